This is an optimization exercise on Yosys and OpenROAD, whose aim is small area and a short achievable clock period, not a production implementation.
RTL that was checked went through simulation tests only; none was proved equivalent to the original.
Order is by start time. A run may have started before the one above it ended, and the first run may already hold edits.
The series may have gaps, and a smaller design here may also do less where the tests do not look.
No functional check of the RTL was part of runs 5, 11 to 14 and 28 to 31.
No activity file was given, so power comes from the tool's default toggle rates.

$ cat design/flow/constraint.sdc
create_clock -name core_clock -period 175.0 [get_ports {clk}]
set_input_delay 35.0000 -clock core_clock [delete_from_list [all_inputs] [get_ports {clk}]]
set_output_delay 35.0000 -clock core_clock [all_outputs]
set_load 0.01 [all_outputs]
$ cat design/flow/design.v
module lc8b10b_slot (
    input  wire         clk,
    input  wire         rst,         
    input  wire         in_valid,
    input  wire         in_entry,    
    input  wire [159:0] in_sym,
    output wire         out_valid,
    output reg  [159:0] out_sym,     
    output reg  [127:0] out_data,    
    output reg  [15:0]  out_k,       
    output reg  [15:0]  out_err      
);
  function [9:0] d6;
    input [5:0] s;
    begin
      d6[0] = (s == 6'b000101) |
              (s == 6'b000111) |
              (s == 6'b001001) |
              (s == 6'b010001) |
              (s == 6'b010100) |
              (s == 6'b010111) |
              (s == 6'b011101) |
              (s == 6'b100010) |
              (s == 6'b100011) |
              (s == 6'b100101) |
              (s == 6'b100110) |
              (s == 6'b101000) |
              (s == 6'b101001) |
              (s == 6'b101010) |
              (s == 6'b101011) |
              (s == 6'b101100) |
              (s == 6'b101110) |
              (s == 6'b110001) |
              (s == 6'b110010) |
              (s == 6'b110100) |
              (s == 6'b110110) |
              (s == 6'b111000) |
              (s == 6'b111010);
      d6[1] = (s == 6'b000101) |
              (s == 6'b000111) |
              (s == 6'b001001) |
              (s == 6'b010010) |
              (s == 6'b010011) |
              (s == 6'b010100) |
              (s == 6'b010101) |
              (s == 6'b010110) |
              (s == 6'b010111) |
              (s == 6'b011001) |
              (s == 6'b011010) |
              (s == 6'b011100) |
              (s == 6'b011110) |
              (s == 6'b100001) |
              (s == 6'b101000) |
              (s == 6'b101011) |
              (s == 6'b101101) |
              (s == 6'b110001) |
              (s == 6'b110010) |
              (s == 6'b110100) |
              (s == 6'b110110) |
              (s == 6'b111000) |
              (s == 6'b111010);
      d6[2] = (s == 6'b000101) |
              (s == 6'b000111) |
              (s == 6'b001010) |
              (s == 6'b001011) |
              (s == 6'b001101) |
              (s == 6'b001110) |
              (s == 6'b001111) |
              (s == 6'b010001) |
              (s == 6'b010100) |
              (s == 6'b010111) |
              (s == 6'b011001) |
              (s == 6'b011010) |
              (s == 6'b011100) |
              (s == 6'b011110) |
              (s == 6'b100001) |
              (s == 6'b101000) |
              (s == 6'b101001) |
              (s == 6'b101010) |
              (s == 6'b101011) |
              (s == 6'b101100) |
              (s == 6'b101110) |
              (s == 6'b110000) |
              (s == 6'b110101) |
              (s == 6'b111000) |
              (s == 6'b111010);
      d6[3] = (s == 6'b000110) |
              (s == 6'b001001) |
              (s == 6'b001100) |
              (s == 6'b001101) |
              (s == 6'b001110) |
              (s == 6'b001111) |
              (s == 6'b010001) |
              (s == 6'b010100) |
              (s == 6'b010101) |
              (s == 6'b010110) |
              (s == 6'b010111) |
              (s == 6'b011100) |
              (s == 6'b011110) |
              (s == 6'b100001) |
              (s == 6'b100101) |
              (s == 6'b100110) |
              (s == 6'b101000) |
              (s == 6'b101011) |
              (s == 6'b101100) |
              (s == 6'b101110) |
              (s == 6'b110000) |
              (s == 6'b110011) |
              (s == 6'b110100) |
              (s == 6'b110110) |
              (s == 6'b111001);
      d6[4] = (s == 6'b000101) |
              (s == 6'b001001) |
              (s == 6'b001011) |
              (s == 6'b001100) |
              (s == 6'b001110) |
              (s == 6'b001111) |
              (s == 6'b010001) |
              (s == 6'b010011) |
              (s == 6'b010100) |
              (s == 6'b010110) |
              (s == 6'b011010) |
              (s == 6'b011011) |
              (s == 6'b011110) |
              (s == 6'b100001) |
              (s == 6'b100011) |
              (s == 6'b100100) |
              (s == 6'b100110) |
              (s == 6'b101010) |
              (s == 6'b101011) |
              (s == 6'b101110) |
              (s == 6'b110000) |
              (s == 6'b110010) |
              (s == 6'b110011) |
              (s == 6'b110110) |
              (s == 6'b111010);
      d6[5] = (s == 6'b000101) |
              (s == 6'b001001) |
              (s == 6'b010001) |
              (s == 6'b011110) |
              (s == 6'b100001) |
              (s == 6'b101110) |
              (s == 6'b110110) |
              (s == 6'b111010);
      d6[6] = (s == 6'b001011) |
              (s == 6'b010011) |
              (s == 6'b011100) |
              (s == 6'b100011) |
              (s == 6'b101100) |
              (s == 6'b110100);
      d6[7] = (s == 6'b001111) |
              (s == 6'b110000);
      d6[8] = (s == 6'b000101) |
              (s == 6'b000110) |
              (s == 6'b000111) |
              (s == 6'b001001) |
              (s == 6'b001010) |
              (s == 6'b001011) |
              (s == 6'b001100) |
              (s == 6'b001101) |
              (s == 6'b001110) |
              (s == 6'b010001) |
              (s == 6'b010010) |
              (s == 6'b010011) |
              (s == 6'b010100) |
              (s == 6'b010101) |
              (s == 6'b010110) |
              (s == 6'b011000) |
              (s == 6'b011001) |
              (s == 6'b011010) |
              (s == 6'b011100) |
              (s == 6'b100001) |
              (s == 6'b100010) |
              (s == 6'b100011) |
              (s == 6'b100100) |
              (s == 6'b100101) |
              (s == 6'b100110) |
              (s == 6'b101000) |
              (s == 6'b101001) |
              (s == 6'b101010) |
              (s == 6'b101100) |
              (s == 6'b110000) |
              (s == 6'b110001) |
              (s == 6'b110010) |
              (s == 6'b110100);
      d6[9] = (s == 6'b001011) |
              (s == 6'b001101) |
              (s == 6'b001110) |
              (s == 6'b001111) |
              (s == 6'b010011) |
              (s == 6'b010101) |
              (s == 6'b010110) |
              (s == 6'b010111) |
              (s == 6'b011001) |
              (s == 6'b011010) |
              (s == 6'b011011) |
              (s == 6'b011100) |
              (s == 6'b011101) |
              (s == 6'b011110) |
              (s == 6'b100011) |
              (s == 6'b100101) |
              (s == 6'b100110) |
              (s == 6'b100111) |
              (s == 6'b101001) |
              (s == 6'b101010) |
              (s == 6'b101011) |
              (s == 6'b101100) |
              (s == 6'b101101) |
              (s == 6'b101110) |
              (s == 6'b110001) |
              (s == 6'b110010) |
              (s == 6'b110011) |
              (s == 6'b110100) |
              (s == 6'b110101) |
              (s == 6'b110110) |
              (s == 6'b111000) |
              (s == 6'b111001) |
              (s == 6'b111010);
    end
  endfunction
  reg [159:0] r_sym;
  reg         r_valid, r_entry;
  reg         st_n, st_p, st_t;
  assign out_valid = r_valid;
  reg [15:0] okn, okp, gn, gp, dfl, kk;
  reg [7:0]  byt [0:15];
  reg [9:0]  msk [0:15];
  reg [16:0] pn, pp, pt;
  reg [16:0] qn, qp, qt;
  reg [9:0] w;
  reg [5:0] c6;
  reg [3:0] c4;
  reg [9:0] dd;
  reg [2:0] n6;
  reg [2:0] n4;
  reg       u6, s6, u4, s4, xa7n, xa7p, k28, ok40, ok41, a6, y3c, sw, mfj, mgh, bad, nw;
  reg       d4n, d4p;
  reg [2:0] y;
  integer   i, l, m;
  always @* begin
    for (i = 0; i < 16; i = i + 1) begin
      w  = r_sym[10*i +: 10];
      c6 = {w[0], w[1], w[2], w[3], w[4], w[5]};
      c4 = {w[6], w[7], w[8], w[9]};
      dd = d6(c6);
      n6 = {2'b0, w[0]} + {2'b0, w[1]} + {2'b0, w[2]} + {2'b0, w[3]} + {2'b0, w[4]} + {2'b0, w[5]};
      n4 = {2'b0, w[6]} + {2'b0, w[7]} + {2'b0, w[8]} + {2'b0, w[9]};
      u6 = (n6 != 3'd3);
      s6 = (n6 > 3'd3);
      u4 = (n4 != 3'd2);
      s4 = (n4 > 3'd2);
      k28  = dd[7];
      xa7n = dd[6] & w[4];
      xa7p = dd[6] & ~w[4];
      d4n = (c4 == 4'b1011) | (c4 == 4'b1001) | (c4 == 4'b0101) | (c4 == 4'b1100) |
            (c4 == 4'b1101) | (c4 == 4'b1010) | (c4 == 4'b0110);
      d4p = (c4 == 4'b0100) | (c4 == 4'b1001) | (c4 == 4'b0101) | (c4 == 4'b0011) |
            (c4 == 4'b0010) | (c4 == 4'b1010) | (c4 == 4'b0110);
      ok40 = d4n | ((c4 == 4'b1110) & ~(xa7n | k28)) | ((c4 == 4'b0111) & (xa7n | dd[5] | k28));
      ok41 = d4p | ((c4 == 4'b0001) & ~(xa7p | k28)) | ((c4 == 4'b1000) & (xa7p | dd[5] | k28));
      okn[i] = dd[9] & (u6 ? ok41 : ok40);
      okp[i] = dd[8] & (u6 ? ok40 : ok41);
      y[0] = ~((c4 == 4'b1011) | (c4 == 4'b0100) | (c4 == 4'b0101) | (c4 == 4'b1101) |
               (c4 == 4'b0010) | (c4 == 4'b0110));
      y[1] = ~((c4 == 4'b1011) | (c4 == 4'b0100) | (c4 == 4'b1001) | (c4 == 4'b1101) |
               (c4 == 4'b0010) | (c4 == 4'b1010));
      y[2] = ~((c4 == 4'b1011) | (c4 == 4'b0100) | (c4 == 4'b1001) | (c4 == 4'b0101) |
               (c4 == 4'b1100) | (c4 == 4'b0011));
      if (k28 & w[0] & (w[6] ^ w[7]) & (w[8] ^ w[9]))
        y = ~y;
      byt[i] = {y, dd[4:0]};
      kk[i]  = k28 | (dd[5] & ((c4 == 4'b0111) | (c4 == 4'b1000)));
      gn[i]  = u4 ? ~s4 : (u6 & ~s6);
      gp[i]  = u4 ?  s4 : (u6 &  s6);
      dfl[i] = u6 ^ u4;
      a6  = ~(dd[9] & dd[8]);
      y3c = (c4 == 4'b1100) | (c4 == 4'b0011);
      sw  = dd[6] & u4 & ~(w[7] ^ w[8]);
      mfj = (u4 & ~sw) | y3c | k28;
      mgh = u4 | y3c | k28;
      msk[i] = {mfj, mgh, mgh, mfj, {6{a6}}};
    end
    pn[0] = st_n & ~r_entry;
    pp[0] = st_p & ~r_entry;
    pn[16:1] = gn;
    pp[16:1] = gp;
    for (l = 0; l < 5; l = l + 1) begin
      qn = pn;
      qp = pp;
      for (i = 0; i < 17; i = i + 1)
        if ((i >> l) & 1) begin
          m = ((i >> l) << l) - 1;
          pn[i] = qn[i] | (~qp[i] & qn[m]);
          pp[i] = qp[i] | (~qn[i] & qp[m]);
        end
    end
    for (i = 0; i < 16; i = i + 1) begin
      bad = ~((~pp[i] & okn[i]) | (~pn[i] & okp[i]));
      out_err[i] = bad;
      dfl[i] = dfl[i] & ~bad;
      out_k[i] = kk[i] | bad;
      out_data[8*i +: 8] = bad ? 8'hFE : byt[i];
    end
    pt[0] = st_t & ~r_entry;
    pt[16:1] = dfl;
    for (l = 0; l < 5; l = l + 1) begin
      qt = pt;
      for (i = 0; i < 17; i = i + 1)
        if ((i >> l) & 1) begin
          m = ((i >> l) << l) - 1;
          pt[i] = qt[i] ^ qt[m];
        end
    end
    for (i = 0; i < 16; i = i + 1) begin
      w  = r_sym[10*i +: 10];
      nw = pt[i] ? ~okp[i] : ~okn[i];
      if (out_err[i])
        out_sym[10*i +: 10] = {pt[i], pt[i], pt[i], ~pt[i], pt[i], ~pt[i], ~pt[i], ~pt[i], ~pt[i], pt[i]};
      else
        out_sym[10*i +: 10] = w ^ (msk[i] & {10{nw}});
    end
  end
  always @(posedge clk) begin
    r_sym   <= in_sym;
    r_entry <= in_entry;
    if (rst) begin
      r_valid <= 1'b0;
      st_n    <= 1'b0;
      st_p    <= 1'b0;
      st_t    <= 1'b0;
    end else begin
      r_valid <= in_valid;
      if (r_valid) begin
        st_n <= pn[16];
        st_p <= pp[16];
        st_t <= pt[16];
      end
    end
  end
endmodule
$ cat design/flow/config.mk
export PLATFORM = sky130hd
export DESIGN_NAME = lc8b10b_slot
export DESIGN_NICKNAME = lc8b10b_slot
export VERILOG_FILES = /design/flow/design.v
export SDC_FILE = /design/flow/constraint.sdc
export NUM_CORES = 4
export LEC_CHECK = 0
export CAP_MARGIN = 20
export CORE_MARGIN = 2
export CORE_UTILIZATION = 40
export SLEW_MARGIN = 20
$ cat design/flow/run.sh
#!/bin/bash
# synth_recipe.tcl (not shown) runs the flow's synth.tcl, then flattens the netlist and writes it again
# the make line also repeats each setting of config.mk as NAME=value (left out here)
make -C /OpenROAD-flow-scripts/flow DESIGN_CONFIG=/design/flow/config.mk WORK_HOME=/design/flow/orfs CLKGATE_MAP_FILE= SYNTH_SCRIPT=/design/flow/synth_recipe.tcl finish
==> results of run 1 <==
[logic make-up (layout without fill, tap and decap cells)]
kind of cell	after synthesis	in the layout	synth area share, %
AOI/OAI and AO/OA	1678	1678	33.0
xor gates and xnor gates	181	181	5.31
adders and majority gates	322	322	13.5
buffers and inverters	632	880	7.31
DFF	165	165	9.90
muxes	88	88	2.84
other	0	4	0
and+or+nand+nor	1809	1809	28.1
[per-layer routing]
| layer | GRT usage, % | wire length [um] | up-vias |
|---|---|---|---|
| li1 | - | - | 18500 |
| met1 | 37.2 | 54300 | 18300 |
| met2 | 46.8 | 59600 | 1859 |
| met3 | 5.68 | 10900 | 208 |
| met4 | 10.4 | 4140 | 8 |
| met5 | 0 | 46 | - |
[worst paths after layout]
kind | end | depth (start not counted) | slack, ps
setup / recovery | out_sym[144] | 19 | 130810
setup reg to reg | st_t$_SDFFE_PP0P_ | 18 | 167290
hold / removal | st_p$_SDFFE_PP0P_ | 2 | 600
hold reg to reg | st_p$_SDFFE_PP0P_ | 2 | 600
[Yosys cell counts, types with 48 or more instances]
master	count	area [sq um]
dfxtp_1	165	3300
o31ai_1	48	360
mux2i_1	67	671
nand2_1	494	1850
a22oi_1	64	480
inv_1	272	1020
nor3_1	93	465
xor2_1	70	613
clkbuf_1	271	1020
nand3_1	169	846
a211oi_1	80	601
a31oi_1	156	976
a21oi_1	360	1800
o22ai_1	80	500
and2_1	67	419
or3_1	94	588
xnor2_1	97	850
ha_1	258	3230
nand4_1	61	382
o21ai_0	400	2000
o211ai_1	51	383
fa_1	64	1280
and3_1	50	313
nor2b_1	112	701
nand2b_1	111	694
nor2_1	311	1170
[registers in the layout (all words and copies together), names as in the netlist]
signal   cells
r_entry      1
r_sym      160
r_valid      1
st_n         1
st_p         1
st_t         1
[through the flow]
stage / worst slack, ps / cell area (sq um)
global placement: 131360 / 38700
CTS: 130510 / 39300
finish: 130810 / 39300
floorplan: 133930 / 33400
global route: 130210 / 39300
detailed placement: 131140 / 38700
[final cells by class]
cell class	instances	area, sq um
Fill cell	8380	43000
Clock buffer	18	429
Tap cell	1070	1340
Clock inverter	14	155
Timing Repair Buffer	550	5340
Inverter	298	1120
Antenna cell	4	10.0
Multi-Input combinational cell	4078	27600
Sequential cell	165	3300
[worst register-to-register path: cells and delay by family, from the launching register on]
family	cells	cell delay (ps)
simple gates	3	580
compound gates	4	1690
xor+xnor	5	2620
flops	1	860
fa+ha+maj	3	1230
buf+inv	3	620
[power by group through the flow]
stage	clock network [mW]	logic (mW)	registers [mW]
CTS	0.0430	0.341	0.0436
global route	0.0441	0.367	0.0440
finish	0.0413	0.343	0.0436
detailed placement	0	0.339	0.0445
floorplan	0	0.180	0.0429
global placement	0	0.339	0.0444
==> impl_metrics.ini, run 1 <==
[run_status]
outcome = no timing/DRC/antenna violations

[synth]
syn_nets = 5361
yosysUniqueCellTypes = 108
synth_area_sq_um = 33400
synth_seq_cells = 165
ys_warn_count = 3
synthFlopType = dfxtp_1
syn_area_per_cell_sq_um = 6.84
synth-async-reset-ratio_pct = 0
yosysSeqAreaShare_pct = 9.90
syn_inst = 4875
synth-edff-count = 0

[power_and_ir_drop]
clockPowerShare_pct = 9.7
ir_drop_mv = 0.0183
power_density_nw_per_um2 = 10.9
swShare_pct = 49.0
leakagePower_nw = 15.2
p_total_mw = 0.428
pwr-share-seq_pct = 10.2
switchingPower_mw = 0.210
pwr-share-comb_pct = 80.1
power.internal_mw = 0.218

[detailed_routing]
vias = 38900
final_antenna_net_count = 0
dr.pass1.iters = 6
wire_per_inst_um = 20.8
wirelength_mm = 129
first_iter_violations = 4278
vias_per_cell = 6.27
drc_errors = 0

[critical_path]
path_delay_family = XOR/XNOR gates
worst_setup_path_start_kind = flop
critPathKind = flop to primary output
max_stage_delay_ps = 1150
arrival_ps = 9190
path_max_fanout = 25
crit_chain = clkinv_1 -> fa_1 -> inv_1 -> ha_1 -> inv_1 -> fa_1 -> nor2b_1 -> a31oi_1 -> nand2_1 -> a21o_1 -> o32ai_4 -> nand2_1 -> xnor2_1 -> xnor3_1 -> xnor3_1 -> mux2i_2 -> nor2_1 -> o311ai_1 -> clkdlybuf4s50_1
crit_start = r_sym[25]$_DFF_P_
critPathRequiredTime_ps = 140000
endpoint_kind = primary output
critPathSlowestCell = xnor3_1
r2r-start = r_sym[25]$_DFF_P_
critPathBufInv = 4

[sta]
fmax_mhz = 22.6
fin_tns_setup_ps = 0
hold_violations = 0
relSlewSlack_pct = 25.6
fin_crit_sh_pct = 25.3
worst_pin_slew_ps = 1120
maxSlewViolCount = 0
grt_setup_unrepaired = no
hold_slack_ps = 603
setup-violations-final = 0
skew_ps = 18.6
period_needed_ps = 44190

[global_routing]
grt.overflow.total = 0
grt_max_degree = 48
grt_pass1_wl_mm = 199
grt_pass1_vias = 35100
antenna_found_initial = 8
grt_usage_pct = 28.6

[floorplanning]
dieWidth_um = 293
die_area_sq_um = 85700
num_rows = 105
io_pins = 485
initial_core_util_pct = 40.5
core_sq_um = 82400
dieHeight_um = 293

[clock_tree]
cts-htree-levels = 4
cts_resized = 0
cts_sinks = 165
insertion_delay_ps = 540
cts_tree = built
post_cts_buffers = 0
clockBufferDepth = 2
cts.clk_slew.worst_paths_ps = 80
cts_made_buffers = 17
clockRootBuffer = clkbuf_16
hold_buffers = 0

[placement]
dp_hpwl_mm = 98.6
globalplace.congestion = 0.963
dpl.cell_count = 6160
io_buffers = 484

[final_layout]
final_common_cell = nand2_1
areaGrowthSynthToFinish_pct = 17.9
final_util_pct = 47.8
layout-drive-gt1-share_pct = 4.06
final_cell_mix = nand2_1 (494), clkdlybuf4s50_1 (484), o21ai_0 (400), a21oi_1 (360), nor2_1 (311)
nNetsFinal = 5596
final_cells = 6197

[min_path]
hold_path.class = flop to flop
hp-start = st_p$_SDFFE_PP0P_

[run]
cap_violations = 0
==> run 2, diff against run 1 <==
==> design/flow/design.v (replaced) <==
module lc8b10b_slot (
    input  wire         clk,
    input  wire         rst,         
    input  wire         in_valid,
    input  wire         in_entry,    
    input  wire [159:0] in_sym,
    output wire         out_valid,
    output reg  [159:0] out_sym,     
    output reg  [127:0] out_data,    
    output reg  [15:0]  out_k,       
    output reg  [15:0]  out_err      
);
  reg [159:0] r_sym;
  reg [15:0]  r_err, r_okn;
  reg         r_valid, r_entry;
  reg         st_n, st_p, st_t;
  assign out_valid = r_valid;
  wire [15:0]  okn, okp, gn, gp;    
  wire [127:0] byt;                 
  wire [15:0]  kk, dfl, a6, mfj, mgh;
  genvar g;
  generate
    for (g = 0; g < 16; g = g + 1) begin : sym
      lc_rx_sym rx (.w(in_sym[10*g +: 10]), .okn(okn[g]), .okp(okp[g]), .gn(gn[g]), .gp(gp[g]));
      lc_tx_sym tx (.w(r_sym[10*g +: 10]), .byt(byt[8*g +: 8]), .kk(kk[g]), .dfl(dfl[g]),
                    .a6(a6[g]), .mfj(mfj[g]), .mgh(mgh[g]));
    end
  endgenerate
  reg [16:0] pn, pp, pt;
  reg [16:0] qn, qp, qt;
  reg [15:0] bad;
  reg [9:0]  w, msk;
  reg        nw, t;
  integer    i, l, m;
  always @* begin
    pn = {gn, st_n & ~in_entry};
    pp = {gp, st_p & ~in_entry};
    for (l = 0; l < 5; l = l + 1) begin
      qn = pn;
      qp = pp;
      for (i = 0; i < 17; i = i + 1)
        if ((i >> l) & 1) begin
          m = ((i >> l) << l) - 1;
          pn[i] = qn[i] | (~qp[i] & qn[m]);
          pp[i] = qp[i] | (~qn[i] & qp[m]);
        end
    end
    for (i = 0; i < 16; i = i + 1)
      bad[i] = ~((~pp[i] & okn[i]) | (~pn[i] & okp[i]));
  end
  always @* begin
    pt = {dfl & ~r_err, st_t & ~r_entry};
    for (l = 0; l < 5; l = l + 1) begin
      qt = pt;
      for (i = 0; i < 17; i = i + 1)
        if ((i >> l) & 1) begin
          m = ((i >> l) << l) - 1;
          pt[i] = qt[i] ^ qt[m];
        end
    end
    for (i = 0; i < 16; i = i + 1) begin
      out_err[i] = r_err[i];
      out_k[i]   = kk[i] | r_err[i];
      out_data[8*i +: 8] = r_err[i] ? 8'hFE : byt[8*i +: 8];
      w   = r_sym[10*i +: 10];
      msk = {mfj[i], mgh[i], mgh[i], mfj[i], {6{a6[i]}}};
      nw  = ~(pt[i] ^ r_okn[i]);
      t   = pt[i];
      if (r_err[i])
        out_sym[10*i +: 10] = {t, t, t, ~t, t, ~t, ~t, ~t, ~t, t};    
      else
        out_sym[10*i +: 10] = w ^ (msk & {10{nw}});
    end
  end
  always @(posedge clk) begin
    r_sym   <= in_sym;
    r_entry <= in_entry;
    r_err   <= bad;
    r_okn   <= okn;
    if (rst) begin
      r_valid <= 1'b0;
      st_n    <= 1'b0;
      st_p    <= 1'b0;
      st_t    <= 1'b0;
    end else begin
      r_valid <= in_valid;
      if (in_valid) begin
        st_n <= pn[16];
        st_p <= pp[16];
      end
      if (r_valid)
        st_t <= pt[16];
    end
  end
endmodule
module lc_rx_sym (input wire [9:0] w, output wire okn, output wire okp, output wire gn, output wire gp);
  wire new_n15, new_n16, new_n17, new_n18, new_n19, new_n20, new_n21, new_n22;
  wire new_n23, new_n24, new_n25, new_n26, new_n27, new_n28, new_n29, new_n30;
  wire new_n31, new_n32, new_n33, new_n34, new_n35, new_n36, new_n37, new_n38;
  wire new_n39, new_n40, new_n41, new_n42, new_n43, new_n44, new_n45, new_n46;
  wire new_n47, new_n48, new_n49, new_n50, new_n51, new_n52, new_n53, new_n54;
  wire new_n55, new_n56, new_n57, new_n58, new_n59, new_n60, new_n61, new_n62;
  wire new_n63, new_n64, new_n65, new_n66, new_n68, new_n69, new_n70, new_n71;
  wire new_n72, new_n73, new_n74, new_n75, new_n77, new_n78, new_n79, new_n80;
  wire new_n82, new_n83;
  assign new_n15 = w[4] & w[5];
  assign new_n16 = w[2] & w[3];
  assign new_n17 = w[0] & w[1];
  assign new_n18 = ~new_n16 & ~new_n17;
  assign new_n19 = ~w[2] & ~w[3];
  assign new_n20 = ~w[0] & ~w[1];
  assign new_n21 = ~new_n19 & ~new_n20;
  assign new_n22 = ~new_n18 & new_n21;
  assign new_n23 = ~new_n15 & ~new_n22;
  assign new_n24 = new_n18 & ~new_n21;
  assign new_n25 = ~w[4] & ~w[5];
  assign new_n26 = ~new_n24 & ~new_n25;
  assign new_n27 = ~new_n23 & new_n26;
  assign new_n28 = w[6] & w[7];
  assign new_n29 = ~w[6] & ~w[7];
  assign new_n30 = ~w[8] & ~w[9];
  assign new_n31 = ~new_n29 & ~new_n30;
  assign new_n32 = ~new_n28 & ~new_n31;
  assign new_n33 = new_n19 & new_n25;
  assign new_n34 = ~new_n15 & ~new_n33;
  assign new_n35 = ~w[4] & new_n24;
  assign new_n36 = new_n34 & ~new_n35;
  assign new_n37 = ~w[6] & ~new_n36;
  assign new_n38 = ~w[9] & new_n34;
  assign new_n39 = w[7] & w[8];
  assign new_n40 = ~new_n38 & new_n39;
  assign new_n41 = ~new_n37 & new_n40;
  assign new_n42 = ~new_n32 & ~new_n41;
  assign new_n43 = ~new_n27 & ~new_n42;
  assign new_n44 = w[8] & w[9];
  assign new_n45 = ~new_n28 & ~new_n44;
  assign new_n46 = ~new_n29 & ~new_n45;
  assign new_n47 = new_n15 & new_n16;
  assign new_n48 = ~new_n25 & ~new_n47;
  assign new_n49 = w[4] & new_n22;
  assign new_n50 = new_n48 & ~new_n49;
  assign new_n51 = w[6] & ~new_n50;
  assign new_n52 = w[9] & new_n48;
  assign new_n53 = ~w[7] & ~w[8];
  assign new_n54 = ~new_n52 & new_n53;
  assign new_n55 = ~new_n51 & new_n54;
  assign new_n56 = ~new_n46 & ~new_n55;
  assign new_n57 = new_n27 & ~new_n56;
  assign new_n58 = w[5] & new_n49;
  assign new_n59 = new_n23 & ~new_n26;
  assign new_n60 = ~w[2] & new_n20;
  assign new_n61 = w[2] & new_n17;
  assign new_n62 = w[3] & new_n61;
  assign new_n63 = ~new_n60 & ~new_n62;
  assign new_n64 = ~new_n59 & new_n63;
  assign new_n65 = ~new_n58 & new_n64;
  assign new_n66 = ~new_n57 & new_n65;
  assign okn = ~new_n43 & new_n66;
  assign new_n68 = ~new_n56 & ~new_n59;
  assign new_n69 = ~new_n42 & new_n59;
  assign new_n70 = ~w[5] & new_n35;
  assign new_n71 = ~w[3] & new_n60;
  assign new_n72 = ~new_n61 & ~new_n71;
  assign new_n73 = ~new_n27 & new_n72;
  assign new_n74 = ~new_n70 & new_n73;
  assign new_n75 = ~new_n69 & new_n74;
  assign okp = ~new_n68 & new_n75;
  assign new_n77 = ~new_n59 & ~new_n71;
  assign new_n78 = new_n31 & ~new_n45;
  assign new_n79 = ~new_n77 & ~new_n78;
  assign new_n80 = ~new_n31 & new_n45;
  assign gn = new_n79 | new_n80;
  assign new_n82 = ~new_n62 & ~new_n78;
  assign new_n83 = ~new_n27 & new_n82;
  assign gp = ~new_n80 & ~new_n83;
endmodule
module lc_tx_sym (input wire [9:0] w, output wire [7:0] byt, output wire kk, output wire dfl, output wire a6, output wire mfj, output wire mgh);
  wire new_n24, new_n25, new_n26, new_n27, new_n28, new_n29, new_n30, new_n31;
  wire new_n32, new_n33, new_n34, new_n35, new_n36, new_n37, new_n38, new_n39;
  wire new_n40, new_n41, new_n42, new_n43, new_n44, new_n45, new_n46, new_n47;
  wire new_n48, new_n49, new_n50, new_n51, new_n52, new_n53, new_n54, new_n55;
  wire new_n56, new_n57, new_n58, new_n59, new_n60, new_n62, new_n63, new_n64;
  wire new_n65, new_n66, new_n67, new_n68, new_n69, new_n70, new_n71, new_n72;
  wire new_n73, new_n74, new_n75, new_n76, new_n77, new_n78, new_n79, new_n80;
  wire new_n81, new_n82, new_n83, new_n84, new_n85, new_n86, new_n87, new_n89;
  wire new_n90, new_n91, new_n92, new_n93, new_n94, new_n95, new_n96, new_n97;
  wire new_n98, new_n100, new_n101, new_n102, new_n103, new_n104, new_n105, new_n106;
  wire new_n107, new_n108, new_n109, new_n110, new_n111, new_n113, new_n114, new_n115;
  wire new_n116, new_n117, new_n118, new_n119, new_n120, new_n121, new_n122, new_n124;
  wire new_n125, new_n126, new_n127, new_n128, new_n129, new_n130, new_n131, new_n132;
  wire new_n133, new_n134, new_n135, new_n136, new_n137, new_n138, new_n140, new_n141;
  wire new_n142, new_n143, new_n144, new_n145, new_n146, new_n147, new_n148, new_n149;
  wire new_n151, new_n152, new_n153, new_n155, new_n156, new_n157, new_n158, new_n159;
  wire new_n161, new_n162, new_n163, new_n164, new_n168, new_n169;
  assign new_n24 = ~w[2] & w[4];
  assign new_n25 = w[1] & ~new_n24;
  assign new_n26 = w[3] & w[5];
  assign new_n27 = ~new_n25 & ~new_n26;
  assign new_n28 = ~w[3] & ~w[5];
  assign new_n29 = ~new_n27 & ~new_n28;
  assign new_n30 = ~w[2] & ~w[4];
  assign new_n31 = ~w[5] & ~new_n30;
  assign new_n32 = ~w[3] & w[4];
  assign new_n33 = w[3] & ~w[4];
  assign new_n34 = ~new_n32 & ~new_n33;
  assign new_n35 = ~w[1] & w[5];
  assign new_n36 = ~new_n34 & new_n35;
  assign new_n37 = ~new_n31 & ~new_n36;
  assign new_n38 = w[0] & ~new_n37;
  assign new_n39 = ~new_n29 & new_n38;
  assign new_n40 = w[1] & w[3];
  assign new_n41 = ~w[5] & new_n40;
  assign new_n42 = new_n30 & new_n41;
  assign new_n43 = w[1] & w[2];
  assign new_n44 = ~w[1] & ~w[2];
  assign new_n45 = ~new_n43 & ~new_n44;
  assign new_n46 = w[0] & w[1];
  assign new_n47 = ~new_n45 & ~new_n46;
  assign new_n48 = w[3] & ~new_n47;
  assign new_n49 = ~w[3] & ~new_n45;
  assign new_n50 = ~w[4] & w[5];
  assign new_n51 = ~new_n49 & new_n50;
  assign new_n52 = ~new_n48 & new_n51;
  assign new_n53 = ~new_n42 & ~new_n52;
  assign new_n54 = w[0] & w[3];
  assign new_n55 = ~w[0] & ~w[3];
  assign new_n56 = ~new_n54 & ~new_n55;
  assign new_n57 = w[5] & new_n56;
  assign new_n58 = ~new_n32 & new_n57;
  assign new_n59 = new_n24 & new_n58;
  assign new_n60 = new_n53 & ~new_n59;
  assign byt[0] = new_n39 | ~new_n60;
  assign new_n62 = w[4] & w[5];
  assign new_n63 = ~new_n54 & ~new_n62;
  assign new_n64 = w[4] & new_n63;
  assign new_n65 = ~new_n43 & new_n63;
  assign new_n66 = ~w[4] & ~w[5];
  assign new_n67 = ~new_n44 & ~new_n55;
  assign new_n68 = ~new_n66 & new_n67;
  assign new_n69 = ~new_n65 & new_n68;
  assign new_n70 = new_n65 & ~new_n68;
  assign new_n71 = ~new_n69 & ~new_n70;
  assign new_n72 = ~new_n62 & ~new_n66;
  assign new_n73 = ~new_n45 & ~new_n56;
  assign new_n74 = ~new_n72 & new_n73;
  assign new_n75 = new_n71 & ~new_n74;
  assign new_n76 = ~new_n64 & ~new_n75;
  assign new_n77 = w[1] & ~new_n76;
  assign new_n78 = ~w[5] & ~new_n56;
  assign new_n79 = ~w[4] & ~new_n57;
  assign new_n80 = ~new_n78 & new_n79;
  assign new_n81 = w[2] & ~w[3];
  assign new_n82 = new_n80 & new_n81;
  assign new_n83 = new_n36 & ~new_n71;
  assign new_n84 = ~new_n41 & ~new_n58;
  assign new_n85 = ~w[2] & ~new_n84;
  assign new_n86 = ~new_n83 & ~new_n85;
  assign new_n87 = ~new_n82 & new_n86;
  assign byt[1] = new_n77 | ~new_n87;
  assign new_n89 = w[2] & new_n26;
  assign new_n90 = w[1] & ~new_n89;
  assign new_n91 = new_n80 & new_n90;
  assign new_n92 = w[0] & ~w[5];
  assign new_n93 = ~new_n32 & ~new_n92;
  assign new_n94 = ~w[1] & ~new_n93;
  assign new_n95 = ~new_n64 & ~new_n94;
  assign new_n96 = w[2] & ~new_n95;
  assign new_n97 = ~new_n25 & new_n58;
  assign new_n98 = ~new_n96 & ~new_n97;
  assign byt[2] = new_n91 | ~new_n98;
  assign new_n100 = w[0] & w[5];
  assign new_n101 = ~w[3] & ~new_n100;
  assign new_n102 = ~new_n80 & new_n101;
  assign new_n103 = ~w[4] & new_n100;
  assign new_n104 = ~new_n31 & ~new_n45;
  assign new_n105 = ~new_n103 & new_n104;
  assign new_n106 = ~new_n26 & ~new_n92;
  assign new_n107 = new_n43 & ~new_n106;
  assign new_n108 = ~new_n32 & new_n100;
  assign new_n109 = new_n45 & new_n108;
  assign new_n110 = ~new_n107 & ~new_n109;
  assign new_n111 = ~new_n105 & new_n110;
  assign byt[3] = ~new_n102 & new_n111;
  assign new_n113 = ~w[4] & new_n75;
  assign new_n114 = w[1] & new_n26;
  assign new_n115 = w[0] & new_n29;
  assign new_n116 = ~new_n114 & ~new_n115;
  assign new_n117 = ~new_n113 & new_n116;
  assign new_n118 = ~w[0] & new_n44;
  assign new_n119 = new_n53 & new_n118;
  assign new_n120 = new_n28 & ~new_n46;
  assign new_n121 = ~new_n75 & new_n120;
  assign new_n122 = ~new_n119 & ~new_n121;
  assign byt[4] = new_n117 & new_n122;
  assign new_n124 = new_n34 & ~new_n72;
  assign new_n125 = ~w[8] & w[9];
  assign new_n126 = w[8] & ~w[9];
  assign new_n127 = ~new_n125 & ~new_n126;
  assign new_n128 = w[6] & ~w[7];
  assign new_n129 = ~w[6] & w[7];
  assign new_n130 = ~new_n128 & ~new_n129;
  assign new_n131 = new_n127 & ~new_n130;
  assign new_n132 = ~w[7] & ~w[8];
  assign new_n133 = w[7] & w[8];
  assign new_n134 = ~new_n132 & ~new_n133;
  assign new_n135 = new_n72 & ~new_n134;
  assign new_n136 = new_n131 & new_n135;
  assign new_n137 = ~new_n75 & new_n136;
  assign new_n138 = ~new_n124 & ~new_n137;
  assign kk = byt[4] & ~new_n138;
  assign new_n140 = w[1] & kk;
  assign new_n141 = ~new_n127 & ~new_n130;
  assign new_n142 = new_n140 & new_n141;
  assign new_n143 = new_n131 & new_n134;
  assign new_n144 = ~w[6] & ~w[9];
  assign new_n145 = ~new_n125 & ~new_n144;
  assign new_n146 = ~new_n143 & new_n145;
  assign new_n147 = ~new_n132 & ~new_n146;
  assign new_n148 = new_n142 & ~new_n147;
  assign new_n149 = ~new_n142 & new_n147;
  assign byt[5] = ~new_n148 & ~new_n149;
  assign new_n151 = ~new_n140 & new_n141;
  assign new_n152 = new_n147 & ~new_n151;
  assign new_n153 = ~new_n147 & new_n151;
  assign byt[6] = ~new_n152 & ~new_n153;
  assign new_n155 = ~new_n125 & new_n134;
  assign new_n156 = ~new_n141 & ~new_n155;
  assign new_n157 = ~new_n126 & ~new_n142;
  assign new_n158 = new_n126 & new_n142;
  assign new_n159 = ~new_n157 & ~new_n158;
  assign byt[7] = new_n156 | new_n159;
  assign new_n161 = new_n134 & new_n146;
  assign new_n162 = ~new_n141 & ~new_n161;
  assign new_n163 = ~new_n75 & new_n162;
  assign new_n164 = new_n75 & ~new_n162;
  assign dfl = ~new_n163 & ~new_n164;
  assign a6 = ~new_n75 | new_n124;
  assign mgh = kk | ~new_n141;
  assign new_n168 = ~new_n72 & ~new_n134;
  assign new_n169 = ~a6 & new_n168;
  assign mfj = mgh & ~new_n169;
endmodule
--- a/design/flow/config.mk
+++ b/design/flow/config.mk
@@ -5,6 +5,7 @@
 export SDC_FILE = /design/flow/constraint.sdc
 export NUM_CORES = 4
 export LEC_CHECK = 0
+export ABC_AREA = 1
 export CAP_MARGIN = 20
 export CORE_MARGIN = 2
 export CORE_UTILIZATION = 40
==> run 2 against run 1 <==
Compared with the run above: sequential share of layout area grew 4.7 points; critical endpoint is now out_sym[81]; non-clock buffer count shrank 66; clock power grew 2%; synthesized cell count shrank 14%; still clean; routed wire length shrank 29%; largest cell class unchanged; highest routed layer unchanged; final area shrank 23%; synthesized area shrank 28%; register-to-register slack gained 4200 ps.
==> impl_metrics.ini, run 2 <==
[run_status]
outcome = no timing/DRC/antenna violations

[floorplanning]
dieHeight_um = 249
die_area_sq_um = 62000
io_pins = 485
initial_core_util_pct = 40.6
dieWidth_um = 249
core_sq_um = 59200
num_rows = 89

[critical_path]
critPathKind = flop to primary output
endpoint_kind = primary output
worst_setup_path_start_kind = flop
path_max_fanout = 13
r2r-end = st_t$_SDFFE_PP0P_
r2r_cells = 21
critPathRequiredTime_ps = 140000
r2r-start = r_sym[61]$_DFF_P_
r2r_slack_ps = 171480
arrival_ps = 4990

[min_path]
hp-start = r_valid$_SDFF_PP0_
whs_endpoint = st_t$_SDFFE_PP0P_
min_path_cells = 3
hold_path.class = flop to flop

[sta]
worst_pin_slew_ps = 1000
relSlewSlack_pct = 32.5
fin_tns_setup_ps = 0
setup-violations-final = 0
hold_slack_ps = 543
maxSlewViolCount = 0
fmax_mhz = 25.0
fin_crit_sh_pct = 22.8
grt_setup_unrepaired = no
period_needed_ps = 39990
skew_ps = 9.90
hold_violations = 0

[synth]
ys_warn_count = 1
synth_area_sq_um = 24000
synth_top_area_share_pct = 16.8
yosysUniqueCellTypes = 57
yosysSeqAreaShare_pct = 16.4
syn_area_per_cell_sq_um = 5.70
synth_top_cell_by_area = nand2_1
syn_nets = 4554
synth-edff-count = 0
syn_inst = 4214
yosysMostFrequentCell = nand2_1
yosys-top-cells-count = nand2_1 (1076), inv_1 (599), nand3_1 (537)
synth_seq_cells = 197
synthFlopType = dfxtp_1
synth_area_leaders = nand2_1 (17%), dfxtp_1 (16%), nand3_1 (11%)
synth-async-reset-ratio_pct = 0

[detailed_routing]
wirelength_mm = 92.3
first_iter_violations = 2414
vias_per_cell = 5.44
vias = 29700
wire_per_inst_um = 16.9
dr.pass1.iters = 6
final_antenna_net_count = 0
drc_errors = 0

[global_routing]
grt_pass1_wl_mm = 146
busiest_layer = met2
grt_usage_pct = 28.8
grt_util_met2_pct = 47.6
use_met3_pct = 5.03
antenna_found_initial = 13
grt_max_degree = 21
grt_pass1_vias = 27200
groute.layer.met1.usage_pct = 37.1
grt.overflow.total = 0

[clock_tree]
post_cts_buffers = 0
clockBufferDepth = 2
cts_tree = built
cts-htree-levels = 4
cts_resized = 0
cts.clk_slew.worst_paths_ps = 80
insertion_delay_ps = 510
cts_sinks = 197
hold_buffers = 0
clockRootBuffer = clkbuf_16
cts_made_buffers = 17

[final_layout]
final_common_cell = nand2_1
top_regs = r_sym: 160 flops, r_err: 16 flops, r_okn: 16 flops
final_cell_mix = nand2_1 (1076), inv_1 (599), nand3_1 (537), clkdlybuf4s50_1 (484), nor2_1 (395)
areaGrowthSynthToFinish_pct = 25.4
largest_register_ffs = 160
regMostFlops = r_sym
nNetsFinal = 4996
layout-drive-gt1-share_pct = 2.91

[power_and_ir_drop]
ir_drop_mv = 0.00859
power_density_nw_per_um2 = 11.4
leakagePower_nw = 14.8

[placement]
globalplace.congestion = 0.970
io_buffers = 484
dp_hpwl_mm = 76.9

[run]
cap_violations = 0
[run 2: changes by cell type in the layout (fill, tap and decap cells not counted), sizes merged, moves of 82 or more]
cell,previous run,this run
nor2b,112,0
ha,258,176
xnor2,100,15
or3,95,0
a31oi,156,30
nand2,494,1122
nor2,311,401
a21oi,360,229
nand3,169,545
nand2b,111,0
inv,286,625
[run 2: critical path, stage by stage (launching register included)]
cell             delay (ps)
dfxtp_1                 480
clkinv_1                300
ha_1                    320
nor2_1                   90
nand2_1                  50
nand3_1                  80
nand2_1                  90
nor2_1                  380
nand2_1                 130
nand3_1                 140
nand2_1                  70
nand2_1                 100
nand2_1                  70
nand2_2                  70
nand2_1                  60
nand2_2                 380
nand2_1                 230
nand2_2                 120
nand2_1                  60
nand2_2                 200
nand2_1                 180
nand2_1                 110
nand3_1                  90
nand2_1                 110
clkdlybuf4s50_1         550
[run 2: layer usage]
metal / part of all wire [%] / wire (um)
met1: 44 / 40800
met2: 46 / 42000
met3: 6.6 / 6090
met4: 3.6 / 3310
met5: 0.079 / 73
[run 2: cell families after synthesis]
kind of cell	share of synthesized area (%)
adder cells (fa/ha/maj)	9.16
flip-flops	16.4
AO/OA/AOI/OAI	20.9
buffers and inverters	11.4
XOR/XNOR	1.92
AND/OR/NAND/NOR	40.2
[run 2: how the worst max path moves through the flow]
stage          slack (ps)              start  depth (start not counted)           end
2_1_floorplan      137160  r_sym[15]$_DFF_P_                         22  out_sym[100]
3_3_place_gp       135540  r_sym[61]$_DFF_P_                         24   out_sym[81]
3_5_place_dp       135630  r_sym[61]$_DFF_P_                         24  out_sym[138]
4_1_cts            135050  r_sym[61]$_DFF_P_                         24   out_sym[81]
5_1_grt            134580  r_sym[61]$_DFF_P_                         24  out_sym[134]
6_report           135010  r_sym[61]$_DFF_P_                         24   out_sym[81]
[run 2: report_power, final]
part	internal (mW)	switching [mW]
Clock	0.0219	0.0201
Combinational	0.104	0.141
Sequential	0.0486	0.00790
Total	0.175	0.169
[run 2: metrics by stage]
step	setup slack, ps	cell area, sq um	utilization (%)	instances	total power [mW]
floorplan	137160	24000	-	4214	0.187
global placement	135540	29500	49.8	5410	0.303
detailed placement	135630	29500	49.8	5410	0.302
CTS	135050	30100	50.8	5442	0.345
global route	134580	30100	50.9	5449	0.369
finish	135010	30100	50.9	5450	0.344
[run 2: area by class of cell]
type,instances,area (sq um)
Antenna cell,8,20.0
Clock inverter,13,146
Multi-Input combinational cell,3312,17300
Tap cell,773,967
Clock buffer,19,453
Inverter,644,2420
Timing Repair Buffer,484,4840
Sequential cell,197,3940
Fill cell,6183,29100
==> run 3, diff against run 2 <==
==> design/flow/design.v (replaced) <==
module lc8b10b_slot (
    input  wire         clk,
    input  wire         rst,         
    input  wire         in_valid,
    input  wire         in_entry,    
    input  wire [159:0] in_sym,
    output wire         out_valid,
    output reg  [159:0] out_sym,     
    output reg  [127:0] out_data,    
    output reg  [15:0]  out_k,       
    output reg  [15:0]  out_err      
);
  reg [159:0] r_sym;
  reg [15:0]  r_err, r_okn;
  reg         r_valid, r_entry;
  reg         st_n, st_p, st_t;
  assign out_valid = r_valid;
  wire [15:0]  okn, okp, gn, gp;    
  wire [127:0] byt;                 
  wire [15:0]  kk, dfl, a6, mfj, mgh;
  genvar g;
  generate
    for (g = 0; g < 16; g = g + 1) begin : sym
      lc_rx_sym rx (.w(in_sym[10*g +: 10]), .okn(okn[g]), .okp(okp[g]), .gn(gn[g]), .gp(gp[g]));
      lc_tx_sym tx (.w(r_sym[10*g +: 10]), .byt(byt[8*g +: 8]), .kk(kk[g]), .dfl(dfl[g]),
                    .a6(a6[g]), .mfj(mfj[g]), .mgh(mgh[g]));
    end
  endgenerate
  reg [16:0] pn, pp, pt;
  reg [16:0] qn, qp, qt;
  reg [15:0] bad;
  reg [9:0]  w, msk;
  reg        nw;
  reg [159:0] sym_n;
  integer    i, l, m;
  always @* begin
    pn = {gn, st_n & ~in_entry};
    pp = {gp, st_p & ~in_entry};
    for (l = 0; l < 5; l = l + 1) begin
      qn = pn;
      qp = pp;
      for (i = 0; i < 17; i = i + 1)
        if ((i >> l) & 1) begin
          m = ((i >> l) << l) - 1;
          pn[i] = qn[i] | (~qp[i] & qn[m]);
          pp[i] = qp[i] | (~qn[i] & qp[m]);
        end
    end
    for (i = 0; i < 16; i = i + 1) begin
      bad[i] = ~((~pp[i] & okn[i]) | (~pn[i] & okp[i]));
      sym_n[10*i +: 10] = bad[i] ? 10'b0001011110 : in_sym[10*i +: 10];
    end
  end
  always @* begin
    pt = {dfl, st_t & ~r_entry};
    for (l = 0; l < 5; l = l + 1) begin
      qt = pt;
      for (i = 0; i < 17; i = i + 1)
        if ((i >> l) & 1) begin
          m = ((i >> l) << l) - 1;
          pt[i] = qt[i] ^ qt[m];
        end
    end
    for (i = 0; i < 16; i = i + 1) begin
      out_err[i] = r_err[i];
      out_k[i]   = kk[i];
      out_data[8*i +: 8] = byt[8*i +: 8];
      w   = r_sym[10*i +: 10];
      msk = {mfj[i], mgh[i], mgh[i], mfj[i], {6{a6[i]}}};
      nw  = ~(pt[i] ^ r_okn[i]);
      out_sym[10*i +: 10] = w ^ (msk & {10{nw}});
    end
  end
  always @(posedge clk) begin
    r_sym   <= sym_n;
    r_entry <= in_entry;
    r_err   <= bad;
    r_okn   <= okn | bad;
    if (rst) begin
      r_valid <= 1'b0;
      st_n    <= 1'b0;
      st_p    <= 1'b0;
      st_t    <= 1'b0;
    end else begin
      r_valid <= in_valid;
      if (in_valid) begin
        st_n <= pn[16];
        st_p <= pp[16];
      end
      if (r_valid)
        st_t <= pt[16];
    end
  end
endmodule
module lc_rx_sym (input wire [9:0] w, output wire okn, output wire okp, output wire gn, output wire gp);
  wire new_n15, new_n16, new_n17, new_n18, new_n19, new_n20, new_n21, new_n22;
  wire new_n23, new_n24, new_n25, new_n26, new_n27, new_n28, new_n29, new_n30;
  wire new_n31, new_n32, new_n33, new_n34, new_n35, new_n36, new_n37, new_n38;
  wire new_n39, new_n40, new_n41, new_n42, new_n43, new_n44, new_n45, new_n46;
  wire new_n47, new_n48, new_n49, new_n50, new_n51, new_n52, new_n53, new_n54;
  wire new_n55, new_n56, new_n57, new_n58, new_n59, new_n60, new_n61, new_n62;
  wire new_n63, new_n64, new_n65, new_n66, new_n68, new_n69, new_n70, new_n71;
  wire new_n72, new_n73, new_n74, new_n75, new_n77, new_n78, new_n79, new_n80;
  wire new_n82, new_n83;
  assign new_n15 = w[4] & w[5];
  assign new_n16 = w[2] & w[3];
  assign new_n17 = w[0] & w[1];
  assign new_n18 = ~new_n16 & ~new_n17;
  assign new_n19 = ~w[2] & ~w[3];
  assign new_n20 = ~w[0] & ~w[1];
  assign new_n21 = ~new_n19 & ~new_n20;
  assign new_n22 = ~new_n18 & new_n21;
  assign new_n23 = ~new_n15 & ~new_n22;
  assign new_n24 = new_n18 & ~new_n21;
  assign new_n25 = ~w[4] & ~w[5];
  assign new_n26 = ~new_n24 & ~new_n25;
  assign new_n27 = ~new_n23 & new_n26;
  assign new_n28 = w[6] & w[7];
  assign new_n29 = ~w[6] & ~w[7];
  assign new_n30 = ~w[8] & ~w[9];
  assign new_n31 = ~new_n29 & ~new_n30;
  assign new_n32 = ~new_n28 & ~new_n31;
  assign new_n33 = new_n19 & new_n25;
  assign new_n34 = ~new_n15 & ~new_n33;
  assign new_n35 = ~w[4] & new_n24;
  assign new_n36 = new_n34 & ~new_n35;
  assign new_n37 = ~w[6] & ~new_n36;
  assign new_n38 = ~w[9] & new_n34;
  assign new_n39 = w[7] & w[8];
  assign new_n40 = ~new_n38 & new_n39;
  assign new_n41 = ~new_n37 & new_n40;
  assign new_n42 = ~new_n32 & ~new_n41;
  assign new_n43 = ~new_n27 & ~new_n42;
  assign new_n44 = w[8] & w[9];
  assign new_n45 = ~new_n28 & ~new_n44;
  assign new_n46 = ~new_n29 & ~new_n45;
  assign new_n47 = new_n15 & new_n16;
  assign new_n48 = ~new_n25 & ~new_n47;
  assign new_n49 = w[4] & new_n22;
  assign new_n50 = new_n48 & ~new_n49;
  assign new_n51 = w[6] & ~new_n50;
  assign new_n52 = w[9] & new_n48;
  assign new_n53 = ~w[7] & ~w[8];
  assign new_n54 = ~new_n52 & new_n53;
  assign new_n55 = ~new_n51 & new_n54;
  assign new_n56 = ~new_n46 & ~new_n55;
  assign new_n57 = new_n27 & ~new_n56;
  assign new_n58 = w[5] & new_n49;
  assign new_n59 = new_n23 & ~new_n26;
  assign new_n60 = ~w[2] & new_n20;
  assign new_n61 = w[2] & new_n17;
  assign new_n62 = w[3] & new_n61;
  assign new_n63 = ~new_n60 & ~new_n62;
  assign new_n64 = ~new_n59 & new_n63;
  assign new_n65 = ~new_n58 & new_n64;
  assign new_n66 = ~new_n57 & new_n65;
  assign okn = ~new_n43 & new_n66;
  assign new_n68 = ~new_n56 & ~new_n59;
  assign new_n69 = ~new_n42 & new_n59;
  assign new_n70 = ~w[5] & new_n35;
  assign new_n71 = ~w[3] & new_n60;
  assign new_n72 = ~new_n61 & ~new_n71;
  assign new_n73 = ~new_n27 & new_n72;
  assign new_n74 = ~new_n70 & new_n73;
  assign new_n75 = ~new_n69 & new_n74;
  assign okp = ~new_n68 & new_n75;
  assign new_n77 = ~new_n59 & ~new_n71;
  assign new_n78 = new_n31 & ~new_n45;
  assign new_n79 = ~new_n77 & ~new_n78;
  assign new_n80 = ~new_n31 & new_n45;
  assign gn = new_n79 | new_n80;
  assign new_n82 = ~new_n62 & ~new_n78;
  assign new_n83 = ~new_n27 & new_n82;
  assign gp = ~new_n80 & ~new_n83;
endmodule
module lc_tx_sym (input wire [9:0] w, output wire [7:0] byt, output wire kk, output wire dfl, output wire a6, output wire mfj, output wire mgh);
  wire new_n24, new_n25, new_n26, new_n27, new_n28, new_n29, new_n30, new_n31;
  wire new_n32, new_n33, new_n34, new_n35, new_n36, new_n37, new_n38, new_n39;
  wire new_n40, new_n41, new_n42, new_n43, new_n44, new_n45, new_n46, new_n47;
  wire new_n48, new_n49, new_n50, new_n51, new_n52, new_n53, new_n54, new_n55;
  wire new_n56, new_n58, new_n59, new_n60, new_n61, new_n62, new_n63, new_n64;
  wire new_n65, new_n66, new_n68, new_n69, new_n70, new_n71, new_n72, new_n73;
  wire new_n74, new_n75, new_n76, new_n77, new_n78, new_n79, new_n81, new_n82;
  wire new_n83, new_n84, new_n85, new_n86, new_n87, new_n88, new_n89, new_n90;
  wire new_n91, new_n92, new_n94, new_n95, new_n96, new_n97, new_n98, new_n99;
  wire new_n100, new_n101, new_n102, new_n104, new_n105, new_n106, new_n107, new_n108;
  wire new_n109, new_n110, new_n111, new_n112, new_n113, new_n115, new_n116, new_n117;
  wire new_n118, new_n119, new_n120, new_n121, new_n122, new_n123, new_n124, new_n125;
  wire new_n126, new_n127, new_n128, new_n129, new_n131, new_n132, new_n133, new_n134;
  wire new_n135, new_n136, new_n137, new_n139, new_n140, new_n141, new_n142, new_n143;
  wire new_n144, new_n146, new_n147, new_n148, new_n149, new_n150, new_n151, new_n153;
  wire new_n154, new_n155, new_n156, new_n157, new_n159, new_n160, new_n161, new_n162;
  wire new_n163, new_n164, new_n165, new_n166;
  assign new_n24 = w[0] & w[2];
  assign new_n25 = ~w[0] & ~w[2];
  assign new_n26 = ~new_n24 & ~new_n25;
  assign new_n27 = w[1] & new_n26;
  assign new_n28 = ~new_n24 & ~new_n27;
  assign new_n29 = w[3] & w[5];
  assign new_n30 = ~w[3] & ~w[5];
  assign new_n31 = ~new_n29 & ~new_n30;
  assign new_n32 = w[4] & ~new_n31;
  assign new_n33 = ~w[1] & new_n25;
  assign new_n34 = ~w[4] & ~new_n29;
  assign new_n35 = ~new_n33 & ~new_n34;
  assign new_n36 = ~new_n32 & new_n35;
  assign new_n37 = new_n28 & new_n36;
  assign new_n38 = ~w[0] & ~w[3];
  assign new_n39 = ~w[2] & ~w[4];
  assign new_n40 = ~new_n38 & new_n39;
  assign new_n41 = ~w[5] & ~new_n40;
  assign new_n42 = ~new_n37 & ~new_n41;
  assign new_n43 = w[0] & ~new_n42;
  assign new_n44 = w[1] & new_n29;
  assign new_n45 = w[2] & w[4];
  assign new_n46 = ~w[1] & ~new_n45;
  assign new_n47 = ~w[1] & new_n24;
  assign new_n48 = ~new_n46 & ~new_n47;
  assign new_n49 = ~w[3] & ~new_n48;
  assign new_n50 = ~new_n44 & ~new_n49;
  assign new_n51 = ~new_n40 & ~new_n50;
  assign new_n52 = new_n29 & new_n33;
  assign new_n53 = w[1] & new_n31;
  assign new_n54 = new_n39 & new_n53;
  assign new_n55 = ~new_n52 & ~new_n54;
  assign new_n56 = ~new_n51 & new_n55;
  assign byt[0] = new_n43 | ~new_n56;
  assign new_n58 = ~w[3] & ~w[4];
  assign new_n59 = ~w[5] & new_n58;
  assign new_n60 = new_n43 & new_n59;
  assign new_n61 = w[5] & new_n26;
  assign new_n62 = ~w[1] & ~w[5];
  assign new_n63 = ~new_n58 & ~new_n62;
  assign new_n64 = ~new_n61 & new_n63;
  assign new_n65 = new_n58 & new_n61;
  assign new_n66 = ~new_n64 & ~new_n65;
  assign byt[1] = new_n60 | ~new_n66;
  assign new_n68 = ~w[0] & new_n29;
  assign new_n69 = ~new_n45 & ~new_n68;
  assign new_n70 = ~w[1] & ~new_n69;
  assign new_n71 = w[0] & new_n58;
  assign new_n72 = ~new_n53 & new_n71;
  assign new_n73 = ~new_n70 & ~new_n72;
  assign new_n74 = ~w[0] & ~w[4];
  assign new_n75 = w[2] & ~w[5];
  assign new_n76 = ~new_n44 & ~new_n75;
  assign new_n77 = ~new_n74 & ~new_n76;
  assign new_n78 = new_n53 & new_n74;
  assign new_n79 = ~new_n77 & ~new_n78;
  assign byt[2] = ~new_n73 | ~new_n79;
  assign new_n81 = ~w[4] & new_n28;
  assign new_n82 = ~w[4] & new_n26;
  assign new_n83 = ~new_n46 & ~new_n82;
  assign new_n84 = w[5] & ~new_n83;
  assign new_n85 = ~new_n81 & new_n84;
  assign new_n86 = w[1] & w[2];
  assign new_n87 = ~w[4] & ~new_n86;
  assign new_n88 = ~new_n30 & ~new_n38;
  assign new_n89 = ~new_n87 & ~new_n88;
  assign new_n90 = new_n40 & new_n62;
  assign new_n91 = ~new_n52 & ~new_n90;
  assign new_n92 = ~new_n89 & new_n91;
  assign byt[3] = ~new_n85 & new_n92;
  assign new_n94 = new_n30 & new_n39;
  assign new_n95 = ~new_n81 & ~new_n94;
  assign new_n96 = ~new_n36 & ~new_n95;
  assign new_n97 = ~w[2] & ~new_n31;
  assign new_n98 = new_n28 & new_n97;
  assign new_n99 = ~new_n25 & ~new_n38;
  assign new_n100 = new_n62 & ~new_n99;
  assign new_n101 = w[4] & ~new_n100;
  assign new_n102 = ~new_n98 & new_n101;
  assign byt[4] = new_n96 | new_n102;
  assign new_n104 = ~w[8] & w[9];
  assign new_n105 = w[7] & ~new_n104;
  assign new_n106 = w[6] & ~new_n105;
  assign new_n107 = w[8] & w[9];
  assign new_n108 = ~new_n94 & ~new_n107;
  assign new_n109 = ~new_n106 & ~new_n108;
  assign new_n110 = w[6] & ~w[9];
  assign new_n111 = ~w[7] & ~w[8];
  assign new_n112 = ~new_n110 & ~new_n111;
  assign new_n113 = ~new_n94 & ~new_n112;
  assign byt[5] = new_n109 | new_n113;
  assign new_n115 = w[7] & w[8];
  assign new_n116 = ~new_n94 & ~new_n115;
  assign new_n117 = ~w[9] & ~new_n59;
  assign new_n118 = ~w[6] & ~new_n117;
  assign new_n119 = new_n116 & ~new_n118;
  assign new_n120 = new_n94 & new_n112;
  assign new_n121 = ~new_n119 & ~new_n120;
  assign new_n122 = w[8] & ~w[9];
  assign new_n123 = ~new_n104 & ~new_n122;
  assign new_n124 = w[6] & ~w[7];
  assign new_n125 = ~w[6] & w[7];
  assign new_n126 = ~new_n124 & ~new_n125;
  assign new_n127 = ~new_n123 & ~new_n126;
  assign new_n128 = ~new_n110 & ~new_n115;
  assign new_n129 = ~new_n127 & ~new_n128;
  assign byt[6] = new_n121 | new_n129;
  assign new_n131 = ~new_n94 & new_n122;
  assign new_n132 = ~new_n111 & ~new_n115;
  assign new_n133 = new_n123 & new_n132;
  assign new_n134 = ~new_n122 & ~new_n133;
  assign new_n135 = ~new_n131 & ~new_n134;
  assign new_n136 = w[9] & ~new_n126;
  assign new_n137 = new_n116 & new_n136;
  assign byt[7] = ~new_n135 & ~new_n137;
  assign new_n139 = new_n29 & new_n45;
  assign new_n140 = ~new_n94 & ~new_n139;
  assign new_n141 = ~w[4] & ~w[8];
  assign new_n142 = w[4] & w[9];
  assign new_n143 = ~new_n141 & ~new_n142;
  assign new_n144 = new_n134 & new_n143;
  assign kk = ~new_n140 | new_n144;
  assign new_n146 = new_n126 & new_n133;
  assign new_n147 = ~new_n127 & ~new_n146;
  assign new_n148 = ~new_n27 & byt[1];
  assign new_n149 = ~new_n47 & ~byt[1];
  assign new_n150 = ~new_n36 & ~new_n149;
  assign new_n151 = ~new_n148 & new_n150;
  assign a6 = ~new_n37 & ~new_n151;
  assign new_n153 = ~new_n45 & ~new_n87;
  assign new_n154 = ~new_n73 & new_n153;
  assign new_n155 = a6 & ~new_n154;
  assign new_n156 = new_n147 & ~new_n155;
  assign new_n157 = ~new_n147 & new_n155;
  assign dfl = new_n156 | new_n157;
  assign new_n159 = w[3] & new_n115;
  assign new_n160 = ~new_n28 & new_n159;
  assign new_n161 = ~new_n126 & ~new_n133;
  assign new_n162 = ~w[3] & ~w[7];
  assign new_n163 = new_n104 & new_n162;
  assign new_n164 = new_n28 & new_n163;
  assign new_n165 = ~new_n161 & ~new_n164;
  assign new_n166 = ~new_n160 & new_n165;
  assign mfj = kk | new_n166;
  assign mgh = ~new_n127 | ~new_n140;
endmodule
==> design/flow/flow/run.sh (new file) <==
#!/bin/bash
# The standard layout (standard.sh), with three changes to how it is made:
# - synthesis maps with ABC's area-only mapping (flow/abc_map.script) instead of
#   ORFS's script, through flow/synth.tcl, which is synth_recipe.tcl with only
#   the ABC script swapped;
# - no full/half-adder extraction before ABC (ADDER_MAP_FILE empty);
# - ports are buffered with sky130_fd_sc_hd__buf_1.
# Each tool's output goes to the ORFS logs under orfs/logs; make's own output
# to flow_make.log here.
set -euo pipefail
W=$(pwd)
export FLOW_ABC_SCRIPT=$W/flow/abc_map.script
bash standard.sh "SYNTH_SCRIPT=$W/flow/synth.tcl" "ADDER_MAP_FILE=" \
  "BUFFER_PORTS_ARGS=-buffer_cell sky130_fd_sc_hd__buf_1" finish > flow_make.log 2>&1
test -s out/final.def
==> design/flow/flow/abc_map.script (new file) <==
strash; dch; map -a; topo; stime -c
==> design/flow/flow/synth.tcl (new file) <==
# The standard flow's synthesis script (synth_recipe.tcl) with ABC's mapping script replaced
# by the one named in FLOW_ABC_SCRIPT.
proc synth {args} { yosys synth -nofsm -noshare {*}$args }
proc abc {args} {
  set i [lsearch -exact $args -script]
  if { $i >= 0 } { lset args [expr {$i + 1}] $::env(FLOW_ABC_SCRIPT) }
  yosys abc {*}$args
}
source $::env(SCRIPTS_DIR)/synth.tcl
# left out here: clear keep_hierarchy, flatten, clean up, hide names made inside functions, write 1_2_yosys.v
==> design/flow/standard.sh (new file) <==
#!/bin/bash
# synth_recipe.tcl (not shown) runs the flow's synth.tcl, then flattens the netlist and writes it again
# the make line also repeats each setting of config.mk as NAME=value (left out here)
make -C /OpenROAD-flow-scripts/flow DESIGN_CONFIG=/design/flow/config.mk WORK_HOME=/design/flow/orfs CLKGATE_MAP_FILE= SYNTH_SCRIPT=/design/flow/synth_recipe.tcl "${@:-finish}"
--- a/design/flow/config.mk
+++ b/design/flow/config.mk
@@ -5,7 +5,6 @@
 export SDC_FILE = /design/flow/constraint.sdc
 export NUM_CORES = 4
 export LEC_CHECK = 0
-export ABC_AREA = 1
 export CAP_MARGIN = 20
 export CORE_MARGIN = 2
 export CORE_UTILIZATION = 40
removed: design/flow/run.sh
==> run 3 against run 2 <==
Compared with the run above: still clean; synthesized cell count is 17% lower; sequential cell count is the same; maximum frequency down 4.2%; count of clock-buffer cells in the layout shrank 1; routed wire length fell by 21%; via count fell by 15%; critical path type unchanged; largest cell class unchanged.
==> impl_metrics.ini, run 3 <==
[detailed_routing]
wl_met1_mm = 32.2
vias_per_cell = 5.39
wirelength_mm = 73.2
wl_met2_mm = 33.2
wire_per_inst_um = 15.6
vias = 25300
route.top_layer_used = met5
final_antenna_net_count = 0
first_iter_violations = 2180
drc_errors = 0
dr.pass1.iters = 6
dr_wl_met3_mm = 5.38

[clock_tree]
cts_made_buffers = 17
cts_resized = 0
cts_tree = built
insertion_delay_ps = 490
clockRootBuffer = clkbuf_16
cts_sinks = 197
cts.clk_slew.worst_paths_ps = 80
post_cts_buffers = 0
clockBufferDepth = 2
hold_buffers = 0
cts-htree-levels = 4

[sta]
fin_tns_setup_ps = 0
maxSlewViolCount = 0
relSlewSlack_pct = 34.8
skew_ps = 14.3
hold_violations = 0
grt_setup_unrepaired = no
setup-violations-final = 0
fmax_mhz = 24.0
worst_pin_slew_ps = 976
fin_crit_sh_pct = 23.8
period_needed_ps = 41720

[synth]
synth-edff-count = 0
synth_top_cell_by_area = dfxtp_1
yosysMostFrequentCell = nor2_1
ys_warn_count = 1
synth_top_area_share_pct = 19.7
yosys-top-cells-count = nor2_1 (762), clkinv_1 (626), nand2_1 (537)
synthFlopType = dfxtp_1
syn_nets = 3673
syn_area_per_cell_sq_um = 5.71
synth_seq_cells = 197
synth-async-reset-ratio_pct = 0
yosysSeqAreaShare_pct = 19.7
synth_area_leaders = dfxtp_1 (20%), nor2_1 (14%), clkinv_1 (12%)
syn_inst = 3509
synth_area_sq_um = 20000
yosysUniqueCellTypes = 40

[critical_path]
critPathRequiredTime_ps = 140000
critPathKind = flop to primary output
path_max_fanout = 10
critPathSlowestCell = nand2_1
endpoint_kind = primary output
path_delay_family = simple AND/OR/NAND/NOR gates
max_stage_delay_ps = 560
arrival_ps = 6720
critPathBufInv = 5
worst_setup_path_start_kind = flop

[global_routing]
antenna_found_initial = 20
grt_pass1_wl_mm = 116
grt_pass1_vias = 22600
grt_max_degree = 19
grt_usage_pct = 27.1
grt.overflow.total = 0

[final_layout]
nNetsFinal = 4161
final_common_cell = nor2_1
largest_register_ffs = 160
top_regs = r_sym: 160 flops, r_err: 16 flops, r_okn: 16 flops
layout-drive-gt1-share_pct = 2.24
areaGrowthSynthToFinish_pct = 15.8
final_cell_mix = nor2_1 (762), clkinv_1 (626), nand2_1 (537), buf_1 (484), a21oi_1 (300)
regMostFlops = r_sym
fill_cells = 5546

[floorplanning]
initial_core_util_pct = 40.2
core_sq_um = 49900
dieHeight_um = 228
dieWidth_um = 228
die_area_sq_um = 51900
io_pins = 485
num_rows = 82

[placement]
io_buffers = 484
globalplace.congestion = 1.01
dp_hpwl_mm = 61.1

[run_status]
outcome = no timing/DRC/antenna violations

[run]
cap_violations = 0

[min_path]
hold_path.class = flop to flop
[run 3: final cells by class]
type / instances / area [sq um] / area share (%)
timing repair buffer: 485 / 1820 / 7.86
multi-input combinational: 2670 / 13600 / 58.7
inverter: 626 / 2350 / 10.1
sequential: 197 / 3940 / 17.0
antenna: 14 / 35.0 / 0.151
clock inverter: 14 / 144 / 0.620
tap: 672 / 841 / 3.62
clock buffer: 18 / 439 / 1.89
[run 3: cells by family after synthesis]
| group | after synthesis | share of synthesized area, % |
|---|---|---|
| AO/OA/AOI/OAI | 875 | 26.5 |
| XOR/XNOR | 230 | 10.0 |
| adder cells (fa/ha/maj) | 1 | 0.0499 |
| buffers and inverters | 642 | 12.3 |
| flip-flops | 197 | 19.7 |
| AND/OR/NAND/NOR | 1564 | 31.4 |
[run 3: path summary, 6_finish.rpt]
kind / startpoint / end / slack, ps / depth (start not counted)
setup / recovery: r_sym[5]$_SDFF_PP0_ / out_sym[149] / 133280 / 25
hold / removal: r_valid$_SDFF_PP0_ / st_t$_SDFFE_PP0P_ / 470 / 1
setup reg to reg: r_sym[5]$_SDFF_PP0_ / st_t$_SDFFE_PP0P_ / 169400 / 23
hold reg to reg: r_valid$_SDFF_PP0_ / st_t$_SDFFE_PP0P_ / 470 / 1
[run 3: metal layers]
| layer | vias to the layer above | global-route usage (%) |
|---|---|---|
| li1 | 12800 | - |
| met1 | 11400 | 35.4 |
| met2 | 1014 | 44.1 |
| met3 | 127 | 5.53 |
| met4 | 12 | 9.50 |
| met5 | - | 0 |
[run 3: through the flow]
stage	utilization, %	cells	setup slack, ps	hold slack (ps)	instance area [sq um]
6_report	46.6	4696	133280	469	23200
5_1_grt	46.5	4694	132790	528	23200
2_1_floorplan	-	3509	135330	490	20000
4_1_cts	46.5	4682	133320	477	23200
3_3_place_gp	45.3	4650	133870	443	22600
3_5_place_dp	45.3	4650	133920	462	22600
[run 3: worst reg2reg max path: cells and delay by family, from the launching register on]
kind,cells,cell delay (ps)
simple gates,8,2080
xor+xnor,4,1400
compound gates,7,980
buf+inv,4,610
flops,1,420
Power of run 3 is not shown: the default activity estimate is doubtful for this run.
==> run 4, diff against run 3 <==
--- a/design/flow/flow/run.sh
+++ b/design/flow/flow/run.sh
@@ -11,5 +11,5 @@
 W=$(pwd)
 export FLOW_ABC_SCRIPT=$W/flow/abc_map.script
 bash standard.sh "SYNTH_SCRIPT=$W/flow/synth.tcl" "ADDER_MAP_FILE=" \
-  "BUFFER_PORTS_ARGS=-buffer_cell sky130_fd_sc_hd__buf_1" finish > flow_make.log 2>&1
+  "BUFFER_PORTS_ARGS=-buffer_cell sky130_fd_sc_hd__buf_1" SETUP_SLACK_MARGIN=135 finish > flow_make.log 2>&1
 test -s out/final.def
==> run 4 against run 3 <==
Compared with the run above: sequential cell count did not move; global-route usage rose by 0.32 points; cell count rose by 1.4%; synthesized cell count did not move; critical path depth fell by 1; count of clock-buffer cells in the layout did not move; first-iteration DRC count fell by 6.9%; critical endpoint unchanged.
==> impl_metrics.ini, run 4 <==
[clock_tree]
clockRootBuffer = clkbuf_16
clockBufferDepth = 2
cts_tree = built
cts-htree-levels = 4
cts_made_buffers = 17
cts.clk_slew.worst_paths_ps = 70
hold_buffers = 0
insertion_delay_ps = 490
cts_sinks = 197

[critical_path]
max_stage_delay_ps = 370
path_delay_family = XOR/XNOR gates
path_max_fanout = 7
endpoint_kind = primary output
critPathSlowestCell = dfxtp_2
critPathKind = flop to primary output
r2r_cells = 22
r2r_slack_ps = 170980
arrival_ps = 4710
critPathRequiredTime_ps = 140000
crit_chain = inv_2 -> nor2_4 -> nor2_1 -> clkinv_1 -> a21oi_2 -> clkinv_1 -> nor2_2 -> o21a_1 -> nand3_1 -> nand2_1 -> o21ai_0 -> a31oi_1 -> o21ai_1 -> xnor2_1 -> xor2_1 -> xnor2_1 -> or2_4 -> nand2_8 -> xor2_2 -> xor2_2 -> buf_4 -> o21ai_4 -> xor2_1 -> buf_2
worst_setup_path_start_kind = flop
crit_start = r_sym[43]$_SDFF_PP1_
critPathBufInv = 5
r2r-start = r_sym[43]$_SDFF_PP1_
r2r-end = st_t$_SDFFE_PP0P_

[placement]
dp_hpwl_mm = 61.1
io_buffers = 484
globalplace.congestion = 1.01

[final_layout]
final_cell_mix = nor2_1 (735), clkinv_1 (583), nand2_1 (527), buf_1 (475), a21oi_1 (278)
nNetsFinal = 4226
layout-drive-gt1-share_pct = 8.47
top_regs = r_sym: 160 flops, r_err: 16 flops, r_okn: 16 flops
areaGrowthSynthToFinish_pct = 22.7
largest_register_ffs = 160
final_common_cell = nor2_1
regMostFlops = r_sym

[global_routing]
grt_pass1_vias = 22800
antenna_found_initial = 21
grt.overflow.total = 0
grt_max_degree = 19
grt_usage_pct = 27.4
grt_pass1_wl_mm = 117

[floorplanning]
core_sq_um = 49900
initial_core_util_pct = 40.2
dieWidth_um = 228
die_area_sq_um = 51900
dieHeight_um = 228
num_rows = 82
io_pins = 485

[detailed_routing]
first_iter_violations = 2030
vias = 25700
dr.pass1.iters = 7
wire_per_inst_um = 15.7
drc_errors = 0
vias_per_cell = 5.39
final_antenna_net_count = 0
wirelength_mm = 74.9

[synth]
synth_area_sq_um = 20000
synth-edff-count = 0
synth_seq_cells = 197
synth_top_area_share_pct = 19.7
yosysMostFrequentCell = nor2_1
synthFlopType = dfxtp_1
yosys-top-cells-count = nor2_1 (762), clkinv_1 (626), nand2_1 (537)
yosysUniqueCellTypes = 40
ys_warn_count = 1
syn_nets = 3673
synth_top_cell_by_area = dfxtp_1
syn_area_per_cell_sq_um = 5.71
yosysSeqAreaShare_pct = 19.7
synth_area_leaders = dfxtp_1 (20%), nor2_1 (14%), clkinv_1 (12%)
synth-async-reset-ratio_pct = 0
syn_inst = 3509

[min_path]
whs_endpoint = st_t$_SDFFE_PP0P_
min_path_cells = 1
hp-start = r_valid$_SDFF_PP0_
hold_path.class = flop to flop

[sta]
fmax_mhz = 25.2
hold_violations = 0
worst_pin_slew_ps = 732
fin_crit_sh_pct = 22.7
grt_setup_unrepaired = no
maxSlewViolCount = 0
setup-violations-final = 0
skew_ps = 14.5
fin_tns_setup_ps = 0
relSlewSlack_pct = 50.7
period_needed_ps = 39710

[run_status]
outcome = no timing/DRC/antenna violations

[run]
cap_violations = 0
## run 4: cell counts after synthesis
No cell type changed its count.
## run 4: repair_timing
action / CTS / global route
setup buffers: 15 / 49
gates resized for setup: 104 / 159
endpoints found under the setup margin: 129 / 116
gates cloned: 1 / 0
pin swaps: 15 / 50
## run 4: routing by layer
metal  track usage, %  share of wire, %  vias to the layer above
li1                 -                 -                    12900
met1             35.7                43                    11600
met2             44.8                46                     1035
met3             5.43               7.4                      147
met4             9.95               3.4                       12
met5                0              0.11                        -
## run 4: cells by family (layout without fill, tap and decap cells)
group,Yosys count,after routing,synth area share (%)
AO/OA/AOI/OAI,875,875,26.5
XOR/XNOR,230,230,10.0
adder cells (fa/ha/maj),1,1,0.0499
buffers and inverters,642,1207,12.3
flip-flops,197,197,19.7
other,0,14,0
AND/OR/NAND/NOR,1564,1565,31.4
## run 4: cell type report
class,count,area (sq um)
timing repair buffer,549,2330
multi-input combinational,2671,14400
inverter,626,2420
clock buffer,18,439
antenna,14,35.0
tap,672,841
fill,5432,25300
sequential,197,4010
clock inverter,14,144
## run 4: through the flow
stage | area, sq um | instances | hold WS (ps) | util, % | setup WS, ps
finish | 24600 | 4761 | 469 | 49.3 | 135290
global route | 24600 | 4760 | 528 | 49.3 | 134960
CTS | 23700 | 4698 | 477 | 47.5 | 134990
detailed placement | 22600 | 4650 | 462 | 45.3 | 133920
global placement | 22600 | 4650 | 443 | 45.3 | 133870
floorplan | 20000 | 3509 | 490 | - | 135330
## run 4: worst reg2reg max path: stages, from the launching register on
cell	delay (ps)
dfxtp_2	370
inv_2	120
nor2_4	70
nor2_1	90
clkinv_1	120
a21oi_2	180
clkinv_1	120
nor2_2	120
o21a_1	130
nand3_1	90
nand2_1	90
o21ai_0	80
a31oi_1	280
o21ai_1	160
xnor2_1	310
xor2_1	270
xnor2_1	200
or2_4	270
nand2_8	150
xnor2_4	260
buf_4	150
xor2_1	190
a21oi_1	90
## run 4: worst max-delay path by stage
stage                         to  slack, ps  cells past startpoint
finish              out_sym[149]     135290                     24
global route        out_sym[159]     134960                     23
CTS                 out_sym[105]     134990                     21
detailed placement  out_sym[149]     133920                     25
global placement    out_sym[149]     133870                     25
floorplan           out_sym[150]     135330                     24
Power of run 4 is left out: the tool's default activity adds up to more than one toggle a clock period on the data nets, which glitch-free logic cannot reach.
==> run 5, diff against run 4 <==
==> design/flow/design.v (replaced) <==
module lc8b10b_slot (
    input  wire         clk,
    input  wire         rst,         
    input  wire         in_valid,
    input  wire         in_entry,    
    input  wire [159:0] in_sym,
    output wire         out_valid,
    output reg  [159:0] out_sym,     
    output reg  [127:0] out_data,    
    output reg  [15:0]  out_k,       
    output reg  [15:0]  out_err      
);
  reg [159:0] r_sym;
  reg [15:0]  r_err, r_okn, r_dfl;
  reg         r_valid, r_entry;
  reg         st_n, st_p, st_t;
  assign out_valid = r_valid;
  wire [15:0]  okn, okp, gn, gp, dfl;    
  wire [127:0] byt;                 
  wire [15:0]  kk, a6, mfj, mgh;
  genvar g;
  generate
    for (g = 0; g < 16; g = g + 1) begin : sym
      lc_rx_sym rx (.w(in_sym[10*g +: 10]), .okn(okn[g]), .okp(okp[g]), .gn(gn[g]), .gp(gp[g]),
                    .dfl(dfl[g]));
      lc_tx_sym tx (.w(r_sym[10*g +: 10]), .byt(byt[8*g +: 8]), .kk(kk[g]),
                    .a6(a6[g]), .mfj(mfj[g]), .mgh(mgh[g]));
    end
  endgenerate
  reg [16:0] pn, pp, pt;
  reg [16:0] qn, qp, qt;
  reg [15:0] bad;
  reg [9:0]  w, msk;
  reg        nw;
  reg [159:0] sym_n;
  integer    i, l, m;
  always @* begin
    pn = {gn, st_n & ~in_entry};
    pp = {gp, st_p & ~in_entry};
    for (l = 0; l < 5; l = l + 1) begin
      qn = pn;
      qp = pp;
      for (i = 0; i < 17; i = i + 1)
        if ((i >> l) & 1) begin
          m = ((i >> l) << l) - 1;
          pn[i] = qn[i] | (~qp[i] & qn[m]);
          pp[i] = qp[i] | (~qn[i] & qp[m]);
        end
    end
    for (i = 0; i < 16; i = i + 1) begin
      bad[i] = ~((~pp[i] & okn[i]) | (~pn[i] & okp[i]));
      sym_n[10*i +: 10] = bad[i] ? 10'b0001011110 : in_sym[10*i +: 10];
    end
  end
  always @* begin
    pt = {r_dfl, st_t & ~r_entry};
    for (l = 0; l < 5; l = l + 1) begin
      qt = pt;
      for (i = 0; i < 17; i = i + 1)
        if ((i >> l) & 1) begin
          m = ((i >> l) << l) - 1;
          pt[i] = qt[i] ^ qt[m];
        end
    end
    for (i = 0; i < 16; i = i + 1) begin
      out_err[i] = r_err[i];
      out_k[i]   = kk[i];
      out_data[8*i +: 8] = byt[8*i +: 8];
      w   = r_sym[10*i +: 10];
      msk = {mfj[i], mgh[i], mgh[i], mfj[i], {6{a6[i]}}};
      nw  = ~(pt[i] ^ r_okn[i]);
      out_sym[10*i +: 10] = w ^ (msk & {10{nw}});
    end
  end
  always @(posedge clk) begin
    r_sym   <= sym_n;
    r_entry <= in_entry;
    r_err   <= bad;
    r_okn   <= okn | bad;
    r_dfl   <= dfl & ~bad;    
    if (rst) begin
      r_valid <= 1'b0;
      st_n    <= 1'b0;
      st_p    <= 1'b0;
      st_t    <= 1'b0;
    end else begin
      r_valid <= in_valid;
      if (in_valid) begin
        st_n <= pn[16];
        st_p <= pp[16];
      end
      if (r_valid)
        st_t <= pt[16];
    end
  end
endmodule
module lc_rx_sym (input wire [9:0] w, output wire okn, output wire okp, output wire gn, output wire gp, output wire dfl);
  wire new_n16, new_n17, new_n18, new_n19, new_n20, new_n21, new_n22, new_n23;
  wire new_n24, new_n25, new_n26, new_n27, new_n28, new_n29, new_n30, new_n31;
  wire new_n32, new_n33, new_n34, new_n35, new_n36, new_n37, new_n38, new_n39;
  wire new_n40, new_n41, new_n42, new_n43, new_n44, new_n45, new_n46, new_n47;
  wire new_n48, new_n49, new_n50, new_n51, new_n52, new_n53, new_n54, new_n55;
  wire new_n56, new_n57, new_n58, new_n59, new_n60, new_n61, new_n62, new_n63;
  wire new_n64, new_n65, new_n66, new_n67, new_n68, new_n69, new_n70, new_n71;
  wire new_n72, new_n73, new_n75, new_n76, new_n77, new_n78, new_n80, new_n81;
  wire new_n82, new_n83, new_n84, new_n87;
  assign new_n16 = ~w[4] & ~w[5];
  assign new_n17 = w[2] & w[3];
  assign new_n18 = w[0] & w[1];
  assign new_n19 = ~new_n17 & ~new_n18;
  assign new_n20 = ~w[0] & ~w[1];
  assign new_n21 = ~w[2] & ~w[3];
  assign new_n22 = ~new_n20 & ~new_n21;
  assign new_n23 = new_n19 & ~new_n22;
  assign new_n24 = ~new_n16 & ~new_n23;
  assign new_n25 = ~new_n19 & new_n22;
  assign new_n26 = w[4] & w[5];
  assign new_n27 = new_n17 & new_n26;
  assign new_n28 = ~new_n16 & ~new_n27;
  assign new_n29 = new_n23 & ~new_n28;
  assign new_n30 = w[2] & new_n18;
  assign new_n31 = new_n20 & new_n21;
  assign new_n32 = ~new_n30 & ~new_n31;
  assign new_n33 = ~new_n29 & new_n32;
  assign new_n34 = new_n26 & new_n33;
  assign new_n35 = ~new_n25 & ~new_n34;
  assign new_n36 = new_n24 & ~new_n35;
  assign new_n37 = w[3] & new_n30;
  assign new_n38 = ~new_n36 & ~new_n37;
  assign new_n39 = w[6] & w[7];
  assign new_n40 = w[8] & w[9];
  assign new_n41 = ~new_n39 & ~new_n40;
  assign new_n42 = ~w[6] & ~w[7];
  assign new_n43 = ~new_n41 & ~new_n42;
  assign new_n44 = w[4] & new_n25;
  assign new_n45 = new_n28 & ~new_n44;
  assign new_n46 = w[6] & ~new_n45;
  assign new_n47 = w[9] & new_n28;
  assign new_n48 = ~w[7] & ~w[8];
  assign new_n49 = ~new_n47 & new_n48;
  assign new_n50 = ~new_n46 & new_n49;
  assign new_n51 = ~new_n43 & ~new_n50;
  assign new_n52 = ~new_n38 & new_n51;
  assign new_n53 = ~new_n24 & new_n35;
  assign new_n54 = new_n38 & ~new_n53;
  assign new_n55 = ~w[8] & ~w[9];
  assign new_n56 = ~new_n42 & ~new_n55;
  assign new_n57 = ~new_n39 & ~new_n56;
  assign new_n58 = new_n16 & new_n21;
  assign new_n59 = ~new_n26 & ~new_n58;
  assign new_n60 = ~w[4] & new_n23;
  assign new_n61 = new_n59 & ~new_n60;
  assign new_n62 = ~w[6] & ~new_n61;
  assign new_n63 = ~w[9] & new_n59;
  assign new_n64 = w[7] & w[8];
  assign new_n65 = ~new_n63 & new_n64;
  assign new_n66 = ~new_n62 & new_n65;
  assign new_n67 = ~new_n57 & ~new_n66;
  assign new_n68 = new_n54 & new_n67;
  assign new_n69 = ~new_n52 & ~new_n68;
  assign new_n70 = new_n25 & ~new_n59;
  assign new_n71 = ~w[2] & new_n20;
  assign new_n72 = ~new_n37 & ~new_n71;
  assign new_n73 = ~new_n70 & new_n72;
  assign okn = ~new_n69 & new_n73;
  assign new_n75 = ~new_n51 & ~new_n53;
  assign new_n76 = new_n53 & ~new_n67;
  assign new_n77 = new_n33 & ~new_n36;
  assign new_n78 = ~new_n76 & new_n77;
  assign okp = ~new_n75 & new_n78;
  assign new_n80 = ~new_n41 & new_n56;
  assign new_n81 = new_n41 & ~new_n56;
  assign new_n82 = ~new_n80 & ~new_n81;
  assign new_n83 = new_n54 & new_n82;
  assign new_n84 = new_n38 & ~new_n80;
  assign gp = ~new_n81 & ~new_n84;
  assign gn = ~new_n83 & ~gp;
  assign new_n87 = ~new_n54 & ~new_n82;
  assign dfl = ~new_n83 & ~new_n87;
endmodule
module lc_tx_sym (input wire [9:0] w, output wire [7:0] byt, output wire kk, output wire a6, output wire mfj, output wire mgh);
  wire new_n23, new_n24, new_n25, new_n26, new_n27, new_n28, new_n29, new_n30;
  wire new_n31, new_n32, new_n33, new_n34, new_n35, new_n36, new_n37, new_n38;
  wire new_n39, new_n40, new_n41, new_n42, new_n44, new_n45, new_n46, new_n47;
  wire new_n48, new_n49, new_n50, new_n51, new_n52, new_n53, new_n54, new_n56;
  wire new_n57, new_n58, new_n59, new_n60, new_n61, new_n62, new_n63, new_n64;
  wire new_n66, new_n67, new_n68, new_n69, new_n70, new_n71, new_n72, new_n73;
  wire new_n74, new_n75, new_n76, new_n77, new_n78, new_n79, new_n80, new_n81;
  wire new_n82, new_n83, new_n85, new_n86, new_n87, new_n88, new_n89, new_n90;
  wire new_n91, new_n92, new_n93, new_n94, new_n95, new_n96, new_n98, new_n99;
  wire new_n100, new_n101, new_n102, new_n103, new_n104, new_n105, new_n106, new_n107;
  wire new_n108, new_n110, new_n111, new_n112, new_n113, new_n114, new_n115, new_n116;
  wire new_n117, new_n118, new_n119, new_n120, new_n121, new_n123, new_n124, new_n125;
  wire new_n126, new_n127, new_n128, new_n130, new_n131, new_n132, new_n133, new_n134;
  wire new_n135, new_n136, new_n138, new_n139, new_n140, new_n141, new_n142, new_n144;
  wire new_n145, new_n146, new_n147, new_n148, new_n149, new_n150, new_n151, new_n152;
  wire new_n153, new_n155, new_n156;
  assign new_n23 = ~w[2] & ~w[4];
  assign new_n24 = w[3] & w[5];
  assign new_n25 = ~w[1] & new_n24;
  assign new_n26 = ~w[3] & ~w[5];
  assign new_n27 = ~new_n24 & ~new_n26;
  assign new_n28 = w[1] & new_n27;
  assign new_n29 = ~new_n25 & ~new_n28;
  assign new_n30 = new_n23 & ~new_n29;
  assign new_n31 = w[1] & w[5];
  assign new_n32 = w[0] & ~new_n31;
  assign new_n33 = ~new_n24 & ~new_n32;
  assign new_n34 = ~new_n23 & ~new_n25;
  assign new_n35 = ~new_n33 & new_n34;
  assign new_n36 = ~w[3] & ~w[4];
  assign new_n37 = w[2] & ~new_n36;
  assign new_n38 = w[3] & ~w[5];
  assign new_n39 = ~w[0] & ~w[1];
  assign new_n40 = ~new_n38 & new_n39;
  assign new_n41 = ~new_n37 & new_n40;
  assign new_n42 = ~new_n35 & ~new_n41;
  assign byt[0] = new_n30 | ~new_n42;
  assign new_n44 = ~w[1] & ~new_n36;
  assign new_n45 = w[0] & w[2];
  assign new_n46 = new_n36 & ~new_n45;
  assign new_n47 = ~w[5] & ~new_n46;
  assign new_n48 = ~new_n44 & new_n47;
  assign new_n49 = ~w[0] & ~w[2];
  assign new_n50 = ~new_n45 & ~new_n49;
  assign new_n51 = ~new_n36 & new_n50;
  assign new_n52 = new_n36 & ~new_n50;
  assign new_n53 = w[5] & ~new_n52;
  assign new_n54 = ~new_n51 & new_n53;
  assign byt[1] = new_n48 | new_n54;
  assign new_n56 = ~w[0] & ~w[4];
  assign new_n57 = new_n24 & ~new_n32;
  assign new_n58 = ~w[4] & new_n24;
  assign new_n59 = ~w[2] & ~new_n36;
  assign new_n60 = ~new_n31 & ~new_n59;
  assign new_n61 = ~new_n58 & new_n60;
  assign new_n62 = ~new_n57 & ~new_n61;
  assign new_n63 = ~new_n56 & ~new_n62;
  assign new_n64 = ~new_n29 & new_n56;
  assign byt[2] = new_n63 | new_n64;
  assign new_n66 = ~w[0] & ~w[3];
  assign new_n67 = w[1] & new_n45;
  assign new_n68 = ~w[4] & ~new_n67;
  assign new_n69 = w[5] & new_n68;
  assign new_n70 = ~new_n66 & ~new_n69;
  assign new_n71 = w[1] & ~new_n49;
  assign new_n72 = ~new_n45 & ~new_n71;
  assign new_n73 = ~new_n70 & ~new_n72;
  assign new_n74 = ~new_n26 & ~new_n66;
  assign new_n75 = ~new_n68 & ~new_n74;
  assign new_n76 = w[0] & ~w[4];
  assign new_n77 = w[5] & new_n76;
  assign new_n78 = w[4] & ~w[5];
  assign new_n79 = ~w[1] & ~w[2];
  assign new_n80 = ~new_n66 & new_n79;
  assign new_n81 = ~new_n78 & new_n80;
  assign new_n82 = ~new_n77 & new_n81;
  assign new_n83 = ~new_n75 & ~new_n82;
  assign byt[3] = ~new_n73 & new_n83;
  assign new_n85 = w[4] & new_n27;
  assign new_n86 = ~new_n58 & new_n72;
  assign new_n87 = ~new_n85 & new_n86;
  assign new_n88 = ~w[0] & new_n79;
  assign new_n89 = ~new_n87 & ~new_n88;
  assign new_n90 = ~w[2] & w[3];
  assign new_n91 = w[5] & ~new_n90;
  assign new_n92 = w[4] & ~new_n91;
  assign new_n93 = ~new_n89 & ~new_n92;
  assign new_n94 = new_n23 & new_n26;
  assign new_n95 = ~w[4] & ~new_n94;
  assign new_n96 = new_n89 & ~new_n95;
  assign byt[4] = new_n93 | new_n96;
  assign new_n98 = ~w[7] & ~w[8];
  assign new_n99 = w[6] & ~w[9];
  assign new_n100 = ~new_n98 & ~new_n99;
  assign new_n101 = ~new_n94 & ~new_n100;
  assign new_n102 = w[8] & w[9];
  assign new_n103 = w[6] & ~w[7];
  assign new_n104 = new_n102 & ~new_n103;
  assign new_n105 = w[7] & ~w[9];
  assign new_n106 = w[6] & ~new_n105;
  assign new_n107 = new_n94 & ~new_n106;
  assign new_n108 = ~new_n104 & ~new_n107;
  assign byt[5] = new_n101 | ~new_n108;
  assign new_n110 = ~w[9] & ~new_n94;
  assign new_n111 = ~w[4] & new_n26;
  assign new_n112 = new_n110 & ~new_n111;
  assign new_n113 = new_n94 & new_n100;
  assign new_n114 = w[6] & ~new_n94;
  assign new_n115 = ~new_n113 & ~new_n114;
  assign new_n116 = ~new_n112 & new_n115;
  assign new_n117 = ~w[9] & new_n94;
  assign new_n118 = w[7] & w[8];
  assign new_n119 = ~new_n117 & new_n118;
  assign new_n120 = ~w[8] & new_n99;
  assign new_n121 = ~new_n119 & ~new_n120;
  assign byt[6] = new_n116 | ~new_n121;
  assign new_n123 = ~w[6] & w[7];
  assign new_n124 = ~new_n103 & ~new_n123;
  assign new_n125 = ~new_n94 & ~new_n124;
  assign new_n126 = ~w[8] & ~new_n125;
  assign new_n127 = ~new_n110 & ~new_n126;
  assign new_n128 = ~new_n105 & ~new_n127;
  assign byt[7] = new_n119 | new_n128;
  assign new_n130 = w[7] & new_n102;
  assign new_n131 = new_n95 & ~new_n130;
  assign new_n132 = w[2] & new_n24;
  assign new_n133 = ~w[8] & ~w[9];
  assign new_n134 = ~w[7] & new_n133;
  assign new_n135 = w[4] & ~new_n134;
  assign new_n136 = ~new_n132 & new_n135;
  assign kk = ~new_n131 & ~new_n136;
  assign new_n138 = ~w[3] & new_n78;
  assign new_n139 = ~new_n72 & ~new_n138;
  assign new_n140 = ~new_n67 & ~new_n139;
  assign new_n141 = new_n27 & new_n68;
  assign new_n142 = ~new_n140 & ~new_n141;
  assign a6 = ~new_n89 | new_n142;
  assign new_n144 = ~w[3] & new_n98;
  assign new_n145 = new_n72 & new_n144;
  assign new_n146 = ~new_n123 & ~new_n145;
  assign new_n147 = w[9] & ~new_n146;
  assign new_n148 = ~new_n102 & new_n103;
  assign new_n149 = w[3] & ~new_n72;
  assign new_n150 = w[6] & ~new_n149;
  assign new_n151 = new_n118 & ~new_n150;
  assign new_n152 = ~new_n148 & ~new_n151;
  assign new_n153 = ~new_n147 & new_n152;
  assign mfj = kk | new_n153;
  assign new_n155 = ~new_n102 & ~new_n133;
  assign new_n156 = ~new_n124 & new_n155;
  assign mgh = kk | ~new_n156;
endmodule
--- a/design/flow/flow/run.sh
+++ b/design/flow/flow/run.sh
@@ -11,5 +11,5 @@
 W=$(pwd)
 export FLOW_ABC_SCRIPT=$W/flow/abc_map.script
 bash standard.sh "SYNTH_SCRIPT=$W/flow/synth.tcl" "ADDER_MAP_FILE=" \
-  "BUFFER_PORTS_ARGS=-buffer_cell sky130_fd_sc_hd__buf_1" SETUP_SLACK_MARGIN=135 finish > flow_make.log 2>&1
+  "BUFFER_PORTS_ARGS=-buffer_cell sky130_fd_sc_hd__buf_1" finish > flow_make.log 2>&1
 test -s out/final.def
==> run 5 against run 4 <==
Compared with the run above: routed wire length decreased by 11%; critical path depth down 7; hold slack worse by 6.3 ps; utilization decreased by 1.5 points; via count fell by 6.8%; cell count down 3.1%.
==> impl_metrics.ini, run 5 <==
[run_status]
outcome = no timing/DRC/antenna violations

[critical_path]
r2r-start = st_t$_SDFFE_PP0P_
path_max_fanout = 6
path_delay_family = XOR/XNOR gates
endpoint_kind = primary output
r2r_cells = 14
arrival_ps = 5130
crit_top_cell = nand2_1
critPathKind = flop to primary output
cp_num_cells = 17
critPathRequiredTime_ps = 140000
r2r_slack_ps = 171130
r2r-end = st_t$_SDFFE_PP0P_
critPathBufInv = 4
worst_setup_path_start_kind = flop
crit_chain = clkinv_1 -> nor2_1 -> nand2_1 -> nand2_1 -> nand2_1 -> nand2_1 -> clkinv_1 -> xor2_2 -> xnor2_1 -> xor2_1 -> xor2_1 -> xnor2_1 -> clkinv_1 -> or2_2 -> o211ai_1 -> xor2_1 -> buf_1
critPathSlowestCell = xor2_2
max_stage_delay_ps = 720

[final_layout]
multi_input_area_sq_um = 13000
regArea_sq_um = 4260
final_cells = 4612
regMostFlops = r_sym
layout-drive-gt1-share_pct = 2.84
largest_register_ffs = 160
areaGrowthSynthToFinish_pct = 17.8
final_cell_mix = nor2_1 (830), clkinv_1 (661), buf_1 (484), nand2_1 (378), a21oi_1 (317)
final_common_cell = nor2_1
fill_cells = 5368
nNetsFinal = 4083

[floorplanning]
num_rows = 81
dieWidth_um = 227
initial_core_util_pct = 40.6
core_sq_um = 49100
die_area_sq_um = 51500
io_pins = 485
dieHeight_um = 227

[synth]
syn_inst = 3421
synth_seq_cells = 213
synth_area_leaders = dfxtp_1 (21%), nor2_1 (16%), clkinv_1 (12%)
synthFlopType = dfxtp_1
syn_area_per_cell_sq_um = 5.82
synth-edff-count = 0
yosysMostFrequentCell = nor2_1
yosysSeqAreaShare_pct = 21.4
synth_top_area_share_pct = 21.4
syn_nets = 3585
ys_warn_count = 1
yosysUniqueCellTypes = 41
synth-async-reset-ratio_pct = 0
synth_area_sq_um = 19900
synth_top_cell_by_area = dfxtp_1
yosys-top-cells-count = nor2_1 (830), clkinv_1 (661), nand2_1 (378)

[sta]
period_needed_ps = 40130
maxSlewViolCount = 0
fin_crit_sh_pct = 22.9
fmax_mhz = 24.9
grt_setup_unrepaired = no
fin_tns_setup_ps = 0
worst_pin_slew_ps = 1020
skew_ps = 13.0
hold_violations = 0
relSlewSlack_pct = 31.3
setup-violations-final = 0

[power_and_ir_drop]
leakagePower_nw = 8.51
ir_drop_mv = 0.0193
power_density_nw_per_um2 = 17.5

[detailed_routing]
final_antenna_net_count = 0
vias_per_cell = 5.19
vias = 23900
dr.pass1.iters = 6
wire_per_inst_um = 14.5
drc_errors = 0
wirelength_mm = 67.0
first_iter_violations = 1656

[global_routing]
grt_max_degree = 14
grt_pass1_vias = 20900
grt_pass1_wl_mm = 104
grt.overflow.total = 0
antenna_found_initial = 13
grt_usage_pct = 24.5

[placement]
dp_hpwl_mm = 55.7
io_buffers = 484
dpl.cell_count = 4553
globalplace.congestion = 0.980

[run]
cap_violations = 0

[clock_tree]
cts_resized = 0
cts_tree = built
hold_buffers = 0
cts.clk_slew.worst_paths_ps = 60
clockBufferDepth = 3
clockRootBuffer = clkbuf_16
cts_sinks = 213
post_cts_buffers = 0
cts-htree-levels = 1
insertion_delay_ps = 560
cts_made_buffers = 28

[min_path]
whs_endpoint = st_t$_SDFFE_PP0P_
hold_path.class = flop to flop
min_path_cells = 1
hp-start = r_valid$_SDFF_PP0_
[run 5: cell count changes after synthesis, moves of 18 or more]
cell | before | now
a22oi_1 | 9 | 71
a31oi_1 | 67 | 22
clkinv_1 | 626 | 661
nand2_1 | 537 | 378
nand3_1 | 142 | 60
nand4_1 | 18 | 0
nor2_1 | 762 | 830
nor3_1 | 47 | 67
o21ai_0 | 188 | 241
o221ai_1 | 10 | 42
o22ai_1 | 91 | 35
xnor2_1 | 45 | 19
[run 5: how the worst max path moves through the flow]
stage / slack [ps] / from / to
2_1_floorplan: 136370 / in_sym[35] / r_sym[73]$_SDFF_PP1_
3_3_place_gp: 134840 / in_sym[24] / r_sym[113]$_SDFF_PN1_
3_5_place_dp: 134630 / in_sym[24] / r_sym[113]$_SDFF_PN1_
4_1_cts: 134670 / st_t$_SDFFE_PP0P_ / out_sym[155]
5_1_grt: 134400 / st_t$_SDFFE_PP0P_ / out_sym[152]
6_report: 134870 / st_t$_SDFFE_PP0P_ / out_sym[152]
[run 5: cell type report]
class | count | share of cell area [%]
sequential | 213 | 18.2
antenna | 7 | 0.0747
clock inverter | 15 | 0.806
clock buffer | 37 | 3.44
multi-input combinational | 2531 | 55.6
timing repair buffer | 484 | 7.75
inverter | 661 | 10.6
tap | 664 | 3.54
[run 5: logic make-up (layout without fill, tap and decap cells)]
| group | Yosys count | in the layout | share of synthesized area, % |
|---|---|---|---|
| XOR/XNOR | 207 | 207 | 9.11 |
| multiplexers | 1 | 1 | 0.0503 |
| other | 0 | 7 | 0 |
| buffers and inverters | 677 | 1197 | 13.1 |
| flip-flops | 213 | 213 | 21.4 |
| AO/OA/AOI/OAI | 915 | 915 | 27.9 |
| AND/OR/NAND/NOR | 1408 | 1408 | 28.4 |
[run 5: layer usage]
metal / track usage, % / vias to the layer above / routed length [um]
met1: 32.9 / 10600 / 30500
met2: 39.3 / 787 / 29300
met5: 0 / - / 72
met4: 7.44 / 12 / 1790
met3: 5.15 / 116 / 5310
li1: - / 12400 / -
[run 5: stage by stage]
stage | area [sq um] | setup WS [ps] | hold WS [ps] | total power, mW | utilization (%)
after floorplan | 19900 | 136370 | 439 | 0.245 | -
after global placement | 22400 | 134840 | 460 | 0.351 | 45.7
after detailed placement | 22400 | 134630 | 456 | 0.351 | 45.7
after CTS | 23400 | 134670 | 465 | 0.414 | 47.8
after global routing | 23400 | 134400 | 489 | 0.446 | 47.8
final | 23400 | 134870 | 463 | 0.411 | 47.8
[run 5: power breakdown]
| group | switching (mW) | internal, mW | total, mW |
|---|---|---|---|
| combinational | 0.193 | 0.0872 | 0.281 |
| clock | 0.0230 | 0.0382 | 0.0612 |
| sequential | 0.0118 | 0.0572 | 0.0691 |
| total | 0.228 | 0.183 | 0.411 |
==> run 6, diff against run 5 <==
--- a/design/flow/design.v
+++ b/design/flow/design.v
@@ -27,48 +27,57 @@
                     .a6(a6[g]), .mfj(mfj[g]), .mgh(mgh[g]));
     end
   endgenerate
-  reg [16:0] pn, pp, pt;
-  reg [16:0] qn, qp, qt;
+  reg [15:0] gn2, gp2, qn, qp, ft, qt;    
+  reg [15:0] pn, pp;                      
   reg [15:0] bad;
+  reg        sn, sp, t0;
   reg [9:0]  w, msk;
   reg        nw;
   reg [159:0] sym_n;
   integer    i, l, m;
   always @* begin
-    pn = {gn, st_n & ~in_entry};
-    pp = {gp, st_p & ~in_entry};
-    for (l = 0; l < 5; l = l + 1) begin
-      qn = pn;
-      qp = pp;
-      for (i = 0; i < 17; i = i + 1)
+    gn2 = gn;
+    gp2 = gp;
+    for (l = 0; l < 4; l = l + 1) begin
+      qn = gn2;
+      qp = gp2;
+      for (i = 0; i < 16; i = i + 1)
         if ((i >> l) & 1) begin
           m = ((i >> l) << l) - 1;
-          pn[i] = qn[i] | (~qp[i] & qn[m]);
-          pp[i] = qp[i] | (~qn[i] & qp[m]);
+          gn2[i] = qn[i] | (~qp[i] & qn[m]);
+          gp2[i] = qp[i] | (~qn[i] & qp[m]);
         end
     end
+    sn = st_n & ~in_entry;
+    sp = st_p & ~in_entry;
+    pn = {gn2[14:0] | (~gp2[14:0] & {15{sn}}), sn};
+    pp = {gp2[14:0] | (~gn2[14:0] & {15{sp}}), sp};
     for (i = 0; i < 16; i = i + 1) begin
       bad[i] = ~((~pp[i] & okn[i]) | (~pn[i] & okp[i]));
       sym_n[10*i +: 10] = bad[i] ? 10'b0001011110 : in_sym[10*i +: 10];
     end
   end
   always @* begin
-    pt = {r_dfl, st_t & ~r_entry};
-    for (l = 0; l < 5; l = l + 1) begin
-      qt = pt;
-      for (i = 0; i < 17; i = i + 1)
+    ft = r_dfl;
+    for (l = 0; l < 4; l = l + 1) begin
+      qt = ft;
+      for (i = 0; i < 16; i = i + 1)
         if ((i >> l) & 1) begin
           m = ((i >> l) << l) - 1;
-          pt[i] = qt[i] ^ qt[m];
+          ft[i] = qt[i] ^ qt[m];
         end
     end
+    t0 = st_t & ~r_entry;
     for (i = 0; i < 16; i = i + 1) begin
       out_err[i] = r_err[i];
       out_k[i]   = kk[i];
       out_data[8*i +: 8] = byt[8*i +: 8];
       w   = r_sym[10*i +: 10];
       msk = {mfj[i], mgh[i], mgh[i], mfj[i], {6{a6[i]}}};
-      nw  = ~(pt[i] ^ r_okn[i]);
+      if (i == 0)
+        nw = ~(t0 ^ r_okn[i]);
+      else
+        nw = ~(ft[i-1] ^ (t0 ^ r_okn[i]));
       out_sym[10*i +: 10] = w ^ (msk & {10{nw}});
     end
   end
@@ -86,11 +95,11 @@
     end else begin
       r_valid <= in_valid;
       if (in_valid) begin
-        st_n <= pn[16];
-        st_p <= pp[16];
+        st_n <= gn2[15] | (~gp2[15] & sn);
+        st_p <= gp2[15] | (~gn2[15] & sp);
       end
       if (r_valid)
-        st_t <= pt[16];
+        st_t <= t0 ^ ft[15];
     end
   end
 endmodule
--- a/design/flow/flow/run.sh
+++ b/design/flow/flow/run.sh
@@ -1,6 +1,6 @@
 #!/bin/bash
 # The standard layout (standard.sh), with three changes to how it is made:
-# - synthesis maps with ABC's area-only mapping (flow/abc_map.script) instead of
+# - synthesis maps with ABC's &nf mapper (flow/abc_map.script) instead of
 #   ORFS's script, through flow/synth.tcl, which is synth_recipe.tcl with only
 #   the ABC script swapped;
 # - no full/half-adder extraction before ABC (ADDER_MAP_FILE empty);
==> design/flow/flow/abc_map.script (replaced) <==
strash; &get -n; &nf -R 1000; &put; topo; stime -c
==> run 6 against run 5 <==
Compared with the run above: still clean; sequential share of layout area about the same; combinational power increased by 8.5%; synthesized cell count decreased by 16%; global-route usage increased by 0.33 points; clock skew increased by 9.0 ps; final area decreased by 0.21%; critical path type is now primary input to flop.
==> impl_metrics.ini, run 6 <==
[synth]
synth_area_leaders = dfxtp_1 (22%), xnor2_1 (10%), a21oi_1 (6.9%)
synth_seq_cells = 213
synth_compound_area_share_pct = 35.6
yosysMostFrequentCell = nor2_1
synthFlopType = dfxtp_1
synth.mux.area_fraction_pct = 0.152
ys_warn_count = 1
synth_area_sq_um = 19800
yosys-top-cells-count = nor2_1 (349), nand2_1 (338), a21oi_1 (272)
synthSimpleGateAreaFrac_pct = 29.2
synth_comb_area_leader = compound AO/OA/AOI/OAI gates
yosysSeqAreaShare_pct = 21.5
synth-async-reset-ratio_pct = 0
syn_area_per_cell_sq_um = 6.88
synth-xor-area-share_pct = 11.4
yosysUniqueCellTypes = 40
syn_inst = 2878
synth_top_area_share_pct = 21.5
syn_nets = 3042
synth_fa_ha_area_share_pct = 0
synth-edff-count = 0
synth_top_cell_by_area = dfxtp_1

[detailed_routing]
wire_per_inst_um = 16.7
vias_per_cell = 5.75
dr.pass1.iters = 5
wirelength_mm = 67.9
drc_errors = 0
final_antenna_net_count = 0
first_iter_violations = 1532
vias = 23400

[critical_path]
critPathKind = primary input to flop
r2r_slack_ps = 172230
worstSetupEndpoint = r_sym[132]$_SDFF_PN1_
r2r_cells = 7
path_max_fanout = 12
arrival_ps = 40350
worst_setup_path_start_kind = primary input
r2r-end = st_t$_SDFFE_PP0P_
crit_start = in_sym[4]
r2r-start = r_dfl[0]$_DFF_P_
crit_chain = buf_1 -> and2_0 -> a31oi_1 -> o31ai_1 -> clkinv_1 -> a21oi_1 -> o31ai_1 -> o21ai_0 -> o21a_1 -> o31ai_1 -> o21ai_0 -> clkinv_1 -> o21ai_1 -> clkinv_1 -> nor2_1 -> nor3_1 -> a21oi_1 -> or2_0
max_stage_delay_ps = 880
critPathSlowestCell = o21ai_1
critPathRequiredTime_ps = 175500
endpoint_kind = flop

[floorplanning]
die_area_sq_um = 51300
dieWidth_um = 226
core_sq_um = 48800
io_pins = 485
dieHeight_um = 226
num_rows = 81
initial_core_util_pct = 40.5

[clock_tree]
cts_tree = built
post_cts_buffers = 0
cts_made_buffers = 28
clockBufferDepth = 3
clockRootBuffer = clkbuf_16
hold_buffers = 0
cts.clk_slew.worst_paths_ps = 60
cts_resized = 0
cts_sinks = 213
insertion_delay_ps = 560
cts-htree-levels = 1

[final_layout]
final_cell_mix = buf_1 (484), nor2_1 (349), nand2_1 (338), a21oi_1 (272), xnor2_1 (229)
final_util_pct = 47.9
multi_input_area_sq_um = 15200
regArea_sq_um = 4260
fill_cells = 5098
areaGrowthSynthToFinish_pct = 18.2
final_cells = 4071
regMostFlops = r_sym
nNetsFinal = 3543
final_common_cell = buf_1
largest_register_ffs = 160
layout-drive-gt1-share_pct = 1.74

[global_routing]
grt_pass1_wl_mm = 106
grt.overflow.total = 0
grt_max_degree = 18
grt_usage_pct = 24.8
antenna_found_initial = 14
grt_pass1_vias = 20800

[placement]
dp_hpwl_mm = 53.3
dpl.cell_count = 4012
globalplace.congestion = 0.919
io_buffers = 484

[sta]
fin_crit_sh_pct = 22.8
hold_slack_ps = 513
worst_pin_slew_ps = 1090
hold_violations = 0
period_needed_ps = 39850
fmax_mhz = 25.1
relSlewSlack_pct = 26.9
setup-violations-final = 0
skew_ps = 22.0
grt_setup_unrepaired = no
maxSlewViolCount = 0
fin_tns_setup_ps = 0

[run_status]
outcome = no timing/DRC/antenna violations

[power_and_ir_drop]
leakagePower_nw = 7.76
power_density_nw_per_um2 = 18.9
ir_drop_mv = 0.0203
p_total_mw = 0.443

[run]
cap_violations = 0

[min_path]
hold_path.class = flop to flop
[run 6: changes by cell type in the layout (fill, tap and decap cells not counted), moves of 93 or more]
cell      change
nand2b_1    +104
xnor2_1     +210
o31ai_1      +93
clkinv_1    -580
nor2b_1      +99
xor2_1      -160
nor2_1      -481
[run 6: area by class of cell]
class / instances / area share, %
clock inverter: 12 / 0.717
sequential: 213 / 18.2
timing repair buffer: 487 / 7.85
clock buffer: 39 / 3.52
tap: 664 / 3.55
multi-input combinational: 2568 / 64.8
antenna: 7 / 0.0749
inverter: 81 / 1.30
[run 6: critical path: cells and delay by family]
family	cells	cell delay, ps
buffers and inverters	4	890
AND/OR/NAND/NOR	4	730
AO/OA/AOI/OAI	10	3720
[run 6: logic make-up (layout without fill, tap and decap cells)]
| logic type | count (synthesis) | count (layout) |
|---|---|---|
| buffers and inverters | 97 | 619 |
| XOR/XNOR | 257 | 257 |
| other | 0 | 7 |
| multiplexers | 3 | 3 |
| AND/OR/NAND/NOR | 1219 | 1219 |
| AO/OA/AOI/OAI | 1089 | 1089 |
| flip-flops | 213 | 213 |
[run 6: where the power goes]
group          switching (mW)  internal (mW)
sequential             0.0201         0.0569
clock                  0.0223         0.0384
combinational           0.190          0.115
[run 6: worst min-delay path by stage]
stage,cells past startpoint,to,slack [ps],from
2_1_floorplan,2,st_t$_SDFFE_PP0P_,450,st_t$_SDFFE_PP0P_
3_3_place_gp,2,st_t$_SDFFE_PP0P_,490,st_t$_SDFFE_PP0P_
3_5_place_dp,2,st_t$_SDFFE_PP0P_,490,st_t$_SDFFE_PP0P_
4_1_cts,2,st_t$_SDFFE_PP0P_,510,st_t$_SDFFE_PP0P_
5_1_grt,2,st_t$_SDFFE_PP0P_,550,st_t$_SDFFE_PP0P_
6_report,2,st_t$_SDFFE_PP0P_,510,st_t$_SDFFE_PP0P_
[run 6: layer usage]
metal  GRT usage (%)  share of wire, %  up-vias
met5               0              0.16        -
met4            8.64               3.4       16
met3            5.03               6.8      140
met2            41.7                47      747
met1            31.5                43    10800
li1                -                 -    11700
[run 6: per-stage QoR]
stage          cell area [sq um]  setup WS (ps)
6_report                   23400         135150
5_1_grt                    23400         134420
4_1_cts                    23300         135110
3_5_place_dp               22400         134500
3_3_place_gp               22400         134690
2_1_floorplan              19800         136350
==> run 7, diff against run 6 <==
--- a/design/flow/flow/run.sh
+++ b/design/flow/flow/run.sh
@@ -11,5 +11,5 @@
 W=$(pwd)
 export FLOW_ABC_SCRIPT=$W/flow/abc_map.script
 bash standard.sh "SYNTH_SCRIPT=$W/flow/synth.tcl" "ADDER_MAP_FILE=" \
-  "BUFFER_PORTS_ARGS=-buffer_cell sky130_fd_sc_hd__buf_1" finish > flow_make.log 2>&1
+  "BUFFER_PORTS_ARGS=-buffer_cell sky130_fd_sc_hd__buf_1" SETUP_SLACK_MARGIN=136 finish > flow_make.log 2>&1
 test -s out/final.def
==> run 7 against run 6 <==
Compared with the run above: cell count grew 0.20%; register-to-register slack gained 390 ps; sequential cell count did not move; non-clock buffer count up 7; synthesized cell count unchanged; synthesized area stayed put; global-route usage about the same; combinational power increased by 3%; die area unchanged; power up 1.8%; routed wire length increased by 0.32%; hold slack is essentially flat; critical endpoint is now r_sym[104]$_SDFF_PN1_; largest cell class unchanged.
==> impl_metrics.ini, run 7 <==
[synth]
syn_inst = 2878
synth-async-reset-ratio_pct = 0
yosys-top-cells-count = nor2_1 (349), nand2_1 (338), a21oi_1 (272)
yosysMostFrequentCell = nor2_1
yosysUniqueCellTypes = 40
syn_nets = 3042
synth_area_sq_um = 19800
synth_top_cell_by_area = dfxtp_1
synth_area_leaders = dfxtp_1 (22%), xnor2_1 (10%), a21oi_1 (6.9%)
synthFlopType = dfxtp_1
synth_top_area_share_pct = 21.5
synth_seq_cells = 213
syn_area_per_cell_sq_um = 6.88
yosysSeqAreaShare_pct = 21.5
synth-edff-count = 0
ys_warn_count = 1

[detailed_routing]
vias = 23400
final_antenna_net_count = 0
wirelength_mm = 68.1
first_iter_violations = 1399
wire_per_inst_um = 16.7
vias_per_cell = 5.74
dr.pass1.iters = 5
drc_errors = 0

[sta]
grt_setup_unrepaired = no
period_needed_ps = 38560
hold_violations = 0
worst_pin_slew_ps = 1080
fin_crit_sh_pct = 22.0
skew_ps = 22.6
relSlewSlack_pct = 27.2
fin_tns_setup_ps = 0
worst_slack_ps = 136440
setup-violations-final = 0
fmax_mhz = 25.9
hold_slack_ps = 514
maxSlewViolCount = 0

[critical_path]
r2r-start = st_n$_SDFFE_PP0P_
cp_num_cells = 18
crit_start = in_sym[34]
critPathBufInv = 3
worst_setup_path_start_kind = primary input
r2r_slack_ps = 172620
endpoint_kind = flop
critPathKind = primary input to flop
max_stage_delay_ps = 420
crit_chain = buf_1 -> and2_0 -> a31oi_1 -> o31a_1 -> a21oi_1 -> nor3_1 -> a21o_1 -> o21ai_0 -> a21boi_0 -> o21ai_0 -> o21ai_2 -> clkinv_1 -> o21ai_4 -> buf_12 -> a21oi_1 -> a211oi_1 -> a31oi_4 -> or2_0
path_delay_family = compound AO/OA/AOI/OAI gates
path_max_fanout = 12
arrival_ps = 38990
critPathSlowestCell = a211oi_1
r2r_cells = 4
critPathRequiredTime_ps = 175430
worstSetupEndpoint = r_sym[104]$_SDFF_PN1_
r2r-end = r_sym[76]$_SDFF_PP1_

[global_routing]
grt.overflow.total = 0
grt_max_degree = 18
grt_pass1_wl_mm = 106
grt_pass1_vias = 20800
grt_usage_pct = 24.8
antenna_found_initial = 14

[floorplanning]
die_area_sq_um = 51300
num_rows = 81
dieWidth_um = 226
core_sq_um = 48800
io_pins = 485
initial_core_util_pct = 40.5
dieHeight_um = 226

[placement]
dpl.cell_count = 4012
dpl_worst_slack_ps = 134500
dp_hpwl_mm = 53.3
io_buffers = 484
globalplace.congestion = 0.919

[power_and_ir_drop]
pwr-share-comb_pct = 69.4
power_density_nw_per_um2 = 19.1
ir_drop_mv = 0.0204
clockPowerShare_pct = 13.5
leakagePower_nw = 7.83
switchingPower_mw = 0.235
swShare_pct = 52.1
pwr-share-seq_pct = 17.1
power.internal_mw = 0.216

[final_layout]
regMostFlops = r_sym
nNetsFinal = 3550
fill_cells = 5097
final_cell_mix = buf_1 (484), nor2_1 (349), nand2_1 (338), a21oi_1 (267), xnor2_1 (228)
final_common_cell = buf_1
final_cells = 4079
final_util_pct = 48.3
largest_register_ffs = 160
areaGrowthSynthToFinish_pct = 19.2
layout-drive-gt1-share_pct = 2.35

[clock_tree]
cts-htree-levels = 1
cts_made_buffers = 28
clockBufferDepth = 3
cts.clk_slew.worst_paths_ps = 60
cts_tree = built
hold_buffers = 0
insertion_delay_ps = 560
clockRootBuffer = clkbuf_16
cts_sinks = 213

[run_status]
outcome = no timing/DRC/antenna violations

[run]
cap_violations = 0

[min_path]
hold_path.class = flop to flop
==> run 7: cell counts after synthesis <==
No cell type changed its count.
==> run 7: how the worst min path moves through the flow <==
stage / cells past startpoint / endpoint / slack [ps] / from
after detailed placement: 2 / st_t$_SDFFE_PP0P_ / 490 / st_t$_SDFFE_PP0P_
after floorplan: 2 / st_t$_SDFFE_PP0P_ / 450 / st_t$_SDFFE_PP0P_
after CTS: 2 / st_t$_SDFFE_PP0P_ / 510 / st_t$_SDFFE_PP0P_
after global routing: 2 / st_t$_SDFFE_PP0P_ / 550 / st_t$_SDFFE_PP0P_
after global placement: 2 / st_t$_SDFFE_PP0P_ / 490 / st_t$_SDFFE_PP0P_
final: 2 / st_t$_SDFFE_PP0P_ / 510 / st_t$_SDFFE_PP0P_
==> run 7: layer usage <==
layer	track usage [%]	vias up	share of wire (%)	routed length (um)
li1	-	11700	-	-
met1	31.5	10900	43	29400
met2	41.7	698	47	31800
met3	5.04	134	6.6	4480
met4	8.66	14	3.3	2250
met5	0	-	0.12	83
==> run 7: area by class of cell <==
class / count / area [sq um] / area share [%]
clock inverter: 12 / 168 / 0.711
multi-input combinational: 2568 / 15300 / 64.7
timing repair buffer: 494 / 1930 / 8.17
tap: 664 / 831 / 3.52
sequential: 213 / 4260 / 18.1
antenna: 8 / 20.0 / 0.0848
clock buffer: 39 / 823 / 3.49
inverter: 81 / 304 / 1.29
==> run 7: worst register-to-register path: stages (launching register included) <==
cell     delay [ps]
dfxtp_1         340
nor2b_1         840
a21oi_1         200
a21oi_1         740
or2_0           200
==> run 7: kinds of logic (layout without fill, tap and decap cells) <==
kind of cell    after synthesis  after routing  share of synthesized area [%]
mux                           3              3                          0.152
xor+xnor                    257            257                           11.4
simple gates               1219           1219                           29.2
compound gates             1089           1089                           35.6
buf+inv                      97            626                           2.14
other cells                   0              8                              0
flops                       213            213                           21.5
==> run 7: per-stage QoR <==
step,area [sq um],power (mW)
after global routing,23600,0.486
after global placement,22400,0.378
after detailed placement,22400,0.382
final,23600,0.451
after floorplan,19800,0.275
after CTS,23400,0.446
==> run 7: power groups by stage <==
stage | clock network [mW] | registers, mW | logic, mW
2_1_floorplan | 0 | 0.0722 | 0.203
3_3_place_gp | 0 | 0.0771 | 0.301
4_1_cts | 0.0623 | 0.0763 | 0.307
5_1_grt | 0.0644 | 0.0790 | 0.343
3_5_place_dp | 0 | 0.0773 | 0.304
6_report | 0.0608 | 0.0770 | 0.313
==> run 7: repair_timing <==
action                                 in CTS  in global routing
setup endpoints to repair                 152                119
setup buffers                               0                  7
endpoints found under the hold margin       0                  0
gates resized for setup                     8                 16
pin swaps                                   0                  3
==> run 8, diff against run 7 <==
--- a/design/flow/config.mk
+++ b/design/flow/config.mk
@@ -8,4 +8,6 @@
 export CAP_MARGIN = 20
 export CORE_MARGIN = 2
 export CORE_UTILIZATION = 40
+export CTS_BUF_LIST = sky130_fd_sc_hd__clkbuf_8
+export CTS_CLUSTER_SIZE = 30
 export SLEW_MARGIN = 20
==> run 8 against run 7 <==
Compared with the run above: via count up 0.47%; final area down 0.60%; non-clock buffer count unchanged; first-iteration DRC count up 3.9%; sequential share of layout area up 0.11 points; critical endpoint unchanged; largest cell class unchanged; largest power group unchanged.
==> impl_metrics.ini, run 8 <==
[run_status]
outcome = no timing/DRC/antenna violations

[synth]
synth_top_cell_by_area = dfxtp_1
synth_compound_area_share_pct = 35.6
syn_inst = 2878
synth_area_leaders = dfxtp_1 (22%), xnor2_1 (10%), a21oi_1 (6.9%)
synth_area_sq_um = 19800
yosysUniqueCellTypes = 40
yosys-top-cells-count = nor2_1 (349), nand2_1 (338), a21oi_1 (272)
synthFlopType = dfxtp_1
syn_nets = 3042
ys_warn_count = 1
synthSimpleGateAreaFrac_pct = 29.2
synth_seq_cells = 213
yosysMostFrequentCell = nor2_1
synth_fa_ha_area_share_pct = 0
synth-edff-count = 0
synth_comb_area_leader = compound AO/OA/AOI/OAI gates
synth-xor-area-share_pct = 11.4
synth-async-reset-ratio_pct = 0
syn_area_per_cell_sq_um = 6.88
synth_top_area_share_pct = 21.5
synth.mux.area_fraction_pct = 0.152
yosysSeqAreaShare_pct = 21.5

[clock_tree]
cts_made_buffers = 41
cts-htree-levels = 2
cts_sinks = 213
clockRootBuffer = clkbuf_8
cts_tree = built
insertion_delay_ps = 590
cts.clk_slew.worst_paths_ps = 60
hold_buffers = 0
clockBufferDepth = 3

[sta]
fin_crit_sh_pct = 22.1
fin_tns_setup_ps = 0
grt_setup_unrepaired = no
fmax_mhz = 25.9
relSlewSlack_pct = 26.3
hold_violations = 0
period_needed_ps = 38590
worst_pin_slew_ps = 1100
maxSlewViolCount = 0
setup-violations-final = 0
skew_ps = 22.7

[critical_path]
critPathRequiredTime_ps = 175460
path_max_fanout = 12
critPathKind = primary input to flop
critPathBufInv = 3
critPathSlowestCell = a211oi_1
worst_setup_path_start_kind = primary input
arrival_ps = 39050
max_stage_delay_ps = 420
endpoint_kind = flop
crit_chain = buf_1 -> and2_0 -> a31oi_1 -> o31a_1 -> a21oi_1 -> nor3_1 -> a21o_1 -> o21ai_0 -> a21boi_0 -> o21ai_0 -> o21ai_2 -> clkinv_1 -> o21ai_4 -> buf_4 -> a21oi_1 -> a211oi_1 -> a31oi_4 -> or2_0
path_delay_family = compound AO/OA/AOI/OAI gates

[final_layout]
stdcell_area_sq_um = 23500
final_common_cell = buf_1
areaGrowthSynthToFinish_pct = 18.5
final_util_pct = 48.0
layout-drive-gt1-share_pct = 2.68
nNetsFinal = 3563
regMostFlops = r_sym
final_cell_mix = buf_1 (484), nor2_1 (349), nand2_1 (338), a21oi_1 (268), xnor2_1 (228)
largest_register_ffs = 160

[detailed_routing]
dr.pass1.iters = 8
wire_per_inst_um = 16.6
final_antenna_net_count = 0
first_iter_violations = 1454
wirelength_mm = 68.2
vias_per_cell = 5.73
drc_errors = 0
vias = 23500

[placement]
io_buffers = 484
dpl-instance-area_sq_um = 22400
globalplace.congestion = 0.919
dp_hpwl_mm = 53.3

[floorplanning]
core_sq_um = 48800
io_pins = 485
num_rows = 81
initial_core_util_pct = 40.5
die_area_sq_um = 51300
dieHeight_um = 226
dieWidth_um = 226

[power_and_ir_drop]
p_total_mw = 0.442
power_density_nw_per_um2 = 18.8
ir_drop_mv = 0.0203
leakagePower_nw = 7.84

[global_routing]
grt.overflow.total = 0
grt_max_degree = 18
grt_pass1_wl_mm = 106
antenna_found_initial = 14
grt_usage_pct = 25.1
grt_pass1_vias = 20900

[min_path]
hold_path.class = flop to flop

[run]
cap_violations = 0
## run 8: cell type report
type	count	area, sq um
Sequential cell	213	4260
Fill cell	5126	25400
Timing Repair Buffer	494	1910
Inverter	81	304
Antenna cell	8	20.0
Tap cell	664	831
Clock buffer	53	729
Clock inverter	21	141
Multi-Input combinational cell	2568	15200
## run 8: through the flow
step | hold WS, ps | setup slack [ps] | cells
after floorplan | 452 | 136350 | 2878
after global placement | 490 | 134690 | 4012
after detailed placement | 489 | 134500 | 4012
after CTS | 513 | 136050 | 4086
after global routing | 555 | 136010 | 4100
final | 513 | 136410 | 4102
## run 8: what timing repair did
item / 4_1_cts / 5_1_grt
resized for setup: 7 / 15
hold endpoints to repair: 0 / 0
pin swaps: 0 / 2
setup buffers: 0 / 7
setup endpoints to repair: 162 / 112
## run 8: tightest hold or removal path, stage by stage, from the launching register on
cell	delay, ps
dfxtp_1	330
mux2i_1	70
nor2_1	70
## run 8: metal layers
metal  part of all wire [%]  global-route usage (%)
met2                     47                    41.6
met5                   0.13                       0
met4                    3.4                    9.15
met3                    6.8                    5.92
met1                     43                    31.5
## run 8: worst paths after layout
kind	to	from	slack, ps	cells past startpoint
worst max register to register	r_sym[43]$_SDFF_PN1_	st_p$_SDFFE_PP0P_	172620	4
worst max-delay path	r_sym[104]$_SDFF_PN1_	in_sym[34]	136410	18
worst min-delay path	st_t$_SDFFE_PP0P_	st_t$_SDFFE_PP0P_	510	2
worst min register to register	st_t$_SDFFE_PP0P_	st_t$_SDFFE_PP0P_	510	2
## run 8: cell families after synthesis
family / after synthesis
buf+inv: 97
flops: 213
simple gates: 1219
compound gates: 1089
xor+xnor: 257
mux: 3
## run 8: where the power goes
group	switching, mW	internal [mW]	leakage [nW]
logic	0.192	0.121	5.59
clock network	0.0222	0.0300	0.498
registers	0.0201	0.0569	1.75
==> run 9, diff against run 8 <==
--- a/design/flow/config.mk
+++ b/design/flow/config.mk
@@ -8,6 +8,6 @@
 export CAP_MARGIN = 20
 export CORE_MARGIN = 2
 export CORE_UTILIZATION = 40
-export CTS_BUF_LIST = sky130_fd_sc_hd__clkbuf_8
+export CTS_BUF_LIST = sky130_fd_sc_hd__clkbuf_4
 export CTS_CLUSTER_SIZE = 30
 export SLEW_MARGIN = 20
==> run 9 against run 8 <==
Compared with the run above: first-iteration DRC count increased by 4.0%; non-clock buffer count decreased by 4; synthesized cell count unchanged; setup slack got worse by 27 ps; final area decreased by 0.79%; utilization decreased by 0.38 points; clock power decreased by 13%; largest power group unchanged.
==> impl_metrics.ini, run 9 <==
[final_layout]
largest_register_ffs = 160
areaGrowthSynthToFinish_pct = 17.6
final_common_cell = buf_1
layout-drive-gt1-share_pct = 3.18
final_cell_mix = buf_1 (484), nor2_1 (349), nand2_1 (338), a21oi_1 (269), xnor2_1 (227)
nNetsFinal = 3577
regMostFlops = r_sym
final_util_pct = 47.6

[synth]
yosys-top-cells-count = nor2_1 (349), nand2_1 (338), a21oi_1 (272)
synth_fa_ha_area_share_pct = 0
synth-async-reset-ratio_pct = 0
syn_inst = 2878
synth_seq_cells = 213
ys_warn_count = 1
synth-edff-count = 0
synthSimpleGateAreaFrac_pct = 29.2
yosysUniqueCellTypes = 40
synth-xor-area-share_pct = 11.4
synth_comb_area_leader = compound AO/OA/AOI/OAI gates
synth_top_area_share_pct = 21.5
syn_area_per_cell_sq_um = 6.88
syn_nets = 3042
synth_area_leaders = dfxtp_1 (22%), xnor2_1 (10%), a21oi_1 (6.9%)
synth_top_cell_by_area = dfxtp_1
yosysSeqAreaShare_pct = 21.5
synthFlopType = dfxtp_1
synth_area_sq_um = 19800
synth_compound_area_share_pct = 35.6
yosysMostFrequentCell = nor2_1
synth.mux.area_fraction_pct = 0.152

[global_routing]
grt_usage_pct = 25.1
grt_pass1_vias = 21000
antenna_found_initial = 15
grt_pass1_wl_mm = 107
grt.overflow.total = 0
grt_max_degree = 18

[critical_path]
critPathRequiredTime_ps = 175670
arrival_ps = 39290
path_max_fanout = 12
worst_setup_path_start_kind = primary input
path_delay_family = compound AO/OA/AOI/OAI gates
endpoint_kind = flop
max_stage_delay_ps = 400
crit_chain = buf_1 -> and2_0 -> a31oi_1 -> o31ai_1 -> clkinv_1 -> a21oi_1 -> o31ai_1 -> o21ai_0 -> o21a_1 -> o31ai_1 -> o21ai_2 -> clkinv_1 -> o21ai_4 -> clkinv_1 -> nor2_1 -> nor3_1 -> nor4_1 -> a21oi_2 -> or2_0
critPathKind = primary input to flop
critPathSlowestCell = o21ai_4
critPathBufInv = 4

[run_status]
outcome = no timing/DRC/antenna violations

[clock_tree]
insertion_delay_ps = 790
clockBufferDepth = 3
cts_tree = built
cts_sinks = 213
clockRootBuffer = clkbuf_4
hold_buffers = 0
cts-htree-levels = 2
cts_made_buffers = 59
cts.clk_slew.worst_paths_ps = 60

[sta]
fin_crit_sh_pct = 22.1
hold_violations = 0
worst_pin_slew_ps = 1090
fmax_mhz = 25.9
skew_ps = 35.2
maxSlewViolCount = 0
period_needed_ps = 38620
fin_tns_setup_ps = 0
relSlewSlack_pct = 26.6
setup-violations-final = 0
grt_setup_unrepaired = no

[detailed_routing]
vias = 23600
dr.pass1.iters = 6
wirelength_mm = 68.2
final_antenna_net_count = 0
wire_per_inst_um = 16.5
first_iter_violations = 1512
vias_per_cell = 5.72
drc_errors = 0

[power_and_ir_drop]
power_density_nw_per_um2 = 18.6
ir_drop_mv = 0.0204
leakagePower_nw = 7.75

[floorplanning]
io_pins = 485
die_area_sq_um = 51300
dieHeight_um = 226
initial_core_util_pct = 40.5
num_rows = 81
core_sq_um = 48800
dieWidth_um = 226

[placement]
io_buffers = 484
dp_hpwl_mm = 53.3
globalplace.congestion = 0.919

[min_path]
hold_path.class = flop to flop

[run]
cap_violations = 0
[run 9: cell count changes in the layout (fill, tap and decap cells not counted), moves of 2 or more]
cell,before,now
a31oi_2,2,4
a31oi_4,2,0
buf_4,7,4
clkbuf_4,0,75
clkbuf_8,53,0
clkinv_1,81,103
diode_2,8,10
inv_1,13,0
o21ai_0,194,197
o21ai_1,5,2
[run 9: what timing repair did]
action / 4_1_cts / 5_1_grt
resized for setup: 4 / 11
endpoints found under the setup margin: 176 / 98
pin swaps: 1 / 0
setup buffers: 3 / 0
[run 9: report_power, final]
part           switching, mW  internal (mW)  leakage, nW
combinational          0.192          0.118         5.56
sequential            0.0201         0.0568         1.75
clock                 0.0222         0.0231        0.432
total                  0.235          0.198         7.75
[run 9: worst paths after layout]
kind	end	start	slack (ps)	depth (start not counted)
setup / recovery	r_sym[134]$_SDFF_PN1_	in_sym[4]	136380	19
hold / removal	st_t$_SDFFE_PP0P_	st_t$_SDFFE_PP0P_	510	2
setup reg to reg	r_sym[76]$_SDFF_PP1_	st_n$_SDFFE_PP0P_	172660	4
hold reg to reg	st_t$_SDFFE_PP0P_	st_t$_SDFFE_PP0P_	510	2
[run 9: kinds of logic (layout without fill, tap and decap cells)]
family,Yosys count,in the layout
AOI/OAI and AO/OA,1089,1089
and+or+nand+nor,1219,1219
DFF,213,213
muxes,3,3
xor gates and xnor gates,257,257
buffers and inverters,97,677
other,0,10
[run 9: final cells by class]
type,instances,area (sq um)
antenna,10,25.0
tap,664,831
timing repair buffer,490,1870
multi-input combinational,2568,15200
inverter,81,304
fill,5162,25600
clock inverter,31,179
sequential,213,4260
clock buffer,75,563
[run 9: worst min-delay path, stage by stage (launching register included)]
cell	delay (ps)
dfxtp_1	330
mux2i_1	70
nor2_1	70
[run 9: stage by stage]
stage	total power [mW]	hold WS (ps)	cells	worst slack, ps	area [sq um]
2_1_floorplan	0.275	452	2878	136350	19800
3_3_place_gp	0.378	490	4012	134690	22400
3_5_place_dp	0.382	489	4012	134500	22400
4_1_cts	0.433	514	4121	136050	23200
5_1_grt	0.469	555	4130	135970	23300
6_report	0.433	511	4132	136380	23300
[run 9: routing by layer]
metal	GRT usage [%]	vias to the layer above	part of all wire, %
met4	10.5	14	3.8
met5	0	-	0.12
met3	5.77	160	6.7
li1	-	11800	-
met2	41.4	704	46
met1	31.3	10900	43
==> run 10, diff against run 9 <==
--- a/design/flow/config.mk
+++ b/design/flow/config.mk
@@ -9,5 +9,5 @@
 export CORE_MARGIN = 2
 export CORE_UTILIZATION = 40
 export CTS_BUF_LIST = sky130_fd_sc_hd__clkbuf_4
-export CTS_CLUSTER_SIZE = 30
+export CTS_CLUSTER_SIZE = 20
 export SLEW_MARGIN = 20
==> run 10 against run 9 <==
Compared with the run above: still clean on timing, DRC and antenna; power up 0.15%; largest cell class unchanged; sequential cell count unchanged; sequential power about the same; highest routed layer unchanged.
==> impl_metrics.ini, run 10 <==
[run_status]
outcome = no timing/DRC/antenna violations

[synth]
synth.mux.area_fraction_pct = 0.152
synth_fa_ha_area_share_pct = 0
ys_warn_count = 1
synthFlopType = dfxtp_1
synth-xor-area-share_pct = 11.4
synth_seq_cells = 213
synth_compound_area_share_pct = 35.6
synthSimpleGateAreaFrac_pct = 29.2
yosysMostFrequentCell = nor2_1
synth_top_cell_by_area = dfxtp_1
yosys-top-cells-count = nor2_1 (349), nand2_1 (338), a21oi_1 (272)
synth-async-reset-ratio_pct = 0
syn_nets = 3042
yosysSeqAreaShare_pct = 21.5
synth_area_leaders = dfxtp_1 (22%), xnor2_1 (10%), a21oi_1 (6.9%)
synth_area_sq_um = 19800
syn_inst = 2878
synth-edff-count = 0
yosysUniqueCellTypes = 40
syn_area_per_cell_sq_um = 6.88
synth_comb_area_leader = compound AO/OA/AOI/OAI gates
synth_top_area_share_pct = 21.5

[critical_path]
cp_num_cells = 10
endpoint_kind = primary output
r2r-end = r_sym[76]$_SDFF_PP1_
r2r_slack_ps = 172620
path_max_fanout = 8
critPathBufInv = 3
worstSetupEndpoint = out_sym[111]
arrival_ps = 3620
crit_chain = xnor2_2 -> xnor2_2 -> xnor2_4 -> buf_12 -> xnor2_1 -> xnor2_1 -> o31ai_1 -> clkbuf_2 -> xnor2_1 -> buf_1
critPathRequiredTime_ps = 140000
critPathKind = flop to primary output
critPathSlowestCell = xnor2_2
crit_start = r_dfl[0]$_DFF_P_
max_stage_delay_ps = 580
r2r-start = st_n$_SDFFE_PP0P_
r2r_cells = 4
crit_top_cell = xnor2_1
path_delay_family = XOR/XNOR gates
worst_setup_path_start_kind = flop

[clock_tree]
clockBufferDepth = 3
cts_sinks = 213
cts.clk_slew.worst_paths_ps = 70
insertion_delay_ps = 810
cts_made_buffers = 59
clockRootBuffer = clkbuf_4
cts_tree = built
cts-htree-levels = 2

[final_layout]
final_cell_mix = buf_1 (484), nor2_1 (349), nand2_1 (338), a21oi_1 (269), xnor2_1 (227)
stdcell_area_sq_um = 23300
nNetsFinal = 3577
largest_register_ffs = 160
fill_cells = 5164
final_common_cell = buf_1
regMostFlops = r_sym
areaGrowthSynthToFinish_pct = 17.6
layout-drive-gt1-share_pct = 3.27

[placement]
dp_hpwl_mm = 53.3
globalplace.congestion = 0.919
dpl_worst_slack_ps = 134500
io_buffers = 484
dpl-instance-area_sq_um = 22400

[sta]
fmax_mhz = 25.9
skew_ps = 46.2
fin_tns_setup_ps = 0
period_needed_ps = 38620
hold_violations = 0
worst_slack_ps = 136380
hold_slack_ps = 515
grt_setup_unrepaired = no
fin_crit_sh_pct = 22.1
setup-violations-final = 0
maxSlewViolCount = 0
relSlewSlack_pct = 28.0
worst_pin_slew_ps = 1070

[global_routing]
grt_usage_pct = 25.1
grt_pass1_wl_mm = 107
grt_util_met2_pct = 41.5
groute.layer.met1.usage_pct = 31.4
grt.overflow.total = 0
antenna_found_initial = 15
use_met3_pct = 5.78
busiest_layer = met2
grt_max_degree = 18
grt_pass1_vias = 21000

[power_and_ir_drop]
ir_drop_mv = 0.0202
leakagePower_nw = 7.75
switchingPower_mw = 0.235
clockPowerShare_pct = 10.6
power.internal_mw = 0.199
pwr-share-comb_pct = 71.6
pwr-share-seq_pct = 17.7
power_density_nw_per_um2 = 18.6
p_total_mw = 0.434
swShare_pct = 54.2

[floorplanning]
core_sq_um = 48800
dieHeight_um = 226
io_pins = 485
num_rows = 81
dieWidth_um = 226
initial_core_util_pct = 40.5
die_area_sq_um = 51300

[detailed_routing]
wire_per_inst_um = 16.5
vias_per_cell = 5.72
dr.pass1.iters = 7
drc_errors = 0
final_antenna_net_count = 0
wirelength_mm = 68.4
vias = 23600
first_iter_violations = 1504

[min_path]
hold_path.class = flop to flop

[run]
cap_violations = 0
-- run 10: repair_timing --
item / 4_1_cts / 5_1_grt
setup buffers: 3 / 0
hold buffers: 0 / 0
pin swaps: 1 / 0
gates resized for setup: 4 / 11
endpoints found under the setup margin: 176 / 98
-- run 10: through the flow --
step                      cells  utilization (%)
after global routing       4130             47.6
after detailed placement   4012             45.8
after global placement     4012             45.8
final                      4132             47.7
after CTS                  4121             47.4
after floorplan            2878                -
-- run 10: final cells by class --
| cell class | instances | area (sq um) | area share [%] |
|---|---|---|---|
| clock inverter | 29 | 174 | 0.747 |
| multi-input combinational | 2568 | 15200 | 65.4 |
| inverter | 81 | 304 | 1.31 |
| timing repair buffer | 490 | 1870 | 8.04 |
| antenna | 10 | 25.0 | 0.107 |
| clock buffer | 77 | 578 | 2.48 |
| tap | 664 | 831 | 3.57 |
| sequential | 213 | 4260 | 18.3 |
-- run 10: worst min path at each step --
stage / from / to / slack (ps) / cells past startpoint
CTS: st_t$_SDFFE_PP0P_ / st_t$_SDFFE_PP0P_ / 520 / 2
floorplan: st_t$_SDFFE_PP0P_ / st_t$_SDFFE_PP0P_ / 450 / 2
global route: st_n$_SDFFE_PP0P_ / st_n$_SDFFE_PP0P_ / 560 / 2
finish: st_t$_SDFFE_PP0P_ / st_t$_SDFFE_PP0P_ / 510 / 2
global placement: st_t$_SDFFE_PP0P_ / st_t$_SDFFE_PP0P_ / 490 / 2
detailed placement: st_t$_SDFFE_PP0P_ / st_t$_SDFFE_PP0P_ / 490 / 2
-- run 10: power groups by stage --
stage / combinational (mW) / clock, mW / sequential (mW)
6_report: 0.311 / 0.0462 / 0.0770
5_1_grt: 0.340 / 0.0504 / 0.0789
3_5_place_dp: 0.304 / 0 / 0.0773
2_1_floorplan: 0.203 / 0 / 0.0722
4_1_cts: 0.310 / 0.0481 / 0.0763
3_3_place_gp: 0.301 / 0 / 0.0771
-- run 10: tightest hold or removal path, cell delays in order, from the launching register on --
cell and delay (ps):
dfxtp_1 340, mux2i_1 70, nor2_1 70
-- run 10: routing by layer --
metal  wire length, um  vias to the layer above
met5               100                        -
met3              4790                      153
met1             29200                    10900
met2             31800                      732
li1                  -                    11800
met4              2560                       14
-- run 10: cells by family (layout without fill, tap and decap cells) --
logic type / after synthesis / after routing
other cells: 0 / 10
buf+inv: 97 / 677
xor+xnor: 257 / 257
compound gates: 1089 / 1089
mux: 3 / 3
flops: 213 / 213
simple gates: 1219 / 1219
==> run 11, diff against run 10 <==
--- a/design/flow/design.v
+++ b/design/flow/design.v
@@ -12,7 +12,7 @@
 );
   reg [159:0] r_sym;
   reg [15:0]  r_err, r_okn, r_dfl;
-  reg         r_valid, r_entry;
+  reg         r_valid;
   reg         st_n, st_p, st_t;
   assign out_valid = r_valid;
   wire [15:0]  okn, okp, gn, gp, dfl;    
@@ -67,7 +67,7 @@
           ft[i] = qt[i] ^ qt[m];
         end
     end
-    t0 = st_t & ~r_entry;
+    t0 = st_t;
     for (i = 0; i < 16; i = i + 1) begin
       out_err[i] = r_err[i];
       out_k[i]   = kk[i];
@@ -83,7 +83,6 @@
   end
   always @(posedge clk) begin
     r_sym   <= sym_n;
-    r_entry <= in_entry;
     r_err   <= bad;
     r_okn   <= okn | bad;
     r_dfl   <= dfl & ~bad;    
@@ -98,7 +97,9 @@
         st_n <= gn2[15] | (~gp2[15] & sn);
         st_p <= gp2[15] | (~gn2[15] & sp);
       end
-      if (r_valid)
+      if (in_valid & in_entry)
+        st_t <= 1'b0;
+      else if (r_valid)
         st_t <= t0 ^ ft[15];
     end
   end
==> run 11 against run 10 <==
Compared with the run above: setup slack worse by 99 ps; non-clock buffer count down 4; sequential share of layout area about the same; clock skew down 14 ps; global-route usage about the same; largest cell class unchanged; largest power group unchanged.
==> impl_metrics.ini, run 11 <==
[sta]
skew_ps = 32.0
hold_violations = 0
grt_setup_unrepaired = no
setup-violations-final = 0
fin_crit_sh_pct = 22.1
period_needed_ps = 38720
relSlewSlack_pct = 26.5
maxSlewViolCount = 0
worst_pin_slew_ps = 1070
fin_tns_setup_ps = 0
fmax_mhz = 25.8

[critical_path]
critPathRequiredTime_ps = 140000
r2r_cells = 4
endpoint_kind = primary output
r2r-start = st_p$_SDFFE_PP0P_
critPathKind = flop to primary output
crit_chain = xor2_2 -> xnor2_2 -> xnor2_2 -> buf_4 -> xnor2_1 -> xnor2_1 -> clkinv_1 -> o41ai_1 -> xnor2_1 -> buf_1
path_max_fanout = 9
r2r_slack_ps = 172580
crit_top_cell = xnor2_1
arrival_ps = 3720
crit_start = r_dfl[0]$_DFF_P_
worst_setup_path_start_kind = flop
critPathSlowestCell = xnor2_2
max_stage_delay_ps = 520
r2r-end = r_sym[51]$_SDFF_PP1_
worstSetupEndpoint = out_sym[157]

[run]
cap_violations = 0

[final_layout]
final_cell_mix = buf_1 (484), nor2_1 (378), nand2_1 (341), a21oi_1 (267), dfxtp_1 (211)
stdcell_area_sq_um = 23200
fill_cells = 5130
nNetsFinal = 3604
layout-drive-gt1-share_pct = 3.02
final_common_cell = buf_1
areaGrowthSynthToFinish_pct = 17.0
final_cells = 4159
largest_register_ffs = 160
regMostFlops = r_sym

[clock_tree]
hold_buffers = 0
cts_tree = built
cts.clk_slew.worst_paths_ps = 60
clockRootBuffer = clkbuf_4
cts_sinks = 212
insertion_delay_ps = 770
cts-htree-levels = 2
clockBufferDepth = 3
cts_made_buffers = 61

[synth]
synth_area_leaders = dfxtp_1 (21%), nor2_1 (7.2%), xnor2_1 (7.2%)
synth-async-reset-ratio_pct = 0
syn_area_per_cell_sq_um = 6.82
yosysSeqAreaShare_pct = 21.4
synth_top_cell_by_area = dfxtp_1
synth-edff-count = 0
synth_seq_cells = 212
yosysMostFrequentCell = nor2_1
syn_inst = 2907
synth_top_area_share_pct = 21.4
synthFlopType = dfxtp_1
yosysUniqueCellTypes = 40
ys_warn_count = 1
syn_nets = 3071
synth_area_sq_um = 19800
yosys-top-cells-count = nor2_1 (378), nand2_1 (341), a21oi_1 (271)

[floorplanning]
die_area_sq_um = 51400
io_pins = 485
dieHeight_um = 227
dieWidth_um = 227
initial_core_util_pct = 40.5
num_rows = 81
core_sq_um = 49000

[detailed_routing]
dr.pass1.iters = 6
first_iter_violations = 1323
vias = 23800
vias_per_cell = 5.73
wire_per_inst_um = 16.5
drc_errors = 0
wirelength_mm = 68.8
final_antenna_net_count = 0

[placement]
dp_hpwl_mm = 53.9
io_buffers = 484
dpl.cell_count = 4041
globalplace.congestion = 0.945
dpl-instance-area_sq_um = 22400

[global_routing]
grt_pass1_wl_mm = 106
grt.overflow.total = 0
grt_pass1_vias = 21100
antenna_found_initial = 19
grt_max_degree = 19
grt_usage_pct = 25.1

[power_and_ir_drop]
power_density_nw_per_um2 = 19.7
ir_drop_mv = 0.0172
leakagePower_nw = 7.90

[min_path]
hold_path.class = flop to flop

[run_status]
outcome = no timing/DRC/antenna violations
run 11: through the flow:
step           setup WS [ps]  hold WS (ps)  utilization (%)  total power [mW]
2_1_floorplan         136350           476                -             0.294
3_3_place_gp          134640           500             45.7             0.412
3_5_place_dp          134490           521             45.7             0.414
4_1_cts               136030           538             47.2             0.461
5_1_grt               135960           576             47.4             0.496
6_report              136280           539             47.4             0.457
run 11: worst max-delay path: cells and delay by family (launching register included):
family          cells  cell delay [ps]
xor+xnor            6             1770
buf+inv             3              690
flops               1              340
compound gates      1              130
run 11: metal layers:
| metal | vias to the layer above | wire (um) | track usage (%) |
|---|---|---|---|
| li1 | 11900 | - | - |
| met1 | 11000 | 28600 | 30.6 |
| met2 | 810 | 32300 | 41.6 |
| met3 | 152 | 5170 | 6.14 |
| met4 | 12 | 2580 | 11.4 |
| met5 | - | 77 | 0 |
run 11: cell type report:
class	count	area, sq um	area share [%]
timing repair buffer	486	1830	7.89
clock inverter	30	126	0.545
antenna	13	32.5	0.140
sequential	212	4250	18.3
inverter	87	327	1.41
tap	664	831	3.58
multi-input combinational	2592	15200	65.7
clock buffer	75	563	2.43
run 11: kinds of logic after synthesis:
logic type | count (synthesis) | synth area share [%]
and+or+nand+nor | 1272 | 30.3
AOI/OAI and AO/OA | 1061 | 34.6
buffers and inverters | 103 | 2.25
muxes | 3 | 0.151
DFF | 212 | 21.4
xor gates and xnor gates | 256 | 11.3
run 11: how the worst min path moves through the flow:
stage	end	start	slack, ps	cells after the start
5_1_grt	st_n$_SDFFE_PP0P_	st_n$_SDFFE_PP0P_	580	2
3_5_place_dp	st_n$_SDFFE_PP0P_	st_n$_SDFFE_PP0P_	520	2
6_report	st_n$_SDFFE_PP0P_	st_n$_SDFFE_PP0P_	540	2
2_1_floorplan	st_n$_SDFFE_PP0P_	st_n$_SDFFE_PP0P_	480	2
4_1_cts	st_n$_SDFFE_PP0P_	st_n$_SDFFE_PP0P_	540	2
3_3_place_gp	st_n$_SDFFE_PP0P_	st_n$_SDFFE_PP0P_	500	2
run 11: power breakdown:
| group | total (mW) | internal [mW] | switching (mW) |
|---|---|---|---|
| registers | 0.0776 | 0.0567 | 0.0209 |
| logic | 0.337 | 0.122 | 0.215 |
| clock network | 0.0427 | 0.0202 | 0.0224 |
| total | 0.457 | 0.199 | 0.258 |
run 11: what timing repair did:
| action | CTS | global route |
|---|---|---|
| endpoints found under the setup margin | 137 | 90 |
| resized for setup | 6 | 12 |
| setup buffers | 0 | 0 |
==> run 12, diff against run 11 <==
--- a/design/flow/design.v
+++ b/design/flow/design.v
@@ -10,7 +10,8 @@
     output reg  [15:0]  out_k,       
     output reg  [15:0]  out_err      
 );
-  reg [159:0] r_sym;
+  reg [159:0] r_nsym;                 
+  wire [159:0] r_sym = ~r_nsym;
   reg [15:0]  r_err, r_okn, r_dfl;
   reg         r_valid;
   reg         st_n, st_p, st_t;
@@ -82,7 +83,7 @@
     end
   end
   always @(posedge clk) begin
-    r_sym   <= sym_n;
+    r_nsym  <= ~sym_n;
     r_err   <= bad;
     r_okn   <= okn | bad;
     r_dfl   <= dfl & ~bad;    
--- a/design/flow/flow/run.sh
+++ b/design/flow/flow/run.sh
@@ -1,10 +1,13 @@
 #!/bin/bash
-# The standard layout (standard.sh), with three changes to how it is made:
+# The standard layout (standard.sh), with four changes to how it is made:
 # - synthesis maps with ABC's &nf mapper (flow/abc_map.script) instead of
 #   ORFS's script, through flow/synth.tcl, which is synth_recipe.tcl with only
 #   the ABC script swapped;
 # - no full/half-adder extraction before ABC (ADDER_MAP_FILE empty);
-# - ports are buffered with sky130_fd_sc_hd__buf_1.
+# - ports are buffered with sky130_fd_sc_hd__buf_1;
+# - ORFS's timing repair aims for 136 ns of setup slack (SETUP_SLACK_MARGIN)
+#   instead of 0, so it sizes the slowest paths of this design up. The clock,
+#   its period and all constraints are the standard flow's own, unchanged.
 # Each tool's output goes to the ORFS logs under orfs/logs; make's own output
 # to flow_make.log here.
 set -euo pipefail
==> run 12 against run 11 <==
Compared with the run above: still clean; synthesized area fell by 0.94%; first-iteration DRC count is 20% higher; power decreased by 0.29%; sequential share of layout area increased by 0.10 points; clock power increased by about 10%; register-to-register slack worse by 310 ps; clock skew increased by 19 ps; count of clock-buffer cells in the layout increased by 17; die area down 0.92%; maximum frequency grew 0.30%.
==> impl_metrics.ini, run 12 <==
[run_status]
outcome = no timing/DRC/antenna violations

[sta]
fin_tns_setup_ps = 0
hold_violations = 0
hold_slack_ps = 520
skew_ps = 51.0
fmax_mhz = 25.9
relSlewSlack_pct = 31.8
worst_pin_slew_ps = 1010
maxSlewViolCount = 0
fin_crit_sh_pct = 22.1
grt_setup_unrepaired = no
period_needed_ps = 38600
setup-violations-final = 0

[detailed_routing]
vias = 23200
wirelength_mm = 64.9
wire_per_inst_um = 15.4
final_antenna_net_count = 0
drc_errors = 0
dr.pass1.iters = 6
vias_per_cell = 5.50
first_iter_violations = 1588

[synth]
syn_nets = 3117
yosysSeqAreaShare_pct = 21.6
ys_warn_count = 1
yosys-top-cells-count = nand2_1 (498), nor2_1 (343), o21ai_0 (274)
synth_top_cell_by_area = dfxtp_1
synth-async-reset-ratio_pct = 0
synth_area_sq_um = 19600
synth_top_area_share_pct = 21.6
yosysMostFrequentCell = nand2_1
synth_area_leaders = dfxtp_1 (22%), nand2_1 (9.5%), xnor2_1 (7.4%)
synth_seq_cells = 212
syn_area_per_cell_sq_um = 6.65
synthFlopType = dfxtp_1
syn_inst = 2953
yosysUniqueCellTypes = 43
synth-edff-count = 0

[global_routing]
antenna_found_initial = 15
grt.overflow.total = 0
grt_pass1_wl_mm = 103
grt_usage_pct = 24.4
grt_max_degree = 19
grt_pass1_vias = 20300

[clock_tree]
cts-htree-levels = 3
cts_tree = built
insertion_delay_ps = 770
clockBufferDepth = 3
hold_buffers = 0
cts_sinks = 212
post_cts_buffers = 0
cts_resized = 6
clockRootBuffer = clkbuf_4
cts_made_buffers = 66
cts.clk_slew.worst_paths_ps = 60

[critical_path]
endpoint_kind = flop
worst_setup_path_start_kind = primary input
critPathRequiredTime_ps = 175670
critPathSlowestCell = a21oi_1
path_max_fanout = 12
max_stage_delay_ps = 720
critPathKind = primary input to flop
arrival_ps = 39280
critPathBufInv = 3
path_delay_family = compound AO/OA/AOI/OAI gates
crit_chain = buf_1 -> and2_0 -> a31oi_1 -> o31ai_1 -> clkinv_1 -> a21oi_1 -> o31ai_1 -> or2_0 -> o21a_1 -> o31ai_1 -> clkinv_1 -> a21oi_1 -> o21ai_0 -> o21ai_0 -> a211oi_1 -> a21oi_1 -> nand2b_1

[floorplanning]
dieWidth_um = 226
initial_core_util_pct = 40.3
die_area_sq_um = 50900
io_pins = 485
dieHeight_um = 226
num_rows = 81
core_sq_um = 48700

[run]
cap_violations = 0

[final_layout]
largest_register_ffs = 160
fill_cells = 5245
layout-drive-gt1-share_pct = 3.28
areaGrowthSynthToFinish_pct = 17.5
final_util_pct = 47.3
nNetsFinal = 3656
final_cell_mix = nand2_1 (498), buf_1 (484), nor2_1 (343), o21ai_0 (267), a21oi_1 (262)
final_common_cell = nand2_1
regMostFlops = r_nsym

[min_path]
hold_path.class = flop to flop

[power_and_ir_drop]
leakagePower_nw = 8.04
ir_drop_mv = 0.0230
power_density_nw_per_um2 = 19.8
p_total_mw = 0.456

[placement]
io_buffers = 484
dp_hpwl_mm = 49.9
globalplace.congestion = 0.909
[run 12: kinds of logic after synthesis]
| kind of cell | share of synthesized area, % |
|---|---|
| simple gates | 31.3 |
| compound gates | 32.3 |
| xor+xnor | 12.5 |
| mux | 0.153 |
| flops | 21.6 |
| buf+inv | 2.20 |
[run 12: tightest hold or removal path, cell delays in order (launching register included)]
cell	delay, ps
dfxtp_1	340
mux2i_1	70
nor2_1	70
[run 12: routing by layer]
layer / up-vias / global-route usage (%) / share of wire, %
li1: 11900 / - / -
met1: 10500 / 33.5 / 46
met2: 656 / 37.3 / 44
met3: 120 / 6.04 / 6.9
met4: 12 / 8.25 / 2.7
met5: - / 0 / 0.14
[run 12: path summary, 6_finish.rpt]
kind | start | end | slack, ps | cells past startpoint
max reg2reg | st_p$_SDFFE_PP0P_ | r_nsym[67]$_DFF_P_ | 172270 | 5
min | st_n$_SDFFE_PP0P_ | st_n$_SDFFE_PP0P_ | 520 | 2
max | in_sym[124] | r_nsym[155]$_DFF_P_ | 136400 | 17
min reg2reg | st_n$_SDFFE_PP0P_ | st_n$_SDFFE_PP0P_ | 520 | 2
[run 12: area by class of cell]
class                      count  area (sq um)  share of cell area [%]
timing repair buffer         487          1840                    7.97
multi-input combinational   2642         15100                    65.3
clock buffer                  92           691                    2.99
sequential                   212          4250                    18.4
tap                          664           831                    3.60
clock inverter                18          72.6                   0.314
inverter                      83           312                    1.35
antenna                       11          27.5                   0.119
[run 12: metrics by stage]
step                      instances  area (sq um)  setup slack, ps
after floorplan                2953         19600           136040
after global placement         4088         22200           134700
after detailed placement       4088         22200           134580
after CTS                      4198         23000           136010
after global routing           4206         23100           135990
final                          4209         23100           136400
[run 12: report_power, final]
part / leakage, nW / switching (mW) / internal, mW / total, mW
logic: 5.82 / 0.207 / 0.123 / 0.329
clock network: 0.464 / 0.0230 / 0.0241 / 0.0471
registers: 1.75 / 0.0222 / 0.0571 / 0.0793
total: 8.04 / 0.252 / 0.204 / 0.456
==> run 13, diff against run 12 <==
==> design/flow/flow/run.sh (replaced) <==
#!/bin/bash
# The standard layout (standard.sh), with four changes to how it is made:
# - synthesis maps with ABC's &nf mapper (flow/abc_map.script) instead of
#   ORFS's script, through flow/synth.tcl, which is synth_recipe.tcl with only
#   the ABC script swapped;
# - no full/half-adder extraction before ABC (ADDER_MAP_FILE empty);
# - ports are buffered with sky130_fd_sc_hd__buf_1;
# - ORFS's timing repair aims for 136.4 ns of setup slack (SETUP_SLACK_MARGIN)
#   instead of 0, so it sizes the slowest paths of this design up. The clock,
#   its period and all constraints are the standard flow's own, unchanged.
# Each tool's output goes to the ORFS logs under orfs/logs; make's own output
# to flow_make.log here.
set -euo pipefail
W=$(pwd)
export FLOW_ABC_SCRIPT=$W/flow/abc_map.script
bash standard.sh "SYNTH_SCRIPT=$W/flow/synth.tcl" "ADDER_MAP_FILE=" \
  "BUFFER_PORTS_ARGS=-buffer_cell sky130_fd_sc_hd__buf_1" SETUP_SLACK_MARGIN=136.4 finish > flow_make.log 2>&1
test -s out/final.def
==> run 13 against run 12 <==
Compared with the run above: register-to-register slack improved by 240 ps; non-clock buffer count rose by 13; combinational power rose by 2%; synthesized cell count did not move; power rose by 1.7%; first-iteration DRC count fell by 9.5%; sequential power barely moved; count of clock-buffer cells in the layout fell by 12; cell count rose by 0.24%; utilization rose by 0.57 points.
==> impl_metrics.ini, run 13 <==
[synth]
yosysSeqAreaShare_pct = 21.6
synth_top_area_share_pct = 21.6
synth-edff-count = 0
syn_inst = 2953
yosysMostFrequentCell = nand2_1
ys_warn_count = 1
synth_top_cell_by_area = dfxtp_1
syn_area_per_cell_sq_um = 6.65
synth_area_sq_um = 19600
synth-async-reset-ratio_pct = 0
synth_area_leaders = dfxtp_1 (22%), nand2_1 (9.5%), xnor2_1 (7.4%)
yosysUniqueCellTypes = 43
synth_seq_cells = 212
syn_nets = 3117
synthFlopType = dfxtp_1
yosys-top-cells-count = nand2_1 (498), nor2_1 (343), o21ai_0 (274)

[critical_path]
r2r_slack_ps = 172510
arrival_ps = 3390
r2r_cells = 5
r2r-start = st_p$_SDFFE_PP0P_
critPathKind = flop to primary output
r2r-end = r_nsym[58]$_DFF_P_
path_max_fanout = 9
critPathRequiredTime_ps = 140000
endpoint_kind = primary output
worst_setup_path_start_kind = flop

[sta]
skew_ps = 30.3
period_needed_ps = 38390
hold_slack_ps = 515
worst_pin_slew_ps = 1070
fin_crit_sh_pct = 21.9
relSlewSlack_pct = 26.5
grt_setup_unrepaired = no
setup-violations-final = 0
maxSlewViolCount = 0
fin_tns_setup_ps = 0
hold_violations = 0
fmax_mhz = 26.1

[power_and_ir_drop]
leakagePower_nw = 8.13
ir_drop_mv = 0.0198
p_total_mw = 0.464
power_density_nw_per_um2 = 19.9

[placement]
dp_hpwl_mm = 50.3
globalplace.congestion = 0.929
io_buffers = 484
dpl-instance-area_sq_um = 22200

[detailed_routing]
drc_errors = 0
dr.pass1.iters = 5
first_iter_violations = 1437
vias = 23100
final_antenna_net_count = 0
wire_per_inst_um = 15.5
wirelength_mm = 65.5
vias_per_cell = 5.48

[floorplanning]
dieWidth_um = 226
core_sq_um = 48700
initial_core_util_pct = 40.3
num_rows = 81
io_pins = 485
dieHeight_um = 226
die_area_sq_um = 50900

[final_layout]
areaGrowthSynthToFinish_pct = 18.9
nNetsFinal = 3663
regMostFlops = r_nsym
final_util_pct = 47.9
layout-drive-gt1-share_pct = 3.69
stdcell_area_sq_um = 23400
largest_register_ffs = 160
final_cell_mix = nand2_1 (498), buf_1 (484), nor2_1 (343), a21oi_1 (260), o21ai_0 (256)
final_common_cell = nand2_1

[run]
cap_violations = 0

[global_routing]
grt_pass1_vias = 20200
antenna_found_initial = 11
grt.overflow.total = 0
grt_max_degree = 19
grt_pass1_wl_mm = 103
grt_usage_pct = 24.3

[clock_tree]
cts-htree-levels = 2
clockBufferDepth = 3
cts_made_buffers = 60
cts_sinks = 212
hold_buffers = 0
insertion_delay_ps = 770
cts.clk_slew.worst_paths_ps = 60
cts_tree = built
clockRootBuffer = clkbuf_4

[run_status]
outcome = no timing/DRC/antenna violations

[min_path]
min_path_cells = 2
hold_path.class = flop to flop
whs_endpoint = st_p$_SDFFE_PP0P_
hp-start = st_p$_SDFFE_PP0P_
-- run 13: cell count changes in the layout (fill, tap and decap cells not counted), moves of 3 or more --
| cell | previous run | this run |
|---|---|---|
| o21ai_0 | 267 | 256 |
| bufinv_16 | 0 | 4 |
| buf_4 | 3 | 15 |
| clkbuf_4 | 92 | 80 |
| o21ai_1 | 5 | 13 |
| clkinv_1 | 96 | 103 |
| a31oi_4 | 0 | 3 |
-- run 13: per-stage QoR --
step	cells	setup slack, ps
final	4219	136610
after global routing	4218	136400
after CTS	4199	136410
after detailed placement	4088	134400
after global placement	4088	134630
after floorplan	2953	136420
-- run 13: critical path: stages, from the launching register on --
cell and delay, ps:
dfxtp_1 340, xnor2_2 320, xnor2_1 170, buf_4 230
xnor2_4 90, buf_12 170, buf_4 140, xnor2_1 340
a31o_1 350, xor2_1 290, buf_1 190
-- run 13: worst max-delay path by stage --
| stage | cells past startpoint | end | startpoint | slack (ps) |
|---|---|---|---|---|
| after floorplan | 18 | r_dfl[11]$_DFF_P_ | in_sym[4] | 136420 |
| after global placement | 19 | r_dfl[11]$_DFF_P_ | in_sym[4] | 134630 |
| after detailed placement | 19 | r_nsym[116]$_DFF_P_ | in_sym[4] | 134400 |
| after CTS | 9 | out_sym[103] | r_dfl[4]$_DFF_P_ | 136410 |
| after global routing | 10 | out_sym[84] | r_dfl[0]$_DFF_P_ | 136400 |
| final | 10 | out_sym[80] | r_dfl[0]$_DFF_P_ | 136610 |
-- run 13: timing repair --
| item | CTS | global route |
|---|---|---|
| pin swaps | 1 | 3 |
| resized for setup | 21 | 29 |
| cloned | 0 | 0 |
| setup endpoints to repair | 198 | 188 |
| setup buffers | 2 | 11 |
-- run 13: cell type report --
cell class	instances	area (sq um)
Clock buffer	80	601
Multi-Input combinational cell	2642	15200
Antenna cell	9	22.5
Sequential cell	212	4250
Fill cell	5214	25400
Timing Repair Buffer	500	1950
Clock inverter	29	220
Tap cell	664	831
Inverter	83	312
-- run 13: cells by family after synthesis --
| group | Yosys count | synth area share, % |
|---|---|---|
| simple gates | 1350 | 31.3 |
| buf+inv | 99 | 2.20 |
| xor+xnor | 280 | 12.5 |
| mux | 3 | 0.153 |
| compound gates | 1009 | 32.3 |
| flops | 212 | 21.6 |
-- run 13: per-layer routing --
metal | share of wire [%] | track usage, %
met1 | 46 | 32.9
met2 | 46 | 38.9
met3 | 5.7 | 4.11
met4 | 2.7 | 8.46
met5 | 0.078 | 0
-- run 13: power breakdown --
group / internal, mW / switching, mW
logic: 0.126 / 0.208
registers: 0.0570 / 0.0224
clock network: 0.0272 / 0.0227
==> run 14, diff against run 13 <==
==> design/flow/flow/run.sh (replaced) <==
#!/bin/bash
# The standard layout (standard.sh), with four changes to how it is made:
# - synthesis maps with ABC's dc2 then &nf mapper (flow/abc_map.script) instead of
#   ORFS's script, through flow/synth.tcl, which is synth_recipe.tcl with only
#   the ABC script swapped;
# - no full/half-adder extraction before ABC (ADDER_MAP_FILE empty);
# - ports are buffered with sky130_fd_sc_hd__buf_1;
# - ORFS's timing repair aims for 136 ns of setup slack (SETUP_SLACK_MARGIN)
#   instead of 0, so it sizes the slowest paths of this design up. The clock,
#   its period and all constraints are the standard flow's own, unchanged.
# Each tool's output goes to the ORFS logs under orfs/logs; make's own output
# to flow_make.log here.
set -euo pipefail
W=$(pwd)
export FLOW_ABC_SCRIPT=$W/flow/abc_map.script
bash standard.sh "SYNTH_SCRIPT=$W/flow/synth.tcl" "ADDER_MAP_FILE=" \
  "BUFFER_PORTS_ARGS=-buffer_cell sky130_fd_sc_hd__buf_1" SETUP_SLACK_MARGIN=136 finish > flow_make.log 2>&1
test -s out/final.def
==> design/flow/flow/abc_map.script (replaced) <==
strash; dc2; &get -n; &nf -R 1000; &put; topo; stime -c
==> run 14 against run 13 <==
Compared with the run above: via count rose by 1.4%; sequential cell count did not move; critical path type unchanged; setup slack got worse by 640 ps; maximum frequency fell by 1.6%; cell count fell by 3.4%; hold slack got worse by 51 ps; power rose by 5.3%; critical endpoint is now out_sym[148]; count of clock-buffer cells in the layout fell by 4; highest routed layer unchanged; synthesized area fell by 1.3%.
==> impl_metrics.ini, run 14 <==
[placement]
globalplace.congestion = 0.936
dp_hpwl_mm = 51.3
io_buffers = 484

[synth]
synth_top_area_share_pct = 21.9
yosys-top-cells-count = nor2_1 (474), nand2_1 (433), dfxtp_1 (212)
synthSimpleGateAreaFrac_pct = 33.0
synthFlopType = dfxtp_1
synth-xor-area-share_pct = 11.0
synth_fa_ha_area_share_pct = 0
synth_area_sq_um = 19400
yosysUniqueCellTypes = 56
synth-async-reset-ratio_pct = 0
syn_area_per_cell_sq_um = 6.81
synth_comb_area_leader = simple AND/OR/NAND/NOR gates
synth_seq_cells = 212
synth-edff-count = 0
ys_warn_count = 1
yosysMostFrequentCell = nor2_1
syn_nets = 3012
yosysSeqAreaShare_pct = 21.9
synth.mux.area_fraction_pct = 0.361
synth_compound_area_share_pct = 31.9
synth_area_leaders = dfxtp_1 (22%), nor2_1 (9.2%), nand2_1 (8.4%)
syn_inst = 2848
synth_top_cell_by_area = dfxtp_1

[power_and_ir_drop]
ir_drop_mv = 0.0181
power_density_nw_per_um2 = 20.8
leakagePower_nw = 8.39

[detailed_routing]
drc_errors = 0
vias_per_cell = 5.75
vias = 23400
first_iter_violations = 1712
final_antenna_net_count = 0
wirelength_mm = 66.3
wire_per_inst_um = 16.3
dr.pass1.iters = 6

[global_routing]
grt_max_degree = 20
grt.overflow.total = 0
antenna_found_initial = 11
grt_pass1_vias = 21300
grt_usage_pct = 24.7
grt_pass1_wl_mm = 105

[final_layout]
areaGrowthSynthToFinish_pct = 21.0
final_cell_mix = nor2_1 (472), nand2_1 (433), buf_1 (427), dfxtp_1 (209), a21oi_1 (198)
final_common_cell = nor2_1
nNetsFinal = 3560
regMostFlops = r_nsym
largest_register_ffs = 160
layout-drive-gt1-share_pct = 6.18
final_util_pct = 49.1

[critical_path]
arrival_ps = 4020
endpoint_kind = primary output
worst_setup_path_start_kind = flop
critPathKind = flop to primary output
critPathRequiredTime_ps = 140000
path_max_fanout = 3

[clock_tree]
insertion_delay_ps = 800
cts_sinks = 212
hold_buffers = 0
clockBufferDepth = 3
cts_tree = built
clockRootBuffer = clkbuf_4
cts.clk_slew.worst_paths_ps = 70
cts-htree-levels = 2
cts_made_buffers = 59

[sta]
skew_ps = 35.8
fin_crit_sh_pct = 22.3
setup-violations-final = 0
period_needed_ps = 39020
fmax_mhz = 25.6
fin_tns_setup_ps = 0
relSlewSlack_pct = 29.2
hold_violations = 0
worst_pin_slew_ps = 1050
grt_setup_unrepaired = yes
maxSlewViolCount = 0

[run_status]
outcome = no timing/DRC/antenna violations

[floorplanning]
num_rows = 80
dieWidth_um = 224
core_sq_um = 47700
initial_core_util_pct = 40.6
die_area_sq_um = 50200
io_pins = 485
dieHeight_um = 224

[run]
cap_violations = 0

[min_path]
hold_path.class = flop to flop
run 14: per-stage QoR:
stage / cell area [sq um] / hold slack [ps] / total power, mW / std cells / setup slack (ps)
6_report: 23500 / 465 / 0.488 / 4074 / 135980
5_1_grt: 23500 / 524 / 0.523 / 4070 / 135730
4_1_cts: 23200 / 465 / 0.471 / 4057 / 135780
3_5_place_dp: 21900 / 454 / 0.381 / 3933 / 135160
3_3_place_gp: 21900 / 451 / 0.378 / 3933 / 135280
2_1_floorplan: 19400 / 431 / 0.273 / 2848 / 136550
run 14: kinds of logic after synthesis:
group,after synthesis
DFF,212
muxes,7
AOI/OAI and AO/OA,898
and+or+nand+nor,1407
xor gates and xnor gates,244
buffers and inverters,80
run 14: layout make-up:
type,instances,area (sq um)
multi-input combinational,2556,15300
clock inverter,35,254
antenna,13,32.5
tap,615,769
clock buffer,76,571
sequential,212,4250
inverter,64,240
timing repair buffer,503,2080
fill,4941,24300
run 14: what timing repair did:
item | 4_1_cts | 5_1_grt
setup buffers | 13 | 4
pin swaps | 15 | 14
gates resized for setup | 80 | 65
setup endpoints to repair | 89 | 135
run 14: path summary, 6_finish.rpt:
path                      from                end  slack [ps]  cells past startpoint
max reg2reg   r_dfl[0]$_DFF_P_  st_t$_SDFFE_PP0P_      171900                     15
min          st_n$_SDFFE_PP0P_  st_n$_SDFFE_PP0P_         460                      2
max           r_dfl[0]$_DFF_P_       out_sym[148]      135980                     16
min reg2reg  st_n$_SDFFE_PP0P_  st_n$_SDFFE_PP0P_         460                      2
run 14: power breakdown:
part | switching [mW] | total, mW | internal (mW)
registers | 0.0209 | 0.0776 | 0.0568
clock network | 0.0231 | 0.0497 | 0.0265
logic | 0.209 | 0.361 | 0.152
run 14: worst max-delay path, cell delays in order (launching register included):
cell and delay, ps:
dfxtp_4 380, xor2_4 180, xnor2_2 140, buf_6 150, xnor2_4 120, xor2_2 220
xor2_2 260, xor2_2 280, xor2_4 260, xnor2_4 130, xnor2_4 180, buf_12 150
xnor2_4 260, buf_12 150, o31ai_4 60, xor2_1 160, buf_2 160
run 14: routing by layer:
metal	track usage [%]	up-vias	wire length, um
li1	-	11600	-
met1	30.2	10900	27800
met2	42.3	754	32000
met3	4.56	135	4160
met4	10.8	4	2260
met5	0	-	32
==> run 15, diff against run 14 <==
==> design/flow/design.v (replaced) <==
module lc8b10b_slot (
    input  wire         clk,
    input  wire         rst,         
    input  wire         in_valid,
    input  wire         in_entry,    
    input  wire [159:0] in_sym,
    output wire         out_valid,
    output reg  [159:0] out_sym,     
    output reg  [127:0] out_data,    
    output reg  [15:0]  out_k,       
    output reg  [15:0]  out_err      
);
  reg [159:0] r_nsym;                 
  wire [159:0] r_sym = ~r_nsym;
  reg [15:0]  r_err, r_okn, r_dfl;
  reg         r_valid;
  reg         st_n, st_p, st_t;
  assign out_valid = r_valid;
  wire [15:0]  okn, okp, gn, gp, dfl;    
  wire [127:0] byt;                 
  wire [15:0]  kk, a6, mfj, mgh;
  genvar g;
  generate
    for (g = 0; g < 16; g = g + 1) begin : sym
      lc_rx_sym rx (.w(in_sym[10*g +: 10]), .okn(okn[g]), .okp(okp[g]), .gn(gn[g]), .gp(gp[g]),
                    .dfl(dfl[g]));
      lc_tx_sym tx (.w(r_sym[10*g +: 10]), .byt(byt[8*g +: 8]), .kk(kk[g]),
                    .a6(a6[g]), .mfj(mfj[g]), .mgh(mgh[g]));
    end
  endgenerate
  reg [15:0] gn2, gp2, qn, qp, ft, qt;    
  reg [15:0] pn, pp;                      
  reg [15:0] bad;
  reg        sn, sp, t0;
  reg [9:0]  w, msk;
  reg        nw;
  reg [159:0] sym_n;
  integer    i, l, m;
  always @* begin
    gn2 = gn;
    gp2 = gp;
    for (l = 0; l < 4; l = l + 1) begin
      qn = gn2;
      qp = gp2;
      for (i = 0; i < 16; i = i + 1)
        if ((i >> l) & 1) begin
          m = ((i >> l) << l) - 1;
          gn2[i] = qn[i] | (~qp[i] & qn[m]);
          gp2[i] = qp[i] | (~qn[i] & qp[m]);
        end
    end
    sn = st_n & ~in_entry;
    sp = st_p & ~in_entry;
    pn = {gn2[14:0] | (~gp2[14:0] & {15{sn}}), sn};
    pp = {gp2[14:0] | (~gn2[14:0] & {15{sp}}), sp};
    for (i = 0; i < 16; i = i + 1) begin
      bad[i] = ~((~pp[i] & okn[i]) | (~pn[i] & okp[i]));
      sym_n[10*i +: 10] = bad[i] ? 10'b0001011110 : in_sym[10*i +: 10];
    end
  end
  always @* begin
    ft = r_dfl;
    for (l = 0; l < 4; l = l + 1) begin
      qt = ft;
      for (i = 0; i < 16; i = i + 1)
        if ((i >> l) & 1) begin
          m = ((i >> l) << l) - 1;
          ft[i] = qt[i] ^ qt[m];
        end
    end
    t0 = st_t;
    for (i = 0; i < 16; i = i + 1) begin
      out_err[i] = r_err[i];
      out_k[i]   = kk[i];
      out_data[8*i +: 8] = byt[8*i +: 8];
      w   = r_sym[10*i +: 10];
      msk = {mfj[i], mgh[i], mgh[i], mfj[i], {6{a6[i]}}};
      if (i == 0)
        nw = ~(t0 ^ r_okn[i]);
      else
        nw = ~(ft[i-1] ^ (t0 ^ r_okn[i]));
      out_sym[10*i +: 10] = w ^ (msk & {10{nw}});
    end
  end
  always @(posedge clk) begin
    r_nsym  <= ~sym_n;
    r_err   <= bad;
    r_okn   <= okn | bad;
    r_dfl   <= dfl & ~bad;    
    if (rst) begin
      r_valid <= 1'b0;
      st_n    <= 1'b0;
      st_p    <= 1'b0;
      st_t    <= 1'b0;
    end else begin
      r_valid <= in_valid;
      if (in_valid) begin
        st_n <= gn2[15] | (~gp2[15] & sn);
        st_p <= gp2[15] | (~gn2[15] & sp);
      end
      if (in_valid & in_entry)
        st_t <= 1'b0;
      else if (r_valid)
        st_t <= t0 ^ ft[15];
    end
  end
endmodule
module lc_rx_sym (input wire [9:0] w, output wire okn, output wire okp, output wire gn, output wire gp, output wire dfl);
  wire new_n16, new_n17, new_n18, new_n19, new_n20, new_n21, new_n22, new_n23;
  wire new_n24, new_n25, new_n26, new_n27, new_n28, new_n29, new_n30, new_n31;
  wire new_n32, new_n33, new_n34, new_n35, new_n36, new_n37, new_n38, new_n39;
  wire new_n40, new_n41, new_n42, new_n43, new_n44, new_n45, new_n46, new_n47;
  wire new_n48, new_n49, new_n50, new_n51, new_n52, new_n53, new_n54, new_n55;
  wire new_n56, new_n57, new_n58, new_n59, new_n60, new_n61, new_n62, new_n63;
  wire new_n64, new_n65, new_n66, new_n67, new_n68, new_n69, new_n70, new_n72;
  wire new_n73, new_n74, new_n75, new_n76, new_n78, new_n79, new_n80, new_n81;
  wire new_n82, new_n85;
  assign new_n16 = ~w[2] & ~w[3];
  assign new_n17 = ~w[0] & ~w[1];
  assign new_n18 = new_n16 & new_n17;
  assign new_n19 = w[4] & w[5];
  assign new_n20 = w[2] & w[3];
  assign new_n21 = w[0] & w[1];
  assign new_n22 = ~new_n20 & ~new_n21;
  assign new_n23 = ~new_n16 & ~new_n17;
  assign new_n24 = ~new_n22 & new_n23;
  assign new_n25 = ~new_n19 & ~new_n24;
  assign new_n26 = new_n22 & ~new_n23;
  assign new_n27 = ~w[4] & ~w[5];
  assign new_n28 = ~new_n26 & ~new_n27;
  assign new_n29 = new_n25 & ~new_n28;
  assign new_n30 = ~new_n18 & ~new_n29;
  assign new_n31 = ~new_n25 & new_n28;
  assign new_n32 = new_n20 & new_n21;
  assign new_n33 = ~new_n31 & ~new_n32;
  assign new_n34 = new_n30 & new_n33;
  assign new_n35 = w[6] & w[7];
  assign new_n36 = ~w[8] & ~w[9];
  assign new_n37 = ~w[6] & ~w[7];
  assign new_n38 = ~new_n36 & ~new_n37;
  assign new_n39 = ~new_n35 & ~new_n38;
  assign new_n40 = w[5] & new_n26;
  assign new_n41 = new_n16 & new_n27;
  assign new_n42 = ~w[6] & ~new_n41;
  assign new_n43 = ~new_n40 & new_n42;
  assign new_n44 = ~new_n35 & ~new_n43;
  assign new_n45 = ~w[9] & ~new_n19;
  assign new_n46 = ~new_n41 & new_n45;
  assign new_n47 = w[8] & ~new_n46;
  assign new_n48 = ~new_n44 & new_n47;
  assign new_n49 = ~new_n39 & ~new_n48;
  assign new_n50 = new_n34 & new_n49;
  assign new_n51 = w[8] & w[9];
  assign new_n52 = ~new_n35 & ~new_n51;
  assign new_n53 = ~new_n37 & ~new_n52;
  assign new_n54 = new_n19 & new_n20;
  assign new_n55 = ~new_n27 & ~new_n54;
  assign new_n56 = ~w[5] & new_n24;
  assign new_n57 = new_n55 & ~new_n56;
  assign new_n58 = w[6] & ~new_n57;
  assign new_n59 = w[9] & new_n55;
  assign new_n60 = ~w[7] & ~w[8];
  assign new_n61 = ~new_n59 & new_n60;
  assign new_n62 = ~new_n58 & new_n61;
  assign new_n63 = ~new_n53 & ~new_n62;
  assign new_n64 = ~new_n33 & new_n63;
  assign new_n65 = ~new_n50 & ~new_n64;
  assign new_n66 = new_n19 & new_n24;
  assign new_n67 = w[2] & new_n21;
  assign new_n68 = ~new_n26 & ~new_n67;
  assign new_n69 = w[3] & ~new_n68;
  assign new_n70 = ~new_n66 & ~new_n69;
  assign okn = ~new_n65 & new_n70;
  assign new_n72 = ~new_n30 & new_n49;
  assign new_n73 = new_n34 & new_n63;
  assign new_n74 = ~new_n72 & ~new_n73;
  assign new_n75 = ~new_n55 & ~new_n68;
  assign new_n76 = ~new_n18 & ~new_n75;
  assign okp = ~new_n74 & new_n76;
  assign new_n78 = ~new_n36 & new_n53;
  assign new_n79 = new_n39 & ~new_n51;
  assign new_n80 = ~new_n78 & ~new_n79;
  assign new_n81 = new_n34 & new_n80;
  assign new_n82 = new_n33 & ~new_n78;
  assign gp = ~new_n79 & ~new_n82;
  assign gn = ~new_n81 & ~gp;
  assign new_n85 = ~new_n34 & ~new_n80;
  assign dfl = ~new_n81 & ~new_n85;
endmodule
module lc_tx_sym (input wire [9:0] w, output wire [7:0] byt, output wire kk, output wire a6, output wire mfj, output wire mgh);
  wire new_n23, new_n24, new_n25, new_n26, new_n27, new_n28, new_n29, new_n30;
  wire new_n31, new_n32, new_n33, new_n34, new_n35, new_n36, new_n37, new_n38;
  wire new_n39, new_n40, new_n41, new_n42, new_n44, new_n45, new_n46, new_n47;
  wire new_n48, new_n49, new_n50, new_n51, new_n52, new_n53, new_n54, new_n55;
  wire new_n57, new_n58, new_n59, new_n60, new_n61, new_n62, new_n63, new_n64;
  wire new_n65, new_n66, new_n67, new_n69, new_n70, new_n71, new_n72, new_n73;
  wire new_n74, new_n75, new_n76, new_n77, new_n78, new_n79, new_n80, new_n81;
  wire new_n82, new_n84, new_n85, new_n86, new_n87, new_n88, new_n89, new_n90;
  wire new_n91, new_n92, new_n93, new_n94, new_n95, new_n96, new_n97, new_n98;
  wire new_n99, new_n101, new_n102, new_n103, new_n104, new_n105, new_n106, new_n107;
  wire new_n108, new_n109, new_n110, new_n112, new_n113, new_n114, new_n115, new_n116;
  wire new_n117, new_n118, new_n119, new_n120, new_n121, new_n123, new_n124, new_n125;
  wire new_n126, new_n127, new_n128, new_n129, new_n130, new_n131, new_n132, new_n134;
  wire new_n135, new_n136, new_n138, new_n139, new_n140, new_n142, new_n143, new_n144;
  wire new_n145, new_n146, new_n147, new_n148, new_n149, new_n150, new_n152;
  assign new_n23 = ~w[2] & ~w[4];
  assign new_n24 = w[3] & w[5];
  assign new_n25 = ~w[1] & ~new_n24;
  assign new_n26 = w[1] & w[5];
  assign new_n27 = w[3] & new_n26;
  assign new_n28 = ~w[3] & ~w[5];
  assign new_n29 = ~new_n27 & ~new_n28;
  assign new_n30 = ~new_n25 & new_n29;
  assign new_n31 = new_n23 & ~new_n30;
  assign new_n32 = w[0] & ~new_n26;
  assign new_n33 = ~new_n24 & new_n32;
  assign new_n34 = ~new_n23 & ~new_n27;
  assign new_n35 = ~new_n33 & new_n34;
  assign new_n36 = ~new_n31 & ~new_n35;
  assign new_n37 = w[4] & new_n24;
  assign new_n38 = w[3] & ~new_n37;
  assign new_n39 = w[2] & w[4];
  assign new_n40 = ~w[1] & ~new_n39;
  assign new_n41 = ~w[0] & new_n40;
  assign new_n42 = ~new_n38 & new_n41;
  assign byt[0] = new_n36 | new_n42;
  assign new_n44 = ~w[3] & ~w[4];
  assign new_n45 = w[0] & w[2];
  assign new_n46 = ~w[0] & ~w[2];
  assign new_n47 = ~new_n45 & ~new_n46;
  assign new_n48 = ~new_n44 & new_n47;
  assign new_n49 = new_n44 & ~new_n47;
  assign new_n50 = w[5] & ~new_n49;
  assign new_n51 = ~new_n48 & new_n50;
  assign new_n52 = ~w[1] & ~new_n49;
  assign new_n53 = new_n44 & ~new_n45;
  assign new_n54 = ~w[5] & ~new_n53;
  assign new_n55 = ~new_n52 & new_n54;
  assign byt[1] = new_n51 | new_n55;
  assign new_n57 = ~w[0] & ~w[4];
  assign new_n58 = new_n30 & new_n57;
  assign new_n59 = ~w[0] & new_n24;
  assign new_n60 = ~new_n39 & ~new_n59;
  assign new_n61 = ~w[1] & ~new_n60;
  assign new_n62 = new_n32 & new_n44;
  assign new_n63 = w[2] & ~w[5];
  assign new_n64 = ~new_n27 & ~new_n63;
  assign new_n65 = ~new_n57 & ~new_n64;
  assign new_n66 = ~new_n62 & ~new_n65;
  assign new_n67 = ~new_n61 & new_n66;
  assign byt[2] = new_n58 | ~new_n67;
  assign new_n69 = ~w[1] & new_n45;
  assign new_n70 = w[1] & new_n47;
  assign new_n71 = ~new_n69 & ~new_n70;
  assign new_n72 = ~w[4] & new_n71;
  assign new_n73 = w[4] & ~new_n40;
  assign new_n74 = w[5] & ~new_n73;
  assign new_n75 = ~new_n72 & new_n74;
  assign new_n76 = new_n23 & ~new_n52;
  assign new_n77 = w[0] & w[5];
  assign new_n78 = ~w[1] & ~w[4];
  assign new_n79 = ~w[3] & ~new_n78;
  assign new_n80 = ~new_n23 & ~new_n79;
  assign new_n81 = ~new_n77 & ~new_n80;
  assign new_n82 = ~new_n76 & new_n81;
  assign byt[3] = ~new_n75 & ~new_n82;
  assign new_n84 = ~w[5] & new_n44;
  assign new_n85 = ~w[2] & new_n84;
  assign new_n86 = ~w[4] & ~new_n85;
  assign new_n87 = ~new_n45 & ~new_n70;
  assign new_n88 = w[4] & ~new_n28;
  assign new_n89 = ~new_n24 & ~new_n88;
  assign new_n90 = ~w[1] & ~new_n47;
  assign new_n91 = ~new_n37 & ~new_n90;
  assign new_n92 = ~new_n89 & new_n91;
  assign new_n93 = new_n87 & ~new_n92;
  assign new_n94 = new_n86 & ~new_n93;
  assign new_n95 = w[2] & new_n24;
  assign new_n96 = w[4] & ~new_n95;
  assign new_n97 = ~w[3] & w[5];
  assign new_n98 = new_n96 & ~new_n97;
  assign new_n99 = new_n93 & new_n98;
  assign byt[4] = ~new_n94 & ~new_n99;
  assign new_n101 = ~w[7] & ~w[8];
  assign new_n102 = w[6] & ~w[9];
  assign new_n103 = ~new_n101 & ~new_n102;
  assign new_n104 = ~new_n85 & ~new_n103;
  assign new_n105 = ~w[8] & w[9];
  assign new_n106 = w[7] & ~new_n105;
  assign new_n107 = w[6] & ~new_n106;
  assign new_n108 = w[8] & w[9];
  assign new_n109 = ~new_n85 & ~new_n108;
  assign new_n110 = ~new_n107 & ~new_n109;
  assign byt[5] = new_n104 | new_n110;
  assign new_n112 = w[7] & w[8];
  assign new_n113 = ~w[9] & ~new_n84;
  assign new_n114 = ~w[6] & ~new_n113;
  assign new_n115 = ~new_n112 & ~new_n114;
  assign new_n116 = ~new_n85 & ~new_n115;
  assign new_n117 = new_n85 & ~new_n103;
  assign new_n118 = w[9] & new_n112;
  assign new_n119 = ~w[8] & new_n102;
  assign new_n120 = ~new_n118 & ~new_n119;
  assign new_n121 = ~new_n117 & new_n120;
  assign byt[6] = new_n116 | ~new_n121;
  assign new_n123 = ~w[7] & ~w[9];
  assign new_n124 = ~new_n112 & ~new_n123;
  assign new_n125 = ~new_n85 & ~new_n124;
  assign new_n126 = w[7] & w[9];
  assign new_n127 = ~new_n101 & ~new_n126;
  assign new_n128 = ~w[6] & ~w[7];
  assign new_n129 = w[6] & w[7];
  assign new_n130 = ~new_n128 & ~new_n129;
  assign new_n131 = ~new_n85 & new_n130;
  assign new_n132 = ~new_n127 & ~new_n131;
  assign byt[7] = new_n125 | new_n132;
  assign new_n134 = new_n86 & ~new_n118;
  assign new_n135 = ~w[9] & new_n101;
  assign new_n136 = new_n96 & ~new_n135;
  assign kk = ~new_n134 & ~new_n136;
  assign new_n138 = new_n87 & new_n92;
  assign new_n139 = ~new_n84 & new_n89;
  assign new_n140 = ~new_n71 & new_n139;
  assign a6 = ~new_n138 & ~new_n140;
  assign new_n142 = ~w[3] & ~w[7];
  assign new_n143 = w[8] & ~new_n87;
  assign new_n144 = ~new_n142 & ~new_n143;
  assign new_n145 = ~w[3] & ~new_n87;
  assign new_n146 = ~new_n144 & ~new_n145;
  assign new_n147 = ~new_n130 & ~new_n146;
  assign new_n148 = ~new_n102 & ~new_n105;
  assign new_n149 = ~new_n112 & new_n148;
  assign new_n150 = ~kk & ~new_n149;
  assign mfj = new_n147 | ~new_n150;
  assign new_n152 = new_n120 & new_n130;
  assign mgh = ~new_n150 | ~new_n152;
endmodule
==> run 15 against run 14 <==
Compared with the run above: synthesized cell count decreased by 0.46%; sequential power decreased by 0.6%; register-to-register slack got worse by 190 ps; global-route usage increased by 0.73 points; hold slack improved by 14 ps; critical path depth unchanged; routed wire length decreased by 0.72%; critical path type unchanged; critical endpoint is now out_sym[154]; non-clock buffer count increased by 7; combinational power increased by 2%.
==> impl_metrics.ini, run 15 <==
[floorplanning]
io_pins = 485
die_area_sq_um = 48700
num_rows = 79
core_sq_um = 46500
initial_core_util_pct = 40.4
dieHeight_um = 221
dieWidth_um = 221

[critical_path]
worstSetupEndpoint = out_sym[154]
path_max_fanout = 6
critPathKind = flop to primary output
max_stage_delay_ps = 360
critPathSlowestCell = dfxtp_4
crit_chain = xor2_4 -> xnor2_2 -> xnor2_2 -> xor2_2 -> xor2_2 -> xor2_2 -> xor2_2 -> buf_6 -> xnor2_4 -> xnor2_4 -> xnor2_4 -> a31oi_1 -> o31ai_1 -> buf_4 -> xor2_1 -> buf_2
arrival_ps = 4010
crit_top_cell = xor2_2
path_delay_family = XOR/XNOR gates
r2r-end = st_t$_SDFFE_PP0P_
endpoint_kind = primary output
r2r-start = r_dfl[0]$_DFF_P_
critPathBufInv = 3
r2r_cells = 16
critPathRequiredTime_ps = 140000
crit_start = r_dfl[0]$_DFF_P_
cp_num_cells = 16
r2r_slack_ps = 171710
worst_setup_path_start_kind = flop

[global_routing]
antenna_found_initial = 2
grt_max_degree = 21
grt_pass1_wl_mm = 103
grt_usage_pct = 25.4
grt_pass1_vias = 20500
grt.overflow.total = 0

[clock_tree]
cts-htree-levels = 3
clockRootBuffer = clkbuf_4
insertion_delay_ps = 740
cts_tree = built
cts_sinks = 212
hold_buffers = 0
cts.clk_slew.worst_paths_ps = 70
clockBufferDepth = 3
cts_made_buffers = 66

[placement]
globalplace.congestion = 0.946
io_buffers = 484
dp_hpwl_mm = 51.4

[final_layout]
areaGrowthSynthToFinish_pct = 20.8
final_common_cell = buf_1
largest_register_ffs = 160
nNetsFinal = 3561
final_cell_mix = buf_1 (455), nor2_1 (421), nand2_1 (417), o21ai_0 (361), a21oi_1 (216)
layout-drive-gt1-share_pct = 5.78
regMostFlops = r_nsym

[power_and_ir_drop]
power_density_nw_per_um2 = 21.8
switchingPower_mw = 0.260
leakagePower_nw = 7.80
ir_drop_mv = 0.0293
clockPowerShare_pct = 9.5
pwr-share-seq_pct = 15.6
pwr-share-comb_pct = 74.9
p_total_mw = 0.494
power.internal_mw = 0.234
swShare_pct = 52.7

[sta]
fmax_mhz = 25.6
fin_crit_sh_pct = 22.3
hold_violations = 0
relSlewSlack_pct = 34.8
maxSlewViolCount = 0
worst_pin_slew_ps = 972
setup-violations-final = 0
fin_tns_setup_ps = 0
period_needed_ps = 39010
grt_setup_unrepaired = yes
skew_ps = 39.9

[synth]
synth_top_area_share_pct = 22.6
syn_inst = 2835
yosysMostFrequentCell = nor2_1
synth-async-reset-ratio_pct = 0
yosysUniqueCellTypes = 47
synth-edff-count = 0
syn_nets = 2999
synth_top_cell_by_area = dfxtp_1
synthFlopType = dfxtp_1
synth_area_sq_um = 18800
yosys-top-cells-count = nor2_1 (421), nand2_1 (417), o21ai_0 (365)
synth_area_leaders = dfxtp_1 (23%), o21ai_0 (9.7%), xnor2_1 (8.8%)
syn_area_per_cell_sq_um = 6.62
yosysSeqAreaShare_pct = 22.6
synth_seq_cells = 212
ys_warn_count = 1

[detailed_routing]
vias = 23200
dr.pass1.iters = 5
first_iter_violations = 1704
wire_per_inst_um = 16.2
wirelength_mm = 65.8
final_antenna_net_count = 0
drc_errors = 0
vias_per_cell = 5.73

[min_path]
hold_path.class = flop to flop

[run]
cap_violations = 0

[run_status]
outcome = no timing/DRC/antenna violations
run 15: cell families (layout without fill, tap and decap cells):
family	count (synthesis)	after routing	share of synthesized area [%]
multiplexers	9	9	0.540
XOR/XNOR	261	261	12.2
flip-flops	212	212	22.6
other	0	3	0
AO/OA/AOI/OAI	1055	1055	34.8
buffers and inverters	112	720	2.56
AND/OR/NAND/NOR	1186	1186	27.4
run 15: power by group through the flow:
stage	clock [mW]	sequential [mW]	combinational (mW)
final	0.0469	0.0771	0.370
after global routing	0.0517	0.0791	0.404
after CTS	0.0490	0.0765	0.352
after detailed placement	0	0.0773	0.321
after global placement	0	0.0772	0.317
after floorplan	0	0.0719	0.214
run 15: tightest hold or removal path: stages (launching register included):
cell and delay, ps:
dfxtp_1 310, nor2_1 80, nor3_1 50
run 15: how the worst min path moves through the flow:
| stage | endpoint | cells after the start | startpoint | slack, ps |
|---|---|---|---|---|
| after floorplan | st_n$_SDFFE_PP0P_ | 2 | st_n$_SDFFE_PP0P_ | 440 |
| after global placement | st_p$_SDFFE_PP0P_ | 2 | st_p$_SDFFE_PP0P_ | 460 |
| after detailed placement | st_p$_SDFFE_PP0P_ | 2 | st_p$_SDFFE_PP0P_ | 460 |
| after CTS | st_p$_SDFFE_PP0P_ | 2 | st_p$_SDFFE_PP0P_ | 480 |
| after global routing | st_p$_SDFFE_PP0P_ | 2 | st_p$_SDFFE_PP0P_ | 510 |
| final | st_p$_SDFFE_PP0P_ | 2 | st_p$_SDFFE_PP0P_ | 480 |
run 15: stage by stage:
stage,instance area [sq um],utilization [%],hold slack (ps),worst slack [ps],std cells
after floorplan,18800,-,445,136360,2835
after global placement,21300,45.8,464,135380,3918
after detailed placement,21300,45.9,464,135180,3918
after CTS,22400,48.3,478,135840,4044
after global routing,22700,48.8,506,135730,4052
final,22700,48.8,478,135990,4053
run 15: area by class of cell:
type	instances	area (sq um)
Clock inverter	22	87.6
Inverter	96	360
Timing Repair Buffer	510	2070
Tap cell	607	759
Sequential cell	212	4250
Antenna cell	3	7.51
Clock buffer	92	691
Multi-Input combinational cell	2511	14500
Fill cell	4858	23800
run 15: repair_timing:
| action | CTS | global route |
|---|---|---|
| setup buffers | 12 | 6 |
| pin swaps | 10 | 11 |
| setup endpoints to repair | 86 | 99 |
| gates resized for setup | 55 | 40 |
run 15: metal layers:
| layer | GRT usage [%] | routed length, um |
|---|---|---|
| met3 | 6.05 | 5220 |
| met4 | 10.3 | 2090 |
| met5 | 0 | 0 |
| met2 | 41.8 | 30400 |
| met1 | 32.0 | 28100 |
==> run 16, diff against run 15 <==
==> design/flow/flow/run.sh (replaced) <==
#!/bin/bash
# The standard layout (standard.sh), with three changes to how it is made:
# - synthesis maps with ABC's dc2 then &nf mapper (flow/abc_map.script) instead of
#   ORFS's script, through flow/synth.tcl, which is synth_recipe.tcl with only
#   the ABC script swapped;
# - no full/half-adder extraction before ABC (ADDER_MAP_FILE empty);
# - ports are buffered with sky130_fd_sc_hd__buf_1.
# Each tool's output goes to the ORFS logs under orfs/logs; make's own output
# to flow_make.log here.
set -euo pipefail
W=$(pwd)
export FLOW_ABC_SCRIPT=$W/flow/abc_map.script
bash standard.sh "SYNTH_SCRIPT=$W/flow/synth.tcl" "ADDER_MAP_FILE=" \
  "BUFFER_PORTS_ARGS=-buffer_cell sky130_fd_sc_hd__buf_1" finish > flow_make.log 2>&1
test -s out/final.def
==> run 16 against run 15 <==
Compared with the run above: register-to-register slack worse by 890 ps; power down 9.5%; setup slack worse by 1500 ps; count of clock-buffer cells in the layout unchanged; final area down 2.5%; sequential cell count unchanged; sequential power about the same; critical path type unchanged; highest routed layer unchanged.
==> impl_metrics.ini, run 16 <==
[run_status]
outcome = no timing/DRC/antenna violations

[synth]
ys_warn_count = 1
synth_seq_cells = 212
yosysUniqueCellTypes = 47
synth-async-reset-ratio_pct = 0
syn_inst = 2835
syn_area_per_cell_sq_um = 6.62
synth_top_area_share_pct = 22.6
yosysSeqAreaShare_pct = 22.6
yosys-top-cells-count = nor2_1 (421), nand2_1 (417), o21ai_0 (365)
syn_nets = 2999
synth_top_cell_by_area = dfxtp_1
synth_area_leaders = dfxtp_1 (23%), o21ai_0 (9.7%), xnor2_1 (8.8%)
yosysMostFrequentCell = nor2_1
synth-edff-count = 0
synth_area_sq_um = 18800
synthFlopType = dfxtp_1

[detailed_routing]
route.top_layer_used = met4
wl_met2_mm = 30.2
vias = 23200
vias_per_cell = 5.74
wirelength_mm = 65.3
wl_met1_mm = 27.8
drc_errors = 0
wire_per_inst_um = 16.2
dr.pass1.iters = 6
first_iter_violations = 1670
final_antenna_net_count = 0
dr_wl_met3_mm = 5.41

[floorplanning]
dieWidth_um = 221
dieHeight_um = 221
num_rows = 79
initial_core_util_pct = 40.4
die_area_sq_um = 48700
io_pins = 485
core_sq_um = 46500

[clock_tree]
cts_sinks = 212
cts.clk_slew.worst_paths_ps = 70
post_cts_buffers = 0
cts_tree = built
clockBufferDepth = 3
clockRootBuffer = clkbuf_4
cts-htree-levels = 3
hold_buffers = 0
cts_resized = 0
cts_made_buffers = 66
insertion_delay_ps = 740

[final_layout]
final_cell_mix = buf_1 (484), nor2_1 (421), nand2_1 (417), o21ai_0 (365), a21oi_1 (220)
areaGrowthSynthToFinish_pct = 17.8
stdcell_area_sq_um = 22100
regMostFlops = r_nsym
nNetsFinal = 3544
largest_register_ffs = 160
final_common_cell = buf_1
final_cells = 4036
layout-drive-gt1-share_pct = 3.36

[global_routing]
grt.overflow.total = 0
grt_max_degree = 21
antenna_found_initial = 2
grt_pass1_vias = 20400
grt_pass1_wl_mm = 102
grt_usage_pct = 25.3

[power_and_ir_drop]
leakagePower_nw = 7.52
swShare_pct = 55.1
ir_drop_mv = 0.0245
clockPowerShare_pct = 10.5
power_density_nw_per_um2 = 20.2
pwr-share-seq_pct = 17.2
power.internal_mw = 0.201
pwr-share-comb_pct = 72.3
switchingPower_mw = 0.246

[critical_path]
endpoint_kind = primary output
r2r_slack_ps = 170820
r2r_cells = 13
critPathKind = flop to primary output
crit_top_cell = xnor2_1
worst_setup_path_start_kind = flop
crit_chain = xor2_1 -> xnor2_1 -> xnor2_1 -> xor2_1 -> xor2_1 -> xor2_1 -> xor2_1 -> xnor2_1 -> xnor2_1 -> xnor2_1 -> a21oi_1 -> o21ai_0 -> xnor2_1 -> buf_1
path_max_fanout = 6
critPathBufInv = 1
r2r-end = st_t$_SDFFE_PP0P_
critPathSlowestCell = xor2_1
crit_start = r_dfl[0]$_DFF_P_
path_delay_family = XOR/XNOR gates
max_stage_delay_ps = 650
critPathRequiredTime_ps = 140000
r2r-start = r_dfl[0]$_DFF_P_
arrival_ps = 5490

[sta]
setup-violations-final = 0
skew_ps = 39.0
relSlewSlack_pct = 25.0
worst_pin_slew_ps = 1110
grt_setup_unrepaired = no
worst_slack_ps = 134510
fin_crit_sh_pct = 23.1
maxSlewViolCount = 0
hold_slack_ps = 482
hold_violations = 0
fmax_mhz = 24.7
fin_tns_setup_ps = 0
period_needed_ps = 40490

[min_path]
hp-start = st_p$_SDFFE_PP0P_
whs_endpoint = st_p$_SDFFE_PP0P_
hold_path.class = flop to flop
min_path_cells = 2

[placement]
io_buffers = 484
dpl-instance-area_sq_um = 21300
dpl_worst_slack_ps = 135180
dp_hpwl_mm = 51.4
dpl.cell_count = 3918
globalplace.congestion = 0.946

[run]
cap_violations = 0
-- run 16: how the worst max path moves through the flow --
stage / cells after the start / endpoint / slack, ps
finish: 14 / out_sym[142] / 134510
detailed placement: 14 / out_sym[142] / 135180
CTS: 14 / out_sym[142] / 134320
global route: 14 / out_sym[142] / 133970
floorplan: 13 / out_sym[142] / 136360
global placement: 14 / out_sym[142] / 135380
-- run 16: logic make-up (layout without fill, tap and decap cells) --
group / Yosys count / in the layout / share of synthesized area [%]
AND/OR/NAND/NOR: 1186 / 1186 / 27.4
AO/OA/AOI/OAI: 1055 / 1055 / 34.8
XOR/XNOR: 261 / 261 / 12.2
flip-flops: 212 / 212 / 22.6
buffers and inverters: 112 / 703 / 2.56
multiplexers: 9 / 9 / 0.540
other: 0 / 3 / 0
-- run 16: area by class of cell --
type / instances / area (sq um)
Inverter: 96 / 360
Clock inverter: 22 / 87.6
Clock buffer: 92 / 691
Sequential cell: 212 / 4250
Tap cell: 607 / 759
Antenna cell: 3 / 7.51
Fill cell: 4911 / 24300
Multi-Input combinational cell: 2511 / 14100
Timing Repair Buffer: 493 / 1880
-- run 16: tightest hold or removal path: stages, from the launching register on --
cell and delay [ps]:
dfxtp_1 310, nor2_1 80, nor3_1 50
-- run 16: power by group through the flow --
stage | registers [mW] | clock network [mW] | logic (mW)
floorplan | 0.0719 | 0 | 0.214
global placement | 0.0772 | 0 | 0.317
detailed placement | 0.0773 | 0 | 0.321
CTS | 0.0763 | 0.0490 | 0.323
global route | 0.0789 | 0.0517 | 0.357
finish | 0.0769 | 0.0469 | 0.323
-- run 16: metal layers --
metal | global-route usage [%] | vias up
li1 | - | 11600
met1 | 31.9 | 10600
met2 | 41.4 | 880
met3 | 5.99 | 123
met4 | 10.0 | 0
met5 | 0 | -
-- run 16: metrics by stage --
stage | utilization, % | power, mW
finish | 47.6 | 0.447
global route | 47.6 | 0.487
CTS | 47.5 | 0.448
detailed placement | 45.9 | 0.399
global placement | 45.8 | 0.394
floorplan | - | 0.286
==> run 17, diff against run 16 <==
==> design/flow/flow/run.sh (replaced) <==
#!/bin/bash
# The standard layout (standard.sh), with four changes to how it is made:
# - synthesis maps with ABC's &nf mapper (flow/abc_map.script) instead of
#   ORFS's script, through flow/synth.tcl, which is synth_recipe.tcl with only
#   the ABC script swapped;
# - no full/half-adder extraction before ABC (ADDER_MAP_FILE empty);
# - ports are buffered with sky130_fd_sc_hd__buf_1;
# - ORFS's timing repair aims for 136 ns of setup slack (SETUP_SLACK_MARGIN)
#   instead of 0, so it sizes the slowest paths of this design up. The clock,
#   its period and all constraints are the standard flow's own, unchanged.
# Each tool's output goes to the ORFS logs under orfs/logs; make's own output
# to flow_make.log here.
set -euo pipefail
W=$(pwd)
export FLOW_ABC_SCRIPT=$W/flow/abc_map.script
bash standard.sh "SYNTH_SCRIPT=$W/flow/synth.tcl" "ADDER_MAP_FILE=" \
  "BUFFER_PORTS_ARGS=-buffer_cell sky130_fd_sc_hd__buf_1" SETUP_SLACK_MARGIN=136 finish > flow_make.log 2>&1
test -s out/final.def
==> design/flow/flow/abc_map.script (replaced) <==
strash; &get -n; &nf -R 1000; &put; topo; stime -c
==> run 17 against run 16 <==
Compared with the run above: final area is 2.4% higher; register-to-register slack better by 1600 ps; power is 3.8% higher; die area is 2.5% higher; via count is 2.5% higher; sequential share of layout area is 0.45 points lower; sequential power hardly changed; critical path type unchanged; critical endpoint is now out_sym[114]; largest cell class unchanged.
==> impl_metrics.ini, run 17 <==
[critical_path]
crit_start = r_dfl[4]$_DFF_P_
endpoint_kind = primary output
path_max_fanout = 6
worst_setup_path_start_kind = flop
critPathKind = flop to primary output
r2r-start = st_n$_SDFFE_PP0P_
arrival_ps = 3770
r2r_cells = 6
r2r_slack_ps = 172430
r2r-end = r_nsym[11]$_DFF_P_
critPathRequiredTime_ps = 140000

[floorplanning]
core_sq_um = 47600
die_area_sq_um = 49900
dieWidth_um = 223
num_rows = 80
initial_core_util_pct = 40.4
dieHeight_um = 223
io_pins = 485

[detailed_routing]
vias_per_cell = 5.78
drc_errors = 0
wirelength_mm = 69.9
wire_per_inst_um = 17.0
vias = 23700
dr.pass1.iters = 8
first_iter_violations = 1734
final_antenna_net_count = 0

[power_and_ir_drop]
power_density_nw_per_um2 = 20.5
power.internal_mw = 0.208
ir_drop_mv = 0.0119
pwr-share-seq_pct = 16.6
leakagePower_nw = 7.77
pwr-share-comb_pct = 73.9
switchingPower_mw = 0.256
swShare_pct = 55.2
clockPowerShare_pct = 9.4

[clock_tree]
cts_made_buffers = 59
clockBufferDepth = 3
hold_buffers = 0
clockRootBuffer = clkbuf_4
cts_tree = built
insertion_delay_ps = 820
cts.clk_slew.worst_paths_ps = 70
cts-htree-levels = 2
cts_sinks = 212

[synth]
ys_warn_count = 1
synth-async-reset-ratio_pct = 0
synth_area_leaders = dfxtp_1 (22%), nand2_1 (10%), xnor2_1 (10%)
synthFlopType = dfxtp_1
yosysUniqueCellTypes = 42
syn_nets = 3071
synth-edff-count = 0
syn_inst = 2907
synth_seq_cells = 212
yosys-top-cells-count = nand2_1 (519), nor2_1 (389), o21ai_0 (349)
synth_top_cell_by_area = dfxtp_1
yosysSeqAreaShare_pct = 22.1
synth_top_area_share_pct = 22.1
yosysMostFrequentCell = nand2_1
synth_area_sq_um = 19200
syn_area_per_cell_sq_um = 6.62

[sta]
fin_tns_setup_ps = 0
maxSlewViolCount = 0
setup-violations-final = 0
fin_crit_sh_pct = 22.2
grt_setup_unrepaired = no
period_needed_ps = 38770
hold_slack_ps = 511
hold_violations = 0
relSlewSlack_pct = 17.8
skew_ps = 44.6
worst_pin_slew_ps = 1230
fmax_mhz = 25.8

[min_path]
whs_endpoint = st_n$_SDFFE_PP0P_
min_path_cells = 2
hold_path.class = flop to flop
hp-start = st_n$_SDFFE_PP0P_

[global_routing]
busiest_layer = met2
grt.overflow.total = 0
use_met3_pct = 6.82
grt_max_degree = 19
grt_pass1_vias = 21300
antenna_found_initial = 9
grt_pass1_wl_mm = 109
grt_usage_pct = 26.3
groute.layer.met1.usage_pct = 33.1
grt_util_met2_pct = 43.3

[run]
cap_violations = 0

[final_layout]
regMostFlops = r_nsym
nNetsFinal = 3611
fill_cells = 5016
final_common_cell = nand2_1
final_cells = 4110
final_cell_mix = nand2_1 (519), buf_1 (484), nor2_1 (389), o21ai_0 (346), xnor2_1 (218)
stdcell_area_sq_um = 22700
largest_register_ffs = 160
layout-drive-gt1-share_pct = 3.44
areaGrowthSynthToFinish_pct = 17.7

[placement]
dpl-instance-area_sq_um = 21800
dpl.cell_count = 3997
globalplace.congestion = 0.938
io_buffers = 484
dp_hpwl_mm = 54.4

[run_status]
outcome = no timing/DRC/antenna violations
## run 17: final cells by class
cell class                      instances  area, sq um  share of cell area, %
Multi-Input combinational cell       2586        14700                   64.8
Sequential cell                       212         4250                   18.7
Timing Repair Buffer                  495         1900                   8.37
Tap cell                              615          769                   3.40
Clock buffer                           83          623                   2.75
Inverter                               93          349                   1.54
Clock inverter                         19         81.3                  0.359
Antenna cell                            7         17.5                 0.0773
## run 17: timing repair
| item | CTS | global route |
|---|---|---|
| endpoints found under the setup margin | 108 | 74 |
| pin swaps | 1 | 0 |
| setup buffers | 3 | 0 |
| endpoints found under the hold margin | 0 | 0 |
| resized for setup | 10 | 11 |
## run 17: cell families after synthesis
group	synth area share (%)
simple gates	28.1
compound gates	34.1
xor+xnor	12.3
flops	22.1
buf+inv	2.44
mux	1.04
## run 17: critical path: stages, from the launching register on
cell and delay (ps):
dfxtp_1 360, xor2_1 510, xnor2_1 270, xnor2_4 300
buf_4 210, xnor2_1 140, xnor2_1 190, a211oi_2 560
xnor2_1 200, buf_1 190
## run 17: worst max path at each step
stage	end	slack, ps	cells after the start
floorplan	r_dfl[12]$_DFF_P_	136600	16
global placement	r_dfl[12]$_DFF_P_	135180	16
detailed placement	r_nsym[126]$_DFF_P_	134960	16
CTS	out_sym[65]	136070	7
global route	out_sym[114]	136010	9
finish	out_sym[114]	136230	9
## run 17: power by group through the flow
stage / logic [mW] / clock network [mW] / registers (mW)
6_report: 0.343 / 0.0438 / 0.0771
5_1_grt: 0.373 / 0.0478 / 0.0789
4_1_cts: 0.342 / 0.0456 / 0.0765
3_5_place_dp: 0.336 / 0 / 0.0775
3_3_place_gp: 0.332 / 0 / 0.0773
2_1_floorplan: 0.224 / 0 / 0.0719
## run 17: per-layer routing
layer	wire (um)	up-vias
li1	-	11700
met1	29500	11000
met2	32400	876
met3	5340	169
met4	2570	14
met5	95	-
## run 17: metrics by stage
stage | util [%] | power (mW) | setup slack [ps]
after detailed placement | 45.7 | 0.413 | 134960
after global routing | 47.5 | 0.500 | 136010
final | 47.5 | 0.464 | 136230
after floorplan | - | 0.296 | 136600
after CTS | 47.3 | 0.464 | 136070
after global placement | 45.7 | 0.410 | 135180
==> run 18, diff against run 17 <==
--- a/design/flow/config.mk
+++ b/design/flow/config.mk
@@ -7,7 +7,7 @@
 export LEC_CHECK = 0
 export CAP_MARGIN = 20
 export CORE_MARGIN = 2
-export CORE_UTILIZATION = 40
+export CORE_UTILIZATION = 55
 export CTS_BUF_LIST = sky130_fd_sc_hd__clkbuf_4
 export CTS_CLUSTER_SIZE = 20
 export SLEW_MARGIN = 20
==> run 18 against run 17 <==
Compared with the run above: still clean; die area fell by 27%; combinational power fell by 2%; clock skew fell by 24 ps; critical path type unchanged.
==> impl_metrics.ini, run 18 <==
[final_layout]
final_common_cell = nand2_1
regMostFlops = r_nsym
stdcell_area_sq_um = 22400
nNetsFinal = 3602
layout-drive-gt1-share_pct = 3.19
final_cell_mix = nand2_1 (519), buf_1 (484), nor2_1 (389), o21ai_0 (345), xnor2_1 (218)
areaGrowthSynthToFinish_pct = 16.6
largest_register_ffs = 160
final_cells = 3951

[sta]
fin_crit_sh_pct = 22.1
hold_violations = 0
relSlewSlack_pct = 24.3
setup-violations-final = 0
worst_pin_slew_ps = 1130
period_needed_ps = 38720
grt_setup_unrepaired = no
fmax_mhz = 25.8
fin_tns_setup_ps = 0
skew_ps = 21.0
maxSlewViolCount = 0

[synth]
yosysSeqAreaShare_pct = 22.1
synth_top_area_share_pct = 22.1
yosys-top-cells-count = nand2_1 (519), nor2_1 (389), o21ai_0 (349)
syn_nets = 3071
synth_seq_cells = 212
synth_area_sq_um = 19200
synthFlopType = dfxtp_1
synth-edff-count = 0
yosysUniqueCellTypes = 42
yosysMostFrequentCell = nand2_1
syn_area_per_cell_sq_um = 6.62
synth_area_leaders = dfxtp_1 (22%), nand2_1 (10%), xnor2_1 (10%)
synth_top_cell_by_area = dfxtp_1
ys_warn_count = 1
synth-async-reset-ratio_pct = 0
syn_inst = 2907

[floorplanning]
initial_core_util_pct = 55.7
die_area_sq_um = 36500
num_rows = 68
io_pins = 485
dieWidth_um = 191
dieHeight_um = 191
core_sq_um = 34500

[run_status]
outcome = no timing/DRC/antenna violations

[clock_tree]
insertion_delay_ps = 730
cts_sinks = 212
cts.clk_slew.worst_paths_ps = 60
cts_made_buffers = 56
clockBufferDepth = 3
cts_tree = built
cts-htree-levels = 2
hold_buffers = 0
clockRootBuffer = clkbuf_4

[detailed_routing]
vias_per_cell = 5.98
wire_per_inst_um = 16.2
final_antenna_net_count = 0
dr.pass1.iters = 6
first_iter_violations = 1838
wirelength_mm = 64.2
vias = 23600
drc_errors = 0

[critical_path]
worst_setup_path_start_kind = flop
r2r_cells = 9
critPathRequiredTime_ps = 140000
r2r_slack_ps = 172600
critPathKind = flop to primary output
endpoint_kind = primary output
path_max_fanout = 6
r2r-end = st_t$_SDFFE_PP0P_
r2r-start = r_dfl[0]$_DFF_P_
arrival_ps = 3720

[global_routing]
antenna_found_initial = 17
grt_usage_pct = 33.2
grt_max_degree = 19
grt_util_met2_pct = 54.7
grt_pass1_wl_mm = 101
grt.overflow.total = 0
use_met3_pct = 6.92
groute.layer.met1.usage_pct = 41.8
busiest_layer = met2
grt_pass1_vias = 20700

[min_path]
hp-start = st_p$_SDFFE_PP0P_
hold_path.class = flop to flop
whs_endpoint = st_p$_SDFFE_PP0P_
min_path_cells = 2

[placement]
dpl.cell_count = 3833
dpl-instance-area_sq_um = 21500
io_buffers = 484
globalplace.congestion = 0.962
dp_hpwl_mm = 49.8

[power_and_ir_drop]
power_density_nw_per_um2 = 20.4
ir_drop_mv = 0.0237
leakagePower_nw = 7.76

[run]
cap_violations = 0
run 18: cell types whose count changed in the layout (fill, tap and decap cells not counted), sizes merged:
cell	delta
clkinv	+10
clkbuf	-9
diode	+6
buf	-5
bufinv	+2
clkinvlp	-2
inv	-1
run 18: final cells by class:
type,count,area (sq um)
Timing Repair Buffer,489,1870
Clock inverter,28,166
Clock buffer,75,563
Sequential cell,212,4250
Tap cell,455,569
Inverter,93,349
Fill cell,3320,12100
Antenna cell,13,32.5
Multi-Input combinational cell,2586,14700
run 18: worst max-delay path by stage:
stage | end | slack, ps | start | depth (start not counted)
5_1_grt | r_nsym[149]$_DFF_P_ | 136040 | in_sym[3] | 17
2_1_floorplan | r_dfl[12]$_DFF_P_ | 136600 | in_sym[2] | 16
3_5_place_dp | r_dfl[9]$_DFF_P_ | 134950 | in_sym[2] | 17
6_report | out_sym[74] | 136280 | r_dfl[0]$_DFF_P_ | 7
4_1_cts | out_sym[143] | 136030 | r_dfl[0]$_DFF_P_ | 8
3_3_place_gp | r_err[9]$_DFF_P_ | 135090 | in_sym[2] | 16
run 18: critical path, stage by stage (launching register included):
cell and delay (ps):
dfxtp_1 380, xor2_1 460, xnor2_2 330, xnor2_1 240, xnor2_1 210, a211oi_1 900
xnor2_1 220, buf_1 250
run 18: layer usage:
metal / up-vias / wire [um] / share of wire, %
li1: 11700 / - / -
met1: 10800 / 26600 / 41
met2: 980 / 29600 / 46
met3: 172 / 5310 / 8.3
met4: 10 / 2580 / 4.0
met5: - / 59 / 0.092
run 18: repair_timing:
action / CTS / global route
hold endpoints to repair: 0 / 0
endpoints found under the setup margin: 79 / 66
pin swaps: 0 / 1
setup buffers: 0 / 2
gates resized for setup: 13 / 7
run 18: logic make-up (layout without fill, tap and decap cells):
kind of cell    after synthesis  after routing  synth area share (%)
compound gates             1041           1041                  34.1
xor+xnor                    271            271                  12.3
flops                       212            212                  22.1
buf+inv                     109            685                  2.44
simple gates               1256           1256                  28.1
other cells                   0             13                     0
mux                          18             18                  1.04
run 18: per-stage QoR:
stage	power, mW	setup WS [ps]	hold slack (ps)	utilization [%]
after floorplan	0.296	136600	470	-
final	0.458	136280	527	65.0
after CTS	0.454	136030	528	64.7
after global placement	0.400	135090	484	62.4
after detailed placement	0.406	134950	514	62.4
after global routing	0.493	136040	589	64.9
run 18: power breakdown:
part,internal (mW),switching [mW]
sequential,0.0567,0.0201
combinational,0.129,0.208
clock,0.0230,0.0212
total,0.208,0.249
==> run 19, diff against run 18 <==
==> design/flow/flow/run.sh (replaced) <==
#!/bin/bash
# The standard layout (standard.sh), with four changes to how it is made:
# - synthesis maps with ABC's &nf mapper (flow/abc_map.script) instead of
#   ORFS's script, through flow/synth.tcl, which is synth_recipe.tcl with only
#   the ABC script swapped;
# - no full/half-adder extraction before ABC (ADDER_MAP_FILE empty);
# - ports are buffered with sky130_fd_sc_hd__buf_1;
# - ORFS's timing repair aims for 136.3 ns of setup slack (SETUP_SLACK_MARGIN)
#   instead of 0, so it sizes the slowest paths of this design up. The clock,
#   its period and all constraints are the standard flow's own, unchanged.
# Each tool's output goes to the ORFS logs under orfs/logs; make's own output
# to flow_make.log here.
set -euo pipefail
W=$(pwd)
export FLOW_ABC_SCRIPT=$W/flow/abc_map.script
bash standard.sh "SYNTH_SCRIPT=$W/flow/synth.tcl" "ADDER_MAP_FILE=" \
  "BUFFER_PORTS_ARGS=-buffer_cell sky130_fd_sc_hd__buf_1" SETUP_SLACK_MARGIN=136.3 finish > flow_make.log 2>&1
test -s out/final.def
--- a/design/flow/config.mk
+++ b/design/flow/config.mk
@@ -7,7 +7,7 @@
 export LEC_CHECK = 0
 export CAP_MARGIN = 20
 export CORE_MARGIN = 2
-export CORE_UTILIZATION = 55
+export CORE_UTILIZATION = 40
 export CTS_BUF_LIST = sky130_fd_sc_hd__clkbuf_4
 export CTS_CLUSTER_SIZE = 20
 export SLEW_MARGIN = 20
==> run 19 against run 18 <==
Compared with the run above: still clean on timing, DRC and antenna; setup slack better by 270 ps; sequential cell count unchanged; die area is 37% higher; largest cell class unchanged; largest power group unchanged.
==> impl_metrics.ini, run 19 <==
[power_and_ir_drop]
ir_drop_mv = 0.0119
power_density_nw_per_um2 = 20.5
leakagePower_nw = 7.78

[global_routing]
grt_usage_pct = 26.3
grt.overflow.total = 0
grt_max_degree = 19
grt_pass1_vias = 21300
antenna_found_initial = 9
grt_pass1_wl_mm = 109

[sta]
grt_setup_unrepaired = yes
worst_pin_slew_ps = 1250
maxSlewViolCount = 0
hold_violations = 0
worst_slack_ps = 136550
setup-violations-final = 0
relSlewSlack_pct = 16.3
skew_ps = 40.0
hold_slack_ps = 509
fin_tns_setup_ps = 0
fin_crit_sh_pct = 22.0
period_needed_ps = 38450
fmax_mhz = 26.0

[min_path]
hold_path.class = flop to flop
min_path_cells = 2
whs_endpoint = st_n$_SDFFE_PP0P_
hp-start = st_n$_SDFFE_PP0P_

[clock_tree]
cts-htree-levels = 2
cts_made_buffers = 59
cts.clk_slew.worst_paths_ps = 60
clockBufferDepth = 3
insertion_delay_ps = 800
cts_sinks = 212
cts_tree = built
clockRootBuffer = clkbuf_4

[final_layout]
final_cells = 4104
fill_cells = 5019
largest_register_ffs = 160
regMostFlops = r_nsym
final_cell_mix = nand2_1 (519), buf_1 (484), nor2_1 (389), o21ai_0 (345), xnor2_1 (217)
nNetsFinal = 3609
areaGrowthSynthToFinish_pct = 18.1
layout-drive-gt1-share_pct = 3.67
final_common_cell = nand2_1
final_util_pct = 47.7

[critical_path]
arrival_ps = 3450
endpoint_kind = primary output
r2r_cells = 6
r2r-end = r_nsym[11]$_DFF_P_
critPathRequiredTime_ps = 140000
r2r-start = st_n$_SDFFE_PP0P_
max_stage_delay_ps = 520
path_max_fanout = 5
critPathSlowestCell = xnor2_1
r2r_slack_ps = 172410
crit_top_cell = xnor2_1
crit_chain = xor2_2 -> xnor2_4 -> xnor2_4 -> buf_12 -> xnor2_1 -> xnor2_1 -> a21oi_1 -> xnor2_1 -> buf_1
worst_setup_path_start_kind = flop
critPathKind = flop to primary output

[detailed_routing]
first_iter_violations = 1806
vias_per_cell = 5.76
wire_per_inst_um = 17.0
vias = 23600
wirelength_mm = 69.6
drc_errors = 0
final_antenna_net_count = 0
dr.pass1.iters = 9

[synth]
synth_area_sq_um = 19200
syn_inst = 2907
synth-async-reset-ratio_pct = 0
synthFlopType = dfxtp_1
synth_top_area_share_pct = 22.1
yosys-top-cells-count = nand2_1 (519), nor2_1 (389), o21ai_0 (349)
synth-edff-count = 0
synth_top_cell_by_area = dfxtp_1
ys_warn_count = 1
yosysMostFrequentCell = nand2_1
synth_seq_cells = 212
syn_area_per_cell_sq_um = 6.62
yosysSeqAreaShare_pct = 22.1
syn_nets = 3071
yosysUniqueCellTypes = 42
synth_area_leaders = dfxtp_1 (22%), nand2_1 (10%), xnor2_1 (10%)

[floorplanning]
core_sq_um = 47600
dieWidth_um = 223
io_pins = 485
dieHeight_um = 223
die_area_sq_um = 49900
num_rows = 80
initial_core_util_pct = 40.4

[run_status]
outcome = no timing/DRC/antenna violations

[run]
cap_violations = 0

[placement]
dpl.cell_count = 3997
io_buffers = 484
dpl_worst_slack_ps = 134960
globalplace.congestion = 0.938
dp_hpwl_mm = 54.4
[run 19: final cells by class]
| type | count | area [sq um] | area share (%) |
|---|---|---|---|
| Clock buffer | 83 | 623 | 2.74 |
| Tap cell | 615 | 769 | 3.39 |
| Antenna cell | 3 | 7.51 | 0.0330 |
| Sequential cell | 212 | 4250 | 18.7 |
| Multi-Input combinational cell | 2586 | 14800 | 64.9 |
| Timing Repair Buffer | 493 | 1900 | 8.35 |
| Inverter | 93 | 349 | 1.54 |
| Clock inverter | 19 | 81.3 | 0.358 |
[run 19: timing repair]
action                                  CTS  global route
setup buffers                             2             0
cloned                                    0             0
gates resized for setup                  21            15
hold buffers                              0             0
pin swaps                                 1             0
endpoints found under the setup margin  169           117
[run 19: cells by family after synthesis]
group	Yosys count	synth area share [%]
buf+inv	109	2.44
mux	18	1.04
compound gates	1041	34.1
flops	212	22.1
xor+xnor	271	12.3
simple gates	1256	28.1
[run 19: stage by stage]
step | total power [mW] | instance area, sq um
after floorplan | 0.296 | 19200
after global placement | 0.410 | 21800
after detailed placement | 0.413 | 21800
after CTS | 0.466 | 22600
after global routing | 0.502 | 22700
final | 0.466 | 22700
[run 19: routing by layer]
metal	track usage, %	part of all wire [%]
met1	33.0	42
met3	6.89	7.8
met2	43.2	46
met5	0	0.14
met4	9.53	3.5
[run 19: power breakdown]
group	leakage (nW)	internal [mW]	switching [mW]
logic	5.62	0.131	0.214
registers	1.75	0.0567	0.0204
clock network	0.416	0.0217	0.0220
[run 19: how the worst max path moves through the flow]
| stage | startpoint | to | cells past startpoint |
|---|---|---|---|
| 4_1_cts | in_sym[2] | r_nsym[132]$_DFF_P_ | 15 |
| 3_3_place_gp | in_sym[3] | r_dfl[12]$_DFF_P_ | 16 |
| 3_5_place_dp | in_sym[2] | r_nsym[126]$_DFF_P_ | 16 |
| 5_1_grt | in_sym[22] | r_nsym[68]$_DFF_P_ | 15 |
| 6_report | r_dfl[0]$_DFF_P_ | out_sym[116] | 9 |
| 2_1_floorplan | in_sym[2] | r_dfl[12]$_DFF_P_ | 16 |
[run 19: worst max-delay path, delay by kind of cell, from the launching register on]
kind | cells | cell delay (ps)
flip-flops | 1 | 390
buffers and inverters | 2 | 350
XOR/XNOR | 6 | 1750
AO/OA/AOI/OAI | 1 | 190
==> run 20, diff against run 19 <==
==> design/flow/flow/run.sh (replaced) <==
#!/bin/bash
# The standard layout (standard.sh), with four changes to how it is made:
# - synthesis maps with ABC's &nf mapper (flow/abc_map.script) instead of
#   ORFS's script, through flow/synth.tcl, which is synth_recipe.tcl with only
#   the ABC script swapped;
# - no full/half-adder extraction before ABC (ADDER_MAP_FILE empty);
# - ports are buffered with sky130_fd_sc_hd__buf_1;
# - ORFS's timing repair aims for 136 ns of setup slack (SETUP_SLACK_MARGIN)
#   instead of 0, so it sizes the slowest paths of this design up. The clock,
#   its period and all constraints are the standard flow's own, unchanged.
# Each tool's output goes to the ORFS logs under orfs/logs; make's own output
# to flow_make.log here.
set -euo pipefail
W=$(pwd)
export FLOW_ABC_SCRIPT=$W/flow/abc_map.script
bash standard.sh "SYNTH_SCRIPT=$W/flow/synth.tcl" "ADDER_MAP_FILE=" \
  "BUFFER_PORTS_ARGS=-buffer_cell sky130_fd_sc_hd__buf_1" SETUP_SLACK_MARGIN=136 finish > flow_make.log 2>&1
test -s out/final.def
--- a/design/flow/config.mk
+++ b/design/flow/config.mk
@@ -8,6 +8,6 @@
 export CAP_MARGIN = 20
 export CORE_MARGIN = 2
 export CORE_UTILIZATION = 40
-export CTS_BUF_LIST = sky130_fd_sc_hd__clkbuf_4
+export CTS_BUF_LIST = sky130_fd_sc_hd__clkbuf_8
 export CTS_CLUSTER_SIZE = 20
 export SLEW_MARGIN = 20
==> run 20 against run 19 <==
Compared with the run above: still clean; routed wire length grew 0.20%; register-to-register slack improved by 30 ps; combinational power hardly changed; maximum frequency is 0.38% lower; sequential share of layout area barely moved; die area is the same; non-clock buffer count rose by 1; cell count fell by 0.71%; highest routed layer unchanged.
==> impl_metrics.ini, run 20 <==
[sta]
hold_slack_ps = 511
hold_violations = 0
maxSlewViolCount = 0
period_needed_ps = 38600
skew_ps = 26.4
fin_crit_sh_pct = 22.1
grt_setup_unrepaired = yes
fmax_mhz = 25.9
worst_slack_ps = 136400
fin_tns_setup_ps = 0
worst_pin_slew_ps = 1240
setup-violations-final = 0
relSlewSlack_pct = 17.1

[synth]
synth-async-reset-ratio_pct = 0
synth-edff-count = 0
yosysMostFrequentCell = nand2_1
yosys-top-cells-count = nand2_1 (519), nor2_1 (389), o21ai_0 (349)
synth_area_sq_um = 19200
synth_area_leaders = dfxtp_1 (22%), nand2_1 (10%), xnor2_1 (10%)
syn_inst = 2907
yosysUniqueCellTypes = 42
synth_top_area_share_pct = 22.1
synth_seq_cells = 212
ys_warn_count = 1
synthFlopType = dfxtp_1
synth_top_cell_by_area = dfxtp_1
syn_nets = 3071
yosysSeqAreaShare_pct = 22.1
syn_area_per_cell_sq_um = 6.62

[placement]
dpl.cell_count = 3997
io_buffers = 484
dp_hpwl_mm = 54.4
dpl_worst_slack_ps = 134960
dpl-instance-area_sq_um = 21800
globalplace.congestion = 0.938

[detailed_routing]
dr.pass1.iters = 6
vias = 23500
wirelength_mm = 69.8
final_antenna_net_count = 0
wire_per_inst_um = 17.1
vias_per_cell = 5.77
first_iter_violations = 1793
drc_errors = 0

[final_layout]
stdcell_area_sq_um = 22800
regMostFlops = r_nsym
largest_register_ffs = 160
final_cells = 4075
areaGrowthSynthToFinish_pct = 18.2
final_cell_mix = nand2_1 (519), buf_1 (484), nor2_1 (389), o21ai_0 (345), xnor2_1 (218)
fill_cells = 5012
nNetsFinal = 3591
final_common_cell = nand2_1
layout-drive-gt1-share_pct = 2.72
final_util_pct = 47.8

[min_path]
whs_endpoint = st_n$_SDFFE_PP0P_
min_path_cells = 2
hp-start = st_n$_SDFFE_PP0P_
hold_path.class = flop to flop

[power_and_ir_drop]
p_total_mw = 0.469
power_density_nw_per_um2 = 20.6
leakagePower_nw = 7.82
ir_drop_mv = 0.0119

[global_routing]
grt.overflow.total = 0
antenna_found_initial = 10
grt_pass1_wl_mm = 109
grt_max_degree = 19
grt_pass1_vias = 21100
grt_usage_pct = 26.3

[floorplanning]
core_sq_um = 47600
io_pins = 485
dieHeight_um = 223
die_area_sq_um = 49900
num_rows = 80
initial_core_util_pct = 40.4
dieWidth_um = 223

[critical_path]
path_max_fanout = 8
critPathRequiredTime_ps = 175520
critPathKind = primary input to flop
r2r_cells = 6
r2r-start = st_n$_SDFFE_PP0P_
endpoint_kind = flop
r2r_slack_ps = 172440
worst_setup_path_start_kind = primary input
r2r-end = r_nsym[11]$_DFF_P_
arrival_ps = 39120

[clock_tree]
cts-htree-levels = 2
cts_made_buffers = 40
cts_sinks = 212
hold_buffers = 0
insertion_delay_ps = 610
clockBufferDepth = 3
cts_tree = built
cts.clk_slew.worst_paths_ps = 60
clockRootBuffer = clkbuf_8

[run_status]
outcome = no timing/DRC/antenna violations

[run]
cap_violations = 0
-- run 20: cell types whose count changed in the layout (fill, tap and decap cells not counted), sizes merged --
| cell | change |
|---|---|
| clkbuf | -32 |
| inv | +12 |
| clkinv | -11 |
| clkinvlp | +2 |
| bufinv | +1 |
| diode | -1 |
-- run 20: worst max-delay path by stage --
stage	startpoint	depth (start not counted)	slack (ps)	endpoint
floorplan	in_sym[2]	16	136600	r_dfl[12]$_DFF_P_
global placement	in_sym[3]	16	135180	r_dfl[12]$_DFF_P_
detailed placement	in_sym[2]	16	134960	r_nsym[126]$_DFF_P_
CTS	in_sym[82]	16	136010	r_nsym[151]$_DFF_P_
global route	in_sym[23]	17	135970	r_nsym[121]$_DFF_P_
finish	in_sym[22]	15	136400	r_nsym[67]$_DFF_P_
-- run 20: cells by family (layout without fill, tap and decap cells) --
| group | after synthesis | after routing | synth area share [%] |
|---|---|---|---|
| buffers and inverters | 109 | 660 | 2.44 |
| other | 0 | 2 | 0 |
| AO/OA/AOI/OAI | 1041 | 1041 | 34.1 |
| AND/OR/NAND/NOR | 1256 | 1256 | 28.1 |
| multiplexers | 18 | 18 | 1.04 |
| XOR/XNOR | 271 | 271 | 12.3 |
| flip-flops | 212 | 212 | 22.1 |
-- run 20: timing repair --
item | in CTS | in global routing
pin swaps | 0 | 1
setup buffers | 0 | 2
setup endpoints to repair | 109 | 70
gates resized for setup | 13 | 9
-- run 20: critical path: stages --
cell and delay, ps:
buf_1 140, o22ai_1 240, and3_1 250, nor2_1 80, nand2_1 50, o21ai_0 160
o21ai_0 420, a21boi_0 370, o31ai_1 120, a21oi_1 660, o21ai_0 220, o21a_1 220
a21oi_1 620, clkinv_1 400, nand2_1 160
-- run 20: per-layer routing --
metal	vias to the layer above	GRT usage [%]	part of all wire, %
met5	-	0	0.15
li1	11600	-	-
met1	10900	33.3	43
met3	152	6.19	7.5
met2	847	43.1	46
met4	16	10.4	3.6
-- run 20: cell type report --
| class | instances | area, sq um | share of cell area (%) |
|---|---|---|---|
| Antenna cell | 2 | 5.00 | 0.0220 |
| Inverter | 93 | 349 | 1.53 |
| Tap cell | 615 | 769 | 3.38 |
| Multi-Input combinational cell | 2586 | 14700 | 64.4 |
| Timing Repair Buffer | 494 | 1900 | 8.36 |
| Clock inverter | 23 | 134 | 0.588 |
| Clock buffer | 50 | 688 | 3.02 |
| Sequential cell | 212 | 4250 | 18.7 |
-- run 20: report_power, final --
group	leakage, nW	internal [mW]	switching, mW
combinational	5.61	0.129	0.213
clock	0.463	0.0273	0.0228
sequential	1.75	0.0567	0.0204
total	7.82	0.213	0.256
==> run 21, diff against run 20 <==
==> design/flow/flow/run.sh (replaced) <==
#!/bin/bash
# The standard layout (standard.sh), with four changes to how it is made:
# - synthesis maps with ABC's &nf mapper (flow/abc_map.script) instead of
#   ORFS's script, through flow/synth.tcl, which is synth_recipe.tcl with only
#   the ABC script swapped;
# - no full/half-adder extraction before ABC (ADDER_MAP_FILE empty);
# - ports are buffered with sky130_fd_sc_hd__buf_1;
# - ORFS's timing repair aims for 136.3 ns of setup slack (SETUP_SLACK_MARGIN)
#   instead of 0, so it sizes the slowest paths of this design up. The clock,
#   its period and all constraints are the standard flow's own, unchanged.
# Each tool's output goes to the ORFS logs under orfs/logs; make's own output
# to flow_make.log here.
set -euo pipefail
W=$(pwd)
export FLOW_ABC_SCRIPT=$W/flow/abc_map.script
bash standard.sh "SYNTH_SCRIPT=$W/flow/synth.tcl" "ADDER_MAP_FILE=" \
  "BUFFER_PORTS_ARGS=-buffer_cell sky130_fd_sc_hd__buf_1" SETUP_SLACK_MARGIN=136.3 finish > flow_make.log 2>&1
test -s out/final.def
--- a/design/flow/config.mk
+++ b/design/flow/config.mk
@@ -8,6 +8,6 @@
 export CAP_MARGIN = 20
 export CORE_MARGIN = 2
 export CORE_UTILIZATION = 40
-export CTS_BUF_LIST = sky130_fd_sc_hd__clkbuf_8
-export CTS_CLUSTER_SIZE = 20
+export CTS_BUF_LIST = sky130_fd_sc_hd__clkbuf_4 sky130_fd_sc_hd__clkbuf_8 sky130_fd_sc_hd__clkbuf_16
+export CTS_CLUSTER_SIZE = 30
 export SLEW_MARGIN = 20
==> run 21 against run 20 <==
Compared with the run above: critical path depth shrank 6; final area rose by 0.70%; non-clock buffer count increased by 2; combinational power hardly changed; sequential share of layout area is 0.13 points lower; cell count is 0.54% lower.
==> impl_metrics.ini, run 21 <==
[synth]
synth_area_sq_um = 19200
synth_top_cell_by_area = dfxtp_1
synth-edff-count = 0
syn_nets = 3071
synth-async-reset-ratio_pct = 0
yosys-top-cells-count = nand2_1 (519), nor2_1 (389), o21ai_0 (349)
synth_area_leaders = dfxtp_1 (22%), nand2_1 (10%), xnor2_1 (10%)
synth_top_area_share_pct = 22.1
ys_warn_count = 1
yosysUniqueCellTypes = 42
syn_inst = 2907
synthFlopType = dfxtp_1
yosysMostFrequentCell = nand2_1
synth_seq_cells = 212
yosysSeqAreaShare_pct = 22.1
syn_area_per_cell_sq_um = 6.62

[final_layout]
final_common_cell = nand2_1
areaGrowthSynthToFinish_pct = 19.1
fill_cells = 4966
layout-drive-gt1-share_pct = 2.62
final_cell_mix = nand2_1 (519), buf_1 (484), nor2_1 (389), o21ai_0 (341), xnor2_1 (218)
regMostFlops = r_nsym
nNetsFinal = 3579
stdcell_area_sq_um = 22900
largest_register_ffs = 160

[global_routing]
grt_max_degree = 19
grt_pass1_wl_mm = 109
groute.layer.met1.usage_pct = 33.4
antenna_found_initial = 10
use_met3_pct = 5.79
grt_util_met2_pct = 43.5
grt.overflow.total = 0
grt_usage_pct = 26.1
grt_pass1_vias = 21100
busiest_layer = met2

[critical_path]
critPathBufInv = 2
worst_setup_path_start_kind = flop
r2r-start = st_n$_SDFFE_PP0P_
r2r_slack_ps = 172460
arrival_ps = 3480
crit_start = r_dfl[0]$_DFF_P_
max_stage_delay_ps = 510
critPathRequiredTime_ps = 140000
critPathSlowestCell = xnor2_1
crit_top_cell = xnor2_1
critPathKind = flop to primary output
path_max_fanout = 5
endpoint_kind = primary output
crit_chain = xor2_1 -> xnor2_2 -> xnor2_4 -> buf_4 -> xnor2_1 -> xnor2_1 -> a21oi_1 -> xnor2_1 -> buf_1
path_delay_family = XOR/XNOR gates

[floorplanning]
dieWidth_um = 223
core_sq_um = 47600
dieHeight_um = 223
num_rows = 80
initial_core_util_pct = 40.4
io_pins = 485
die_area_sq_um = 49900

[sta]
grt_setup_unrepaired = yes
setup-violations-final = 0
skew_ps = 9.79
relSlewSlack_pct = 17.4
fin_tns_setup_ps = 0
maxSlewViolCount = 0
fmax_mhz = 26.0
hold_violations = 0
hold_slack_ps = 510
worst_pin_slew_ps = 1240
period_needed_ps = 38480
fin_crit_sh_pct = 22.0

[power_and_ir_drop]
ir_drop_mv = 0.0119
power_density_nw_per_um2 = 20.9
p_total_mw = 0.479
leakagePower_nw = 7.82

[clock_tree]
cts_sinks = 212
hold_buffers = 0
cts.clk_slew.worst_paths_ps = 60
insertion_delay_ps = 550
cts_tree = built
clockRootBuffer = clkbuf_16
clockBufferDepth = 3
cts-htree-levels = 1
cts_made_buffers = 26

[min_path]
hp-start = st_n$_SDFFE_PP0P_
hold_path.class = flop to flop

[detailed_routing]
drc_errors = 0
wire_per_inst_um = 17.2
final_antenna_net_count = 0
dr.pass1.iters = 6
first_iter_violations = 1691
vias = 23500
vias_per_cell = 5.80
wirelength_mm = 69.7

[placement]
dp_hpwl_mm = 54.4
dpl-instance-area_sq_um = 21800
globalplace.congestion = 0.938
io_buffers = 484

[run_status]
outcome = no timing/DRC/antenna violations

[run]
cap_violations = 0
[run 21: cells by family (layout without fill, tap and decap cells)]
kind of cell              after synthesis  after routing  share of synthesized area [%]
other                                   0              3                              0
AOI/OAI and AO/OA                    1041           1041                           34.1
xor gates and xnor gates              271            271                           12.3
and+or+nand+nor                      1256           1256                           28.1
buffers and inverters                 109            637                           2.44
DFF                                   212            212                           22.1
muxes                                  18             18                           1.04
[run 21: worst paths after layout]
kind | endpoint | depth (start not counted)
worst max-delay path | out_sym[116] | 9
worst min-delay path | st_n$_SDFFE_PP0P_ | 2
worst max register to register | r_nsym[11]$_DFF_P_ | 6
worst min register to register | st_n$_SDFFE_PP0P_ | 2
[run 21: metrics by stage]
stage / instances / worst slack, ps / util, %
2_1_floorplan: 2907 / 136600 / -
3_3_place_gp: 3997 / 135180 / 45.7
3_5_place_dp: 3997 / 134960 / 45.7
4_1_cts: 4048 / 136340 / 47.8
5_1_grt: 4051 / 136280 / 48.1
6_report: 4053 / 136520 / 48.1
[run 21: tightest hold or removal path: cells and delay by family, from the launching register on]
| kind | cells | cell delay, ps |
|---|---|---|
| flip-flops | 1 | 340 |
| AO/OA/AOI/OAI | 1 | 60 |
| AND/OR/NAND/NOR | 1 | 70 |
[run 21: area by class of cell]
type                            count  area [sq um]  share of cell area (%)
Inverter                           93           349                    1.52
Timing Repair Buffer              496          1900                    8.31
Sequential cell                   212          4250                    18.5
Clock inverter                     15           159                   0.693
Multi-Input combinational cell   2586         14700                    64.3
Clock buffer                       33           739                    3.23
Antenna cell                        3          7.51                  0.0328
Tap cell                          615           769                    3.36
[run 21: layer usage]
metal | vias to the layer above | share of wire [%] | wire length (um)
li1 | 11600 | - | -
met1 | 10900 | 43 | 29700
met2 | 806 | 46 | 32300
met3 | 161 | 7.3 | 5110
met4 | 14 | 3.6 | 2520
met5 | - | 0.15 | 104
[run 21: what timing repair did]
action                                  4_1_cts  5_1_grt
setup buffers                                 3        1
endpoints found under the hold margin         0        0
pin swaps                                     1        0
resized for setup                            18       22
endpoints found under the setup margin      175      120
[run 21: power by group]
part           total [mW]  switching (mW)  internal (mW)  leakage, nW
clock network      0.0567          0.0225         0.0342        0.450
registers          0.0771          0.0204         0.0567         1.75
logic               0.345           0.214          0.131         5.62
==> run 22, diff against run 21 <==
--- a/design/flow/config.mk
+++ b/design/flow/config.mk
@@ -8,6 +8,7 @@
 export CAP_MARGIN = 20
 export CORE_MARGIN = 2
 export CORE_UTILIZATION = 40
-export CTS_BUF_LIST = sky130_fd_sc_hd__clkbuf_4 sky130_fd_sc_hd__clkbuf_8 sky130_fd_sc_hd__clkbuf_16
-export CTS_CLUSTER_SIZE = 30
+export CTS_BUF_LIST = sky130_fd_sc_hd__clkbuf_4
+export CTS_CLUSTER_SIZE = 20
 export SLEW_MARGIN = 20
+export TNS_END_PERCENT = 0
==> run 22 against run 21 <==
Compared with the run above: maximum frequency shrank 0.76%; cell count grew 1.4%; sequential power is essentially flat; non-clock buffer count shrank 3; still clean; synthesized area is the same; setup slack lost 300 ps; final area shrank 1.2%; first-iteration DRC count grew 5.8%; routed wire length is essentially flat; hold slack gained 1.5 ps; largest cell class unchanged; clock power shrank 23%; power shrank 3.5%; critical path type unchanged.
==> impl_metrics.ini, run 22 <==
[final_layout]
areaGrowthSynthToFinish_pct = 17.6
regArea_sq_um = 4250
multi_input_area_sq_um = 14700
regMostFlops = r_nsym
fill_cells = 5017
largest_register_ffs = 160
final_common_cell = nand2_1
layout-drive-gt1-share_pct = 3.41
nNetsFinal = 3609
final_cell_mix = nand2_1 (519), buf_1 (484), nor2_1 (389), o21ai_0 (346), xnor2_1 (218)

[synth]
yosysMostFrequentCell = nand2_1
synthFlopType = dfxtp_1
synth_area_leaders = dfxtp_1 (22%), nand2_1 (10%), xnor2_1 (10%)
syn_nets = 3071
yosysSeqAreaShare_pct = 22.1
synth_area_sq_um = 19200
yosysUniqueCellTypes = 42
synth_top_cell_by_area = dfxtp_1
yosys-top-cells-count = nand2_1 (519), nor2_1 (389), o21ai_0 (349)
synth-edff-count = 0
synth_top_area_share_pct = 22.1
synth-async-reset-ratio_pct = 0
ys_warn_count = 1
syn_inst = 2907
synth_seq_cells = 212
syn_area_per_cell_sq_um = 6.62

[critical_path]
critPathBufInv = 2
path_delay_family = XOR/XNOR gates
crit_chain = xor2_1 -> xnor2_1 -> xnor2_4 -> buf_12 -> xor2_1 -> xnor2_1 -> a211oi_2 -> xnor2_1 -> buf_1
endpoint_kind = primary output
path_max_fanout = 6
max_stage_delay_ps = 560
crit_top_cell = xnor2_1
arrival_ps = 3770
critPathKind = flop to primary output
critPathRequiredTime_ps = 140000
critPathSlowestCell = a211oi_2
worst_setup_path_start_kind = flop

[power_and_ir_drop]
pwr-share-seq_pct = 16.7
swShare_pct = 55.1
switchingPower_mw = 0.255
ir_drop_mv = 0.0119
clockPowerShare_pct = 9.5
power_density_nw_per_um2 = 20.4
pwr-share-comb_pct = 73.9
leakagePower_nw = 7.76
power.internal_mw = 0.207
p_total_mw = 0.462

[sta]
fmax_mhz = 25.8
skew_ps = 35.1
fin_crit_sh_pct = 22.2
grt_setup_unrepaired = yes
setup-violations-final = 0
hold_violations = 0
fin_tns_setup_ps = 0
maxSlewViolCount = 0
worst_pin_slew_ps = 1260
relSlewSlack_pct = 15.8
period_needed_ps = 38770

[clock_tree]
clockRootBuffer = clkbuf_4
insertion_delay_ps = 820
cts_sinks = 212
cts_tree = built
cts.clk_slew.worst_paths_ps = 70
clockBufferDepth = 3
hold_buffers = 0
cts-htree-levels = 2
cts_made_buffers = 59

[global_routing]
grt.overflow.total = 0
grt_max_degree = 19
grt_pass1_wl_mm = 109
grt_usage_pct = 26.3
grt_pass1_vias = 21300
antenna_found_initial = 9

[run]
cap_violations = 0

[run_status]
outcome = no timing/DRC/antenna violations

[min_path]
hold_path.class = flop to flop

[floorplanning]
io_pins = 485
initial_core_util_pct = 40.4
dieHeight_um = 223
die_area_sq_um = 49900
dieWidth_um = 223
core_sq_um = 47600
num_rows = 80

[detailed_routing]
final_antenna_net_count = 0
first_iter_violations = 1789
drc_errors = 0
dr.pass1.iters = 6
wire_per_inst_um = 17.0
vias_per_cell = 5.77
vias = 23700
wirelength_mm = 69.8

[placement]
globalplace.congestion = 0.938
dp_hpwl_mm = 54.4
io_buffers = 484
## run 22: worst paths after layout
path	from	end	slack, ps	depth (start not counted)
worst max-delay path	r_dfl[4]$_DFF_P_	out_sym[123]	136230	9
worst min-delay path	st_n$_SDFFE_PP0P_	st_n$_SDFFE_PP0P_	510	2
worst max register to register	st_n$_SDFFE_PP0P_	r_nsym[11]$_DFF_P_	172400	6
worst min register to register	st_n$_SDFFE_PP0P_	st_n$_SDFFE_PP0P_	510	2
## run 22: repair_timing
action | 4_1_cts | 5_1_grt
hold endpoints to repair | 0 | 0
setup buffers | 2 | 0
cloned | 0 | 0
gates resized for setup | 12 | 7
setup endpoints to repair | 169 | 148
pin swaps | 1 | 0
## run 22: cells by family after synthesis
logic type / count (synthesis) / synth area share [%]
compound gates: 1041 / 34.1
flops: 212 / 22.1
simple gates: 1256 / 28.1
mux: 18 / 1.04
buf+inv: 109 / 2.44
xor+xnor: 271 / 12.3
## run 22: tightest hold or removal path: cells and delay by family, from the launching register on
family	cells	cell delay, ps
compound gates	1	70
simple gates	1	70
flops	1	340
## run 22: metrics by stage
step           instance area [sq um]  util (%)  hold WS [ps]  std cells  setup WS, ps
4_1_cts                        22600      47.4           512       4101        136110
6_report                       22600      47.5           511       4108        136230
5_1_grt                        22600      47.5           557       4103        136010
3_5_place_dp                   21800      45.7           497       3997        134960
2_1_floorplan                  19200         -           470       2907        136600
3_3_place_gp                   21800      45.7           483       3997        135180
## run 22: layout make-up
cell class	instances	area share (%)
Antenna cell	7	0.0774
Clock buffer	83	2.75
Clock inverter	19	0.359
Inverter	93	1.54
Multi-Input combinational cell	2586	64.7
Sequential cell	212	18.8
Tap cell	615	3.40
Timing Repair Buffer	493	8.38
## run 22: power by group through the flow
| stage | combinational [mW] | sequential, mW | clock (mW) |
|---|---|---|---|
| finish | 0.341 | 0.0771 | 0.0437 |
| global placement | 0.332 | 0.0773 | 0 |
| detailed placement | 0.336 | 0.0775 | 0 |
| global route | 0.371 | 0.0788 | 0.0478 |
| floorplan | 0.224 | 0.0719 | 0 |
| CTS | 0.343 | 0.0765 | 0.0456 |
## run 22: layer usage
layer,wire length [um],track usage (%),up-vias
met1,29500,33.0,10900
met2,32300,43.2,900
met5,95,0,-
met4,2550,9.72,14
met3,5360,6.84,167
li1,-,-,11700
==> run 23, diff against run 22 <==
--- a/design/flow/config.mk
+++ b/design/flow/config.mk
@@ -11,4 +11,4 @@
 export CTS_BUF_LIST = sky130_fd_sc_hd__clkbuf_4
 export CTS_CLUSTER_SIZE = 20
 export SLEW_MARGIN = 20
-export TNS_END_PERCENT = 0
+export TNS_END_PERCENT = 20
==> run 23 against run 22 <==
Compared with the run above: count of clock-buffer cells in the layout unchanged; clock power is essentially flat; sequential cell count unchanged; largest power group unchanged; global-route usage about the same.
==> impl_metrics.ini, run 23 <==
[run_status]
outcome = no timing/DRC/antenna violations

[detailed_routing]
vias_per_cell = 5.77
wirelength_mm = 69.7
drc_errors = 0
wire_per_inst_um = 17.0
final_antenna_net_count = 0
dr.pass1.iters = 6
first_iter_violations = 1727
vias = 23700

[sta]
hold_violations = 0
setup-violations-final = 0
period_needed_ps = 38640
worst_slack_ps = 136360
skew_ps = 42.3
grt_setup_unrepaired = yes
fmax_mhz = 25.9
worst_pin_slew_ps = 1240
relSlewSlack_pct = 17.0
maxSlewViolCount = 0
fin_tns_setup_ps = 0
fin_crit_sh_pct = 22.1

[critical_path]
critPathRequiredTime_ps = 140000
r2r_slack_ps = 172440
endpoint_kind = primary output
worst_setup_path_start_kind = flop
critPathKind = flop to primary output
arrival_ps = 3640
path_max_fanout = 6
r2r_cells = 6
r2r-start = st_n$_SDFFE_PP0P_
r2r-end = r_nsym[11]$_DFF_P_

[synth]
synth_area_leaders = dfxtp_1 (22%), nand2_1 (10%), xnor2_1 (10%)
synth_area_sq_um = 19200
syn_nets = 3071
syn_area_per_cell_sq_um = 6.62
synth_top_cell_by_area = dfxtp_1
synth-xor-area-share_pct = 12.3
synth_top_area_share_pct = 22.1
syn_inst = 2907
synth_compound_area_share_pct = 34.1
synthFlopType = dfxtp_1
yosysMostFrequentCell = nand2_1
yosys-top-cells-count = nand2_1 (519), nor2_1 (389), o21ai_0 (349)
synth.mux.area_fraction_pct = 1.04
synth_comb_area_leader = compound AO/OA/AOI/OAI gates
synth_seq_cells = 212
synth-edff-count = 0
yosysUniqueCellTypes = 42
synthSimpleGateAreaFrac_pct = 28.1
yosysSeqAreaShare_pct = 22.1
synth_fa_ha_area_share_pct = 0
ys_warn_count = 1
synth-async-reset-ratio_pct = 0

[clock_tree]
cts_tree = built
cts.clk_slew.worst_paths_ps = 60
clockRootBuffer = clkbuf_4
clockBufferDepth = 3
cts-htree-levels = 2
cts_made_buffers = 59
cts_sinks = 212
hold_buffers = 0
insertion_delay_ps = 820

[min_path]
hold_path.class = flop to flop
hp-start = st_n$_SDFFE_PP0P_
whs_endpoint = st_n$_SDFFE_PP0P_
min_path_cells = 2

[final_layout]
regArea_sq_um = 4250
nNetsFinal = 3609
multi_input_area_sq_um = 14700
largest_register_ffs = 160
layout-drive-gt1-share_pct = 3.59
fill_cells = 5022
final_common_cell = nand2_1
areaGrowthSynthToFinish_pct = 17.9
regMostFlops = r_nsym
final_cell_mix = nand2_1 (519), buf_1 (484), nor2_1 (389), o21ai_0 (345), xnor2_1 (217)

[placement]
dpl_worst_slack_ps = 134960
globalplace.congestion = 0.938
dp_hpwl_mm = 54.4
io_buffers = 484

[floorplanning]
die_area_sq_um = 49900
num_rows = 80
dieWidth_um = 223
io_pins = 485
initial_core_util_pct = 40.4
core_sq_um = 47600
dieHeight_um = 223

[power_and_ir_drop]
ir_drop_mv = 0.0119
power_density_nw_per_um2 = 20.4
leakagePower_nw = 7.78

[global_routing]
grt.overflow.total = 0
grt_usage_pct = 26.2
grt_pass1_wl_mm = 109
antenna_found_initial = 9
grt_pass1_vias = 21300
grt_max_degree = 19

[run]
cap_violations = 0
-- run 23: cell counts after synthesis --
Identical to the previous run, type by type.
-- run 23: logic make-up (layout without fill, tap and decap cells) --
family                    count (synthesis)  count (layout)
xor gates and xnor gates                271             271
DFF                                     212             212
muxes                                    18              18
buffers and inverters                   109             688
other                                     0               5
AOI/OAI and AO/OA                      1041            1041
and+or+nand+nor                        1256            1256
-- run 23: layout make-up --
type,count,share of cell area (%)
antenna,5,0.0551
multi-input combinational,2586,64.8
timing repair buffer,493,8.36
sequential,212,18.7
inverter,93,1.54
clock buffer,83,2.75
clock inverter,19,0.358
tap,615,3.39
-- run 23: per-stage QoR --
step / utilization (%) / power, mW / instances / instance area (sq um) / hold WS, ps
after CTS: 47.4 / 0.466 / 4101 / 22600 / 512
final: 47.6 / 0.463 / 4106 / 22700 / 511
after global placement: 45.7 / 0.410 / 3997 / 21800 / 483
after global routing: 47.6 / 0.499 / 4103 / 22700 / 557
after detailed placement: 45.7 / 0.413 / 3997 / 21800 / 497
after floorplan: - / 0.296 / 2907 / 19200 / 470
-- run 23: how the worst max path moves through the flow --
stage	from	end	slack [ps]	cells after the start
5_1_grt	r_dfl[0]$_DFF_P_	out_sym[55]	136070	7
4_1_cts	in_sym[2]	r_dfl[12]$_DFF_P_	136110	18
2_1_floorplan	in_sym[2]	r_dfl[12]$_DFF_P_	136600	16
3_3_place_gp	in_sym[3]	r_dfl[12]$_DFF_P_	135180	16
6_report	r_dfl[0]$_DFF_P_	out_sym[55]	136360	7
3_5_place_dp	in_sym[2]	r_nsym[126]$_DFF_P_	134960	16
-- run 23: critical path: stages (launching register included) --
cell and delay (ps):
dfxtp_1 350, xor2_2 230, xnor2_2 620, xnor2_1 170, xnor2_1 230, a211oi_1 830
xnor2_1 250, buf_1 180
-- run 23: power breakdown --
part / internal [mW] / switching [mW] / total (mW)
combinational: 0.129 / 0.213 / 0.342
clock: 0.0217 / 0.0220 / 0.0437
sequential: 0.0567 / 0.0205 / 0.0772
-- run 23: what timing repair did --
| action | 4_1_cts | 5_1_grt |
|---|---|---|
| pin swaps | 1 | 0 |
| gates resized for setup | 16 | 13 |
| setup buffers | 2 | 0 |
| endpoints found under the setup margin | 169 | 131 |
-- run 23: routing by layer --
metal / wire length [um] / GRT usage, % / vias up
met5: 95 / 0 / -
met3: 5300 / 6.84 / 174
met2: 32400 / 43.1 / 882
met1: 29400 / 33.0 / 10900
li1: - / - / 11700
met4: 2570 / 9.72 / 14
==> run 24, diff against run 23 <==
==> design/flow/flow/run.sh (replaced) <==
#!/bin/bash
# The standard layout (standard.sh), with four changes to how it is made:
# - synthesis maps with ABC's &nf mapper (flow/abc_map.script) instead of
#   ORFS's script, through flow/synth.tcl, which is synth_recipe.tcl with only
#   the ABC script swapped;
# - no full/half-adder extraction before ABC (ADDER_MAP_FILE empty);
# - ports are buffered with sky130_fd_sc_hd__buf_1;
# - ORFS's timing repair aims for 137 ns of setup slack (SETUP_SLACK_MARGIN)
#   instead of 0, so it sizes the slowest paths of this design up. The clock,
#   its period and all constraints are the standard flow's own, unchanged.
# Each tool's output goes to the ORFS logs under orfs/logs; make's own output
# to flow_make.log here.
set -euo pipefail
W=$(pwd)
export FLOW_ABC_SCRIPT=$W/flow/abc_map.script
bash standard.sh "SYNTH_SCRIPT=$W/flow/synth.tcl" "ADDER_MAP_FILE=" \
  "BUFFER_PORTS_ARGS=-buffer_cell sky130_fd_sc_hd__buf_1" SETUP_SLACK_MARGIN=137 finish > flow_make.log 2>&1
test -s out/final.def
--- a/design/flow/config.mk
+++ b/design/flow/config.mk
@@ -11,4 +11,4 @@
 export CTS_BUF_LIST = sky130_fd_sc_hd__clkbuf_4
 export CTS_CLUSTER_SIZE = 20
 export SLEW_MARGIN = 20
-export TNS_END_PERCENT = 20
+export TNS_END_PERCENT = 0
==> run 24 against run 23 <==
Compared with the run above: still clean on timing, DRC and antenna; global-route usage up 0.091 points; critical path depth is 4 higher; die area unchanged; register-to-register slack better by 100 ps; power grew 7.9%; cell count up 0.39%; maximum frequency grew 1.2%; hold slack better by 25 ps; first-iteration DRC count is 9.5% higher; non-clock buffer count is 14 higher; routed wire length is 0.81% lower; critical path type unchanged; highest routed layer unchanged.
==> impl_metrics.ini, run 24 <==
[run_status]
outcome = no timing/DRC/antenna violations

[sta]
maxSlewViolCount = 0
fmax_mhz = 26.2
fin_tns_setup_ps = 0
period_needed_ps = 38200
worst_pin_slew_ps = 1180
hold_violations = 0
relSlewSlack_pct = 21.1
skew_ps = 52.7
setup-violations-final = 0
fin_crit_sh_pct = 21.8
grt_setup_unrepaired = yes

[detailed_routing]
wire_per_inst_um = 16.8
final_antenna_net_count = 0
drc_errors = 0
vias = 23600
wirelength_mm = 69.2
first_iter_violations = 1891
dr.pass1.iters = 6
vias_per_cell = 5.72

[power_and_ir_drop]
power_density_nw_per_um2 = 21.5
ir_drop_mv = 0.0171
clockPowerShare_pct = 9.7
swShare_pct = 53.2
switchingPower_mw = 0.266
pwr-share-comb_pct = 74.8
power.internal_mw = 0.234
pwr-share-seq_pct = 15.5
leakagePower_nw = 8.02

[floorplanning]
core_sq_um = 47600
io_pins = 485
die_area_sq_um = 49900
dieWidth_um = 223
initial_core_util_pct = 40.4
dieHeight_um = 223
num_rows = 80

[final_layout]
areaGrowthSynthToFinish_pct = 20.6
nNetsFinal = 3623
final_cells = 4122
regMostFlops = r_nsym
layout-drive-gt1-share_pct = 5.77
final_common_cell = nand2_1
regArea_sq_um = 4280
largest_register_ffs = 160
fill_cells = 4927
multi_input_area_sq_um = 15000
final_cell_mix = nand2_1 (519), buf_1 (472), nor2_1 (389), o21ai_0 (342), xnor2_1 (208)

[run]
cap_violations = 0

[clock_tree]
cts_tree = built
insertion_delay_ps = 840
cts_made_buffers = 59
cts.clk_slew.worst_paths_ps = 70
hold_buffers = 0
clockBufferDepth = 3
cts-htree-levels = 2
cts_sinks = 212
clockRootBuffer = clkbuf_4

[synth]
yosysSeqAreaShare_pct = 22.1
synth-async-reset-ratio_pct = 0
synth_top_cell_by_area = dfxtp_1
syn_area_per_cell_sq_um = 6.62
synth-edff-count = 0
synthFlopType = dfxtp_1
synth_seq_cells = 212
ys_warn_count = 1
yosysUniqueCellTypes = 42
synth_area_sq_um = 19200
syn_nets = 3071
synth_top_area_share_pct = 22.1
yosysMostFrequentCell = nand2_1
synth_area_leaders = dfxtp_1 (22%), nand2_1 (10%), xnor2_1 (10%)
syn_inst = 2907
yosys-top-cells-count = nand2_1 (519), nor2_1 (389), o21ai_0 (349)

[placement]
dp_hpwl_mm = 53.5
dpl.cell_count = 3996
io_buffers = 484
globalplace.congestion = 0.940

[min_path]
hold_path.class = flop to flop

[global_routing]
grt_max_degree = 19
groute.layer.met1.usage_pct = 34.4
busiest_layer = met2
grt_util_met2_pct = 42.7
grt_pass1_wl_mm = 109
grt_usage_pct = 26.3
grt_pass1_vias = 21000
use_met3_pct = 5.85
antenna_found_initial = 17
grt.overflow.total = 0

[critical_path]
endpoint_kind = primary output
critPathRequiredTime_ps = 140000
path_max_fanout = 9
max_stage_delay_ps = 370
worst_setup_path_start_kind = flop
arrival_ps = 3200
critPathSlowestCell = dfxtp_4
critPathBufInv = 4
critPathKind = flop to primary output
path_delay_family = XOR/XNOR gates
crit_chain = xor2_4 -> xnor2_1 -> buf_4 -> xnor2_4 -> buf_12 -> xor2_2 -> xnor2_2 -> a211oi_4 -> buf_4 -> xnor2_1 -> buf_1
-- run 24: cell counts after synthesis --
Identical to the previous run, type by type.
-- run 24: kinds of logic after synthesis --
| group | synth area share (%) |
|---|---|
| buffers and inverters | 2.44 |
| multiplexers | 1.04 |
| AO/OA/AOI/OAI | 34.1 |
| AND/OR/NAND/NOR | 28.1 |
| XOR/XNOR | 12.3 |
| flip-flops | 22.1 |
-- run 24: final cells by class --
cell class	count	area share (%)
inverter	93	1.50
tap	615	3.32
sequential	212	18.5
multi-input combinational	2586	64.5
clock buffer	81	2.62
clock inverter	23	0.749
timing repair buffer	507	8.85
antenna	5	0.0539
-- run 24: what timing repair did --
action,CTS,global route
setup endpoints to repair,255,304
setup buffers,14,3
hold endpoints to repair,0,0
pin swaps,12,3
gates resized for setup,72,32
-- run 24: worst paths after layout --
kind / slack (ps) / cells after the start / end / from
worst max register to register: 172540 / 6 / r_nsym[12]$_DFF_P_ / st_n$_SDFFE_PP0P_
worst min-delay path: 540 / 2 / st_p$_SDFFE_PP0P_ / st_p$_SDFFE_PP0P_
worst max-delay path: 136800 / 11 / out_sym[121] / r_dfl[0]$_DFF_P_
worst min register to register: 540 / 2 / st_p$_SDFFE_PP0P_ / st_p$_SDFFE_PP0P_
-- run 24: worst reg2reg max path, stage by stage (launching register included) --
cell and delay [ps]:
dfxtp_1 350, nor2b_1 930, a21oi_1 210, and4_1 240, or2_0 320, clkinv_1 210, nor2_1 60
-- run 24: power groups by stage --
stage | combinational (mW) | sequential, mW | clock [mW]
finish | 0.374 | 0.0776 | 0.0484
global route | 0.403 | 0.0796 | 0.0524
CTS | 0.373 | 0.0769 | 0.0502
detailed placement | 0.337 | 0.0775 | 0
global placement | 0.335 | 0.0772 | 0
floorplan | 0.224 | 0.0719 | 0
-- run 24: layer usage --
| metal | routed length (um) | share of wire [%] |
|---|---|---|
| met5 | 147 | 0.21 |
| met1 | 29900 | 43 |
| met2 | 31800 | 46 |
| met4 | 2010 | 2.9 |
| met3 | 5340 | 7.7 |
-- run 24: through the flow --
| step | power, mW | hold WS (ps) | util, % | setup WS, ps | area [sq um] |
|---|---|---|---|---|---|
| after floorplan | 0.296 | 470 | - | 137020 | 19300 |
| after global placement | 0.412 | 494 | 45.8 | 135820 | 21800 |
| after detailed placement | 0.415 | 510 | 45.8 | 135680 | 21800 |
| after CTS | 0.501 | 533 | 48.5 | 136730 | 23100 |
| after global routing | 0.535 | 556 | 48.7 | 136650 | 23200 |
| final | 0.500 | 536 | 48.7 | 136800 | 23200 |
==> run 25, diff against run 24 <==
==> design/flow/flow/run.sh (replaced) <==
#!/bin/bash
# The standard layout (standard.sh), with four changes to how it is made:
# - synthesis maps with ABC's &nf mapper (flow/abc_map.script) instead of
#   ORFS's script, through flow/synth.tcl, which is synth_recipe.tcl with only
#   the ABC script swapped;
# - no full/half-adder extraction before ABC (ADDER_MAP_FILE empty);
# - ports are buffered with sky130_fd_sc_hd__buf_1;
# - ORFS's timing repair aims for 136.8 ns of setup slack (SETUP_SLACK_MARGIN)
#   instead of 0, so it sizes the slowest paths of this design up. The clock,
#   its period and all constraints are the standard flow's own, unchanged.
# Each tool's output goes to the ORFS logs under orfs/logs; make's own output
# to flow_make.log here.
set -euo pipefail
W=$(pwd)
export FLOW_ABC_SCRIPT=$W/flow/abc_map.script
bash standard.sh "SYNTH_SCRIPT=$W/flow/synth.tcl" "ADDER_MAP_FILE=" \
  "BUFFER_PORTS_ARGS=-buffer_cell sky130_fd_sc_hd__buf_1" SETUP_SLACK_MARGIN=136.8 finish > flow_make.log 2>&1
test -s out/final.def
==> run 25 against run 24 <==
Compared with the run above: maximum frequency is essentially flat; clock skew fell by 22 ps; non-clock buffer count is 1 higher; routed wire length grew 0.14%.
==> impl_metrics.ini, run 25 <==
[clock_tree]
insertion_delay_ps = 800
cts_tree = built
cts.clk_slew.worst_paths_ps = 60
cts_sinks = 212
clockBufferDepth = 3
cts-htree-levels = 2
clockRootBuffer = clkbuf_4
cts_made_buffers = 57

[global_routing]
use_met3_pct = 5.86
grt_util_met2_pct = 43.4
antenna_found_initial = 8
grt_usage_pct = 25.9
busiest_layer = met2
groute.layer.met1.usage_pct = 32.3
grt.overflow.total = 0
grt_max_degree = 19
grt_pass1_vias = 21100
grt_pass1_wl_mm = 107

[detailed_routing]
wirelength_mm = 69.3
vias_per_cell = 5.75
vias = 23700
first_iter_violations = 1672
wire_per_inst_um = 16.8
drc_errors = 0
final_antenna_net_count = 0
dr.pass1.iters = 6

[synth]
synth_area_sq_um = 19200
synth_seq_cells = 212
synth-edff-count = 0
yosysUniqueCellTypes = 42
yosys-top-cells-count = nand2_1 (519), nor2_1 (389), o21ai_0 (349)
ys_warn_count = 1
synth_compound_area_share_pct = 34.1
yosysSeqAreaShare_pct = 22.1
syn_area_per_cell_sq_um = 6.62
synth_comb_area_leader = compound AO/OA/AOI/OAI gates
synthSimpleGateAreaFrac_pct = 28.1
yosysMostFrequentCell = nand2_1
synth-async-reset-ratio_pct = 0
synth.mux.area_fraction_pct = 1.04
synth_fa_ha_area_share_pct = 0
synth_top_cell_by_area = dfxtp_1
synth_area_leaders = dfxtp_1 (22%), nand2_1 (10%), xnor2_1 (10%)
synth_top_area_share_pct = 22.1
syn_nets = 3071
syn_inst = 2907
synthFlopType = dfxtp_1
synth-xor-area-share_pct = 12.3

[final_layout]
final_common_cell = nand2_1
final_cells = 4118
nNetsFinal = 3622
largest_register_ffs = 160
areaGrowthSynthToFinish_pct = 20.1
layout-drive-gt1-share_pct = 5.34
final_cell_mix = nand2_1 (519), buf_1 (480), nor2_1 (389), o21ai_0 (341), xnor2_1 (210)
regMostFlops = r_nsym

[critical_path]
path_max_fanout = 9
max_stage_delay_ps = 440
worst_setup_path_start_kind = flop
path_delay_family = XOR/XNOR gates
crit_chain = xor2_4 -> xnor2_2 -> xnor2_4 -> buf_12 -> xnor2_1 -> xnor2_2 -> a211oi_4 -> buf_12 -> xnor2_1 -> buf_1
critPathSlowestCell = dfxtp_1
critPathKind = flop to primary output
arrival_ps = 3190
endpoint_kind = primary output
critPathRequiredTime_ps = 140000
critPathBufInv = 3

[sta]
hold_slack_ps = 516
setup-violations-final = 0
relSlewSlack_pct = 20.0
hold_violations = 0
fin_tns_setup_ps = 0
fin_crit_sh_pct = 21.8
skew_ps = 30.7
maxSlewViolCount = 0
worst_pin_slew_ps = 1200
period_needed_ps = 38190
grt_setup_unrepaired = yes
fmax_mhz = 26.2

[floorplanning]
die_area_sq_um = 49900
dieHeight_um = 223
core_sq_um = 47600
num_rows = 80
io_pins = 485
initial_core_util_pct = 40.4
dieWidth_um = 223

[min_path]
hold_path.class = flop to flop

[power_and_ir_drop]
clockPowerShare_pct = 9.7
p_total_mw = 0.490
ir_drop_mv = 0.0163
swShare_pct = 53.3
switchingPower_mw = 0.261
pwr-share-comb_pct = 74.5
power_density_nw_per_um2 = 21.2
pwr-share-seq_pct = 15.8
leakagePower_nw = 7.98
power.internal_mw = 0.229

[placement]
globalplace.congestion = 0.935
dp_hpwl_mm = 53.6
dpl.cell_count = 3997
io_buffers = 484

[run]
cap_violations = 0

[run_status]
outcome = no timing/DRC/antenna violations
-- run 25: cell counts after synthesis --
Identical to the previous run, type by type.
-- run 25: path summary, 6_finish.rpt --
kind	from	endpoint	slack, ps	cells after the start
worst max-delay path	r_dfl[4]$_DFF_P_	out_sym[112]	136810	10
worst min-delay path	st_n$_SDFFE_PP0P_	st_n$_SDFFE_PP0P_	520	2
worst max register to register	st_p$_SDFFE_PP0P_	r_nsym[70]$_DFF_P_	172550	5
worst min register to register	st_n$_SDFFE_PP0P_	st_n$_SDFFE_PP0P_	520	2
-- run 25: logic make-up after synthesis --
group	Yosys count
compound gates	1041
xor+xnor	271
buf+inv	109
flops	212
mux	18
simple gates	1256
-- run 25: timing repair --
action | CTS | global route
hold buffers | 0 | 0
pin swaps | 1 | 11
endpoints found under the setup margin | 234 | 269
setup buffers | 1 | 16
cloned | 0 | 0
gates resized for setup | 25 | 60
-- run 25: worst reg2reg max path, stage by stage (launching register included) --
cell and delay (ps):
dfxtp_1 340, nor2b_2 770, a211oi_1 170, a21oi_1 590, clkinv_1 360, nand2_1 150
-- run 25: power by group through the flow --
stage	Combinational, mW	Sequential [mW]	Clock (mW)
5_1_grt	0.395	0.0794	0.0514
3_3_place_gp	0.331	0.0774	0
4_1_cts	0.344	0.0767	0.0489
3_5_place_dp	0.334	0.0776	0
2_1_floorplan	0.224	0.0719	0
6_report	0.365	0.0774	0.0473
-- run 25: routing by layer --
layer | up-vias | part of all wire (%)
met5 | - | 0.11
met4 | 12 | 3.7
met3 | 154 | 7.3
met2 | 874 | 47
met1 | 10900 | 42
li1 | 11700 | -
-- run 25: area by class of cell --
class                      instances  area [sq um]
antenna                            4          10.0
clock buffer                      79           593
inverter                          93           353
fill                            4986         24500
tap                              615           769
sequential                       212          4270
clock inverter                    21           168
multi-input combinational       2586         14900
timing repair buffer             508          2050
-- run 25: per-stage QoR --
stage | utilization (%) | setup WS [ps] | cell area [sq um]
after detailed placement | 45.7 | 135120 | 21800
after CTS | 47.7 | 136500 | 22700
final | 48.5 | 136810 | 23100
after floorplan | - | 136730 | 19200
after global placement | 45.7 | 135190 | 21800
after global routing | 48.5 | 136620 | 23100
==> run 26, diff against run 25 <==
==> design/flow/flow/run.sh (replaced) <==
#!/bin/bash
# The standard layout (standard.sh), with four changes to how it is made:
# - synthesis maps with ABC's &nf mapper (flow/abc_map.script) instead of
#   ORFS's script, through flow/synth.tcl, which is synth_recipe.tcl with only
#   the ABC script swapped;
# - no full/half-adder extraction before ABC (ADDER_MAP_FILE empty);
# - ports are buffered with sky130_fd_sc_hd__buf_1;
# - ORFS's timing repair aims for 136.3 ns of setup slack (SETUP_SLACK_MARGIN)
#   instead of 0, so it sizes the slowest paths of this design up. The clock,
#   its period and all constraints are the standard flow's own, unchanged.
# Each tool's output goes to the ORFS logs under orfs/logs; make's own output
# to flow_make.log here.
set -euo pipefail
W=$(pwd)
export FLOW_ABC_SCRIPT=$W/flow/abc_map.script
bash standard.sh "SYNTH_SCRIPT=$W/flow/synth.tcl" "ADDER_MAP_FILE=" \
  "BUFFER_PORTS_ARGS=-buffer_cell sky130_fd_sc_hd__buf_1" SETUP_SLACK_MARGIN=136.3 finish > flow_make.log 2>&1
test -s out/final.def
--- a/design/flow/config.mk
+++ b/design/flow/config.mk
@@ -10,5 +10,6 @@
 export CORE_UTILIZATION = 40
 export CTS_BUF_LIST = sky130_fd_sc_hd__clkbuf_4
 export CTS_CLUSTER_SIZE = 20
+export PLACE_DENSITY = 0.45
 export SLEW_MARGIN = 20
-export TNS_END_PERCENT = 0
+export TNS_END_PERCENT = 20
==> run 26 against run 25 <==
Compared with the run above: sequential share of layout area is 0.12 points higher; combinational power fell by 7.7%; maximum frequency decreased by 1.1%; still clean; critical path depth decreased by 3; global-route usage is essentially flat; synthesized area is the same; synthesized cell count stayed put; final area down 1.3%; routed wire length shrank 0.98%; utilization down 0.65 points; clock power about the same; count of clock-buffer cells in the layout is 1 higher; critical path type unchanged.
==> impl_metrics.ini, run 26 <==
[critical_path]
r2r-end = r_nsym[21]$_DFF_P_
critPathRequiredTime_ps = 140000
r2r_cells = 5
endpoint_kind = primary output
worst_setup_path_start_kind = flop
arrival_ps = 3630
path_max_fanout = 6
critPathSlowestCell = a211oi_1
r2r_slack_ps = 172630
r2r-start = st_n$_SDFFE_PP0P_
max_stage_delay_ps = 800
crit_chain = xor2_2 -> xnor2_4 -> xnor2_1 -> xnor2_1 -> a211oi_1 -> xnor2_1 -> buf_1
critPathKind = flop to primary output
critPathBufInv = 1
crit_top_cell = xnor2_1
path_delay_family = XOR/XNOR gates

[power_and_ir_drop]
p_total_mw = 0.462
power_density_nw_per_um2 = 20.3
pwr-share-comb_pct = 73.0
ir_drop_mv = 0.0233
pwr-share-seq_pct = 16.7
clockPowerShare_pct = 10.3
switchingPower_mw = 0.250
leakagePower_nw = 7.84
swShare_pct = 54.2
power.internal_mw = 0.211

[synth]
syn_area_per_cell_sq_um = 6.62
synth_area_sq_um = 19200
synth_top_cell_by_area = dfxtp_1
yosysUniqueCellTypes = 42
synth_area_leaders = dfxtp_1 (22%), nand2_1 (10%), xnor2_1 (10%)
synth-edff-count = 0
syn_nets = 3071
yosysMostFrequentCell = nand2_1
yosysSeqAreaShare_pct = 22.1
ys_warn_count = 1
synth_seq_cells = 212
yosys-top-cells-count = nand2_1 (519), nor2_1 (389), o21ai_0 (349)
synth-async-reset-ratio_pct = 0
synthFlopType = dfxtp_1
synth_top_area_share_pct = 22.1
syn_inst = 2907

[floorplanning]
num_rows = 80
dieWidth_um = 223
die_area_sq_um = 49900
initial_core_util_pct = 40.4
dieHeight_um = 223
io_pins = 485
core_sq_um = 47600

[global_routing]
grt_usage_pct = 26.0
antenna_found_initial = 18
grt_pass1_wl_mm = 107
grt_pass1_vias = 20600
grt.overflow.total = 0
grt_max_degree = 19

[sta]
skew_ps = 57.1
relSlewSlack_pct = 29.6
period_needed_ps = 38630
worst_slack_ps = 136370
hold_violations = 0
maxSlewViolCount = 0
fin_crit_sh_pct = 22.1
setup-violations-final = 0
fin_tns_setup_ps = 0
grt_setup_unrepaired = yes
hold_slack_ps = 523
worst_pin_slew_ps = 1050
fmax_mhz = 25.9

[detailed_routing]
final_antenna_net_count = 0
dr.pass1.iters = 9
vias = 23200
dr_wl_met3_mm = 4.56
wire_per_inst_um = 16.6
wirelength_mm = 68.6
route.top_layer_used = met5
first_iter_violations = 1521
vias_per_cell = 5.63
wl_met2_mm = 30.6
drc_errors = 0
wl_met1_mm = 31.1

[min_path]
hp-start = st_n$_SDFFE_PP0P_
min_path_cells = 2
hold_path.class = flop to flop
whs_endpoint = st_n$_SDFFE_PP0P_

[clock_tree]
insertion_delay_ps = 830
cts.clk_slew.worst_paths_ps = 60
cts_made_buffers = 61
clockBufferDepth = 3
clockRootBuffer = clkbuf_4
cts_tree = built
cts-htree-levels = 2
cts_sinks = 212
hold_buffers = 0

[final_layout]
nNetsFinal = 3617
final_cells = 4128
layout-drive-gt1-share_pct = 3.63
largest_register_ffs = 160
final_common_cell = nand2_1
final_cell_mix = nand2_1 (519), buf_1 (484), nor2_1 (389), o21ai_0 (345), xnor2_1 (217)
regMostFlops = r_nsym
fill_cells = 5078
areaGrowthSynthToFinish_pct = 18.5
stdcell_area_sq_um = 22800
final_util_pct = 47.9

[run_status]
outcome = no timing/DRC/antenna violations

[placement]
globalplace.congestion = 0.945
dpl_worst_slack_ps = 135340
dpl.cell_count = 3999
dp_hpwl_mm = 54.0
dpl-instance-area_sq_um = 21800
io_buffers = 484

[run]
cap_violations = 0
run 26: cell counts after synthesis:
No cell type changed its count.
run 26: worst max path at each step:
stage	startpoint	endpoint	cells past startpoint	slack, ps
2_1_floorplan	in_sym[2]	r_dfl[12]$_DFF_P_	16	136600
4_1_cts	in_sym[2]	r_nsym[94]$_DFF_P_	17	136210
5_1_grt	r_dfl[0]$_DFF_P_	out_sym[94]	9	136090
3_5_place_dp	in_sym[3]	r_nsym[96]$_DFF_P_	17	135340
3_3_place_gp	in_sym[2]	r_nsym[140]$_DFF_P_	17	135570
6_report	r_dfl[0]$_DFF_P_	out_sym[74]	7	136370
run 26: logic make-up (layout without fill, tap and decap cells):
kind of cell / Yosys count / count (layout) / synth area share (%)
compound gates: 1041 / 1041 / 34.1
xor+xnor: 271 / 271 / 12.3
buf+inv: 109 / 702 / 2.44
flops: 212 / 212 / 22.1
mux: 18 / 18 / 1.04
other cells: 0 / 13 / 0
simple gates: 1256 / 1256 / 28.1
run 26: what timing repair did:
item / in CTS / in global routing
setup buffers: 3 / 2
gates resized for setup: 17 / 9
endpoints found under the setup margin: 111 / 126
pin swaps: 1 / 0
run 26: tightest hold or removal path, cell delays in order, from the launching register on:
cell	delay, ps
dfxtp_1	340
a21oi_1	70
nor2_1	80
run 26: layer usage:
| layer | vias to the layer above | GRT usage [%] |
|---|---|---|
| li1 | 11700 | - |
| met1 | 10600 | 34.9 |
| met2 | 761 | 41.0 |
| met3 | 138 | 5.37 |
| met4 | 14 | 9.40 |
| met5 | - | 0 |
run 26: power groups by stage:
stage               combinational [mW]  sequential, mW  clock (mW)
finish                           0.337          0.0771      0.0476
global route                     0.368          0.0792      0.0521
CTS                              0.338          0.0767      0.0494
detailed placement               0.329          0.0777           0
global placement                 0.326          0.0777           0
floorplan                        0.224          0.0719           0
run 26: area by class of cell:
| class | instances | area (sq um) | share of cell area [%] |
|---|---|---|---|
| flip-flops and latches | 212 | 4250 | 18.6 |
| diodes | 13 | 32.5 | 0.143 |
| clock buffers | 80 | 601 | 2.63 |
| clock inverters | 30 | 185 | 0.812 |
| repair buffers | 499 | 1930 | 8.45 |
| inverters | 93 | 349 | 1.53 |
| well taps | 615 | 769 | 3.37 |
| multi-input cells | 2586 | 14700 | 64.4 |
==> run 27, diff against run 26 <==
--- a/design/flow/config.mk
+++ b/design/flow/config.mk
@@ -10,6 +10,6 @@
 export CORE_UTILIZATION = 40
 export CTS_BUF_LIST = sky130_fd_sc_hd__clkbuf_4
 export CTS_CLUSTER_SIZE = 20
-export PLACE_DENSITY = 0.45
+export PLACE_DENSITY = 0.85
 export SLEW_MARGIN = 20
 export TNS_END_PERCENT = 20
==> run 27 against run 26 <==
Compared with the run above: largest power group unchanged; combinational power grew 1%; power grew 0.42%; non-clock buffer count shrank 3; critical path depth grew 2; sequential share of layout area grew 0.070 points; cell count shrank 0.48%; sequential power shrank 0.8%; still clean; final area shrank 0.37%; hold slack lost 2.3 ps; die area is the same; highest routed layer unchanged; sequential cell count is the same; synthesized cell count is the same.
==> impl_metrics.ini, run 27 <==
[synth]
synth_comb_area_leader = compound AO/OA/AOI/OAI gates
synth_top_cell_by_area = dfxtp_1
syn_nets = 3071
synth_top_area_share_pct = 22.1
synthSimpleGateAreaFrac_pct = 28.1
ys_warn_count = 1
yosysUniqueCellTypes = 42
synth_area_leaders = dfxtp_1 (22%), nand2_1 (10%), xnor2_1 (10%)
synth-async-reset-ratio_pct = 0
syn_area_per_cell_sq_um = 6.62
synthFlopType = dfxtp_1
synth_fa_ha_area_share_pct = 0
syn_inst = 2907
synth.mux.area_fraction_pct = 1.04
synth-edff-count = 0
synth_area_sq_um = 19200
yosysMostFrequentCell = nand2_1
synth_compound_area_share_pct = 34.1
yosys-top-cells-count = nand2_1 (519), nor2_1 (389), o21ai_0 (349)
synth_seq_cells = 212
yosysSeqAreaShare_pct = 22.1
synth-xor-area-share_pct = 12.3

[final_layout]
largest_register_ffs = 160
nNetsFinal = 3610
fill_cells = 4837
final_cell_mix = nand2_1 (519), buf_1 (484), nor2_1 (389), o21ai_0 (345), xnor2_1 (217)
final_common_cell = nand2_1
layout-drive-gt1-share_pct = 3.61
regMostFlops = r_nsym
areaGrowthSynthToFinish_pct = 18.0

[detailed_routing]
final_antenna_net_count = 0
vias = 23500
first_iter_violations = 1649
drc_errors = 0
vias_per_cell = 5.73
wirelength_mm = 64.8
wire_per_inst_um = 15.8
dr.pass1.iters = 6

[floorplanning]
dieHeight_um = 223
num_rows = 80
initial_core_util_pct = 40.4
die_area_sq_um = 49900
core_sq_um = 47600
dieWidth_um = 223
io_pins = 485

[critical_path]
worst_setup_path_start_kind = flop
max_stage_delay_ps = 500
r2r_slack_ps = 172370
crit_chain = xor2_1 -> xnor2_1 -> xnor2_4 -> buf_12 -> xor2_1 -> xnor2_1 -> a211oi_2 -> xnor2_1 -> buf_1
critPathKind = flop to primary output
critPathSlowestCell = a211oi_2
critPathRequiredTime_ps = 140000
crit_top_cell = xnor2_1
arrival_ps = 3530
endpoint_kind = primary output
path_max_fanout = 6

[power_and_ir_drop]
power.internal_mw = 0.211
swShare_pct = 54.6
pwr-share-comb_pct = 73.6
ir_drop_mv = 0.0156
switchingPower_mw = 0.253
leakagePower_nw = 7.81
clockPowerShare_pct = 9.9
pwr-share-seq_pct = 16.5
power_density_nw_per_um2 = 20.4

[clock_tree]
clockBufferDepth = 3
cts_tree = built
clockRootBuffer = clkbuf_4
cts_made_buffers = 57
cts.clk_slew.worst_paths_ps = 70
insertion_delay_ps = 770
hold_buffers = 0
cts-htree-levels = 2
cts_sinks = 212

[run_status]
outcome = no timing/DRC/antenna violations

[sta]
maxSlewViolCount = 0
worst_slack_ps = 136480
hold_violations = 0
worst_pin_slew_ps = 1060
grt_setup_unrepaired = yes
relSlewSlack_pct = 29.1
fin_crit_sh_pct = 22.0
setup-violations-final = 0
hold_slack_ps = 521
skew_ps = 38.4
fmax_mhz = 26.0
fin_tns_setup_ps = 0
period_needed_ps = 38530

[placement]
dpl_worst_slack_ps = 134950
io_buffers = 484
dp_hpwl_mm = 50.6
globalplace.congestion = 0.953

[global_routing]
grt_pass1_wl_mm = 102
grt.overflow.total = 0
antenna_found_initial = 6
grt_usage_pct = 24.4
grt_pass1_vias = 20500
grt_max_degree = 19

[min_path]
hold_path.class = flop to flop

[run]
cap_violations = 0
run 27: logic make-up (layout without fill, tap and decap cells):
kind of cell / count (synthesis) / count (layout)
flip-flops: 212 / 212
multiplexers: 18 / 18
AND/OR/NAND/NOR: 1256 / 1256
buffers and inverters: 109 / 693
other: 0 / 2
AO/OA/AOI/OAI: 1041 / 1041
XOR/XNOR: 271 / 271
run 27: power by group through the flow:
stage                     combinational (mW)  clock (mW)  sequential (mW)
after global routing                   0.370      0.0500           0.0785
after global placement                 0.328           0           0.0770
after floorplan                        0.224           0           0.0719
after detailed placement               0.331           0           0.0770
after CTS                              0.342      0.0475           0.0759
final                                  0.342      0.0458           0.0765
run 27: per-stage QoR:
stage | std cells | util [%] | instance area (sq um) | power (mW)
global placement | 3999 | 45.7 | 21800 | 0.405
global route | 4108 | 47.7 | 22700 | 0.499
finish | 4108 | 47.7 | 22700 | 0.464
CTS | 4106 | 47.6 | 22700 | 0.465
detailed placement | 4000 | 45.7 | 21800 | 0.408
floorplan | 2907 | - | 19200 | 0.296
run 27: area by class of cell:
class | count | area (sq um) | share of cell area [%]
Timing Repair Buffer | 496 | 1920 | 8.44
Clock inverter | 30 | 188 | 0.826
Multi-Input combinational cell | 2586 | 14700 | 64.7
Inverter | 93 | 349 | 1.54
Sequential cell | 212 | 4250 | 18.7
Clock buffer | 74 | 556 | 2.45
Antenna cell | 2 | 5.00 | 0.0220
Tap cell | 615 | 769 | 3.39
run 27: timing repair:
| action | in CTS | in global routing |
|---|---|---|
| pin swaps | 1 | 0 |
| resized for setup | 17 | 10 |
| endpoints found under the setup margin | 140 | 109 |
| setup buffers | 2 | 0 |
run 27: worst max-delay path: cells and delay by family, from the launching register on:
family / cells / cell delay [ps]
compound gates: 1 / 500
xor+xnor: 6 / 1570
buf+inv: 2 / 310
flops: 1 / 360
run 27: metal layers:
layer	vias up	global-route usage (%)	wire [um]
met5	-	0	54
met4	8	9.76	2250
met1	10700	29.5	26600
li1	11700	-	-
met3	182	6.84	5660
met2	921	41.0	30300
run 27: worst paths after layout:
kind	cells past startpoint	end	from
max reg2reg	6	r_nsym[22]$_DFF_P_	st_n$_SDFFE_PP0P_
min reg2reg	2	st_p$_SDFFE_PP0P_	st_p$_SDFFE_PP0P_
min	2	st_p$_SDFFE_PP0P_	st_p$_SDFFE_PP0P_
max	9	out_sym[95]	r_dfl[4]$_DFF_P_
==> run 28, diff against run 27 <==
--- a/design/flow/design.v
+++ b/design/flow/design.v
@@ -59,14 +59,12 @@
     end
   end
   always @* begin
-    ft = r_dfl;
+    ft = r_dfl;    
     for (l = 0; l < 4; l = l + 1) begin
       qt = ft;
       for (i = 0; i < 16; i = i + 1)
-        if ((i >> l) & 1) begin
-          m = ((i >> l) << l) - 1;
-          ft[i] = qt[i] ^ qt[m];
-        end
+        if (i >= (1 << l))
+          ft[i] = qt[i] ^ qt[i - (1 << l)];
     end
     t0 = st_t;
     for (i = 0; i < 16; i = i + 1) begin
==> run 28 against run 27 <==
Compared with the run above: count of clock-buffer cells in the layout rose by 2; setup slack got worse by 180 ps; combinational power barely moved; non-clock buffer count fell by 6; clock power rose by 1%; cell count rose by 0.68%; largest cell class unchanged.
==> impl_metrics.ini, run 28 <==
[global_routing]
grt_pass1_wl_mm = 105
grt_max_degree = 19
grt_pass1_vias = 20700
antenna_found_initial = 21
grt_usage_pct = 25.4
grt.overflow.total = 0

[critical_path]
endpoint_kind = primary output
crit_top_cell = xnor2_1
max_stage_delay_ps = 850
crit_chain = xor2_2 -> xor2_1 -> xnor2_1 -> a211oi_1 -> xnor2_1 -> buf_1
path_delay_family = XOR/XNOR gates
critPathRequiredTime_ps = 140000
critPathSlowestCell = a211oi_1
critPathKind = flop to primary output
arrival_ps = 3710
path_max_fanout = 6
critPathBufInv = 1
worst_setup_path_start_kind = flop

[synth]
yosysUniqueCellTypes = 42
syn_area_per_cell_sq_um = 6.63
synth_comb_area_leader = compound AO/OA/AOI/OAI gates
synth-edff-count = 0
ys_warn_count = 1
synthFlopType = dfxtp_1
synth_area_sq_um = 19400
yosysSeqAreaShare_pct = 21.9
synth_top_area_share_pct = 21.9
synth-async-reset-ratio_pct = 0
yosysMostFrequentCell = nand2_1
synth_fa_ha_area_share_pct = 0
synth_compound_area_share_pct = 33.8
synth_top_cell_by_area = dfxtp_1
synthSimpleGateAreaFrac_pct = 27.8
yosys-top-cells-count = nand2_1 (519), nor2_1 (389), o21ai_0 (349)
synth_seq_cells = 212
syn_nets = 3088
synth.mux.area_fraction_pct = 1.03
synth_area_leaders = dfxtp_1 (22%), xnor2_1 (10%), nand2_1 (10%)
syn_inst = 2924
synth-xor-area-share_pct = 13.0

[floorplanning]
core_sq_um = 47800
dieHeight_um = 224
io_pins = 485
dieWidth_um = 224
num_rows = 80
die_area_sq_um = 50300
initial_core_util_pct = 40.5

[clock_tree]
insertion_delay_ps = 820
cts-htree-levels = 2
clockRootBuffer = clkbuf_4
cts_sinks = 212
cts_tree = built
cts_made_buffers = 59
cts.clk_slew.worst_paths_ps = 60
clockBufferDepth = 3

[sta]
setup-violations-final = 0
grt_setup_unrepaired = yes
fin_crit_sh_pct = 22.1
fin_tns_setup_ps = 0
skew_ps = 67.7
worst_pin_slew_ps = 1050
period_needed_ps = 38710
relSlewSlack_pct = 29.9
fmax_mhz = 25.8
maxSlewViolCount = 0
hold_violations = 0

[detailed_routing]
first_iter_violations = 2109
drc_errors = 0
wire_per_inst_um = 16.4
dr.pass1.iters = 9
vias = 23600
vias_per_cell = 5.70
wirelength_mm = 68.0
final_antenna_net_count = 0

[final_layout]
largest_register_ffs = 160
nNetsFinal = 3623
fill_cells = 4893
regMostFlops = r_nsym
multi_input_area_sq_um = 14800
final_common_cell = nand2_1
final_cell_mix = nand2_1 (519), buf_1 (484), nor2_1 (389), o21ai_0 (346), xnor2_1 (226)
areaGrowthSynthToFinish_pct = 17.7
layout-drive-gt1-share_pct = 3.20
final_util_pct = 47.7
regArea_sq_um = 4250

[placement]
dp_hpwl_mm = 53.2
globalplace.congestion = 0.990
io_buffers = 484

[run]
cap_violations = 0

[power_and_ir_drop]
power_density_nw_per_um2 = 20.4
leakagePower_nw = 7.86
ir_drop_mv = 0.0139

[run_status]
outcome = no timing/DRC/antenna violations

[min_path]
hold_path.class = flop to flop
==> run 28: cell types whose count changed in the layout (fill, tap and decap cells not counted), moves of 4 or more <==
cell | previous run | this run
clkinv_2 | 12 | 8
xnor2_1 | 217 | 226
diode_2 | 2 | 17
clkinv_1 | 106 | 111
xor2_1 | 51 | 59
buf_4 | 10 | 6
==> run 28: worst paths after layout <==
| check | slack [ps] | end | depth (start not counted) | start |
|---|---|---|---|---|
| hold / removal | 530 | st_p$_SDFFE_PP0P_ | 2 | st_p$_SDFFE_PP0P_ |
| setup / recovery | 136290 | out_sym[41] | 6 | r_dfl[0]$_DFF_P_ |
| setup reg to reg | 172250 | r_dfl[2]$_DFF_P_ | 5 | st_n$_SDFFE_PP0P_ |
| hold reg to reg | 530 | st_p$_SDFFE_PP0P_ | 2 | st_p$_SDFFE_PP0P_ |
==> run 28: per-layer routing <==
| layer | wire [um] | part of all wire [%] | vias up | global-route usage, % |
|---|---|---|---|---|
| met5 | 76 | 0.11 | - | 0 |
| met4 | 2920 | 4.3 | 12 | 12.6 |
| met3 | 6310 | 9.3 | 162 | 7.16 |
| met2 | 32100 | 47 | 963 | 43.1 |
| met1 | 26600 | 39 | 10700 | 29.4 |
| li1 | - | - | 11800 | - |
==> run 28: cell type report <==
type | instances | area share, %
antenna | 17 | 0.186
clock buffer | 76 | 2.50
clock inverter | 30 | 0.811
inverter | 93 | 1.53
multi-input combinational | 2603 | 64.8
sequential | 212 | 18.6
tap | 615 | 3.37
timing repair buffer | 490 | 8.16
==> run 28: what timing repair did <==
item,4_1_cts,5_1_grt
pin swaps,0,1
setup endpoints to repair,90,139
hold buffers,0,0
gates resized for setup,12,8
setup buffers,0,0
==> run 28: kinds of logic after synthesis <==
group                     count (synthesis)
and+or+nand+nor                        1256
muxes                                    18
buffers and inverters                   109
DFF                                     212
AOI/OAI and AO/OA                      1041
xor gates and xnor gates                288
==> run 28: where the power goes <==
part | internal, mW | switching [mW] | total, mW
logic | 0.130 | 0.213 | 0.342
registers | 0.0567 | 0.0207 | 0.0774
clock network | 0.0235 | 0.0229 | 0.0464
total | 0.210 | 0.256 | 0.466
==> run 28: worst register-to-register path, cell delays in order, from the launching register on <==
cell and delay (ps):
dfxtp_1 330, nand2b_1 570, o21ai_0 170, o21ai_0 780, clkinv_1 490, nor2_1 360
==> run 28: per-stage QoR <==
stage	power [mW]	hold WS [ps]	cells	instance area [sq um]	setup WS, ps
final	0.466	529	4136	22800	136290
after floorplan	0.299	474	2924	19400	136600
after CTS	0.466	523	4119	22700	136120
after global routing	0.501	561	4131	22800	136040
after global placement	0.410	490	4013	21900	135200
after detailed placement	0.414	508	4013	21900	135050
==> run 29, diff against run 28 <==
--- a/design/flow/design.v
+++ b/design/flow/design.v
@@ -39,12 +39,12 @@
   always @* begin
     gn2 = gn;
     gp2 = gp;
-    for (l = 0; l < 4; l = l + 1) begin
+    for (l = 0; l < 4; l = l + 1) begin    
       qn = gn2;
       qp = gp2;
       for (i = 0; i < 16; i = i + 1)
-        if ((i >> l) & 1) begin
-          m = ((i >> l) << l) - 1;
+        if (i >= (1 << l)) begin
+          m = i - (1 << l);
           gn2[i] = qn[i] | (~qp[i] & qn[m]);
           gp2[i] = qp[i] | (~qn[i] & qp[m]);
         end
==> run 29 against run 28 <==
Compared with the run above: clock skew shrank 24 ps; combinational power is essentially flat; utilization shrank 0.41 points; setup slack gained 99 ps; final area grew 0.80%; sequential power shrank 0.9%; clock power grew 9.1%; via count grew 1.1%; critical endpoint is now out_sym[40]; highest routed layer unchanged.
==> impl_metrics.ini, run 29 <==
[run_status]
outcome = no timing/DRC/antenna violations

[final_layout]
layout-drive-gt1-share_pct = 3.35
final_cell_mix = nand2_1 (514), buf_1 (484), nor2_1 (400), o21ai_0 (378), a21oi_1 (235)
largest_register_ffs = 160
fill_cells = 4936
final_util_pct = 47.3
areaGrowthSynthToFinish_pct = 17.6
regMostFlops = r_nsym
nNetsFinal = 3674
final_common_cell = nand2_1

[critical_path]
critPathKind = flop to primary output
worst_setup_path_start_kind = flop
r2r_cells = 7
endpoint_kind = primary output
arrival_ps = 3610
critPathRequiredTime_ps = 140000
path_max_fanout = 6

[sta]
setup-violations-final = 0
fmax_mhz = 25.9
worst_pin_slew_ps = 1100
fin_tns_setup_ps = 0
grt_setup_unrepaired = yes
maxSlewViolCount = 0
skew_ps = 43.5
hold_violations = 0
fin_crit_sh_pct = 22.1
relSlewSlack_pct = 26.2
period_needed_ps = 38610

[clock_tree]
insertion_delay_ps = 790
cts_made_buffers = 67
cts-htree-levels = 3
clockBufferDepth = 3
cts_tree = built
cts_sinks = 212
clockRootBuffer = clkbuf_4
cts.clk_slew.worst_paths_ps = 60

[min_path]
hold_path.class = flop to flop
min_path_cells = 2

[placement]
dp_hpwl_mm = 52.9
globalplace.congestion = 0.975
io_buffers = 484

[detailed_routing]
first_iter_violations = 1873
vias = 23800
dr.pass1.iters = 6
vias_per_cell = 5.69
wirelength_mm = 67.7
final_antenna_net_count = 0
wire_per_inst_um = 16.2
drc_errors = 0

[floorplanning]
io_pins = 485
dieWidth_um = 225
core_sq_um = 48600
initial_core_util_pct = 40.2
die_area_sq_um = 50700
num_rows = 81
dieHeight_um = 225

[synth]
synth_area_sq_um = 19600
synth_top_cell_by_area = dfxtp_1
synth-async-reset-ratio_pct = 0
ys_warn_count = 1
syn_inst = 2969
synth_seq_cells = 212
synth_top_area_share_pct = 21.7
yosysMostFrequentCell = nand2_1
syn_area_per_cell_sq_um = 6.59
synthFlopType = dfxtp_1
synth-edff-count = 0
syn_nets = 3133
yosys-top-cells-count = nand2_1 (514), nor2_1 (402), o21ai_0 (380)
synth_area_leaders = dfxtp_1 (22%), xnor2_1 (10%), nand2_1 (9.9%)
yosysSeqAreaShare_pct = 21.7
yosysUniqueCellTypes = 42

[power_and_ir_drop]
pwr-share-seq_pct = 16.5
ir_drop_mv = 0.0165
leakagePower_nw = 7.92
power_density_nw_per_um2 = 20.3
clockPowerShare_pct = 10.9
switchingPower_mw = 0.255
power.internal_mw = 0.211
swShare_pct = 54.7
pwr-share-comb_pct = 72.7

[global_routing]
grt.overflow.total = 0
grt_max_degree = 19
grt_pass1_wl_mm = 105
grt_usage_pct = 25.3
antenna_found_initial = 14
grt_pass1_vias = 20700

[run]
cap_violations = 0
## run 29: cell types whose count changed after synthesis, moves of 5 or more
cell / before / now
nor2_1: 389 / 402
o31ai_1: 20 / 10
nand2_1: 519 / 514
a211o_1: 38 / 43
nor2b_1: 47 / 57
o21ai_0: 349 / 380
nand2b_1: 40 / 25
a21oi_1: 205 / 236
## run 29: cell families after synthesis
kind of cell,synth area share (%)
xor+xnor,12.9
mux,1.02
compound gates,34.5
buf+inv,2.32
simple gates,27.5
flops,21.7
## run 29: layer usage
layer	global-route usage, %	routed length (um)
met5	0	16
met4	12.5	3100
met3	5.96	5170
met1	32.2	29200
met2	40.0	30300
## run 29: metrics by stage
stage | cell area, sq um | std cells | power [mW] | setup WS [ps] | hold WS (ps)
after floorplan | 19600 | 2969 | 0.297 | 137100 | 470
after global placement | 22100 | 4062 | 0.407 | 135530 | 485
after detailed placement | 22100 | 4062 | 0.410 | 135490 | 511
after CTS | 22900 | 4176 | 0.467 | 136060 | 529
after global routing | 23000 | 4187 | 0.506 | 136080 | 568
final | 23000 | 4190 | 0.466 | 136390 | 526
## run 29: repair_timing
item	CTS	global route
resized for setup	9	8
setup endpoints to repair	69	114
hold buffers	0	0
setup buffers	0	0
## run 29: power groups by stage
stage               Combinational (mW)  Sequential [mW]  Clock (mW)
floorplan                        0.225           0.0716           0
global placement                 0.330           0.0771           0
detailed placement               0.333           0.0771           0
CTS                              0.338           0.0761      0.0524
global route                     0.373           0.0786      0.0552
finish                           0.339           0.0767      0.0506
## run 29: worst max-delay path, cell delays in order (launching register included)
cell and delay, ps:
dfxtp_1 520, xor2_2 350, xor2_1 470, xnor2_1 280, a211oi_1 850, xnor2_1 210
buf_1 170
## run 29: cell type report
cell class	instances	area [sq um]	share of cell area [%]
Multi-Input combinational cell	2652	14900	65.0
Sequential cell	212	4250	18.5
Timing Repair Buffer	488	1840	8.02
Tap cell	622	778	3.38
Clock buffer	89	668	2.90
Inverter	89	334	1.45
Clock inverter	25	153	0.664
Antenna cell	13	32.5	0.141
## run 29: worst paths after layout
kind | start | to | slack [ps]
max | r_dfl[0]$_DFF_P_ | out_sym[40] | 136390
min | st_n$_SDFFE_PP0P_ | st_n$_SDFFE_PP0P_ | 530
max reg2reg | r_dfl[0]$_DFF_P_ | st_t$_SDFFE_PP0P_ | 172570
min reg2reg | st_n$_SDFFE_PP0P_ | st_n$_SDFFE_PP0P_ | 530
==> run 30, diff against run 29 <==
--- a/design/flow/design.v
+++ b/design/flow/design.v
@@ -39,12 +39,12 @@
   always @* begin
     gn2 = gn;
     gp2 = gp;
-    for (l = 0; l < 4; l = l + 1) begin    
+    for (l = 0; l < 4; l = l + 1) begin
       qn = gn2;
       qp = gp2;
       for (i = 0; i < 16; i = i + 1)
-        if (i >= (1 << l)) begin
-          m = i - (1 << l);
+        if ((i >> l) & 1) begin
+          m = ((i >> l) << l) - 1;
           gn2[i] = qn[i] | (~qp[i] & qn[m]);
           gp2[i] = qp[i] | (~qn[i] & qp[m]);
         end
==> design/flow/flow/run.sh (replaced) <==
#!/bin/bash
# The standard layout (standard.sh), with four changes to how it is made:
# - synthesis maps with ABC's &nf mapper (flow/abc_map.script) instead of
#   ORFS's script, through flow/synth.tcl, which is synth_recipe.tcl with only
#   the ABC script swapped;
# - no full/half-adder extraction before ABC (ADDER_MAP_FILE empty);
# - ports are buffered with sky130_fd_sc_hd__buf_1;
# - ORFS's timing repair aims for 137 ns of setup slack (SETUP_SLACK_MARGIN)
#   instead of 0, so it sizes the slowest paths of this design up. The clock,
#   its period and all constraints are the standard flow's own, unchanged.
# Each tool's output goes to the ORFS logs under orfs/logs; make's own output
# to flow_make.log here.
set -euo pipefail
W=$(pwd)
export FLOW_ABC_SCRIPT=$W/flow/abc_map.script
bash standard.sh "SYNTH_SCRIPT=$W/flow/synth.tcl" "ADDER_MAP_FILE=" \
  "BUFFER_PORTS_ARGS=-buffer_cell sky130_fd_sc_hd__buf_1" SETUP_SLACK_MARGIN=137 finish > flow_make.log 2>&1
test -s out/final.def
==> run 30 against run 29 <==
Compared with the run above: still clean on timing, DRC and antenna; synthesized cell count decreased by 1.5%; routed wire length is 1.2% higher; final area rose by 6.7%; utilization grew 4.0 points; non-clock buffer count rose by 47; clock skew grew 64 ps; maximum frequency rose by 1.4%; power up 18%; sequential share of layout area decreased by 0.73 points; sequential power is 3.3% higher; count of clock-buffer cells in the layout decreased by 13; synthesized area shrank 0.81%; highest routed layer is now met4.
==> impl_metrics.ini, run 30 <==
[run_status]
outcome = no timing/DRC/antenna violations

[floorplanning]
io_pins = 485
die_area_sq_um = 50300
core_sq_um = 47800
initial_core_util_pct = 40.5
dieHeight_um = 224
num_rows = 80
dieWidth_um = 224

[synth]
ys_warn_count = 1
synth_top_cell_by_area = dfxtp_1
yosysUniqueCellTypes = 42
synth_area_leaders = dfxtp_1 (22%), xnor2_1 (10%), nand2_1 (10%)
yosysMostFrequentCell = nand2_1
yosysSeqAreaShare_pct = 21.9
synth-async-reset-ratio_pct = 0
yosys-top-cells-count = nand2_1 (519), nor2_1 (389), o21ai_0 (349)
synth-edff-count = 0
synth_area_sq_um = 19400
synth_seq_cells = 212
syn_nets = 3088
synthFlopType = dfxtp_1
syn_inst = 2924
synth_top_area_share_pct = 21.9
syn_area_per_cell_sq_um = 6.63

[sta]
worst_pin_slew_ps = 675
fmax_mhz = 26.3
relSlewSlack_pct = 54.5
maxSlewViolCount = 0
setup-violations-final = 0
skew_ps = 108
period_needed_ps = 38060
hold_violations = 0
fin_tns_setup_ps = 0
fin_crit_sh_pct = 21.8
grt_setup_unrepaired = yes

[final_layout]
final_cell_mix = nand2_1 (518), buf_1 (456), nor2_1 (388), o21ai_0 (334), a21oi_1 (198)
final_util_pct = 51.3
layout-drive-gt1-share_pct = 9.83
nNetsFinal = 3666
final_common_cell = nand2_1
largest_register_ffs = 160
fill_cells = 4601
areaGrowthSynthToFinish_pct = 26.5
stdcell_area_sq_um = 24500
regMostFlops = r_nsym

[placement]
dp_hpwl_mm = 51.8
io_buffers = 484
globalplace.congestion = 0.960
dpl-instance-area_sq_um = 21900

[critical_path]
critPathKind = flop to primary output
critPathBufInv = 3
endpoint_kind = primary output
arrival_ps = 3060
worst_setup_path_start_kind = flop
crit_chain = xor2_4 -> buf_6 -> xor2_4 -> xnor2_2 -> xnor2_4 -> xnor2_4 -> a211oi_4 -> buf_12 -> xnor2_2 -> buf_2
r2r_cells = 6
critPathRequiredTime_ps = 140000
r2r_slack_ps = 172780
r2r-end = r_nsym[43]$_DFF_P_
max_stage_delay_ps = 430
path_max_fanout = 6
path_delay_family = XOR/XNOR gates
critPathSlowestCell = dfxtp_4
r2r-start = st_n$_SDFFE_PP0P_

[detailed_routing]
first_iter_violations = 1856
vias_per_cell = 5.80
drc_errors = 0
vias = 24200
wire_per_inst_um = 16.4
wirelength_mm = 68.5
final_antenna_net_count = 0
dr.pass1.iters = 6

[power_and_ir_drop]
leakagePower_nw = 8.59
power_density_nw_per_um2 = 22.4
ir_drop_mv = 0.0187

[clock_tree]
cts.clk_slew.worst_paths_ps = 70
cts_made_buffers = 57
hold_buffers = 0
cts_tree = built
cts_sinks = 212
cts-htree-levels = 2
clockRootBuffer = clkbuf_4
insertion_delay_ps = 840
clockBufferDepth = 3

[global_routing]
antenna_found_initial = 3
grt_pass1_vias = 21100
grt_usage_pct = 25.6
grt_max_degree = 19
grt.overflow.total = 0
grt_pass1_wl_mm = 107

[min_path]
whs_endpoint = st_n$_SDFFE_PP0P_
min_path_cells = 2
hp-start = st_n$_SDFFE_PP0P_
hold_path.class = flop to flop

[run]
cap_violations = 0
## run 30: how the worst max path moves through the flow
stage / from / to / slack [ps] / depth (start not counted)
after floorplan: in_sym[82] / r_dfl[15]$_DFF_P_ / 137040 / 15
after detailed placement: in_sym[43] / r_nsym[96]$_DFF_P_ / 135340 / 18
after global routing: r_nsym[103]$_DFF_P_ / out_sym[108] / 136740 / 7
final: r_dfl[3]$_DFF_P_ / out_sym[114] / 136940 / 10
after global placement: in_sym[43] / r_dfl[9]$_DFF_P_ / 135490 / 18
after CTS: r_nsym[74]$_DFF_P_ / out_sym[78] / 136810 / 7
## run 30: what timing repair did
item	4_1_cts	5_1_grt
pin swaps	33	37
endpoints found under the setup margin	266	301
setup buffers	31	16
resized for setup	169	131
## run 30: worst min-delay path, stage by stage, from the launching register on
cell     delay, ps
dfxtp_1        350
a21oi_1         70
nor2_1          70
## run 30: logic make-up after synthesis
logic type / synth area share, %
simple gates: 27.8
compound gates: 33.8
xor+xnor: 13.0
flops: 21.9
buf+inv: 2.42
mux: 1.03
## run 30: power by group
| part | total [mW] | leakage, nW | internal [mW] | switching [mW] |
|---|---|---|---|---|
| registers | 0.0792 | 1.77 | 0.0573 | 0.0218 |
| logic | 0.419 | 6.35 | 0.183 | 0.236 |
| clock network | 0.0511 | 0.473 | 0.0279 | 0.0232 |
| total | 0.549 | 8.59 | 0.268 | 0.281 |
## run 30: per-layer routing
layer / track usage [%] / routed length, um / part of all wire (%)
met5: 0 / 0 / 0
met4: 11.5 / 2960 / 4.3
met3: 6.16 / 5930 / 8.7
met2: 43.5 / 32600 / 48
met1: 30.6 / 27100 / 40
## run 30: cell type report
| type | instances | area, sq um | area share [%] |
|---|---|---|---|
| antenna | 4 | 10.0 | 0.0408 |
| tap | 615 | 769 | 3.14 |
| inverter | 93 | 352 | 1.43 |
| clock buffer | 76 | 571 | 2.32 |
| sequential | 212 | 4350 | 17.7 |
| clock inverter | 30 | 263 | 1.07 |
| timing repair buffer | 535 | 2310 | 9.43 |
| multi-input combinational | 2603 | 15900 | 64.8 |
## run 30: per-stage QoR
stage / std cells / hold slack (ps) / setup WS [ps] / total power, mW
floorplan: 2924 / 474 / 137040 / 0.299
finish: 4168 / 533 / 136940 / 0.549
detailed placement: 4011 / 512 / 135340 / 0.413
global placement: 4011 / 490 / 135490 / 0.409
global route: 4167 / 580 / 136740 / 0.588
CTS: 4148 / 529 / 136810 / 0.530
==> run 31, diff against run 30 <==
--- a/design/flow/design.v
+++ b/design/flow/design.v
@@ -39,12 +39,12 @@
   always @* begin
     gn2 = gn;
     gp2 = gp;
-    for (l = 0; l < 4; l = l + 1) begin
+    for (l = 0; l < 4; l = l + 1) begin    
       qn = gn2;
       qp = gp2;
       for (i = 0; i < 16; i = i + 1)
-        if ((i >> l) & 1) begin
-          m = ((i >> l) << l) - 1;
+        if (i >= (1 << l)) begin
+          m = i - (1 << l);
           gn2[i] = qn[i] | (~qp[i] & qn[m]);
           gp2[i] = qp[i] | (~qn[i] & qp[m]);
         end
==> run 31 against run 30 <==
Compared with the run above: still clean on timing, DRC and antenna; cell count is 1.4% higher; synthesized cell count is 1.5% higher; sequential share of layout area hardly changed; die area is 0.81% higher; hold slack worse by 9.5 ps; largest cell class unchanged; highest routed layer is now met5.
==> impl_metrics.ini, run 31 <==
[placement]
dpl-instance-area_sq_um = 22100
dp_hpwl_mm = 52.9
globalplace.congestion = 0.975
io_buffers = 484

[synth]
synth-edff-count = 0
synth_area_sq_um = 19600
synth_seq_cells = 212
synth_top_area_share_pct = 21.7
synthFlopType = dfxtp_1
syn_nets = 3133
yosysMostFrequentCell = nand2_1
yosysUniqueCellTypes = 42
synth_top_cell_by_area = dfxtp_1
syn_area_per_cell_sq_um = 6.59
yosys-top-cells-count = nand2_1 (514), nor2_1 (402), o21ai_0 (380)
syn_inst = 2969
synth-async-reset-ratio_pct = 0
yosysSeqAreaShare_pct = 21.7
synth_area_leaders = dfxtp_1 (22%), xnor2_1 (10%), nand2_1 (9.9%)
ys_warn_count = 1

[power_and_ir_drop]
ir_drop_mv = 0.0154
leakagePower_nw = 8.55
power_density_nw_per_um2 = 22.2

[global_routing]
grt_pass1_wl_mm = 108
antenna_found_initial = 16
grt_pass1_vias = 21200
grt_max_degree = 19
grt_usage_pct = 25.9
grt.overflow.total = 0

[sta]
setup-violations-final = 0
worst_pin_slew_ps = 982
hold_violations = 0
fmax_mhz = 26.2
fin_crit_sh_pct = 21.8
maxSlewViolCount = 0
period_needed_ps = 38100
relSlewSlack_pct = 34.4
grt_setup_unrepaired = yes
skew_ps = 41.1
fin_tns_setup_ps = 0

[detailed_routing]
first_iter_violations = 2016
final_antenna_net_count = 0
vias_per_cell = 5.72
wire_per_inst_um = 16.4
wirelength_mm = 69.4
drc_errors = 0
vias = 24200
dr.pass1.iters = 6

[final_layout]
regMostFlops = r_nsym
layout-drive-gt1-share_pct = 9.12
areaGrowthSynthToFinish_pct = 24.8
stdcell_area_sq_um = 24400
largest_register_ffs = 160
nNetsFinal = 3705
final_common_cell = nand2_1
final_cell_mix = nand2_1 (514), buf_1 (450), nor2_1 (398), o21ai_0 (362), a21oi_1 (235)

[critical_path]
worst_setup_path_start_kind = flop
crit_top_cell = xor2_4
crit_chain = xor2_4 -> xor2_4 -> buf_12 -> xor2_4 -> xnor2_2 -> xnor2_2 -> buf_6 -> a211oi_4 -> buf_6 -> xnor2_1 -> buf_2
path_max_fanout = 6
critPathSlowestCell = dfxtp_4
critPathRequiredTime_ps = 140000
max_stage_delay_ps = 430
endpoint_kind = primary output
critPathKind = flop to primary output
arrival_ps = 3100

[floorplanning]
num_rows = 81
die_area_sq_um = 50700
core_sq_um = 48600
initial_core_util_pct = 40.2
io_pins = 485
dieHeight_um = 225
dieWidth_um = 225

[clock_tree]
cts_tree = built
cts.clk_slew.worst_paths_ps = 60
clockBufferDepth = 3
cts_sinks = 212
cts_made_buffers = 67
insertion_delay_ps = 780
clockRootBuffer = clkbuf_4
cts-htree-levels = 3

[min_path]
hold_path.class = flop to flop

[run]
cap_violations = 0

[run_status]
outcome = no timing/DRC/antenna violations
==> run 31: layout make-up <==
type                    instances  area, sq um
fillers                      4752        24200
multi-input cells            2652        15900
flip-flops and latches        212         4330
repair buffers                519         2230
well taps                     622          778
clock buffers                  89          668
inverters                      89          334
clock inverters                25          153
diodes                         17         42.5
==> run 31: per-stage QoR <==
| step | hold WS, ps | total power [mW] | setup slack, ps | util, % | std cells |
|---|---|---|---|---|---|
| floorplan | 470 | 0.297 | 137100 | - | 2969 |
| global placement | 485 | 0.407 | 135530 | 45.3 | 4062 |
| detailed placement | 511 | 0.410 | 135490 | 45.3 | 4062 |
| CTS | 529 | 0.533 | 136770 | 49.4 | 4199 |
| global route | 568 | 0.584 | 136700 | 50.1 | 4220 |
| finish | 524 | 0.542 | 136900 | 50.2 | 4225 |
==> run 31: routing by layer <==
layer,track usage [%],part of all wire [%]
met3,6.22,7.7
met2,41.2,45
met5,0,0.035
met1,32.6,42
met4,13.5,4.8
==> run 31: where the power goes <==
group,total [mW],switching [mW],internal [mW]
sequential,0.0785,0.0215,0.0570
combinational,0.413,0.232,0.180
clock,0.0507,0.0241,0.0266
total,0.542,0.278,0.264
==> run 31: cells by family (layout without fill, tap and decap cells) <==
kind of cell              Yosys count  count (layout)  synth area share (%)
other                               0              17                     0
and+or+nand+nor                  1256            1256                  27.5
DFF                               212             212                  21.7
AOI/OAI and AO/OA                1089            1089                  34.5
xor gates and xnor gates          289             289                  12.9
buffers and inverters             105             722                  2.32
muxes                              18              18                  1.02
==> run 31: final timing paths <==
path | startpoint | to | slack, ps | cells after the start
max | r_dfl[5]$_DFF_P_ | out_sym[144] | 136900 | 11
min | st_n$_SDFFE_PP0P_ | st_n$_SDFFE_PP0P_ | 520 | 2
max reg2reg | st_n$_SDFFE_PP0P_ | r_dfl[1]$_DFF_P_ | 172780 | 5
min reg2reg | st_n$_SDFFE_PP0P_ | st_n$_SDFFE_PP0P_ | 520 | 2
==> run 31: what timing repair did <==
action | in CTS | in global routing
setup buffers | 23 | 9
hold buffers | 0 | 0
gates cloned | 0 | 0
pin swaps | 37 | 13
gates resized for setup | 184 | 92
endpoints found under the setup margin | 248 | 316
==> run 31: worst max-delay path, delay by kind of cell, from the launching register on <==
family	cells	cell delay (ps)
flip-flops	1	430
AO/OA/AOI/OAI	1	210
XOR/XNOR	6	1060
buffers and inverters	4	590

## static timing again, ports no longer ideal
In the flow no input, the clock included, has a driving cell. The finished layouts below were timed again as built, in two steps.
Step 1 sets driving cells, clkbuf_16 on the clock port and buf_2 on the other inputs (assumed; they add their load-dependent delay and slew).
Step 2 times the ports against the registers' clock, not the clock port: input delays grow and output delays shrink by t, the midpoint of the rising clock arrivals with the driver on.
Slacks: ideal ports / drivers / drivers and shift; pairs: ideal ports / drivers.
| run | t, ns | slack for setup (ns) | worst setup path after step 2 | worst data-port slew with drivers (ns) |
|---|---|---|---|---|
| run 1 | 0.601 | 130.811 / 130.742 / 131.343 | register to output | 0.11 |
| run 2 | 0.569 | 135.013 / 134.951 / 135.520 | register to output | 0.10 |
| run 3 | 0.548 | 133.278 / 133.221 / 133.769 | register to output | 0.12 |
| run 4 | 0.546 | 135.291 / 135.235 / 135.781 | register to output | 0.12 |
| run 5 | 0.611 | 134.869 / 134.809 / 134.859 | input to register | 0.12 |
| run 6 | 0.606 | 135.151 / 135.183 / 134.577 | input to register | 0.11 |
| run 7 | 0.604 | 136.440 / 136.432 / 135.866 | input to register | 0.12 |
| run 8 | 0.633 | 136.411 / 136.381 / 135.807 | input to register | 0.12 |
| run 9 | 0.817 | 136.384 / 136.352 / 135.593 | input to register | 0.12 |
| run 10 | 0.838 | 136.377 / 136.327 / 135.598 | input to register | 0.12 |
| run 11 | 0.816 | 136.278 / 136.227 / 135.576 | input to register | 0.10 |
| run 12 | 0.805 | 136.395 / 136.359 / 135.620 | input to register | 0.08 |
| run 13 | 0.806 | 136.613 / 136.558 / 135.892 | input to register | 0.11 |
| run 14 | 0.828 | 135.976 / 135.924 / 135.483 | input to register | 0.11 |
| run 15 | 0.776 | 135.990 / 135.936 / 135.785 | input to register | 0.08 |
| run 16 | 0.783 | 134.510 / 134.456 / 135.239 | register to output | 0.08 |
| run 17 | 0.841 | 136.229 / 136.177 / 135.710 | input to register | 0.13 |
| run 18 | 0.764 | 136.279 / 136.228 / 135.703 | input to register | 0.16 |
| run 19 | 0.819 | 136.549 / 136.496 / 135.794 | input to register | 0.11 |
| run 20 | 0.647 | 136.404 / 136.357 / 135.789 | input to register | 0.11 |
| run 21 | 0.601 | 136.522 / 136.468 / 136.076 | input to register | 0.12 |
| run 22 | 0.842 | 136.226 / 136.173 / 135.727 | input to register | 0.13 |
| run 23 | 0.840 | 136.363 / 136.309 / 135.705 | input to register | 0.11 |
| run 24 | 0.851 | 136.803 / 136.751 / 136.119 | input to register | 0.10 |
| run 25 | 0.824 | 136.805 / 136.757 / 136.156 | input to register | 0.11 |
| run 26 | 0.858 | 136.374 / 136.322 / 135.970 | input to register | 0.11 |
| run 27 | 0.803 | 136.475 / 136.434 / 135.878 | input to register | 0.09 |
| run 28 | 0.833 | 136.292 / 136.240 / 135.839 | input to register | 0.11 |
| run 29 | 0.811 | 136.391 / 136.341 / 135.651 | input to register | 0.10 |
| run 30 | 0.840 | 136.936 / 136.886 / 136.352 | input to register | 0.11 |
| run 31 | 0.817 | 136.896 / 136.849 / 136.292 | input to register | 0.10 |
After both steps setup and hold are still met in every run listed. The setup slack of run 9, which loses most, moves by -0.032 ns with the drivers and by -0.791 ns with both steps.
